What follows belongs to an exercise in optimizing a design on an open flow for small area, a short achievable clock period and few clock cycles per item; a production flow would make more cautious choices. Only simulation tests tie the RTL to the original design; equivalence was not proved. The runs stand in the order in which they began. Some may have run side by side, so a run need not build on the results above it, and the first need not be the original design. Some runs may be left out. An edit can pass the tests and still lose a function that they never use.

==> flow/run.sh <==
#!/bin/bash
# synth_recipe.tcl (not shown) runs the flow's synth.tcl, then flattens the netlist and writes it again
# the make line also repeats each setting of config.mk as NAME=value (left out here)
make -C /OpenROAD-flow-scripts/flow DESIGN_CONFIG=/design/flow/config.mk WORK_HOME=/design/flow/orfs CLKGATE_MAP_FILE= SYNTH_SCRIPT=/design/flow/synth_recipe.tcl finish
==> flow/config.mk <==
export PLATFORM = sky130hd
export DESIGN_NAME = wire_model
export DESIGN_NICKNAME = wire_model
export VERILOG_FILES = /design/flow/design.v
export SDC_FILE = /design/flow/constraint.sdc
export NUM_CORES = 4
export LEC_CHECK = 0
export ABC_AREA = 1
export CAP_MARGIN = 20
export CORE_MARGIN = 2
export CORE_UTILIZATION = 40
export PLACE_DENSITY = 0.6
export SLEW_MARGIN = 20
==> flow/constraint.sdc <==
create_clock -name core_clock -period 33.0 [get_ports {clk}]
set_input_delay 6.6000 -clock core_clock [delete_from_list [all_inputs] [get_ports {clk}]]
set_output_delay 6.6000 -clock core_clock [all_outputs]
set_load 0.01 [all_outputs]
==> flow/design.v <==
module wire_model (
    input  wire        clk,
    input  wire        rst,
    input  wire        cfg_we,
    input  wire [3:0]  cfg_ch,
    input  wire [15:0] cfg_k,
    input  wire [15:0] cfg_alpha,
    input  wire [15:0] cfg_tlim,
    input  wire        clr,
    input  wire [3:0]  clr_ch,
    input  wire        s_valid,
    output wire        s_ready,
    input  wire [3:0]  s_ch,
    input  wire [15:0] s_irms,
    input  wire [15:0] s_tref,
    output reg         r_valid,
    output reg  [3:0]  r_ch,
    output wire [31:0] r_dt,
    output reg  [16:0] r_temp,
    output reg         r_warn,
    output reg         r_latch,
    output reg         r_cool,
    output reg         r_trip
);
    localparam [15:0] K_DEFAULT     = 16'd892;
    localparam [15:0] ALPHA_DEFAULT = 16'd559;
    localparam [15:0] TLIM_DEFAULT  = 16'd2000;
    integer i;
    reg rst_q;
    always @(posedge clk) rst_q <= rst;
    reg        rdy, blk, pr;
    reg  [3:0] hc, g, wch;
    assign s_ready = rdy;
    wire take = s_valid & rdy;
    always @(posedge clk) begin
        if (rst)
            rdy <= 1'b0;
        else if (rst_q)
            rdy <= 1'b1;
        else if (take)
            rdy <= pr | (s_ch == g);
        else if (blk && g == wch)
            rdy <= 1'b1;
    end
    always @(posedge clk) begin
        if (rst_q) begin
            blk <= 1'b0;
            pr  <= 1'b1;
            hc  <= 4'd0;
            g   <= 4'd3;
        end else begin
            hc <= hc + 4'd1;
            g  <= g + 4'd1;
            if (take) begin
                pr <= 1'b0;
                if (pr) begin
                    hc <= s_ch - 4'd2;
                    g  <= s_ch + 4'd1;
                end else begin
                    blk <= (s_ch != g);
                end
            end else if (blk && g == wch) begin
                blk <= 1'b0;
            end
        end
    end
    reg        a_v;
    reg  [3:0] a_ch;
    reg [15:0] a_irms, a_tref;
    reg        q_we;
    reg  [3:0] q_cch;
    reg [15:0] q_k, q_alpha, q_tlim;
    reg        q_clr;
    reg  [3:0] q_clrch;
    always @(posedge clk) begin
        a_v     <= take;
        a_ch    <= s_ch;
        wch     <= take ? s_ch : wch;
        a_irms  <= s_irms;
        a_tref  <= s_tref;
        q_we    <= cfg_we;
        q_cch   <= cfg_ch;
        q_k     <= cfg_k;
        q_alpha <= cfg_alpha;
        q_tlim  <= cfg_tlim;
        q_clr   <= clr;
        q_clrch <= clr_ch;
    end
    reg [15:0] k_mem     [0:15];
    reg [15:0] alpha_mem [0:15];
    reg [15:0] tlim_mem  [0:15];
    reg [15:0] cv;        
    always @(posedge clk) begin
        if (q_we) begin
            k_mem[q_cch]     <= q_k;
            alpha_mem[q_cch] <= q_alpha;
            tlim_mem[q_cch]  <= q_tlim;
        end
    end
    always @(posedge clk) begin
        if (rst_q)
            cv <= 16'd0;
        else if (q_we)
            cv[q_cch] <= 1'b1;
    end
    wire        a_cv    = cv[a_ch];
    wire [15:0] a_k     = a_cv ? k_mem[a_ch]     : K_DEFAULT;
    wire [15:0] a_alpha = a_cv ? alpha_mem[a_ch] : ALPHA_DEFAULT;
    wire [15:0] a_tlim  = a_cv ? tlim_mem[a_ch]  : TLIM_DEFAULT;
    wire [31:0] a_isq;
    wm_sq16 u_sq (.x(a_irms), .p(a_isq));
    wire [16:0] a_margin = {a_tlim[15], a_tlim} - {a_tref[15], a_tref};
    reg        b_v;
    reg  [3:0] b_ch;
    reg [31:0] b_isq;
    reg [15:0] b_k, b_alpha, b_tref;
    reg [16:0] b_margin;
    always @(posedge clk) begin
        b_v      <= a_v & ~rst_q;
        b_ch     <= a_ch;
        b_isq    <= a_isq;
        b_k      <= a_k;
        b_alpha  <= a_alpha;
        b_tref   <= a_tref;
        b_margin <= a_margin;
    end
    wire [47:0] b_ssraw;
    wm_mul32x16 u_mk (.a(b_isq), .b(b_k), .p(b_ssraw));
    wire [31:0] b_ss = (|b_ssraw[47:38]) ? 32'hFFFF_FFFF : b_ssraw[37:6];
    reg        c_v, c_pend;
    reg  [3:0] c_ch;
    reg [31:0] c_ss;
    reg [15:0] c_alpha, c_tref;
    reg [16:0] c_margin;
    reg [31:0] ring [0:15];
    reg [15:0] rv;        
    wire [31:0] dt0 = rv[0] ? ring[0] : 32'd0;
    wire c_go   = c_v & (c_ch == hc);
    wire c_hold = c_v & ~c_go;
    reg        e_v, e_pend;
    reg  [3:0] e_ch;
    reg [24:0] e_step;
    reg [15:0] e_tref;
    reg [16:0] e_margin;
    wire m_b = q_clr & b_v & (b_ch == q_clrch);
    wire m_c = q_clr & c_v & (c_ch == q_clrch);
    wire m_e = q_clr & e_v & (e_ch == q_clrch);
    wire s_c = m_c & ~m_b;
    wire s_e = m_e & ~m_c & ~m_b;
    wire clr_direct = q_clr & ~(m_b | m_c | m_e);
    always @(posedge clk) begin
        if (rst_q)
            c_v <= 1'b0;
        else if (!c_hold)
            c_v <= b_v;
        if (!c_hold) begin
            c_pend   <= m_b;
            c_ch     <= b_ch;
            c_ss     <= b_ss;
            c_alpha  <= b_alpha;
            c_tref   <= b_tref;
            c_margin <= b_margin;
        end else begin
            c_pend   <= c_pend | s_c;
        end
    end
    wire [32:0] c_diff = {1'b0, c_ss} - {1'b0, dt0};
    wire [48:0] c_prod;
    wm_smul33x16 u_ma (.a(c_diff), .b(c_alpha), .p(c_prod));
    always @(posedge clk) begin
        e_v      <= c_go & ~rst_q;
        e_pend   <= c_pend | s_c;
        e_ch     <= c_ch;
        e_step   <= c_prod[48:24];
        e_tref   <= c_tref;
        e_margin <= c_margin;
    end
    wire [31:0] e_dt   = ring[1];
    wire [31:0] dt_new = e_dt + {{7{e_step[24]}}, e_step};
    wire [13:0] dq     = dt_new[31:18];
    wire        lowz   = (dt_new[17:0] == 18'd0);
    wire signed [17:0] ex = $signed({4'd0, dq}) - $signed({e_margin[16], e_margin});
    wire hit     = ex >= 18'sd0;
    wire warn_hi = ex >= -18'sd160;
    wire warn_lo = ex < -18'sd192;
    wire cool_ok = (ex < -18'sd320) | ((ex == -18'sd320) & lowz);
    wire [16:0] temp_nx = {e_tref[15], e_tref} + {3'b000, dq};
    reg [15:0] warn, latch, cool;
    wire w0 = warn[e_ch];
    wire l0 = latch[e_ch];
    wire k0 = cool[e_ch];
    wire warn_nx  = w0 ? ~warn_lo : warn_hi;
    wire latch_nx = l0 | hit;
    wire cool_nx  = k0 & ~cool_ok;
    wire trip_nx  = hit & ~l0;
    wire pend_nx  = e_pend | s_e;
    always @(posedge clk) begin
        if (rst_q) begin
            warn  <= 16'd0;
            latch <= 16'd0;
            cool  <= 16'd0;
        end else begin
            if (clr_direct) begin
                latch[q_clrch] <= 1'b0;
                if (latch[q_clrch])
                    cool[q_clrch] <= 1'b1;
            end
            if (e_v) begin
                warn[e_ch]  <= warn_nx;
                latch[e_ch] <= latch_nx & ~pend_nx;
                cool[e_ch]  <= cool_nx | (latch_nx & pend_nx);
            end
        end
    end
    always @(posedge clk) begin
        r_valid <= e_v & ~rst & ~rst_q;
        r_ch    <= e_ch;
        r_temp  <= temp_nx;
        r_warn  <= warn_nx;
        r_latch <= latch_nx;
        r_cool  <= cool_nx;
        r_trip  <= trip_nx;
    end
    always @(posedge clk) begin
        ring[1] <= dt0;
        ring[2] <= e_v ? dt_new : ring[1];
        for (i = 3; i < 16; i = i + 1)
            ring[i] <= ring[i-1];
        ring[0] <= ring[15];
    end
    assign r_dt = ring[2];
    always @(posedge clk) begin
        if (rst_q)
            rv <= 16'd0;
        else
            rv <= {rv[14:1], 1'b1, rv[15]};
    end
endmodule
module wm_sq16 (input wire [15:0] x, output wire [31:0] p);
    wire t1 = ~(x[0]);
    wire t2 = ~(x[0] & x[1]);
    wire t3 = ~(x[0] & x[2]);
    wire t4 = ~(x[0] & x[3]);
    wire t5 = ~(x[0] & x[4]);
    wire t6 = ~(x[0] & x[5]);
    wire t7 = ~(x[0] & x[6]);
    wire t8 = ~(x[0] & x[7]);
    wire t9 = ~(x[0] & x[8]);
    wire t10 = ~(x[0] & x[9]);
    wire t11 = ~(x[0] & x[10]);
    wire t12 = ~(x[0] & x[11]);
    wire t13 = ~(x[0] & x[12]);
    wire t14 = ~(x[0] & x[13]);
    wire t15 = ~(x[0] & x[14]);
    wire t16 = ~(x[0] & x[15]);
    wire t17 = ~(x[1]);
    wire t18 = ~(x[1] & x[2]);
    wire t19 = ~(x[1] & x[3]);
    wire t20 = ~(x[1] & x[4]);
    wire t21 = ~(x[1] & x[5]);
    wire t22 = ~(x[1] & x[6]);
    wire t23 = ~(x[1] & x[7]);
    wire t24 = ~(x[1] & x[8]);
    wire t25 = ~(x[1] & x[9]);
    wire t26 = ~(x[1] & x[10]);
    wire t27 = ~(x[1] & x[11]);
    wire t28 = ~(x[1] & x[12]);
    wire t29 = ~(x[1] & x[13]);
    wire t30 = ~(x[1] & x[14]);
    wire t31 = ~(x[1] & x[15]);
    wire t32 = ~(x[2]);
    wire t33 = ~(x[2] & x[3]);
    wire t34 = ~(x[2] & x[4]);
    wire t35 = ~(x[2] & x[5]);
    wire t36 = ~(x[2] & x[6]);
    wire t37 = ~(x[2] & x[7]);
    wire t38 = ~(x[2] & x[8]);
    wire t39 = ~(x[2] & x[9]);
    wire t40 = ~(x[2] & x[10]);
    wire t41 = ~(x[2] & x[11]);
    wire t42 = ~(x[2] & x[12]);
    wire t43 = ~(x[2] & x[13]);
    wire t44 = ~(x[2] & x[14]);
    wire t45 = ~(x[2] & x[15]);
    wire t46 = ~(x[3]);
    wire t47 = ~(x[3] & x[4]);
    wire t48 = ~(x[3] & x[5]);
    wire t49 = ~(x[3] & x[6]);
    wire t50 = ~(x[3] & x[7]);
    wire t51 = ~(x[3] & x[8]);
    wire t52 = ~(x[3] & x[9]);
    wire t53 = ~(x[3] & x[10]);
    wire t54 = ~(x[3] & x[11]);
    wire t55 = ~(x[3] & x[12]);
    wire t56 = ~(x[3] & x[13]);
    wire t57 = ~(x[3] & x[14]);
    wire t58 = ~(x[3] & x[15]);
    wire t59 = ~(x[4]);
    wire t60 = ~(x[4] & x[5]);
    wire t61 = ~(x[4] & x[6]);
    wire t62 = ~(x[4] & x[7]);
    wire t63 = ~(x[4] & x[8]);
    wire t64 = ~(x[4] & x[9]);
    wire t65 = ~(x[4] & x[10]);
    wire t66 = ~(x[4] & x[11]);
    wire t67 = ~(x[4] & x[12]);
    wire t68 = ~(x[4] & x[13]);
    wire t69 = ~(x[4] & x[14]);
    wire t70 = ~(x[4] & x[15]);
    wire t71 = ~(x[5]);
    wire t72 = ~(x[5] & x[6]);
    wire t73 = ~(x[5] & x[7]);
    wire t74 = ~(x[5] & x[8]);
    wire t75 = ~(x[5] & x[9]);
    wire t76 = ~(x[5] & x[10]);
    wire t77 = ~(x[5] & x[11]);
    wire t78 = ~(x[5] & x[12]);
    wire t79 = ~(x[5] & x[13]);
    wire t80 = ~(x[5] & x[14]);
    wire t81 = ~(x[5] & x[15]);
    wire t82 = ~(x[6]);
    wire t83 = ~(x[6] & x[7]);
    wire t84 = ~(x[6] & x[8]);
    wire t85 = ~(x[6] & x[9]);
    wire t86 = ~(x[6] & x[10]);
    wire t87 = ~(x[6] & x[11]);
    wire t88 = ~(x[6] & x[12]);
    wire t89 = ~(x[6] & x[13]);
    wire t90 = ~(x[6] & x[14]);
    wire t91 = ~(x[6] & x[15]);
    wire t92 = ~(x[7]);
    wire t93 = ~(x[7] & x[8]);
    wire t94 = ~(x[7] & x[9]);
    wire t95 = ~(x[7] & x[10]);
    wire t96 = ~(x[7] & x[11]);
    wire t97 = ~(x[7] & x[12]);
    wire t98 = ~(x[7] & x[13]);
    wire t99 = ~(x[7] & x[14]);
    wire t100 = ~(x[7] & x[15]);
    wire t101 = ~(x[8]);
    wire t102 = ~(x[8] & x[9]);
    wire t103 = ~(x[8] & x[10]);
    wire t104 = ~(x[8] & x[11]);
    wire t105 = ~(x[8] & x[12]);
    wire t106 = ~(x[8] & x[13]);
    wire t107 = ~(x[8] & x[14]);
    wire t108 = ~(x[8] & x[15]);
    wire t109 = ~(x[9]);
    wire t110 = ~(x[9] & x[10]);
    wire t111 = ~(x[9] & x[11]);
    wire t112 = ~(x[9] & x[12]);
    wire t113 = ~(x[9] & x[13]);
    wire t114 = ~(x[9] & x[14]);
    wire t115 = ~(x[9] & x[15]);
    wire t116 = ~(x[10]);
    wire t117 = ~(x[10] & x[11]);
    wire t118 = ~(x[10] & x[12]);
    wire t119 = ~(x[10] & x[13]);
    wire t120 = ~(x[10] & x[14]);
    wire t121 = ~(x[10] & x[15]);
    wire t122 = ~(x[11]);
    wire t123 = ~(x[11] & x[12]);
    wire t124 = ~(x[11] & x[13]);
    wire t125 = ~(x[11] & x[14]);
    wire t126 = ~(x[11] & x[15]);
    wire t127 = ~(x[12]);
    wire t128 = ~(x[12] & x[13]);
    wire t129 = ~(x[12] & x[14]);
    wire t130 = ~(x[12] & x[15]);
    wire t131 = ~(x[13]);
    wire t132 = ~(x[13] & x[14]);
    wire t133 = ~(x[13] & x[15]);
    wire t134 = ~(x[14]);
    wire t135 = ~(x[14] & x[15]);
    wire t136 = ~(x[15]);
    wire t137 = ~(t12 ^ t26);
    wire t138 = t12 | t26;
    wire t139 = ~(t13 ^ t27);
    wire t140 = t13 | t27;
    wire t141, t142;
    assign {t142, t141} = t14 + t28 + t41;
    wire t143 = ~(t53 ^ t64);
    wire t144 = t53 | t64;
    wire t145, t146;
    assign {t146, t145} = t15 + t29 + t42;
    wire t147 = ~(t54 ^ t65);
    wire t148 = t54 | t65;
    wire t149, t150;
    assign {t150, t149} = t16 + t30 + t43;
    wire t151, t152;
    assign {t152, t151} = t55 + t66 + t76;
    wire t153 = ~(t85 ^ t93);
    wire t154 = t85 | t93;
    wire t155, t156;
    assign {t156, t155} = t31 + t44 + t56;
    wire t157, t158;
    assign {t158, t157} = t67 + t77 + t86;
    wire t159, t160;
    assign {t160, t159} = t45 + t57 + t68;
    wire t161, t162;
    assign {t162, t161} = t78 + t87 + t95;
    wire t163, t164;
    assign {t164, t163} = t58 + t69 + t79;
    wire t165, t166;
    assign {t166, t165} = t70 + t80 + t89;
    wire t167 = ~(t8 ^ t22);
    wire t168 = t8 | t22;
    wire t169 = ~(t9 ^ t23);
    wire t170 = t9 | t23;
    wire t171, t172;
    assign {t172, t171} = t10 + t24 + t37;
    wire t173 = ~(t49 ^ t60);
    wire t174 = t49 | t60;
    wire t175, t176;
    assign {t176, t175} = t11 + t25 + t38;
    wire t177 = ~(t50 ^ t61);
    wire t178 = t50 | t61;
    wire t179, t180;
    assign {t180, t179} = t39 + t51 + t62;
    wire t181, t182;
    assign {t182, t181} = t72 + t82 + t137;
    wire t183, t184;
    assign {t184, t183} = t40 + t52 + t63;
    wire t185, t186;
    assign {t186, t185} = t73 + t139 + t138;
    wire t187, t188;
    assign {t188, t187} = t74 + t83 + t92;
    wire t189, t190;
    assign {t190, t189} = t141 + t143 + t140;
    wire t191, t192;
    assign {t192, t191} = t75 + t84 + t145;
    wire t193, t194;
    assign {t194, t193} = t147 + t142 + t144;
    wire t195, t196;
    assign {t196, t195} = t101 + t149 + t151;
    wire t197, t198;
    assign {t198, t197} = t153 + t146 + t148;
    wire t199, t200;
    assign {t200, t199} = t94 + t155 + t157;
    wire t201, t202;
    assign {t202, t201} = t150 + t152 + t154;
    wire t203, t204;
    assign {t204, t203} = t102 + t109 + t159;
    wire t205, t206;
    assign {t206, t205} = t161 + t156 + t158;
    wire t207, t208;
    assign {t208, t207} = t88 + t96 + t103;
    wire t209, t210;
    assign {t210, t209} = t163 + t160 + t162;
    wire t211, t212;
    assign {t212, t211} = t97 + t104 + t110;
    wire t213, t214;
    assign {t214, t213} = t116 + t165 + t164;
    wire t215, t216;
    assign {t216, t215} = t81 + t90 + t98;
    wire t217, t218;
    assign {t218, t217} = t105 + t111 + t166;
    wire t219, t220;
    assign {t220, t219} = t91 + t99 + t106;
    wire t221, t222;
    assign {t222, t221} = t112 + t117 + t122;
    wire t223, t224;
    assign {t224, t223} = t100 + t107 + t113;
    wire t225, t226;
    assign {t226, t225} = t108 + t114 + t119;
    wire t227 = ~(t6 ^ t20);
    wire t228 = t6 | t20;
    wire t229 = ~(t7 ^ t21);
    wire t230 = t7 | t21;
    wire t231, t232;
    assign {t232, t231} = t35 + t47 + t59;
    wire t233, t234;
    assign {t234, t233} = t36 + t48 + t169;
    wire t235, t236;
    assign {t236, t235} = t71 + t171 + t173;
    wire t237, t238;
    assign {t238, t237} = t175 + t177 + t172;
    wire t239, t240;
    assign {t240, t239} = t179 + t181 + t176;
    wire t241, t242;
    assign {t242, t241} = t183 + t185 + t180;
    wire t243, t244;
    assign {t244, t243} = t187 + t189 + t184;
    wire t245, t246;
    assign {t246, t245} = t191 + t193 + t188;
    wire t247, t248;
    assign {t248, t247} = t195 + t197 + t192;
    wire t249, t250;
    assign {t250, t249} = t199 + t201 + t196;
    wire t251, t252;
    assign {t252, t251} = t203 + t205 + t200;
    wire t253, t254;
    assign {t254, t253} = t207 + t209 + t204;
    wire t255, t256;
    assign {t256, t255} = t211 + t213 + t208;
    wire t257, t258;
    assign {t258, t257} = t215 + t217 + t212;
    wire t259, t260;
    assign {t260, t259} = t219 + t221 + t216;
    wire t261, t262;
    assign {t262, t261} = t118 + t223 + t220;
    wire t263, t264;
    assign {t264, t263} = t123 + t127 + t225;
    wire t265, t266;
    assign {t266, t265} = t115 + t120 + t124;
    wire t267, t268;
    assign {t268, t267} = t121 + t125 + t128;
    wire t269 = ~(t4 ^ t18);
    wire t270 = t4 | t18;
    wire t271 = ~(t5 ^ t19);
    wire t272 = t5 | t19;
    wire t273, t274;
    assign {t274, t273} = t33 + t46 + t227;
    wire t275, t276;
    assign {t276, t275} = t34 + t229 + t228;
    wire t277, t278;
    assign {t278, t277} = t167 + t231 + t230;
    wire t279, t280;
    assign {t280, t279} = t168 + t233 + t232;
    wire t281, t282;
    assign {t282, t281} = t170 + t235 + t234;
    wire t283, t284;
    assign {t284, t283} = t174 + t237 + t236;
    wire t285, t286;
    assign {t286, t285} = t178 + t239 + t238;
    wire t287, t288;
    assign {t288, t287} = t182 + t241 + t240;
    wire t289, t290;
    assign {t290, t289} = t186 + t243 + t242;
    wire t291, t292;
    assign {t292, t291} = t190 + t245 + t244;
    wire t293, t294;
    assign {t294, t293} = t194 + t247 + t246;
    wire t295, t296;
    assign {t296, t295} = t198 + t249 + t248;
    wire t297, t298;
    assign {t298, t297} = t202 + t251 + t250;
    wire t299, t300;
    assign {t300, t299} = t206 + t253 + t252;
    wire t301, t302;
    assign {t302, t301} = t210 + t255 + t254;
    wire t303, t304;
    assign {t304, t303} = t214 + t257 + t256;
    wire t305, t306;
    assign {t306, t305} = t218 + t259 + t258;
    wire t307, t308;
    assign {t308, t307} = t222 + t261 + t260;
    wire t309, t310;
    assign {t310, t309} = t224 + t263 + t262;
    wire t311, t312;
    assign {t312, t311} = t226 + t265 + t264;
    wire t313, t314;
    assign {t314, t313} = t131 + t267 + t266;
    wire t315, t316;
    assign {t316, t315} = t126 + t129 + t268;
    wire t317, t318;
    assign {t318, t317} = t130 + t132 + t134;
    wire [31:0] ra = {1'b1, t135, t133, t317, t315, t313, t311, t309, t307, t305, t303, t301, t299, t297, t295, t293, t291, t289, t287, t285, t283, t281, t279, t277, t275, t273, t271, t32, t3, t2, 1'b1, t1};
    wire [31:0] rb = {1'b1, t136, t318, t316, t314, t312, t310, t308, t306, t304, t302, t300, t298, t296, t294, t292, t290, t288, t286, t284, t282, t280, t278, t276, t274, t272, t270, t269, 1'b1, t17, 1'b1, 1'b1};
    assign p = ~(ra + rb + 1'b1);
endmodule
module wm_mul32x16 (input wire [31:0] a, input wire [15:0] b, output wire [47:0] p);
    wire t1 = ~(a[0] & b[0]);
    wire t2 = ~(a[0] & b[1]);
    wire t3 = ~(a[0] & b[2]);
    wire t4 = ~(a[0] & b[3]);
    wire t5 = ~(a[0] & b[4]);
    wire t6 = ~(a[0] & b[5]);
    wire t7 = ~(a[0] & b[6]);
    wire t8 = ~(a[0] & b[7]);
    wire t9 = ~(a[0] & b[8]);
    wire t10 = ~(a[0] & b[9]);
    wire t11 = ~(a[0] & b[10]);
    wire t12 = ~(a[0] & b[11]);
    wire t13 = ~(a[0] & b[12]);
    wire t14 = ~(a[0] & b[13]);
    wire t15 = ~(a[0] & b[14]);
    wire t16 = ~(a[0] & b[15]);
    wire t17 = ~(a[1] & b[0]);
    wire t18 = ~(a[1] & b[1]);
    wire t19 = ~(a[1] & b[2]);
    wire t20 = ~(a[1] & b[3]);
    wire t21 = ~(a[1] & b[4]);
    wire t22 = ~(a[1] & b[5]);
    wire t23 = ~(a[1] & b[6]);
    wire t24 = ~(a[1] & b[7]);
    wire t25 = ~(a[1] & b[8]);
    wire t26 = ~(a[1] & b[9]);
    wire t27 = ~(a[1] & b[10]);
    wire t28 = ~(a[1] & b[11]);
    wire t29 = ~(a[1] & b[12]);
    wire t30 = ~(a[1] & b[13]);
    wire t31 = ~(a[1] & b[14]);
    wire t32 = ~(a[1] & b[15]);
    wire t33 = ~(a[2] & b[0]);
    wire t34 = ~(a[2] & b[1]);
    wire t35 = ~(a[2] & b[2]);
    wire t36 = ~(a[2] & b[3]);
    wire t37 = ~(a[2] & b[4]);
    wire t38 = ~(a[2] & b[5]);
    wire t39 = ~(a[2] & b[6]);
    wire t40 = ~(a[2] & b[7]);
    wire t41 = ~(a[2] & b[8]);
    wire t42 = ~(a[2] & b[9]);
    wire t43 = ~(a[2] & b[10]);
    wire t44 = ~(a[2] & b[11]);
    wire t45 = ~(a[2] & b[12]);
    wire t46 = ~(a[2] & b[13]);
    wire t47 = ~(a[2] & b[14]);
    wire t48 = ~(a[2] & b[15]);
    wire t49 = ~(a[3] & b[0]);
    wire t50 = ~(a[3] & b[1]);
    wire t51 = ~(a[3] & b[2]);
    wire t52 = ~(a[3] & b[3]);
    wire t53 = ~(a[3] & b[4]);
    wire t54 = ~(a[3] & b[5]);
    wire t55 = ~(a[3] & b[6]);
    wire t56 = ~(a[3] & b[7]);
    wire t57 = ~(a[3] & b[8]);
    wire t58 = ~(a[3] & b[9]);
    wire t59 = ~(a[3] & b[10]);
    wire t60 = ~(a[3] & b[11]);
    wire t61 = ~(a[3] & b[12]);
    wire t62 = ~(a[3] & b[13]);
    wire t63 = ~(a[3] & b[14]);
    wire t64 = ~(a[3] & b[15]);
    wire t65 = ~(a[4] & b[0]);
    wire t66 = ~(a[4] & b[1]);
    wire t67 = ~(a[4] & b[2]);
    wire t68 = ~(a[4] & b[3]);
    wire t69 = ~(a[4] & b[4]);
    wire t70 = ~(a[4] & b[5]);
    wire t71 = ~(a[4] & b[6]);
    wire t72 = ~(a[4] & b[7]);
    wire t73 = ~(a[4] & b[8]);
    wire t74 = ~(a[4] & b[9]);
    wire t75 = ~(a[4] & b[10]);
    wire t76 = ~(a[4] & b[11]);
    wire t77 = ~(a[4] & b[12]);
    wire t78 = ~(a[4] & b[13]);
    wire t79 = ~(a[4] & b[14]);
    wire t80 = ~(a[4] & b[15]);
    wire t81 = ~(a[5] & b[0]);
    wire t82 = ~(a[5] & b[1]);
    wire t83 = ~(a[5] & b[2]);
    wire t84 = ~(a[5] & b[3]);
    wire t85 = ~(a[5] & b[4]);
    wire t86 = ~(a[5] & b[5]);
    wire t87 = ~(a[5] & b[6]);
    wire t88 = ~(a[5] & b[7]);
    wire t89 = ~(a[5] & b[8]);
    wire t90 = ~(a[5] & b[9]);
    wire t91 = ~(a[5] & b[10]);
    wire t92 = ~(a[5] & b[11]);
    wire t93 = ~(a[5] & b[12]);
    wire t94 = ~(a[5] & b[13]);
    wire t95 = ~(a[5] & b[14]);
    wire t96 = ~(a[5] & b[15]);
    wire t97 = ~(a[6] & b[0]);
    wire t98 = ~(a[6] & b[1]);
    wire t99 = ~(a[6] & b[2]);
    wire t100 = ~(a[6] & b[3]);
    wire t101 = ~(a[6] & b[4]);
    wire t102 = ~(a[6] & b[5]);
    wire t103 = ~(a[6] & b[6]);
    wire t104 = ~(a[6] & b[7]);
    wire t105 = ~(a[6] & b[8]);
    wire t106 = ~(a[6] & b[9]);
    wire t107 = ~(a[6] & b[10]);
    wire t108 = ~(a[6] & b[11]);
    wire t109 = ~(a[6] & b[12]);
    wire t110 = ~(a[6] & b[13]);
    wire t111 = ~(a[6] & b[14]);
    wire t112 = ~(a[6] & b[15]);
    wire t113 = ~(a[7] & b[0]);
    wire t114 = ~(a[7] & b[1]);
    wire t115 = ~(a[7] & b[2]);
    wire t116 = ~(a[7] & b[3]);
    wire t117 = ~(a[7] & b[4]);
    wire t118 = ~(a[7] & b[5]);
    wire t119 = ~(a[7] & b[6]);
    wire t120 = ~(a[7] & b[7]);
    wire t121 = ~(a[7] & b[8]);
    wire t122 = ~(a[7] & b[9]);
    wire t123 = ~(a[7] & b[10]);
    wire t124 = ~(a[7] & b[11]);
    wire t125 = ~(a[7] & b[12]);
    wire t126 = ~(a[7] & b[13]);
    wire t127 = ~(a[7] & b[14]);
    wire t128 = ~(a[7] & b[15]);
    wire t129 = ~(a[8] & b[0]);
    wire t130 = ~(a[8] & b[1]);
    wire t131 = ~(a[8] & b[2]);
    wire t132 = ~(a[8] & b[3]);
    wire t133 = ~(a[8] & b[4]);
    wire t134 = ~(a[8] & b[5]);
    wire t135 = ~(a[8] & b[6]);
    wire t136 = ~(a[8] & b[7]);
    wire t137 = ~(a[8] & b[8]);
    wire t138 = ~(a[8] & b[9]);
    wire t139 = ~(a[8] & b[10]);
    wire t140 = ~(a[8] & b[11]);
    wire t141 = ~(a[8] & b[12]);
    wire t142 = ~(a[8] & b[13]);
    wire t143 = ~(a[8] & b[14]);
    wire t144 = ~(a[8] & b[15]);
    wire t145 = ~(a[9] & b[0]);
    wire t146 = ~(a[9] & b[1]);
    wire t147 = ~(a[9] & b[2]);
    wire t148 = ~(a[9] & b[3]);
    wire t149 = ~(a[9] & b[4]);
    wire t150 = ~(a[9] & b[5]);
    wire t151 = ~(a[9] & b[6]);
    wire t152 = ~(a[9] & b[7]);
    wire t153 = ~(a[9] & b[8]);
    wire t154 = ~(a[9] & b[9]);
    wire t155 = ~(a[9] & b[10]);
    wire t156 = ~(a[9] & b[11]);
    wire t157 = ~(a[9] & b[12]);
    wire t158 = ~(a[9] & b[13]);
    wire t159 = ~(a[9] & b[14]);
    wire t160 = ~(a[9] & b[15]);
    wire t161 = ~(a[10] & b[0]);
    wire t162 = ~(a[10] & b[1]);
    wire t163 = ~(a[10] & b[2]);
    wire t164 = ~(a[10] & b[3]);
    wire t165 = ~(a[10] & b[4]);
    wire t166 = ~(a[10] & b[5]);
    wire t167 = ~(a[10] & b[6]);
    wire t168 = ~(a[10] & b[7]);
    wire t169 = ~(a[10] & b[8]);
    wire t170 = ~(a[10] & b[9]);
    wire t171 = ~(a[10] & b[10]);
    wire t172 = ~(a[10] & b[11]);
    wire t173 = ~(a[10] & b[12]);
    wire t174 = ~(a[10] & b[13]);
    wire t175 = ~(a[10] & b[14]);
    wire t176 = ~(a[10] & b[15]);
    wire t177 = ~(a[11] & b[0]);
    wire t178 = ~(a[11] & b[1]);
    wire t179 = ~(a[11] & b[2]);
    wire t180 = ~(a[11] & b[3]);
    wire t181 = ~(a[11] & b[4]);
    wire t182 = ~(a[11] & b[5]);
    wire t183 = ~(a[11] & b[6]);
    wire t184 = ~(a[11] & b[7]);
    wire t185 = ~(a[11] & b[8]);
    wire t186 = ~(a[11] & b[9]);
    wire t187 = ~(a[11] & b[10]);
    wire t188 = ~(a[11] & b[11]);
    wire t189 = ~(a[11] & b[12]);
    wire t190 = ~(a[11] & b[13]);
    wire t191 = ~(a[11] & b[14]);
    wire t192 = ~(a[11] & b[15]);
    wire t193 = ~(a[12] & b[0]);
    wire t194 = ~(a[12] & b[1]);
    wire t195 = ~(a[12] & b[2]);
    wire t196 = ~(a[12] & b[3]);
    wire t197 = ~(a[12] & b[4]);
    wire t198 = ~(a[12] & b[5]);
    wire t199 = ~(a[12] & b[6]);
    wire t200 = ~(a[12] & b[7]);
    wire t201 = ~(a[12] & b[8]);
    wire t202 = ~(a[12] & b[9]);
    wire t203 = ~(a[12] & b[10]);
    wire t204 = ~(a[12] & b[11]);
    wire t205 = ~(a[12] & b[12]);
    wire t206 = ~(a[12] & b[13]);
    wire t207 = ~(a[12] & b[14]);
    wire t208 = ~(a[12] & b[15]);
    wire t209 = ~(a[13] & b[0]);
    wire t210 = ~(a[13] & b[1]);
    wire t211 = ~(a[13] & b[2]);
    wire t212 = ~(a[13] & b[3]);
    wire t213 = ~(a[13] & b[4]);
    wire t214 = ~(a[13] & b[5]);
    wire t215 = ~(a[13] & b[6]);
    wire t216 = ~(a[13] & b[7]);
    wire t217 = ~(a[13] & b[8]);
    wire t218 = ~(a[13] & b[9]);
    wire t219 = ~(a[13] & b[10]);
    wire t220 = ~(a[13] & b[11]);
    wire t221 = ~(a[13] & b[12]);
    wire t222 = ~(a[13] & b[13]);
    wire t223 = ~(a[13] & b[14]);
    wire t224 = ~(a[13] & b[15]);
    wire t225 = ~(a[14] & b[0]);
    wire t226 = ~(a[14] & b[1]);
    wire t227 = ~(a[14] & b[2]);
    wire t228 = ~(a[14] & b[3]);
    wire t229 = ~(a[14] & b[4]);
    wire t230 = ~(a[14] & b[5]);
    wire t231 = ~(a[14] & b[6]);
    wire t232 = ~(a[14] & b[7]);
    wire t233 = ~(a[14] & b[8]);
    wire t234 = ~(a[14] & b[9]);
    wire t235 = ~(a[14] & b[10]);
    wire t236 = ~(a[14] & b[11]);
    wire t237 = ~(a[14] & b[12]);
    wire t238 = ~(a[14] & b[13]);
    wire t239 = ~(a[14] & b[14]);
    wire t240 = ~(a[14] & b[15]);
    wire t241 = ~(a[15] & b[0]);
    wire t242 = ~(a[15] & b[1]);
    wire t243 = ~(a[15] & b[2]);
    wire t244 = ~(a[15] & b[3]);
    wire t245 = ~(a[15] & b[4]);
    wire t246 = ~(a[15] & b[5]);
    wire t247 = ~(a[15] & b[6]);
    wire t248 = ~(a[15] & b[7]);
    wire t249 = ~(a[15] & b[8]);
    wire t250 = ~(a[15] & b[9]);
    wire t251 = ~(a[15] & b[10]);
    wire t252 = ~(a[15] & b[11]);
    wire t253 = ~(a[15] & b[12]);
    wire t254 = ~(a[15] & b[13]);
    wire t255 = ~(a[15] & b[14]);
    wire t256 = ~(a[15] & b[15]);
    wire t257 = ~(a[16] & b[0]);
    wire t258 = ~(a[16] & b[1]);
    wire t259 = ~(a[16] & b[2]);
    wire t260 = ~(a[16] & b[3]);
    wire t261 = ~(a[16] & b[4]);
    wire t262 = ~(a[16] & b[5]);
    wire t263 = ~(a[16] & b[6]);
    wire t264 = ~(a[16] & b[7]);
    wire t265 = ~(a[16] & b[8]);
    wire t266 = ~(a[16] & b[9]);
    wire t267 = ~(a[16] & b[10]);
    wire t268 = ~(a[16] & b[11]);
    wire t269 = ~(a[16] & b[12]);
    wire t270 = ~(a[16] & b[13]);
    wire t271 = ~(a[16] & b[14]);
    wire t272 = ~(a[16] & b[15]);
    wire t273 = ~(a[17] & b[0]);
    wire t274 = ~(a[17] & b[1]);
    wire t275 = ~(a[17] & b[2]);
    wire t276 = ~(a[17] & b[3]);
    wire t277 = ~(a[17] & b[4]);
    wire t278 = ~(a[17] & b[5]);
    wire t279 = ~(a[17] & b[6]);
    wire t280 = ~(a[17] & b[7]);
    wire t281 = ~(a[17] & b[8]);
    wire t282 = ~(a[17] & b[9]);
    wire t283 = ~(a[17] & b[10]);
    wire t284 = ~(a[17] & b[11]);
    wire t285 = ~(a[17] & b[12]);
    wire t286 = ~(a[17] & b[13]);
    wire t287 = ~(a[17] & b[14]);
    wire t288 = ~(a[17] & b[15]);
    wire t289 = ~(a[18] & b[0]);
    wire t290 = ~(a[18] & b[1]);
    wire t291 = ~(a[18] & b[2]);
    wire t292 = ~(a[18] & b[3]);
    wire t293 = ~(a[18] & b[4]);
    wire t294 = ~(a[18] & b[5]);
    wire t295 = ~(a[18] & b[6]);
    wire t296 = ~(a[18] & b[7]);
    wire t297 = ~(a[18] & b[8]);
    wire t298 = ~(a[18] & b[9]);
    wire t299 = ~(a[18] & b[10]);
    wire t300 = ~(a[18] & b[11]);
    wire t301 = ~(a[18] & b[12]);
    wire t302 = ~(a[18] & b[13]);
    wire t303 = ~(a[18] & b[14]);
    wire t304 = ~(a[18] & b[15]);
    wire t305 = ~(a[19] & b[0]);
    wire t306 = ~(a[19] & b[1]);
    wire t307 = ~(a[19] & b[2]);
    wire t308 = ~(a[19] & b[3]);
    wire t309 = ~(a[19] & b[4]);
    wire t310 = ~(a[19] & b[5]);
    wire t311 = ~(a[19] & b[6]);
    wire t312 = ~(a[19] & b[7]);
    wire t313 = ~(a[19] & b[8]);
    wire t314 = ~(a[19] & b[9]);
    wire t315 = ~(a[19] & b[10]);
    wire t316 = ~(a[19] & b[11]);
    wire t317 = ~(a[19] & b[12]);
    wire t318 = ~(a[19] & b[13]);
    wire t319 = ~(a[19] & b[14]);
    wire t320 = ~(a[19] & b[15]);
    wire t321 = ~(a[20] & b[0]);
    wire t322 = ~(a[20] & b[1]);
    wire t323 = ~(a[20] & b[2]);
    wire t324 = ~(a[20] & b[3]);
    wire t325 = ~(a[20] & b[4]);
    wire t326 = ~(a[20] & b[5]);
    wire t327 = ~(a[20] & b[6]);
    wire t328 = ~(a[20] & b[7]);
    wire t329 = ~(a[20] & b[8]);
    wire t330 = ~(a[20] & b[9]);
    wire t331 = ~(a[20] & b[10]);
    wire t332 = ~(a[20] & b[11]);
    wire t333 = ~(a[20] & b[12]);
    wire t334 = ~(a[20] & b[13]);
    wire t335 = ~(a[20] & b[14]);
    wire t336 = ~(a[20] & b[15]);
    wire t337 = ~(a[21] & b[0]);
    wire t338 = ~(a[21] & b[1]);
    wire t339 = ~(a[21] & b[2]);
    wire t340 = ~(a[21] & b[3]);
    wire t341 = ~(a[21] & b[4]);
    wire t342 = ~(a[21] & b[5]);
    wire t343 = ~(a[21] & b[6]);
    wire t344 = ~(a[21] & b[7]);
    wire t345 = ~(a[21] & b[8]);
    wire t346 = ~(a[21] & b[9]);
    wire t347 = ~(a[21] & b[10]);
    wire t348 = ~(a[21] & b[11]);
    wire t349 = ~(a[21] & b[12]);
    wire t350 = ~(a[21] & b[13]);
    wire t351 = ~(a[21] & b[14]);
    wire t352 = ~(a[21] & b[15]);
    wire t353 = ~(a[22] & b[0]);
    wire t354 = ~(a[22] & b[1]);
    wire t355 = ~(a[22] & b[2]);
    wire t356 = ~(a[22] & b[3]);
    wire t357 = ~(a[22] & b[4]);
    wire t358 = ~(a[22] & b[5]);
    wire t359 = ~(a[22] & b[6]);
    wire t360 = ~(a[22] & b[7]);
    wire t361 = ~(a[22] & b[8]);
    wire t362 = ~(a[22] & b[9]);
    wire t363 = ~(a[22] & b[10]);
    wire t364 = ~(a[22] & b[11]);
    wire t365 = ~(a[22] & b[12]);
    wire t366 = ~(a[22] & b[13]);
    wire t367 = ~(a[22] & b[14]);
    wire t368 = ~(a[22] & b[15]);
    wire t369 = ~(a[23] & b[0]);
    wire t370 = ~(a[23] & b[1]);
    wire t371 = ~(a[23] & b[2]);
    wire t372 = ~(a[23] & b[3]);
    wire t373 = ~(a[23] & b[4]);
    wire t374 = ~(a[23] & b[5]);
    wire t375 = ~(a[23] & b[6]);
    wire t376 = ~(a[23] & b[7]);
    wire t377 = ~(a[23] & b[8]);
    wire t378 = ~(a[23] & b[9]);
    wire t379 = ~(a[23] & b[10]);
    wire t380 = ~(a[23] & b[11]);
    wire t381 = ~(a[23] & b[12]);
    wire t382 = ~(a[23] & b[13]);
    wire t383 = ~(a[23] & b[14]);
    wire t384 = ~(a[23] & b[15]);
    wire t385 = ~(a[24] & b[0]);
    wire t386 = ~(a[24] & b[1]);
    wire t387 = ~(a[24] & b[2]);
    wire t388 = ~(a[24] & b[3]);
    wire t389 = ~(a[24] & b[4]);
    wire t390 = ~(a[24] & b[5]);
    wire t391 = ~(a[24] & b[6]);
    wire t392 = ~(a[24] & b[7]);
    wire t393 = ~(a[24] & b[8]);
    wire t394 = ~(a[24] & b[9]);
    wire t395 = ~(a[24] & b[10]);
    wire t396 = ~(a[24] & b[11]);
    wire t397 = ~(a[24] & b[12]);
    wire t398 = ~(a[24] & b[13]);
    wire t399 = ~(a[24] & b[14]);
    wire t400 = ~(a[24] & b[15]);
    wire t401 = ~(a[25] & b[0]);
    wire t402 = ~(a[25] & b[1]);
    wire t403 = ~(a[25] & b[2]);
    wire t404 = ~(a[25] & b[3]);
    wire t405 = ~(a[25] & b[4]);
    wire t406 = ~(a[25] & b[5]);
    wire t407 = ~(a[25] & b[6]);
    wire t408 = ~(a[25] & b[7]);
    wire t409 = ~(a[25] & b[8]);
    wire t410 = ~(a[25] & b[9]);
    wire t411 = ~(a[25] & b[10]);
    wire t412 = ~(a[25] & b[11]);
    wire t413 = ~(a[25] & b[12]);
    wire t414 = ~(a[25] & b[13]);
    wire t415 = ~(a[25] & b[14]);
    wire t416 = ~(a[25] & b[15]);
    wire t417 = ~(a[26] & b[0]);
    wire t418 = ~(a[26] & b[1]);
    wire t419 = ~(a[26] & b[2]);
    wire t420 = ~(a[26] & b[3]);
    wire t421 = ~(a[26] & b[4]);
    wire t422 = ~(a[26] & b[5]);
    wire t423 = ~(a[26] & b[6]);
    wire t424 = ~(a[26] & b[7]);
    wire t425 = ~(a[26] & b[8]);
    wire t426 = ~(a[26] & b[9]);
    wire t427 = ~(a[26] & b[10]);
    wire t428 = ~(a[26] & b[11]);
    wire t429 = ~(a[26] & b[12]);
    wire t430 = ~(a[26] & b[13]);
    wire t431 = ~(a[26] & b[14]);
    wire t432 = ~(a[26] & b[15]);
    wire t433 = ~(a[27] & b[0]);
    wire t434 = ~(a[27] & b[1]);
    wire t435 = ~(a[27] & b[2]);
    wire t436 = ~(a[27] & b[3]);
    wire t437 = ~(a[27] & b[4]);
    wire t438 = ~(a[27] & b[5]);
    wire t439 = ~(a[27] & b[6]);
    wire t440 = ~(a[27] & b[7]);
    wire t441 = ~(a[27] & b[8]);
    wire t442 = ~(a[27] & b[9]);
    wire t443 = ~(a[27] & b[10]);
    wire t444 = ~(a[27] & b[11]);
    wire t445 = ~(a[27] & b[12]);
    wire t446 = ~(a[27] & b[13]);
    wire t447 = ~(a[27] & b[14]);
    wire t448 = ~(a[27] & b[15]);
    wire t449 = ~(a[28] & b[0]);
    wire t450 = ~(a[28] & b[1]);
    wire t451 = ~(a[28] & b[2]);
    wire t452 = ~(a[28] & b[3]);
    wire t453 = ~(a[28] & b[4]);
    wire t454 = ~(a[28] & b[5]);
    wire t455 = ~(a[28] & b[6]);
    wire t456 = ~(a[28] & b[7]);
    wire t457 = ~(a[28] & b[8]);
    wire t458 = ~(a[28] & b[9]);
    wire t459 = ~(a[28] & b[10]);
    wire t460 = ~(a[28] & b[11]);
    wire t461 = ~(a[28] & b[12]);
    wire t462 = ~(a[28] & b[13]);
    wire t463 = ~(a[28] & b[14]);
    wire t464 = ~(a[28] & b[15]);
    wire t465 = ~(a[29] & b[0]);
    wire t466 = ~(a[29] & b[1]);
    wire t467 = ~(a[29] & b[2]);
    wire t468 = ~(a[29] & b[3]);
    wire t469 = ~(a[29] & b[4]);
    wire t470 = ~(a[29] & b[5]);
    wire t471 = ~(a[29] & b[6]);
    wire t472 = ~(a[29] & b[7]);
    wire t473 = ~(a[29] & b[8]);
    wire t474 = ~(a[29] & b[9]);
    wire t475 = ~(a[29] & b[10]);
    wire t476 = ~(a[29] & b[11]);
    wire t477 = ~(a[29] & b[12]);
    wire t478 = ~(a[29] & b[13]);
    wire t479 = ~(a[29] & b[14]);
    wire t480 = ~(a[29] & b[15]);
    wire t481 = ~(a[30] & b[0]);
    wire t482 = ~(a[30] & b[1]);
    wire t483 = ~(a[30] & b[2]);
    wire t484 = ~(a[30] & b[3]);
    wire t485 = ~(a[30] & b[4]);
    wire t486 = ~(a[30] & b[5]);
    wire t487 = ~(a[30] & b[6]);
    wire t488 = ~(a[30] & b[7]);
    wire t489 = ~(a[30] & b[8]);
    wire t490 = ~(a[30] & b[9]);
    wire t491 = ~(a[30] & b[10]);
    wire t492 = ~(a[30] & b[11]);
    wire t493 = ~(a[30] & b[12]);
    wire t494 = ~(a[30] & b[13]);
    wire t495 = ~(a[30] & b[14]);
    wire t496 = ~(a[30] & b[15]);
    wire t497 = ~(a[31] & b[0]);
    wire t498 = ~(a[31] & b[1]);
    wire t499 = ~(a[31] & b[2]);
    wire t500 = ~(a[31] & b[3]);
    wire t501 = ~(a[31] & b[4]);
    wire t502 = ~(a[31] & b[5]);
    wire t503 = ~(a[31] & b[6]);
    wire t504 = ~(a[31] & b[7]);
    wire t505 = ~(a[31] & b[8]);
    wire t506 = ~(a[31] & b[9]);
    wire t507 = ~(a[31] & b[10]);
    wire t508 = ~(a[31] & b[11]);
    wire t509 = ~(a[31] & b[12]);
    wire t510 = ~(a[31] & b[13]);
    wire t511 = ~(a[31] & b[14]);
    wire t512 = ~(a[31] & b[15]);
    wire t513 = ~(t14 ^ t29);
    wire t514 = t14 | t29;
    wire t515, t516;
    assign {t516, t515} = t15 + t30 + t45;
    wire t517 = ~(t60 ^ t75);
    wire t518 = t60 | t75;
    wire t519, t520;
    assign {t520, t519} = t16 + t31 + t46;
    wire t521, t522;
    assign {t522, t521} = t61 + t76 + t91;
    wire t523 = ~(t106 ^ t121);
    wire t524 = t106 | t121;
    wire t525, t526;
    assign {t526, t525} = t32 + t47 + t62;
    wire t527, t528;
    assign {t528, t527} = t77 + t92 + t107;
    wire t529, t530;
    assign {t530, t529} = t122 + t137 + t152;
    wire t531, t532;
    assign {t532, t531} = t48 + t63 + t78;
    wire t533, t534;
    assign {t534, t533} = t93 + t108 + t123;
    wire t535, t536;
    assign {t536, t535} = t138 + t153 + t168;
    wire t537, t538;
    assign {t538, t537} = t64 + t79 + t94;
    wire t539, t540;
    assign {t540, t539} = t109 + t124 + t139;
    wire t541, t542;
    assign {t542, t541} = t154 + t169 + t184;
    wire t543, t544;
    assign {t544, t543} = t80 + t95 + t110;
    wire t545, t546;
    assign {t546, t545} = t125 + t140 + t155;
    wire t547, t548;
    assign {t548, t547} = t170 + t185 + t200;
    wire t549, t550;
    assign {t550, t549} = t96 + t111 + t126;
    wire t551, t552;
    assign {t552, t551} = t141 + t156 + t171;
    wire t553, t554;
    assign {t554, t553} = t186 + t201 + t216;
    wire t555, t556;
    assign {t556, t555} = t112 + t127 + t142;
    wire t557, t558;
    assign {t558, t557} = t157 + t172 + t187;
    wire t559, t560;
    assign {t560, t559} = t202 + t217 + t232;
    wire t561, t562;
    assign {t562, t561} = t128 + t143 + t158;
    wire t563, t564;
    assign {t564, t563} = t173 + t188 + t203;
    wire t565, t566;
    assign {t566, t565} = t218 + t233 + t248;
    wire t567, t568;
    assign {t568, t567} = t144 + t159 + t174;
    wire t569, t570;
    assign {t570, t569} = t189 + t204 + t219;
    wire t571, t572;
    assign {t572, t571} = t234 + t249 + t264;
    wire t573, t574;
    assign {t574, t573} = t160 + t175 + t190;
    wire t575, t576;
    assign {t576, t575} = t205 + t220 + t235;
    wire t577, t578;
    assign {t578, t577} = t250 + t265 + t280;
    wire t579, t580;
    assign {t580, t579} = t176 + t191 + t206;
    wire t581, t582;
    assign {t582, t581} = t221 + t236 + t251;
    wire t583, t584;
    assign {t584, t583} = t266 + t281 + t296;
    wire t585, t586;
    assign {t586, t585} = t192 + t207 + t222;
    wire t587, t588;
    assign {t588, t587} = t237 + t252 + t267;
    wire t589, t590;
    assign {t590, t589} = t282 + t297 + t312;
    wire t591, t592;
    assign {t592, t591} = t208 + t223 + t238;
    wire t593, t594;
    assign {t594, t593} = t253 + t268 + t283;
    wire t595, t596;
    assign {t596, t595} = t298 + t313 + t328;
    wire t597, t598;
    assign {t598, t597} = t224 + t239 + t254;
    wire t599, t600;
    assign {t600, t599} = t269 + t284 + t299;
    wire t601, t602;
    assign {t602, t601} = t314 + t329 + t344;
    wire t603, t604;
    assign {t604, t603} = t240 + t255 + t270;
    wire t605, t606;
    assign {t606, t605} = t285 + t300 + t315;
    wire t607, t608;
    assign {t608, t607} = t330 + t345 + t360;
    wire t609, t610;
    assign {t610, t609} = t256 + t271 + t286;
    wire t611, t612;
    assign {t612, t611} = t301 + t316 + t331;
    wire t613, t614;
    assign {t614, t613} = t346 + t361 + t376;
    wire t615, t616;
    assign {t616, t615} = t272 + t287 + t302;
    wire t617, t618;
    assign {t618, t617} = t317 + t332 + t347;
    wire t619, t620;
    assign {t620, t619} = t362 + t377 + t392;
    wire t621, t622;
    assign {t622, t621} = t288 + t303 + t318;
    wire t623, t624;
    assign {t624, t623} = t333 + t348 + t363;
    wire t625 = ~(t378 ^ t393);
    wire t626 = t378 | t393;
    wire t627, t628;
    assign {t628, t627} = t304 + t319 + t334;
    wire t629, t630;
    assign {t630, t629} = t349 + t364 + t379;
    wire t631, t632;
    assign {t632, t631} = t320 + t335 + t350;
    wire t633 = ~(t10 ^ t25);
    wire t634 = t10 | t25;
    wire t635, t636;
    assign {t636, t635} = t11 + t26 + t41;
    wire t637 = ~(t56 ^ t71);
    wire t638 = t56 | t71;
    wire t639, t640;
    assign {t640, t639} = t12 + t27 + t42;
    wire t641, t642;
    assign {t642, t641} = t57 + t72 + t87;
    wire t643 = ~(t102 ^ t117);
    wire t644 = t102 | t117;
    wire t645, t646;
    assign {t646, t645} = t13 + t28 + t43;
    wire t647, t648;
    assign {t648, t647} = t58 + t73 + t88;
    wire t649, t650;
    assign {t650, t649} = t103 + t118 + t133;
    wire t651 = ~(t148 ^ t163);
    wire t652 = t148 | t163;
    wire t653, t654;
    assign {t654, t653} = t44 + t59 + t74;
    wire t655, t656;
    assign {t656, t655} = t89 + t104 + t119;
    wire t657, t658;
    assign {t658, t657} = t134 + t149 + t164;
    wire t659, t660;
    assign {t660, t659} = t179 + t194 + t209;
    wire t661, t662;
    assign {t662, t661} = t90 + t105 + t120;
    wire t663, t664;
    assign {t664, t663} = t135 + t150 + t165;
    wire t665, t666;
    assign {t666, t665} = t180 + t195 + t210;
    wire t667, t668;
    assign {t668, t667} = t225 + t515 + t517;
    wire t669, t670;
    assign {t670, t669} = t136 + t151 + t166;
    wire t671, t672;
    assign {t672, t671} = t181 + t196 + t211;
    wire t673, t674;
    assign {t674, t673} = t226 + t241 + t519;
    wire t675, t676;
    assign {t676, t675} = t521 + t523 + t516;
    wire t677, t678;
    assign {t678, t677} = t167 + t182 + t197;
    wire t679, t680;
    assign {t680, t679} = t212 + t227 + t242;
    wire t681, t682;
    assign {t682, t681} = t257 + t525 + t527;
    wire t683, t684;
    assign {t684, t683} = t529 + t520 + t522;
    wire t685, t686;
    assign {t686, t685} = t183 + t198 + t213;
    wire t687, t688;
    assign {t688, t687} = t228 + t243 + t258;
    wire t689, t690;
    assign {t690, t689} = t273 + t531 + t533;
    wire t691, t692;
    assign {t692, t691} = t535 + t526 + t528;
    wire t693, t694;
    assign {t694, t693} = t199 + t214 + t229;
    wire t695, t696;
    assign {t696, t695} = t244 + t259 + t274;
    wire t697, t698;
    assign {t698, t697} = t289 + t537 + t539;
    wire t699, t700;
    assign {t700, t699} = t541 + t532 + t534;
    wire t701, t702;
    assign {t702, t701} = t215 + t230 + t245;
    wire t703, t704;
    assign {t704, t703} = t260 + t275 + t290;
    wire t705, t706;
    assign {t706, t705} = t305 + t543 + t545;
    wire t707, t708;
    assign {t708, t707} = t547 + t538 + t540;
    wire t709, t710;
    assign {t710, t709} = t231 + t246 + t261;
    wire t711, t712;
    assign {t712, t711} = t276 + t291 + t306;
    wire t713, t714;
    assign {t714, t713} = t321 + t549 + t551;
    wire t715, t716;
    assign {t716, t715} = t553 + t544 + t546;
    wire t717, t718;
    assign {t718, t717} = t247 + t262 + t277;
    wire t719, t720;
    assign {t720, t719} = t292 + t307 + t322;
    wire t721, t722;
    assign {t722, t721} = t337 + t555 + t557;
    wire t723, t724;
    assign {t724, t723} = t559 + t550 + t552;
    wire t725, t726;
    assign {t726, t725} = t263 + t278 + t293;
    wire t727, t728;
    assign {t728, t727} = t308 + t323 + t338;
    wire t729, t730;
    assign {t730, t729} = t353 + t561 + t563;
    wire t731, t732;
    assign {t732, t731} = t565 + t556 + t558;
    wire t733, t734;
    assign {t734, t733} = t279 + t294 + t309;
    wire t735, t736;
    assign {t736, t735} = t324 + t339 + t354;
    wire t737, t738;
    assign {t738, t737} = t369 + t567 + t569;
    wire t739, t740;
    assign {t740, t739} = t571 + t562 + t564;
    wire t741, t742;
    assign {t742, t741} = t295 + t310 + t325;
    wire t743, t744;
    assign {t744, t743} = t340 + t355 + t370;
    wire t745, t746;
    assign {t746, t745} = t385 + t573 + t575;
    wire t747, t748;
    assign {t748, t747} = t577 + t568 + t570;
    wire t749, t750;
    assign {t750, t749} = t311 + t326 + t341;
    wire t751, t752;
    assign {t752, t751} = t356 + t371 + t386;
    wire t753, t754;
    assign {t754, t753} = t401 + t579 + t581;
    wire t755, t756;
    assign {t756, t755} = t583 + t574 + t576;
    wire t757, t758;
    assign {t758, t757} = t327 + t342 + t357;
    wire t759, t760;
    assign {t760, t759} = t372 + t387 + t402;
    wire t761, t762;
    assign {t762, t761} = t417 + t585 + t587;
    wire t763, t764;
    assign {t764, t763} = t589 + t580 + t582;
    wire t765, t766;
    assign {t766, t765} = t343 + t358 + t373;
    wire t767, t768;
    assign {t768, t767} = t388 + t403 + t418;
    wire t769, t770;
    assign {t770, t769} = t433 + t591 + t593;
    wire t771, t772;
    assign {t772, t771} = t595 + t586 + t588;
    wire t773, t774;
    assign {t774, t773} = t359 + t374 + t389;
    wire t775, t776;
    assign {t776, t775} = t404 + t419 + t434;
    wire t777, t778;
    assign {t778, t777} = t449 + t597 + t599;
    wire t779, t780;
    assign {t780, t779} = t601 + t592 + t594;
    wire t781, t782;
    assign {t782, t781} = t375 + t390 + t405;
    wire t783, t784;
    assign {t784, t783} = t420 + t435 + t450;
    wire t785, t786;
    assign {t786, t785} = t465 + t603 + t605;
    wire t787, t788;
    assign {t788, t787} = t607 + t598 + t600;
    wire t789, t790;
    assign {t790, t789} = t391 + t406 + t421;
    wire t791, t792;
    assign {t792, t791} = t436 + t451 + t466;
    wire t793, t794;
    assign {t794, t793} = t481 + t609 + t611;
    wire t795, t796;
    assign {t796, t795} = t613 + t604 + t606;
    wire t797, t798;
    assign {t798, t797} = t407 + t422 + t437;
    wire t799, t800;
    assign {t800, t799} = t452 + t467 + t482;
    wire t801, t802;
    assign {t802, t801} = t497 + t615 + t617;
    wire t803, t804;
    assign {t804, t803} = t619 + t610 + t612;
    wire t805, t806;
    assign {t806, t805} = t408 + t423 + t438;
    wire t807, t808;
    assign {t808, t807} = t453 + t468 + t483;
    wire t809, t810;
    assign {t810, t809} = t498 + t621 + t623;
    wire t811, t812;
    assign {t812, t811} = t625 + t616 + t618;
    wire t813, t814;
    assign {t814, t813} = t394 + t409 + t424;
    wire t815, t816;
    assign {t816, t815} = t439 + t454 + t469;
    wire t817, t818;
    assign {t818, t817} = t484 + t499 + t627;
    wire t819, t820;
    assign {t820, t819} = t629 + t622 + t624;
    wire t821, t822;
    assign {t822, t821} = t365 + t380 + t395;
    wire t823, t824;
    assign {t824, t823} = t410 + t425 + t440;
    wire t825, t826;
    assign {t826, t825} = t455 + t470 + t485;
    wire t827, t828;
    assign {t828, t827} = t500 + t631 + t628;
    wire t829, t830;
    assign {t830, t829} = t336 + t351 + t366;
    wire t831, t832;
    assign {t832, t831} = t381 + t396 + t411;
    wire t833, t834;
    assign {t834, t833} = t426 + t441 + t456;
    wire t835, t836;
    assign {t836, t835} = t471 + t486 + t501;
    wire t837, t838;
    assign {t838, t837} = t352 + t367 + t382;
    wire t839, t840;
    assign {t840, t839} = t397 + t412 + t427;
    wire t841, t842;
    assign {t842, t841} = t442 + t457 + t472;
    wire t843, t844;
    assign {t844, t843} = t368 + t383 + t398;
    wire t845, t846;
    assign {t846, t845} = t413 + t428 + t443;
    wire t847, t848;
    assign {t848, t847} = t384 + t399 + t414;
    wire t849 = ~(t7 ^ t22);
    wire t850 = t7 | t22;
    wire t851, t852;
    assign {t852, t851} = t8 + t23 + t38;
    wire t853 = ~(t53 ^ t68);
    wire t854 = t53 | t68;
    wire t855, t856;
    assign {t856, t855} = t9 + t24 + t39;
    wire t857, t858;
    assign {t858, t857} = t54 + t69 + t84;
    wire t859 = ~(t99 ^ t114);
    wire t860 = t99 | t114;
    wire t861, t862;
    assign {t862, t861} = t40 + t55 + t70;
    wire t863, t864;
    assign {t864, t863} = t85 + t100 + t115;
    wire t865, t866;
    assign {t866, t865} = t130 + t145 + t633;
    wire t867, t868;
    assign {t868, t867} = t86 + t101 + t116;
    wire t869, t870;
    assign {t870, t869} = t131 + t146 + t161;
    wire t871, t872;
    assign {t872, t871} = t635 + t637 + t634;
    wire t873, t874;
    assign {t874, t873} = t132 + t147 + t162;
    wire t875, t876;
    assign {t876, t875} = t177 + t639 + t641;
    wire t877, t878;
    assign {t878, t877} = t643 + t636 + t638;
    wire t879, t880;
    assign {t880, t879} = t178 + t193 + t645;
    wire t881, t882;
    assign {t882, t881} = t647 + t649 + t651;
    wire t883, t884;
    assign {t884, t883} = t640 + t642 + t644;
    wire t885, t886;
    assign {t886, t885} = t513 + t653 + t655;
    wire t887, t888;
    assign {t888, t887} = t657 + t659 + t646;
    wire t889, t890;
    assign {t890, t889} = t648 + t650 + t652;
    wire t891, t892;
    assign {t892, t891} = t514 + t661 + t663;
    wire t893, t894;
    assign {t894, t893} = t665 + t667 + t654;
    wire t895, t896;
    assign {t896, t895} = t656 + t658 + t660;
    wire t897, t898;
    assign {t898, t897} = t518 + t669 + t671;
    wire t899, t900;
    assign {t900, t899} = t673 + t675 + t662;
    wire t901, t902;
    assign {t902, t901} = t664 + t666 + t668;
    wire t903, t904;
    assign {t904, t903} = t524 + t677 + t679;
    wire t905, t906;
    assign {t906, t905} = t681 + t683 + t670;
    wire t907, t908;
    assign {t908, t907} = t672 + t674 + t676;
    wire t909, t910;
    assign {t910, t909} = t530 + t685 + t687;
    wire t911, t912;
    assign {t912, t911} = t689 + t691 + t678;
    wire t913, t914;
    assign {t914, t913} = t680 + t682 + t684;
    wire t915, t916;
    assign {t916, t915} = t536 + t693 + t695;
    wire t917, t918;
    assign {t918, t917} = t697 + t699 + t686;
    wire t919, t920;
    assign {t920, t919} = t688 + t690 + t692;
    wire t921, t922;
    assign {t922, t921} = t542 + t701 + t703;
    wire t923, t924;
    assign {t924, t923} = t705 + t707 + t694;
    wire t925, t926;
    assign {t926, t925} = t696 + t698 + t700;
    wire t927, t928;
    assign {t928, t927} = t548 + t709 + t711;
    wire t929, t930;
    assign {t930, t929} = t713 + t715 + t702;
    wire t931, t932;
    assign {t932, t931} = t704 + t706 + t708;
    wire t933, t934;
    assign {t934, t933} = t554 + t717 + t719;
    wire t935, t936;
    assign {t936, t935} = t721 + t723 + t710;
    wire t937, t938;
    assign {t938, t937} = t712 + t714 + t716;
    wire t939, t940;
    assign {t940, t939} = t560 + t725 + t727;
    wire t941, t942;
    assign {t942, t941} = t729 + t731 + t718;
    wire t943, t944;
    assign {t944, t943} = t720 + t722 + t724;
    wire t945, t946;
    assign {t946, t945} = t566 + t733 + t735;
    wire t947, t948;
    assign {t948, t947} = t737 + t739 + t726;
    wire t949, t950;
    assign {t950, t949} = t728 + t730 + t732;
    wire t951, t952;
    assign {t952, t951} = t572 + t741 + t743;
    wire t953, t954;
    assign {t954, t953} = t745 + t747 + t734;
    wire t955, t956;
    assign {t956, t955} = t736 + t738 + t740;
    wire t957, t958;
    assign {t958, t957} = t578 + t749 + t751;
    wire t959, t960;
    assign {t960, t959} = t753 + t755 + t742;
    wire t961, t962;
    assign {t962, t961} = t744 + t746 + t748;
    wire t963, t964;
    assign {t964, t963} = t584 + t757 + t759;
    wire t965, t966;
    assign {t966, t965} = t761 + t763 + t750;
    wire t967, t968;
    assign {t968, t967} = t752 + t754 + t756;
    wire t969, t970;
    assign {t970, t969} = t590 + t765 + t767;
    wire t971, t972;
    assign {t972, t971} = t769 + t771 + t758;
    wire t973, t974;
    assign {t974, t973} = t760 + t762 + t764;
    wire t975, t976;
    assign {t976, t975} = t596 + t773 + t775;
    wire t977, t978;
    assign {t978, t977} = t777 + t779 + t766;
    wire t979, t980;
    assign {t980, t979} = t768 + t770 + t772;
    wire t981, t982;
    assign {t982, t981} = t602 + t781 + t783;
    wire t983, t984;
    assign {t984, t983} = t785 + t787 + t774;
    wire t985, t986;
    assign {t986, t985} = t776 + t778 + t780;
    wire t987, t988;
    assign {t988, t987} = t608 + t789 + t791;
    wire t989, t990;
    assign {t990, t989} = t793 + t795 + t782;
    wire t991, t992;
    assign {t992, t991} = t784 + t786 + t788;
    wire t993, t994;
    assign {t994, t993} = t614 + t797 + t799;
    wire t995, t996;
    assign {t996, t995} = t801 + t803 + t790;
    wire t997, t998;
    assign {t998, t997} = t792 + t794 + t796;
    wire t999, t1000;
    assign {t1000, t999} = t620 + t805 + t807;
    wire t1001, t1002;
    assign {t1002, t1001} = t809 + t811 + t798;
    wire t1003, t1004;
    assign {t1004, t1003} = t800 + t802 + t804;
    wire t1005, t1006;
    assign {t1006, t1005} = t626 + t813 + t815;
    wire t1007, t1008;
    assign {t1008, t1007} = t817 + t819 + t806;
    wire t1009, t1010;
    assign {t1010, t1009} = t808 + t810 + t812;
    wire t1011, t1012;
    assign {t1012, t1011} = t630 + t821 + t823;
    wire t1013, t1014;
    assign {t1014, t1013} = t825 + t827 + t814;
    wire t1015, t1016;
    assign {t1016, t1015} = t816 + t818 + t820;
    wire t1017, t1018;
    assign {t1018, t1017} = t632 + t829 + t831;
    wire t1019, t1020;
    assign {t1020, t1019} = t833 + t835 + t822;
    wire t1021, t1022;
    assign {t1022, t1021} = t824 + t826 + t828;
    wire t1023, t1024;
    assign {t1024, t1023} = t487 + t502 + t837;
    wire t1025, t1026;
    assign {t1026, t1025} = t839 + t841 + t830;
    wire t1027, t1028;
    assign {t1028, t1027} = t832 + t834 + t836;
    wire t1029, t1030;
    assign {t1030, t1029} = t458 + t473 + t488;
    wire t1031, t1032;
    assign {t1032, t1031} = t503 + t843 + t845;
    wire t1033, t1034;
    assign {t1034, t1033} = t838 + t840 + t842;
    wire t1035, t1036;
    assign {t1036, t1035} = t429 + t444 + t459;
    wire t1037, t1038;
    assign {t1038, t1037} = t474 + t489 + t504;
    wire t1039, t1040;
    assign {t1040, t1039} = t847 + t844 + t846;
    wire t1041, t1042;
    assign {t1042, t1041} = t400 + t415 + t430;
    wire t1043, t1044;
    assign {t1044, t1043} = t445 + t460 + t475;
    wire t1045, t1046;
    assign {t1046, t1045} = t490 + t505 + t848;
    wire t1047, t1048;
    assign {t1048, t1047} = t416 + t431 + t446;
    wire t1049, t1050;
    assign {t1050, t1049} = t461 + t476 + t491;
    wire t1051, t1052;
    assign {t1052, t1051} = t432 + t447 + t462;
    wire t1053 = ~(t5 ^ t20);
    wire t1054 = t5 | t20;
    wire t1055, t1056;
    assign {t1056, t1055} = t6 + t21 + t36;
    wire t1057 = ~(t51 ^ t66);
    wire t1058 = t51 | t66;
    wire t1059, t1060;
    assign {t1060, t1059} = t37 + t52 + t67;
    wire t1061, t1062;
    assign {t1062, t1061} = t82 + t97 + t849;
    wire t1063, t1064;
    assign {t1064, t1063} = t83 + t98 + t113;
    wire t1065, t1066;
    assign {t1066, t1065} = t851 + t853 + t850;
    wire t1067, t1068;
    assign {t1068, t1067} = t129 + t855 + t857;
    wire t1069, t1070;
    assign {t1070, t1069} = t859 + t852 + t854;
    wire t1071, t1072;
    assign {t1072, t1071} = t861 + t863 + t865;
    wire t1073, t1074;
    assign {t1074, t1073} = t856 + t858 + t860;
    wire t1075, t1076;
    assign {t1076, t1075} = t867 + t869 + t871;
    wire t1077, t1078;
    assign {t1078, t1077} = t862 + t864 + t866;
    wire t1079, t1080;
    assign {t1080, t1079} = t873 + t875 + t877;
    wire t1081, t1082;
    assign {t1082, t1081} = t868 + t870 + t872;
    wire t1083, t1084;
    assign {t1084, t1083} = t879 + t881 + t883;
    wire t1085, t1086;
    assign {t1086, t1085} = t874 + t876 + t878;
    wire t1087, t1088;
    assign {t1088, t1087} = t885 + t887 + t889;
    wire t1089, t1090;
    assign {t1090, t1089} = t880 + t882 + t884;
    wire t1091, t1092;
    assign {t1092, t1091} = t891 + t893 + t895;
    wire t1093, t1094;
    assign {t1094, t1093} = t886 + t888 + t890;
    wire t1095, t1096;
    assign {t1096, t1095} = t897 + t899 + t901;
    wire t1097, t1098;
    assign {t1098, t1097} = t892 + t894 + t896;
    wire t1099, t1100;
    assign {t1100, t1099} = t903 + t905 + t907;
    wire t1101, t1102;
    assign {t1102, t1101} = t898 + t900 + t902;
    wire t1103, t1104;
    assign {t1104, t1103} = t909 + t911 + t913;
    wire t1105, t1106;
    assign {t1106, t1105} = t904 + t906 + t908;
    wire t1107, t1108;
    assign {t1108, t1107} = t915 + t917 + t919;
    wire t1109, t1110;
    assign {t1110, t1109} = t910 + t912 + t914;
    wire t1111, t1112;
    assign {t1112, t1111} = t921 + t923 + t925;
    wire t1113, t1114;
    assign {t1114, t1113} = t916 + t918 + t920;
    wire t1115, t1116;
    assign {t1116, t1115} = t927 + t929 + t931;
    wire t1117, t1118;
    assign {t1118, t1117} = t922 + t924 + t926;
    wire t1119, t1120;
    assign {t1120, t1119} = t933 + t935 + t937;
    wire t1121, t1122;
    assign {t1122, t1121} = t928 + t930 + t932;
    wire t1123, t1124;
    assign {t1124, t1123} = t939 + t941 + t943;
    wire t1125, t1126;
    assign {t1126, t1125} = t934 + t936 + t938;
    wire t1127, t1128;
    assign {t1128, t1127} = t945 + t947 + t949;
    wire t1129, t1130;
    assign {t1130, t1129} = t940 + t942 + t944;
    wire t1131, t1132;
    assign {t1132, t1131} = t951 + t953 + t955;
    wire t1133, t1134;
    assign {t1134, t1133} = t946 + t948 + t950;
    wire t1135, t1136;
    assign {t1136, t1135} = t957 + t959 + t961;
    wire t1137, t1138;
    assign {t1138, t1137} = t952 + t954 + t956;
    wire t1139, t1140;
    assign {t1140, t1139} = t963 + t965 + t967;
    wire t1141, t1142;
    assign {t1142, t1141} = t958 + t960 + t962;
    wire t1143, t1144;
    assign {t1144, t1143} = t969 + t971 + t973;
    wire t1145, t1146;
    assign {t1146, t1145} = t964 + t966 + t968;
    wire t1147, t1148;
    assign {t1148, t1147} = t975 + t977 + t979;
    wire t1149, t1150;
    assign {t1150, t1149} = t970 + t972 + t974;
    wire t1151, t1152;
    assign {t1152, t1151} = t981 + t983 + t985;
    wire t1153, t1154;
    assign {t1154, t1153} = t976 + t978 + t980;
    wire t1155, t1156;
    assign {t1156, t1155} = t987 + t989 + t991;
    wire t1157, t1158;
    assign {t1158, t1157} = t982 + t984 + t986;
    wire t1159, t1160;
    assign {t1160, t1159} = t993 + t995 + t997;
    wire t1161, t1162;
    assign {t1162, t1161} = t988 + t990 + t992;
    wire t1163, t1164;
    assign {t1164, t1163} = t999 + t1001 + t1003;
    wire t1165, t1166;
    assign {t1166, t1165} = t994 + t996 + t998;
    wire t1167, t1168;
    assign {t1168, t1167} = t1005 + t1007 + t1009;
    wire t1169, t1170;
    assign {t1170, t1169} = t1000 + t1002 + t1004;
    wire t1171, t1172;
    assign {t1172, t1171} = t1011 + t1013 + t1015;
    wire t1173, t1174;
    assign {t1174, t1173} = t1006 + t1008 + t1010;
    wire t1175, t1176;
    assign {t1176, t1175} = t1017 + t1019 + t1021;
    wire t1177, t1178;
    assign {t1178, t1177} = t1012 + t1014 + t1016;
    wire t1179, t1180;
    assign {t1180, t1179} = t1023 + t1025 + t1027;
    wire t1181, t1182;
    assign {t1182, t1181} = t1018 + t1020 + t1022;
    wire t1183, t1184;
    assign {t1184, t1183} = t1029 + t1031 + t1033;
    wire t1185, t1186;
    assign {t1186, t1185} = t1024 + t1026 + t1028;
    wire t1187, t1188;
    assign {t1188, t1187} = t1035 + t1037 + t1039;
    wire t1189, t1190;
    assign {t1190, t1189} = t1030 + t1032 + t1034;
    wire t1191, t1192;
    assign {t1192, t1191} = t1041 + t1043 + t1045;
    wire t1193, t1194;
    assign {t1194, t1193} = t1036 + t1038 + t1040;
    wire t1195, t1196;
    assign {t1196, t1195} = t506 + t1047 + t1049;
    wire t1197, t1198;
    assign {t1198, t1197} = t1042 + t1044 + t1046;
    wire t1199, t1200;
    assign {t1200, t1199} = t477 + t492 + t507;
    wire t1201, t1202;
    assign {t1202, t1201} = t1051 + t1048 + t1050;
    wire t1203, t1204;
    assign {t1204, t1203} = t448 + t463 + t478;
    wire t1205, t1206;
    assign {t1206, t1205} = t493 + t508 + t1052;
    wire t1207, t1208;
    assign {t1208, t1207} = t464 + t479 + t494;
    wire t1209 = ~(t4 ^ t19);
    wire t1210 = t4 | t19;
    wire t1211, t1212;
    assign {t1212, t1211} = t35 + t50 + t65;
    wire t1213, t1214;
    assign {t1214, t1213} = t81 + t1055 + t1057;
    wire t1215, t1216;
    assign {t1216, t1215} = t1059 + t1061 + t1056;
    wire t1217, t1218;
    assign {t1218, t1217} = t1063 + t1065 + t1060;
    wire t1219, t1220;
    assign {t1220, t1219} = t1067 + t1069 + t1064;
    wire t1221, t1222;
    assign {t1222, t1221} = t1071 + t1073 + t1068;
    wire t1223, t1224;
    assign {t1224, t1223} = t1075 + t1077 + t1072;
    wire t1225, t1226;
    assign {t1226, t1225} = t1079 + t1081 + t1076;
    wire t1227, t1228;
    assign {t1228, t1227} = t1083 + t1085 + t1080;
    wire t1229, t1230;
    assign {t1230, t1229} = t1087 + t1089 + t1084;
    wire t1231, t1232;
    assign {t1232, t1231} = t1091 + t1093 + t1088;
    wire t1233, t1234;
    assign {t1234, t1233} = t1095 + t1097 + t1092;
    wire t1235, t1236;
    assign {t1236, t1235} = t1099 + t1101 + t1096;
    wire t1237, t1238;
    assign {t1238, t1237} = t1103 + t1105 + t1100;
    wire t1239, t1240;
    assign {t1240, t1239} = t1107 + t1109 + t1104;
    wire t1241, t1242;
    assign {t1242, t1241} = t1111 + t1113 + t1108;
    wire t1243, t1244;
    assign {t1244, t1243} = t1115 + t1117 + t1112;
    wire t1245, t1246;
    assign {t1246, t1245} = t1119 + t1121 + t1116;
    wire t1247, t1248;
    assign {t1248, t1247} = t1123 + t1125 + t1120;
    wire t1249, t1250;
    assign {t1250, t1249} = t1127 + t1129 + t1124;
    wire t1251, t1252;
    assign {t1252, t1251} = t1131 + t1133 + t1128;
    wire t1253, t1254;
    assign {t1254, t1253} = t1135 + t1137 + t1132;
    wire t1255, t1256;
    assign {t1256, t1255} = t1139 + t1141 + t1136;
    wire t1257, t1258;
    assign {t1258, t1257} = t1143 + t1145 + t1140;
    wire t1259, t1260;
    assign {t1260, t1259} = t1147 + t1149 + t1144;
    wire t1261, t1262;
    assign {t1262, t1261} = t1151 + t1153 + t1148;
    wire t1263, t1264;
    assign {t1264, t1263} = t1155 + t1157 + t1152;
    wire t1265, t1266;
    assign {t1266, t1265} = t1159 + t1161 + t1156;
    wire t1267, t1268;
    assign {t1268, t1267} = t1163 + t1165 + t1160;
    wire t1269, t1270;
    assign {t1270, t1269} = t1167 + t1169 + t1164;
    wire t1271, t1272;
    assign {t1272, t1271} = t1171 + t1173 + t1168;
    wire t1273, t1274;
    assign {t1274, t1273} = t1175 + t1177 + t1172;
    wire t1275, t1276;
    assign {t1276, t1275} = t1179 + t1181 + t1176;
    wire t1277, t1278;
    assign {t1278, t1277} = t1183 + t1185 + t1180;
    wire t1279, t1280;
    assign {t1280, t1279} = t1187 + t1189 + t1184;
    wire t1281, t1282;
    assign {t1282, t1281} = t1191 + t1193 + t1188;
    wire t1283, t1284;
    assign {t1284, t1283} = t1195 + t1197 + t1192;
    wire t1285, t1286;
    assign {t1286, t1285} = t1199 + t1201 + t1196;
    wire t1287, t1288;
    assign {t1288, t1287} = t1203 + t1205 + t1200;
    wire t1289, t1290;
    assign {t1290, t1289} = t509 + t1207 + t1204;
    wire t1291, t1292;
    assign {t1292, t1291} = t480 + t495 + t510;
    wire t1293 = ~(t3 ^ t18);
    wire t1294 = t3 | t18;
    wire t1295, t1296;
    assign {t1296, t1295} = t34 + t49 + t1209;
    wire t1297, t1298;
    assign {t1298, t1297} = t1053 + t1211 + t1210;
    wire t1299, t1300;
    assign {t1300, t1299} = t1054 + t1213 + t1212;
    wire t1301, t1302;
    assign {t1302, t1301} = t1058 + t1215 + t1214;
    wire t1303, t1304;
    assign {t1304, t1303} = t1062 + t1217 + t1216;
    wire t1305, t1306;
    assign {t1306, t1305} = t1066 + t1219 + t1218;
    wire t1307, t1308;
    assign {t1308, t1307} = t1070 + t1221 + t1220;
    wire t1309, t1310;
    assign {t1310, t1309} = t1074 + t1223 + t1222;
    wire t1311, t1312;
    assign {t1312, t1311} = t1078 + t1225 + t1224;
    wire t1313, t1314;
    assign {t1314, t1313} = t1082 + t1227 + t1226;
    wire t1315, t1316;
    assign {t1316, t1315} = t1086 + t1229 + t1228;
    wire t1317, t1318;
    assign {t1318, t1317} = t1090 + t1231 + t1230;
    wire t1319, t1320;
    assign {t1320, t1319} = t1094 + t1233 + t1232;
    wire t1321, t1322;
    assign {t1322, t1321} = t1098 + t1235 + t1234;
    wire t1323, t1324;
    assign {t1324, t1323} = t1102 + t1237 + t1236;
    wire t1325, t1326;
    assign {t1326, t1325} = t1106 + t1239 + t1238;
    wire t1327, t1328;
    assign {t1328, t1327} = t1110 + t1241 + t1240;
    wire t1329, t1330;
    assign {t1330, t1329} = t1114 + t1243 + t1242;
    wire t1331, t1332;
    assign {t1332, t1331} = t1118 + t1245 + t1244;
    wire t1333, t1334;
    assign {t1334, t1333} = t1122 + t1247 + t1246;
    wire t1335, t1336;
    assign {t1336, t1335} = t1126 + t1249 + t1248;
    wire t1337, t1338;
    assign {t1338, t1337} = t1130 + t1251 + t1250;
    wire t1339, t1340;
    assign {t1340, t1339} = t1134 + t1253 + t1252;
    wire t1341, t1342;
    assign {t1342, t1341} = t1138 + t1255 + t1254;
    wire t1343, t1344;
    assign {t1344, t1343} = t1142 + t1257 + t1256;
    wire t1345, t1346;
    assign {t1346, t1345} = t1146 + t1259 + t1258;
    wire t1347, t1348;
    assign {t1348, t1347} = t1150 + t1261 + t1260;
    wire t1349, t1350;
    assign {t1350, t1349} = t1154 + t1263 + t1262;
    wire t1351, t1352;
    assign {t1352, t1351} = t1158 + t1265 + t1264;
    wire t1353, t1354;
    assign {t1354, t1353} = t1162 + t1267 + t1266;
    wire t1355, t1356;
    assign {t1356, t1355} = t1166 + t1269 + t1268;
    wire t1357, t1358;
    assign {t1358, t1357} = t1170 + t1271 + t1270;
    wire t1359, t1360;
    assign {t1360, t1359} = t1174 + t1273 + t1272;
    wire t1361, t1362;
    assign {t1362, t1361} = t1178 + t1275 + t1274;
    wire t1363, t1364;
    assign {t1364, t1363} = t1182 + t1277 + t1276;
    wire t1365, t1366;
    assign {t1366, t1365} = t1186 + t1279 + t1278;
    wire t1367, t1368;
    assign {t1368, t1367} = t1190 + t1281 + t1280;
    wire t1369, t1370;
    assign {t1370, t1369} = t1194 + t1283 + t1282;
    wire t1371, t1372;
    assign {t1372, t1371} = t1198 + t1285 + t1284;
    wire t1373, t1374;
    assign {t1374, t1373} = t1202 + t1287 + t1286;
    wire t1375, t1376;
    assign {t1376, t1375} = t1206 + t1289 + t1288;
    wire t1377, t1378;
    assign {t1378, t1377} = t1208 + t1291 + t1290;
    wire t1379, t1380;
    assign {t1380, t1379} = t496 + t511 + t1292;
    wire [47:0] ra = {1'b1, t512, t1379, t1377, t1375, t1373, t1371, t1369, t1367, t1365, t1363, t1361, t1359, t1357, t1355, t1353, t1351, t1349, t1347, t1345, t1343, t1341, t1339, t1337, t1335, t1333, t1331, t1329, t1327, t1325, t1323, t1321, t1319, t1317, t1315, t1313, t1311, t1309, t1307, t1305, t1303, t1301, t1299, t1297, t1295, t33, t2, t1};
    wire [47:0] rb = {1'b1, t1380, t1378, t1376, t1374, t1372, t1370, t1368, t1366, t1364, t1362, t1360, t1358, t1356, t1354, t1352, t1350, t1348, t1346, t1344, t1342, t1340, t1338, t1336, t1334, t1332, t1330, t1328, t1326, t1324, t1322, t1320, t1318, t1316, t1314, t1312, t1310, t1308, t1306, t1304, t1302, t1300, t1298, t1296, t1294, t1293, t17, 1'b1};
    assign p = ~(ra + rb + 1'b1);
endmodule
module wm_smul33x16 (input wire [32:0] a, input wire [15:0] b, output wire [48:0] p);
    wire t1 = ~(a[0] & b[0]);
    wire t2 = ~(a[0] & b[1]);
    wire t3 = ~(a[0] & b[2]);
    wire t4 = ~(a[0] & b[3]);
    wire t5 = ~(a[0] & b[4]);
    wire t6 = ~(a[0] & b[5]);
    wire t7 = ~(a[0] & b[6]);
    wire t8 = ~(a[0] & b[7]);
    wire t9 = ~(a[0] & b[8]);
    wire t10 = ~(a[0] & b[9]);
    wire t11 = ~(a[0] & b[10]);
    wire t12 = ~(a[0] & b[11]);
    wire t13 = ~(a[0] & b[12]);
    wire t14 = ~(a[0] & b[13]);
    wire t15 = ~(a[0] & b[14]);
    wire t16 = ~(a[0] & b[15]);
    wire t17 = ~(a[1] & b[0]);
    wire t18 = ~(a[1] & b[1]);
    wire t19 = ~(a[1] & b[2]);
    wire t20 = ~(a[1] & b[3]);
    wire t21 = ~(a[1] & b[4]);
    wire t22 = ~(a[1] & b[5]);
    wire t23 = ~(a[1] & b[6]);
    wire t24 = ~(a[1] & b[7]);
    wire t25 = ~(a[1] & b[8]);
    wire t26 = ~(a[1] & b[9]);
    wire t27 = ~(a[1] & b[10]);
    wire t28 = ~(a[1] & b[11]);
    wire t29 = ~(a[1] & b[12]);
    wire t30 = ~(a[1] & b[13]);
    wire t31 = ~(a[1] & b[14]);
    wire t32 = ~(a[1] & b[15]);
    wire t33 = ~(a[2] & b[0]);
    wire t34 = ~(a[2] & b[1]);
    wire t35 = ~(a[2] & b[2]);
    wire t36 = ~(a[2] & b[3]);
    wire t37 = ~(a[2] & b[4]);
    wire t38 = ~(a[2] & b[5]);
    wire t39 = ~(a[2] & b[6]);
    wire t40 = ~(a[2] & b[7]);
    wire t41 = ~(a[2] & b[8]);
    wire t42 = ~(a[2] & b[9]);
    wire t43 = ~(a[2] & b[10]);
    wire t44 = ~(a[2] & b[11]);
    wire t45 = ~(a[2] & b[12]);
    wire t46 = ~(a[2] & b[13]);
    wire t47 = ~(a[2] & b[14]);
    wire t48 = ~(a[2] & b[15]);
    wire t49 = ~(a[3] & b[0]);
    wire t50 = ~(a[3] & b[1]);
    wire t51 = ~(a[3] & b[2]);
    wire t52 = ~(a[3] & b[3]);
    wire t53 = ~(a[3] & b[4]);
    wire t54 = ~(a[3] & b[5]);
    wire t55 = ~(a[3] & b[6]);
    wire t56 = ~(a[3] & b[7]);
    wire t57 = ~(a[3] & b[8]);
    wire t58 = ~(a[3] & b[9]);
    wire t59 = ~(a[3] & b[10]);
    wire t60 = ~(a[3] & b[11]);
    wire t61 = ~(a[3] & b[12]);
    wire t62 = ~(a[3] & b[13]);
    wire t63 = ~(a[3] & b[14]);
    wire t64 = ~(a[3] & b[15]);
    wire t65 = ~(a[4] & b[0]);
    wire t66 = ~(a[4] & b[1]);
    wire t67 = ~(a[4] & b[2]);
    wire t68 = ~(a[4] & b[3]);
    wire t69 = ~(a[4] & b[4]);
    wire t70 = ~(a[4] & b[5]);
    wire t71 = ~(a[4] & b[6]);
    wire t72 = ~(a[4] & b[7]);
    wire t73 = ~(a[4] & b[8]);
    wire t74 = ~(a[4] & b[9]);
    wire t75 = ~(a[4] & b[10]);
    wire t76 = ~(a[4] & b[11]);
    wire t77 = ~(a[4] & b[12]);
    wire t78 = ~(a[4] & b[13]);
    wire t79 = ~(a[4] & b[14]);
    wire t80 = ~(a[4] & b[15]);
    wire t81 = ~(a[5] & b[0]);
    wire t82 = ~(a[5] & b[1]);
    wire t83 = ~(a[5] & b[2]);
    wire t84 = ~(a[5] & b[3]);
    wire t85 = ~(a[5] & b[4]);
    wire t86 = ~(a[5] & b[5]);
    wire t87 = ~(a[5] & b[6]);
    wire t88 = ~(a[5] & b[7]);
    wire t89 = ~(a[5] & b[8]);
    wire t90 = ~(a[5] & b[9]);
    wire t91 = ~(a[5] & b[10]);
    wire t92 = ~(a[5] & b[11]);
    wire t93 = ~(a[5] & b[12]);
    wire t94 = ~(a[5] & b[13]);
    wire t95 = ~(a[5] & b[14]);
    wire t96 = ~(a[5] & b[15]);
    wire t97 = ~(a[6] & b[0]);
    wire t98 = ~(a[6] & b[1]);
    wire t99 = ~(a[6] & b[2]);
    wire t100 = ~(a[6] & b[3]);
    wire t101 = ~(a[6] & b[4]);
    wire t102 = ~(a[6] & b[5]);
    wire t103 = ~(a[6] & b[6]);
    wire t104 = ~(a[6] & b[7]);
    wire t105 = ~(a[6] & b[8]);
    wire t106 = ~(a[6] & b[9]);
    wire t107 = ~(a[6] & b[10]);
    wire t108 = ~(a[6] & b[11]);
    wire t109 = ~(a[6] & b[12]);
    wire t110 = ~(a[6] & b[13]);
    wire t111 = ~(a[6] & b[14]);
    wire t112 = ~(a[6] & b[15]);
    wire t113 = ~(a[7] & b[0]);
    wire t114 = ~(a[7] & b[1]);
    wire t115 = ~(a[7] & b[2]);
    wire t116 = ~(a[7] & b[3]);
    wire t117 = ~(a[7] & b[4]);
    wire t118 = ~(a[7] & b[5]);
    wire t119 = ~(a[7] & b[6]);
    wire t120 = ~(a[7] & b[7]);
    wire t121 = ~(a[7] & b[8]);
    wire t122 = ~(a[7] & b[9]);
    wire t123 = ~(a[7] & b[10]);
    wire t124 = ~(a[7] & b[11]);
    wire t125 = ~(a[7] & b[12]);
    wire t126 = ~(a[7] & b[13]);
    wire t127 = ~(a[7] & b[14]);
    wire t128 = ~(a[7] & b[15]);
    wire t129 = ~(a[8] & b[0]);
    wire t130 = ~(a[8] & b[1]);
    wire t131 = ~(a[8] & b[2]);
    wire t132 = ~(a[8] & b[3]);
    wire t133 = ~(a[8] & b[4]);
    wire t134 = ~(a[8] & b[5]);
    wire t135 = ~(a[8] & b[6]);
    wire t136 = ~(a[8] & b[7]);
    wire t137 = ~(a[8] & b[8]);
    wire t138 = ~(a[8] & b[9]);
    wire t139 = ~(a[8] & b[10]);
    wire t140 = ~(a[8] & b[11]);
    wire t141 = ~(a[8] & b[12]);
    wire t142 = ~(a[8] & b[13]);
    wire t143 = ~(a[8] & b[14]);
    wire t144 = ~(a[8] & b[15]);
    wire t145 = ~(a[9] & b[0]);
    wire t146 = ~(a[9] & b[1]);
    wire t147 = ~(a[9] & b[2]);
    wire t148 = ~(a[9] & b[3]);
    wire t149 = ~(a[9] & b[4]);
    wire t150 = ~(a[9] & b[5]);
    wire t151 = ~(a[9] & b[6]);
    wire t152 = ~(a[9] & b[7]);
    wire t153 = ~(a[9] & b[8]);
    wire t154 = ~(a[9] & b[9]);
    wire t155 = ~(a[9] & b[10]);
    wire t156 = ~(a[9] & b[11]);
    wire t157 = ~(a[9] & b[12]);
    wire t158 = ~(a[9] & b[13]);
    wire t159 = ~(a[9] & b[14]);
    wire t160 = ~(a[9] & b[15]);
    wire t161 = ~(a[10] & b[0]);
    wire t162 = ~(a[10] & b[1]);
    wire t163 = ~(a[10] & b[2]);
    wire t164 = ~(a[10] & b[3]);
    wire t165 = ~(a[10] & b[4]);
    wire t166 = ~(a[10] & b[5]);
    wire t167 = ~(a[10] & b[6]);
    wire t168 = ~(a[10] & b[7]);
    wire t169 = ~(a[10] & b[8]);
    wire t170 = ~(a[10] & b[9]);
    wire t171 = ~(a[10] & b[10]);
    wire t172 = ~(a[10] & b[11]);
    wire t173 = ~(a[10] & b[12]);
    wire t174 = ~(a[10] & b[13]);
    wire t175 = ~(a[10] & b[14]);
    wire t176 = ~(a[10] & b[15]);
    wire t177 = ~(a[11] & b[0]);
    wire t178 = ~(a[11] & b[1]);
    wire t179 = ~(a[11] & b[2]);
    wire t180 = ~(a[11] & b[3]);
    wire t181 = ~(a[11] & b[4]);
    wire t182 = ~(a[11] & b[5]);
    wire t183 = ~(a[11] & b[6]);
    wire t184 = ~(a[11] & b[7]);
    wire t185 = ~(a[11] & b[8]);
    wire t186 = ~(a[11] & b[9]);
    wire t187 = ~(a[11] & b[10]);
    wire t188 = ~(a[11] & b[11]);
    wire t189 = ~(a[11] & b[12]);
    wire t190 = ~(a[11] & b[13]);
    wire t191 = ~(a[11] & b[14]);
    wire t192 = ~(a[11] & b[15]);
    wire t193 = ~(a[12] & b[0]);
    wire t194 = ~(a[12] & b[1]);
    wire t195 = ~(a[12] & b[2]);
    wire t196 = ~(a[12] & b[3]);
    wire t197 = ~(a[12] & b[4]);
    wire t198 = ~(a[12] & b[5]);
    wire t199 = ~(a[12] & b[6]);
    wire t200 = ~(a[12] & b[7]);
    wire t201 = ~(a[12] & b[8]);
    wire t202 = ~(a[12] & b[9]);
    wire t203 = ~(a[12] & b[10]);
    wire t204 = ~(a[12] & b[11]);
    wire t205 = ~(a[12] & b[12]);
    wire t206 = ~(a[12] & b[13]);
    wire t207 = ~(a[12] & b[14]);
    wire t208 = ~(a[12] & b[15]);
    wire t209 = ~(a[13] & b[0]);
    wire t210 = ~(a[13] & b[1]);
    wire t211 = ~(a[13] & b[2]);
    wire t212 = ~(a[13] & b[3]);
    wire t213 = ~(a[13] & b[4]);
    wire t214 = ~(a[13] & b[5]);
    wire t215 = ~(a[13] & b[6]);
    wire t216 = ~(a[13] & b[7]);
    wire t217 = ~(a[13] & b[8]);
    wire t218 = ~(a[13] & b[9]);
    wire t219 = ~(a[13] & b[10]);
    wire t220 = ~(a[13] & b[11]);
    wire t221 = ~(a[13] & b[12]);
    wire t222 = ~(a[13] & b[13]);
    wire t223 = ~(a[13] & b[14]);
    wire t224 = ~(a[13] & b[15]);
    wire t225 = ~(a[14] & b[0]);
    wire t226 = ~(a[14] & b[1]);
    wire t227 = ~(a[14] & b[2]);
    wire t228 = ~(a[14] & b[3]);
    wire t229 = ~(a[14] & b[4]);
    wire t230 = ~(a[14] & b[5]);
    wire t231 = ~(a[14] & b[6]);
    wire t232 = ~(a[14] & b[7]);
    wire t233 = ~(a[14] & b[8]);
    wire t234 = ~(a[14] & b[9]);
    wire t235 = ~(a[14] & b[10]);
    wire t236 = ~(a[14] & b[11]);
    wire t237 = ~(a[14] & b[12]);
    wire t238 = ~(a[14] & b[13]);
    wire t239 = ~(a[14] & b[14]);
    wire t240 = ~(a[14] & b[15]);
    wire t241 = ~(a[15] & b[0]);
    wire t242 = ~(a[15] & b[1]);
    wire t243 = ~(a[15] & b[2]);
    wire t244 = ~(a[15] & b[3]);
    wire t245 = ~(a[15] & b[4]);
    wire t246 = ~(a[15] & b[5]);
    wire t247 = ~(a[15] & b[6]);
    wire t248 = ~(a[15] & b[7]);
    wire t249 = ~(a[15] & b[8]);
    wire t250 = ~(a[15] & b[9]);
    wire t251 = ~(a[15] & b[10]);
    wire t252 = ~(a[15] & b[11]);
    wire t253 = ~(a[15] & b[12]);
    wire t254 = ~(a[15] & b[13]);
    wire t255 = ~(a[15] & b[14]);
    wire t256 = ~(a[15] & b[15]);
    wire t257 = ~(a[16] & b[0]);
    wire t258 = ~(a[16] & b[1]);
    wire t259 = ~(a[16] & b[2]);
    wire t260 = ~(a[16] & b[3]);
    wire t261 = ~(a[16] & b[4]);
    wire t262 = ~(a[16] & b[5]);
    wire t263 = ~(a[16] & b[6]);
    wire t264 = ~(a[16] & b[7]);
    wire t265 = ~(a[16] & b[8]);
    wire t266 = ~(a[16] & b[9]);
    wire t267 = ~(a[16] & b[10]);
    wire t268 = ~(a[16] & b[11]);
    wire t269 = ~(a[16] & b[12]);
    wire t270 = ~(a[16] & b[13]);
    wire t271 = ~(a[16] & b[14]);
    wire t272 = ~(a[16] & b[15]);
    wire t273 = ~(a[17] & b[0]);
    wire t274 = ~(a[17] & b[1]);
    wire t275 = ~(a[17] & b[2]);
    wire t276 = ~(a[17] & b[3]);
    wire t277 = ~(a[17] & b[4]);
    wire t278 = ~(a[17] & b[5]);
    wire t279 = ~(a[17] & b[6]);
    wire t280 = ~(a[17] & b[7]);
    wire t281 = ~(a[17] & b[8]);
    wire t282 = ~(a[17] & b[9]);
    wire t283 = ~(a[17] & b[10]);
    wire t284 = ~(a[17] & b[11]);
    wire t285 = ~(a[17] & b[12]);
    wire t286 = ~(a[17] & b[13]);
    wire t287 = ~(a[17] & b[14]);
    wire t288 = ~(a[17] & b[15]);
    wire t289 = ~(a[18] & b[0]);
    wire t290 = ~(a[18] & b[1]);
    wire t291 = ~(a[18] & b[2]);
    wire t292 = ~(a[18] & b[3]);
    wire t293 = ~(a[18] & b[4]);
    wire t294 = ~(a[18] & b[5]);
    wire t295 = ~(a[18] & b[6]);
    wire t296 = ~(a[18] & b[7]);
    wire t297 = ~(a[18] & b[8]);
    wire t298 = ~(a[18] & b[9]);
    wire t299 = ~(a[18] & b[10]);
    wire t300 = ~(a[18] & b[11]);
    wire t301 = ~(a[18] & b[12]);
    wire t302 = ~(a[18] & b[13]);
    wire t303 = ~(a[18] & b[14]);
    wire t304 = ~(a[18] & b[15]);
    wire t305 = ~(a[19] & b[0]);
    wire t306 = ~(a[19] & b[1]);
    wire t307 = ~(a[19] & b[2]);
    wire t308 = ~(a[19] & b[3]);
    wire t309 = ~(a[19] & b[4]);
    wire t310 = ~(a[19] & b[5]);
    wire t311 = ~(a[19] & b[6]);
    wire t312 = ~(a[19] & b[7]);
    wire t313 = ~(a[19] & b[8]);
    wire t314 = ~(a[19] & b[9]);
    wire t315 = ~(a[19] & b[10]);
    wire t316 = ~(a[19] & b[11]);
    wire t317 = ~(a[19] & b[12]);
    wire t318 = ~(a[19] & b[13]);
    wire t319 = ~(a[19] & b[14]);
    wire t320 = ~(a[19] & b[15]);
    wire t321 = ~(a[20] & b[0]);
    wire t322 = ~(a[20] & b[1]);
    wire t323 = ~(a[20] & b[2]);
    wire t324 = ~(a[20] & b[3]);
    wire t325 = ~(a[20] & b[4]);
    wire t326 = ~(a[20] & b[5]);
    wire t327 = ~(a[20] & b[6]);
    wire t328 = ~(a[20] & b[7]);
    wire t329 = ~(a[20] & b[8]);
    wire t330 = ~(a[20] & b[9]);
    wire t331 = ~(a[20] & b[10]);
    wire t332 = ~(a[20] & b[11]);
    wire t333 = ~(a[20] & b[12]);
    wire t334 = ~(a[20] & b[13]);
    wire t335 = ~(a[20] & b[14]);
    wire t336 = ~(a[20] & b[15]);
    wire t337 = ~(a[21] & b[0]);
    wire t338 = ~(a[21] & b[1]);
    wire t339 = ~(a[21] & b[2]);
    wire t340 = ~(a[21] & b[3]);
    wire t341 = ~(a[21] & b[4]);
    wire t342 = ~(a[21] & b[5]);
    wire t343 = ~(a[21] & b[6]);
    wire t344 = ~(a[21] & b[7]);
    wire t345 = ~(a[21] & b[8]);
    wire t346 = ~(a[21] & b[9]);
    wire t347 = ~(a[21] & b[10]);
    wire t348 = ~(a[21] & b[11]);
    wire t349 = ~(a[21] & b[12]);
    wire t350 = ~(a[21] & b[13]);
    wire t351 = ~(a[21] & b[14]);
    wire t352 = ~(a[21] & b[15]);
    wire t353 = ~(a[22] & b[0]);
    wire t354 = ~(a[22] & b[1]);
    wire t355 = ~(a[22] & b[2]);
    wire t356 = ~(a[22] & b[3]);
    wire t357 = ~(a[22] & b[4]);
    wire t358 = ~(a[22] & b[5]);
    wire t359 = ~(a[22] & b[6]);
    wire t360 = ~(a[22] & b[7]);
    wire t361 = ~(a[22] & b[8]);
    wire t362 = ~(a[22] & b[9]);
    wire t363 = ~(a[22] & b[10]);
    wire t364 = ~(a[22] & b[11]);
    wire t365 = ~(a[22] & b[12]);
    wire t366 = ~(a[22] & b[13]);
    wire t367 = ~(a[22] & b[14]);
    wire t368 = ~(a[22] & b[15]);
    wire t369 = ~(a[23] & b[0]);
    wire t370 = ~(a[23] & b[1]);
    wire t371 = ~(a[23] & b[2]);
    wire t372 = ~(a[23] & b[3]);
    wire t373 = ~(a[23] & b[4]);
    wire t374 = ~(a[23] & b[5]);
    wire t375 = ~(a[23] & b[6]);
    wire t376 = ~(a[23] & b[7]);
    wire t377 = ~(a[23] & b[8]);
    wire t378 = ~(a[23] & b[9]);
    wire t379 = ~(a[23] & b[10]);
    wire t380 = ~(a[23] & b[11]);
    wire t381 = ~(a[23] & b[12]);
    wire t382 = ~(a[23] & b[13]);
    wire t383 = ~(a[23] & b[14]);
    wire t384 = ~(a[23] & b[15]);
    wire t385 = ~(a[24] & b[0]);
    wire t386 = ~(a[24] & b[1]);
    wire t387 = ~(a[24] & b[2]);
    wire t388 = ~(a[24] & b[3]);
    wire t389 = ~(a[24] & b[4]);
    wire t390 = ~(a[24] & b[5]);
    wire t391 = ~(a[24] & b[6]);
    wire t392 = ~(a[24] & b[7]);
    wire t393 = ~(a[24] & b[8]);
    wire t394 = ~(a[24] & b[9]);
    wire t395 = ~(a[24] & b[10]);
    wire t396 = ~(a[24] & b[11]);
    wire t397 = ~(a[24] & b[12]);
    wire t398 = ~(a[24] & b[13]);
    wire t399 = ~(a[24] & b[14]);
    wire t400 = ~(a[24] & b[15]);
    wire t401 = ~(a[25] & b[0]);
    wire t402 = ~(a[25] & b[1]);
    wire t403 = ~(a[25] & b[2]);
    wire t404 = ~(a[25] & b[3]);
    wire t405 = ~(a[25] & b[4]);
    wire t406 = ~(a[25] & b[5]);
    wire t407 = ~(a[25] & b[6]);
    wire t408 = ~(a[25] & b[7]);
    wire t409 = ~(a[25] & b[8]);
    wire t410 = ~(a[25] & b[9]);
    wire t411 = ~(a[25] & b[10]);
    wire t412 = ~(a[25] & b[11]);
    wire t413 = ~(a[25] & b[12]);
    wire t414 = ~(a[25] & b[13]);
    wire t415 = ~(a[25] & b[14]);
    wire t416 = ~(a[25] & b[15]);
    wire t417 = ~(a[26] & b[0]);
    wire t418 = ~(a[26] & b[1]);
    wire t419 = ~(a[26] & b[2]);
    wire t420 = ~(a[26] & b[3]);
    wire t421 = ~(a[26] & b[4]);
    wire t422 = ~(a[26] & b[5]);
    wire t423 = ~(a[26] & b[6]);
    wire t424 = ~(a[26] & b[7]);
    wire t425 = ~(a[26] & b[8]);
    wire t426 = ~(a[26] & b[9]);
    wire t427 = ~(a[26] & b[10]);
    wire t428 = ~(a[26] & b[11]);
    wire t429 = ~(a[26] & b[12]);
    wire t430 = ~(a[26] & b[13]);
    wire t431 = ~(a[26] & b[14]);
    wire t432 = ~(a[26] & b[15]);
    wire t433 = ~(a[27] & b[0]);
    wire t434 = ~(a[27] & b[1]);
    wire t435 = ~(a[27] & b[2]);
    wire t436 = ~(a[27] & b[3]);
    wire t437 = ~(a[27] & b[4]);
    wire t438 = ~(a[27] & b[5]);
    wire t439 = ~(a[27] & b[6]);
    wire t440 = ~(a[27] & b[7]);
    wire t441 = ~(a[27] & b[8]);
    wire t442 = ~(a[27] & b[9]);
    wire t443 = ~(a[27] & b[10]);
    wire t444 = ~(a[27] & b[11]);
    wire t445 = ~(a[27] & b[12]);
    wire t446 = ~(a[27] & b[13]);
    wire t447 = ~(a[27] & b[14]);
    wire t448 = ~(a[27] & b[15]);
    wire t449 = ~(a[28] & b[0]);
    wire t450 = ~(a[28] & b[1]);
    wire t451 = ~(a[28] & b[2]);
    wire t452 = ~(a[28] & b[3]);
    wire t453 = ~(a[28] & b[4]);
    wire t454 = ~(a[28] & b[5]);
    wire t455 = ~(a[28] & b[6]);
    wire t456 = ~(a[28] & b[7]);
    wire t457 = ~(a[28] & b[8]);
    wire t458 = ~(a[28] & b[9]);
    wire t459 = ~(a[28] & b[10]);
    wire t460 = ~(a[28] & b[11]);
    wire t461 = ~(a[28] & b[12]);
    wire t462 = ~(a[28] & b[13]);
    wire t463 = ~(a[28] & b[14]);
    wire t464 = ~(a[28] & b[15]);
    wire t465 = ~(a[29] & b[0]);
    wire t466 = ~(a[29] & b[1]);
    wire t467 = ~(a[29] & b[2]);
    wire t468 = ~(a[29] & b[3]);
    wire t469 = ~(a[29] & b[4]);
    wire t470 = ~(a[29] & b[5]);
    wire t471 = ~(a[29] & b[6]);
    wire t472 = ~(a[29] & b[7]);
    wire t473 = ~(a[29] & b[8]);
    wire t474 = ~(a[29] & b[9]);
    wire t475 = ~(a[29] & b[10]);
    wire t476 = ~(a[29] & b[11]);
    wire t477 = ~(a[29] & b[12]);
    wire t478 = ~(a[29] & b[13]);
    wire t479 = ~(a[29] & b[14]);
    wire t480 = ~(a[29] & b[15]);
    wire t481 = ~(a[30] & b[0]);
    wire t482 = ~(a[30] & b[1]);
    wire t483 = ~(a[30] & b[2]);
    wire t484 = ~(a[30] & b[3]);
    wire t485 = ~(a[30] & b[4]);
    wire t486 = ~(a[30] & b[5]);
    wire t487 = ~(a[30] & b[6]);
    wire t488 = ~(a[30] & b[7]);
    wire t489 = ~(a[30] & b[8]);
    wire t490 = ~(a[30] & b[9]);
    wire t491 = ~(a[30] & b[10]);
    wire t492 = ~(a[30] & b[11]);
    wire t493 = ~(a[30] & b[12]);
    wire t494 = ~(a[30] & b[13]);
    wire t495 = ~(a[30] & b[14]);
    wire t496 = ~(a[30] & b[15]);
    wire t497 = ~(a[31] & b[0]);
    wire t498 = ~(a[31] & b[1]);
    wire t499 = ~(a[31] & b[2]);
    wire t500 = ~(a[31] & b[3]);
    wire t501 = ~(a[31] & b[4]);
    wire t502 = ~(a[31] & b[5]);
    wire t503 = ~(a[31] & b[6]);
    wire t504 = ~(a[31] & b[7]);
    wire t505 = ~(a[31] & b[8]);
    wire t506 = ~(a[31] & b[9]);
    wire t507 = ~(a[31] & b[10]);
    wire t508 = ~(a[31] & b[11]);
    wire t509 = ~(a[31] & b[12]);
    wire t510 = ~(a[31] & b[13]);
    wire t511 = ~(a[31] & b[14]);
    wire t512 = ~(a[31] & b[15]);
    wire t513 = ~(~(a[32] & b[0]));
    wire t514 = ~(~(a[32] & b[1]));
    wire t515 = ~(~(a[32] & b[2]));
    wire t516 = ~(~(a[32] & b[3]));
    wire t517 = ~(~(a[32] & b[4]));
    wire t518 = ~(~(a[32] & b[5]));
    wire t519 = ~(~(a[32] & b[6]));
    wire t520 = ~(~(a[32] & b[7]));
    wire t521 = ~(~(a[32] & b[8]));
    wire t522 = ~(~(a[32] & b[9]));
    wire t523 = ~(~(a[32] & b[10]));
    wire t524 = ~(~(a[32] & b[11]));
    wire t525 = ~(~(a[32] & b[12]));
    wire t526 = ~(~(a[32] & b[13]));
    wire t527 = ~(~(a[32] & b[14]));
    wire t528 = ~(~(a[32] & b[15]));
    wire t529 = ~(t14 ^ t29);
    wire t530 = t14 | t29;
    wire t531, t532;
    assign {t532, t531} = t15 + t30 + t45;
    wire t533 = ~(t60 ^ t75);
    wire t534 = t60 | t75;
    wire t535, t536;
    assign {t536, t535} = t16 + t31 + t46;
    wire t537, t538;
    assign {t538, t537} = t61 + t76 + t91;
    wire t539 = ~(t106 ^ t121);
    wire t540 = t106 | t121;
    wire t541, t542;
    assign {t542, t541} = t32 + t47 + t62;
    wire t543, t544;
    assign {t544, t543} = t77 + t92 + t107;
    wire t545, t546;
    assign {t546, t545} = t122 + t137 + t152;
    wire t547, t548;
    assign {t548, t547} = t48 + t63 + t78;
    wire t549, t550;
    assign {t550, t549} = t93 + t108 + t123;
    wire t551, t552;
    assign {t552, t551} = t138 + t153 + t168;
    wire t553, t554;
    assign {t554, t553} = t64 + t79 + t94;
    wire t555, t556;
    assign {t556, t555} = t109 + t124 + t139;
    wire t557, t558;
    assign {t558, t557} = t154 + t169 + t184;
    wire t559, t560;
    assign {t560, t559} = t80 + t95 + t110;
    wire t561, t562;
    assign {t562, t561} = t125 + t140 + t155;
    wire t563, t564;
    assign {t564, t563} = t170 + t185 + t200;
    wire t565, t566;
    assign {t566, t565} = t96 + t111 + t126;
    wire t567, t568;
    assign {t568, t567} = t141 + t156 + t171;
    wire t569, t570;
    assign {t570, t569} = t186 + t201 + t216;
    wire t571, t572;
    assign {t572, t571} = t112 + t127 + t142;
    wire t573, t574;
    assign {t574, t573} = t157 + t172 + t187;
    wire t575, t576;
    assign {t576, t575} = t202 + t217 + t232;
    wire t577, t578;
    assign {t578, t577} = t128 + t143 + t158;
    wire t579, t580;
    assign {t580, t579} = t173 + t188 + t203;
    wire t581, t582;
    assign {t582, t581} = t218 + t233 + t248;
    wire t583, t584;
    assign {t584, t583} = t144 + t159 + t174;
    wire t585, t586;
    assign {t586, t585} = t189 + t204 + t219;
    wire t587, t588;
    assign {t588, t587} = t234 + t249 + t264;
    wire t589, t590;
    assign {t590, t589} = t160 + t175 + t190;
    wire t591, t592;
    assign {t592, t591} = t205 + t220 + t235;
    wire t593, t594;
    assign {t594, t593} = t250 + t265 + t280;
    wire t595, t596;
    assign {t596, t595} = t176 + t191 + t206;
    wire t597, t598;
    assign {t598, t597} = t221 + t236 + t251;
    wire t599, t600;
    assign {t600, t599} = t266 + t281 + t296;
    wire t601, t602;
    assign {t602, t601} = t192 + t207 + t222;
    wire t603, t604;
    assign {t604, t603} = t237 + t252 + t267;
    wire t605, t606;
    assign {t606, t605} = t282 + t297 + t312;
    wire t607, t608;
    assign {t608, t607} = t208 + t223 + t238;
    wire t609, t610;
    assign {t610, t609} = t253 + t268 + t283;
    wire t611, t612;
    assign {t612, t611} = t298 + t313 + t328;
    wire t613, t614;
    assign {t614, t613} = t224 + t239 + t254;
    wire t615, t616;
    assign {t616, t615} = t269 + t284 + t299;
    wire t617, t618;
    assign {t618, t617} = t314 + t329 + t344;
    wire t619, t620;
    assign {t620, t619} = t240 + t255 + t270;
    wire t621, t622;
    assign {t622, t621} = t285 + t300 + t315;
    wire t623, t624;
    assign {t624, t623} = t330 + t345 + t360;
    wire t625, t626;
    assign {t626, t625} = t256 + t271 + t286;
    wire t627, t628;
    assign {t628, t627} = t301 + t316 + t331;
    wire t629, t630;
    assign {t630, t629} = t346 + t361 + t376;
    wire t631, t632;
    assign {t632, t631} = t272 + t287 + t302;
    wire t633, t634;
    assign {t634, t633} = t317 + t332 + t347;
    wire t635, t636;
    assign {t636, t635} = t362 + t377 + t392;
    wire t637, t638;
    assign {t638, t637} = t288 + t303 + t318;
    wire t639, t640;
    assign {t640, t639} = t333 + t348 + t363;
    wire t641, t642;
    assign {t642, t641} = t378 + t393 + t408;
    wire t643 = ~(t423 ^ t438);
    wire t644 = t423 | t438;
    wire t645, t646;
    assign {t646, t645} = t304 + t319 + t334;
    wire t647, t648;
    assign {t648, t647} = t349 + t364 + t379;
    wire t649, t650;
    assign {t650, t649} = t394 + t409 + t424;
    wire t651, t652;
    assign {t652, t651} = t320 + t335 + t350;
    wire t653, t654;
    assign {t654, t653} = t365 + t380 + t395;
    wire t655, t656;
    assign {t656, t655} = t336 + t351 + t366;
    wire t657 = ~(t10 ^ t25);
    wire t658 = t10 | t25;
    wire t659, t660;
    assign {t660, t659} = t11 + t26 + t41;
    wire t661 = ~(t56 ^ t71);
    wire t662 = t56 | t71;
    wire t663, t664;
    assign {t664, t663} = t12 + t27 + t42;
    wire t665, t666;
    assign {t666, t665} = t57 + t72 + t87;
    wire t667 = ~(t102 ^ t117);
    wire t668 = t102 | t117;
    wire t669, t670;
    assign {t670, t669} = t13 + t28 + t43;
    wire t671, t672;
    assign {t672, t671} = t58 + t73 + t88;
    wire t673, t674;
    assign {t674, t673} = t103 + t118 + t133;
    wire t675 = ~(t148 ^ t163);
    wire t676 = t148 | t163;
    wire t677, t678;
    assign {t678, t677} = t44 + t59 + t74;
    wire t679, t680;
    assign {t680, t679} = t89 + t104 + t119;
    wire t681, t682;
    assign {t682, t681} = t134 + t149 + t164;
    wire t683, t684;
    assign {t684, t683} = t179 + t194 + t209;
    wire t685, t686;
    assign {t686, t685} = t90 + t105 + t120;
    wire t687, t688;
    assign {t688, t687} = t135 + t150 + t165;
    wire t689, t690;
    assign {t690, t689} = t180 + t195 + t210;
    wire t691, t692;
    assign {t692, t691} = t225 + t531 + t533;
    wire t693, t694;
    assign {t694, t693} = t136 + t151 + t166;
    wire t695, t696;
    assign {t696, t695} = t181 + t196 + t211;
    wire t697, t698;
    assign {t698, t697} = t226 + t241 + t535;
    wire t699, t700;
    assign {t700, t699} = t537 + t539 + t532;
    wire t701, t702;
    assign {t702, t701} = t167 + t182 + t197;
    wire t703, t704;
    assign {t704, t703} = t212 + t227 + t242;
    wire t705, t706;
    assign {t706, t705} = t257 + t541 + t543;
    wire t707, t708;
    assign {t708, t707} = t545 + t536 + t538;
    wire t709, t710;
    assign {t710, t709} = t183 + t198 + t213;
    wire t711, t712;
    assign {t712, t711} = t228 + t243 + t258;
    wire t713, t714;
    assign {t714, t713} = t273 + t547 + t549;
    wire t715, t716;
    assign {t716, t715} = t551 + t542 + t544;
    wire t717, t718;
    assign {t718, t717} = t199 + t214 + t229;
    wire t719, t720;
    assign {t720, t719} = t244 + t259 + t274;
    wire t721, t722;
    assign {t722, t721} = t289 + t553 + t555;
    wire t723, t724;
    assign {t724, t723} = t557 + t548 + t550;
    wire t725, t726;
    assign {t726, t725} = t215 + t230 + t245;
    wire t727, t728;
    assign {t728, t727} = t260 + t275 + t290;
    wire t729, t730;
    assign {t730, t729} = t305 + t559 + t561;
    wire t731, t732;
    assign {t732, t731} = t563 + t554 + t556;
    wire t733, t734;
    assign {t734, t733} = t231 + t246 + t261;
    wire t735, t736;
    assign {t736, t735} = t276 + t291 + t306;
    wire t737, t738;
    assign {t738, t737} = t321 + t565 + t567;
    wire t739, t740;
    assign {t740, t739} = t569 + t560 + t562;
    wire t741, t742;
    assign {t742, t741} = t247 + t262 + t277;
    wire t743, t744;
    assign {t744, t743} = t292 + t307 + t322;
    wire t745, t746;
    assign {t746, t745} = t337 + t571 + t573;
    wire t747, t748;
    assign {t748, t747} = t575 + t566 + t568;
    wire t749, t750;
    assign {t750, t749} = t263 + t278 + t293;
    wire t751, t752;
    assign {t752, t751} = t308 + t323 + t338;
    wire t753, t754;
    assign {t754, t753} = t353 + t577 + t579;
    wire t755, t756;
    assign {t756, t755} = t581 + t572 + t574;
    wire t757, t758;
    assign {t758, t757} = t279 + t294 + t309;
    wire t759, t760;
    assign {t760, t759} = t324 + t339 + t354;
    wire t761, t762;
    assign {t762, t761} = t369 + t583 + t585;
    wire t763, t764;
    assign {t764, t763} = t587 + t578 + t580;
    wire t765, t766;
    assign {t766, t765} = t295 + t310 + t325;
    wire t767, t768;
    assign {t768, t767} = t340 + t355 + t370;
    wire t769, t770;
    assign {t770, t769} = t385 + t589 + t591;
    wire t771, t772;
    assign {t772, t771} = t593 + t584 + t586;
    wire t773, t774;
    assign {t774, t773} = t311 + t326 + t341;
    wire t775, t776;
    assign {t776, t775} = t356 + t371 + t386;
    wire t777, t778;
    assign {t778, t777} = t401 + t595 + t597;
    wire t779, t780;
    assign {t780, t779} = t599 + t590 + t592;
    wire t781, t782;
    assign {t782, t781} = t327 + t342 + t357;
    wire t783, t784;
    assign {t784, t783} = t372 + t387 + t402;
    wire t785, t786;
    assign {t786, t785} = t417 + t601 + t603;
    wire t787, t788;
    assign {t788, t787} = t605 + t596 + t598;
    wire t789, t790;
    assign {t790, t789} = t343 + t358 + t373;
    wire t791, t792;
    assign {t792, t791} = t388 + t403 + t418;
    wire t793, t794;
    assign {t794, t793} = t433 + t607 + t609;
    wire t795, t796;
    assign {t796, t795} = t611 + t602 + t604;
    wire t797, t798;
    assign {t798, t797} = t359 + t374 + t389;
    wire t799, t800;
    assign {t800, t799} = t404 + t419 + t434;
    wire t801, t802;
    assign {t802, t801} = t449 + t613 + t615;
    wire t803, t804;
    assign {t804, t803} = t617 + t608 + t610;
    wire t805, t806;
    assign {t806, t805} = t375 + t390 + t405;
    wire t807, t808;
    assign {t808, t807} = t420 + t435 + t450;
    wire t809, t810;
    assign {t810, t809} = t465 + t619 + t621;
    wire t811, t812;
    assign {t812, t811} = t623 + t614 + t616;
    wire t813, t814;
    assign {t814, t813} = t391 + t406 + t421;
    wire t815, t816;
    assign {t816, t815} = t436 + t451 + t466;
    wire t817, t818;
    assign {t818, t817} = t481 + t625 + t627;
    wire t819, t820;
    assign {t820, t819} = t629 + t620 + t622;
    wire t821, t822;
    assign {t822, t821} = t407 + t422 + t437;
    wire t823, t824;
    assign {t824, t823} = t452 + t467 + t482;
    wire t825, t826;
    assign {t826, t825} = t497 + t631 + t633;
    wire t827, t828;
    assign {t828, t827} = t635 + t626 + t628;
    wire t829, t830;
    assign {t830, t829} = t453 + t468 + t483;
    wire t831, t832;
    assign {t832, t831} = t498 + t513 + 1'b0;
    wire t833, t834;
    assign {t834, t833} = t637 + t639 + t641;
    wire t835, t836;
    assign {t836, t835} = t643 + t632 + t634;
    wire t837, t838;
    assign {t838, t837} = t439 + t454 + t469;
    wire t839, t840;
    assign {t840, t839} = t484 + t499 + t514;
    wire t841, t842;
    assign {t842, t841} = t645 + t647 + t649;
    wire t843, t844;
    assign {t844, t843} = t638 + t640 + t642;
    wire t845, t846;
    assign {t846, t845} = t410 + t425 + t440;
    wire t847, t848;
    assign {t848, t847} = t455 + t470 + t485;
    wire t849, t850;
    assign {t850, t849} = t500 + t515 + t651;
    wire t851, t852;
    assign {t852, t851} = t653 + t646 + t648;
    wire t853, t854;
    assign {t854, t853} = t381 + t396 + t411;
    wire t855, t856;
    assign {t856, t855} = t426 + t441 + t456;
    wire t857, t858;
    assign {t858, t857} = t471 + t486 + t501;
    wire t859, t860;
    assign {t860, t859} = t516 + t655 + t652;
    wire t861, t862;
    assign {t862, t861} = t352 + t367 + t382;
    wire t863, t864;
    assign {t864, t863} = t397 + t412 + t427;
    wire t865, t866;
    assign {t866, t865} = t442 + t457 + t472;
    wire t867, t868;
    assign {t868, t867} = t487 + t502 + t517;
    wire t869, t870;
    assign {t870, t869} = t368 + t383 + t398;
    wire t871, t872;
    assign {t872, t871} = t413 + t428 + t443;
    wire t873, t874;
    assign {t874, t873} = t458 + t473 + t488;
    wire t875, t876;
    assign {t876, t875} = t384 + t399 + t414;
    wire t877, t878;
    assign {t878, t877} = t429 + t444 + t459;
    wire t879, t880;
    assign {t880, t879} = t400 + t415 + t430;
    wire t881 = ~(t7 ^ t22);
    wire t882 = t7 | t22;
    wire t883, t884;
    assign {t884, t883} = t8 + t23 + t38;
    wire t885 = ~(t53 ^ t68);
    wire t886 = t53 | t68;
    wire t887, t888;
    assign {t888, t887} = t9 + t24 + t39;
    wire t889, t890;
    assign {t890, t889} = t54 + t69 + t84;
    wire t891 = ~(t99 ^ t114);
    wire t892 = t99 | t114;
    wire t893, t894;
    assign {t894, t893} = t40 + t55 + t70;
    wire t895, t896;
    assign {t896, t895} = t85 + t100 + t115;
    wire t897, t898;
    assign {t898, t897} = t130 + t145 + t657;
    wire t899, t900;
    assign {t900, t899} = t86 + t101 + t116;
    wire t901, t902;
    assign {t902, t901} = t131 + t146 + t161;
    wire t903, t904;
    assign {t904, t903} = t659 + t661 + t658;
    wire t905, t906;
    assign {t906, t905} = t132 + t147 + t162;
    wire t907, t908;
    assign {t908, t907} = t177 + t663 + t665;
    wire t909, t910;
    assign {t910, t909} = t667 + t660 + t662;
    wire t911, t912;
    assign {t912, t911} = t178 + t193 + t669;
    wire t913, t914;
    assign {t914, t913} = t671 + t673 + t675;
    wire t915, t916;
    assign {t916, t915} = t664 + t666 + t668;
    wire t917, t918;
    assign {t918, t917} = t529 + t677 + t679;
    wire t919, t920;
    assign {t920, t919} = t681 + t683 + t670;
    wire t921, t922;
    assign {t922, t921} = t672 + t674 + t676;
    wire t923, t924;
    assign {t924, t923} = t530 + t685 + t687;
    wire t925, t926;
    assign {t926, t925} = t689 + t691 + t678;
    wire t927, t928;
    assign {t928, t927} = t680 + t682 + t684;
    wire t929, t930;
    assign {t930, t929} = t534 + t693 + t695;
    wire t931, t932;
    assign {t932, t931} = t697 + t699 + t686;
    wire t933, t934;
    assign {t934, t933} = t688 + t690 + t692;
    wire t935, t936;
    assign {t936, t935} = t540 + t701 + t703;
    wire t937, t938;
    assign {t938, t937} = t705 + t707 + t694;
    wire t939, t940;
    assign {t940, t939} = t696 + t698 + t700;
    wire t941, t942;
    assign {t942, t941} = t546 + t709 + t711;
    wire t943, t944;
    assign {t944, t943} = t713 + t715 + t702;
    wire t945, t946;
    assign {t946, t945} = t704 + t706 + t708;
    wire t947, t948;
    assign {t948, t947} = t552 + t717 + t719;
    wire t949, t950;
    assign {t950, t949} = t721 + t723 + t710;
    wire t951, t952;
    assign {t952, t951} = t712 + t714 + t716;
    wire t953, t954;
    assign {t954, t953} = t558 + t725 + t727;
    wire t955, t956;
    assign {t956, t955} = t729 + t731 + t718;
    wire t957, t958;
    assign {t958, t957} = t720 + t722 + t724;
    wire t959, t960;
    assign {t960, t959} = t564 + t733 + t735;
    wire t961, t962;
    assign {t962, t961} = t737 + t739 + t726;
    wire t963, t964;
    assign {t964, t963} = t728 + t730 + t732;
    wire t965, t966;
    assign {t966, t965} = t570 + t741 + t743;
    wire t967, t968;
    assign {t968, t967} = t745 + t747 + t734;
    wire t969, t970;
    assign {t970, t969} = t736 + t738 + t740;
    wire t971, t972;
    assign {t972, t971} = t576 + t749 + t751;
    wire t973, t974;
    assign {t974, t973} = t753 + t755 + t742;
    wire t975, t976;
    assign {t976, t975} = t744 + t746 + t748;
    wire t977, t978;
    assign {t978, t977} = t582 + t757 + t759;
    wire t979, t980;
    assign {t980, t979} = t761 + t763 + t750;
    wire t981, t982;
    assign {t982, t981} = t752 + t754 + t756;
    wire t983, t984;
    assign {t984, t983} = t588 + t765 + t767;
    wire t985, t986;
    assign {t986, t985} = t769 + t771 + t758;
    wire t987, t988;
    assign {t988, t987} = t760 + t762 + t764;
    wire t989, t990;
    assign {t990, t989} = t594 + t773 + t775;
    wire t991, t992;
    assign {t992, t991} = t777 + t779 + t766;
    wire t993, t994;
    assign {t994, t993} = t768 + t770 + t772;
    wire t995, t996;
    assign {t996, t995} = t600 + t781 + t783;
    wire t997, t998;
    assign {t998, t997} = t785 + t787 + t774;
    wire t999, t1000;
    assign {t1000, t999} = t776 + t778 + t780;
    wire t1001, t1002;
    assign {t1002, t1001} = t606 + t789 + t791;
    wire t1003, t1004;
    assign {t1004, t1003} = t793 + t795 + t782;
    wire t1005, t1006;
    assign {t1006, t1005} = t784 + t786 + t788;
    wire t1007, t1008;
    assign {t1008, t1007} = t612 + t797 + t799;
    wire t1009, t1010;
    assign {t1010, t1009} = t801 + t803 + t790;
    wire t1011, t1012;
    assign {t1012, t1011} = t792 + t794 + t796;
    wire t1013, t1014;
    assign {t1014, t1013} = t618 + t805 + t807;
    wire t1015, t1016;
    assign {t1016, t1015} = t809 + t811 + t798;
    wire t1017, t1018;
    assign {t1018, t1017} = t800 + t802 + t804;
    wire t1019, t1020;
    assign {t1020, t1019} = t624 + t813 + t815;
    wire t1021, t1022;
    assign {t1022, t1021} = t817 + t819 + t806;
    wire t1023, t1024;
    assign {t1024, t1023} = t808 + t810 + t812;
    wire t1025, t1026;
    assign {t1026, t1025} = t630 + t821 + t823;
    wire t1027, t1028;
    assign {t1028, t1027} = t825 + t827 + t814;
    wire t1029, t1030;
    assign {t1030, t1029} = t816 + t818 + t820;
    wire t1031, t1032;
    assign {t1032, t1031} = t636 + t829 + t831;
    wire t1033, t1034;
    assign {t1034, t1033} = t833 + t835 + t822;
    wire t1035, t1036;
    assign {t1036, t1035} = t824 + t826 + t828;
    wire t1037, t1038;
    assign {t1038, t1037} = t644 + t837 + t839;
    wire t1039, t1040;
    assign {t1040, t1039} = t841 + t843 + t830;
    wire t1041, t1042;
    assign {t1042, t1041} = t832 + t834 + t836;
    wire t1043, t1044;
    assign {t1044, t1043} = t650 + t845 + t847;
    wire t1045, t1046;
    assign {t1046, t1045} = t849 + t851 + t838;
    wire t1047, t1048;
    assign {t1048, t1047} = t840 + t842 + t844;
    wire t1049, t1050;
    assign {t1050, t1049} = t654 + t853 + t855;
    wire t1051, t1052;
    assign {t1052, t1051} = t857 + t859 + t846;
    wire t1053, t1054;
    assign {t1054, t1053} = t848 + t850 + t852;
    wire t1055, t1056;
    assign {t1056, t1055} = t656 + t861 + t863;
    wire t1057, t1058;
    assign {t1058, t1057} = t865 + t867 + t854;
    wire t1059, t1060;
    assign {t1060, t1059} = t856 + t858 + t860;
    wire t1061, t1062;
    assign {t1062, t1061} = t503 + t518 + t869;
    wire t1063, t1064;
    assign {t1064, t1063} = t871 + t873 + t862;
    wire t1065, t1066;
    assign {t1066, t1065} = t864 + t866 + t868;
    wire t1067, t1068;
    assign {t1068, t1067} = t474 + t489 + t504;
    wire t1069, t1070;
    assign {t1070, t1069} = t519 + t875 + t877;
    wire t1071, t1072;
    assign {t1072, t1071} = t870 + t872 + t874;
    wire t1073, t1074;
    assign {t1074, t1073} = t445 + t460 + t475;
    wire t1075, t1076;
    assign {t1076, t1075} = t490 + t505 + t520;
    wire t1077, t1078;
    assign {t1078, t1077} = t879 + t876 + t878;
    wire t1079, t1080;
    assign {t1080, t1079} = t416 + t431 + t446;
    wire t1081, t1082;
    assign {t1082, t1081} = t461 + t476 + t491;
    wire t1083, t1084;
    assign {t1084, t1083} = t506 + t521 + t880;
    wire t1085, t1086;
    assign {t1086, t1085} = t432 + t447 + t462;
    wire t1087, t1088;
    assign {t1088, t1087} = t477 + t492 + t507;
    wire t1089, t1090;
    assign {t1090, t1089} = t448 + t463 + t478;
    wire t1091 = ~(t5 ^ t20);
    wire t1092 = t5 | t20;
    wire t1093, t1094;
    assign {t1094, t1093} = t6 + t21 + t36;
    wire t1095 = ~(t51 ^ t66);
    wire t1096 = t51 | t66;
    wire t1097, t1098;
    assign {t1098, t1097} = t37 + t52 + t67;
    wire t1099, t1100;
    assign {t1100, t1099} = t82 + t97 + t881;
    wire t1101, t1102;
    assign {t1102, t1101} = t83 + t98 + t113;
    wire t1103, t1104;
    assign {t1104, t1103} = t883 + t885 + t882;
    wire t1105, t1106;
    assign {t1106, t1105} = t129 + t887 + t889;
    wire t1107, t1108;
    assign {t1108, t1107} = t891 + t884 + t886;
    wire t1109, t1110;
    assign {t1110, t1109} = t893 + t895 + t897;
    wire t1111, t1112;
    assign {t1112, t1111} = t888 + t890 + t892;
    wire t1113, t1114;
    assign {t1114, t1113} = t899 + t901 + t903;
    wire t1115, t1116;
    assign {t1116, t1115} = t894 + t896 + t898;
    wire t1117, t1118;
    assign {t1118, t1117} = t905 + t907 + t909;
    wire t1119, t1120;
    assign {t1120, t1119} = t900 + t902 + t904;
    wire t1121, t1122;
    assign {t1122, t1121} = t911 + t913 + t915;
    wire t1123, t1124;
    assign {t1124, t1123} = t906 + t908 + t910;
    wire t1125, t1126;
    assign {t1126, t1125} = t917 + t919 + t921;
    wire t1127, t1128;
    assign {t1128, t1127} = t912 + t914 + t916;
    wire t1129, t1130;
    assign {t1130, t1129} = t923 + t925 + t927;
    wire t1131, t1132;
    assign {t1132, t1131} = t918 + t920 + t922;
    wire t1133, t1134;
    assign {t1134, t1133} = t929 + t931 + t933;
    wire t1135, t1136;
    assign {t1136, t1135} = t924 + t926 + t928;
    wire t1137, t1138;
    assign {t1138, t1137} = t935 + t937 + t939;
    wire t1139, t1140;
    assign {t1140, t1139} = t930 + t932 + t934;
    wire t1141, t1142;
    assign {t1142, t1141} = t941 + t943 + t945;
    wire t1143, t1144;
    assign {t1144, t1143} = t936 + t938 + t940;
    wire t1145, t1146;
    assign {t1146, t1145} = t947 + t949 + t951;
    wire t1147, t1148;
    assign {t1148, t1147} = t942 + t944 + t946;
    wire t1149, t1150;
    assign {t1150, t1149} = t953 + t955 + t957;
    wire t1151, t1152;
    assign {t1152, t1151} = t948 + t950 + t952;
    wire t1153, t1154;
    assign {t1154, t1153} = t959 + t961 + t963;
    wire t1155, t1156;
    assign {t1156, t1155} = t954 + t956 + t958;
    wire t1157, t1158;
    assign {t1158, t1157} = t965 + t967 + t969;
    wire t1159, t1160;
    assign {t1160, t1159} = t960 + t962 + t964;
    wire t1161, t1162;
    assign {t1162, t1161} = t971 + t973 + t975;
    wire t1163, t1164;
    assign {t1164, t1163} = t966 + t968 + t970;
    wire t1165, t1166;
    assign {t1166, t1165} = t977 + t979 + t981;
    wire t1167, t1168;
    assign {t1168, t1167} = t972 + t974 + t976;
    wire t1169, t1170;
    assign {t1170, t1169} = t983 + t985 + t987;
    wire t1171, t1172;
    assign {t1172, t1171} = t978 + t980 + t982;
    wire t1173, t1174;
    assign {t1174, t1173} = t989 + t991 + t993;
    wire t1175, t1176;
    assign {t1176, t1175} = t984 + t986 + t988;
    wire t1177, t1178;
    assign {t1178, t1177} = t995 + t997 + t999;
    wire t1179, t1180;
    assign {t1180, t1179} = t990 + t992 + t994;
    wire t1181, t1182;
    assign {t1182, t1181} = t1001 + t1003 + t1005;
    wire t1183, t1184;
    assign {t1184, t1183} = t996 + t998 + t1000;
    wire t1185, t1186;
    assign {t1186, t1185} = t1007 + t1009 + t1011;
    wire t1187, t1188;
    assign {t1188, t1187} = t1002 + t1004 + t1006;
    wire t1189, t1190;
    assign {t1190, t1189} = t1013 + t1015 + t1017;
    wire t1191, t1192;
    assign {t1192, t1191} = t1008 + t1010 + t1012;
    wire t1193, t1194;
    assign {t1194, t1193} = t1019 + t1021 + t1023;
    wire t1195, t1196;
    assign {t1196, t1195} = t1014 + t1016 + t1018;
    wire t1197, t1198;
    assign {t1198, t1197} = t1025 + t1027 + t1029;
    wire t1199, t1200;
    assign {t1200, t1199} = t1020 + t1022 + t1024;
    wire t1201, t1202;
    assign {t1202, t1201} = t1031 + t1033 + t1035;
    wire t1203, t1204;
    assign {t1204, t1203} = t1026 + t1028 + t1030;
    wire t1205, t1206;
    assign {t1206, t1205} = t1037 + t1039 + t1041;
    wire t1207, t1208;
    assign {t1208, t1207} = t1032 + t1034 + t1036;
    wire t1209, t1210;
    assign {t1210, t1209} = t1043 + t1045 + t1047;
    wire t1211, t1212;
    assign {t1212, t1211} = t1038 + t1040 + t1042;
    wire t1213, t1214;
    assign {t1214, t1213} = t1049 + t1051 + t1053;
    wire t1215, t1216;
    assign {t1216, t1215} = t1044 + t1046 + t1048;
    wire t1217, t1218;
    assign {t1218, t1217} = t1055 + t1057 + t1059;
    wire t1219, t1220;
    assign {t1220, t1219} = t1050 + t1052 + t1054;
    wire t1221, t1222;
    assign {t1222, t1221} = t1061 + t1063 + t1065;
    wire t1223, t1224;
    assign {t1224, t1223} = t1056 + t1058 + t1060;
    wire t1225, t1226;
    assign {t1226, t1225} = t1067 + t1069 + t1071;
    wire t1227, t1228;
    assign {t1228, t1227} = t1062 + t1064 + t1066;
    wire t1229, t1230;
    assign {t1230, t1229} = t1073 + t1075 + t1077;
    wire t1231, t1232;
    assign {t1232, t1231} = t1068 + t1070 + t1072;
    wire t1233, t1234;
    assign {t1234, t1233} = t1079 + t1081 + t1083;
    wire t1235, t1236;
    assign {t1236, t1235} = t1074 + t1076 + t1078;
    wire t1237, t1238;
    assign {t1238, t1237} = t522 + t1085 + t1087;
    wire t1239, t1240;
    assign {t1240, t1239} = t1080 + t1082 + t1084;
    wire t1241, t1242;
    assign {t1242, t1241} = t493 + t508 + t523;
    wire t1243, t1244;
    assign {t1244, t1243} = t1089 + t1086 + t1088;
    wire t1245, t1246;
    assign {t1246, t1245} = t464 + t479 + t494;
    wire t1247, t1248;
    assign {t1248, t1247} = t509 + t524 + t1090;
    wire t1249, t1250;
    assign {t1250, t1249} = t480 + t495 + t510;
    wire t1251 = ~(t4 ^ t19);
    wire t1252 = t4 | t19;
    wire t1253, t1254;
    assign {t1254, t1253} = t35 + t50 + t65;
    wire t1255, t1256;
    assign {t1256, t1255} = t81 + t1093 + t1095;
    wire t1257, t1258;
    assign {t1258, t1257} = t1097 + t1099 + t1094;
    wire t1259, t1260;
    assign {t1260, t1259} = t1101 + t1103 + t1098;
    wire t1261, t1262;
    assign {t1262, t1261} = t1105 + t1107 + t1102;
    wire t1263, t1264;
    assign {t1264, t1263} = t1109 + t1111 + t1106;
    wire t1265, t1266;
    assign {t1266, t1265} = t1113 + t1115 + t1110;
    wire t1267, t1268;
    assign {t1268, t1267} = t1117 + t1119 + t1114;
    wire t1269, t1270;
    assign {t1270, t1269} = t1121 + t1123 + t1118;
    wire t1271, t1272;
    assign {t1272, t1271} = t1125 + t1127 + t1122;
    wire t1273, t1274;
    assign {t1274, t1273} = t1129 + t1131 + t1126;
    wire t1275, t1276;
    assign {t1276, t1275} = t1133 + t1135 + t1130;
    wire t1277, t1278;
    assign {t1278, t1277} = t1137 + t1139 + t1134;
    wire t1279, t1280;
    assign {t1280, t1279} = t1141 + t1143 + t1138;
    wire t1281, t1282;
    assign {t1282, t1281} = t1145 + t1147 + t1142;
    wire t1283, t1284;
    assign {t1284, t1283} = t1149 + t1151 + t1146;
    wire t1285, t1286;
    assign {t1286, t1285} = t1153 + t1155 + t1150;
    wire t1287, t1288;
    assign {t1288, t1287} = t1157 + t1159 + t1154;
    wire t1289, t1290;
    assign {t1290, t1289} = t1161 + t1163 + t1158;
    wire t1291, t1292;
    assign {t1292, t1291} = t1165 + t1167 + t1162;
    wire t1293, t1294;
    assign {t1294, t1293} = t1169 + t1171 + t1166;
    wire t1295, t1296;
    assign {t1296, t1295} = t1173 + t1175 + t1170;
    wire t1297, t1298;
    assign {t1298, t1297} = t1177 + t1179 + t1174;
    wire t1299, t1300;
    assign {t1300, t1299} = t1181 + t1183 + t1178;
    wire t1301, t1302;
    assign {t1302, t1301} = t1185 + t1187 + t1182;
    wire t1303, t1304;
    assign {t1304, t1303} = t1189 + t1191 + t1186;
    wire t1305, t1306;
    assign {t1306, t1305} = t1193 + t1195 + t1190;
    wire t1307, t1308;
    assign {t1308, t1307} = t1197 + t1199 + t1194;
    wire t1309, t1310;
    assign {t1310, t1309} = t1201 + t1203 + t1198;
    wire t1311, t1312;
    assign {t1312, t1311} = t1205 + t1207 + t1202;
    wire t1313, t1314;
    assign {t1314, t1313} = t1209 + t1211 + t1206;
    wire t1315, t1316;
    assign {t1316, t1315} = t1213 + t1215 + t1210;
    wire t1317, t1318;
    assign {t1318, t1317} = t1217 + t1219 + t1214;
    wire t1319, t1320;
    assign {t1320, t1319} = t1221 + t1223 + t1218;
    wire t1321, t1322;
    assign {t1322, t1321} = t1225 + t1227 + t1222;
    wire t1323, t1324;
    assign {t1324, t1323} = t1229 + t1231 + t1226;
    wire t1325, t1326;
    assign {t1326, t1325} = t1233 + t1235 + t1230;
    wire t1327, t1328;
    assign {t1328, t1327} = t1237 + t1239 + t1234;
    wire t1329, t1330;
    assign {t1330, t1329} = t1241 + t1243 + t1238;
    wire t1331, t1332;
    assign {t1332, t1331} = t1245 + t1247 + t1242;
    wire t1333, t1334;
    assign {t1334, t1333} = t525 + t1249 + t1246;
    wire t1335, t1336;
    assign {t1336, t1335} = t496 + t511 + t526;
    wire t1337 = ~(t3 ^ t18);
    wire t1338 = t3 | t18;
    wire t1339, t1340;
    assign {t1340, t1339} = t34 + t49 + t1251;
    wire t1341, t1342;
    assign {t1342, t1341} = t1091 + t1253 + t1252;
    wire t1343, t1344;
    assign {t1344, t1343} = t1092 + t1255 + t1254;
    wire t1345, t1346;
    assign {t1346, t1345} = t1096 + t1257 + t1256;
    wire t1347, t1348;
    assign {t1348, t1347} = t1100 + t1259 + t1258;
    wire t1349, t1350;
    assign {t1350, t1349} = t1104 + t1261 + t1260;
    wire t1351, t1352;
    assign {t1352, t1351} = t1108 + t1263 + t1262;
    wire t1353, t1354;
    assign {t1354, t1353} = t1112 + t1265 + t1264;
    wire t1355, t1356;
    assign {t1356, t1355} = t1116 + t1267 + t1266;
    wire t1357, t1358;
    assign {t1358, t1357} = t1120 + t1269 + t1268;
    wire t1359, t1360;
    assign {t1360, t1359} = t1124 + t1271 + t1270;
    wire t1361, t1362;
    assign {t1362, t1361} = t1128 + t1273 + t1272;
    wire t1363, t1364;
    assign {t1364, t1363} = t1132 + t1275 + t1274;
    wire t1365, t1366;
    assign {t1366, t1365} = t1136 + t1277 + t1276;
    wire t1367, t1368;
    assign {t1368, t1367} = t1140 + t1279 + t1278;
    wire t1369, t1370;
    assign {t1370, t1369} = t1144 + t1281 + t1280;
    wire t1371, t1372;
    assign {t1372, t1371} = t1148 + t1283 + t1282;
    wire t1373, t1374;
    assign {t1374, t1373} = t1152 + t1285 + t1284;
    wire t1375, t1376;
    assign {t1376, t1375} = t1156 + t1287 + t1286;
    wire t1377, t1378;
    assign {t1378, t1377} = t1160 + t1289 + t1288;
    wire t1379, t1380;
    assign {t1380, t1379} = t1164 + t1291 + t1290;
    wire t1381, t1382;
    assign {t1382, t1381} = t1168 + t1293 + t1292;
    wire t1383, t1384;
    assign {t1384, t1383} = t1172 + t1295 + t1294;
    wire t1385, t1386;
    assign {t1386, t1385} = t1176 + t1297 + t1296;
    wire t1387, t1388;
    assign {t1388, t1387} = t1180 + t1299 + t1298;
    wire t1389, t1390;
    assign {t1390, t1389} = t1184 + t1301 + t1300;
    wire t1391, t1392;
    assign {t1392, t1391} = t1188 + t1303 + t1302;
    wire t1393, t1394;
    assign {t1394, t1393} = t1192 + t1305 + t1304;
    wire t1395, t1396;
    assign {t1396, t1395} = t1196 + t1307 + t1306;
    wire t1397, t1398;
    assign {t1398, t1397} = t1200 + t1309 + t1308;
    wire t1399, t1400;
    assign {t1400, t1399} = t1204 + t1311 + t1310;
    wire t1401, t1402;
    assign {t1402, t1401} = t1208 + t1313 + t1312;
    wire t1403, t1404;
    assign {t1404, t1403} = t1212 + t1315 + t1314;
    wire t1405, t1406;
    assign {t1406, t1405} = t1216 + t1317 + t1316;
    wire t1407, t1408;
    assign {t1408, t1407} = t1220 + t1319 + t1318;
    wire t1409, t1410;
    assign {t1410, t1409} = t1224 + t1321 + t1320;
    wire t1411, t1412;
    assign {t1412, t1411} = t1228 + t1323 + t1322;
    wire t1413, t1414;
    assign {t1414, t1413} = t1232 + t1325 + t1324;
    wire t1415, t1416;
    assign {t1416, t1415} = t1236 + t1327 + t1326;
    wire t1417, t1418;
    assign {t1418, t1417} = t1240 + t1329 + t1328;
    wire t1419, t1420;
    assign {t1420, t1419} = t1244 + t1331 + t1330;
    wire t1421, t1422;
    assign {t1422, t1421} = t1248 + t1333 + t1332;
    wire t1423, t1424;
    assign {t1424, t1423} = t1250 + t1335 + t1334;
    wire t1425, t1426;
    assign {t1426, t1425} = t512 + t527 + t1336;
    wire [48:0] ra = {1'b0, t528, t1425, t1423, t1421, t1419, t1417, t1415, t1413, t1411, t1409, t1407, t1405, t1403, t1401, t1399, t1397, t1395, t1393, t1391, t1389, t1387, t1385, t1383, t1381, t1379, t1377, t1375, t1373, t1371, t1369, t1367, t1365, t1363, t1361, t1359, t1357, t1355, t1353, t1351, t1349, t1347, t1345, t1343, t1341, t1339, t33, t2, t1};
    wire [48:0] rb = {1'b1, t1426, t1424, t1422, t1420, t1418, t1416, t1414, t1412, t1410, t1408, t1406, t1404, t1402, t1400, t1398, t1396, t1394, t1392, t1390, t1388, t1386, t1384, t1382, t1380, t1378, t1376, t1374, t1372, t1370, t1368, t1366, t1364, t1362, t1360, t1358, t1356, t1354, t1352, t1350, t1348, t1346, t1344, t1342, t1340, t1338, t1337, t17, 1'b1};
    assign p = ~(ra + rb + 1'b1);
endmodule
==> results.txt, run 1 <==
status timing/DRC/antenna clean; max-cap violations 0; Setup TNS 0 ps; share of cells above drive strength 1 around 5.3%; Final period util 26.2%; Die Wd 492 µm; Sink Count approximately 1.7k; hold_buf cts 0; GRT Total Usage a little over a fifth; Routed WL roughly 260000 µm; CP Max Fanout 32; Slew headroom a little over a fifth; setup ws final 24360 ps; Tmin final between 8000 and 9000 ps; Setup crit end kind flip-flop; Synth Register Bits ~1.7k; gr ovfl total 0; die height about 490 µm; initial core utilization between 40% and 50%; Max Root-Sink Buffers 3; number of synthesized flops with an enable pin about 860; DRC viols 0; synth warn 2; clk slew on worst S/H paths ~70 ps; mux share of post-synthesis cell area about 2.0%; DR pass1 iterations 7; Adder-Cell Fraction of Synth Area 23.2%; DR vias/cell 5.05; Core Util, Final between 40% and 50%; largest net degree at the start of global routing roughly 200; GPL Wtd Cong ~0.90; final clock skew 126 ps; share of synthesized cell area in and, or, nand and nor gates between 10 and 15%; total CTS buffers 183; vias in the first global route between 60k and 70k; final slew viol count 0; core area around 0.24 mm²; worst min path class reg -> reg; Hold Vio Cnt, Final 0; num ports 156; Mapped Area ~0.095 mm²; syn_nets between 10k and 15k; HPWL Detailed about 170000 µm; Max H-tree Level 4; die footprint approximately 0.24 mm²; Slowest cell on crit path xnor2_2; TritonCTS clock tree done; Iter 0 DRT Violations slightly above 5k; XOR/XNOR share of the synthesized area 1.79%; fin nets about 11k; dpl cells about 12k; FMAX 0.116 GHz; Worst path most repeated cell fa_1; global-route wire length before repair around 400000 µm; Worst-Margin Slew 1180 ps; syn_area_per_cell ~10 µm²; Setup Viol. Count Final 0; Skew-Pair Late Insertion Delay about 900 ps; Post-Layout Cell Count 12.8k; crit path kind reg -> reg; Synth async-reset ratio 0%; Rows about 180; register area share after synthesis a little under half; WL/cell ~20 µm; Root Driver clkbuf_16; Distinct cells, synth 70; ys flop type dfxtp_1; critical path launch point type flip-flop; Routed Antenna Nets 0; PostCTS Resize Cnt 0; CP required roughly 34000 ps; main combinational cell family by area after synthesis adder cells; antenna violations before repair 18; Layout area overhead 11.8%; port bufs approximately 160; via count 64.6k; CP peak stage delay just under 800 ps; Post-CTS Repair Setup Buffers 0; synthesized netlist cell count between 9k and 10k; Crit path arrival time about 9400 ps; post-synthesis compound-gate area fraction around 8%; RSZ-0062 raised after global routing false; Place WS 24390 ps
placed cells by master, fill, tap and decap left out, drive strengths merged, types with 77 or more instances in the layout:
cell type	Yosys	layout
nor2	916	916
nand2	1368	1368
ha	294	294
clkbuf	299	240
inv	1648	1664
mux2i	192	192
xnor2	85	85
edfxtp	857	857
a21oi	539	539
fa	921	921
o21ai	606	606
nand3	199	199
buf	104	77
xor2	101	101
dfxtp	892	892
clkdlybuf4s50	0	155
cell type report:
cell class / instances / area [µm²]
Fill cell: 22100 / 131000
Multi-Input combinational cell: 5615 / 44300
Sequential cell: 1749 / 43600
Inverter: 1651 / 6200
Clock buffer: 240 / 5060
Tap cell: 3167 / 3960
Timing Repair Buffer: 232 / 2160
Clock inverter: 106 / 1420
Antenna cell: 20 / 50.0
flip-flops by register name (all words and copies together) (netlist names), 17 cells and up:
signal and cells:
alpha_mem 256, b_isq 31, b_margin 17, c_margin 17
c_ss 32, e_margin 17, e_step 25, k_mem 256
r_temp 17, ring 512, tlim_mem 256
routing by layer:
layer	vias up	track usage, %	wire [µm]
met3	475	3.21	16800
met5	-	0	20
met2	2180	34.3	119000
li1	30000	-	-
met4	4	7.63	9470
met1	32000	28.6	110000
through the flow:
| step | cell area, µm² | hold slack, ps |
|---|---|---|
| floorplan | 95400 | 310 |
| global placement | 100000 | 310 |
| detailed placement | 100000 | 312 |
| CTS | 107000 | 262 |
| global route | 107000 | 272 |
| finish | 107000 | 265 |
final timing paths:
path | from | endpoint | slack (ps) | cells after the start
max | rv[0] | e_step[22] | 24360 | 30
min | c_margin[6] | e_margin[6] | 260 | 0
max reg2reg | rv[0] | e_step[22] | 24360 | 30
min reg2reg | c_margin[6] | e_margin[6] | 260 | 0
cell families (layout without fill, tap and decap cells):
| group | count (synthesis) | count (layout) |
|---|---|---|
| multiplexers | 193 | 193 |
| XOR/XNOR | 186 | 186 |
| AO/OA/AOI/OAI | 1409 | 1409 |
| buffers and inverters | 2054 | 2229 |
| AND/OR/NAND/NOR | 2612 | 2612 |
| adder cells (fa/ha/maj) | 1215 | 1215 |
| flip-flops | 1749 | 1749 |
| other | 0 | 20 |
worst max-delay path: cells and delay by family (launching register included):
kind            cells  cell delay [ps]
simple gates        8              990
xor+xnor            2              950
flops               1              310
compound gates      9             1980
fa+ha+maj           8             3850
buf+inv             3              470
Yosys cell counts (all sizes together), types with 3 or more instances:
cell type | n | area [µm²]
and2 | 3 | 18.8
a21oi | 539 | 2720
o221ai | 29 | 254
fa | 921 | 18400
a21o | 14 | 105
xnor2 | 85 | 801
o21bai | 18 | 139
dfxtp | 892 | 17900
clkbuf | 299 | 1130
clkinv | 3 | 11.3
o21ai | 606 | 3040
a21boi | 8 | 67.6
nor4 | 19 | 125
mux2i | 192 | 1920
or2 | 11 | 68.8
nand3 | 199 | 1000
a221oi | 4 | 35.0
and3 | 3 | 18.8
ha | 294 | 3680
a31oi | 48 | 300
o31ai | 10 | 80.1
nand2 | 1368 | 5210
nand4 | 35 | 219
o211ai | 64 | 485
nor2 | 916 | 3490
o311ai | 3 | 26.3
inv | 1648 | 6190
xor2 | 101 | 907
edfxtp | 857 | 25700
o21a | 18 | 135
buf | 104 | 527
nand3b | 16 | 120
a211oi | 13 | 103
nor3 | 40 | 221
o22ai | 26 | 163
Testbench counts, summed over its fixed seeds: cycles 16,424, samples 16,384.
Power of run 1 is left out: the tool's default activity adds up to more than one toggle a clock period on the data nets, which glitch-free logic cannot reach.
==> run 2: too many edits to list; what changed since run 1 <==
flow/design.v: 3377 -> 2306 lines; modules unchanged: 1
  wire_model: edited, 238 -> 238 lines
  wm_bmul32x16: new, 871 lines, not shown
  wm_bsmul33x16: new, 874 lines, shown in part
  removed: wm_mul32x16, wm_smul33x16
==> module wire_model, changes in run 2 <==
@@ -125,7 +125,7 @@
         b_margin <= a_margin;
     end
     wire [47:0] b_ssraw;
-    wm_mul32x16 u_mk (.a(b_isq), .b(b_k), .p(b_ssraw));
+    wm_bmul32x16 u_mk (.x(b_isq), .y(b_k), .p(b_ssraw));
     wire [31:0] b_ss = (|b_ssraw[47:38]) ? 32'hFFFF_FFFF : b_ssraw[37:6];
     reg        c_v, c_pend;
     reg  [3:0] c_ch;
@@ -166,7 +166,7 @@
     end
     wire [32:0] c_diff = {1'b0, c_ss} - {1'b0, dt0};
     wire [48:0] c_prod;
-    wm_smul33x16 u_ma (.a(c_diff), .b(c_alpha), .p(c_prod));
+    wm_bsmul33x16 u_ma (.x(c_diff), .y(c_alpha), .p(c_prod));
     always @(posedge clk) begin
         e_v      <= c_go & ~rst_q;
         e_pend   <= c_pend | s_c;
==> module wm_bsmul33x16 as of run 2, first 38 of 874 lines <==
module wm_bsmul33x16 (input wire [32:0] x, input wire [15:0] y, output wire [48:0] p);
    wire neg0 = y[1];
    wire one0 = y[0] ^ 1'b0;
    wire two0 = (y[1] & ~y[0] & ~1'b0) | (~y[1] & y[0] & 1'b0);
    wire neg1 = y[3];
    wire one1 = y[2] ^ y[1];
    wire two1 = (y[3] & ~y[2] & ~y[1]) | (~y[3] & y[2] & y[1]);
    wire neg2 = y[5];
    wire one2 = y[4] ^ y[3];
    wire two2 = (y[5] & ~y[4] & ~y[3]) | (~y[5] & y[4] & y[3]);
    wire neg3 = y[7];
    wire one3 = y[6] ^ y[5];
    wire two3 = (y[7] & ~y[6] & ~y[5]) | (~y[7] & y[6] & y[5]);
    wire neg4 = y[9];
    wire one4 = y[8] ^ y[7];
    wire two4 = (y[9] & ~y[8] & ~y[7]) | (~y[9] & y[8] & y[7]);
    wire neg5 = y[11];
    wire one5 = y[10] ^ y[9];
    wire two5 = (y[11] & ~y[10] & ~y[9]) | (~y[11] & y[10] & y[9]);
    wire neg6 = y[13];
    wire one6 = y[12] ^ y[11];
    wire two6 = (y[13] & ~y[12] & ~y[11]) | (~y[13] & y[12] & y[11]);
    wire neg7 = y[15];
    wire one7 = y[14] ^ y[13];
    wire two7 = (y[15] & ~y[14] & ~y[13]) | (~y[15] & y[14] & y[13]);
    wire neg8 = 1'b0;
    wire one8 = 1'b0 ^ y[15];
    wire two8 = (1'b0 & ~1'b0 & ~y[15]) | (~1'b0 & 1'b0 & y[15]);
    wire t1 = ~((((one0 & x[0]) | (two0 & 1'b0)) ^ neg0));
    wire t2 = ~((((one0 & x[1]) | (two0 & x[0])) ^ neg0));
    wire t3 = ~((((one0 & x[2]) | (two0 & x[1])) ^ neg0));
    wire t4 = ~((((one0 & x[3]) | (two0 & x[2])) ^ neg0));
    wire t5 = ~((((one0 & x[4]) | (two0 & x[3])) ^ neg0));
    wire t6 = ~((((one0 & x[5]) | (two0 & x[4])) ^ neg0));
    wire t7 = ~((((one0 & x[6]) | (two0 & x[5])) ^ neg0));
    wire t8 = ~((((one0 & x[7]) | (two0 & x[6])) ^ neg0));
    wire t9 = ~((((one0 & x[8]) | (two0 & x[7])) ^ neg0));
    wire t10 = ~((((one0 & x[9]) | (two0 & x[8])) ^ neg0));
==> results.txt, run 2 <==
status timing/DRC/antenna clean; hold_buf cts 0 (unchanged); Post-Layout Cell Count 12.4k (-2.8%); Mapped Area 0.0922 mm² (-3.4%); RSZ-0062 raised after global routing false; largest net degree at the start of global routing 168 (-15%); Setup TNS 0 ps (unchanged); register area share after synthesis 47.3% (+1.6 points); Rows 176 (-1.7%); syn_area_per_cell 10.0 µm² (-1.3%); max-cap violations 0 (unchanged); Tmin final 8570 ps (-66.1 ps); Synth top cells by count inv_1 (1424), nand2_1 (1077), dfxtp_1 (892); die footprint 0.234 mm² (-3.4%); total CTS buffers 181 (-1.1%); Die Wd 484 µm (-1.7%); via count 66.2k (+2.5%); DRC viols 0 (unchanged); Routed WL 265000 µm (+3.6%); port bufs 155 (unchanged); Worst-Margin Slew 1240 ps (+59.6 ps); Crit Reg-Reg Endpoint c_ss[2]; Synth Register Bits 1749 (unchanged); core area 0.230 mm² (-3.3%); Slew headroom 16.9% (-4.2 points); FF-to-FF Start b_k[1]; Max H-tree Level 4 (unchanged); worst r2r path cells 25 (-17%); leading cell type in the layout, fill and taps excluded inv_1; worst min path class reg -> reg; family with the most delay on the worst path compound AO/OA/AOI/OAI gates; Fillers 21.5k (-2.8%); PostCTS Resize Cnt 0 (unchanged); top-count cell post-synth inv_1; WL/cell 21.3 µm (+6.6%); initial core utilization 40.1% (about the same); share of cells above drive strength 1 5.56% (+0.26 points); HPWL Detailed 178000 µm (+4.3%); antenna violations before repair 19 (+1); CP Buf/Inv Count 4 (+1); TritonCTS clock tree done; Routed Antenna Nets 0 (unchanged); top cell type's share of synthesized area 27.9% (+0.95 points); synth warn 2 (unchanged); Hold Vio Cnt, Final 0 (unchanged); Post-CTS Repair Setup Buffers 0 (unchanged); Reg with most FFs ring; FMAX 0.117 GHz (+0.77%); dpl cells 12.1k (-2.8%); CP peak stage delay 960 ps (+170 ps); number of synthesized flops with an enable pin 857 (unchanged); die height 484 µm (-1.7%); Synth async-reset ratio 0% (unchanged); top cells by area, synth edfxtp_1 (28%), dfxtp_1 (19%), fa_1 (11%), inv_1 (5.8%), xor2_1 (5.5%); DP Area 0.0968 mm² (-3.3%); final slew viol count 0 (unchanged); Layout area overhead 11.9% (about the same); Final period util 26.0% (-0.20 points); Skew-Pair Late Insertion Delay 860 ps (-30 ps); CP Max Fanout 32 (unchanged); most frequent cells in the layout inv_1 (1421), nand2_1 (1076), dfxtp_1 (885); syn_nets 10.2k (-5.1%); Hold Startpoint ring[5][9]; Design Area, Final 0.103 mm² (-3.3%); Worst Setup SP b_k[1]; Sink Count 1749 (unchanged); final clock skew 74.4 ps (-51.6 ps); fin nets 10.2k (-5.3%); Crit path arrival time 9070 ps (-340 ps); Iter 0 DRT Violations 6340 (+25%); Root Driver clkbuf_16; Setup Viol. Count Final 0 (unchanged); clk slew on worst S/H paths 60 ps (about the same); CP required 33490 ps (-290 ps); Max Root-Sink Buffers 3 (unchanged); Min-Delay Endpoint ring[6][9]; Synth area leader edfxtp_1; number of flip-flops in the largest register 512 (unchanged); DR vias/cell 5.33 (+5.5%); vias in the first global route 66.6k (-0.69%); Reg2Reg Setup Slack 24430 ps (+70 ps); global-route wire length before repair 402000 µm (+1.6%); ys flop type dfxtp_1; Setup crit end kind flip-flop; DR pass1 iterations 8 (+1); num ports 156 (unchanged); GRT Total Usage 22.2% (+1.1 points); gr ovfl total 0 (unchanged); crit path kind reg -> reg; Slowest cell on crit path o21a_1; critical path launch point type flip-flop; GPL Wtd Cong 0.975 (+8.0%); Worst Hold Depth 0 (unchanged); Distinct cells, synth 69 (-1.4%); synthesized netlist cell count 9223 (-2.1%)
==> run 2: logic make-up after synthesis <==
family	after synthesis	synth area share [%]
flops	1749	47.3
simple gates	1900	8.49
mux	195	2.12
fa+ha+maj	858	15.8
xor+xnor	658	6.27
buf+inv	1891	7.87
compound gates	1972	12.2
==> run 2: worst max path at each step <==
stage	end	slack [ps]	cells past startpoint
final	c_ss[2]	24430	25
after global routing	c_ss[2]	23910	24
after CTS	r_dt[28]	24460	1
after detailed placement	c_ss[2]	24600	25
after global placement	g[3]	24700	8
after floorplan	rdy	25440	5
==> run 2: cell type report <==
cell class | instances | area [µm²] | share of cell area [%]
Clock buffer | 253 | 5100 | 4.94
Inverter | 1456 | 5470 | 5.30
Multi-Input combinational cell | 5583 | 41600 | 40.3
Sequential cell | 1749 | 43600 | 42.2
Tap cell | 3026 | 3790 | 3.67
Timing Repair Buffer | 252 | 2340 | 2.27
Clock inverter | 88 | 1220 | 1.19
Antenna cell | 13 | 32.5 | 0.0315
==> run 2: metal layers <==
| layer | vias to the layer above | track usage [%] | wire length (µm) |
|---|---|---|---|
| li1 | 30600 | - | - |
| met1 | 32300 | 29.5 | 112000 |
| met2 | 2707 | 34.7 | 118000 |
| met3 | 624 | 4.35 | 20500 |
| met4 | 10 | 10.9 | 14000 |
| met5 | - | 0 | 72 |
==> run 2: through the flow <==
| stage | hold WS (ps) | util, % | setup slack, ps |
|---|---|---|---|
| finish | 322 | 44.9 | 24430 |
| detailed placement | 312 | 42.1 | 24600 |
| floorplan | 310 | - | 25440 |
| global placement | 310 | 42.1 | 24700 |
| CTS | 323 | 44.9 | 24460 |
| global route | 326 | 44.9 | 23910 |
Testbench counts for the RTL of run 2, summed over its fixed seeds: cycles 16,424, samples 16,384.
Power of run 2 is left out for the same reason.
==> run 3: too many edits to list; what changed since run 2 <==
flow/design.v: 2306 -> 3413 lines; modules unchanged: 1
  wire_model: edited, 238 -> 274 lines
  wm_mul32x16: new, 1385 lines, not shown
  wm_smul33x16: new, 1431 lines, shown in part
  removed: wm_bmul32x16, wm_bsmul33x16
==> module wire_model as of run 3 <==
module wire_model (
    input  wire        clk,
    input  wire        rst,
    input  wire        cfg_we,
    input  wire [3:0]  cfg_ch,
    input  wire [15:0] cfg_k,
    input  wire [15:0] cfg_alpha,
    input  wire [15:0] cfg_tlim,
    input  wire        clr,
    input  wire [3:0]  clr_ch,
    input  wire        s_valid,
    output wire        s_ready,
    input  wire [3:0]  s_ch,
    input  wire [15:0] s_irms,
    input  wire [15:0] s_tref,
    output reg         r_valid,
    output reg  [3:0]  r_ch,
    output wire [31:0] r_dt,
    output reg  [16:0] r_temp,
    output reg         r_warn,
    output reg         r_latch,
    output reg         r_cool,
    output reg         r_trip
);
    localparam [15:0] K_DEFAULT     = 16'd892;
    localparam [15:0] ALPHA_DEFAULT = 16'd559;
    localparam [15:0] TLIM_DEFAULT  = 16'd2000;
    integer i;
    reg rst_q;
    always @(posedge clk) rst_q <= rst;
    reg        rdy, blk;
    reg  [3:0] hc, g, wch;
    assign s_ready = rdy;
    wire take = s_valid & rdy;
    always @(posedge clk) begin
        if (rst)
            rdy <= 1'b0;
        else if (rst_q)
            rdy <= 1'b1;
        else if (take)
            rdy <= (s_ch == g);
        else if (blk && g == wch)
            rdy <= 1'b1;
    end
    always @(posedge clk) begin
        if (rst_q) begin
            blk <= 1'b0;
            hc  <= 4'd0;
            g   <= 4'd1;
        end else begin
            hc <= hc + 4'd1;
            g  <= g + 4'd1;
            if (take)
                blk <= (s_ch != g);
            else if (blk && g == wch)
                blk <= 1'b0;
        end
    end
    reg        a_v;
    reg  [3:0] a_ch;
    reg [15:0] a_irms, a_tref;
    reg        q_we;
    reg  [3:0] q_cch;
    reg [15:0] q_k, q_alpha, q_tlim;
    reg        q_clr;
    reg  [3:0] q_clrch;
    wire a_go   = a_v & (a_ch == hc);
    wire a_wait = a_v & ~a_go;
    always @(posedge clk) begin
        if (rst_q)
            a_v <= 1'b0;
        else if (!a_wait)
            a_v <= take;
        if (!a_wait) begin
            a_ch   <= s_ch;
            a_irms <= s_irms;
            a_tref <= s_tref;
        end
        wch     <= take ? s_ch : wch;
        q_we    <= cfg_we;
        q_cch   <= cfg_ch;
        q_k     <= cfg_k;
        q_alpha <= cfg_alpha;
        q_tlim  <= cfg_tlim;
        q_clr   <= clr;
        q_clrch <= clr_ch;
    end
    reg [15:0] rk  [0:15];
    reg [15:0] ra  [0:15];
    reg [15:0] rt  [0:15];
    reg [31:0] rd  [0:15];
    reg [15:0] rcv;       
    reg [15:0] rv;        
    reg        dv;
    reg [15:0] dk, da, dtl;
    wire       defer = q_we & a_wait & (q_cch == a_ch);
    wire       wr    = q_we & ~defer;
    wire       flush = dv & a_go;
    wire [3:0] wpos  = hc - q_cch;            
    reg  [15:0] wsel;                         
    always @* begin
        for (i = 0; i < 16; i = i + 1)
            wsel[i] = wr & (wpos == i[3:0] - 4'd1);
    end
    always @(posedge clk) begin
        if (rst_q)
            dv <= 1'b0;
        else if (defer)
            dv <= 1'b1;
        else if (a_go)
            dv <= 1'b0;
        if (defer) begin
            dk  <= q_k;
            da  <= q_alpha;
            dtl <= q_tlim;
        end
    end
    always @(posedge clk) begin
        for (i = 0; i < 16; i = i + 1) begin
            if (wsel[i]) begin
                rk[i] <= q_k;
                ra[i] <= q_alpha;
                rt[i] <= q_tlim;
            end else if (i == 1 && flush) begin
                rk[i] <= dk;
                ra[i] <= da;
                rt[i] <= dtl;
            end else begin
                rk[i] <= rk[(i + 15) % 16];
                ra[i] <= ra[(i + 15) % 16];
                rt[i] <= rt[(i + 15) % 16];
            end
        end
    end
    always @(posedge clk) begin
        if (rst_q)
            rcv <= 16'd0;
        else
            rcv <= {rcv[14:0], rcv[15]} | wsel | {14'd0, flush, 1'b0};
    end
    wire [15:0] a_k     = rcv[0] ? rk[0] : K_DEFAULT;
    wire [15:0] a_alpha = rcv[0] ? ra[0] : ALPHA_DEFAULT;
    wire [15:0] a_tlim  = rcv[0] ? rt[0] : TLIM_DEFAULT;
    wire [31:0] a_isq;
    wm_sq16 u_sq (.x(a_irms), .p(a_isq));
    wire [16:0] a_margin = {a_tlim[15], a_tlim} - {a_tref[15], a_tref};
    reg        b_v, b_pend;
    reg  [3:0] b_ch;
    reg [31:0] b_isq;
    reg [15:0] b_k, b_alpha, b_tref;
    reg [16:0] b_margin;
    reg        a_old;     
    reg        a_pend;
    reg        c_v, c_pend;
    reg        e_v, e_pend;
    reg  [3:0] c_ch, e_ch;
    wire m_a = q_clr & a_v & a_old & (a_ch == q_clrch);
    wire m_b = q_clr & b_v & (b_ch == q_clrch);
    wire m_c = q_clr & c_v & (c_ch == q_clrch);
    wire m_e = q_clr & e_v & (e_ch == q_clrch);
    wire s_b = m_b & ~m_a;
    wire s_c = m_c & ~m_b & ~m_a;
    wire s_e = m_e & ~m_c & ~m_b & ~m_a;
    wire clr_direct = q_clr & ~(m_a | m_b | m_c | m_e);
    always @(posedge clk) begin
        a_old  <= a_wait;
        a_pend <= a_wait & ((a_old & a_pend) | m_a);
    end
    always @(posedge clk) begin
        b_v      <= a_go & ~rst_q;
        b_pend   <= (a_old & a_pend) | m_a;
        b_ch     <= a_ch;
        b_isq    <= a_isq;
        b_k      <= a_k;
        b_alpha  <= a_alpha;
        b_tref   <= a_tref;
        b_margin <= a_margin;
    end
    wire [47:0] b_ssraw;
    wm_mul32x16 u_mk (.a(b_isq), .b(b_k), .p(b_ssraw));
    wire        b_sat  = |b_ssraw[47:38];
    wire [31:0] dt1    = rv[1] ? rd[1] : 32'd0;
    wire [32:0] b_diff = b_sat ? {1'b0, ~dt1} : ({1'b0, b_ssraw[37:6]} - {1'b0, dt1});
    reg [32:0] c_diff;
    reg [15:0] c_alpha, c_tref;
    reg [16:0] c_margin;
    always @(posedge clk) begin
        c_v      <= b_v & ~rst_q;
        c_pend   <= b_pend | s_b;
        c_ch     <= b_ch;
        c_diff   <= b_diff;
        c_alpha  <= b_alpha;
        c_tref   <= b_tref;
        c_margin <= b_margin;
    end
    wire [48:0] c_prod;
    wm_smul33x16 u_ma (.a(c_diff), .b(c_alpha), .p(c_prod));
    reg [24:0] e_step;
    reg [15:0] e_tref;
    reg [16:0] e_margin;
    always @(posedge clk) begin
        e_v      <= c_v & ~rst_q;
        e_pend   <= c_pend | s_c;
        e_ch     <= c_ch;
        e_step   <= c_prod[48:24];
        e_tref   <= c_tref;
        e_margin <= c_margin;
    end
    wire [31:0] e_dt   = rd[3];
    wire [31:0] dt_new = e_dt + {{7{e_step[24]}}, e_step};
    wire [13:0] dq     = dt_new[31:18];
    wire        lowz   = (dt_new[17:0] == 18'd0);
    wire signed [17:0] ex = $signed({4'd0, dq}) - $signed({e_margin[16], e_margin});
    wire hit     = ex >= 18'sd0;
    wire warn_hi = ex >= -18'sd160;
    wire warn_lo = ex < -18'sd192;
    wire cool_ok = (ex < -18'sd320) | ((ex == -18'sd320) & lowz);
    wire [16:0] temp_nx = {e_tref[15], e_tref} + {3'b000, dq};
    reg [15:0] warn, latch, cool;
    wire w0 = warn[e_ch];
    wire l0 = latch[e_ch];
    wire k0 = cool[e_ch];
    wire warn_nx  = w0 ? ~warn_lo : warn_hi;
    wire latch_nx = l0 | hit;
    wire cool_nx  = k0 & ~cool_ok;
    wire trip_nx  = hit & ~l0;
    wire pend_nx  = e_pend | s_e;
    always @(posedge clk) begin
        if (rst_q) begin
            warn  <= 16'd0;
            latch <= 16'd0;
            cool  <= 16'd0;
        end else begin
            if (clr_direct) begin
                latch[q_clrch] <= 1'b0;
                if (latch[q_clrch])
                    cool[q_clrch] <= 1'b1;
            end
            if (e_v) begin
                warn[e_ch]  <= warn_nx;
                latch[e_ch] <= latch_nx & ~pend_nx;
                cool[e_ch]  <= cool_nx | (latch_nx & pend_nx);
            end
        end
    end
    always @(posedge clk) begin
        r_valid <= e_v & ~rst & ~rst_q;
        r_ch    <= e_ch;
        r_temp  <= temp_nx;
        r_warn  <= warn_nx;
        r_latch <= latch_nx;
        r_cool  <= cool_nx;
        r_trip  <= trip_nx;
    end
    reg [31:0] r_dtq;
    always @(posedge clk) begin
        for (i = 0; i < 16; i = i + 1) begin
            if (i == 2)
                rd[i] <= dt1;
            else if (i == 4)
                rd[i] <= e_v ? dt_new : rd[3];
            else
                rd[i] <= rd[(i + 15) % 16];
        end
        r_dtq <= dt_new;
    end
    assign r_dt = r_dtq;
    always @(posedge clk) begin
        if (rst_q)
            rv <= 16'd0;
        else
            rv <= {rv[14:2], 1'b1, rv[0], rv[15]};
    end
endmodule
==> module wm_smul33x16 as of run 3, first 55 of 1431 lines <==
module wm_smul33x16 (input wire [32:0] a, input wire [15:0] b, output wire [48:0] p);
    wire t1 = ~(a[0] & b[0]);
    wire t2 = ~(a[0] & b[1]);
    wire t3 = ~(a[0] & b[2]);
    wire t4 = ~(a[0] & b[3]);
    wire t5 = ~(a[0] & b[4]);
    wire t6 = ~(a[0] & b[5]);
    wire t7 = ~(a[0] & b[6]);
    wire t8 = ~(a[0] & b[7]);
    wire t9 = ~(a[0] & b[8]);
    wire t10 = ~(a[0] & b[9]);
    wire t11 = ~(a[0] & b[10]);
    wire t12 = ~(a[0] & b[11]);
    wire t13 = ~(a[0] & b[12]);
    wire t14 = ~(a[0] & b[13]);
    wire t15 = ~(a[0] & b[14]);
    wire t16 = ~(a[0] & b[15]);
    wire t17 = ~(a[1] & b[0]);
    wire t18 = ~(a[1] & b[1]);
    wire t19 = ~(a[1] & b[2]);
    wire t20 = ~(a[1] & b[3]);
    wire t21 = ~(a[1] & b[4]);
    wire t22 = ~(a[1] & b[5]);
    wire t23 = ~(a[1] & b[6]);
    wire t24 = ~(a[1] & b[7]);
    wire t25 = ~(a[1] & b[8]);
    wire t26 = ~(a[1] & b[9]);
    wire t27 = ~(a[1] & b[10]);
    wire t28 = ~(a[1] & b[11]);
    wire t29 = ~(a[1] & b[12]);
    wire t30 = ~(a[1] & b[13]);
    wire t31 = ~(a[1] & b[14]);
    wire t32 = ~(a[1] & b[15]);
    wire t33 = ~(a[2] & b[0]);
    wire t34 = ~(a[2] & b[1]);
    wire t35 = ~(a[2] & b[2]);
    wire t36 = ~(a[2] & b[3]);
    wire t37 = ~(a[2] & b[4]);
    wire t38 = ~(a[2] & b[5]);
    wire t39 = ~(a[2] & b[6]);
    wire t40 = ~(a[2] & b[7]);
    wire t41 = ~(a[2] & b[8]);
    wire t42 = ~(a[2] & b[9]);
    wire t43 = ~(a[2] & b[10]);
    wire t44 = ~(a[2] & b[11]);
    wire t45 = ~(a[2] & b[12]);
    wire t46 = ~(a[2] & b[13]);
    wire t47 = ~(a[2] & b[14]);
    wire t48 = ~(a[2] & b[15]);
    wire t49 = ~(a[3] & b[0]);
    wire t50 = ~(a[3] & b[1]);
    wire t51 = ~(a[3] & b[2]);
    wire t52 = ~(a[3] & b[3]);
    wire t53 = ~(a[3] & b[4]);
    wire t54 = ~(a[3] & b[5]);
==> flow/config.mk (replaced) <==
export PLATFORM = sky130hd
export DESIGN_NAME = wire_model
export DESIGN_NICKNAME = wire_model
export VERILOG_FILES = /design/flow/design.v
export SDC_FILE = /design/flow/constraint.sdc
export NUM_CORES = 4
export LEC_CHECK = 0
export CAP_MARGIN = 20
export CORE_MARGIN = 2
export CORE_UTILIZATION = 55
export CTS_BUF_LIST = sky130_fd_sc_hd__clkbuf_8
export PLACE_DENSITY = 0.65
export SLEW_MARGIN = 20
==> results.txt, run 3 <==
status timing/DRC/antenna clean; die footprint 0.166 mm² (-29%); ys flop type dfxtp_1; global-route wire length before repair 326000 µm (-19%); vias in the first global route 57.3k (-14%); Synth Register Bits 1833 (+4.8%); critical path launch point type flip-flop; DR vias/cell 5.36 (+0.48%); register area share after synthesis 42.0% (-5.2 points); number of flip-flops in the largest register 512 (unchanged); Final period util 27.5% (+1.5 points); leading cell type in the layout, fill and taps excluded dfxtp_1; synth warn 5 (+3); Post-CTS Repair Setup Buffers 0 (unchanged); Reg with most FFs rd; number of synthesized flops with an enable pin 88 (-90%); RSZ-0062 raised after global routing false; port bufs 155 (unchanged); syn_nets 8831 (-13%); CP peak stage delay 680 ps (-280 ps); Iter 0 DRT Violations 3203 (-49%); core area 0.161 mm² (-30%); top cell type's share of synthesized area 39.1% (+11 points); Layout area overhead 10.6%; Skew-Pair Late Insertion Delay 990 ps (+130 ps); max-cap violations 0 (unchanged); GPL Wtd Cong 0.906 (-7.1%); Synth top cells by count dfxtp_1 (1745), and2_1 (1151), fa_1 (922); total CTS buffers 307 (+70%); Setup TNS 0 ps (unchanged); Routed Antenna Nets 0 (unchanged); gr ovfl total 0 (unchanged); Slew headroom 27.8% (+11 points); worst min path class reg -> reg; Setup Viol. Count Final 0 (unchanged); CP Buf/Inv Count 3 (-1); via count 53.9k (-19%); GRT Total Usage 25.7% (+3.4 points); CP Max Fanout 23 (-28%); Slowest cell on crit path o211ai_1; Mapped Area 0.0894 mm² (-3.1%); FMAX 0.110 GHz (-5.5%); PostCTS Resize Cnt 0 (unchanged); Root Driver clkbuf_8; top cells by area, synth dfxtp_1 (39%), fa_1 (21%), mux2_2 (9.5%), and2_1 (8.1%), ha_1 (4.0%); Synth async-reset ratio 0% (unchanged); fin nets 8990 (-12%); syn_area_per_cell 11.9 µm² (+19%); Die Wd 407 µm (-16%); synthesized netlist cell count 7524 (-18%); Fillers 13.0k (-40%); final clock skew 107 ps (+32.4 ps); Worst-Margin Slew 1070 ps (-167 ps); antenna violations before repair 9 (-10); Synth area leader dfxtp_1; top-count cell post-synth dfxtp_1; Distinct cells, synth 85 (+23%); Reg2Reg Setup Slack 23930 ps (-500 ps); clk slew on worst S/H paths 70 ps (about the same); setup ws final 23930 ps (-501 ps); initial core utilization 55.5% (+15 points); die height 407 µm (-16%); Max Root-Sink Buffers 4 (+1); CP required 33820 ps (+330 ps); DRC viols 0 (unchanged); largest net degree at the start of global routing 86 (-49%); WL/cell 20.7 µm (-2.8%); Setup crit end kind flip-flop; Worst path most repeated cell fa_1; num ports 156 (unchanged); Sink Count 1833 (+4.8%); Crit path arrival time 9890 ps (+820 ps); Tmin final 9070 ps (+501 ps); DR pass1 iterations 5 (-3); TritonCTS clock tree done; Place WS 23980 ps (-625 ps); Hold Vio Cnt, Final 0 (unchanged); hold_buf cts 0 (unchanged); HPWL Detailed 138000 µm (-23%); final slew viol count 0 (unchanged); share of cells above drive strength 1 16.9% (+11 points); family with the most delay on the worst path compound AO/OA/AOI/OAI gates; crit path kind reg -> reg; most frequent cells in the layout dfxtp_1 (1727), and2_1 (1151), fa_1 (922); Routed WL 208000 µm (-21%); Rows 147 (-16%); Max H-tree Level 5 (+1)
## run 3: cell count changes in the layout (fill, tap and decap cells not counted), sizes merged, moves of 185 or more
cell,before,now
mux2,1,757
nand3,219,34
a21oi,572,221
xor2,578,88
fa,508,922
nor2,457,260
and2,4,1151
o21ai,691,105
inv,1445,573
edfxtp,857,88
o22ai,439,22
dfxtp,892,1745
nand2,1095,221
## run 3: through the flow
stage / hold WS [ps] / instance area, µm² / utilization, % / std cells
after floorplan: 310 / 89400 / - / 7524
after CTS: 266 / 98800 / 61.4 / 10100
after global placement: 310 / 92800 / 57.7 / 9534
after global routing: 276 / 98800 / 61.4 / 10100
after detailed placement: 312 / 92800 / 57.7 / 9534
final: 280 / 98800 / 61.4 / 10100
## run 3: layout make-up
| cell class | count | area (µm²) | share of cell area (%) |
|---|---|---|---|
| multi-input cells | 4844 | 48700 | 49.3 |
| flip-flops and latches | 1833 | 37600 | 38.0 |
| clock buffers | 374 | 5150 | 5.21 |
| well taps | 2160 | 2700 | 2.73 |
| repair buffers | 224 | 2070 | 2.09 |
| inverters | 473 | 1780 | 1.80 |
| clock inverters | 148 | 823 | 0.833 |
| diodes | 3 | 7.51 | 0.00760 |
## run 3: path summary, 6_finish.rpt
| check | from | end | depth (start not counted) |
|---|---|---|---|
| max reg2reg | b_k[8] | c_diff[30] | 29 |
| max | b_k[8] | c_diff[30] | 29 |
| min | rd[2][16] | rd[3][16] | 0 |
| min reg2reg | rd[2][16] | rd[3][16] | 0 |
## run 3: per-layer routing
| metal | vias up | track usage (%) | share of wire, % |
|---|---|---|---|
| li1 | 24900 | - | - |
| met1 | 27100 | 33.5 | 43 |
| met2 | 1490 | 42.5 | 48 |
| met3 | 473 | 3.95 | 5.2 |
| met4 | 2 | 10.9 | 4.2 |
| met5 | - | 0 | 0.0062 |
## run 3: cells by family after synthesis
family	count (synthesis)	share of synthesized area [%]
and+or+nand+nor	1930	12.1
muxes	855	10.9
adders and majority gates	1210	24.7
DFF	1833	42.0
xor gates and xnor gates	190	1.86
buffers and inverters	847	3.58
AOI/OAI and AO/OA	659	4.77
## run 3: worst reg2reg max path, delay by kind of cell (launching register included)
| family | cells | cell delay [ps] |
|---|---|---|
| AOI/OAI and AO/OA | 12 | 3440 |
| DFF | 1 | 470 |
| and+or+nand+nor | 6 | 1100 |
| adders and majority gates | 7 | 3140 |
| muxes | 1 | 300 |
| buffers and inverters | 3 | 450 |
Testbench counts for the RTL of run 3, summed over its fixed seeds: cycles 16,424, samples 16,384.
Power of run 3 is left out for the same reason.
## Run 4: large edit since run 3, in outline
flow/design.v: 3413 -> 2342 lines; modules unchanged: 1
  wire_model: edited, 274 -> 274 lines
  wm_bmul32x16: new, 871 lines, not shown
  wm_bsmul33x16: new, 874 lines, shown in part
  removed: wm_mul32x16, wm_smul33x16
==> module wire_model, changes in run 4 <==
@@ -177,7 +177,7 @@
         b_margin <= a_margin;
     end
     wire [47:0] b_ssraw;
-    wm_mul32x16 u_mk (.a(b_isq), .b(b_k), .p(b_ssraw));
+    wm_bmul32x16 u_mk (.x(b_isq), .y(b_k), .p(b_ssraw));
     wire        b_sat  = |b_ssraw[47:38];
     wire [31:0] dt1    = rv[1] ? rd[1] : 32'd0;
     wire [32:0] b_diff = b_sat ? {1'b0, ~dt1} : ({1'b0, b_ssraw[37:6]} - {1'b0, dt1});
@@ -194,7 +194,7 @@
         c_margin <= b_margin;
     end
     wire [48:0] c_prod;
-    wm_smul33x16 u_ma (.a(c_diff), .b(c_alpha), .p(c_prod));
+    wm_bsmul33x16 u_ma (.x(c_diff), .y(c_alpha), .p(c_prod));
     reg [24:0] e_step;
     reg [15:0] e_tref;
     reg [16:0] e_margin;
==> module wm_bsmul33x16 as of run 4, first 38 of 874 lines <==
module wm_bsmul33x16 (input wire [32:0] x, input wire [15:0] y, output wire [48:0] p);
    wire neg0 = y[1];
    wire one0 = y[0] ^ 1'b0;
    wire two0 = (y[1] & ~y[0] & ~1'b0) | (~y[1] & y[0] & 1'b0);
    wire neg1 = y[3];
    wire one1 = y[2] ^ y[1];
    wire two1 = (y[3] & ~y[2] & ~y[1]) | (~y[3] & y[2] & y[1]);
    wire neg2 = y[5];
    wire one2 = y[4] ^ y[3];
    wire two2 = (y[5] & ~y[4] & ~y[3]) | (~y[5] & y[4] & y[3]);
    wire neg3 = y[7];
    wire one3 = y[6] ^ y[5];
    wire two3 = (y[7] & ~y[6] & ~y[5]) | (~y[7] & y[6] & y[5]);
    wire neg4 = y[9];
    wire one4 = y[8] ^ y[7];
    wire two4 = (y[9] & ~y[8] & ~y[7]) | (~y[9] & y[8] & y[7]);
    wire neg5 = y[11];
    wire one5 = y[10] ^ y[9];
    wire two5 = (y[11] & ~y[10] & ~y[9]) | (~y[11] & y[10] & y[9]);
    wire neg6 = y[13];
    wire one6 = y[12] ^ y[11];
    wire two6 = (y[13] & ~y[12] & ~y[11]) | (~y[13] & y[12] & y[11]);
    wire neg7 = y[15];
    wire one7 = y[14] ^ y[13];
    wire two7 = (y[15] & ~y[14] & ~y[13]) | (~y[15] & y[14] & y[13]);
    wire neg8 = 1'b0;
    wire one8 = 1'b0 ^ y[15];
    wire two8 = (1'b0 & ~1'b0 & ~y[15]) | (~1'b0 & 1'b0 & y[15]);
    wire t1 = ~((((one0 & x[0]) | (two0 & 1'b0)) ^ neg0));
    wire t2 = ~((((one0 & x[1]) | (two0 & x[0])) ^ neg0));
    wire t3 = ~((((one0 & x[2]) | (two0 & x[1])) ^ neg0));
    wire t4 = ~((((one0 & x[3]) | (two0 & x[2])) ^ neg0));
    wire t5 = ~((((one0 & x[4]) | (two0 & x[3])) ^ neg0));
    wire t6 = ~((((one0 & x[5]) | (two0 & x[4])) ^ neg0));
    wire t7 = ~((((one0 & x[6]) | (two0 & x[5])) ^ neg0));
    wire t8 = ~((((one0 & x[7]) | (two0 & x[6])) ^ neg0));
    wire t9 = ~((((one0 & x[8]) | (two0 & x[7])) ^ neg0));
    wire t10 = ~((((one0 & x[9]) | (two0 & x[8])) ^ neg0));
--- a/flow/config.mk
+++ b/flow/config.mk
@@ -5,6 +5,7 @@
 export SDC_FILE = /design/flow/constraint.sdc
 export NUM_CORES = 4
 export LEC_CHECK = 0
+export ABC_AREA = 1
 export CAP_MARGIN = 20
 export CORE_MARGIN = 2
 export CORE_UTILIZATION = 55
==> results.txt, run 4 <==
Crit path arrival time 9630 ps (-260 ps); Core Util, Final 61.1% (-0.30 points); family with the most delay on the worst path adder cells; total CTS buffers 304 (-0.98%); CP required 33910 ps (+90 ps); Setup TNS 0 ps (unchanged); status timing/DRC/antenna clean; Final period util 26.4% (-1.1 points); Fillers 13.6k (+5.0%); most frequent cells in the layout nand2_1 (1843), dfxtp_1 (1737), inv_1 (1406); DR pass1 iterations 8 (+3); largest net degree at the start of global routing 98 (+14%); clk slew on worst S/H paths 70 ps (about the same); leading cell type in the layout, fill and taps excluded nand2_1; Slew headroom 17.2% (-11 points); Iter 0 DRT Violations 6118 (+91%); core area 0.157 mm² (-2.7%); Sink Count 1833 (unchanged); PostCTS Resize Cnt 0 (unchanged); Mapped Area 0.0869 mm² (-2.7%); area occupied by multi-input gates 0.0424 mm² (-13%); Routed WL 243000 µm (+16%); Synth top cells by count nand2_1 (1859), dfxtp_1 (1745), inv_1 (1317); global-route wire length before repair 373000 µm (+14%); Die Wd 402 µm (-1.4%); Routed Antenna Nets 0 (unchanged); Slowest cell on crit path dfxtp_2; register area share after synthesis 43.2% (+1.2 points); max-cap violations 0 (unchanged); Root Driver clkbuf_8; WL/cell 20.0 µm (-3.3%); Rows 145 (-1.4%); synth warn 5 (unchanged); setup ws final 24270 ps (+348 ps); via count 66.2k (+23%); top cells by area, synth dfxtp_1 (40%), fa_1 (12%), nand2_1 (8.0%), xor2_1 (6.4%), inv_1 (5.7%); Worst-Margin Slew 1240 ps (+165 ps); DRC viols 0 (unchanged); gr ovfl total 0 (unchanged); worst min path class reg -> reg; Place WS 24500 ps (+525 ps); die height 402 µm (-1.4%); CP Max Fanout 32 (+39%); final clock skew 117 ps (+9.81 ps); Crit path depth 29 (unchanged); Reg with most FFs rd; num ports 156 (unchanged); crit path kind reg -> reg; Sequential Area 0.0376 mm² (about the same); FMAX 0.115 GHz (+4.0%); Setup crit end kind flip-flop; Post-CTS Repair Setup Buffers 0 (unchanged); CP Buf/Inv Count 3 (unchanged); ys flop type dfxtp_1; TritonCTS clock tree done; port bufs 155 (unchanged); syn_area_per_cell 8.84 µm² (-26%); Worst Hold Depth 0 (unchanged); CP peak stage delay 960 ps (+280 ps); initial core utilization 55.5% (about the same); fin nets 10.8k (+20%); number of flip-flops in the largest register 512 (unchanged); critical path launch point type flip-flop; RSZ-0062 raised after global routing false; DR vias/cell 5.46 (+1.9%); Skew-Pair Late Insertion Delay 1060 ps (+70 ps); hold_buf cts 0 (unchanged); Setup Viol. Count Final 0 (unchanged); HPWL Detailed 166000 µm (+20%); GPL Wtd Cong 0.980 (+8.2%); Synth Register Bits 1833 (unchanged); Tmin final 8730 ps (-348 ps); top-count cell post-synth nand2_1; worst r2r path cells 29 (unchanged); antenna violations before repair 8 (-1); Layout area overhead 10.0%; Synth async-reset ratio 0% (unchanged); share of cells above drive strength 1 5.83% (-11 points); worst hold margin 232 ps (-48.4 ps); vias in the first global route 65.5k (+14%); Max Root-Sink Buffers 4 (unchanged); number of synthesized flops with an enable pin 88 (unchanged); die footprint 0.161 mm² (-2.7%); syn_nets 10.8k (+22%); Distinct cells, synth 62 (-27%); Max H-tree Level 5 (unchanged); Hold Vio Cnt, Final 0 (unchanged); synthesized netlist cell count 9832 (+31%); final slew viol count 0 (unchanged); top cell type's share of synthesized area 40.2% (+1.1 points); Synth area leader dfxtp_1; GRT Total Usage 29.7% (+4.0 points)
## run 4: changes by cell type after synthesis, sizes merged, moves of 155 or more
cell   before   now
a21oi     221   376
and2     1151     3
fa        922   509
inv       473  1329
mux2      757     0
nand2     221  1866
o21ai     105   958
o22ai      22   489
xor2       88   634
## run 4: final timing paths
kind	startpoint	slack, ps	end
max	b_k[1]	24270	c_diff[29]
min reg2reg	rd[5][21]	230	rd[6][21]
max reg2reg	b_k[1]	24270	c_diff[29]
min	rd[5][21]	230	rd[6][21]
## run 4: through the flow
| step | cell area (µm²) | std cells |
|---|---|---|
| 3_3_place_gp | 89700 | 11600 |
| 4_1_cts | 95600 | 12100 |
| 5_1_grt | 95700 | 12100 |
| 3_5_place_dp | 89700 | 11600 |
| 6_report | 95700 | 12100 |
| 2_1_floorplan | 86900 | 9832 |
## run 4: routing by layer
layer,track usage (%),wire (µm)
met3,7.09,20300
met4,12.8,10400
met1,39.5,105000
met2,46.1,107000
met5,0,50
## run 4: cell type report
class / instances / area share, %
inverters: 1337 / 5.25
flip-flops and latches: 1833 / 39.3
clock inverters: 148 / 0.896
multi-input cells: 6139 / 44.3
diodes: 4 / 0.0105
repair buffers: 235 / 2.28
well taps: 2058 / 2.69
clock buffers: 368 / 5.29
## run 4: cells by family (layout without fill, tap and decap cells)
logic type / Yosys count / after routing / share of synthesized area [%]
other cells: 0 / 4 / 0
flops: 1833 / 1833 / 43.2
mux: 1 / 1 / 0.0115
buf+inv: 1860 / 2088 / 8.36
xor+xnor: 717 / 717 / 7.23
simple gates: 2560 / 2560 / 11.7
fa+ha+maj: 849 / 849 / 16.6
compound gates: 2012 / 2012 / 12.8
Testbench counts for the RTL of run 4, summed over its fixed seeds: cycles 16,424, samples 16,384.
Power of run 4 is left out for the same reason.
==> run 5, diff against run 4 <==
--- a/flow/design.v
+++ b/flow/design.v
@@ -143,11 +143,14 @@
     wire [15:0] a_tlim  = rcv[0] ? rt[0] : TLIM_DEFAULT;
     wire [31:0] a_isq;
     wm_sq16 u_sq (.x(a_irms), .p(a_isq));
+    wire [26:0] a_kenc;               
+    wm_benc16 u_ke (.y(a_k), .e(a_kenc));
     wire [16:0] a_margin = {a_tlim[15], a_tlim} - {a_tref[15], a_tref};
     reg        b_v, b_pend;
     reg  [3:0] b_ch;
     reg [31:0] b_isq;
-    reg [15:0] b_k, b_alpha, b_tref;
+    reg [26:0] b_kenc;
+    reg [15:0] b_alpha, b_tref;
     reg [16:0] b_margin;
     reg        a_old;     
     reg        a_pend;
@@ -171,16 +174,14 @@
         b_pend   <= (a_old & a_pend) | m_a;
         b_ch     <= a_ch;
         b_isq    <= a_isq;
-        b_k      <= a_k;
+        b_kenc   <= a_kenc;
         b_alpha  <= a_alpha;
         b_tref   <= a_tref;
         b_margin <= a_margin;
     end
-    wire [47:0] b_ssraw;
-    wm_bmul32x16 u_mk (.x(b_isq), .y(b_k), .p(b_ssraw));
-    wire        b_sat  = |b_ssraw[47:38];
-    wire [31:0] dt1    = rv[1] ? rd[1] : 32'd0;
-    wire [32:0] b_diff = b_sat ? {1'b0, ~dt1} : ({1'b0, b_ssraw[37:6]} - {1'b0, dt1});
+    wire [31:0] dt1 = rv[1] ? rd[1] : 32'd0;
+    wire [32:0] b_diff;
+    wm_ssdiff u_mk (.x(b_isq), .e(b_kenc), .dt(dt1), .diff(b_diff));
     reg [32:0] c_diff;
     reg [15:0] c_alpha, c_tref;
     reg [16:0] c_margin;
@@ -595,347 +596,349 @@
     wire [31:0] rb = {1'b1, t136, t318, t316, t314, t312, t310, t308, t306, t304, t302, t300, t298, t296, t294, t292, t290, t288, t286, t284, t282, t280, t278, t276, t274, t272, t270, t269, 1'b1, t17, 1'b1, 1'b1};
     assign p = ~(ra + rb + 1'b1);
 endmodule
-module wm_bmul32x16 (input wire [31:0] x, input wire [15:0] y, output wire [47:0] p);
-    wire neg0 = y[1];
-    wire one0 = y[0] ^ 1'b0;
-    wire two0 = (y[1] & ~y[0] & ~1'b0) | (~y[1] & y[0] & 1'b0);
-    wire neg1 = y[3];
-    wire one1 = y[2] ^ y[1];
-    wire two1 = (y[3] & ~y[2] & ~y[1]) | (~y[3] & y[2] & y[1]);
-    wire neg2 = y[5];
-    wire one2 = y[4] ^ y[3];
-    wire two2 = (y[5] & ~y[4] & ~y[3]) | (~y[5] & y[4] & y[3]);
-    wire neg3 = y[7];
-    wire one3 = y[6] ^ y[5];
-    wire two3 = (y[7] & ~y[6] & ~y[5]) | (~y[7] & y[6] & y[5]);
-    wire neg4 = y[9];
-    wire one4 = y[8] ^ y[7];
-    wire two4 = (y[9] & ~y[8] & ~y[7]) | (~y[9] & y[8] & y[7]);
-    wire neg5 = y[11];
-    wire one5 = y[10] ^ y[9];
-    wire two5 = (y[11] & ~y[10] & ~y[9]) | (~y[11] & y[10] & y[9]);
-    wire neg6 = y[13];
-    wire one6 = y[12] ^ y[11];
-    wire two6 = (y[13] & ~y[12] & ~y[11]) | (~y[13] & y[12] & y[11]);
-    wire neg7 = y[15];
-    wire one7 = y[14] ^ y[13];
-    wire two7 = (y[15] & ~y[14] & ~y[13]) | (~y[15] & y[14] & y[13]);
-    wire neg8 = 1'b0;
-    wire one8 = 1'b0 ^ y[15];
-    wire two8 = (1'b0 & ~1'b0 & ~y[15]) | (~1'b0 & 1'b0 & y[15]);
-    wire t1 = ~((((one0 & x[0]) | (two0 & 1'b0)) ^ neg0));
-    wire t2 = ~((((one0 & x[1]) | (two0 & x[0])) ^ neg0));
-    wire t3 = ~((((one0 & x[2]) | (two0 & x[1])) ^ neg0));
-    wire t4 = ~((((one0 & x[3]) | (two0 & x[2])) ^ neg0));
-    wire t5 = ~((((one0 & x[4]) | (two0 & x[3])) ^ neg0));
-    wire t6 = ~((((one0 & x[5]) | (two0 & x[4])) ^ neg0));
-    wire t7 = ~((((one0 & x[6]) | (two0 & x[5])) ^ neg0));
-    wire t8 = ~((((one0 & x[7]) | (two0 & x[6])) ^ neg0));
-    wire t9 = ~((((one0 & x[8]) | (two0 & x[7])) ^ neg0));
-    wire t10 = ~((((one0 & x[9]) | (two0 & x[8])) ^ neg0));
-    wire t11 = ~((((one0 & x[10]) | (two0 & x[9])) ^ neg0));
-    wire t12 = ~((((one0 & x[11]) | (two0 & x[10])) ^ neg0));
-    wire t13 = ~((((one0 & x[12]) | (two0 & x[11])) ^ neg0));
-    wire t14 = ~((((one0 & x[13]) | (two0 & x[12])) ^ neg0));
-    wire t15 = ~((((one0 & x[14]) | (two0 & x[13])) ^ neg0));
-    wire t16 = ~((((one0 & x[15]) | (two0 & x[14])) ^ neg0));
-    wire t17 = ~((((one0 & x[16]) | (two0 & x[15])) ^ neg0));
-    wire t18 = ~((((one0 & x[17]) | (two0 & x[16])) ^ neg0));
-    wire t19 = ~((((one0 & x[18]) | (two0 & x[17])) ^ neg0));
-    wire t20 = ~((((one0 & x[19]) | (two0 & x[18])) ^ neg0));
-    wire t21 = ~((((one0 & x[20]) | (two0 & x[19])) ^ neg0));
-    wire t22 = ~((((one0 & x[21]) | (two0 & x[20])) ^ neg0));
-    wire t23 = ~((((one0 & x[22]) | (two0 & x[21])) ^ neg0));
-    wire t24 = ~((((one0 & x[23]) | (two0 & x[22])) ^ neg0));
-    wire t25 = ~((((one0 & x[24]) | (two0 & x[23])) ^ neg0));
-    wire t26 = ~((((one0 & x[25]) | (two0 & x[24])) ^ neg0));
-    wire t27 = ~((((one0 & x[26]) | (two0 & x[25])) ^ neg0));
-    wire t28 = ~((((one0 & x[27]) | (two0 & x[26])) ^ neg0));
-    wire t29 = ~((((one0 & x[28]) | (two0 & x[27])) ^ neg0));
-    wire t30 = ~((((one0 & x[29]) | (two0 & x[28])) ^ neg0));
-    wire t31 = ~((((one0 & x[30]) | (two0 & x[29])) ^ neg0));
-    wire t32 = ~((((one0 & x[31]) | (two0 & x[30])) ^ neg0));
-    wire t33 = ~((((one0 & 1'b0) | (two0 & x[31])) ^ neg0));
-    wire t34 = ~(~(((one0 & 1'b0) | (two0 & 1'b0)) ^ neg0));
-    wire t35 = ~(neg0);
-    wire t36 = ~((((one1 & x[0]) | (two1 & 1'b0)) ^ neg1));
-    wire t37 = ~((((one1 & x[1]) | (two1 & x[0])) ^ neg1));
-    wire t38 = ~((((one1 & x[2]) | (two1 & x[1])) ^ neg1));
-    wire t39 = ~((((one1 & x[3]) | (two1 & x[2])) ^ neg1));
-    wire t40 = ~((((one1 & x[4]) | (two1 & x[3])) ^ neg1));
-    wire t41 = ~((((one1 & x[5]) | (two1 & x[4])) ^ neg1));
-    wire t42 = ~((((one1 & x[6]) | (two1 & x[5])) ^ neg1));
-    wire t43 = ~((((one1 & x[7]) | (two1 & x[6])) ^ neg1));
-    wire t44 = ~((((one1 & x[8]) | (two1 & x[7])) ^ neg1));
-    wire t45 = ~((((one1 & x[9]) | (two1 & x[8])) ^ neg1));
-    wire t46 = ~((((one1 & x[10]) | (two1 & x[9])) ^ neg1));
-    wire t47 = ~((((one1 & x[11]) | (two1 & x[10])) ^ neg1));
-    wire t48 = ~((((one1 & x[12]) | (two1 & x[11])) ^ neg1));
-    wire t49 = ~((((one1 & x[13]) | (two1 & x[12])) ^ neg1));
-    wire t50 = ~((((one1 & x[14]) | (two1 & x[13])) ^ neg1));
-    wire t51 = ~((((one1 & x[15]) | (two1 & x[14])) ^ neg1));
-    wire t52 = ~((((one1 & x[16]) | (two1 & x[15])) ^ neg1));
-    wire t53 = ~((((one1 & x[17]) | (two1 & x[16])) ^ neg1));
-    wire t54 = ~((((one1 & x[18]) | (two1 & x[17])) ^ neg1));
-    wire t55 = ~((((one1 & x[19]) | (two1 & x[18])) ^ neg1));
-    wire t56 = ~((((one1 & x[20]) | (two1 & x[19])) ^ neg1));
-    wire t57 = ~((((one1 & x[21]) | (two1 & x[20])) ^ neg1));
-    wire t58 = ~((((one1 & x[22]) | (two1 & x[21])) ^ neg1));
-    wire t59 = ~((((one1 & x[23]) | (two1 & x[22])) ^ neg1));
-    wire t60 = ~((((one1 & x[24]) | (two1 & x[23])) ^ neg1));
-    wire t61 = ~((((one1 & x[25]) | (two1 & x[24])) ^ neg1));
-    wire t62 = ~((((one1 & x[26]) | (two1 & x[25])) ^ neg1));
-    wire t63 = ~((((one1 & x[27]) | (two1 & x[26])) ^ neg1));
-    wire t64 = ~((((one1 & x[28]) | (two1 & x[27])) ^ neg1));
-    wire t65 = ~((((one1 & x[29]) | (two1 & x[28])) ^ neg1));
-    wire t66 = ~((((one1 & x[30]) | (two1 & x[29])) ^ neg1));
-    wire t67 = ~((((one1 & x[31]) | (two1 & x[30])) ^ neg1));
-    wire t68 = ~((((one1 & 1'b0) | (two1 & x[31])) ^ neg1));
-    wire t69 = ~(~(((one1 & 1'b0) | (two1 & 1'b0)) ^ neg1));
-    wire t70 = ~(neg1);
-    wire t71 = ~((((one2 & x[0]) | (two2 & 1'b0)) ^ neg2));
-    wire t72 = ~((((one2 & x[1]) | (two2 & x[0])) ^ neg2));
-    wire t73 = ~((((one2 & x[2]) | (two2 & x[1])) ^ neg2));
-    wire t74 = ~((((one2 & x[3]) | (two2 & x[2])) ^ neg2));
-    wire t75 = ~((((one2 & x[4]) | (two2 & x[3])) ^ neg2));
-    wire t76 = ~((((one2 & x[5]) | (two2 & x[4])) ^ neg2));
-    wire t77 = ~((((one2 & x[6]) | (two2 & x[5])) ^ neg2));
-    wire t78 = ~((((one2 & x[7]) | (two2 & x[6])) ^ neg2));
-    wire t79 = ~((((one2 & x[8]) | (two2 & x[7])) ^ neg2));
-    wire t80 = ~((((one2 & x[9]) | (two2 & x[8])) ^ neg2));
-    wire t81 = ~((((one2 & x[10]) | (two2 & x[9])) ^ neg2));
-    wire t82 = ~((((one2 & x[11]) | (two2 & x[10])) ^ neg2));
-    wire t83 = ~((((one2 & x[12]) | (two2 & x[11])) ^ neg2));
-    wire t84 = ~((((one2 & x[13]) | (two2 & x[12])) ^ neg2));
-    wire t85 = ~((((one2 & x[14]) | (two2 & x[13])) ^ neg2));
-    wire t86 = ~((((one2 & x[15]) | (two2 & x[14])) ^ neg2));
-    wire t87 = ~((((one2 & x[16]) | (two2 & x[15])) ^ neg2));
-    wire t88 = ~((((one2 & x[17]) | (two2 & x[16])) ^ neg2));
-    wire t89 = ~((((one2 & x[18]) | (two2 & x[17])) ^ neg2));
-    wire t90 = ~((((one2 & x[19]) | (two2 & x[18])) ^ neg2));
-    wire t91 = ~((((one2 & x[20]) | (two2 & x[19])) ^ neg2));
-    wire t92 = ~((((one2 & x[21]) | (two2 & x[20])) ^ neg2));
-    wire t93 = ~((((one2 & x[22]) | (two2 & x[21])) ^ neg2));
-    wire t94 = ~((((one2 & x[23]) | (two2 & x[22])) ^ neg2));
-    wire t95 = ~((((one2 & x[24]) | (two2 & x[23])) ^ neg2));
-    wire t96 = ~((((one2 & x[25]) | (two2 & x[24])) ^ neg2));
-    wire t97 = ~((((one2 & x[26]) | (two2 & x[25])) ^ neg2));
-    wire t98 = ~((((one2 & x[27]) | (two2 & x[26])) ^ neg2));
-    wire t99 = ~((((one2 & x[28]) | (two2 & x[27])) ^ neg2));
-    wire t100 = ~((((one2 & x[29]) | (two2 & x[28])) ^ neg2));
-    wire t101 = ~((((one2 & x[30]) | (two2 & x[29])) ^ neg2));
-    wire t102 = ~((((one2 & x[31]) | (two2 & x[30])) ^ neg2));
-    wire t103 = ~((((one2 & 1'b0) | (two2 & x[31])) ^ neg2));
-    wire t104 = ~(~(((one2 & 1'b0) | (two2 & 1'b0)) ^ neg2));
-    wire t105 = ~(neg2);
-    wire t106 = ~((((one3 & x[0]) | (two3 & 1'b0)) ^ neg3));
-    wire t107 = ~((((one3 & x[1]) | (two3 & x[0])) ^ neg3));
-    wire t108 = ~((((one3 & x[2]) | (two3 & x[1])) ^ neg3));
-    wire t109 = ~((((one3 & x[3]) | (two3 & x[2])) ^ neg3));
-    wire t110 = ~((((one3 & x[4]) | (two3 & x[3])) ^ neg3));
-    wire t111 = ~((((one3 & x[5]) | (two3 & x[4])) ^ neg3));
-    wire t112 = ~((((one3 & x[6]) | (two3 & x[5])) ^ neg3));
-    wire t113 = ~((((one3 & x[7]) | (two3 & x[6])) ^ neg3));
-    wire t114 = ~((((one3 & x[8]) | (two3 & x[7])) ^ neg3));
-    wire t115 = ~((((one3 & x[9]) | (two3 & x[8])) ^ neg3));
-    wire t116 = ~((((one3 & x[10]) | (two3 & x[9])) ^ neg3));
-    wire t117 = ~((((one3 & x[11]) | (two3 & x[10])) ^ neg3));
-    wire t118 = ~((((one3 & x[12]) | (two3 & x[11])) ^ neg3));
-    wire t119 = ~((((one3 & x[13]) | (two3 & x[12])) ^ neg3));
-    wire t120 = ~((((one3 & x[14]) | (two3 & x[13])) ^ neg3));
-    wire t121 = ~((((one3 & x[15]) | (two3 & x[14])) ^ neg3));
-    wire t122 = ~((((one3 & x[16]) | (two3 & x[15])) ^ neg3));
-    wire t123 = ~((((one3 & x[17]) | (two3 & x[16])) ^ neg3));
-    wire t124 = ~((((one3 & x[18]) | (two3 & x[17])) ^ neg3));
-    wire t125 = ~((((one3 & x[19]) | (two3 & x[18])) ^ neg3));
-    wire t126 = ~((((one3 & x[20]) | (two3 & x[19])) ^ neg3));
-    wire t127 = ~((((one3 & x[21]) | (two3 & x[20])) ^ neg3));
-    wire t128 = ~((((one3 & x[22]) | (two3 & x[21])) ^ neg3));
-    wire t129 = ~((((one3 & x[23]) | (two3 & x[22])) ^ neg3));
-    wire t130 = ~((((one3 & x[24]) | (two3 & x[23])) ^ neg3));
-    wire t131 = ~((((one3 & x[25]) | (two3 & x[24])) ^ neg3));
-    wire t132 = ~((((one3 & x[26]) | (two3 & x[25])) ^ neg3));
-    wire t133 = ~((((one3 & x[27]) | (two3 & x[26])) ^ neg3));
-    wire t134 = ~((((one3 & x[28]) | (two3 & x[27])) ^ neg3));
-    wire t135 = ~((((one3 & x[29]) | (two3 & x[28])) ^ neg3));
-    wire t136 = ~((((one3 & x[30]) | (two3 & x[29])) ^ neg3));
-    wire t137 = ~((((one3 & x[31]) | (two3 & x[30])) ^ neg3));
-    wire t138 = ~((((one3 & 1'b0) | (two3 & x[31])) ^ neg3));
-    wire t139 = ~(~(((one3 & 1'b0) | (two3 & 1'b0)) ^ neg3));
-    wire t140 = ~(neg3);
-    wire t141 = ~((((one4 & x[0]) | (two4 & 1'b0)) ^ neg4));
-    wire t142 = ~((((one4 & x[1]) | (two4 & x[0])) ^ neg4));
-    wire t143 = ~((((one4 & x[2]) | (two4 & x[1])) ^ neg4));
-    wire t144 = ~((((one4 & x[3]) | (two4 & x[2])) ^ neg4));
-    wire t145 = ~((((one4 & x[4]) | (two4 & x[3])) ^ neg4));
-    wire t146 = ~((((one4 & x[5]) | (two4 & x[4])) ^ neg4));
-    wire t147 = ~((((one4 & x[6]) | (two4 & x[5])) ^ neg4));
-    wire t148 = ~((((one4 & x[7]) | (two4 & x[6])) ^ neg4));
-    wire t149 = ~((((one4 & x[8]) | (two4 & x[7])) ^ neg4));
-    wire t150 = ~((((one4 & x[9]) | (two4 & x[8])) ^ neg4));
-    wire t151 = ~((((one4 & x[10]) | (two4 & x[9])) ^ neg4));
-    wire t152 = ~((((one4 & x[11]) | (two4 & x[10])) ^ neg4));
-    wire t153 = ~((((one4 & x[12]) | (two4 & x[11])) ^ neg4));
-    wire t154 = ~((((one4 & x[13]) | (two4 & x[12])) ^ neg4));
-    wire t155 = ~((((one4 & x[14]) | (two4 & x[13])) ^ neg4));
-    wire t156 = ~((((one4 & x[15]) | (two4 & x[14])) ^ neg4));
-    wire t157 = ~((((one4 & x[16]) | (two4 & x[15])) ^ neg4));
-    wire t158 = ~((((one4 & x[17]) | (two4 & x[16])) ^ neg4));
-    wire t159 = ~((((one4 & x[18]) | (two4 & x[17])) ^ neg4));
-    wire t160 = ~((((one4 & x[19]) | (two4 & x[18])) ^ neg4));
-    wire t161 = ~((((one4 & x[20]) | (two4 & x[19])) ^ neg4));
-    wire t162 = ~((((one4 & x[21]) | (two4 & x[20])) ^ neg4));
-    wire t163 = ~((((one4 & x[22]) | (two4 & x[21])) ^ neg4));
-    wire t164 = ~((((one4 & x[23]) | (two4 & x[22])) ^ neg4));
-    wire t165 = ~((((one4 & x[24]) | (two4 & x[23])) ^ neg4));
-    wire t166 = ~((((one4 & x[25]) | (two4 & x[24])) ^ neg4));
-    wire t167 = ~((((one4 & x[26]) | (two4 & x[25])) ^ neg4));
-    wire t168 = ~((((one4 & x[27]) | (two4 & x[26])) ^ neg4));
-    wire t169 = ~((((one4 & x[28]) | (two4 & x[27])) ^ neg4));
-    wire t170 = ~((((one4 & x[29]) | (two4 & x[28])) ^ neg4));
-    wire t171 = ~((((one4 & x[30]) | (two4 & x[29])) ^ neg4));
-    wire t172 = ~((((one4 & x[31]) | (two4 & x[30])) ^ neg4));
-    wire t173 = ~((((one4 & 1'b0) | (two4 & x[31])) ^ neg4));
-    wire t174 = ~(~(((one4 & 1'b0) | (two4 & 1'b0)) ^ neg4));
-    wire t175 = ~(neg4);
-    wire t176 = ~((((one5 & x[0]) | (two5 & 1'b0)) ^ neg5));
-    wire t177 = ~((((one5 & x[1]) | (two5 & x[0])) ^ neg5));
-    wire t178 = ~((((one5 & x[2]) | (two5 & x[1])) ^ neg5));
-    wire t179 = ~((((one5 & x[3]) | (two5 & x[2])) ^ neg5));
-    wire t180 = ~((((one5 & x[4]) | (two5 & x[3])) ^ neg5));
-    wire t181 = ~((((one5 & x[5]) | (two5 & x[4])) ^ neg5));
-    wire t182 = ~((((one5 & x[6]) | (two5 & x[5])) ^ neg5));
-    wire t183 = ~((((one5 & x[7]) | (two5 & x[6])) ^ neg5));
-    wire t184 = ~((((one5 & x[8]) | (two5 & x[7])) ^ neg5));
-    wire t185 = ~((((one5 & x[9]) | (two5 & x[8])) ^ neg5));
-    wire t186 = ~((((one5 & x[10]) | (two5 & x[9])) ^ neg5));
-    wire t187 = ~((((one5 & x[11]) | (two5 & x[10])) ^ neg5));
-    wire t188 = ~((((one5 & x[12]) | (two5 & x[11])) ^ neg5));
-    wire t189 = ~((((one5 & x[13]) | (two5 & x[12])) ^ neg5));
-    wire t190 = ~((((one5 & x[14]) | (two5 & x[13])) ^ neg5));
-    wire t191 = ~((((one5 & x[15]) | (two5 & x[14])) ^ neg5));
-    wire t192 = ~((((one5 & x[16]) | (two5 & x[15])) ^ neg5));
-    wire t193 = ~((((one5 & x[17]) | (two5 & x[16])) ^ neg5));
-    wire t194 = ~((((one5 & x[18]) | (two5 & x[17])) ^ neg5));
-    wire t195 = ~((((one5 & x[19]) | (two5 & x[18])) ^ neg5));
-    wire t196 = ~((((one5 & x[20]) | (two5 & x[19])) ^ neg5));
-    wire t197 = ~((((one5 & x[21]) | (two5 & x[20])) ^ neg5));
-    wire t198 = ~((((one5 & x[22]) | (two5 & x[21])) ^ neg5));
-    wire t199 = ~((((one5 & x[23]) | (two5 & x[22])) ^ neg5));
-    wire t200 = ~((((one5 & x[24]) | (two5 & x[23])) ^ neg5));
-    wire t201 = ~((((one5 & x[25]) | (two5 & x[24])) ^ neg5));
-    wire t202 = ~((((one5 & x[26]) | (two5 & x[25])) ^ neg5));
-    wire t203 = ~((((one5 & x[27]) | (two5 & x[26])) ^ neg5));
-    wire t204 = ~((((one5 & x[28]) | (two5 & x[27])) ^ neg5));
-    wire t205 = ~((((one5 & x[29]) | (two5 & x[28])) ^ neg5));
-    wire t206 = ~((((one5 & x[30]) | (two5 & x[29])) ^ neg5));
-    wire t207 = ~((((one5 & x[31]) | (two5 & x[30])) ^ neg5));
-    wire t208 = ~((((one5 & 1'b0) | (two5 & x[31])) ^ neg5));
-    wire t209 = ~(~(((one5 & 1'b0) | (two5 & 1'b0)) ^ neg5));
-    wire t210 = ~(neg5);
-    wire t211 = ~((((one6 & x[0]) | (two6 & 1'b0)) ^ neg6));
-    wire t212 = ~((((one6 & x[1]) | (two6 & x[0])) ^ neg6));
-    wire t213 = ~((((one6 & x[2]) | (two6 & x[1])) ^ neg6));
-    wire t214 = ~((((one6 & x[3]) | (two6 & x[2])) ^ neg6));
-    wire t215 = ~((((one6 & x[4]) | (two6 & x[3])) ^ neg6));
-    wire t216 = ~((((one6 & x[5]) | (two6 & x[4])) ^ neg6));
-    wire t217 = ~((((one6 & x[6]) | (two6 & x[5])) ^ neg6));
-    wire t218 = ~((((one6 & x[7]) | (two6 & x[6])) ^ neg6));
-    wire t219 = ~((((one6 & x[8]) | (two6 & x[7])) ^ neg6));
-    wire t220 = ~((((one6 & x[9]) | (two6 & x[8])) ^ neg6));
-    wire t221 = ~((((one6 & x[10]) | (two6 & x[9])) ^ neg6));
-    wire t222 = ~((((one6 & x[11]) | (two6 & x[10])) ^ neg6));
-    wire t223 = ~((((one6 & x[12]) | (two6 & x[11])) ^ neg6));
-    wire t224 = ~((((one6 & x[13]) | (two6 & x[12])) ^ neg6));
-    wire t225 = ~((((one6 & x[14]) | (two6 & x[13])) ^ neg6));
-    wire t226 = ~((((one6 & x[15]) | (two6 & x[14])) ^ neg6));
-    wire t227 = ~((((one6 & x[16]) | (two6 & x[15])) ^ neg6));
-    wire t228 = ~((((one6 & x[17]) | (two6 & x[16])) ^ neg6));
-    wire t229 = ~((((one6 & x[18]) | (two6 & x[17])) ^ neg6));
-    wire t230 = ~((((one6 & x[19]) | (two6 & x[18])) ^ neg6));
-    wire t231 = ~((((one6 & x[20]) | (two6 & x[19])) ^ neg6));
-    wire t232 = ~((((one6 & x[21]) | (two6 & x[20])) ^ neg6));
-    wire t233 = ~((((one6 & x[22]) | (two6 & x[21])) ^ neg6));
-    wire t234 = ~((((one6 & x[23]) | (two6 & x[22])) ^ neg6));
-    wire t235 = ~((((one6 & x[24]) | (two6 & x[23])) ^ neg6));
-    wire t236 = ~((((one6 & x[25]) | (two6 & x[24])) ^ neg6));
-    wire t237 = ~((((one6 & x[26]) | (two6 & x[25])) ^ neg6));
-    wire t238 = ~((((one6 & x[27]) | (two6 & x[26])) ^ neg6));
-    wire t239 = ~((((one6 & x[28]) | (two6 & x[27])) ^ neg6));
-    wire t240 = ~((((one6 & x[29]) | (two6 & x[28])) ^ neg6));
-    wire t241 = ~((((one6 & x[30]) | (two6 & x[29])) ^ neg6));
-    wire t242 = ~((((one6 & x[31]) | (two6 & x[30])) ^ neg6));
-    wire t243 = ~((((one6 & 1'b0) | (two6 & x[31])) ^ neg6));
-    wire t244 = ~(~(((one6 & 1'b0) | (two6 & 1'b0)) ^ neg6));
-    wire t245 = ~(neg6);
-    wire t246 = ~((((one7 & x[0]) | (two7 & 1'b0)) ^ neg7));
-    wire t247 = ~((((one7 & x[1]) | (two7 & x[0])) ^ neg7));
-    wire t248 = ~((((one7 & x[2]) | (two7 & x[1])) ^ neg7));
-    wire t249 = ~((((one7 & x[3]) | (two7 & x[2])) ^ neg7));
-    wire t250 = ~((((one7 & x[4]) | (two7 & x[3])) ^ neg7));
-    wire t251 = ~((((one7 & x[5]) | (two7 & x[4])) ^ neg7));
-    wire t252 = ~((((one7 & x[6]) | (two7 & x[5])) ^ neg7));
-    wire t253 = ~((((one7 & x[7]) | (two7 & x[6])) ^ neg7));
-    wire t254 = ~((((one7 & x[8]) | (two7 & x[7])) ^ neg7));
-    wire t255 = ~((((one7 & x[9]) | (two7 & x[8])) ^ neg7));
-    wire t256 = ~((((one7 & x[10]) | (two7 & x[9])) ^ neg7));
-    wire t257 = ~((((one7 & x[11]) | (two7 & x[10])) ^ neg7));
-    wire t258 = ~((((one7 & x[12]) | (two7 & x[11])) ^ neg7));
-    wire t259 = ~((((one7 & x[13]) | (two7 & x[12])) ^ neg7));
-    wire t260 = ~((((one7 & x[14]) | (two7 & x[13])) ^ neg7));
-    wire t261 = ~((((one7 & x[15]) | (two7 & x[14])) ^ neg7));
-    wire t262 = ~((((one7 & x[16]) | (two7 & x[15])) ^ neg7));
-    wire t263 = ~((((one7 & x[17]) | (two7 & x[16])) ^ neg7));
-    wire t264 = ~((((one7 & x[18]) | (two7 & x[17])) ^ neg7));
-    wire t265 = ~((((one7 & x[19]) | (two7 & x[18])) ^ neg7));
-    wire t266 = ~((((one7 & x[20]) | (two7 & x[19])) ^ neg7));
-    wire t267 = ~((((one7 & x[21]) | (two7 & x[20])) ^ neg7));
-    wire t268 = ~((((one7 & x[22]) | (two7 & x[21])) ^ neg7));
-    wire t269 = ~((((one7 & x[23]) | (two7 & x[22])) ^ neg7));
-    wire t270 = ~((((one7 & x[24]) | (two7 & x[23])) ^ neg7));
-    wire t271 = ~((((one7 & x[25]) | (two7 & x[24])) ^ neg7));
-    wire t272 = ~((((one7 & x[26]) | (two7 & x[25])) ^ neg7));
-    wire t273 = ~((((one7 & x[27]) | (two7 & x[26])) ^ neg7));
-    wire t274 = ~((((one7 & x[28]) | (two7 & x[27])) ^ neg7));
-    wire t275 = ~((((one7 & x[29]) | (two7 & x[28])) ^ neg7));
-    wire t276 = ~((((one7 & x[30]) | (two7 & x[29])) ^ neg7));
-    wire t277 = ~((((one7 & x[31]) | (two7 & x[30])) ^ neg7));
-    wire t278 = ~((((one7 & 1'b0) | (two7 & x[31])) ^ neg7));
-    wire t279 = ~(~(((one7 & 1'b0) | (two7 & 1'b0)) ^ neg7));
-    wire t280 = ~(neg7);
-    wire t281 = ~((((one8 & x[0]) | (two8 & 1'b0)) ^ neg8));
-    wire t282 = ~((((one8 & x[1]) | (two8 & x[0])) ^ neg8));
-    wire t283 = ~((((one8 & x[2]) | (two8 & x[1])) ^ neg8));
-    wire t284 = ~((((one8 & x[3]) | (two8 & x[2])) ^ neg8));
-    wire t285 = ~((((one8 & x[4]) | (two8 & x[3])) ^ neg8));
-    wire t286 = ~((((one8 & x[5]) | (two8 & x[4])) ^ neg8));
-    wire t287 = ~((((one8 & x[6]) | (two8 & x[5])) ^ neg8));
-    wire t288 = ~((((one8 & x[7]) | (two8 & x[6])) ^ neg8));
-    wire t289 = ~((((one8 & x[8]) | (two8 & x[7])) ^ neg8));
-    wire t290 = ~((((one8 & x[9]) | (two8 & x[8])) ^ neg8));
-    wire t291 = ~((((one8 & x[10]) | (two8 & x[9])) ^ neg8));
-    wire t292 = ~((((one8 & x[11]) | (two8 & x[10])) ^ neg8));
-    wire t293 = ~((((one8 & x[12]) | (two8 & x[11])) ^ neg8));
-    wire t294 = ~((((one8 & x[13]) | (two8 & x[12])) ^ neg8));
-    wire t295 = ~((((one8 & x[14]) | (two8 & x[13])) ^ neg8));
-    wire t296 = ~((((one8 & x[15]) | (two8 & x[14])) ^ neg8));
-    wire t297 = ~((((one8 & x[16]) | (two8 & x[15])) ^ neg8));
-    wire t298 = ~((((one8 & x[17]) | (two8 & x[16])) ^ neg8));
-    wire t299 = ~((((one8 & x[18]) | (two8 & x[17])) ^ neg8));
-    wire t300 = ~((((one8 & x[19]) | (two8 & x[18])) ^ neg8));
-    wire t301 = ~((((one8 & x[20]) | (two8 & x[19])) ^ neg8));
-    wire t302 = ~((((one8 & x[21]) | (two8 & x[20])) ^ neg8));
-    wire t303 = ~((((one8 & x[22]) | (two8 & x[21])) ^ neg8));
-    wire t304 = ~((((one8 & x[23]) | (two8 & x[22])) ^ neg8));
-    wire t305 = ~((((one8 & x[24]) | (two8 & x[23])) ^ neg8));
-    wire t306 = ~((((one8 & x[25]) | (two8 & x[24])) ^ neg8));
-    wire t307 = ~((((one8 & x[26]) | (two8 & x[25])) ^ neg8));
-    wire t308 = ~((((one8 & x[27]) | (two8 & x[26])) ^ neg8));
-    wire t309 = ~((((one8 & x[28]) | (two8 & x[27])) ^ neg8));
-    wire t310 = ~((((one8 & x[29]) | (two8 & x[28])) ^ neg8));
-    wire t311 = ~((((one8 & x[30]) | (two8 & x[29])) ^ neg8));
-    wire t312 = ~((((one8 & x[31]) | (two8 & x[30])) ^ neg8));
-    wire t313 = ~(neg8);
+module wm_benc16 (input wire [15:0] y, output wire [26:0] e);
+    assign e[0] = y[1];
+    assign e[1] = y[0] ^ 1'b0;
+    assign e[2] = (y[1] & ~y[0] & ~1'b0) | (~y[1] & y[0] & 1'b0);
+    assign e[3] = y[3];
+    assign e[4] = y[2] ^ y[1];
+    assign e[5] = (y[3] & ~y[2] & ~y[1]) | (~y[3] & y[2] & y[1]);
+    assign e[6] = y[5];
+    assign e[7] = y[4] ^ y[3];
+    assign e[8] = (y[5] & ~y[4] & ~y[3]) | (~y[5] & y[4] & y[3]);
+    assign e[9] = y[7];
+    assign e[10] = y[6] ^ y[5];
+    assign e[11] = (y[7] & ~y[6] & ~y[5]) | (~y[7] & y[6] & y[5]);
+    assign e[12] = y[9];
+    assign e[13] = y[8] ^ y[7];
+    assign e[14] = (y[9] & ~y[8] & ~y[7]) | (~y[9] & y[8] & y[7]);
+    assign e[15] = y[11];
+    assign e[16] = y[10] ^ y[9];
+    assign e[17] = (y[11] & ~y[10] & ~y[9]) | (~y[11] & y[10] & y[9]);
+    assign e[18] = y[13];
+    assign e[19] = y[12] ^ y[11];
+    assign e[20] = (y[13] & ~y[12] & ~y[11]) | (~y[13] & y[12] & y[11]);
+    assign e[21] = y[15];
+    assign e[22] = y[14] ^ y[13];
+    assign e[23] = (y[15] & ~y[14] & ~y[13]) | (~y[15] & y[14] & y[13]);
+    assign e[24] = 1'b0;
+    assign e[25] = 1'b0 ^ y[15];
+    assign e[26] = (1'b0 & ~1'b0 & ~y[15]) | (~1'b0 & 1'b0 & y[15]);
+endmodule
+module wm_ssdiff (input wire [31:0] x, input wire [26:0] e, input wire [31:0] dt, output wire [32:0] diff);
+    wire t1 = ~((((e[1] & x[0]) | (e[2] & 1'b0)) ^ e[0]));
+    wire t2 = ~((((e[1] & x[1]) | (e[2] & x[0])) ^ e[0]));
+    wire t3 = ~((((e[1] & x[2]) | (e[2] & x[1])) ^ e[0]));
+    wire t4 = ~((((e[1] & x[3]) | (e[2] & x[2])) ^ e[0]));
+    wire t5 = ~((((e[1] & x[4]) | (e[2] & x[3])) ^ e[0]));
+    wire t6 = ~((((e[1] & x[5]) | (e[2] & x[4])) ^ e[0]));
+    wire t7 = ~((((e[1] & x[6]) | (e[2] & x[5])) ^ e[0]));
+    wire t8 = ~((((e[1] & x[7]) | (e[2] & x[6])) ^ e[0]));
+    wire t9 = ~((((e[1] & x[8]) | (e[2] & x[7])) ^ e[0]));
+    wire t10 = ~((((e[1] & x[9]) | (e[2] & x[8])) ^ e[0]));
+    wire t11 = ~((((e[1] & x[10]) | (e[2] & x[9])) ^ e[0]));
+    wire t12 = ~((((e[1] & x[11]) | (e[2] & x[10])) ^ e[0]));
+    wire t13 = ~((((e[1] & x[12]) | (e[2] & x[11])) ^ e[0]));
+    wire t14 = ~((((e[1] & x[13]) | (e[2] & x[12])) ^ e[0]));
+    wire t15 = ~((((e[1] & x[14]) | (e[2] & x[13])) ^ e[0]));
+    wire t16 = ~((((e[1] & x[15]) | (e[2] & x[14])) ^ e[0]));
+    wire t17 = ~((((e[1] & x[16]) | (e[2] & x[15])) ^ e[0]));
+    wire t18 = ~((((e[1] & x[17]) | (e[2] & x[16])) ^ e[0]));
+    wire t19 = ~((((e[1] & x[18]) | (e[2] & x[17])) ^ e[0]));
+    wire t20 = ~((((e[1] & x[19]) | (e[2] & x[18])) ^ e[0]));
+    wire t21 = ~((((e[1] & x[20]) | (e[2] & x[19])) ^ e[0]));
+    wire t22 = ~((((e[1] & x[21]) | (e[2] & x[20])) ^ e[0]));
+    wire t23 = ~((((e[1] & x[22]) | (e[2] & x[21])) ^ e[0]));
+    wire t24 = ~((((e[1] & x[23]) | (e[2] & x[22])) ^ e[0]));
+    wire t25 = ~((((e[1] & x[24]) | (e[2] & x[23])) ^ e[0]));
+    wire t26 = ~((((e[1] & x[25]) | (e[2] & x[24])) ^ e[0]));
+    wire t27 = ~((((e[1] & x[26]) | (e[2] & x[25])) ^ e[0]));
+    wire t28 = ~((((e[1] & x[27]) | (e[2] & x[26])) ^ e[0]));
+    wire t29 = ~((((e[1] & x[28]) | (e[2] & x[27])) ^ e[0]));
+    wire t30 = ~((((e[1] & x[29]) | (e[2] & x[28])) ^ e[0]));
+    wire t31 = ~((((e[1] & x[30]) | (e[2] & x[29])) ^ e[0]));
+    wire t32 = ~((((e[1] & x[31]) | (e[2] & x[30])) ^ e[0]));
+    wire t33 = ~((((e[1] & 1'b0) | (e[2] & x[31])) ^ e[0]));
+    wire t34 = ~(~(((e[1] & 1'b0) | (e[2] & 1'b0)) ^ e[0]));
+    wire t35 = ~(e[0]);
+    wire t36 = ~((((e[4] & x[0]) | (e[5] & 1'b0)) ^ e[3]));
+    wire t37 = ~((((e[4] & x[1]) | (e[5] & x[0])) ^ e[3]));
+    wire t38 = ~((((e[4] & x[2]) | (e[5] & x[1])) ^ e[3]));
+    wire t39 = ~((((e[4] & x[3]) | (e[5] & x[2])) ^ e[3]));
+    wire t40 = ~((((e[4] & x[4]) | (e[5] & x[3])) ^ e[3]));
+    wire t41 = ~((((e[4] & x[5]) | (e[5] & x[4])) ^ e[3]));
+    wire t42 = ~((((e[4] & x[6]) | (e[5] & x[5])) ^ e[3]));
+    wire t43 = ~((((e[4] & x[7]) | (e[5] & x[6])) ^ e[3]));
+    wire t44 = ~((((e[4] & x[8]) | (e[5] & x[7])) ^ e[3]));
+    wire t45 = ~((((e[4] & x[9]) | (e[5] & x[8])) ^ e[3]));
+    wire t46 = ~((((e[4] & x[10]) | (e[5] & x[9])) ^ e[3]));
+    wire t47 = ~((((e[4] & x[11]) | (e[5] & x[10])) ^ e[3]));
+    wire t48 = ~((((e[4] & x[12]) | (e[5] & x[11])) ^ e[3]));
+    wire t49 = ~((((e[4] & x[13]) | (e[5] & x[12])) ^ e[3]));
+    wire t50 = ~((((e[4] & x[14]) | (e[5] & x[13])) ^ e[3]));
+    wire t51 = ~((((e[4] & x[15]) | (e[5] & x[14])) ^ e[3]));
+    wire t52 = ~((((e[4] & x[16]) | (e[5] & x[15])) ^ e[3]));
+    wire t53 = ~((((e[4] & x[17]) | (e[5] & x[16])) ^ e[3]));
+    wire t54 = ~((((e[4] & x[18]) | (e[5] & x[17])) ^ e[3]));
+    wire t55 = ~((((e[4] & x[19]) | (e[5] & x[18])) ^ e[3]));
+    wire t56 = ~((((e[4] & x[20]) | (e[5] & x[19])) ^ e[3]));
+    wire t57 = ~((((e[4] & x[21]) | (e[5] & x[20])) ^ e[3]));
+    wire t58 = ~((((e[4] & x[22]) | (e[5] & x[21])) ^ e[3]));
+    wire t59 = ~((((e[4] & x[23]) | (e[5] & x[22])) ^ e[3]));
+    wire t60 = ~((((e[4] & x[24]) | (e[5] & x[23])) ^ e[3]));
+    wire t61 = ~((((e[4] & x[25]) | (e[5] & x[24])) ^ e[3]));
+    wire t62 = ~((((e[4] & x[26]) | (e[5] & x[25])) ^ e[3]));
+    wire t63 = ~((((e[4] & x[27]) | (e[5] & x[26])) ^ e[3]));
+    wire t64 = ~((((e[4] & x[28]) | (e[5] & x[27])) ^ e[3]));
+    wire t65 = ~((((e[4] & x[29]) | (e[5] & x[28])) ^ e[3]));
+    wire t66 = ~((((e[4] & x[30]) | (e[5] & x[29])) ^ e[3]));
+    wire t67 = ~((((e[4] & x[31]) | (e[5] & x[30])) ^ e[3]));
+    wire t68 = ~((((e[4] & 1'b0) | (e[5] & x[31])) ^ e[3]));
+    wire t69 = ~(~(((e[4] & 1'b0) | (e[5] & 1'b0)) ^ e[3]));
+    wire t70 = ~(e[3]);
+    wire t71 = ~((((e[7] & x[0]) | (e[8] & 1'b0)) ^ e[6]));
+    wire t72 = ~((((e[7] & x[1]) | (e[8] & x[0])) ^ e[6]));
+    wire t73 = ~((((e[7] & x[2]) | (e[8] & x[1])) ^ e[6]));
+    wire t74 = ~((((e[7] & x[3]) | (e[8] & x[2])) ^ e[6]));
+    wire t75 = ~((((e[7] & x[4]) | (e[8] & x[3])) ^ e[6]));
+    wire t76 = ~((((e[7] & x[5]) | (e[8] & x[4])) ^ e[6]));
+    wire t77 = ~((((e[7] & x[6]) | (e[8] & x[5])) ^ e[6]));
+    wire t78 = ~((((e[7] & x[7]) | (e[8] & x[6])) ^ e[6]));
+    wire t79 = ~((((e[7] & x[8]) | (e[8] & x[7])) ^ e[6]));
+    wire t80 = ~((((e[7] & x[9]) | (e[8] & x[8])) ^ e[6]));
+    wire t81 = ~((((e[7] & x[10]) | (e[8] & x[9])) ^ e[6]));
+    wire t82 = ~((((e[7] & x[11]) | (e[8] & x[10])) ^ e[6]));
+    wire t83 = ~((((e[7] & x[12]) | (e[8] & x[11])) ^ e[6]));
+    wire t84 = ~((((e[7] & x[13]) | (e[8] & x[12])) ^ e[6]));
+    wire t85 = ~((((e[7] & x[14]) | (e[8] & x[13])) ^ e[6]));
+    wire t86 = ~((((e[7] & x[15]) | (e[8] & x[14])) ^ e[6]));
+    wire t87 = ~((((e[7] & x[16]) | (e[8] & x[15])) ^ e[6]));
+    wire t88 = ~((((e[7] & x[17]) | (e[8] & x[16])) ^ e[6]));
+    wire t89 = ~((((e[7] & x[18]) | (e[8] & x[17])) ^ e[6]));
+    wire t90 = ~((((e[7] & x[19]) | (e[8] & x[18])) ^ e[6]));
+    wire t91 = ~((((e[7] & x[20]) | (e[8] & x[19])) ^ e[6]));
+    wire t92 = ~((((e[7] & x[21]) | (e[8] & x[20])) ^ e[6]));
+    wire t93 = ~((((e[7] & x[22]) | (e[8] & x[21])) ^ e[6]));
+    wire t94 = ~((((e[7] & x[23]) | (e[8] & x[22])) ^ e[6]));
+    wire t95 = ~((((e[7] & x[24]) | (e[8] & x[23])) ^ e[6]));
+    wire t96 = ~((((e[7] & x[25]) | (e[8] & x[24])) ^ e[6]));
+    wire t97 = ~((((e[7] & x[26]) | (e[8] & x[25])) ^ e[6]));
+    wire t98 = ~((((e[7] & x[27]) | (e[8] & x[26])) ^ e[6]));
+    wire t99 = ~((((e[7] & x[28]) | (e[8] & x[27])) ^ e[6]));
+    wire t100 = ~((((e[7] & x[29]) | (e[8] & x[28])) ^ e[6]));
+    wire t101 = ~((((e[7] & x[30]) | (e[8] & x[29])) ^ e[6]));
+    wire t102 = ~((((e[7] & x[31]) | (e[8] & x[30])) ^ e[6]));
+    wire t103 = ~((((e[7] & 1'b0) | (e[8] & x[31])) ^ e[6]));
+    wire t104 = ~(~(((e[7] & 1'b0) | (e[8] & 1'b0)) ^ e[6]));
+    wire t105 = ~(e[6]);
+    wire t106 = ~((((e[10] & x[0]) | (e[11] & 1'b0)) ^ e[9]));
+    wire t107 = ~((((e[10] & x[1]) | (e[11] & x[0])) ^ e[9]));
+    wire t108 = ~((((e[10] & x[2]) | (e[11] & x[1])) ^ e[9]));
+    wire t109 = ~((((e[10] & x[3]) | (e[11] & x[2])) ^ e[9]));
+    wire t110 = ~((((e[10] & x[4]) | (e[11] & x[3])) ^ e[9]));
+    wire t111 = ~((((e[10] & x[5]) | (e[11] & x[4])) ^ e[9]));
+    wire t112 = ~((((e[10] & x[6]) | (e[11] & x[5])) ^ e[9]));
+    wire t113 = ~((((e[10] & x[7]) | (e[11] & x[6])) ^ e[9]));
+    wire t114 = ~((((e[10] & x[8]) | (e[11] & x[7])) ^ e[9]));
+    wire t115 = ~((((e[10] & x[9]) | (e[11] & x[8])) ^ e[9]));
+    wire t116 = ~((((e[10] & x[10]) | (e[11] & x[9])) ^ e[9]));
+    wire t117 = ~((((e[10] & x[11]) | (e[11] & x[10])) ^ e[9]));
+    wire t118 = ~((((e[10] & x[12]) | (e[11] & x[11])) ^ e[9]));
+    wire t119 = ~((((e[10] & x[13]) | (e[11] & x[12])) ^ e[9]));
+    wire t120 = ~((((e[10] & x[14]) | (e[11] & x[13])) ^ e[9]));
+    wire t121 = ~((((e[10] & x[15]) | (e[11] & x[14])) ^ e[9]));
+    wire t122 = ~((((e[10] & x[16]) | (e[11] & x[15])) ^ e[9]));
+    wire t123 = ~((((e[10] & x[17]) | (e[11] & x[16])) ^ e[9]));
+    wire t124 = ~((((e[10] & x[18]) | (e[11] & x[17])) ^ e[9]));
+    wire t125 = ~((((e[10] & x[19]) | (e[11] & x[18])) ^ e[9]));
+    wire t126 = ~((((e[10] & x[20]) | (e[11] & x[19])) ^ e[9]));
+    wire t127 = ~((((e[10] & x[21]) | (e[11] & x[20])) ^ e[9]));
+    wire t128 = ~((((e[10] & x[22]) | (e[11] & x[21])) ^ e[9]));
+    wire t129 = ~((((e[10] & x[23]) | (e[11] & x[22])) ^ e[9]));
+    wire t130 = ~((((e[10] & x[24]) | (e[11] & x[23])) ^ e[9]));
+    wire t131 = ~((((e[10] & x[25]) | (e[11] & x[24])) ^ e[9]));
+    wire t132 = ~((((e[10] & x[26]) | (e[11] & x[25])) ^ e[9]));
+    wire t133 = ~((((e[10] & x[27]) | (e[11] & x[26])) ^ e[9]));
+    wire t134 = ~((((e[10] & x[28]) | (e[11] & x[27])) ^ e[9]));
+    wire t135 = ~((((e[10] & x[29]) | (e[11] & x[28])) ^ e[9]));
+    wire t136 = ~((((e[10] & x[30]) | (e[11] & x[29])) ^ e[9]));
+    wire t137 = ~((((e[10] & x[31]) | (e[11] & x[30])) ^ e[9]));
+    wire t138 = ~((((e[10] & 1'b0) | (e[11] & x[31])) ^ e[9]));
+    wire t139 = ~(~(((e[10] & 1'b0) | (e[11] & 1'b0)) ^ e[9]));
+    wire t140 = ~(e[9]);
+    wire t141 = ~((((e[13] & x[0]) | (e[14] & 1'b0)) ^ e[12]));
+    wire t142 = ~((((e[13] & x[1]) | (e[14] & x[0])) ^ e[12]));
+    wire t143 = ~((((e[13] & x[2]) | (e[14] & x[1])) ^ e[12]));
+    wire t144 = ~((((e[13] & x[3]) | (e[14] & x[2])) ^ e[12]));
+    wire t145 = ~((((e[13] & x[4]) | (e[14] & x[3])) ^ e[12]));
+    wire t146 = ~((((e[13] & x[5]) | (e[14] & x[4])) ^ e[12]));
+    wire t147 = ~((((e[13] & x[6]) | (e[14] & x[5])) ^ e[12]));
+    wire t148 = ~((((e[13] & x[7]) | (e[14] & x[6])) ^ e[12]));
+    wire t149 = ~((((e[13] & x[8]) | (e[14] & x[7])) ^ e[12]));
+    wire t150 = ~((((e[13] & x[9]) | (e[14] & x[8])) ^ e[12]));
+    wire t151 = ~((((e[13] & x[10]) | (e[14] & x[9])) ^ e[12]));
+    wire t152 = ~((((e[13] & x[11]) | (e[14] & x[10])) ^ e[12]));
+    wire t153 = ~((((e[13] & x[12]) | (e[14] & x[11])) ^ e[12]));
+    wire t154 = ~((((e[13] & x[13]) | (e[14] & x[12])) ^ e[12]));
+    wire t155 = ~((((e[13] & x[14]) | (e[14] & x[13])) ^ e[12]));
+    wire t156 = ~((((e[13] & x[15]) | (e[14] & x[14])) ^ e[12]));
+    wire t157 = ~((((e[13] & x[16]) | (e[14] & x[15])) ^ e[12]));
+    wire t158 = ~((((e[13] & x[17]) | (e[14] & x[16])) ^ e[12]));
+    wire t159 = ~((((e[13] & x[18]) | (e[14] & x[17])) ^ e[12]));
+    wire t160 = ~((((e[13] & x[19]) | (e[14] & x[18])) ^ e[12]));
+    wire t161 = ~((((e[13] & x[20]) | (e[14] & x[19])) ^ e[12]));
+    wire t162 = ~((((e[13] & x[21]) | (e[14] & x[20])) ^ e[12]));
+    wire t163 = ~((((e[13] & x[22]) | (e[14] & x[21])) ^ e[12]));
+    wire t164 = ~((((e[13] & x[23]) | (e[14] & x[22])) ^ e[12]));
+    wire t165 = ~((((e[13] & x[24]) | (e[14] & x[23])) ^ e[12]));
+    wire t166 = ~((((e[13] & x[25]) | (e[14] & x[24])) ^ e[12]));
+    wire t167 = ~((((e[13] & x[26]) | (e[14] & x[25])) ^ e[12]));
+    wire t168 = ~((((e[13] & x[27]) | (e[14] & x[26])) ^ e[12]));
+    wire t169 = ~((((e[13] & x[28]) | (e[14] & x[27])) ^ e[12]));
+    wire t170 = ~((((e[13] & x[29]) | (e[14] & x[28])) ^ e[12]));
+    wire t171 = ~((((e[13] & x[30]) | (e[14] & x[29])) ^ e[12]));
+    wire t172 = ~((((e[13] & x[31]) | (e[14] & x[30])) ^ e[12]));
+    wire t173 = ~((((e[13] & 1'b0) | (e[14] & x[31])) ^ e[12]));
+    wire t174 = ~(~(((e[13] & 1'b0) | (e[14] & 1'b0)) ^ e[12]));
+    wire t175 = ~(e[12]);
+    wire t176 = ~((((e[16] & x[0]) | (e[17] & 1'b0)) ^ e[15]));
+    wire t177 = ~((((e[16] & x[1]) | (e[17] & x[0])) ^ e[15]));
+    wire t178 = ~((((e[16] & x[2]) | (e[17] & x[1])) ^ e[15]));
+    wire t179 = ~((((e[16] & x[3]) | (e[17] & x[2])) ^ e[15]));
+    wire t180 = ~((((e[16] & x[4]) | (e[17] & x[3])) ^ e[15]));
+    wire t181 = ~((((e[16] & x[5]) | (e[17] & x[4])) ^ e[15]));
+    wire t182 = ~((((e[16] & x[6]) | (e[17] & x[5])) ^ e[15]));
+    wire t183 = ~((((e[16] & x[7]) | (e[17] & x[6])) ^ e[15]));
+    wire t184 = ~((((e[16] & x[8]) | (e[17] & x[7])) ^ e[15]));
+    wire t185 = ~((((e[16] & x[9]) | (e[17] & x[8])) ^ e[15]));
+    wire t186 = ~((((e[16] & x[10]) | (e[17] & x[9])) ^ e[15]));
+    wire t187 = ~((((e[16] & x[11]) | (e[17] & x[10])) ^ e[15]));
+    wire t188 = ~((((e[16] & x[12]) | (e[17] & x[11])) ^ e[15]));
+    wire t189 = ~((((e[16] & x[13]) | (e[17] & x[12])) ^ e[15]));
+    wire t190 = ~((((e[16] & x[14]) | (e[17] & x[13])) ^ e[15]));
+    wire t191 = ~((((e[16] & x[15]) | (e[17] & x[14])) ^ e[15]));
+    wire t192 = ~((((e[16] & x[16]) | (e[17] & x[15])) ^ e[15]));
+    wire t193 = ~((((e[16] & x[17]) | (e[17] & x[16])) ^ e[15]));
+    wire t194 = ~((((e[16] & x[18]) | (e[17] & x[17])) ^ e[15]));
+    wire t195 = ~((((e[16] & x[19]) | (e[17] & x[18])) ^ e[15]));
+    wire t196 = ~((((e[16] & x[20]) | (e[17] & x[19])) ^ e[15]));
+    wire t197 = ~((((e[16] & x[21]) | (e[17] & x[20])) ^ e[15]));
+    wire t198 = ~((((e[16] & x[22]) | (e[17] & x[21])) ^ e[15]));
+    wire t199 = ~((((e[16] & x[23]) | (e[17] & x[22])) ^ e[15]));
+    wire t200 = ~((((e[16] & x[24]) | (e[17] & x[23])) ^ e[15]));
+    wire t201 = ~((((e[16] & x[25]) | (e[17] & x[24])) ^ e[15]));
+    wire t202 = ~((((e[16] & x[26]) | (e[17] & x[25])) ^ e[15]));
+    wire t203 = ~((((e[16] & x[27]) | (e[17] & x[26])) ^ e[15]));
+    wire t204 = ~((((e[16] & x[28]) | (e[17] & x[27])) ^ e[15]));
+    wire t205 = ~((((e[16] & x[29]) | (e[17] & x[28])) ^ e[15]));
+    wire t206 = ~((((e[16] & x[30]) | (e[17] & x[29])) ^ e[15]));
+    wire t207 = ~((((e[16] & x[31]) | (e[17] & x[30])) ^ e[15]));
+    wire t208 = ~((((e[16] & 1'b0) | (e[17] & x[31])) ^ e[15]));
+    wire t209 = ~(~(((e[16] & 1'b0) | (e[17] & 1'b0)) ^ e[15]));
+    wire t210 = ~(e[15]);
+    wire t211 = ~((((e[19] & x[0]) | (e[20] & 1'b0)) ^ e[18]));
+    wire t212 = ~((((e[19] & x[1]) | (e[20] & x[0])) ^ e[18]));
+    wire t213 = ~((((e[19] & x[2]) | (e[20] & x[1])) ^ e[18]));
+    wire t214 = ~((((e[19] & x[3]) | (e[20] & x[2])) ^ e[18]));
+    wire t215 = ~((((e[19] & x[4]) | (e[20] & x[3])) ^ e[18]));
+    wire t216 = ~((((e[19] & x[5]) | (e[20] & x[4])) ^ e[18]));
+    wire t217 = ~((((e[19] & x[6]) | (e[20] & x[5])) ^ e[18]));
+    wire t218 = ~((((e[19] & x[7]) | (e[20] & x[6])) ^ e[18]));
+    wire t219 = ~((((e[19] & x[8]) | (e[20] & x[7])) ^ e[18]));
+    wire t220 = ~((((e[19] & x[9]) | (e[20] & x[8])) ^ e[18]));
+    wire t221 = ~((((e[19] & x[10]) | (e[20] & x[9])) ^ e[18]));
+    wire t222 = ~((((e[19] & x[11]) | (e[20] & x[10])) ^ e[18]));
+    wire t223 = ~((((e[19] & x[12]) | (e[20] & x[11])) ^ e[18]));
+    wire t224 = ~((((e[19] & x[13]) | (e[20] & x[12])) ^ e[18]));
+    wire t225 = ~((((e[19] & x[14]) | (e[20] & x[13])) ^ e[18]));
+    wire t226 = ~((((e[19] & x[15]) | (e[20] & x[14])) ^ e[18]));
+    wire t227 = ~((((e[19] & x[16]) | (e[20] & x[15])) ^ e[18]));
+    wire t228 = ~((((e[19] & x[17]) | (e[20] & x[16])) ^ e[18]));
+    wire t229 = ~((((e[19] & x[18]) | (e[20] & x[17])) ^ e[18]));
+    wire t230 = ~((((e[19] & x[19]) | (e[20] & x[18])) ^ e[18]));
+    wire t231 = ~((((e[19] & x[20]) | (e[20] & x[19])) ^ e[18]));
+    wire t232 = ~((((e[19] & x[21]) | (e[20] & x[20])) ^ e[18]));
+    wire t233 = ~((((e[19] & x[22]) | (e[20] & x[21])) ^ e[18]));
+    wire t234 = ~((((e[19] & x[23]) | (e[20] & x[22])) ^ e[18]));
+    wire t235 = ~((((e[19] & x[24]) | (e[20] & x[23])) ^ e[18]));
+    wire t236 = ~((((e[19] & x[25]) | (e[20] & x[24])) ^ e[18]));
+    wire t237 = ~((((e[19] & x[26]) | (e[20] & x[25])) ^ e[18]));
+    wire t238 = ~((((e[19] & x[27]) | (e[20] & x[26])) ^ e[18]));
+    wire t239 = ~((((e[19] & x[28]) | (e[20] & x[27])) ^ e[18]));
+    wire t240 = ~((((e[19] & x[29]) | (e[20] & x[28])) ^ e[18]));
+    wire t241 = ~((((e[19] & x[30]) | (e[20] & x[29])) ^ e[18]));
+    wire t242 = ~((((e[19] & x[31]) | (e[20] & x[30])) ^ e[18]));
+    wire t243 = ~((((e[19] & 1'b0) | (e[20] & x[31])) ^ e[18]));
+    wire t244 = ~(~(((e[19] & 1'b0) | (e[20] & 1'b0)) ^ e[18]));
+    wire t245 = ~(e[18]);
+    wire t246 = ~((((e[22] & x[0]) | (e[23] & 1'b0)) ^ e[21]));
+    wire t247 = ~((((e[22] & x[1]) | (e[23] & x[0])) ^ e[21]));
+    wire t248 = ~((((e[22] & x[2]) | (e[23] & x[1])) ^ e[21]));
+    wire t249 = ~((((e[22] & x[3]) | (e[23] & x[2])) ^ e[21]));
+    wire t250 = ~((((e[22] & x[4]) | (e[23] & x[3])) ^ e[21]));
+    wire t251 = ~((((e[22] & x[5]) | (e[23] & x[4])) ^ e[21]));
+    wire t252 = ~((((e[22] & x[6]) | (e[23] & x[5])) ^ e[21]));
+    wire t253 = ~((((e[22] & x[7]) | (e[23] & x[6])) ^ e[21]));
+    wire t254 = ~((((e[22] & x[8]) | (e[23] & x[7])) ^ e[21]));
+    wire t255 = ~((((e[22] & x[9]) | (e[23] & x[8])) ^ e[21]));
+    wire t256 = ~((((e[22] & x[10]) | (e[23] & x[9])) ^ e[21]));
+    wire t257 = ~((((e[22] & x[11]) | (e[23] & x[10])) ^ e[21]));
+    wire t258 = ~((((e[22] & x[12]) | (e[23] & x[11])) ^ e[21]));
+    wire t259 = ~((((e[22] & x[13]) | (e[23] & x[12])) ^ e[21]));
+    wire t260 = ~((((e[22] & x[14]) | (e[23] & x[13])) ^ e[21]));
+    wire t261 = ~((((e[22] & x[15]) | (e[23] & x[14])) ^ e[21]));
+    wire t262 = ~((((e[22] & x[16]) | (e[23] & x[15])) ^ e[21]));
+    wire t263 = ~((((e[22] & x[17]) | (e[23] & x[16])) ^ e[21]));
+    wire t264 = ~((((e[22] & x[18]) | (e[23] & x[17])) ^ e[21]));
+    wire t265 = ~((((e[22] & x[19]) | (e[23] & x[18])) ^ e[21]));
+    wire t266 = ~((((e[22] & x[20]) | (e[23] & x[19])) ^ e[21]));
+    wire t267 = ~((((e[22] & x[21]) | (e[23] & x[20])) ^ e[21]));
+    wire t268 = ~((((e[22] & x[22]) | (e[23] & x[21])) ^ e[21]));
+    wire t269 = ~((((e[22] & x[23]) | (e[23] & x[22])) ^ e[21]));
+    wire t270 = ~((((e[22] & x[24]) | (e[23] & x[23])) ^ e[21]));
+    wire t271 = ~((((e[22] & x[25]) | (e[23] & x[24])) ^ e[21]));
+    wire t272 = ~((((e[22] & x[26]) | (e[23] & x[25])) ^ e[21]));
+    wire t273 = ~((((e[22] & x[27]) | (e[23] & x[26])) ^ e[21]));
+    wire t274 = ~((((e[22] & x[28]) | (e[23] & x[27])) ^ e[21]));
+    wire t275 = ~((((e[22] & x[29]) | (e[23] & x[28])) ^ e[21]));
+    wire t276 = ~((((e[22] & x[30]) | (e[23] & x[29])) ^ e[21]));
+    wire t277 = ~((((e[22] & x[31]) | (e[23] & x[30])) ^ e[21]));
+    wire t278 = ~((((e[22] & 1'b0) | (e[23] & x[31])) ^ e[21]));
+    wire t279 = ~(~(((e[22] & 1'b0) | (e[23] & 1'b0)) ^ e[21]));
+    wire t280 = ~(e[21]);
+    wire t281 = ~((((e[25] & x[0]) | (e[26] & 1'b0)) ^ e[24]));
+    wire t282 = ~((((e[25] & x[1]) | (e[26] & x[0])) ^ e[24]));
+    wire t283 = ~((((e[25] & x[2]) | (e[26] & x[1])) ^ e[24]));
+    wire t284 = ~((((e[25] & x[3]) | (e[26] & x[2])) ^ e[24]));
+    wire t285 = ~((((e[25] & x[4]) | (e[26] & x[3])) ^ e[24]));
+    wire t286 = ~((((e[25] & x[5]) | (e[26] & x[4])) ^ e[24]));
+    wire t287 = ~((((e[25] & x[6]) | (e[26] & x[5])) ^ e[24]));
+    wire t288 = ~((((e[25] & x[7]) | (e[26] & x[6])) ^ e[24]));
+    wire t289 = ~((((e[25] & x[8]) | (e[26] & x[7])) ^ e[24]));
+    wire t290 = ~((((e[25] & x[9]) | (e[26] & x[8])) ^ e[24]));
+    wire t291 = ~((((e[25] & x[10]) | (e[26] & x[9])) ^ e[24]));
+    wire t292 = ~((((e[25] & x[11]) | (e[26] & x[10])) ^ e[24]));
+    wire t293 = ~((((e[25] & x[12]) | (e[26] & x[11])) ^ e[24]));
+    wire t294 = ~((((e[25] & x[13]) | (e[26] & x[12])) ^ e[24]));
+    wire t295 = ~((((e[25] & x[14]) | (e[26] & x[13])) ^ e[24]));
+    wire t296 = ~((((e[25] & x[15]) | (e[26] & x[14])) ^ e[24]));
+    wire t297 = ~((((e[25] & x[16]) | (e[26] & x[15])) ^ e[24]));
+    wire t298 = ~((((e[25] & x[17]) | (e[26] & x[16])) ^ e[24]));
+    wire t299 = ~((((e[25] & x[18]) | (e[26] & x[17])) ^ e[24]));
+    wire t300 = ~((((e[25] & x[19]) | (e[26] & x[18])) ^ e[24]));
+    wire t301 = ~((((e[25] & x[20]) | (e[26] & x[19])) ^ e[24]));
+    wire t302 = ~((((e[25] & x[21]) | (e[26] & x[20])) ^ e[24]));
+    wire t303 = ~((((e[25] & x[22]) | (e[26] & x[21])) ^ e[24]));
+    wire t304 = ~((((e[25] & x[23]) | (e[26] & x[22])) ^ e[24]));
+    wire t305 = ~((((e[25] & x[24]) | (e[26] & x[23])) ^ e[24]));
+    wire t306 = ~((((e[25] & x[25]) | (e[26] & x[24])) ^ e[24]));
+    wire t307 = ~((((e[25] & x[26]) | (e[26] & x[25])) ^ e[24]));
+    wire t308 = ~((((e[25] & x[27]) | (e[26] & x[26])) ^ e[24]));
+    wire t309 = ~((((e[25] & x[28]) | (e[26] & x[27])) ^ e[24]));
+    wire t310 = ~((((e[25] & x[29]) | (e[26] & x[28])) ^ e[24]));
+    wire t311 = ~((((e[25] & x[30]) | (e[26] & x[29])) ^ e[24]));
+    wire t312 = ~((((e[25] & x[31]) | (e[26] & x[30])) ^ e[24]));
+    wire t313 = ~(e[24]);
     wire t314 = ~(t17 ^ t50);
     wire t315 = t17 | t50;
     wire t316 = ~(t18 ^ t51);
@@ -1462,9 +1465,145 @@
     assign {t837, t836} = 1'b0 + t746 + t745;
     wire t838, t839;
     assign {t839, t838} = t279 + t312 + t747;
-    wire [47:0] ra = {t838, t836, t834, t832, t830, t828, t826, t824, t822, t820, t818, t816, t814, t812, t810, t808, t806, t804, t802, t800, t798, t796, t794, t792, t790, t788, t786, t784, t782, t780, t778, t776, t774, t772, t770, t768, t766, t764, t762, t760, t758, t756, t754, t752, t750, t70, t2, t1};
-    wire [47:0] rb = {t837, t835, t833, t831, t829, t827, t825, t823, t821, t819, t817, t815, t813, t811, t809, t807, t805, t803, t801, t799, t797, t795, t793, t791, t789, t787, t785, t783, t781, t779, t777, t775, t773, t771, t769, t767, t765, t763, t761, t759, t757, t755, t753, t751, t749, t748, 1'b1, t35};
-    assign p = ~(ra + rb + 1'b1);
+    wire [47:0] ra = ~{t838, t836, t834, t832, t830, t828, t826, t824, t822, t820, t818, t816, t814, t812, t810, t808, t806, t804, t802, t800, t798, t796, t794, t792, t790, t788, t786, t784, t782, t780, t778, t776, t774, t772, t770, t768, t766, t764, t762, t760, t758, t756, t754, t752, t750, t70, t2, t1};
+    wire [47:0] rb = ~{t837, t835, t833, t831, t829, t827, t825, t823, t821, t819, t817, t815, t813, t811, t809, t807, t805, t803, t801, t799, t797, t795, t793, t791, t789, t787, t785, t783, t781, t779, t777, t775, t773, t771, t769, t767, t765, t763, t761, t759, t757, t755, t753, t751, t749, t748, 1'b1, t35};
+    wire [47:0] raw = ra + rb;
+    wire sat = |raw[47:38];
+    wire c38 = raw[38] ^ ra[38] ^ rb[38];
+    wire [31:0] ndt = ~dt;
+    wire [38:0] uu;
+    wire t1000840, t1000841;
+    assign {t1000841, t1000840} = ra[6] + rb[6];
+    wire t1000842, t1000843;
+    assign {t1000843, t1000842} = ra[7] + rb[7];
+    wire t1000844, t1000845;
+    assign {t1000845, t1000844} = ra[8] + rb[8];
+    wire t1000846, t1000847;
+    assign {t1000847, t1000846} = ra[9] + rb[9];
+    wire t1000848, t1000849;
+    assign {t1000849, t1000848} = ra[10] + rb[10];
+    wire t1000850, t1000851;
+    assign {t1000851, t1000850} = ra[11] + rb[11];
+    wire t1000852, t1000853;
+    assign {t1000853, t1000852} = ra[12] + rb[12];
+    wire t1000854, t1000855;
+    assign {t1000855, t1000854} = ra[13] + rb[13];
+    wire t1000856, t1000857;
+    assign {t1000857, t1000856} = ra[14] + rb[14];
+    wire t1000858, t1000859;
+    assign {t1000859, t1000858} = ra[15] + rb[15];
+    wire t1000860, t1000861;
+    assign {t1000861, t1000860} = ra[16] + rb[16];
+    wire t1000862, t1000863;
+    assign {t1000863, t1000862} = ra[17] + rb[17];
+    wire t1000864, t1000865;
+    assign {t1000865, t1000864} = ra[18] + rb[18];
+    wire t1000866, t1000867;
+    assign {t1000867, t1000866} = ra[19] + rb[19];
+    wire t1000868, t1000869;
+    assign {t1000869, t1000868} = ra[20] + rb[20];
+    wire t1000870, t1000871;
+    assign {t1000871, t1000870} = ra[21] + rb[21];
+    wire t1000872, t1000873;
+    assign {t1000873, t1000872} = ra[22] + rb[22];
+    wire t1000874, t1000875;
+    assign {t1000875, t1000874} = ra[23] + rb[23];
+    wire t1000876, t1000877;
+    assign {t1000877, t1000876} = ra[24] + rb[24];
+    wire t1000878, t1000879;
+    assign {t1000879, t1000878} = ra[25] + rb[25];
+    wire t1000880, t1000881;
+    assign {t1000881, t1000880} = ra[26] + rb[26];
+    wire t1000882, t1000883;
+    assign {t1000883, t1000882} = ra[27] + rb[27];
+    wire t1000884, t1000885;
+    assign {t1000885, t1000884} = ra[28] + rb[28];
+    wire t1000886, t1000887;
+    assign {t1000887, t1000886} = ra[29] + rb[29];
+    wire t1000888, t1000889;
+    assign {t1000889, t1000888} = ra[30] + rb[30];
+    wire t1000890, t1000891;
+    assign {t1000891, t1000890} = ra[31] + rb[31];
+    wire t1000892, t1000893;
+    assign {t1000893, t1000892} = ra[32] + rb[32];
+    wire t1000894, t1000895;
+    assign {t1000895, t1000894} = ra[33] + rb[33];
+    wire t1000896, t1000897;
+    assign {t1000897, t1000896} = ra[34] + rb[34];
+    wire t1000898, t1000899;
+    assign {t1000899, t1000898} = ra[35] + rb[35];
+    wire t1000900, t1000901;
+    assign {t1000901, t1000900} = ra[36] + rb[36];
+    wire t1000902, t1000903;
+    assign {t1000903, t1000902} = ra[37] + rb[37];
+    wire t1000904, t1000905;
+    assign {t1000905, t1000904} = ndt[0] + 1'b1;
+    wire t1000906, t1000907;
+    assign {t1000907, t1000906} = ndt[1] + t1000842 + t1000841;
+    wire t1000908, t1000909;
+    assign {t1000909, t1000908} = ndt[2] + t1000844 + t1000843;
+    wire t1000910, t1000911;
+    assign {t1000911, t1000910} = ndt[3] + t1000846 + t1000845;
+    wire t1000912, t1000913;
+    assign {t1000913, t1000912} = ndt[4] + t1000848 + t1000847;
+    wire t1000914, t1000915;
+    assign {t1000915, t1000914} = ndt[5] + t1000850 + t1000849;
+    wire t1000916, t1000917;
+    assign {t1000917, t1000916} = ndt[6] + t1000852 + t1000851;
+    wire t1000918, t1000919;
+    assign {t1000919, t1000918} = ndt[7] + t1000854 + t1000853;
+    wire t1000920, t1000921;
+    assign {t1000921, t1000920} = ndt[8] + t1000856 + t1000855;
+    wire t1000922, t1000923;
+    assign {t1000923, t1000922} = ndt[9] + t1000858 + t1000857;
+    wire t1000924, t1000925;
+    assign {t1000925, t1000924} = ndt[10] + t1000860 + t1000859;
+    wire t1000926, t1000927;
+    assign {t1000927, t1000926} = ndt[11] + t1000862 + t1000861;
+    wire t1000928, t1000929;
+    assign {t1000929, t1000928} = ndt[12] + t1000864 + t1000863;
+    wire t1000930, t1000931;
+    assign {t1000931, t1000930} = ndt[13] + t1000866 + t1000865;
+    wire t1000932, t1000933;
+    assign {t1000933, t1000932} = ndt[14] + t1000868 + t1000867;
+    wire t1000934, t1000935;
+    assign {t1000935, t1000934} = ndt[15] + t1000870 + t1000869;
+    wire t1000936, t1000937;
+    assign {t1000937, t1000936} = ndt[16] + t1000872 + t1000871;
+    wire t1000938, t1000939;
+    assign {t1000939, t1000938} = ndt[17] + t1000874 + t1000873;
+    wire t1000940, t1000941;
+    assign {t1000941, t1000940} = ndt[18] + t1000876 + t1000875;
+    wire t1000942, t1000943;
+    assign {t1000943, t1000942} = ndt[19] + t1000878 + t1000877;
+    wire t1000944, t1000945;
+    assign {t1000945, t1000944} = ndt[20] + t1000880 + t1000879;
+    wire t1000946, t1000947;
+    assign {t1000947, t1000946} = ndt[21] + t1000882 + t1000881;
+    wire t1000948, t1000949;
+    assign {t1000949, t1000948} = ndt[22] + t1000884 + t1000883;
+    wire t1000950, t1000951;
+    assign {t1000951, t1000950} = ndt[23] + t1000886 + t1000885;
+    wire t1000952, t1000953;
+    assign {t1000953, t1000952} = ndt[24] + t1000888 + t1000887;
+    wire t1000954, t1000955;
+    assign {t1000955, t1000954} = ndt[25] + t1000890 + t1000889;
+    wire t1000956, t1000957;
+    assign {t1000957, t1000956} = ndt[26] + t1000892 + t1000891;
+    wire t1000958, t1000959;
+    assign {t1000959, t1000958} = ndt[27] + t1000894 + t1000893;
+    wire t1000960, t1000961;
+    assign {t1000961, t1000960} = ndt[28] + t1000896 + t1000895;
+    wire t1000962, t1000963;
+    assign {t1000963, t1000962} = ndt[29] + t1000898 + t1000897;
+    wire t1000964, t1000965;
+    assign {t1000965, t1000964} = ndt[30] + t1000900 + t1000899;
+    wire t1000966, t1000967;
+    assign {t1000967, t1000966} = ndt[31] + t1000902 + t1000901;
+    wire [38:0] ua = {t1000903, t1000966, t1000964, t1000962, t1000960, t1000958, t1000956, t1000954, t1000952, t1000950, t1000948, t1000946, t1000944, t1000942, t1000940, t1000938, t1000936, t1000934, t1000932, t1000930, t1000928, t1000926, t1000924, t1000922, t1000920, t1000918, t1000916, t1000914, t1000912, t1000910, t1000908, t1000906, t1000840, ra[5], ra[4], ra[3], ra[2], ra[1], ra[0]};
+    wire [38:0] ub = {t1000967, t1000965, t1000963, t1000961, t1000959, t1000957, t1000955, t1000953, t1000951, t1000949, t1000947, t1000945, t1000943, t1000941, t1000939, t1000937, t1000935, t1000933, t1000931, t1000929, t1000927, t1000925, t1000923, t1000921, t1000919, t1000917, t1000915, t1000913, t1000911, t1000909, t1000907, t1000905, t1000904, rb[5], rb[4], rb[3], rb[2], rb[1], rb[0]};
+    assign uu = ua + ub;
+    assign diff = sat ? {1'b0, ndt} : {~(uu[38] ^ c38), uu[37:6]};
 endmodule
 module wm_bsmul33x16 (input wire [32:0] x, input wire [15:0] y, output wire [48:0] p);
     wire neg0 = y[1];
==> flow/flow/run.sh (new file) <==
#!/bin/bash
# The standard layout (standard.sh: ORFS synthesis to finish), with one
# change: the port buffers are plain sky130_fd_sc_hd__buf_2 cells instead of
# the delay cell the resizer picks by default. Every port still gets its own
# buffer. make's full output goes to standard.log here; ORFS keeps each
# step's log under orfs/logs/.
set -euo pipefail
export BUFFER_PORTS_ARGS="-buffer_cell sky130_fd_sc_hd__buf_2"
bash standard.sh > standard.log 2>&1
==> flow/standard.sh (new file) <==
#!/bin/bash
# synth_recipe.tcl (not shown) runs the flow's synth.tcl, then flattens the netlist and writes it again
# the make line also repeats each setting of config.mk as NAME=value (left out here)
make -C /OpenROAD-flow-scripts/flow DESIGN_CONFIG=/design/flow/config.mk WORK_HOME=/design/flow/orfs CLKGATE_MAP_FILE= SYNTH_SCRIPT=/design/flow/synth_recipe.tcl "${@:-finish}"
--- a/flow/config.mk
+++ b/flow/config.mk
@@ -9,6 +9,7 @@
 export CAP_MARGIN = 20
 export CORE_MARGIN = 2
 export CORE_UTILIZATION = 55
-export CTS_BUF_LIST = sky130_fd_sc_hd__clkbuf_8
+export CTS_CLUSTER_DIAMETER = 80
+export CTS_CLUSTER_SIZE = 22
 export PLACE_DENSITY = 0.65
 export SLEW_MARGIN = 20
removed: flow/run.sh
==> results.txt, run 5 <==
status timing/DRC/antenna clean; Final period util 23.9% (-2.6 points); Reg2Reg Setup Slack 25530 ps (+1260 ps); vias in the first global route 63.4k (-3.1%); WL/cell 19.7 µm (-1.4%); Root Driver clkbuf_16; PostCTS Resize Cnt 0 (unchanged); syn_area_per_cell 8.82 µm² (-0.31%); max-cap violations 0 (unchanged); RSZ-0062 raised after global routing false; CP Buf/Inv Count 1 (-2); worst min path class reg -> reg; Place WS 25240 ps (+741 ps); register area share after synthesis 42.6% (-0.66 points); share of cells above drive strength 1 4.84% (-1.0 points); HPWL Detailed 169000 µm (+1.5%); Routed WL 239000 µm (-1.6%); number of synthesized flops with an enable pin 88 (unchanged); critical path launch point type flip-flop; Tmin final 7870 ps (-852 ps); clk slew on worst S/H paths 90 ps (+20 ps); CP Cell Sequence buf_2; CP Max Fanout 3 (-91%); Synth Register Bits 1841 (+0.44%); number of flip-flops in the largest register 512 (unchanged); Worst-Margin Slew 1140 ps (-94.3 ps); ys flop type dfxtp_1; worst r2r path cells 23 (-21%); Layout area overhead 5.73%; setup ws final 25130 ps (+852 ps); global-route wire length before repair 367000 µm (-1.7%); FMAX 0.127 GHz (+11%); crit path kind reg -> out; die height 405 µm (+0.97%); Hold Vio Cnt, Final 0 (unchanged); Slew headroom 23.7% (+6.5 points); family with the most delay on the worst path flip-flops; Die Wd 405 µm (+0.97%); synthesized netlist cell count 10.1k (+2.3%); Max H-tree Level 3 (-2); Skew-Pair Late Insertion Delay 780 ps (-280 ps); Slowest cell on crit path dfxtp_1; TritonCTS clock tree done; syn_nets 11.0k (+2.4%); top-count cell post-synth nand2_1; Synth async-reset ratio 0% (unchanged); fin nets 10.9k (+0.58%); Reg with most FFs rd; top cell type's share of synthesized area 39.6% (-0.60 points); Post-CTS Repair Setup Buffers 0 (unchanged); die footprint 0.164 mm² (+2.0%); DP Area 0.0905 mm² (+0.87%); synth warn 5 (unchanged); num ports 156 (unchanged); antenna violations before repair 7 (-1); Worst Setup SP rdy; final slew viol count 0 (unchanged); total CTS buffers 104 (-66%); gr ovfl total 0 (unchanged); DR pass1 iterations 8 (unchanged); Routed Antenna Nets 0 (unchanged); Setup TNS 0 ps (unchanged); GRT Total Usage 28.8% (-0.87 points); top cells by area, synth dfxtp_1 (40%), fa_1 (12%), nand2_1 (7.7%), inv_1 (6.3%), xor2_1 (5.8%); CP peak stage delay 360 ps (-600 ps); via count 66.1k (-0.035%); final clock skew 47.6 ps (-69.0 ps); port bufs 155 (unchanged); initial core utilization 55.3% (-0.25 points); Crit path arrival time 1270 ps (-8360 ps); Crit path depth 1 (-97%); Synth area leader dfxtp_1; FF-to-FF Start c_alpha[3]; DR vias/cell 5.46 (about the same); Worst setup endpoint s_ready; Iter 0 DRT Violations 6152 (+0.56%); Mapped Area 0.0887 mm² (+2.0%); most frequent cells in the layout nand2_1 (1822), dfxtp_1 (1748), inv_1 (1478); Crit Reg-Reg Endpoint e_step[24]; hold_buf cts 0 (unchanged); Distinct cells, synth 68 (+9.7%); Max Root-Sink Buffers 3 (-1); DRC viols 0 (unchanged); core area 0.160 mm² (+2.4%); Setup crit end kind primary output; Sink Count 1841 (+0.44%); Synth top cells by count nand2_1 (1828), dfxtp_1 (1753), inv_1 (1480); largest net degree at the start of global routing 98 (unchanged); Setup Viol. Count Final 0 (unchanged); Rows 147 (+1.4%); GPL Wtd Cong 0.988 (+0.79%); CP required 26400 ps (-7510 ps); leading cell type in the layout, fill and taps excluded nand2_1; Worst Hold Depth 0 (unchanged); Design Area, Final 0.0937 mm² (-2.0%)
==> run 5: cells by family (layout without fill, tap and decap cells) <==
logic type	Yosys count	count (layout)	share of synthesized area, %
multiplexers	1	1	0.0127
buffers and inverters	2019	1907	9.08
XOR/XNOR	666	666	6.58
AND/OR/NAND/NOR	2564	2564	11.6
flip-flops	1841	1841	42.6
AO/OA/AOI/OAI	2088	2088	13.2
other	0	1	0
adder cells (fa/ha/maj)	878	878	17.0
==> run 5: how the worst min path moves through the flow <==
stage	startpoint	slack, ps	to
after floorplan	b_alpha[0]	310	c_alpha[0]
after global placement	rd[15][27]	310	rd[0][27]
after detailed placement	rd[7][17]	310	rd[8][17]
after CTS	b_tref[6]	300	c_tref[6]
after global routing	c_margin[9]	320	e_margin[9]
final	b_tref[6]	320	c_tref[6]
==> run 5: area by class of cell <==
type,instances,area (µm²)
Tap cell,2160,2700
Sequential cell,1841,37700
Timing Repair Buffer,241,1470
Fill cell,14500,66700
Inverter,1499,5630
Clock inverter,26,407
Clock buffer,141,2790
Multi-Input combinational cell,6197,43000
Antenna cell,1,2.50
==> run 5: metal layers <==
metal / wire (µm) / up-vias / global-route usage (%)
li1: - / 31600 / -
met1: 103000 / 31600 / 39.3
met2: 105000 / 2451 / 44.1
met3: 17800 / 515 / 5.12
met4: 12900 / 2 / 14.3
met5: 11 / - / 0
==> run 5: metrics by stage <==
| step | utilization (%) | std cells | hold WS [ps] |
|---|---|---|---|
| 2_1_floorplan | - | 10100 | 310 |
| 3_3_place_gp | 56.4 | 11900 | 310 |
| 3_5_place_dp | 56.4 | 11900 | 312 |
| 4_1_cts | 58.4 | 12100 | 305 |
| 5_1_grt | 58.4 | 12100 | 323 |
| 6_report | 58.4 | 12100 | 319 |
Testbench counts for the RTL of run 5, summed over its fixed seeds: cycles 16,424, samples 16,384.
Power of run 5 is left out for the same reason.
==> run 6: too many edits to list; what changed since run 5 <==
flow/design.v: 2481 -> 2481 lines; modules unchanged: 2
  wm_sq16: edited, 323 -> 323 lines
  wm_ssdiff: edited, 980 -> 980 lines, shown in part
  wm_bsmul33x16: edited, 874 -> 874 lines, not shown
==> module wm_sq16 as of run 6 <==
module wm_sq16 (input wire [15:0] x, output wire [31:0] p);
    wire t1 = x[0];
    wire t2 = x[0] & x[1];
    wire t3 = x[0] & x[2];
    wire t4 = x[0] & x[3];
    wire t5 = x[0] & x[4];
    wire t6 = x[0] & x[5];
    wire t7 = x[0] & x[6];
    wire t8 = x[0] & x[7];
    wire t9 = x[0] & x[8];
    wire t10 = x[0] & x[9];
    wire t11 = x[0] & x[10];
    wire t12 = x[0] & x[11];
    wire t13 = x[0] & x[12];
    wire t14 = x[0] & x[13];
    wire t15 = x[0] & x[14];
    wire t16 = x[0] & x[15];
    wire t17 = x[1];
    wire t18 = x[1] & x[2];
    wire t19 = x[1] & x[3];
    wire t20 = x[1] & x[4];
    wire t21 = x[1] & x[5];
    wire t22 = x[1] & x[6];
    wire t23 = x[1] & x[7];
    wire t24 = x[1] & x[8];
    wire t25 = x[1] & x[9];
    wire t26 = x[1] & x[10];
    wire t27 = x[1] & x[11];
    wire t28 = x[1] & x[12];
    wire t29 = x[1] & x[13];
    wire t30 = x[1] & x[14];
    wire t31 = x[1] & x[15];
    wire t32 = x[2];
    wire t33 = x[2] & x[3];
    wire t34 = x[2] & x[4];
    wire t35 = x[2] & x[5];
    wire t36 = x[2] & x[6];
    wire t37 = x[2] & x[7];
    wire t38 = x[2] & x[8];
    wire t39 = x[2] & x[9];
    wire t40 = x[2] & x[10];
    wire t41 = x[2] & x[11];
    wire t42 = x[2] & x[12];
    wire t43 = x[2] & x[13];
    wire t44 = x[2] & x[14];
    wire t45 = x[2] & x[15];
    wire t46 = x[3];
    wire t47 = x[3] & x[4];
    wire t48 = x[3] & x[5];
    wire t49 = x[3] & x[6];
    wire t50 = x[3] & x[7];
    wire t51 = x[3] & x[8];
    wire t52 = x[3] & x[9];
    wire t53 = x[3] & x[10];
    wire t54 = x[3] & x[11];
    wire t55 = x[3] & x[12];
    wire t56 = x[3] & x[13];
    wire t57 = x[3] & x[14];
    wire t58 = x[3] & x[15];
    wire t59 = x[4];
    wire t60 = x[4] & x[5];
    wire t61 = x[4] & x[6];
    wire t62 = x[4] & x[7];
    wire t63 = x[4] & x[8];
    wire t64 = x[4] & x[9];
    wire t65 = x[4] & x[10];
    wire t66 = x[4] & x[11];
    wire t67 = x[4] & x[12];
    wire t68 = x[4] & x[13];
    wire t69 = x[4] & x[14];
    wire t70 = x[4] & x[15];
    wire t71 = x[5];
    wire t72 = x[5] & x[6];
    wire t73 = x[5] & x[7];
    wire t74 = x[5] & x[8];
    wire t75 = x[5] & x[9];
    wire t76 = x[5] & x[10];
    wire t77 = x[5] & x[11];
    wire t78 = x[5] & x[12];
    wire t79 = x[5] & x[13];
    wire t80 = x[5] & x[14];
    wire t81 = x[5] & x[15];
    wire t82 = x[6];
    wire t83 = x[6] & x[7];
    wire t84 = x[6] & x[8];
    wire t85 = x[6] & x[9];
    wire t86 = x[6] & x[10];
    wire t87 = x[6] & x[11];
    wire t88 = x[6] & x[12];
    wire t89 = x[6] & x[13];
    wire t90 = x[6] & x[14];
    wire t91 = x[6] & x[15];
    wire t92 = x[7];
    wire t93 = x[7] & x[8];
    wire t94 = x[7] & x[9];
    wire t95 = x[7] & x[10];
    wire t96 = x[7] & x[11];
    wire t97 = x[7] & x[12];
    wire t98 = x[7] & x[13];
    wire t99 = x[7] & x[14];
    wire t100 = x[7] & x[15];
    wire t101 = x[8];
    wire t102 = x[8] & x[9];
    wire t103 = x[8] & x[10];
    wire t104 = x[8] & x[11];
    wire t105 = x[8] & x[12];
    wire t106 = x[8] & x[13];
    wire t107 = x[8] & x[14];
    wire t108 = x[8] & x[15];
    wire t109 = x[9];
    wire t110 = x[9] & x[10];
    wire t111 = x[9] & x[11];
    wire t112 = x[9] & x[12];
    wire t113 = x[9] & x[13];
    wire t114 = x[9] & x[14];
    wire t115 = x[9] & x[15];
    wire t116 = x[10];
    wire t117 = x[10] & x[11];
    wire t118 = x[10] & x[12];
    wire t119 = x[10] & x[13];
    wire t120 = x[10] & x[14];
    wire t121 = x[10] & x[15];
    wire t122 = x[11];
    wire t123 = x[11] & x[12];
    wire t124 = x[11] & x[13];
    wire t125 = x[11] & x[14];
    wire t126 = x[11] & x[15];
    wire t127 = x[12];
    wire t128 = x[12] & x[13];
    wire t129 = x[12] & x[14];
    wire t130 = x[12] & x[15];
    wire t131 = x[13];
    wire t132 = x[13] & x[14];
    wire t133 = x[13] & x[15];
    wire t134 = x[14];
    wire t135 = x[14] & x[15];
    wire t136 = x[15];
    wire t137, t138;
    assign {t138, t137} = t12 + t26;
    wire t139, t140;
    assign {t140, t139} = t13 + t27;
    wire t141, t142;
    assign {t142, t141} = t14 + t28 + t41;
    wire t143, t144;
    assign {t144, t143} = t53 + t64;
    wire t145, t146;
    assign {t146, t145} = t15 + t29 + t42;
    wire t147, t148;
    assign {t148, t147} = t54 + t65;
    wire t149, t150;
    assign {t150, t149} = t16 + t30 + t43;
    wire t151, t152;
    assign {t152, t151} = t55 + t66 + t76;
    wire t153, t154;
    assign {t154, t153} = t85 + t93;
    wire t155, t156;
    assign {t156, t155} = t31 + t44 + t56;
    wire t157, t158;
    assign {t158, t157} = t67 + t77 + t86;
    wire t159, t160;
    assign {t160, t159} = t45 + t57 + t68;
    wire t161, t162;
    assign {t162, t161} = t78 + t87 + t95;
    wire t163, t164;
    assign {t164, t163} = t58 + t69 + t79;
    wire t165, t166;
    assign {t166, t165} = t70 + t80 + t89;
    wire t167, t168;
    assign {t168, t167} = t8 + t22;
    wire t169, t170;
    assign {t170, t169} = t9 + t23;
    wire t171, t172;
    assign {t172, t171} = t10 + t24 + t37;
    wire t173, t174;
    assign {t174, t173} = t49 + t60;
    wire t175, t176;
    assign {t176, t175} = t11 + t25 + t38;
    wire t177, t178;
    assign {t178, t177} = t50 + t61;
    wire t179, t180;
    assign {t180, t179} = t39 + t51 + t62;
    wire t181, t182;
    assign {t182, t181} = t72 + t82 + t137;
    wire t183, t184;
    assign {t184, t183} = t40 + t52 + t63;
    wire t185, t186;
    assign {t186, t185} = t73 + t139 + t138;
    wire t187, t188;
    assign {t188, t187} = t74 + t83 + t92;
    wire t189, t190;
    assign {t190, t189} = t141 + t143 + t140;
    wire t191, t192;
    assign {t192, t191} = t75 + t84 + t145;
    wire t193, t194;
    assign {t194, t193} = t147 + t142 + t144;
    wire t195, t196;
    assign {t196, t195} = t101 + t149 + t151;
    wire t197, t198;
    assign {t198, t197} = t153 + t146 + t148;
    wire t199, t200;
    assign {t200, t199} = t94 + t155 + t157;
    wire t201, t202;
    assign {t202, t201} = t150 + t152 + t154;
    wire t203, t204;
    assign {t204, t203} = t102 + t109 + t159;
    wire t205, t206;
    assign {t206, t205} = t161 + t156 + t158;
    wire t207, t208;
    assign {t208, t207} = t88 + t96 + t103;
    wire t209, t210;
    assign {t210, t209} = t163 + t160 + t162;
    wire t211, t212;
    assign {t212, t211} = t97 + t104 + t110;
    wire t213, t214;
    assign {t214, t213} = t116 + t165 + t164;
    wire t215, t216;
    assign {t216, t215} = t81 + t90 + t98;
    wire t217, t218;
    assign {t218, t217} = t105 + t111 + t166;
    wire t219, t220;
    assign {t220, t219} = t91 + t99 + t106;
    wire t221, t222;
    assign {t222, t221} = t112 + t117 + t122;
    wire t223, t224;
    assign {t224, t223} = t100 + t107 + t113;
    wire t225, t226;
    assign {t226, t225} = t108 + t114 + t119;
    wire t227, t228;
    assign {t228, t227} = t6 + t20;
    wire t229, t230;
    assign {t230, t229} = t7 + t21;
    wire t231, t232;
    assign {t232, t231} = t35 + t47 + t59;
    wire t233, t234;
    assign {t234, t233} = t36 + t48 + t169;
    wire t235, t236;
    assign {t236, t235} = t71 + t171 + t173;
    wire t237, t238;
    assign {t238, t237} = t175 + t177 + t172;
    wire t239, t240;
    assign {t240, t239} = t179 + t181 + t176;
    wire t241, t242;
    assign {t242, t241} = t183 + t185 + t180;
    wire t243, t244;
    assign {t244, t243} = t187 + t189 + t184;
    wire t245, t246;
    assign {t246, t245} = t191 + t193 + t188;
    wire t247, t248;
    assign {t248, t247} = t195 + t197 + t192;
    wire t249, t250;
    assign {t250, t249} = t199 + t201 + t196;
    wire t251, t252;
    assign {t252, t251} = t203 + t205 + t200;
    wire t253, t254;
    assign {t254, t253} = t207 + t209 + t204;
    wire t255, t256;
    assign {t256, t255} = t211 + t213 + t208;
    wire t257, t258;
    assign {t258, t257} = t215 + t217 + t212;
    wire t259, t260;
    assign {t260, t259} = t219 + t221 + t216;
    wire t261, t262;
    assign {t262, t261} = t118 + t223 + t220;
    wire t263, t264;
    assign {t264, t263} = t123 + t127 + t225;
    wire t265, t266;
    assign {t266, t265} = t115 + t120 + t124;
    wire t267, t268;
    assign {t268, t267} = t121 + t125 + t128;
    wire t269, t270;
    assign {t270, t269} = t4 + t18;
    wire t271, t272;
    assign {t272, t271} = t5 + t19;
    wire t273, t274;
    assign {t274, t273} = t33 + t46 + t227;
    wire t275, t276;
    assign {t276, t275} = t34 + t229 + t228;
    wire t277, t278;
    assign {t278, t277} = t167 + t231 + t230;
    wire t279, t280;
    assign {t280, t279} = t168 + t233 + t232;
    wire t281, t282;
    assign {t282, t281} = t170 + t235 + t234;
    wire t283, t284;
    assign {t284, t283} = t174 + t237 + t236;
    wire t285, t286;
    assign {t286, t285} = t178 + t239 + t238;
    wire t287, t288;
    assign {t288, t287} = t182 + t241 + t240;
    wire t289, t290;
    assign {t290, t289} = t186 + t243 + t242;
    wire t291, t292;
    assign {t292, t291} = t190 + t245 + t244;
    wire t293, t294;
    assign {t294, t293} = t194 + t247 + t246;
    wire t295, t296;
    assign {t296, t295} = t198 + t249 + t248;
    wire t297, t298;
    assign {t298, t297} = t202 + t251 + t250;
    wire t299, t300;
    assign {t300, t299} = t206 + t253 + t252;
    wire t301, t302;
    assign {t302, t301} = t210 + t255 + t254;
    wire t303, t304;
    assign {t304, t303} = t214 + t257 + t256;
    wire t305, t306;
    assign {t306, t305} = t218 + t259 + t258;
    wire t307, t308;
    assign {t308, t307} = t222 + t261 + t260;
    wire t309, t310;
    assign {t310, t309} = t224 + t263 + t262;
    wire t311, t312;
    assign {t312, t311} = t226 + t265 + t264;
    wire t313, t314;
    assign {t314, t313} = t131 + t267 + t266;
    wire t315, t316;
    assign {t316, t315} = t126 + t129 + t268;
    wire t317, t318;
    assign {t318, t317} = t130 + t132 + t134;
    wire [31:0] ra = {1'b0, t135, t133, t317, t315, t313, t311, t309, t307, t305, t303, t301, t299, t297, t295, t293, t291, t289, t287, t285, t283, t281, t279, t277, t275, t273, t271, t32, t3, t2, 1'b0, t1};
    wire [31:0] rb = {1'b0, t136, t318, t316, t314, t312, t310, t308, t306, t304, t302, t300, t298, t296, t294, t292, t290, t288, t286, t284, t282, t280, t278, t276, t274, t272, t270, t269, 1'b0, t17, 1'b0, 1'b0};
    assign p = ra + rb;
endmodule
==> module wm_ssdiff as of run 6, first 30 of 980 lines <==
module wm_ssdiff (input wire [31:0] x, input wire [26:0] e, input wire [31:0] dt, output wire [32:0] diff);
    wire t1 = (((e[1] & x[0]) | (e[2] & 1'b0)) ^ e[0]);
    wire t2 = (((e[1] & x[1]) | (e[2] & x[0])) ^ e[0]);
    wire t3 = (((e[1] & x[2]) | (e[2] & x[1])) ^ e[0]);
    wire t4 = (((e[1] & x[3]) | (e[2] & x[2])) ^ e[0]);
    wire t5 = (((e[1] & x[4]) | (e[2] & x[3])) ^ e[0]);
    wire t6 = (((e[1] & x[5]) | (e[2] & x[4])) ^ e[0]);
    wire t7 = (((e[1] & x[6]) | (e[2] & x[5])) ^ e[0]);
    wire t8 = (((e[1] & x[7]) | (e[2] & x[6])) ^ e[0]);
    wire t9 = (((e[1] & x[8]) | (e[2] & x[7])) ^ e[0]);
    wire t10 = (((e[1] & x[9]) | (e[2] & x[8])) ^ e[0]);
    wire t11 = (((e[1] & x[10]) | (e[2] & x[9])) ^ e[0]);
    wire t12 = (((e[1] & x[11]) | (e[2] & x[10])) ^ e[0]);
    wire t13 = (((e[1] & x[12]) | (e[2] & x[11])) ^ e[0]);
    wire t14 = (((e[1] & x[13]) | (e[2] & x[12])) ^ e[0]);
    wire t15 = (((e[1] & x[14]) | (e[2] & x[13])) ^ e[0]);
    wire t16 = (((e[1] & x[15]) | (e[2] & x[14])) ^ e[0]);
    wire t17 = (((e[1] & x[16]) | (e[2] & x[15])) ^ e[0]);
    wire t18 = (((e[1] & x[17]) | (e[2] & x[16])) ^ e[0]);
    wire t19 = (((e[1] & x[18]) | (e[2] & x[17])) ^ e[0]);
    wire t20 = (((e[1] & x[19]) | (e[2] & x[18])) ^ e[0]);
    wire t21 = (((e[1] & x[20]) | (e[2] & x[19])) ^ e[0]);
    wire t22 = (((e[1] & x[21]) | (e[2] & x[20])) ^ e[0]);
    wire t23 = (((e[1] & x[22]) | (e[2] & x[21])) ^ e[0]);
    wire t24 = (((e[1] & x[23]) | (e[2] & x[22])) ^ e[0]);
    wire t25 = (((e[1] & x[24]) | (e[2] & x[23])) ^ e[0]);
    wire t26 = (((e[1] & x[25]) | (e[2] & x[24])) ^ e[0]);
    wire t27 = (((e[1] & x[26]) | (e[2] & x[25])) ^ e[0]);
    wire t28 = (((e[1] & x[27]) | (e[2] & x[26])) ^ e[0]);
    wire t29 = (((e[1] & x[28]) | (e[2] & x[27])) ^ e[0]);
--- a/flow/config.mk
+++ b/flow/config.mk
@@ -8,8 +8,8 @@
 export ABC_AREA = 1
 export CAP_MARGIN = 20
 export CORE_MARGIN = 2
-export CORE_UTILIZATION = 55
+export CORE_UTILIZATION = 65
 export CTS_CLUSTER_DIAMETER = 80
 export CTS_CLUSTER_SIZE = 22
-export PLACE_DENSITY = 0.65
+export PLACE_DENSITY = 0.72
 export SLEW_MARGIN = 20
==> results.txt, run 6 <==
final slew viol count 0 (unchanged); Slew headroom 21.4% (-2.3 points); Worst Setup SP rdy; Iter 0 DRT Violations 7021 (+14%); Rows 135 (-8.2%); die height 372 µm (-8.3%); register area share after synthesis 42.9% (+0.30 points); ys flop type dfxtp_1; DR vias/cell 5.75 (+5.3%); Die Wd 372 µm (-8.3%); Post-Layout Cell Count 11.6k (-4.5%); most frequent cells in the layout nand2_1 (1891), dfxtp_1 (1748), inv_1 (1300); Setup TNS 0 ps (unchanged); Setup Viol. Count Final 0 (unchanged); port bufs 155 (unchanged); number of synthesized flops with an enable pin 88 (unchanged); DR pass1 iterations 6 (-2); Core Util, Final 68.6% (+10 points); GPL Wtd Cong 0.988 (about the same); leading cell type in the layout, fill and taps excluded nand2_1; synthesized netlist cell count 9921 (-1.4%); Hold Startpoint rd[2][28]; RSZ-0062 raised after global routing false; global-route wire length before repair 361000 µm (-1.5%); CP required 26400 ps (about the same); top cell type's share of synthesized area 39.9% (+0.28 points); vias in the first global route 64.4k (+1.6%); GRT Total Usage 33.5% (+4.7 points); max-cap violations 0 (unchanged); setup ws final 25120 ps (-2.70 ps); Synth top cells by count nand2_1 (1897), dfxtp_1 (1753), inv_1 (1307); total CTS buffers 100 (-3.8%); initial core utilization 65.2% (+10 points); Final period util 23.9% (about the same); CP peak stage delay 360 ps (about the same); clk slew on worst S/H paths 90 ps (about the same); syn_nets 10.9k (-1.2%); Sink Count 1841 (unchanged); num ports 156 (unchanged); syn_area_per_cell 8.87 µm² (+0.67%); critical path launch point type flip-flop; FMAX 0.127 GHz (about the same); CP Buf/Inv Count 1 (unchanged); largest net degree at the start of global routing 98 (unchanged); Tmin final 7880 ps (+2.70 ps); worst min path class reg -> reg; status timing/DRC/antenna clean; TritonCTS clock tree done; Hold Vio Cnt, Final 0 (unchanged); Layout area overhead 5.15%; Routed Antenna Nets 0 (unchanged); Worst-Margin Slew 1170 ps (+29.4 ps); final clock skew 98.5 ps (+50.8 ps); Setup crit end kind primary output; via count 66.6k (+0.64%); Crit path arrival time 1280 ps (about the same); core area 0.135 mm² (-16%); family with the most delay on the worst path flip-flops; crit path kind reg -> out; WL/cell 20.3 µm (+3.0%); Slowest cell on crit path dfxtp_1; die footprint 0.138 mm² (-16%); dpl cells 11.4k (-4.5%); PostCTS Resize Cnt 0 (unchanged); fin nets 10.7k (-1.4%); gr ovfl total 0 (unchanged); share of cells above drive strength 1 4.53% (-0.31 points); Synth async-reset ratio 0% (unchanged); Place WS 25250 ps (+10.0 ps); number of flip-flops in the largest register 512 (unchanged); CP Max Fanout 3 (unchanged); FF-to-FF Start b_kenc[20]; Distinct cells, synth 66 (-2.9%); Skew-Pair Late Insertion Delay 790 ps (about the same); hold_buf cts 0 (unchanged); HPWL Detailed 163000 µm (-3.6%); top-count cell post-synth nand2_1; Synth area leader dfxtp_1; Root Driver clkbuf_16; synth warn 5 (unchanged); Post-CTS Repair Setup Buffers 0 (unchanged); antenna violations before repair 4 (-3); Max Root-Sink Buffers 3 (unchanged); CP Cell Sequence buf_2; Mapped Area 0.0880 mm² (-0.70%); Synth Register Bits 1841 (unchanged); Max H-tree Level 3 (unchanged); Reg with most FFs rd; top cells by area, synth dfxtp_1 (40%), fa_1 (12%), nand2_1 (8.1%), xor2_1 (6.1%), inv_1 (5.6%); Routed WL 235000 µm (-1.6%); DRC viols 0 (unchanged)
==> run 6: cell count changes after synthesis, moves of 9 or more <==
cell,delta
o21ai_0,-66
nand3_1,+15
inv_1,-173
o21ai_2,-13
o211ai_1,+11
nand2_1,+69
nor2_1,-9
nor3_1,+10
o21ai_1,+40
a31oi_1,+9
xor2_1,+17
o21a_1,-13
==> run 6: per-layer routing <==
layer	up-vias	wire length, µm	global-route usage (%)
met1	31600	97900	45.4
li1	31300	-	-
met4	0	13100	16.4
met3	692	20900	6.59
met5	-	0	0.105
met2	2942	103000	51.6
==> run 6: final timing paths <==
check | end | slack (ps) | cells after the start
worst max-delay path | s_ready | 25120 | 1
worst min-delay path | rd[3][28] | 270 | 0
worst max register to register | c_diff[25] | 25360 | 24
worst min register to register | rd[3][28] | 270 | 0
==> run 6: cells by family (layout without fill, tap and decap cells) <==
logic type	Yosys count	count (layout)	share of synthesized area, %
simple gates	2634	2634	12.0
fa+ha+maj	878	878	17.1
compound gates	2040	2040	13.0
buf+inv	1851	1713	8.38
xor+xnor	675	675	6.72
other cells	0	2	0
mux	2	2	0.0227
flops	1841	1841	42.9
==> run 6: final cells by class <==
class	count	area, µm²
fillers	10900	42400
well taps	1781	2230
multi-input cells	6229	43100
clock inverters	22	378
repair buffers	228	1450
flip-flops and latches	1841	37700
clock buffers	134	2630
inverters	1329	4990
diodes	2	5.00
==> run 6: per-stage QoR <==
step	hold slack [ps]	cell area, µm²
floorplan	310	88000
global placement	310	89300
detailed placement	312	89300
CTS	268	92300
global route	270	92600
finish	274	92600
Testbench counts for the RTL of run 6, summed over its fixed seeds: cycles 16,424, samples 16,384.
Power of run 6 is left out for the same reason.
==> run 7, diff against run 6 <==
--- a/flow/design.v
+++ b/flow/design.v
@@ -31,7 +31,7 @@
     reg        rdy, blk;
     reg  [3:0] hc, g, wch;
     assign s_ready = rdy;
-    wire take = s_valid & rdy;
+    wire take = s_valid & ~blk & ~rst_q;
     always @(posedge clk) begin
         if (rst)
             rdy <= 1'b0;
--- a/flow/config.mk
+++ b/flow/config.mk
@@ -10,6 +10,6 @@
 export CORE_MARGIN = 2
 export CORE_UTILIZATION = 65
 export CTS_CLUSTER_DIAMETER = 80
-export CTS_CLUSTER_SIZE = 22
+export CTS_CLUSTER_SIZE = 26
 export PLACE_DENSITY = 0.72
 export SLEW_MARGIN = 20
==> results.txt, run 7 <==
CP Cell Sequence buf_2; Max Root-Sink Buffers 3 (unchanged); CP required 26400 ps (about the same); WL/cell 20.8 µm (+2.2%); TritonCTS clock tree done; DR vias/cell 5.78 (+0.45%); Worst-Margin Slew 1270 ps (+94.1 ps); max-cap violations 0 (unchanged); synthesized netlist cell count 9973 (+0.52%); via count 67.1k (+0.78%); die footprint 0.138 mm² (-0.19%); number of flip-flops in the largest register 512 (unchanged); Crit path depth 1 (unchanged); share of cells above drive strength 1 4.29% (-0.24 points); most frequent cells in the layout nand2_1 (1867), dfxtp_1 (1748), inv_1 (1353); Post-CTS Repair Setup Buffers 0 (unchanged); global-route wire length before repair 370000 µm (+2.4%); Crit Reg-Reg Endpoint c_diff[30]; Synth Register Bits 1841 (unchanged); worst min path class reg -> reg; FMAX 0.128 GHz (+0.48%); CP Max Fanout 2 (-1); Reg with most FFs rd; Hold Vio Cnt, Final 0 (unchanged); Die Wd 372 µm (about the same); number of synthesized flops with an enable pin 88 (unchanged); leading cell type in the layout, fill and taps excluded nand2_1; Synth area leader dfxtp_1; Setup Viol. Count Final 0 (unchanged); Setup TNS 0 ps (unchanged); HPWL Detailed 167000 µm (+2.5%); Routed Antenna Nets 0 (unchanged); Iter 0 DRT Violations 7242 (+3.1%); top cells by area, synth dfxtp_1 (40%), fa_1 (12%), nand2_1 (8.0%), xor2_1 (6.0%), inv_1 (5.8%); area occupied by multi-input gates 0.0431 mm² (about the same); RSZ-0062 raised after global routing false; Slowest cell on crit path dfxtp_1; synth warn 5 (unchanged); Post-Layout Cell Count 11.6k (+0.33%); Worst Hold Depth 0 (unchanged); Layout area overhead 5.31%; vias in the first global route 65.2k (+1.1%); Sequential Area 0.0377 mm² (unchanged); Hold Startpoint rd[0][27]; Skew-Pair Late Insertion Delay 790 ps (about the same); register area share after synthesis 42.9% (+0.082 points); status timing/DRC/antenna clean; syn_area_per_cell 8.81 µm² (-0.71%); Reg2Reg Setup Slack 25420 ps (+60 ps); critical path launch point type flip-flop; final slew viol count 0 (unchanged); gr ovfl total 0 (unchanged); Setup crit end kind primary output; largest net degree at the start of global routing 98 (unchanged); num ports 156 (unchanged); PostCTS Resize Cnt 0 (unchanged); top-count cell post-synth nand2_1; Slew headroom 15.1% (-6.3 points); antenna violations before repair 7 (+3); family with the most delay on the worst path flip-flops; dpl cells 11.5k (+0.45%); Sink Count 1841 (unchanged); Max H-tree Level 3 (unchanged); GRT Total Usage 34.6% (+1.0 points); initial core utilization 65.7% (+0.44 points); Synth top cells by count nand2_1 (1876), dfxtp_1 (1753), inv_1 (1355); Root Driver clkbuf_16; DRC viols 0 (unchanged); crit path kind reg -> out; total CTS buffers 91 (-9.0%); Crit path arrival time 1240 ps (-40 ps); Min-Delay Endpoint rd[1][27]; Rows 134 (-0.74%); die height 372 µm (about the same); final clock skew 76.9 ps (-21.6 ps); port bufs 155 (unchanged); fin nets 10.8k (+0.47%); Mapped Area 0.0879 mm² (-0.19%); ys flop type dfxtp_1; worst r2r path cells 23 (-4.2%); Synth async-reset ratio 0% (unchanged); CP peak stage delay 340 ps (-20 ps); Core Util, Final 69.2% (+0.58 points); clk slew on worst S/H paths 90 ps (about the same); Final period util 23.8% (-0.11 points); FF-to-FF Start b_kenc[21]; Distinct cells, synth 58 (-12%); Fillers 10.6k (-2.7%); core area 0.134 mm² (-0.87%); syn_nets 10.9k (+0.48%); Routed WL 241000 µm (+2.6%); CP Buf/Inv Count 1 (unchanged); GPL Wtd Cong 0.978 (-1.1%); DR pass1 iterations 7 (+1); top cell type's share of synthesized area 39.9% (+0.076 points); Tmin final 7840 ps (-37.8 ps); hold_buf cts 0 (unchanged)
run 7: cell types whose count changed after synthesis, sizes merged, moves of 13 or more:
| cell | before | now |
|---|---|---|
| inv | 1323 | 1366 |
| o21ai | 982 | 995 |
| nand2 | 1911 | 1887 |
| nor2 | 417 | 433 |
run 7: final cells by class:
cell class / count / share of cell area, %
Clock inverter: 25 / 0.507
Antenna cell: 3 / 0.00811
Tap cell: 1768 / 2.39
Timing Repair Buffer: 233 / 1.53
Clock buffer: 122 / 2.59
Multi-Input combinational cell: 6239 / 46.6
Inverter: 1373 / 5.57
Sequential cell: 1841 / 40.8
run 7: layer usage:
layer	share of wire (%)	global-route usage (%)
met5	0.0054	0
met4	5.7	17.5
met3	9.6	7.57
met2	43	51.6
met1	42	47.4
run 7: cell families after synthesis:
logic type / Yosys count / synth area share [%]
mux: 3 / 0.0342
flops: 1841 / 42.9
xor+xnor: 665 / 6.64
fa+ha+maj: 878 / 17.1
buf+inv: 1893 / 8.25
simple gates: 2625 / 11.8
compound gates: 2068 / 13.2
run 7: worst max-delay path by stage:
stage,slack (ps),start,to
2_1_floorplan,25510,s_valid,rdy
3_3_place_gp,25230,s_valid,rdy
3_5_place_dp,25230,s_valid,blk
4_1_cts,25110,rdy,s_ready
5_1_grt,25090,rdy,s_ready
6_report,25160,rdy,s_ready
run 7: metrics by stage:
step / worst slack (ps) / instance area [µm²] / hold slack, ps
finish: 25160 / 92500 / 251
global route: 25090 / 92500 / 253
CTS: 25110 / 92400 / 256
detailed placement: 25230 / 89500 / 312
global placement: 25230 / 89500 / 310
floorplan: 25510 / 87900 / 310
Testbench counts for the RTL of run 7, summed over its fixed seeds: cycles 16,424, samples 16,384.
Power of run 7 is left out for the same reason.
==> run 8, diff against run 7 <==
--- a/flow/config.mk
+++ b/flow/config.mk
@@ -8,8 +8,8 @@
 export ABC_AREA = 1
 export CAP_MARGIN = 20
 export CORE_MARGIN = 2
-export CORE_UTILIZATION = 65
+export CORE_UTILIZATION = 75
 export CTS_CLUSTER_DIAMETER = 80
 export CTS_CLUSTER_SIZE = 26
-export PLACE_DENSITY = 0.72
+export PLACE_DENSITY = 0.8
 export SLEW_MARGIN = 20
==> results.txt, run 8 <==
Hold Vio Cnt, Final 0 (unchanged); Tmin final 7860 ps (+21.4 ps); Max Root-Sink Buffers 3 (unchanged); Slew headroom 8.34% (-6.8 points); Root Driver clkbuf_16; Slowest cell on crit path dfxtp_1; PostCTS Resize Cnt 0 (unchanged); Final period util 23.8% (+0.065 points); most frequent cells in the layout nand2_1 (1868), dfxtp_1 (1748), inv_1 (1352); synthesized netlist cell count 9973 (unchanged); Synth Register Bits 1841 (unchanged); Skew-Pair Late Insertion Delay 770 ps (-20 ps); core area 0.116 mm² (-13%); share of cells above drive strength 1 4.13% (-0.17 points); number of synthesized flops with an enable pin 88 (unchanged); Routed WL 249000 µm (+3.3%); vias in the first global route 69.4k (+6.6%); Sink Count 1841 (unchanged); CP Max Fanout 2 (unchanged); top cell type's share of synthesized area 39.9% (unchanged); CP peak stage delay 360 ps (+20 ps); Max H-tree Level 3 (unchanged); DR pass1 iterations 12 (+5); Reg with most FFs rd; antenna violations before repair 5 (-2); worst min path class reg -> reg; crit path kind reg -> out; number of flip-flops in the largest register 512 (unchanged); via count 70.1k (+4.6%); hold_buf cts 0 (unchanged); Mapped Area 0.0879 mm² (unchanged); TritonCTS clock tree done; HPWL Detailed 168000 µm (+1.0%); register area share after synthesis 42.9% (unchanged); CP required 26400 ps (about the same); CP Buf/Inv Count 1 (unchanged); DR vias/cell 6.18 (+7.0%); num ports 156 (unchanged); GRT Total Usage 40.6% (+6.0 points); max-cap violations 0 (unchanged); synth warn 5 (unchanged); family with the most delay on the worst path flip-flops; Die Wd 346 µm (-6.8%); RSZ-0062 raised after global routing false; fin nets 10.7k (-0.11%); Synth area leader dfxtp_1; syn_nets 10.9k (unchanged); final slew viol count 0 (unchanged); ys flop type dfxtp_1; total CTS buffers 87 (-4.4%); final clock skew 101 ps (+23.9 ps); Rows 125 (-6.7%); status timing/DRC/antenna clean; Setup Viol. Count Final 0 (unchanged); Crit path arrival time 1260 ps (+20 ps); die footprint 0.120 mm² (-13%); global-route wire length before repair 381000 µm (+3.1%); Iter 0 DRT Violations 8601 (+19%); FMAX 0.127 GHz (-0.27%); DRC viols 0 (unchanged); die height 346 µm (-6.8%); clk slew on worst S/H paths 100 ps (about the same); initial core utilization 75.6% (+9.9 points); Ant. Diodes 0 (-3); GPL Wtd Cong 1.05 (+7.3%); leading cell type in the layout, fill and taps excluded nand2_1; critical path launch point type flip-flop; WL/cell 22.0 µm (+5.7%); Layout area overhead 4.83%; Worst-Margin Slew 1360 ps (+92.3 ps); CP Cell Sequence buf_2; gr ovfl total 0 (unchanged); Distinct cells, synth 58 (unchanged); Fillers 7430 (-30%); Routed Antenna Nets 0 (unchanged); Synth async-reset ratio 0% (unchanged); top-count cell post-synth nand2_1; Synth top cells by count nand2_1 (1876), dfxtp_1 (1753), inv_1 (1355); port bufs 155 (unchanged); Post-CTS Repair Setup Buffers 0 (unchanged); largest net degree at the start of global routing 98 (unchanged); syn_area_per_cell 8.81 µm² (unchanged); Setup TNS 0 ps (unchanged); Core Util, Final 79.3% (+10 points); Setup crit end kind primary output; top cells by area, synth dfxtp_1 (40%), fa_1 (12%), nand2_1 (8.0%), xor2_1 (6.0%), inv_1 (5.8%)
run 8: changes by cell type in the layout (fill, tap and decap cells not counted), moves of 4 or more:
cell	delta
clkbuf_16	-4
buf_4	-5
buf_6	-7
nand2_4	-7
buf_16	+5
inv_16	-5
nand2_8	+7
run 8: area by class of cell:
cell class / count / area, µm² / share of cell area (%)
multi-input cells: 6239 / 43200 / 46.9
flip-flops and latches: 1841 / 37700 / 41.0
inverters: 1373 / 5160 / 5.60
clock buffers: 119 / 2310 / 2.50
well taps: 1524 / 1910 / 2.07
repair buffers: 225 / 1410 / 1.53
clock inverters: 20 / 379 / 0.412
run 8: logic make-up (layout without fill, tap and decap cells):
kind of cell    Yosys count  after routing  share of synthesized area (%)
mux                       3              3                         0.0342
buf+inv                1893           1737                           8.25
compound gates         2068           2068                           13.2
fa+ha+maj               878            878                           17.1
simple gates           2625           2625                           11.8
flops                  1841           1841                           42.9
xor+xnor                665            665                           6.64
run 8: through the flow:
stage | setup slack [ps] | area [µm²] | hold slack [ps] | std cells
after floorplan | 25510 | 87900 | 310 | 9973
after global placement | 25200 | 89100 | 310 | 11200
after detailed placement | 25210 | 89100 | 312 | 11200
after CTS | 25090 | 91800 | 310 | 11300
after global routing | 25060 | 92100 | 311 | 11300
final | 25140 | 92100 | 302 | 11300
run 8: final timing paths:
kind / from / end / slack [ps] / cells after the start
worst max register to register: b_kenc[20] / c_diff[30] / 25280 / 23
worst min-delay path: rd[11][25] / rd[12][25] / 300 / 0
worst min register to register: rd[11][25] / rd[12][25] / 300 / 0
worst max-delay path: rdy / s_ready / 25140 / 1
run 8: metal layers:
layer	share of wire (%)	global-route usage [%]	vias to the layer above
li1	-	-	31400
met1	37	51.5	33300
met2	45	63.8	4449
met3	11	9.99	1031
met4	6.7	22.7	8
met5	0.017	0	-
Power of run 8 is left out for the same reason.
==> run 9, diff against run 8 <==
--- a/flow/design.v
+++ b/flow/design.v
@@ -145,7 +145,9 @@
     wm_sq16 u_sq (.x(a_irms), .p(a_isq));
     wire [26:0] a_kenc;               
     wm_benc16 u_ke (.y(a_k), .e(a_kenc));
-    wire [16:0] a_margin = {a_tlim[15], a_tlim} - {a_tref[15], a_tref};
+    wire [16:0] a_margin;             
+    wire        a_mco;
+    wm_bk17 u_mg (.a({a_tlim[15], a_tlim}), .b(~{a_tref[15], a_tref}), .ci(1'b1), .s(a_margin), .co(a_mco));
     reg        b_v, b_pend;
     reg  [3:0] b_ch;
     reg [31:0] b_isq;
@@ -208,7 +210,9 @@
         e_margin <= c_margin;
     end
     wire [31:0] e_dt   = rd[3];
-    wire [31:0] dt_new = e_dt + {{7{e_step[24]}}, e_step};
+    wire [31:0] dt_new;
+    wire        dt_co;
+    wm_bk32 u_dn (.a(e_dt), .b({{7{e_step[24]}}, e_step}), .ci(1'b0), .s(dt_new), .co(dt_co));
     wire [13:0] dq     = dt_new[31:18];
     wire        lowz   = (dt_new[17:0] == 18'd0);
     wire signed [17:0] ex = $signed({4'd0, dq}) - $signed({e_margin[16], e_margin});
@@ -216,7 +220,9 @@
     wire warn_hi = ex >= -18'sd160;
     wire warn_lo = ex < -18'sd192;
     wire cool_ok = (ex < -18'sd320) | ((ex == -18'sd320) & lowz);
-    wire [16:0] temp_nx = {e_tref[15], e_tref} + {3'b000, dq};
+    wire [16:0] temp_nx;
+    wire        temp_co;
+    wm_bk17 u_tp (.a({e_tref[15], e_tref}), .b({3'b000, dq}), .ci(1'b0), .s(temp_nx), .co(temp_co));
     reg [15:0] warn, latch, cool;
     wire w0 = warn[e_ch];
     wire l0 = latch[e_ch];
@@ -594,7 +600,8 @@
     assign {t318, t317} = t130 + t132 + t134;
     wire [31:0] ra = {1'b0, t135, t133, t317, t315, t313, t311, t309, t307, t305, t303, t301, t299, t297, t295, t293, t291, t289, t287, t285, t283, t281, t279, t277, t275, t273, t271, t32, t3, t2, 1'b0, t1};
     wire [31:0] rb = {1'b0, t136, t318, t316, t314, t312, t310, t308, t306, t304, t302, t300, t298, t296, t294, t292, t290, t288, t286, t284, t282, t280, t278, t276, t274, t272, t270, t269, 1'b0, t17, 1'b0, 1'b0};
-    assign p = ra + rb;
+    wire bco;
+    wm_bk32 u_cpa (.a(ra), .b(rb), .ci(1'b0), .s(p), .co(bco));
 endmodule
 module wm_benc16 (input wire [15:0] y, output wire [26:0] e);
     assign e[0] = y[1];
@@ -2479,3 +2486,236 @@
     wire [48:0] rb = {t840, t838, t836, t834, t832, t830, t828, t826, t824, t822, t820, t818, t816, t814, t812, t810, t808, t806, t804, t802, t800, t798, t796, t794, t792, t790, t788, t786, t784, t782, t780, t778, t776, t774, t772, t770, t768, t766, t764, t762, t760, t758, t756, t754, t752, t750, t749, 1'b0, t35};
     assign p = ra + rb;
 endmodule
+module wm_bk32 (input wire [31:0] a, input wire [31:0] b, input wire ci, output wire [31:0] s, output wire co);
+    wire [31:0] p = a ^ b;
+    wire [31:0] g = a & b;
+    wire bg1 = g[0] | (p[0] & ci);
+    wire bp1 = p[0] & 1'b0;
+    wire bg2 = g[2] | (p[2] & g[1]);
+    wire bp2 = p[2] & p[1];
+    wire bg3 = g[4] | (p[4] & g[3]);
+    wire bp3 = p[4] & p[3];
+    wire bg4 = g[6] | (p[6] & g[5]);
+    wire bp4 = p[6] & p[5];
+    wire bg5 = g[8] | (p[8] & g[7]);
+    wire bp5 = p[8] & p[7];
+    wire bg6 = g[10] | (p[10] & g[9]);
+    wire bp6 = p[10] & p[9];
+    wire bg7 = g[12] | (p[12] & g[11]);
+    wire bp7 = p[12] & p[11];
+    wire bg8 = g[14] | (p[14] & g[13]);
+    wire bp8 = p[14] & p[13];
+    wire bg9 = g[16] | (p[16] & g[15]);
+    wire bp9 = p[16] & p[15];
+    wire bg10 = g[18] | (p[18] & g[17]);
+    wire bp10 = p[18] & p[17];
+    wire bg11 = g[20] | (p[20] & g[19]);
+    wire bp11 = p[20] & p[19];
+    wire bg12 = g[22] | (p[22] & g[21]);
+    wire bp12 = p[22] & p[21];
+    wire bg13 = g[24] | (p[24] & g[23]);
+    wire bp13 = p[24] & p[23];
+    wire bg14 = g[26] | (p[26] & g[25]);
+    wire bp14 = p[26] & p[25];
+    wire bg15 = g[28] | (p[28] & g[27]);
+    wire bp15 = p[28] & p[27];
+    wire bg16 = g[30] | (p[30] & g[29]);
+    wire bp16 = p[30] & p[29];
+    wire bg17 = bg2 | (bp2 & bg1);
+    wire bp17 = bp2 & bp1;
+    wire bg18 = bg4 | (bp4 & bg3);
+    wire bp18 = bp4 & bp3;
+    wire bg19 = bg6 | (bp6 & bg5);
+    wire bp19 = bp6 & bp5;
+    wire bg20 = bg8 | (bp8 & bg7);
+    wire bp20 = bp8 & bp7;
+    wire bg21 = bg10 | (bp10 & bg9);
+    wire bp21 = bp10 & bp9;
+    wire bg22 = bg12 | (bp12 & bg11);
+    wire bp22 = bp12 & bp11;
+    wire bg23 = bg14 | (bp14 & bg13);
+    wire bp23 = bp14 & bp13;
+    wire bg24 = bg16 | (bp16 & bg15);
+    wire bp24 = bp16 & bp15;
+    wire bg25 = bg18 | (bp18 & bg17);
+    wire bp25 = bp18 & bp17;
+    wire bg26 = bg20 | (bp20 & bg19);
+    wire bp26 = bp20 & bp19;
+    wire bg27 = bg22 | (bp22 & bg21);
+    wire bp27 = bp22 & bp21;
+    wire bg28 = bg24 | (bp24 & bg23);
+    wire bp28 = bp24 & bp23;
+    wire bg29 = bg26 | (bp26 & bg25);
+    wire bp29 = bp26 & bp25;
+    wire bg30 = bg28 | (bp28 & bg27);
+    wire bp30 = bp28 & bp27;
+    wire bg31 = bg30 | (bp30 & bg29);
+    wire bp31 = bp30 & bp29;
+    wire bg32 = bg27 | (bp27 & bg29);
+    wire bp32 = bp27 & bp29;
+    wire bg33 = bg19 | (bp19 & bg25);
+    wire bp33 = bp19 & bp25;
+    wire bg34 = bg21 | (bp21 & bg29);
+    wire bp34 = bp21 & bp29;
+    wire bg35 = bg23 | (bp23 & bg32);
+    wire bp35 = bp23 & bp32;
+    wire bg36 = bg3 | (bp3 & bg17);
+    wire bp36 = bp3 & bp17;
+    wire bg37 = bg5 | (bp5 & bg25);
+    wire bp37 = bp5 & bp25;
+    wire bg38 = bg7 | (bp7 & bg33);
+    wire bp38 = bp7 & bp33;
+    wire bg39 = bg9 | (bp9 & bg29);
+    wire bp39 = bp9 & bp29;
+    wire bg40 = bg11 | (bp11 & bg34);
+    wire bp40 = bp11 & bp34;
+    wire bg41 = bg13 | (bp13 & bg32);
+    wire bp41 = bp13 & bp32;
+    wire bg42 = bg15 | (bp15 & bg35);
+    wire bp42 = bp15 & bp35;
+    wire bg43 = g[1] | (p[1] & bg1);
+    wire bp43 = p[1] & bp1;
+    wire bg44 = g[3] | (p[3] & bg17);
+    wire bp44 = p[3] & bp17;
+    wire bg45 = g[5] | (p[5] & bg36);
+    wire bp45 = p[5] & bp36;
+    wire bg46 = g[7] | (p[7] & bg25);
+    wire bp46 = p[7] & bp25;
+    wire bg47 = g[9] | (p[9] & bg37);
+    wire bp47 = p[9] & bp37;
+    wire bg48 = g[11] | (p[11] & bg33);
+    wire bp48 = p[11] & bp33;
+    wire bg49 = g[13] | (p[13] & bg38);
+    wire bp49 = p[13] & bp38;
+    wire bg50 = g[15] | (p[15] & bg29);
+    wire bp50 = p[15] & bp29;
+    wire bg51 = g[17] | (p[17] & bg39);
+    wire bp51 = p[17] & bp39;
+    wire bg52 = g[19] | (p[19] & bg34);
+    wire bp52 = p[19] & bp34;
+    wire bg53 = g[21] | (p[21] & bg40);
+    wire bp53 = p[21] & bp40;
+    wire bg54 = g[23] | (p[23] & bg32);
+    wire bp54 = p[23] & bp32;
+    wire bg55 = g[25] | (p[25] & bg41);
+    wire bp55 = p[25] & bp41;
+    wire bg56 = g[27] | (p[27] & bg35);
+    wire bp56 = p[27] & bp35;
+    wire bg57 = g[29] | (p[29] & bg42);
+    wire bp57 = p[29] & bp42;
+    wire bg58 = g[31] | (p[31] & bg31);
+    wire bp58 = p[31] & bp31;
+    assign s[0] = p[0] ^ ci;
+    assign s[1] = p[1] ^ bg1;
+    assign s[2] = p[2] ^ bg43;
+    assign s[3] = p[3] ^ bg17;
+    assign s[4] = p[4] ^ bg44;
+    assign s[5] = p[5] ^ bg36;
+    assign s[6] = p[6] ^ bg45;
+    assign s[7] = p[7] ^ bg25;
+    assign s[8] = p[8] ^ bg46;
+    assign s[9] = p[9] ^ bg37;
+    assign s[10] = p[10] ^ bg47;
+    assign s[11] = p[11] ^ bg33;
+    assign s[12] = p[12] ^ bg48;
+    assign s[13] = p[13] ^ bg38;
+    assign s[14] = p[14] ^ bg49;
+    assign s[15] = p[15] ^ bg29;
+    assign s[16] = p[16] ^ bg50;
+    assign s[17] = p[17] ^ bg39;
+    assign s[18] = p[18] ^ bg51;
+    assign s[19] = p[19] ^ bg34;
+    assign s[20] = p[20] ^ bg52;
+    assign s[21] = p[21] ^ bg40;
+    assign s[22] = p[22] ^ bg53;
+    assign s[23] = p[23] ^ bg32;
+    assign s[24] = p[24] ^ bg54;
+    assign s[25] = p[25] ^ bg41;
+    assign s[26] = p[26] ^ bg55;
+    assign s[27] = p[27] ^ bg35;
+    assign s[28] = p[28] ^ bg56;
+    assign s[29] = p[29] ^ bg42;
+    assign s[30] = p[30] ^ bg57;
+    assign s[31] = p[31] ^ bg31;
+    assign co = bg58;
+endmodule
+module wm_bk17 (input wire [16:0] a, input wire [16:0] b, input wire ci, output wire [16:0] s, output wire co);
+    wire [16:0] p = a ^ b;
+    wire [16:0] g = a & b;
+    wire bg1 = g[0] | (p[0] & ci);
+    wire bp1 = p[0] & 1'b0;
+    wire bg2 = g[2] | (p[2] & g[1]);
+    wire bp2 = p[2] & p[1];
+    wire bg3 = g[4] | (p[4] & g[3]);
+    wire bp3 = p[4] & p[3];
+    wire bg4 = g[6] | (p[6] & g[5]);
+    wire bp4 = p[6] & p[5];
+    wire bg5 = g[8] | (p[8] & g[7]);
+    wire bp5 = p[8] & p[7];
+    wire bg6 = g[10] | (p[10] & g[9]);
+    wire bp6 = p[10] & p[9];
+    wire bg7 = g[12] | (p[12] & g[11]);
+    wire bp7 = p[12] & p[11];
+    wire bg8 = g[14] | (p[14] & g[13]);
+    wire bp8 = p[14] & p[13];
+    wire bg9 = g[16] | (p[16] & g[15]);
+    wire bp9 = p[16] & p[15];
+    wire bg10 = bg2 | (bp2 & bg1);
+    wire bp10 = bp2 & bp1;
+    wire bg11 = bg4 | (bp4 & bg3);
+    wire bp11 = bp4 & bp3;
+    wire bg12 = bg6 | (bp6 & bg5);
+    wire bp12 = bp6 & bp5;
+    wire bg13 = bg8 | (bp8 & bg7);
+    wire bp13 = bp8 & bp7;
+    wire bg14 = bg11 | (bp11 & bg10);
+    wire bp14 = bp11 & bp10;
+    wire bg15 = bg13 | (bp13 & bg12);
+    wire bp15 = bp13 & bp12;
+    wire bg16 = bg15 | (bp15 & bg14);
+    wire bp16 = bp15 & bp14;
+    wire bg17 = bg12 | (bp12 & bg14);
+    wire bp17 = bp12 & bp14;
+    wire bg18 = bg3 | (bp3 & bg10);
+    wire bp18 = bp3 & bp10;
+    wire bg19 = bg5 | (bp5 & bg14);
+    wire bp19 = bp5 & bp14;
+    wire bg20 = bg7 | (bp7 & bg17);
+    wire bp20 = bp7 & bp17;
+    wire bg21 = bg9 | (bp9 & bg16);
+    wire bp21 = bp9 & bp16;
+    wire bg22 = g[1] | (p[1] & bg1);
+    wire bp22 = p[1] & bp1;
+    wire bg23 = g[3] | (p[3] & bg10);
+    wire bp23 = p[3] & bp10;
+    wire bg24 = g[5] | (p[5] & bg18);
+    wire bp24 = p[5] & bp18;
+    wire bg25 = g[7] | (p[7] & bg14);
+    wire bp25 = p[7] & bp14;
+    wire bg26 = g[9] | (p[9] & bg19);
+    wire bp26 = p[9] & bp19;
+    wire bg27 = g[11] | (p[11] & bg17);
+    wire bp27 = p[11] & bp17;
+    wire bg28 = g[13] | (p[13] & bg20);
+    wire bp28 = p[13] & bp20;
+    wire bg29 = g[15] | (p[15] & bg16);
+    wire bp29 = p[15] & bp16;
+    assign s[0] = p[0] ^ ci;
+    assign s[1] = p[1] ^ bg1;
+    assign s[2] = p[2] ^ bg22;
+    assign s[3] = p[3] ^ bg10;
+    assign s[4] = p[4] ^ bg23;
+    assign s[5] = p[5] ^ bg18;
+    assign s[6] = p[6] ^ bg24;
+    assign s[7] = p[7] ^ bg14;
+    assign s[8] = p[8] ^ bg25;
+    assign s[9] = p[9] ^ bg19;
+    assign s[10] = p[10] ^ bg26;
+    assign s[11] = p[11] ^ bg17;
+    assign s[12] = p[12] ^ bg27;
+    assign s[13] = p[13] ^ bg20;
+    assign s[14] = p[14] ^ bg28;
+    assign s[15] = p[15] ^ bg16;
+    assign s[16] = p[16] ^ bg29;
+    assign co = bg21;
+endmodule
--- a/flow/config.mk
+++ b/flow/config.mk
@@ -8,8 +8,8 @@
 export ABC_AREA = 1
 export CAP_MARGIN = 20
 export CORE_MARGIN = 2
-export CORE_UTILIZATION = 75
+export CORE_UTILIZATION = 65
 export CTS_CLUSTER_DIAMETER = 80
 export CTS_CLUSTER_SIZE = 26
-export PLACE_DENSITY = 0.8
+export PLACE_DENSITY = 0.72
 export SLEW_MARGIN = 20
==> results.txt, run 9 <==
status timing/DRC/antenna clean; DR vias/cell 5.72 (-7.5%); Root Driver clkbuf_16; syn_area_per_cell 8.98 µm² (+1.9%); Sink Count 1841 (unchanged); Ant. Diodes 0 (unchanged); setup ws final 25160 ps (+16.3 ps); register area share after synthesis 43.3% (+0.34 points); Distinct cells, synth 60 (+3.4%); synth warn 5 (unchanged); initial core utilization 65.4% (-10 points); antenna violations before repair 5 (unchanged); family with the most delay on the worst path flip-flops; DRC viols 0 (unchanged); num ports 156 (unchanged); critical path launch point type flip-flop; CP required 26400 ps (about the same); final clock skew 47.6 ps (-53.1 ps); PostCTS Resize Cnt 0 (unchanged); Synth Register Bits 1841 (unchanged); number of synthesized flops with an enable pin 88 (unchanged); hold_buf cts 0 (unchanged); global-route wire length before repair 355000 µm (-6.8%); Design Area, Final 0.0919 mm² (-0.19%); Reg with most FFs rd; Max Root-Sink Buffers 3 (unchanged); worst min path class reg -> reg; Crit path arrival time 1240 ps (-20 ps); die footprint 0.137 mm² (+14%); max-cap violations 0 (unchanged); CP Cell Sequence buf_2; vias in the first global route 62.9k (-9.3%); final slew viol count 0 (unchanged); GPL Wtd Cong 0.978 (-6.8%); ys flop type dfxtp_1; total CTS buffers 92 (+5.7%); Tmin final 7840 ps (-16.3 ps); most frequent cells in the layout nand2_1 (1787), dfxtp_1 (1749), inv_1 (1328); top cells by area, synth dfxtp_1 (40%), fa_1 (13%), nand2_1 (7.7%), xor2_1 (5.8%), inv_1 (5.7%); Synth async-reset ratio 0% (unchanged); Setup TNS 0 ps (unchanged); top cell type's share of synthesized area 40.3% (+0.32 points); WL/cell 20.4 µm (-7.2%); Synth area leader dfxtp_1; CP Buf/Inv Count 1 (unchanged); Max H-tree Level 3 (unchanged); fin nets 10.5k (-2.0%); Slew headroom 16.3% (+8.0 points); FMAX 0.127 GHz (+0.21%); number of flip-flops in the largest register 512 (unchanged); Worst-Margin Slew 1250 ps (-110 ps); Final period util 23.8% (-0.049 points); Die Wd 370 µm (+6.9%); CP Max Fanout 2 (unchanged); Place WS 25320 ps (+109 ps); gr ovfl total 0 (unchanged); Routed Antenna Nets 0 (unchanged); RSZ-0062 raised after global routing false; synthesized netlist cell count 9706 (-2.7%); clk slew on worst S/H paths 100 ps (about the same); DR pass1 iterations 9 (-3); share of cells above drive strength 1 4.48% (+0.36 points); leading cell type in the layout, fill and taps excluded nand2_1; Worst Setup SP rdy; dpl cells 11.2k (-0.098%); largest net degree at the start of global routing 98 (unchanged); Hold Vio Cnt, Final 0 (unchanged); Layout area overhead 5.45%; Setup Viol. Count Final 0 (unchanged); Slowest cell on crit path dfxtp_1; Synth top cells by count nand2_1 (1793), dfxtp_1 (1753), inv_1 (1332); Routed WL 231000 µm (-7.3%); DP Area 0.0888 mm² (-0.36%); Setup crit end kind primary output; port bufs 155 (unchanged); HPWL Detailed 160000 µm (-5.0%); top-count cell post-synth nand2_1; TritonCTS clock tree done; FF-to-FF Start b_kenc[2]; GRT Total Usage 33.3% (-7.3 points); Post-Layout Cell Count 11.3k (-0.053%); Iter 0 DRT Violations 6676 (-22%); Mapped Area 0.0872 mm² (-0.79%); die height 370 µm (+6.9%); via count 64.8k (-7.6%); CP peak stage delay 360 ps (about the same); Skew-Pair Late Insertion Delay 760 ps (about the same); syn_nets 10.7k (-2.1%); crit path kind reg -> out; Post-CTS Repair Setup Buffers 0 (unchanged); Rows 134 (+7.2%); Hold Startpoint rd[11][14]; core area 0.133 mm² (+15%); Reg2Reg Setup Slack 25160 ps (-120 ps)
## run 9: cell count changes in the layout (fill, tap and decap cells not counted), moves of 34 or more
cell	change
fa_1	+41
nand2_1	-81
a21oi_1	-68
nor2_1	-49
o21ai_1	+34
o21ai_0	-51
## run 9: stage by stage
step	util, %	hold WS, ps
global placement	66.6	310
CTS	68.9	292
global route	69.0	305
detailed placement	66.6	312
finish	69.0	291
floorplan	-	310
## run 9: worst register-to-register path: stages (launching register included)
cell,delay (ps)
dfxtp_1,380
clkinv_1,860
o22ai_1,550
xor2_1,180
ha_1,240
inv_1,70
fa_1,430
fa_1,530
fa_1,500
fa_1,510
inv_1,50
ha_1,430
nand2_1,170
nor2_1,250
nand2_1,110
o21ai_0,310
nand2_1,130
nand3_1,160
nand2_1,70
nand2_1,70
xor2_1,90
nor2_4,600
nand3_2,700
nand2_1,250
nand2_1,90
## run 9: cell families after synthesis
logic type	Yosys count	synth area share, %
buffers and inverters	1874	8.26
adder cells (fa/ha/maj)	917	18.2
XOR/XNOR	636	6.40
flip-flops	1841	43.3
AO/OA/AOI/OAI	1959	12.6
AND/OR/NAND/NOR	2476	11.3
multiplexers	3	0.0344
## run 9: path summary, 6_finish.rpt
check,to,cells after the start
worst min-delay path,rd[12][14],0
worst max register to register,c_diff[31],24
worst min register to register,rd[12][14],0
worst max-delay path,s_ready,1
## run 9: metal layers
layer	global-route usage [%]	up-vias	share of wire, %
met3	6.28	731	8.4
met2	51.9	2883	45
met5	0	-	0.018
met1	44.8	30700	41
li1	-	30500	-
met4	16.2	6	5.6
## run 9: area by class of cell
type                            instances  area [µm²]
Multi-Input combinational cell       5991       42500
Clock buffer                          122        2450
Clock inverter                         26         548
Tap cell                             1768        2210
Fill cell                           10800       41400
Timing Repair Buffer                  234        1440
Sequential cell                      1841       37700
Inverter                             1353        5080
Testbench counts for the RTL of run 9, summed over its fixed seeds: cycles 16,424, samples 16,384.
Power of run 9 is left out for the same reason.
==> run 10, diff against run 9 <==
--- a/flow/design.v
+++ b/flow/design.v
@@ -1474,9 +1474,11 @@
     assign {t839, t838} = t279 + t312 + t747;
     wire [47:0] ra = {t838, t836, t834, t832, t830, t828, t826, t824, t822, t820, t818, t816, t814, t812, t810, t808, t806, t804, t802, t800, t798, t796, t794, t792, t790, t788, t786, t784, t782, t780, t778, t776, t774, t772, t770, t768, t766, t764, t762, t760, t758, t756, t754, t752, t750, t70, t2, t1};
     wire [47:0] rb = {t837, t835, t833, t831, t829, t827, t825, t823, t821, t819, t817, t815, t813, t811, t809, t807, t805, t803, t801, t799, t797, t795, t793, t791, t789, t787, t785, t783, t781, t779, t777, t775, t773, t771, t769, t767, t765, t763, t761, t759, t757, t755, t753, t751, t749, t748, 1'b0, t35};
-    wire [47:0] raw = ra + rb;
-    wire sat = |raw[47:38];
-    wire c38 = raw[38] ^ ra[38] ^ rb[38];
+    wire [38:0] low = {1'b0, ra[37:0]} + {1'b0, rb[37:0]};
+    wire c38 = low[38];
+    wire [9:0] hp = ra[47:38] ^ rb[47:38];
+    wire [9:0] hk = {ra[46:38] | rb[46:38], c38};
+    wire sat = |(hp ^ hk);
     wire [31:0] ndt = ~dt;
     wire [38:0] uu;
     wire t1000840, t1000841;
==> results.txt, run 10 <==
status timing/DRC/antenna clean; total CTS buffers 94 (+2.2%); HPWL Detailed 154000 µm (-3.7%); Setup Viol. Count Final 0 (unchanged); RSZ-0062 raised after global routing false; Post-CTS Repair Setup Buffers 0 (unchanged); via count 62.2k (-4.1%); TritonCTS clock tree done; crit path kind reg -> out; synthesized netlist cell count 9332 (-3.9%); initial core utilization 65.4% (about the same); hold_buf cts 0 (unchanged); CP required 26400 ps (about the same); Synth Register Bits 1841 (unchanged); clk slew on worst S/H paths 90 ps (about the same); share of cells above drive strength 1 4.46% (-0.022 points); Hold Vio Cnt, Final 0 (unchanged); worst hold margin 312 ps (+20.8 ps); GPL Wtd Cong 1.02 (+4.2%); Die Wd 367 µm (-0.75%); CP Max Fanout 2 (unchanged); family with the most delay on the worst path flip-flops; setup ws final 25160 ps (+9.00 ps); syn_area_per_cell 9.20 µm² (+2.4%); PostCTS Resize Cnt 0 (unchanged); top cells by area, synth dfxtp_1 (41%), fa_1 (13%), nand2_1 (7.2%), xor2_1 (6.0%), inv_1 (5.6%); DRC viols 0 (unchanged); Iter 0 DRT Violations 6291 (-5.8%); largest net degree at the start of global routing 98 (unchanged); Final period util 23.7% (-0.027 points); syn_nets 10.3k (-3.5%); Routed Antenna Nets 0 (unchanged); Synth async-reset ratio 0% (unchanged); die footprint 0.135 mm² (-1.5%); final slew viol count 0 (unchanged); final clock skew 59.7 ps (+12.1 ps); max-cap violations 0 (unchanged); worst min path class reg -> reg; leading cell type in the layout, fill and taps excluded dfxtp_1; num ports 156 (unchanged); Root Driver clkbuf_16; Setup TNS 0 ps (unchanged); CP Cell Sequence buf_2; Reg with most FFs rd; FMAX 0.128 GHz (+0.12%); synth warn 5 (unchanged); CP peak stage delay 340 ps (-20 ps); CP Buf/Inv Count 1 (unchanged); Worst-Margin Slew 1120 ps (-127 ps); Synth area leader dfxtp_1; WL/cell 20.3 µm (-0.20%); Core Util, Final 68.8% (-0.18 points); GRT Total Usage 32.7% (-0.65 points); Layout area overhead 5.20%; Max H-tree Level 3 (unchanged); port bufs 155 (unchanged); Crit path arrival time 1240 ps (about the same); Max Root-Sink Buffers 3 (unchanged); antenna violations before repair 1 (-4); DR vias/cell 5.68 (-0.63%); most frequent cells in the layout dfxtp_1 (1749), nand2_1 (1637), inv_1 (1287); Synth top cells by count dfxtp_1 (1753), nand2_1 (1648), inv_1 (1289); Routed WL 223000 µm (-3.6%); DR pass1 iterations 6 (-3); Skew-Pair Late Insertion Delay 770 ps (about the same); Place WS 25320 ps (-6.10 ps); top cell type's share of synthesized area 40.9% (+0.62 points); core area 0.131 mm² (-1.5%); number of synthesized flops with an enable pin 88 (unchanged); Setup crit end kind primary output; fin nets 10.1k (-3.6%); Distinct cells, synth 59 (-1.7%); Ant. Diodes 0 (unchanged); register area share after synthesis 43.9% (+0.66 points); vias in the first global route 61.0k (-3.0%); gr ovfl total 0 (unchanged); Rows 133 (-0.75%); Slowest cell on crit path dfxtp_1; die height 367 µm (-0.75%); top-count cell post-synth dfxtp_1; Tmin final 7840 ps (-9.00 ps); Mapped Area 0.0859 mm² (-1.5%); Sink Count 1841 (unchanged); global-route wire length before repair 345000 µm (-2.9%); ys flop type dfxtp_1; number of flip-flops in the largest register 512 (unchanged); critical path launch point type flip-flop; Slew headroom 24.3% (+8.0 points)
run 10: changes by cell type after synthesis, moves of 17 or more:
cell | before | now
a21oi_1 | 292 | 263
nor2_1 | 380 | 300
buf_6 | 9 | 37
o21ai_0 | 881 | 848
xnor2_1 | 55 | 72
nand3_1 | 177 | 130
nand2_1 | 1793 | 1648
o22ai_1 | 462 | 489
buf_2 | 72 | 41
inv_1 | 1332 | 1289
o211ai_1 | 58 | 38
run 10: worst reg2reg max path, cell delays in order (launching register included):
cell and delay, ps:
dfxtp_1 750, inv_2 610, o21ai_4 690, buf_4 410, o22ai_1 170, xor2_1 210, fa_1 550, inv_1 60
fa_1 500, inv_1 60, fa_1 480, fa_1 500, inv_1 50, ha_1 310, nand2_1 100, nor2_1 140
inv_1 50, nor3_1 220, nand2_1 90, nand2_1 60, a21boi_0 190, o21ai_0 690, nand3_1 170, nand2_1 130
xor2_1 140
run 10: logic make-up after synthesis:
group	synth area share, %
flops	43.9
buf+inv	8.41
compound gates	12.3
mux	0.0233
fa+ha+maj	18.4
xor+xnor	6.73
simple gates	10.2
run 10: layout make-up:
| type | count | area [µm²] |
|---|---|---|
| clock inverter | 29 | 523 |
| tap | 1755 | 2200 |
| sequential | 1841 | 37700 |
| timing repair buffer | 216 | 1280 |
| clock buffer | 128 | 2480 |
| multi-input combinational | 5665 | 41200 |
| fill | 10500 | 41000 |
| inverter | 1310 | 4920 |
run 10: stage by stage:
stage          cells  cell area (µm²)
2_1_floorplan   9332            85900
3_3_place_gp   10800            87100
3_5_place_dp   10800            87100
4_1_cts        10900            90200
5_1_grt        10900            90300
6_report       10900            90300
run 10: worst paths after layout:
check / startpoint / end / slack (ps) / depth (start not counted)
min: c_margin[5] / e_margin[5] / 310 / 0
max reg2reg: c_alpha[7] / e_step[19] / 25560 / 24
min reg2reg: c_margin[5] / e_margin[5] / 310 / 0
max: rdy / s_ready / 25160 / 1
run 10: metal layers:
layer  share of wire [%]  global-route usage, %  vias to the layer above
met3                 8.1                   6.28                      576
met1                  42                   44.1                    29900
met4                 5.1                   14.6                        0
li1                    -                      -                    29300
met5                   0                      0                        -
met2                  45                   51.2                     2487
Testbench counts for the RTL of run 10, summed over its fixed seeds: cycles 16,424, samples 16,384.
Power of run 10 is left out for the same reason.
==> run 11, diff against run 10 <==
==> flow/flow/run.sh (replaced) <==
#!/bin/bash
# The standard layout (standard.sh: ORFS synthesis to finish), with two
# changes:
#  - ABC's area script (used with ABC_AREA=1) maps for area with "map -a"
#    after "dch -f"; everything else in the synthesis, and every register,
#    is as in the standard synthesis. The ORFS scripts are copied into
#    abcscripts/ with only abc_area.script replaced.
#  - the port buffers are plain sky130_fd_sc_hd__buf_2 cells instead of the
#    delay cell the resizer picks by default; every port still gets its own
#    buffer.
# make's full output goes to standard.log here; ORFS keeps each step's log
# under orfs/logs/.
set -euo pipefail
rm -rf abcscripts
cp -r "$FLOW_HOME/scripts" abcscripts
printf 'strash\ndch -f\nmap -a -B 0.9\ntopo\nstime -c\nbuffer -c\nupsize -c\ndnsize -c\n' > abcscripts/abc_area.script
export BUFFER_PORTS_ARGS="-buffer_cell sky130_fd_sc_hd__buf_2"
bash standard.sh SCRIPTS_DIR="$PWD/abcscripts" > standard.log 2>&1
==> results.txt, run 11 <==
main combinational cell family by area after synthesis adder cells; Sink Count 1841 (unchanged); Root Driver clkbuf_16; CP Cell Sequence buf_2; DRC viols 0 (unchanged); GRT Total Usage 31.8% (-0.84 points); final slew viol count 0 (unchanged); max-cap violations 0 (unchanged); Synth Register Bits 1841 (unchanged); CP Max Fanout 1 (-1); Post-CTS Repair Setup Buffers 0 (unchanged); vias in the first global route 58.2k (-4.7%); die height 364 µm (-0.86%); syn_nets 9959 (-3.7%); Hold Startpoint rd[10][18]; top-count cell post-synth dfxtp_1; Setup TNS 0 ps (unchanged); clk slew on worst S/H paths 90 ps (about the same); RSZ-0062 raised after global routing false; Fillers 10.3k (-1.6%); Final period util 23.8% (+0.034 points); CP required 26400 ps (about the same); Setup crit end kind primary output; Crit Reg-Reg Endpoint e_step[24]; gr ovfl total 0 (unchanged); area occupied by multi-input gates 0.0404 mm² (-1.9%); XOR/XNOR share of the synthesized area 7.01% (+0.27 points); critical path launch point type flip-flop; mux share of post-synthesis cell area 0.0237% (+0.00041 points); Min-Delay Endpoint rd[11][18]; Iter 0 DRT Violations 5251 (-17%); final clock skew 31.9 ps (-27.8 ps); synthesized netlist cell count 8944 (-4.2%); Routed Antenna Nets 0 (unchanged); Skew-Pair Late Insertion Delay 740 ps (-30 ps); die footprint 0.133 mm² (-1.7%); top cell type's share of synthesized area 41.6% (+0.72 points); Routed WL 212000 µm (-4.7%); Crit path arrival time 1250 ps (about the same); number of synthesized flops with an enable pin 88 (unchanged); Core Util, Final 69.0% (+0.21 points); syn_area_per_cell 9.43 µm² (+2.5%); top cells by area, synth dfxtp_1 (42%), fa_1 (14%), xor2_1 (6.5%), o21ai_0 (5.6%), nand2_1 (5.3%); worst min path class reg -> reg; Synth top cells by count dfxtp_1 (1753), nand2_1 (1195), inv_1 (1181); crit path kind reg -> out; Die Wd 364 µm (-0.86%); GPL Wtd Cong 0.963 (-5.5%); setup ws final 25150 ps (-11.1 ps); DR vias/cell 5.69 (+0.16%); Tmin final 7850 ps (+11.1 ps); HPWL Detailed 145000 µm (-5.8%); Slew headroom 22.5% (-1.8 points); family with the most delay on the worst path flip-flops; Max Root-Sink Buffers 3 (unchanged); worst r2r path cells 23 (-4.2%); Layout area overhead 5.63%; global-route wire length before repair 328000 µm (-4.8%); Slowest cell on crit path dfxtp_1; hold_buf cts 0 (unchanged); Distinct cells, synth 70 (+19%); num ports 156 (unchanged); Reg2Reg Setup Slack 25210 ps (-350 ps); Worst-Margin Slew 1140 ps (+20.4 ps); share of synthesized cell area in and, or, nand and nor gates 8.79% (-1.4 points); Mapped Area 0.0844 mm² (-1.7%); core area 0.129 mm² (-1.6%); largest net degree at the start of global routing 98 (unchanged); CP Buf/Inv Count 1 (unchanged); FMAX 0.127 GHz (-0.14%); TritonCTS clock tree done; PostCTS Resize Cnt 0 (unchanged); number of flip-flops in the largest register 512 (unchanged); initial core utilization 65.3% (-0.069 points); synth warn 5 (unchanged); status timing/DRC/antenna clean; fin nets 9768 (-3.7%); DR pass1 iterations 7 (+1); CP peak stage delay 370 ps (+30 ps); most frequent cells in the layout dfxtp_1 (1751), inv_1 (1179), nand2_1 (1179); Place WS 25360 ps (+44.5 ps); Worst Hold Depth 0 (unchanged); leading cell type in the layout, fill and taps excluded dfxtp_1; FF-to-FF Start c_alpha[3]; antenna violations before repair 5 (+4); Max H-tree Level 3 (unchanged); share of cells above drive strength 1 4.95% (+0.49 points); Reg with most FFs rd; via count 60.1k (-3.4%); ys flop type dfxtp_1; Synth async-reset ratio 0% (unchanged); Sequential Area 0.0377 mm² (about the same); total CTS buffers 91 (-3.2%); Synth area leader dfxtp_1; register area share after synthesis 44.7% (+0.78 points); Setup Viol. Count Final 0 (unchanged); Hold Vio Cnt, Final 0 (unchanged); Adder-Cell Fraction of Synth Area 18.8% (+0.33 points); WL/cell 20.1 µm (-1.2%); port bufs 155 (unchanged); Rows 132 (-0.75%); post-synthesis compound-gate area fraction 12.9% (+0.66 points)
[run 11: final cells by class]
cell class	count	area share, %
multi-input cells	5383	45.3
flip-flops and latches	1841	42.3
inverters	1215	5.12
clock buffers	125	2.77
well taps	1742	2.45
repair buffers	221	1.48
clock inverters	24	0.521
diodes	1	0.00281
[run 11: cells by family after synthesis]
kind of cell	after synthesis
adder cells (fa/ha/maj)	918
XOR/XNOR	675
buffers and inverters	1720
multiplexers	2
AND/OR/NAND/NOR	1870
AO/OA/AOI/OAI	1918
flip-flops	1841
[run 11: routing by layer]
layer | global-route usage (%) | vias up | wire [µm]
li1 | - | 28200 | -
met3 | 5.57 | 546 | 15600
met2 | 50.0 | 2275 | 96400
met5 | 0 | - | 47
met1 | 43.2 | 29000 | 89400
met4 | 14.4 | 6 | 10500
[run 11: stage by stage]
step	hold WS, ps	cell area (µm²)	std cells
floorplan	310	84400	8944
global placement	309	86000	10400
detailed placement	312	86000	10400
CTS	319	88900	10500
global route	320	89100	10600
finish	321	89100	10600
[run 11: how the worst max path moves through the flow]
stage,start,endpoint,slack (ps),cells after the start
global placement,s_valid,blk,25410,7
CTS,r_dtq[30],r_dt[30],25100,1
detailed placement,s_valid,blk,25360,7
finish,r_dtq[30],r_dt[30],25150,1
floorplan,a_ch[2],ra[0][10],24960,11
global route,c_alpha[3],e_step[24],24860,23
Power of run 11 is left out for the same reason.
==> run 12, diff against run 11 <==
--- a/flow/design.v
+++ b/flow/design.v
@@ -143,8 +143,9 @@
     wire [15:0] a_tlim  = rcv[0] ? rt[0] : TLIM_DEFAULT;
     wire [31:0] a_isq;
     wm_sq16 u_sq (.x(a_irms), .p(a_isq));
-    wire [26:0] a_kenc;               
+    wire [26:0] a_kenc, a_aenc;       
     wm_benc16 u_ke (.y(a_k), .e(a_kenc));
+    wm_benc16 u_ae (.y(a_alpha), .e(a_aenc));
     wire [16:0] a_margin;             
     wire        a_mco;
     wm_bk17 u_mg (.a({a_tlim[15], a_tlim}), .b(~{a_tref[15], a_tref}), .ci(1'b1), .s(a_margin), .co(a_mco));
@@ -152,7 +153,8 @@
     reg  [3:0] b_ch;
     reg [31:0] b_isq;
     reg [26:0] b_kenc;
-    reg [15:0] b_alpha, b_tref;
+    reg [26:0] b_aenc;
+    reg [15:0] b_tref;
     reg [16:0] b_margin;
     reg        a_old;     
     reg        a_pend;
@@ -177,7 +179,7 @@
         b_ch     <= a_ch;
         b_isq    <= a_isq;
         b_kenc   <= a_kenc;
-        b_alpha  <= a_alpha;
+        b_aenc   <= a_aenc;
         b_tref   <= a_tref;
         b_margin <= a_margin;
     end
@@ -185,19 +187,20 @@
     wire [32:0] b_diff;
     wm_ssdiff u_mk (.x(b_isq), .e(b_kenc), .dt(dt1), .diff(b_diff));
     reg [32:0] c_diff;
-    reg [15:0] c_alpha, c_tref;
+    reg [26:0] c_aenc;
+    reg [15:0] c_tref;
     reg [16:0] c_margin;
     always @(posedge clk) begin
         c_v      <= b_v & ~rst_q;
         c_pend   <= b_pend | s_b;
         c_ch     <= b_ch;
         c_diff   <= b_diff;
-        c_alpha  <= b_alpha;
+        c_aenc   <= b_aenc;
         c_tref   <= b_tref;
         c_margin <= b_margin;
     end
     wire [48:0] c_prod;
-    wm_bsmul33x16 u_ma (.x(c_diff), .y(c_alpha), .p(c_prod));
+    wm_bsmul33e u_ma (.x(c_diff), .e(c_aenc), .p(c_prod));
     reg [24:0] e_step;
     reg [15:0] e_tref;
     reg [16:0] e_margin;
@@ -1614,348 +1617,321 @@
     assign uu = ua + ub;
     assign diff = sat ? {1'b0, ndt} : {~(uu[38] ^ c38), uu[37:6]};
 endmodule
-module wm_bsmul33x16 (input wire [32:0] x, input wire [15:0] y, output wire [48:0] p);
-    wire neg0 = y[1];
-    wire one0 = y[0] ^ 1'b0;
-    wire two0 = (y[1] & ~y[0] & ~1'b0) | (~y[1] & y[0] & 1'b0);
-    wire neg1 = y[3];
-    wire one1 = y[2] ^ y[1];
-    wire two1 = (y[3] & ~y[2] & ~y[1]) | (~y[3] & y[2] & y[1]);
-    wire neg2 = y[5];
-    wire one2 = y[4] ^ y[3];
-    wire two2 = (y[5] & ~y[4] & ~y[3]) | (~y[5] & y[4] & y[3]);
-    wire neg3 = y[7];
-    wire one3 = y[6] ^ y[5];
-    wire two3 = (y[7] & ~y[6] & ~y[5]) | (~y[7] & y[6] & y[5]);
-    wire neg4 = y[9];
-    wire one4 = y[8] ^ y[7];
-    wire two4 = (y[9] & ~y[8] & ~y[7]) | (~y[9] & y[8] & y[7]);
-    wire neg5 = y[11];
-    wire one5 = y[10] ^ y[9];
-    wire two5 = (y[11] & ~y[10] & ~y[9]) | (~y[11] & y[10] & y[9]);
-    wire neg6 = y[13];
-    wire one6 = y[12] ^ y[11];
-    wire two6 = (y[13] & ~y[12] & ~y[11]) | (~y[13] & y[12] & y[11]);
-    wire neg7 = y[15];
-    wire one7 = y[14] ^ y[13];
-    wire two7 = (y[15] & ~y[14] & ~y[13]) | (~y[15] & y[14] & y[13]);
-    wire neg8 = 1'b0;
-    wire one8 = 1'b0 ^ y[15];
-    wire two8 = (1'b0 & ~1'b0 & ~y[15]) | (~1'b0 & 1'b0 & y[15]);
-    wire t1 = (((one0 & x[0]) | (two0 & 1'b0)) ^ neg0);
-    wire t2 = (((one0 & x[1]) | (two0 & x[0])) ^ neg0);
-    wire t3 = (((one0 & x[2]) | (two0 & x[1])) ^ neg0);
-    wire t4 = (((one0 & x[3]) | (two0 & x[2])) ^ neg0);
-    wire t5 = (((one0 & x[4]) | (two0 & x[3])) ^ neg0);
-    wire t6 = (((one0 & x[5]) | (two0 & x[4])) ^ neg0);
-    wire t7 = (((one0 & x[6]) | (two0 & x[5])) ^ neg0);
-    wire t8 = (((one0 & x[7]) | (two0 & x[6])) ^ neg0);
-    wire t9 = (((one0 & x[8]) | (two0 & x[7])) ^ neg0);
-    wire t10 = (((one0 & x[9]) | (two0 & x[8])) ^ neg0);
-    wire t11 = (((one0 & x[10]) | (two0 & x[9])) ^ neg0);
-    wire t12 = (((one0 & x[11]) | (two0 & x[10])) ^ neg0);
-    wire t13 = (((one0 & x[12]) | (two0 & x[11])) ^ neg0);
-    wire t14 = (((one0 & x[13]) | (two0 & x[12])) ^ neg0);
-    wire t15 = (((one0 & x[14]) | (two0 & x[13])) ^ neg0);
-    wire t16 = (((one0 & x[15]) | (two0 & x[14])) ^ neg0);
-    wire t17 = (((one0 & x[16]) | (two0 & x[15])) ^ neg0);
-    wire t18 = (((one0 & x[17]) | (two0 & x[16])) ^ neg0);
-    wire t19 = (((one0 & x[18]) | (two0 & x[17])) ^ neg0);
-    wire t20 = (((one0 & x[19]) | (two0 & x[18])) ^ neg0);
-    wire t21 = (((one0 & x[20]) | (two0 & x[19])) ^ neg0);
-    wire t22 = (((one0 & x[21]) | (two0 & x[20])) ^ neg0);
-    wire t23 = (((one0 & x[22]) | (two0 & x[21])) ^ neg0);
-    wire t24 = (((one0 & x[23]) | (two0 & x[22])) ^ neg0);
-    wire t25 = (((one0 & x[24]) | (two0 & x[23])) ^ neg0);
-    wire t26 = (((one0 & x[25]) | (two0 & x[24])) ^ neg0);
-    wire t27 = (((one0 & x[26]) | (two0 & x[25])) ^ neg0);
-    wire t28 = (((one0 & x[27]) | (two0 & x[26])) ^ neg0);
-    wire t29 = (((one0 & x[28]) | (two0 & x[27])) ^ neg0);
-    wire t30 = (((one0 & x[29]) | (two0 & x[28])) ^ neg0);
-    wire t31 = (((one0 & x[30]) | (two0 & x[29])) ^ neg0);
-    wire t32 = (((one0 & x[31]) | (two0 & x[30])) ^ neg0);
-    wire t33 = (((one0 & x[32]) | (two0 & x[31])) ^ neg0);
-    wire t34 = ~(((one0 & x[32]) | (two0 & x[32])) ^ neg0);
-    wire t35 = neg0;
-    wire t36 = (((one1 & x[0]) | (two1 & 1'b0)) ^ neg1);
-    wire t37 = (((one1 & x[1]) | (two1 & x[0])) ^ neg1);
-    wire t38 = (((one1 & x[2]) | (two1 & x[1])) ^ neg1);
-    wire t39 = (((one1 & x[3]) | (two1 & x[2])) ^ neg1);
-    wire t40 = (((one1 & x[4]) | (two1 & x[3])) ^ neg1);
-    wire t41 = (((one1 & x[5]) | (two1 & x[4])) ^ neg1);
-    wire t42 = (((one1 & x[6]) | (two1 & x[5])) ^ neg1);
-    wire t43 = (((one1 & x[7]) | (two1 & x[6])) ^ neg1);
-    wire t44 = (((one1 & x[8]) | (two1 & x[7])) ^ neg1);
-    wire t45 = (((one1 & x[9]) | (two1 & x[8])) ^ neg1);
-    wire t46 = (((one1 & x[10]) | (two1 & x[9])) ^ neg1);
-    wire t47 = (((one1 & x[11]) | (two1 & x[10])) ^ neg1);
-    wire t48 = (((one1 & x[12]) | (two1 & x[11])) ^ neg1);
-    wire t49 = (((one1 & x[13]) | (two1 & x[12])) ^ neg1);
-    wire t50 = (((one1 & x[14]) | (two1 & x[13])) ^ neg1);
-    wire t51 = (((one1 & x[15]) | (two1 & x[14])) ^ neg1);
-    wire t52 = (((one1 & x[16]) | (two1 & x[15])) ^ neg1);
-    wire t53 = (((one1 & x[17]) | (two1 & x[16])) ^ neg1);
-    wire t54 = (((one1 & x[18]) | (two1 & x[17])) ^ neg1);
-    wire t55 = (((one1 & x[19]) | (two1 & x[18])) ^ neg1);
-    wire t56 = (((one1 & x[20]) | (two1 & x[19])) ^ neg1);
-    wire t57 = (((one1 & x[21]) | (two1 & x[20])) ^ neg1);
-    wire t58 = (((one1 & x[22]) | (two1 & x[21])) ^ neg1);
-    wire t59 = (((one1 & x[23]) | (two1 & x[22])) ^ neg1);
-    wire t60 = (((one1 & x[24]) | (two1 & x[23])) ^ neg1);
-    wire t61 = (((one1 & x[25]) | (two1 & x[24])) ^ neg1);
-    wire t62 = (((one1 & x[26]) | (two1 & x[25])) ^ neg1);
-    wire t63 = (((one1 & x[27]) | (two1 & x[26])) ^ neg1);
-    wire t64 = (((one1 & x[28]) | (two1 & x[27])) ^ neg1);
-    wire t65 = (((one1 & x[29]) | (two1 & x[28])) ^ neg1);
-    wire t66 = (((one1 & x[30]) | (two1 & x[29])) ^ neg1);
-    wire t67 = (((one1 & x[31]) | (two1 & x[30])) ^ neg1);
-    wire t68 = (((one1 & x[32]) | (two1 & x[31])) ^ neg1);
-    wire t69 = ~(((one1 & x[32]) | (two1 & x[32])) ^ neg1);
-    wire t70 = neg1;
-    wire t71 = (((one2 & x[0]) | (two2 & 1'b0)) ^ neg2);
-    wire t72 = (((one2 & x[1]) | (two2 & x[0])) ^ neg2);
-    wire t73 = (((one2 & x[2]) | (two2 & x[1])) ^ neg2);
-    wire t74 = (((one2 & x[3]) | (two2 & x[2])) ^ neg2);
-    wire t75 = (((one2 & x[4]) | (two2 & x[3])) ^ neg2);
-    wire t76 = (((one2 & x[5]) | (two2 & x[4])) ^ neg2);
-    wire t77 = (((one2 & x[6]) | (two2 & x[5])) ^ neg2);
-    wire t78 = (((one2 & x[7]) | (two2 & x[6])) ^ neg2);
-    wire t79 = (((one2 & x[8]) | (two2 & x[7])) ^ neg2);
-    wire t80 = (((one2 & x[9]) | (two2 & x[8])) ^ neg2);
-    wire t81 = (((one2 & x[10]) | (two2 & x[9])) ^ neg2);
-    wire t82 = (((one2 & x[11]) | (two2 & x[10])) ^ neg2);
-    wire t83 = (((one2 & x[12]) | (two2 & x[11])) ^ neg2);
-    wire t84 = (((one2 & x[13]) | (two2 & x[12])) ^ neg2);
-    wire t85 = (((one2 & x[14]) | (two2 & x[13])) ^ neg2);
-    wire t86 = (((one2 & x[15]) | (two2 & x[14])) ^ neg2);
-    wire t87 = (((one2 & x[16]) | (two2 & x[15])) ^ neg2);
-    wire t88 = (((one2 & x[17]) | (two2 & x[16])) ^ neg2);
-    wire t89 = (((one2 & x[18]) | (two2 & x[17])) ^ neg2);
-    wire t90 = (((one2 & x[19]) | (two2 & x[18])) ^ neg2);
-    wire t91 = (((one2 & x[20]) | (two2 & x[19])) ^ neg2);
-    wire t92 = (((one2 & x[21]) | (two2 & x[20])) ^ neg2);
-    wire t93 = (((one2 & x[22]) | (two2 & x[21])) ^ neg2);
-    wire t94 = (((one2 & x[23]) | (two2 & x[22])) ^ neg2);
-    wire t95 = (((one2 & x[24]) | (two2 & x[23])) ^ neg2);
-    wire t96 = (((one2 & x[25]) | (two2 & x[24])) ^ neg2);
-    wire t97 = (((one2 & x[26]) | (two2 & x[25])) ^ neg2);
-    wire t98 = (((one2 & x[27]) | (two2 & x[26])) ^ neg2);
-    wire t99 = (((one2 & x[28]) | (two2 & x[27])) ^ neg2);
-    wire t100 = (((one2 & x[29]) | (two2 & x[28])) ^ neg2);
-    wire t101 = (((one2 & x[30]) | (two2 & x[29])) ^ neg2);
-    wire t102 = (((one2 & x[31]) | (two2 & x[30])) ^ neg2);
-    wire t103 = (((one2 & x[32]) | (two2 & x[31])) ^ neg2);
-    wire t104 = ~(((one2 & x[32]) | (two2 & x[32])) ^ neg2);
-    wire t105 = neg2;
-    wire t106 = (((one3 & x[0]) | (two3 & 1'b0)) ^ neg3);
-    wire t107 = (((one3 & x[1]) | (two3 & x[0])) ^ neg3);
-    wire t108 = (((one3 & x[2]) | (two3 & x[1])) ^ neg3);
-    wire t109 = (((one3 & x[3]) | (two3 & x[2])) ^ neg3);
-    wire t110 = (((one3 & x[4]) | (two3 & x[3])) ^ neg3);
-    wire t111 = (((one3 & x[5]) | (two3 & x[4])) ^ neg3);
-    wire t112 = (((one3 & x[6]) | (two3 & x[5])) ^ neg3);
-    wire t113 = (((one3 & x[7]) | (two3 & x[6])) ^ neg3);
-    wire t114 = (((one3 & x[8]) | (two3 & x[7])) ^ neg3);
-    wire t115 = (((one3 & x[9]) | (two3 & x[8])) ^ neg3);
-    wire t116 = (((one3 & x[10]) | (two3 & x[9])) ^ neg3);
-    wire t117 = (((one3 & x[11]) | (two3 & x[10])) ^ neg3);
-    wire t118 = (((one3 & x[12]) | (two3 & x[11])) ^ neg3);
-    wire t119 = (((one3 & x[13]) | (two3 & x[12])) ^ neg3);
-    wire t120 = (((one3 & x[14]) | (two3 & x[13])) ^ neg3);
-    wire t121 = (((one3 & x[15]) | (two3 & x[14])) ^ neg3);
-    wire t122 = (((one3 & x[16]) | (two3 & x[15])) ^ neg3);
-    wire t123 = (((one3 & x[17]) | (two3 & x[16])) ^ neg3);
-    wire t124 = (((one3 & x[18]) | (two3 & x[17])) ^ neg3);
-    wire t125 = (((one3 & x[19]) | (two3 & x[18])) ^ neg3);
-    wire t126 = (((one3 & x[20]) | (two3 & x[19])) ^ neg3);
-    wire t127 = (((one3 & x[21]) | (two3 & x[20])) ^ neg3);
-    wire t128 = (((one3 & x[22]) | (two3 & x[21])) ^ neg3);
-    wire t129 = (((one3 & x[23]) | (two3 & x[22])) ^ neg3);
-    wire t130 = (((one3 & x[24]) | (two3 & x[23])) ^ neg3);
-    wire t131 = (((one3 & x[25]) | (two3 & x[24])) ^ neg3);
-    wire t132 = (((one3 & x[26]) | (two3 & x[25])) ^ neg3);
-    wire t133 = (((one3 & x[27]) | (two3 & x[26])) ^ neg3);
-    wire t134 = (((one3 & x[28]) | (two3 & x[27])) ^ neg3);
-    wire t135 = (((one3 & x[29]) | (two3 & x[28])) ^ neg3);
-    wire t136 = (((one3 & x[30]) | (two3 & x[29])) ^ neg3);
-    wire t137 = (((one3 & x[31]) | (two3 & x[30])) ^ neg3);
-    wire t138 = (((one3 & x[32]) | (two3 & x[31])) ^ neg3);
-    wire t139 = ~(((one3 & x[32]) | (two3 & x[32])) ^ neg3);
-    wire t140 = neg3;
-    wire t141 = (((one4 & x[0]) | (two4 & 1'b0)) ^ neg4);
-    wire t142 = (((one4 & x[1]) | (two4 & x[0])) ^ neg4);
-    wire t143 = (((one4 & x[2]) | (two4 & x[1])) ^ neg4);
-    wire t144 = (((one4 & x[3]) | (two4 & x[2])) ^ neg4);
-    wire t145 = (((one4 & x[4]) | (two4 & x[3])) ^ neg4);
-    wire t146 = (((one4 & x[5]) | (two4 & x[4])) ^ neg4);
-    wire t147 = (((one4 & x[6]) | (two4 & x[5])) ^ neg4);
-    wire t148 = (((one4 & x[7]) | (two4 & x[6])) ^ neg4);
-    wire t149 = (((one4 & x[8]) | (two4 & x[7])) ^ neg4);
-    wire t150 = (((one4 & x[9]) | (two4 & x[8])) ^ neg4);
-    wire t151 = (((one4 & x[10]) | (two4 & x[9])) ^ neg4);
-    wire t152 = (((one4 & x[11]) | (two4 & x[10])) ^ neg4);
-    wire t153 = (((one4 & x[12]) | (two4 & x[11])) ^ neg4);
-    wire t154 = (((one4 & x[13]) | (two4 & x[12])) ^ neg4);
-    wire t155 = (((one4 & x[14]) | (two4 & x[13])) ^ neg4);
-    wire t156 = (((one4 & x[15]) | (two4 & x[14])) ^ neg4);
-    wire t157 = (((one4 & x[16]) | (two4 & x[15])) ^ neg4);
-    wire t158 = (((one4 & x[17]) | (two4 & x[16])) ^ neg4);
-    wire t159 = (((one4 & x[18]) | (two4 & x[17])) ^ neg4);
-    wire t160 = (((one4 & x[19]) | (two4 & x[18])) ^ neg4);
-    wire t161 = (((one4 & x[20]) | (two4 & x[19])) ^ neg4);
-    wire t162 = (((one4 & x[21]) | (two4 & x[20])) ^ neg4);
-    wire t163 = (((one4 & x[22]) | (two4 & x[21])) ^ neg4);
-    wire t164 = (((one4 & x[23]) | (two4 & x[22])) ^ neg4);
-    wire t165 = (((one4 & x[24]) | (two4 & x[23])) ^ neg4);
-    wire t166 = (((one4 & x[25]) | (two4 & x[24])) ^ neg4);
-    wire t167 = (((one4 & x[26]) | (two4 & x[25])) ^ neg4);
-    wire t168 = (((one4 & x[27]) | (two4 & x[26])) ^ neg4);
-    wire t169 = (((one4 & x[28]) | (two4 & x[27])) ^ neg4);
-    wire t170 = (((one4 & x[29]) | (two4 & x[28])) ^ neg4);
-    wire t171 = (((one4 & x[30]) | (two4 & x[29])) ^ neg4);
-    wire t172 = (((one4 & x[31]) | (two4 & x[30])) ^ neg4);
-    wire t173 = (((one4 & x[32]) | (two4 & x[31])) ^ neg4);
-    wire t174 = ~(((one4 & x[32]) | (two4 & x[32])) ^ neg4);
-    wire t175 = neg4;
-    wire t176 = (((one5 & x[0]) | (two5 & 1'b0)) ^ neg5);
-    wire t177 = (((one5 & x[1]) | (two5 & x[0])) ^ neg5);
-    wire t178 = (((one5 & x[2]) | (two5 & x[1])) ^ neg5);
-    wire t179 = (((one5 & x[3]) | (two5 & x[2])) ^ neg5);
-    wire t180 = (((one5 & x[4]) | (two5 & x[3])) ^ neg5);
-    wire t181 = (((one5 & x[5]) | (two5 & x[4])) ^ neg5);
-    wire t182 = (((one5 & x[6]) | (two5 & x[5])) ^ neg5);
-    wire t183 = (((one5 & x[7]) | (two5 & x[6])) ^ neg5);
-    wire t184 = (((one5 & x[8]) | (two5 & x[7])) ^ neg5);
-    wire t185 = (((one5 & x[9]) | (two5 & x[8])) ^ neg5);
-    wire t186 = (((one5 & x[10]) | (two5 & x[9])) ^ neg5);
-    wire t187 = (((one5 & x[11]) | (two5 & x[10])) ^ neg5);
-    wire t188 = (((one5 & x[12]) | (two5 & x[11])) ^ neg5);
-    wire t189 = (((one5 & x[13]) | (two5 & x[12])) ^ neg5);
-    wire t190 = (((one5 & x[14]) | (two5 & x[13])) ^ neg5);
-    wire t191 = (((one5 & x[15]) | (two5 & x[14])) ^ neg5);
-    wire t192 = (((one5 & x[16]) | (two5 & x[15])) ^ neg5);
-    wire t193 = (((one5 & x[17]) | (two5 & x[16])) ^ neg5);
-    wire t194 = (((one5 & x[18]) | (two5 & x[17])) ^ neg5);
-    wire t195 = (((one5 & x[19]) | (two5 & x[18])) ^ neg5);
-    wire t196 = (((one5 & x[20]) | (two5 & x[19])) ^ neg5);
-    wire t197 = (((one5 & x[21]) | (two5 & x[20])) ^ neg5);
-    wire t198 = (((one5 & x[22]) | (two5 & x[21])) ^ neg5);
-    wire t199 = (((one5 & x[23]) | (two5 & x[22])) ^ neg5);
-    wire t200 = (((one5 & x[24]) | (two5 & x[23])) ^ neg5);
-    wire t201 = (((one5 & x[25]) | (two5 & x[24])) ^ neg5);
-    wire t202 = (((one5 & x[26]) | (two5 & x[25])) ^ neg5);
-    wire t203 = (((one5 & x[27]) | (two5 & x[26])) ^ neg5);
-    wire t204 = (((one5 & x[28]) | (two5 & x[27])) ^ neg5);
-    wire t205 = (((one5 & x[29]) | (two5 & x[28])) ^ neg5);
-    wire t206 = (((one5 & x[30]) | (two5 & x[29])) ^ neg5);
-    wire t207 = (((one5 & x[31]) | (two5 & x[30])) ^ neg5);
-    wire t208 = (((one5 & x[32]) | (two5 & x[31])) ^ neg5);
-    wire t209 = ~(((one5 & x[32]) | (two5 & x[32])) ^ neg5);
-    wire t210 = neg5;
-    wire t211 = (((one6 & x[0]) | (two6 & 1'b0)) ^ neg6);
-    wire t212 = (((one6 & x[1]) | (two6 & x[0])) ^ neg6);
-    wire t213 = (((one6 & x[2]) | (two6 & x[1])) ^ neg6);
-    wire t214 = (((one6 & x[3]) | (two6 & x[2])) ^ neg6);
-    wire t215 = (((one6 & x[4]) | (two6 & x[3])) ^ neg6);
-    wire t216 = (((one6 & x[5]) | (two6 & x[4])) ^ neg6);
-    wire t217 = (((one6 & x[6]) | (two6 & x[5])) ^ neg6);
-    wire t218 = (((one6 & x[7]) | (two6 & x[6])) ^ neg6);
-    wire t219 = (((one6 & x[8]) | (two6 & x[7])) ^ neg6);
-    wire t220 = (((one6 & x[9]) | (two6 & x[8])) ^ neg6);
-    wire t221 = (((one6 & x[10]) | (two6 & x[9])) ^ neg6);
-    wire t222 = (((one6 & x[11]) | (two6 & x[10])) ^ neg6);
-    wire t223 = (((one6 & x[12]) | (two6 & x[11])) ^ neg6);
-    wire t224 = (((one6 & x[13]) | (two6 & x[12])) ^ neg6);
-    wire t225 = (((one6 & x[14]) | (two6 & x[13])) ^ neg6);
-    wire t226 = (((one6 & x[15]) | (two6 & x[14])) ^ neg6);
-    wire t227 = (((one6 & x[16]) | (two6 & x[15])) ^ neg6);
-    wire t228 = (((one6 & x[17]) | (two6 & x[16])) ^ neg6);
-    wire t229 = (((one6 & x[18]) | (two6 & x[17])) ^ neg6);
-    wire t230 = (((one6 & x[19]) | (two6 & x[18])) ^ neg6);
-    wire t231 = (((one6 & x[20]) | (two6 & x[19])) ^ neg6);
-    wire t232 = (((one6 & x[21]) | (two6 & x[20])) ^ neg6);
-    wire t233 = (((one6 & x[22]) | (two6 & x[21])) ^ neg6);
-    wire t234 = (((one6 & x[23]) | (two6 & x[22])) ^ neg6);
-    wire t235 = (((one6 & x[24]) | (two6 & x[23])) ^ neg6);
-    wire t236 = (((one6 & x[25]) | (two6 & x[24])) ^ neg6);
-    wire t237 = (((one6 & x[26]) | (two6 & x[25])) ^ neg6);
-    wire t238 = (((one6 & x[27]) | (two6 & x[26])) ^ neg6);
-    wire t239 = (((one6 & x[28]) | (two6 & x[27])) ^ neg6);
-    wire t240 = (((one6 & x[29]) | (two6 & x[28])) ^ neg6);
-    wire t241 = (((one6 & x[30]) | (two6 & x[29])) ^ neg6);
-    wire t242 = (((one6 & x[31]) | (two6 & x[30])) ^ neg6);
-    wire t243 = (((one6 & x[32]) | (two6 & x[31])) ^ neg6);
-    wire t244 = ~(((one6 & x[32]) | (two6 & x[32])) ^ neg6);
-    wire t245 = neg6;
-    wire t246 = (((one7 & x[0]) | (two7 & 1'b0)) ^ neg7);
-    wire t247 = (((one7 & x[1]) | (two7 & x[0])) ^ neg7);
-    wire t248 = (((one7 & x[2]) | (two7 & x[1])) ^ neg7);
-    wire t249 = (((one7 & x[3]) | (two7 & x[2])) ^ neg7);
-    wire t250 = (((one7 & x[4]) | (two7 & x[3])) ^ neg7);
-    wire t251 = (((one7 & x[5]) | (two7 & x[4])) ^ neg7);
-    wire t252 = (((one7 & x[6]) | (two7 & x[5])) ^ neg7);
-    wire t253 = (((one7 & x[7]) | (two7 & x[6])) ^ neg7);
-    wire t254 = (((one7 & x[8]) | (two7 & x[7])) ^ neg7);
-    wire t255 = (((one7 & x[9]) | (two7 & x[8])) ^ neg7);
-    wire t256 = (((one7 & x[10]) | (two7 & x[9])) ^ neg7);
-    wire t257 = (((one7 & x[11]) | (two7 & x[10])) ^ neg7);
-    wire t258 = (((one7 & x[12]) | (two7 & x[11])) ^ neg7);
-    wire t259 = (((one7 & x[13]) | (two7 & x[12])) ^ neg7);
-    wire t260 = (((one7 & x[14]) | (two7 & x[13])) ^ neg7);
-    wire t261 = (((one7 & x[15]) | (two7 & x[14])) ^ neg7);
-    wire t262 = (((one7 & x[16]) | (two7 & x[15])) ^ neg7);
-    wire t263 = (((one7 & x[17]) | (two7 & x[16])) ^ neg7);
-    wire t264 = (((one7 & x[18]) | (two7 & x[17])) ^ neg7);
-    wire t265 = (((one7 & x[19]) | (two7 & x[18])) ^ neg7);
-    wire t266 = (((one7 & x[20]) | (two7 & x[19])) ^ neg7);
-    wire t267 = (((one7 & x[21]) | (two7 & x[20])) ^ neg7);
-    wire t268 = (((one7 & x[22]) | (two7 & x[21])) ^ neg7);
-    wire t269 = (((one7 & x[23]) | (two7 & x[22])) ^ neg7);
-    wire t270 = (((one7 & x[24]) | (two7 & x[23])) ^ neg7);
-    wire t271 = (((one7 & x[25]) | (two7 & x[24])) ^ neg7);
-    wire t272 = (((one7 & x[26]) | (two7 & x[25])) ^ neg7);
-    wire t273 = (((one7 & x[27]) | (two7 & x[26])) ^ neg7);
-    wire t274 = (((one7 & x[28]) | (two7 & x[27])) ^ neg7);
-    wire t275 = (((one7 & x[29]) | (two7 & x[28])) ^ neg7);
-    wire t276 = (((one7 & x[30]) | (two7 & x[29])) ^ neg7);
-    wire t277 = (((one7 & x[31]) | (two7 & x[30])) ^ neg7);
-    wire t278 = (((one7 & x[32]) | (two7 & x[31])) ^ neg7);
-    wire t279 = ~(((one7 & x[32]) | (two7 & x[32])) ^ neg7);
-    wire t280 = neg7;
-    wire t281 = (((one8 & x[0]) | (two8 & 1'b0)) ^ neg8);
-    wire t282 = (((one8 & x[1]) | (two8 & x[0])) ^ neg8);
-    wire t283 = (((one8 & x[2]) | (two8 & x[1])) ^ neg8);
-    wire t284 = (((one8 & x[3]) | (two8 & x[2])) ^ neg8);
-    wire t285 = (((one8 & x[4]) | (two8 & x[3])) ^ neg8);
-    wire t286 = (((one8 & x[5]) | (two8 & x[4])) ^ neg8);
-    wire t287 = (((one8 & x[6]) | (two8 & x[5])) ^ neg8);
-    wire t288 = (((one8 & x[7]) | (two8 & x[6])) ^ neg8);
-    wire t289 = (((one8 & x[8]) | (two8 & x[7])) ^ neg8);
-    wire t290 = (((one8 & x[9]) | (two8 & x[8])) ^ neg8);
-    wire t291 = (((one8 & x[10]) | (two8 & x[9])) ^ neg8);
-    wire t292 = (((one8 & x[11]) | (two8 & x[10])) ^ neg8);
-    wire t293 = (((one8 & x[12]) | (two8 & x[11])) ^ neg8);
-    wire t294 = (((one8 & x[13]) | (two8 & x[12])) ^ neg8);
-    wire t295 = (((one8 & x[14]) | (two8 & x[13])) ^ neg8);
-    wire t296 = (((one8 & x[15]) | (two8 & x[14])) ^ neg8);
-    wire t297 = (((one8 & x[16]) | (two8 & x[15])) ^ neg8);
-    wire t298 = (((one8 & x[17]) | (two8 & x[16])) ^ neg8);
-    wire t299 = (((one8 & x[18]) | (two8 & x[17])) ^ neg8);
-    wire t300 = (((one8 & x[19]) | (two8 & x[18])) ^ neg8);
-    wire t301 = (((one8 & x[20]) | (two8 & x[19])) ^ neg8);
-    wire t302 = (((one8 & x[21]) | (two8 & x[20])) ^ neg8);
-    wire t303 = (((one8 & x[22]) | (two8 & x[21])) ^ neg8);
-    wire t304 = (((one8 & x[23]) | (two8 & x[22])) ^ neg8);
-    wire t305 = (((one8 & x[24]) | (two8 & x[23])) ^ neg8);
-    wire t306 = (((one8 & x[25]) | (two8 & x[24])) ^ neg8);
-    wire t307 = (((one8 & x[26]) | (two8 & x[25])) ^ neg8);
-    wire t308 = (((one8 & x[27]) | (two8 & x[26])) ^ neg8);
-    wire t309 = (((one8 & x[28]) | (two8 & x[27])) ^ neg8);
-    wire t310 = (((one8 & x[29]) | (two8 & x[28])) ^ neg8);
-    wire t311 = (((one8 & x[30]) | (two8 & x[29])) ^ neg8);
-    wire t312 = (((one8 & x[31]) | (two8 & x[30])) ^ neg8);
-    wire t313 = (((one8 & x[32]) | (two8 & x[31])) ^ neg8);
-    wire t314 = neg8;
+module wm_bsmul33e (input wire [32:0] x, input wire [26:0] e, output wire [48:0] p);
+    wire t1 = (((e[1] & x[0]) | (e[2] & 1'b0)) ^ e[0]);
+    wire t2 = (((e[1] & x[1]) | (e[2] & x[0])) ^ e[0]);
+    wire t3 = (((e[1] & x[2]) | (e[2] & x[1])) ^ e[0]);
+    wire t4 = (((e[1] & x[3]) | (e[2] & x[2])) ^ e[0]);
+    wire t5 = (((e[1] & x[4]) | (e[2] & x[3])) ^ e[0]);
+    wire t6 = (((e[1] & x[5]) | (e[2] & x[4])) ^ e[0]);
+    wire t7 = (((e[1] & x[6]) | (e[2] & x[5])) ^ e[0]);
+    wire t8 = (((e[1] & x[7]) | (e[2] & x[6])) ^ e[0]);
+    wire t9 = (((e[1] & x[8]) | (e[2] & x[7])) ^ e[0]);
+    wire t10 = (((e[1] & x[9]) | (e[2] & x[8])) ^ e[0]);
+    wire t11 = (((e[1] & x[10]) | (e[2] & x[9])) ^ e[0]);
+    wire t12 = (((e[1] & x[11]) | (e[2] & x[10])) ^ e[0]);
+    wire t13 = (((e[1] & x[12]) | (e[2] & x[11])) ^ e[0]);
+    wire t14 = (((e[1] & x[13]) | (e[2] & x[12])) ^ e[0]);
+    wire t15 = (((e[1] & x[14]) | (e[2] & x[13])) ^ e[0]);
+    wire t16 = (((e[1] & x[15]) | (e[2] & x[14])) ^ e[0]);
+    wire t17 = (((e[1] & x[16]) | (e[2] & x[15])) ^ e[0]);
+    wire t18 = (((e[1] & x[17]) | (e[2] & x[16])) ^ e[0]);
+    wire t19 = (((e[1] & x[18]) | (e[2] & x[17])) ^ e[0]);
+    wire t20 = (((e[1] & x[19]) | (e[2] & x[18])) ^ e[0]);
+    wire t21 = (((e[1] & x[20]) | (e[2] & x[19])) ^ e[0]);
+    wire t22 = (((e[1] & x[21]) | (e[2] & x[20])) ^ e[0]);
+    wire t23 = (((e[1] & x[22]) | (e[2] & x[21])) ^ e[0]);
+    wire t24 = (((e[1] & x[23]) | (e[2] & x[22])) ^ e[0]);
+    wire t25 = (((e[1] & x[24]) | (e[2] & x[23])) ^ e[0]);
+    wire t26 = (((e[1] & x[25]) | (e[2] & x[24])) ^ e[0]);
+    wire t27 = (((e[1] & x[26]) | (e[2] & x[25])) ^ e[0]);
+    wire t28 = (((e[1] & x[27]) | (e[2] & x[26])) ^ e[0]);
+    wire t29 = (((e[1] & x[28]) | (e[2] & x[27])) ^ e[0]);
+    wire t30 = (((e[1] & x[29]) | (e[2] & x[28])) ^ e[0]);
+    wire t31 = (((e[1] & x[30]) | (e[2] & x[29])) ^ e[0]);
+    wire t32 = (((e[1] & x[31]) | (e[2] & x[30])) ^ e[0]);
+    wire t33 = (((e[1] & x[32]) | (e[2] & x[31])) ^ e[0]);
+    wire t34 = ~(((e[1] & x[32]) | (e[2] & x[32])) ^ e[0]);
+    wire t35 = e[0];
+    wire t36 = (((e[4] & x[0]) | (e[5] & 1'b0)) ^ e[3]);
+    wire t37 = (((e[4] & x[1]) | (e[5] & x[0])) ^ e[3]);
+    wire t38 = (((e[4] & x[2]) | (e[5] & x[1])) ^ e[3]);
+    wire t39 = (((e[4] & x[3]) | (e[5] & x[2])) ^ e[3]);
+    wire t40 = (((e[4] & x[4]) | (e[5] & x[3])) ^ e[3]);
+    wire t41 = (((e[4] & x[5]) | (e[5] & x[4])) ^ e[3]);
+    wire t42 = (((e[4] & x[6]) | (e[5] & x[5])) ^ e[3]);
+    wire t43 = (((e[4] & x[7]) | (e[5] & x[6])) ^ e[3]);
+    wire t44 = (((e[4] & x[8]) | (e[5] & x[7])) ^ e[3]);
+    wire t45 = (((e[4] & x[9]) | (e[5] & x[8])) ^ e[3]);
+    wire t46 = (((e[4] & x[10]) | (e[5] & x[9])) ^ e[3]);
+    wire t47 = (((e[4] & x[11]) | (e[5] & x[10])) ^ e[3]);
+    wire t48 = (((e[4] & x[12]) | (e[5] & x[11])) ^ e[3]);
+    wire t49 = (((e[4] & x[13]) | (e[5] & x[12])) ^ e[3]);
+    wire t50 = (((e[4] & x[14]) | (e[5] & x[13])) ^ e[3]);
+    wire t51 = (((e[4] & x[15]) | (e[5] & x[14])) ^ e[3]);
+    wire t52 = (((e[4] & x[16]) | (e[5] & x[15])) ^ e[3]);
+    wire t53 = (((e[4] & x[17]) | (e[5] & x[16])) ^ e[3]);
+    wire t54 = (((e[4] & x[18]) | (e[5] & x[17])) ^ e[3]);
+    wire t55 = (((e[4] & x[19]) | (e[5] & x[18])) ^ e[3]);
+    wire t56 = (((e[4] & x[20]) | (e[5] & x[19])) ^ e[3]);
+    wire t57 = (((e[4] & x[21]) | (e[5] & x[20])) ^ e[3]);
+    wire t58 = (((e[4] & x[22]) | (e[5] & x[21])) ^ e[3]);
+    wire t59 = (((e[4] & x[23]) | (e[5] & x[22])) ^ e[3]);
+    wire t60 = (((e[4] & x[24]) | (e[5] & x[23])) ^ e[3]);
+    wire t61 = (((e[4] & x[25]) | (e[5] & x[24])) ^ e[3]);
+    wire t62 = (((e[4] & x[26]) | (e[5] & x[25])) ^ e[3]);
+    wire t63 = (((e[4] & x[27]) | (e[5] & x[26])) ^ e[3]);
+    wire t64 = (((e[4] & x[28]) | (e[5] & x[27])) ^ e[3]);
+    wire t65 = (((e[4] & x[29]) | (e[5] & x[28])) ^ e[3]);
+    wire t66 = (((e[4] & x[30]) | (e[5] & x[29])) ^ e[3]);
+    wire t67 = (((e[4] & x[31]) | (e[5] & x[30])) ^ e[3]);
+    wire t68 = (((e[4] & x[32]) | (e[5] & x[31])) ^ e[3]);
+    wire t69 = ~(((e[4] & x[32]) | (e[5] & x[32])) ^ e[3]);
+    wire t70 = e[3];
+    wire t71 = (((e[7] & x[0]) | (e[8] & 1'b0)) ^ e[6]);
+    wire t72 = (((e[7] & x[1]) | (e[8] & x[0])) ^ e[6]);
+    wire t73 = (((e[7] & x[2]) | (e[8] & x[1])) ^ e[6]);
+    wire t74 = (((e[7] & x[3]) | (e[8] & x[2])) ^ e[6]);
+    wire t75 = (((e[7] & x[4]) | (e[8] & x[3])) ^ e[6]);
+    wire t76 = (((e[7] & x[5]) | (e[8] & x[4])) ^ e[6]);
+    wire t77 = (((e[7] & x[6]) | (e[8] & x[5])) ^ e[6]);
+    wire t78 = (((e[7] & x[7]) | (e[8] & x[6])) ^ e[6]);
+    wire t79 = (((e[7] & x[8]) | (e[8] & x[7])) ^ e[6]);
+    wire t80 = (((e[7] & x[9]) | (e[8] & x[8])) ^ e[6]);
+    wire t81 = (((e[7] & x[10]) | (e[8] & x[9])) ^ e[6]);
+    wire t82 = (((e[7] & x[11]) | (e[8] & x[10])) ^ e[6]);
+    wire t83 = (((e[7] & x[12]) | (e[8] & x[11])) ^ e[6]);
+    wire t84 = (((e[7] & x[13]) | (e[8] & x[12])) ^ e[6]);
+    wire t85 = (((e[7] & x[14]) | (e[8] & x[13])) ^ e[6]);
+    wire t86 = (((e[7] & x[15]) | (e[8] & x[14])) ^ e[6]);
+    wire t87 = (((e[7] & x[16]) | (e[8] & x[15])) ^ e[6]);
+    wire t88 = (((e[7] & x[17]) | (e[8] & x[16])) ^ e[6]);
+    wire t89 = (((e[7] & x[18]) | (e[8] & x[17])) ^ e[6]);
+    wire t90 = (((e[7] & x[19]) | (e[8] & x[18])) ^ e[6]);
+    wire t91 = (((e[7] & x[20]) | (e[8] & x[19])) ^ e[6]);
+    wire t92 = (((e[7] & x[21]) | (e[8] & x[20])) ^ e[6]);
+    wire t93 = (((e[7] & x[22]) | (e[8] & x[21])) ^ e[6]);
+    wire t94 = (((e[7] & x[23]) | (e[8] & x[22])) ^ e[6]);
+    wire t95 = (((e[7] & x[24]) | (e[8] & x[23])) ^ e[6]);
+    wire t96 = (((e[7] & x[25]) | (e[8] & x[24])) ^ e[6]);
+    wire t97 = (((e[7] & x[26]) | (e[8] & x[25])) ^ e[6]);
+    wire t98 = (((e[7] & x[27]) | (e[8] & x[26])) ^ e[6]);
+    wire t99 = (((e[7] & x[28]) | (e[8] & x[27])) ^ e[6]);
+    wire t100 = (((e[7] & x[29]) | (e[8] & x[28])) ^ e[6]);
+    wire t101 = (((e[7] & x[30]) | (e[8] & x[29])) ^ e[6]);
+    wire t102 = (((e[7] & x[31]) | (e[8] & x[30])) ^ e[6]);
+    wire t103 = (((e[7] & x[32]) | (e[8] & x[31])) ^ e[6]);
+    wire t104 = ~(((e[7] & x[32]) | (e[8] & x[32])) ^ e[6]);
+    wire t105 = e[6];
+    wire t106 = (((e[10] & x[0]) | (e[11] & 1'b0)) ^ e[9]);
+    wire t107 = (((e[10] & x[1]) | (e[11] & x[0])) ^ e[9]);
+    wire t108 = (((e[10] & x[2]) | (e[11] & x[1])) ^ e[9]);
+    wire t109 = (((e[10] & x[3]) | (e[11] & x[2])) ^ e[9]);
+    wire t110 = (((e[10] & x[4]) | (e[11] & x[3])) ^ e[9]);
+    wire t111 = (((e[10] & x[5]) | (e[11] & x[4])) ^ e[9]);
+    wire t112 = (((e[10] & x[6]) | (e[11] & x[5])) ^ e[9]);
+    wire t113 = (((e[10] & x[7]) | (e[11] & x[6])) ^ e[9]);
+    wire t114 = (((e[10] & x[8]) | (e[11] & x[7])) ^ e[9]);
+    wire t115 = (((e[10] & x[9]) | (e[11] & x[8])) ^ e[9]);
+    wire t116 = (((e[10] & x[10]) | (e[11] & x[9])) ^ e[9]);
+    wire t117 = (((e[10] & x[11]) | (e[11] & x[10])) ^ e[9]);
+    wire t118 = (((e[10] & x[12]) | (e[11] & x[11])) ^ e[9]);
+    wire t119 = (((e[10] & x[13]) | (e[11] & x[12])) ^ e[9]);
+    wire t120 = (((e[10] & x[14]) | (e[11] & x[13])) ^ e[9]);
+    wire t121 = (((e[10] & x[15]) | (e[11] & x[14])) ^ e[9]);
+    wire t122 = (((e[10] & x[16]) | (e[11] & x[15])) ^ e[9]);
+    wire t123 = (((e[10] & x[17]) | (e[11] & x[16])) ^ e[9]);
+    wire t124 = (((e[10] & x[18]) | (e[11] & x[17])) ^ e[9]);
+    wire t125 = (((e[10] & x[19]) | (e[11] & x[18])) ^ e[9]);
+    wire t126 = (((e[10] & x[20]) | (e[11] & x[19])) ^ e[9]);
+    wire t127 = (((e[10] & x[21]) | (e[11] & x[20])) ^ e[9]);
+    wire t128 = (((e[10] & x[22]) | (e[11] & x[21])) ^ e[9]);
+    wire t129 = (((e[10] & x[23]) | (e[11] & x[22])) ^ e[9]);
+    wire t130 = (((e[10] & x[24]) | (e[11] & x[23])) ^ e[9]);
+    wire t131 = (((e[10] & x[25]) | (e[11] & x[24])) ^ e[9]);
+    wire t132 = (((e[10] & x[26]) | (e[11] & x[25])) ^ e[9]);
+    wire t133 = (((e[10] & x[27]) | (e[11] & x[26])) ^ e[9]);
+    wire t134 = (((e[10] & x[28]) | (e[11] & x[27])) ^ e[9]);
+    wire t135 = (((e[10] & x[29]) | (e[11] & x[28])) ^ e[9]);
+    wire t136 = (((e[10] & x[30]) | (e[11] & x[29])) ^ e[9]);
+    wire t137 = (((e[10] & x[31]) | (e[11] & x[30])) ^ e[9]);
+    wire t138 = (((e[10] & x[32]) | (e[11] & x[31])) ^ e[9]);
+    wire t139 = ~(((e[10] & x[32]) | (e[11] & x[32])) ^ e[9]);
+    wire t140 = e[9];
+    wire t141 = (((e[13] & x[0]) | (e[14] & 1'b0)) ^ e[12]);
+    wire t142 = (((e[13] & x[1]) | (e[14] & x[0])) ^ e[12]);
+    wire t143 = (((e[13] & x[2]) | (e[14] & x[1])) ^ e[12]);
+    wire t144 = (((e[13] & x[3]) | (e[14] & x[2])) ^ e[12]);
+    wire t145 = (((e[13] & x[4]) | (e[14] & x[3])) ^ e[12]);
+    wire t146 = (((e[13] & x[5]) | (e[14] & x[4])) ^ e[12]);
+    wire t147 = (((e[13] & x[6]) | (e[14] & x[5])) ^ e[12]);
+    wire t148 = (((e[13] & x[7]) | (e[14] & x[6])) ^ e[12]);
+    wire t149 = (((e[13] & x[8]) | (e[14] & x[7])) ^ e[12]);
+    wire t150 = (((e[13] & x[9]) | (e[14] & x[8])) ^ e[12]);
+    wire t151 = (((e[13] & x[10]) | (e[14] & x[9])) ^ e[12]);
+    wire t152 = (((e[13] & x[11]) | (e[14] & x[10])) ^ e[12]);
+    wire t153 = (((e[13] & x[12]) | (e[14] & x[11])) ^ e[12]);
+    wire t154 = (((e[13] & x[13]) | (e[14] & x[12])) ^ e[12]);
+    wire t155 = (((e[13] & x[14]) | (e[14] & x[13])) ^ e[12]);
+    wire t156 = (((e[13] & x[15]) | (e[14] & x[14])) ^ e[12]);
+    wire t157 = (((e[13] & x[16]) | (e[14] & x[15])) ^ e[12]);
+    wire t158 = (((e[13] & x[17]) | (e[14] & x[16])) ^ e[12]);
+    wire t159 = (((e[13] & x[18]) | (e[14] & x[17])) ^ e[12]);
+    wire t160 = (((e[13] & x[19]) | (e[14] & x[18])) ^ e[12]);
+    wire t161 = (((e[13] & x[20]) | (e[14] & x[19])) ^ e[12]);
+    wire t162 = (((e[13] & x[21]) | (e[14] & x[20])) ^ e[12]);
+    wire t163 = (((e[13] & x[22]) | (e[14] & x[21])) ^ e[12]);
+    wire t164 = (((e[13] & x[23]) | (e[14] & x[22])) ^ e[12]);
+    wire t165 = (((e[13] & x[24]) | (e[14] & x[23])) ^ e[12]);
+    wire t166 = (((e[13] & x[25]) | (e[14] & x[24])) ^ e[12]);
+    wire t167 = (((e[13] & x[26]) | (e[14] & x[25])) ^ e[12]);
+    wire t168 = (((e[13] & x[27]) | (e[14] & x[26])) ^ e[12]);
+    wire t169 = (((e[13] & x[28]) | (e[14] & x[27])) ^ e[12]);
+    wire t170 = (((e[13] & x[29]) | (e[14] & x[28])) ^ e[12]);
+    wire t171 = (((e[13] & x[30]) | (e[14] & x[29])) ^ e[12]);
+    wire t172 = (((e[13] & x[31]) | (e[14] & x[30])) ^ e[12]);
+    wire t173 = (((e[13] & x[32]) | (e[14] & x[31])) ^ e[12]);
+    wire t174 = ~(((e[13] & x[32]) | (e[14] & x[32])) ^ e[12]);
+    wire t175 = e[12];
+    wire t176 = (((e[16] & x[0]) | (e[17] & 1'b0)) ^ e[15]);
+    wire t177 = (((e[16] & x[1]) | (e[17] & x[0])) ^ e[15]);
+    wire t178 = (((e[16] & x[2]) | (e[17] & x[1])) ^ e[15]);
+    wire t179 = (((e[16] & x[3]) | (e[17] & x[2])) ^ e[15]);
+    wire t180 = (((e[16] & x[4]) | (e[17] & x[3])) ^ e[15]);
+    wire t181 = (((e[16] & x[5]) | (e[17] & x[4])) ^ e[15]);
+    wire t182 = (((e[16] & x[6]) | (e[17] & x[5])) ^ e[15]);
+    wire t183 = (((e[16] & x[7]) | (e[17] & x[6])) ^ e[15]);
+    wire t184 = (((e[16] & x[8]) | (e[17] & x[7])) ^ e[15]);
+    wire t185 = (((e[16] & x[9]) | (e[17] & x[8])) ^ e[15]);
+    wire t186 = (((e[16] & x[10]) | (e[17] & x[9])) ^ e[15]);
+    wire t187 = (((e[16] & x[11]) | (e[17] & x[10])) ^ e[15]);
+    wire t188 = (((e[16] & x[12]) | (e[17] & x[11])) ^ e[15]);
+    wire t189 = (((e[16] & x[13]) | (e[17] & x[12])) ^ e[15]);
+    wire t190 = (((e[16] & x[14]) | (e[17] & x[13])) ^ e[15]);
+    wire t191 = (((e[16] & x[15]) | (e[17] & x[14])) ^ e[15]);
+    wire t192 = (((e[16] & x[16]) | (e[17] & x[15])) ^ e[15]);
+    wire t193 = (((e[16] & x[17]) | (e[17] & x[16])) ^ e[15]);
+    wire t194 = (((e[16] & x[18]) | (e[17] & x[17])) ^ e[15]);
+    wire t195 = (((e[16] & x[19]) | (e[17] & x[18])) ^ e[15]);
+    wire t196 = (((e[16] & x[20]) | (e[17] & x[19])) ^ e[15]);
+    wire t197 = (((e[16] & x[21]) | (e[17] & x[20])) ^ e[15]);
+    wire t198 = (((e[16] & x[22]) | (e[17] & x[21])) ^ e[15]);
+    wire t199 = (((e[16] & x[23]) | (e[17] & x[22])) ^ e[15]);
+    wire t200 = (((e[16] & x[24]) | (e[17] & x[23])) ^ e[15]);
+    wire t201 = (((e[16] & x[25]) | (e[17] & x[24])) ^ e[15]);
+    wire t202 = (((e[16] & x[26]) | (e[17] & x[25])) ^ e[15]);
+    wire t203 = (((e[16] & x[27]) | (e[17] & x[26])) ^ e[15]);
+    wire t204 = (((e[16] & x[28]) | (e[17] & x[27])) ^ e[15]);
+    wire t205 = (((e[16] & x[29]) | (e[17] & x[28])) ^ e[15]);
+    wire t206 = (((e[16] & x[30]) | (e[17] & x[29])) ^ e[15]);
+    wire t207 = (((e[16] & x[31]) | (e[17] & x[30])) ^ e[15]);
+    wire t208 = (((e[16] & x[32]) | (e[17] & x[31])) ^ e[15]);
+    wire t209 = ~(((e[16] & x[32]) | (e[17] & x[32])) ^ e[15]);
+    wire t210 = e[15];
+    wire t211 = (((e[19] & x[0]) | (e[20] & 1'b0)) ^ e[18]);
+    wire t212 = (((e[19] & x[1]) | (e[20] & x[0])) ^ e[18]);
+    wire t213 = (((e[19] & x[2]) | (e[20] & x[1])) ^ e[18]);
+    wire t214 = (((e[19] & x[3]) | (e[20] & x[2])) ^ e[18]);
+    wire t215 = (((e[19] & x[4]) | (e[20] & x[3])) ^ e[18]);
+    wire t216 = (((e[19] & x[5]) | (e[20] & x[4])) ^ e[18]);
+    wire t217 = (((e[19] & x[6]) | (e[20] & x[5])) ^ e[18]);
+    wire t218 = (((e[19] & x[7]) | (e[20] & x[6])) ^ e[18]);
+    wire t219 = (((e[19] & x[8]) | (e[20] & x[7])) ^ e[18]);
+    wire t220 = (((e[19] & x[9]) | (e[20] & x[8])) ^ e[18]);
+    wire t221 = (((e[19] & x[10]) | (e[20] & x[9])) ^ e[18]);
+    wire t222 = (((e[19] & x[11]) | (e[20] & x[10])) ^ e[18]);
+    wire t223 = (((e[19] & x[12]) | (e[20] & x[11])) ^ e[18]);
+    wire t224 = (((e[19] & x[13]) | (e[20] & x[12])) ^ e[18]);
+    wire t225 = (((e[19] & x[14]) | (e[20] & x[13])) ^ e[18]);
+    wire t226 = (((e[19] & x[15]) | (e[20] & x[14])) ^ e[18]);
+    wire t227 = (((e[19] & x[16]) | (e[20] & x[15])) ^ e[18]);
+    wire t228 = (((e[19] & x[17]) | (e[20] & x[16])) ^ e[18]);
+    wire t229 = (((e[19] & x[18]) | (e[20] & x[17])) ^ e[18]);
+    wire t230 = (((e[19] & x[19]) | (e[20] & x[18])) ^ e[18]);
+    wire t231 = (((e[19] & x[20]) | (e[20] & x[19])) ^ e[18]);
+    wire t232 = (((e[19] & x[21]) | (e[20] & x[20])) ^ e[18]);
+    wire t233 = (((e[19] & x[22]) | (e[20] & x[21])) ^ e[18]);
+    wire t234 = (((e[19] & x[23]) | (e[20] & x[22])) ^ e[18]);
+    wire t235 = (((e[19] & x[24]) | (e[20] & x[23])) ^ e[18]);
+    wire t236 = (((e[19] & x[25]) | (e[20] & x[24])) ^ e[18]);
+    wire t237 = (((e[19] & x[26]) | (e[20] & x[25])) ^ e[18]);
+    wire t238 = (((e[19] & x[27]) | (e[20] & x[26])) ^ e[18]);
+    wire t239 = (((e[19] & x[28]) | (e[20] & x[27])) ^ e[18]);
+    wire t240 = (((e[19] & x[29]) | (e[20] & x[28])) ^ e[18]);
+    wire t241 = (((e[19] & x[30]) | (e[20] & x[29])) ^ e[18]);
+    wire t242 = (((e[19] & x[31]) | (e[20] & x[30])) ^ e[18]);
+    wire t243 = (((e[19] & x[32]) | (e[20] & x[31])) ^ e[18]);
+    wire t244 = ~(((e[19] & x[32]) | (e[20] & x[32])) ^ e[18]);
+    wire t245 = e[18];
+    wire t246 = (((e[22] & x[0]) | (e[23] & 1'b0)) ^ e[21]);
+    wire t247 = (((e[22] & x[1]) | (e[23] & x[0])) ^ e[21]);
+    wire t248 = (((e[22] & x[2]) | (e[23] & x[1])) ^ e[21]);
+    wire t249 = (((e[22] & x[3]) | (e[23] & x[2])) ^ e[21]);
+    wire t250 = (((e[22] & x[4]) | (e[23] & x[3])) ^ e[21]);
+    wire t251 = (((e[22] & x[5]) | (e[23] & x[4])) ^ e[21]);
+    wire t252 = (((e[22] & x[6]) | (e[23] & x[5])) ^ e[21]);
+    wire t253 = (((e[22] & x[7]) | (e[23] & x[6])) ^ e[21]);
+    wire t254 = (((e[22] & x[8]) | (e[23] & x[7])) ^ e[21]);
+    wire t255 = (((e[22] & x[9]) | (e[23] & x[8])) ^ e[21]);
+    wire t256 = (((e[22] & x[10]) | (e[23] & x[9])) ^ e[21]);
+    wire t257 = (((e[22] & x[11]) | (e[23] & x[10])) ^ e[21]);
+    wire t258 = (((e[22] & x[12]) | (e[23] & x[11])) ^ e[21]);
+    wire t259 = (((e[22] & x[13]) | (e[23] & x[12])) ^ e[21]);
+    wire t260 = (((e[22] & x[14]) | (e[23] & x[13])) ^ e[21]);
+    wire t261 = (((e[22] & x[15]) | (e[23] & x[14])) ^ e[21]);
+    wire t262 = (((e[22] & x[16]) | (e[23] & x[15])) ^ e[21]);
+    wire t263 = (((e[22] & x[17]) | (e[23] & x[16])) ^ e[21]);
+    wire t264 = (((e[22] & x[18]) | (e[23] & x[17])) ^ e[21]);
+    wire t265 = (((e[22] & x[19]) | (e[23] & x[18])) ^ e[21]);
+    wire t266 = (((e[22] & x[20]) | (e[23] & x[19])) ^ e[21]);
+    wire t267 = (((e[22] & x[21]) | (e[23] & x[20])) ^ e[21]);
+    wire t268 = (((e[22] & x[22]) | (e[23] & x[21])) ^ e[21]);
+    wire t269 = (((e[22] & x[23]) | (e[23] & x[22])) ^ e[21]);
+    wire t270 = (((e[22] & x[24]) | (e[23] & x[23])) ^ e[21]);
+    wire t271 = (((e[22] & x[25]) | (e[23] & x[24])) ^ e[21]);
+    wire t272 = (((e[22] & x[26]) | (e[23] & x[25])) ^ e[21]);
+    wire t273 = (((e[22] & x[27]) | (e[23] & x[26])) ^ e[21]);
+    wire t274 = (((e[22] & x[28]) | (e[23] & x[27])) ^ e[21]);
+    wire t275 = (((e[22] & x[29]) | (e[23] & x[28])) ^ e[21]);
+    wire t276 = (((e[22] & x[30]) | (e[23] & x[29])) ^ e[21]);
+    wire t277 = (((e[22] & x[31]) | (e[23] & x[30])) ^ e[21]);
+    wire t278 = (((e[22] & x[32]) | (e[23] & x[31])) ^ e[21]);
+    wire t279 = ~(((e[22] & x[32]) | (e[23] & x[32])) ^ e[21]);
+    wire t280 = e[21];
+    wire t281 = (((e[25] & x[0]) | (e[26] & 1'b0)) ^ e[24]);
+    wire t282 = (((e[25] & x[1]) | (e[26] & x[0])) ^ e[24]);
+    wire t283 = (((e[25] & x[2]) | (e[26] & x[1])) ^ e[24]);
+    wire t284 = (((e[25] & x[3]) | (e[26] & x[2])) ^ e[24]);
+    wire t285 = (((e[25] & x[4]) | (e[26] & x[3])) ^ e[24]);
+    wire t286 = (((e[25] & x[5]) | (e[26] & x[4])) ^ e[24]);
+    wire t287 = (((e[25] & x[6]) | (e[26] & x[5])) ^ e[24]);
+    wire t288 = (((e[25] & x[7]) | (e[26] & x[6])) ^ e[24]);
+    wire t289 = (((e[25] & x[8]) | (e[26] & x[7])) ^ e[24]);
+    wire t290 = (((e[25] & x[9]) | (e[26] & x[8])) ^ e[24]);
+    wire t291 = (((e[25] & x[10]) | (e[26] & x[9])) ^ e[24]);
+    wire t292 = (((e[25] & x[11]) | (e[26] & x[10])) ^ e[24]);
+    wire t293 = (((e[25] & x[12]) | (e[26] & x[11])) ^ e[24]);
+    wire t294 = (((e[25] & x[13]) | (e[26] & x[12])) ^ e[24]);
+    wire t295 = (((e[25] & x[14]) | (e[26] & x[13])) ^ e[24]);
+    wire t296 = (((e[25] & x[15]) | (e[26] & x[14])) ^ e[24]);
+    wire t297 = (((e[25] & x[16]) | (e[26] & x[15])) ^ e[24]);
+    wire t298 = (((e[25] & x[17]) | (e[26] & x[16])) ^ e[24]);
+    wire t299 = (((e[25] & x[18]) | (e[26] & x[17])) ^ e[24]);
+    wire t300 = (((e[25] & x[19]) | (e[26] & x[18])) ^ e[24]);
+    wire t301 = (((e[25] & x[20]) | (e[26] & x[19])) ^ e[24]);
+    wire t302 = (((e[25] & x[21]) | (e[26] & x[20])) ^ e[24]);
+    wire t303 = (((e[25] & x[22]) | (e[26] & x[21])) ^ e[24]);
+    wire t304 = (((e[25] & x[23]) | (e[26] & x[22])) ^ e[24]);
+    wire t305 = (((e[25] & x[24]) | (e[26] & x[23])) ^ e[24]);
+    wire t306 = (((e[25] & x[25]) | (e[26] & x[24])) ^ e[24]);
+    wire t307 = (((e[25] & x[26]) | (e[26] & x[25])) ^ e[24]);
+    wire t308 = (((e[25] & x[27]) | (e[26] & x[26])) ^ e[24]);
+    wire t309 = (((e[25] & x[28]) | (e[26] & x[27])) ^ e[24]);
+    wire t310 = (((e[25] & x[29]) | (e[26] & x[28])) ^ e[24]);
+    wire t311 = (((e[25] & x[30]) | (e[26] & x[29])) ^ e[24]);
+    wire t312 = (((e[25] & x[31]) | (e[26] & x[30])) ^ e[24]);
+    wire t313 = (((e[25] & x[32]) | (e[26] & x[31])) ^ e[24]);
+    wire t314 = e[24];
     wire t315, t316;
     assign {t316, t315} = t17 + t50;
     wire t317, t318;
==> results.txt, run 12 <==
leading cell type in the layout, fill and taps excluded dfxtp_1; CP Max Fanout 4 (+3); Sink Count 1857 (+0.87%); Rows 132 (unchanged); Max H-tree Level 3 (unchanged); Reg with most FFs rd; most frequent cells in the layout dfxtp_1 (1768), inv_1 (1203), nand2_1 (1162); Worst Hold Depth 0 (unchanged); worst min path class reg -> reg; HPWL Detailed 150000 µm (+3.4%); fin nets 9798 (+0.31%); initial core utilization 65.4% (+0.077 points); Slew headroom 26.0% (+3.5 points); Slowest cell on crit path o21ai_0; GPL Wtd Cong 0.976 (+1.4%); ys flop type dfxtp_1; worst r2r path cells 34 (+48%); FMAX 0.125 GHz (-2.3%); port bufs 155 (unchanged); Crit Reg-Reg Endpoint cool[3]; critical path launch point type flip-flop; Synth area leader dfxtp_1; Mapped Area 0.0846 mm² (+0.25%); Skew-Pair Late Insertion Delay 730 ps (about the same); largest net degree at the start of global routing 98 (unchanged); vias in the first global route 59.3k (+1.9%); synth warn 5 (unchanged); Setup TNS 0 ps (unchanged); top cells by area, synth dfxtp_1 (42%), fa_1 (14%), xor2_1 (6.6%), o21ai_0 (5.6%), inv_1 (5.3%); Die Wd 365 µm (+0.12%); WL/cell 20.6 µm (+2.8%); num ports 156 (unchanged); WL met2 99200 µm (+3.0%); final clock skew 36.1 ps (+4.21 ps); via count 60.5k (+0.63%); synthesized netlist cell count 8965 (+0.23%); gr ovfl total 0 (unchanged); crit path kind reg -> reg; CP peak stage delay 820 ps (+450 ps); number of flip-flops in the largest register 512 (unchanged); Distinct cells, synth 69 (-1.4%); Worst Setup SP rd[3][6]; Worst-Margin Slew 1100 ps (-43.7 ps); status timing/DRC/antenna clean; clk slew on worst S/H paths 100 ps (about the same); Setup Viol. Count Final 0 (unchanged); top cell type's share of synthesized area 41.9% (+0.28 points); CP required 33650 ps (+7250 ps); antenna violations before repair 4 (-1); Worst setup endpoint cool[3]; Metal-1 WL 91900 µm (+2.8%); Post-Layout Cell Count 10.6k (+0.26%); Max Root-Sink Buffers 3 (unchanged); Root Driver clkbuf_16; max-cap violations 0 (unchanged); total CTS buffers 92 (+1.1%); GRT Total Usage 32.9% (+1.1 points); top-count cell post-synth dfxtp_1; PostCTS Resize Cnt 0 (unchanged); Routed WL 218000 µm (+3.0%); DR pass1 iterations 6 (-1); syn_area_per_cell 9.43 µm² (about the same); core area 0.129 mm² (+0.13%); Place WS 25180 ps (-187 ps); Hold Vio Cnt, Final 0 (unchanged); hold_buf cts 0 (unchanged); global-route wire length before repair 339000 µm (+3.2%); syn_nets 9980 (+0.21%); RSZ-0062 raised after global routing false; Post-CTS Repair Setup Buffers 0 (unchanged); WL met3 16600 µm (+6.2%); DRC viols 0 (unchanged); FF-to-FF Start rd[3][6]; die height 365 µm (+0.12%); Routed Antenna Nets 0 (unchanged); Setup crit end kind flip-flop; number of synthesized flops with an enable pin 88 (unchanged); dpl cells 10.4k (+0.28%); uppermost layer routed met5; TritonCTS clock tree done; Iter 0 DRT Violations 5780 (+10%); Core Util, Final 69.1% (+0.080 points); Tmin final 8030 ps (+183 ps); Synth top cells by count dfxtp_1 (1769), inv_1 (1205), nand2_1 (1178); Layout area overhead 5.63% (about the same); Synth async-reset ratio 0% (unchanged); die footprint 0.133 mm² (+0.24%); Crit path arrival time 8680 ps (+7430 ps); Final period util 24.3% (+0.55 points); Reg2Reg Setup Slack 24970 ps (-240 ps); final slew viol count 0 (unchanged); DR vias/cell 5.72 (+0.38%); share of cells above drive strength 1 4.80% (-0.15 points); setup ws final 24970 ps (-183 ps); register area share after synthesis 45.0% (+0.27 points); Synth Register Bits 1857 (+0.87%)
==> run 12: cell types whose count changed after synthesis, moves of 9 or more <==
| cell | change |
|---|---|
| a21oi_1 | +19 |
| buf_2 | -49 |
| clkbuf_1 | +50 |
| dfxtp_1 | +16 |
| inv_1 | +24 |
| nand2_1 | -17 |
| nor2_1 | -18 |
| o21ai_0 | +9 |
==> run 12: area by class of cell <==
type,instances,area (µm²)
multi-input combinational,5366,40200
fill,10300,40000
sequential,1857,38100
inverter,1239,4650
clock buffer,122,2440
tap,1742,2180
timing repair buffer,227,1380
clock inverter,25,415
antenna,1,2.50
==> run 12: cell families after synthesis <==
kind of cell	after synthesis	share of synthesized area [%]
mux	4	0.0503
flops	1857	45.0
fa+ha+maj	918	18.7
compound gates	1934	12.9
xor+xnor	679	7.03
simple gates	1831	8.56
buf+inv	1742	7.75
==> run 12: how the worst min path moves through the flow <==
stage | start | endpoint | slack (ps)
after floorplan | b_aenc[0] | c_aenc[0] | 310
after global placement | rd[11][21] | rd[12][21] | 310
after detailed placement | rd[6][14] | rd[7][14] | 310
after CTS | rd[9][14] | rd[10][14] | 320
after global routing | rd[9][14] | rd[10][14] | 310
final | rd[9][14] | rd[10][14] | 310
==> run 12: worst max-delay path, delay by kind of cell, from the launching register on <==
family                     cells  cell delay (ps)
AOI/OAI and AO/OA             14             3310
and+or+nand+nor               11             2220
adders and majority gates      3             1080
buffers and inverters          5              590
xor gates and xnor gates       1              420
DFF                            1              330
==> run 12: per-stage QoR <==
stage	hold slack [ps]	area [µm²]
2_1_floorplan	310	84600
3_3_place_gp	310	86300
3_5_place_dp	312	86300
4_1_cts	317	89200
5_1_grt	307	89300
6_report	310	89300
==> run 12: layer usage <==
layer | vias up | track usage (%)
met3 | 524 | 5.16
met4 | 4 | 14.8
li1 | 28300 | -
met2 | 2437 | 52.4
met5 | - | 0
met1 | 29200 | 44.5
Testbench counts for the RTL of run 12, summed over its fixed seeds: cycles 16,424, samples 16,384.
Power of run 12 is left out for the same reason.
==> run 13, diff against run 12 <==
==> flow/flow/run.sh (replaced) <==
#!/bin/bash
# The standard layout (standard.sh: ORFS synthesis to finish), with one
# change: the port buffers are plain sky130_fd_sc_hd__buf_2 cells instead of
# the delay cell the resizer picks by default. Every port still gets its own
# buffer. make's full output goes to standard.log here; ORFS keeps each
# step's log under orfs/logs/.
set -euo pipefail
export BUFFER_PORTS_ARGS="-buffer_cell sky130_fd_sc_hd__buf_2"
bash standard.sh > standard.log 2>&1
==> results.txt, run 13 <==
status timing/DRC/antenna clean; Synth area leader dfxtp_1; Synth Register Bits 1857 (unchanged); Fillers 10.5k (+2.3%); Design Area, Final 0.0907 mm² (+1.5%); number of synthesized flops with an enable pin 88 (unchanged); synthesized netlist cell count 9367 (+4.5%); FF-to-FF Start b_kenc[5]; total CTS buffers 91 (-1.1%); leading cell type in the layout, fill and taps excluded dfxtp_1; CP Cell Sequence buf_2; Mapped Area 0.0864 mm² (+2.2%); syn_nets 10.4k (+4.0%); Distinct cells, synth 66 (-4.3%); core area 0.132 mm² (+1.9%); worst hold margin 322 ps (+11.6 ps); Max Root-Sink Buffers 3 (unchanged); Post-CTS Repair Setup Buffers 0 (unchanged); Sequential Area 0.0381 mm² (about the same); Layout area overhead 4.94%; FMAX 0.128 GHz (+2.6%); Worst-Margin Slew 1150 ps (+50.0 ps); TritonCTS clock tree done; Hold Vio Cnt, Final 0 (unchanged); Synth top cells by count dfxtp_1 (1769), nand2_1 (1684), inv_1 (1274); Worst Hold Depth 0 (unchanged); die height 369 µm (+1.1%); Slowest cell on crit path dfxtp_1; vias in the first global route 61.7k (+4.1%); DR vias/cell 5.70 (-0.24%); Final period util 23.7% (-0.62 points); family with the most delay on the worst path flip-flops; most frequent cells in the layout dfxtp_1 (1766), nand2_1 (1678), inv_1 (1270); crit path kind reg -> out; worst min path class reg -> reg; gr ovfl total 0 (unchanged); area occupied by multi-input gates 0.0413 mm² (+2.8%); Skew-Pair Late Insertion Delay 760 ps (+30 ps); Die Wd 369 µm (+1.1%); die footprint 0.136 mm² (+2.1%); top cell type's share of synthesized area 41.0% (-0.89 points); ys flop type dfxtp_1; DP Area 0.0877 mm² (+1.6%); max-cap violations 0 (unchanged); Max H-tree Level 3 (unchanged); Root Driver clkbuf_16; final slew viol count 0 (unchanged); Reg with most FFs rd; port bufs 155 (unchanged); Min-Delay Endpoint c_aenc[0]; clk slew on worst S/H paths 100 ps (about the same); CP Max Fanout 1 (-3); DRC viols 0 (unchanged); CP required 26400 ps (-7250 ps); Routed Antenna Nets 0 (unchanged); Core Util, Final 68.8% (-0.28 points); RSZ-0062 raised after global routing false; via count 62.6k (+3.5%); Reg2Reg Setup Slack 25660 ps (+690 ps); final clock skew 40.6 ps (+4.48 ps); hold_buf cts 0 (unchanged); Sink Count 1857 (unchanged); num ports 156 (unchanged); Tmin final 7820 ps (-206 ps); antenna violations before repair 3 (-1); CP Buf/Inv Count 1 (-4); syn_area_per_cell 9.23 µm² (-2.2%); critical path launch point type flip-flop; global-route wire length before repair 352000 µm (+3.8%); number of flip-flops in the largest register 512 (unchanged); WL/cell 20.7 µm (+0.32%); PostCTS Resize Cnt 0 (unchanged); Setup Viol. Count Final 0 (unchanged); Crit Reg-Reg Endpoint c_diff[32]; fin nets 10.2k (+3.9%); Slew headroom 23.3% (-2.7 points); largest net degree at the start of global routing 98 (unchanged); share of cells above drive strength 1 4.55% (-0.24 points); Rows 133 (+0.76%); CP peak stage delay 340 ps (-480 ps); GPL Wtd Cong 0.986 (+1.0%); GRT Total Usage 33.3% (+0.36 points); synth warn 5 (unchanged); Synth async-reset ratio 0% (unchanged); Setup TNS 0 ps (unchanged); DR pass1 iterations 8 (+2); Routed WL 227000 µm (+4.1%); HPWL Detailed 158000 µm (+5.6%); Ant. Diodes 0 (-1); top-count cell post-synth dfxtp_1; Hold Startpoint b_aenc[0]; initial core utilization 65.6% (+0.17 points); worst r2r path cells 25 (-26%); register area share after synthesis 44.0% (-0.96 points); Iter 0 DRT Violations 6682 (+16%); top cells by area, synth dfxtp_1 (41%), fa_1 (13%), nand2_1 (7.3%), xor2_1 (6.0%), inv_1 (5.5%); Setup crit end kind primary output; Crit path arrival time 1220 ps (-7460 ps)
==> run 13: changes by cell type in the layout (fill, tap and decap cells not counted), sizes merged, moves of 12 or more <==
cell and delta:
a21oi -18, a22oi -15, inv +58, nand2 +512, nand3 +55, nand4 +12
nor2 -193, o21ai -18, xnor2 +30, xor2 -37
==> run 13: metal layers <==
layer / share of wire (%) / track usage [%]
met1: 42 / 45.3
met2: 44 / 51.1
met3: 9.6 / 8.27
met4: 4.1 / 13.1
met5: 0.012 / 0
==> run 13: kinds of logic after synthesis <==
logic type / Yosys count / synth area share (%)
simple gates: 2224 / 10.3
compound gates: 1882 / 12.2
flops: 1857 / 44.0
buf+inv: 1811 / 8.27
fa+ha+maj: 918 / 18.3
xor+xnor: 672 / 6.81
mux: 3 / 0.0376
==> run 13: layout make-up <==
type | instances | area share, %
multi-input combinational | 5699 | 45.6
timing repair buffer | 221 | 1.43
sequential | 1857 | 42.0
clock buffer | 122 | 2.72
clock inverter | 25 | 0.516
inverter | 1298 | 5.37
tap | 1755 | 2.42
==> run 13: worst max path at each step <==
stage               slack, ps  startpoint  depth (start not counted)      end
detailed placement      25390     s_valid                          8      rdy
global route            25140         rdy                          1  s_ready
floorplan               25610     s_valid                          7      rdy
finish                  25180    r_dtq[8]                          1  r_dt[8]
CTS                     25130    r_dtq[8]                          1  r_dt[8]
global placement        25360     s_valid                          8      rdy
==> run 13: through the flow <==
step	cells	worst slack, ps
6_report	11000	25180
5_1_grt	11000	25140
4_1_cts	11000	25130
3_5_place_dp	10800	25390
3_3_place_gp	10800	25360
2_1_floorplan	9367	25610
==> run 13: worst reg2reg max path, delay by kind of cell (launching register included) <==
family	cells	cell delay, ps
adder cells (fa/ha/maj)	8	3500
XOR/XNOR	1	200
AND/OR/NAND/NOR	7	900
flip-flops	1	360
AO/OA/AOI/OAI	3	1230
buffers and inverters	6	1090
Power of run 13 is left out for the same reason.
==> run 14, diff against run 13 <==
==> flow/design.v: back to that of run 10 <==
==> flow/flow/run.sh (replaced) <==
#!/bin/bash
# The standard layout (standard.sh: ORFS synthesis to finish), with two
# changes:
#  - ABC's area script (used with ABC_AREA=1) maps with a delay target of
#    5000 ps ("map -D 5000"), so that ABC recovers area on paths faster than
#    that; everything else in the synthesis, and every register, is as in
#    the standard synthesis. The ORFS scripts are copied into abcscripts/
#    with only abc_area.script replaced.
#  - the port buffers are plain sky130_fd_sc_hd__buf_2 cells instead of the
#    delay cell the resizer picks by default; every port still gets its own
#    buffer.
# make's full output goes to standard.log here; ORFS keeps each step's log
# under orfs/logs/.
set -euo pipefail
rm -rf abcscripts
cp -r "$FLOW_HOME/scripts" abcscripts
printf 'strash\ndch -f\nmap -D 5000 -B 0.9\ntopo\nstime -c\nbuffer -c\nupsize -c\ndnsize -c\n' > abcscripts/abc_area.script
export BUFFER_PORTS_ARGS="-buffer_cell sky130_fd_sc_hd__buf_2"
bash standard.sh SCRIPTS_DIR="$PWD/abcscripts" > standard.log 2>&1
==> results.txt, run 14 <==
Mapped Area 0.0845 mm² (-2.2%); Synth top cells by count dfxtp_1 (1753), nand2_1 (1531), inv_1 (1199); CP required 26400 ps (about the same); worst min path class reg -> reg; syn_area_per_cell 9.36 µm² (+1.5%); Setup TNS 0 ps (unchanged); crit path kind reg -> out; Fillers 10.3k (-2.0%); most frequent cells in the layout dfxtp_1 (1749), nand2_1 (1515), inv_1 (1197); CP Max Fanout 2 (+1); Sink Count 1841 (-0.86%); met1 GRT Util 45.3% (about the same); DP Area 0.0862 mm² (-1.7%); Max Root-Sink Buffers 3 (unchanged); family with the most delay on the worst path flip-flops; synthesized netlist cell count 9030 (-3.6%); Crit path arrival time 1290 ps (+70 ps); total CTS buffers 90 (-1.1%); DRC viols 0 (unchanged); PostCTS Resize Cnt 0 (unchanged); synth warn 5 (unchanged); Setup Viol. Count Final 0 (unchanged); vias in the first global route 59.2k (-4.2%); RSZ-0062 raised after global routing false; HPWL Detailed 150000 µm (-5.3%); Synth async-reset ratio 0% (unchanged); Reg2Reg Setup Slack 25730 ps (+70 ps); post-synthesis compound-gate area fraction 12.5% (+0.23 points); largest net degree at the start of global routing 98 (unchanged); Synth area leader dfxtp_1; WL/cell 20.8 µm (+0.56%); Final period util 23.9% (+0.20 points); Slew headroom 24.2% (+0.88 points); final slew viol count 0 (unchanged); Slowest cell on crit path dfxtp_1; final clock skew 74.6 ps (+34.0 ps); via count 60.7k (-3.0%); share of synthesized cell area in and, or, nand and nor gates 9.28% (-1.0 points); leading cell type in the layout, fill and taps excluded dfxtp_1; mux share of post-synthesis cell area 0.144% (+0.11 points); Adder-Cell Fraction of Synth Area 18.7% (+0.41 points); die height 365 µm (-1.1%); FMAX 0.127 GHz (-0.85%); DR vias/cell 5.70 (about the same); fin nets 9860 (-3.2%); Root Driver clkbuf_16; Routed WL 222000 µm (-2.4%); Worst-Margin Slew 1140 ps (-14.5 ps); antenna violations before repair 12 (+9); top-count cell post-synth dfxtp_1; ys flop type dfxtp_1; main combinational cell family by area after synthesis adder cells; num ports 156 (unchanged); Routed Antenna Nets 0 (unchanged); max-cap violations 0 (unchanged); Skew-Pair Late Insertion Delay 760 ps (about the same); hold_buf cts 0 (unchanged); Min-Delay Endpoint rd[14][27]; met3 usage 6.41% (-1.9 points); Worst Hold Depth 0 (unchanged); Die Wd 365 µm (-1.1%); Tmin final 7890 ps (+66.9 ps); GR Util met2 51.1% (about the same); CP peak stage delay 380 ps (+40 ps); Setup crit end kind primary output; FF-to-FF Start c_alpha[1]; gr busiest metal met2; syn_nets 10.0k (-3.2%); worst hold margin 311 ps (-11.0 ps); global-route wire length before repair 342000 µm (-2.8%); Max H-tree Level 3 (unchanged); CP Cell Sequence buf_2; setup ws final 25110 ps (-66.9 ps); Synth Register Bits 1841 (-0.86%); Hold Startpoint rd[13][27]; Post-CTS Repair Setup Buffers 0 (unchanged); DR pass1 iterations 9 (+1); share of cells above drive strength 1 5.24% (+0.69 points); TritonCTS clock tree done; CP Buf/Inv Count 1 (unchanged); worst r2r path cells 26 (+4.0%); top cells by area, synth dfxtp_1 (42%), fa_1 (14%), nand2_1 (6.8%), xor2_1 (6.1%), o21ai_0 (5.4%); GPL Wtd Cong 0.971 (-1.6%); initial core utilization 65.4% (-0.20 points); Layout area overhead 5.59%; critical path launch point type flip-flop; Crit Reg-Reg Endpoint e_step[18]; gr ovfl total 0 (unchanged); Hold Vio Cnt, Final 0 (unchanged); XOR/XNOR share of the synthesized area 6.95% (+0.14 points); Design Area, Final 0.0893 mm² (-1.6%); register area share after synthesis 44.6% (+0.60 points); status timing/DRC/antenna clean; Reg with most FFs rd; number of flip-flops in the largest register 512 (unchanged); Iter 0 DRT Violations 5924 (-11%); port bufs 155 (unchanged); core area 0.129 mm² (-1.9%); Distinct cells, synth 67 (+1.5%); GRT Total Usage 33.3% (+0.079 points); top cell type's share of synthesized area 41.5% (+0.53 points); die footprint 0.133 mm² (-2.2%); Rows 132 (-0.75%); clk slew on worst S/H paths 100 ps (about the same); number of synthesized flops with an enable pin 88 (unchanged); Place WS 25410 ps (+18.2 ps)
==> run 14: final cells by class <==
cell class / instances / area (µm²) / area share [%]
inverters: 1224 / 4590 / 5.15
multi-input cells: 5454 / 40400 / 45.3
repair buffers: 234 / 1420 / 1.59
flip-flops and latches: 1841 / 37700 / 42.3
clock inverters: 26 / 455 / 0.510
clock buffers: 125 / 2430 / 2.73
diodes: 3 / 7.51 / 0.00841
well taps: 1742 / 2180 / 2.44
==> run 14: worst max path at each step <==
stage	startpoint	to	cells after the start
after floorplan	s_ch[0]	rdy	4
after global placement	s_ch[0]	rdy	5
after detailed placement	s_ch[0]	rdy	5
after CTS	rdy	s_ready	1
after global routing	rdy	s_ready	1
final	rdy	s_ready	1
==> run 14: routing by layer <==
layer / share of wire [%] / vias up
met5: 0.021 / -
met4: 5.8 / 8
met3: 8.1 / 606
met2: 44 / 2500
met1: 42 / 29200
li1: - / 28400
==> run 14: through the flow <==
stage	cells	util [%]
global placement	10500	66.7
CTS	10600	68.9
global route	10600	69.0
detailed placement	10500	66.7
finish	10600	69.0
floorplan	9030	-
==> run 14: kinds of logic after synthesis <==
family                   count (synthesis)
buffers and inverters                 1735
multiplexers                            11
adder cells (fa/ha/maj)                918
AO/OA/AOI/OAI                         1865
XOR/XNOR                               671
flip-flops                            1841
AND/OR/NAND/NOR                       1989
Testbench counts for the RTL of run 14, summed over its fixed seeds: cycles 16,424, samples 16,384.
Power of run 14 is left out for the same reason.
==> run 15, diff against run 14 <==
==> flow/flow/run.sh (replaced) <==
#!/bin/bash
# The standard layout (standard.sh: ORFS synthesis to finish), with two
# changes:
#  - ABC's area script (used with ABC_AREA=1) maps with a delay target of
#    4000 ps ("map -D 4000", and the sizing steps too), so that ABC recovers area on paths faster than
#    that; everything else in the synthesis, and every register, is as in
#    the standard synthesis. The ORFS scripts are copied into abcscripts/
#    with only abc_area.script replaced.
#  - the port buffers are plain sky130_fd_sc_hd__buf_2 cells instead of the
#    delay cell the resizer picks by default; every port still gets its own
#    buffer.
# make's full output goes to standard.log here; ORFS keeps each step's log
# under orfs/logs/.
set -euo pipefail
rm -rf abcscripts
cp -r "$FLOW_HOME/scripts" abcscripts
printf 'strash\ndch -f\nmap -D 4000 -B 0.9\ntopo\nstime -c\nbuffer -c\nupsize -c -D 4000\ndnsize -c -D 4000\n' > abcscripts/abc_area.script
export BUFFER_PORTS_ARGS="-buffer_cell sky130_fd_sc_hd__buf_2"
bash standard.sh SCRIPTS_DIR="$PWD/abcscripts" > standard.log 2>&1
==> results.txt, run 15 <==
Layout area overhead 5.62% (about the same); Setup TNS 0 ps (unchanged); number of synthesized flops with an enable pin 88 (unchanged); Setup crit end kind primary output; Mapped Area 0.0846 mm² (about the same); gr ovfl total 0 (unchanged); RSZ-0062 raised after global routing false; Synth Register Bits 1841 (unchanged); Sink Count 1841 (unchanged); core area 0.129 mm² (unchanged); syn_nets 10.1k (+0.87%); family with the most delay on the worst path flip-flops; setup ws final 25160 ps (+50.6 ps); top cells by area, synth dfxtp_1 (41%), fa_1 (14%), nand2_1 (6.9%), xor2_1 (6.1%), o21ai_0 (5.6%); FMAX 0.128 GHz (+0.65%); register area share after synthesis 44.6% (about the same); Place WS 25340 ps (-69.3 ps); syn_area_per_cell 9.28 µm² (-0.91%); DR vias/cell 5.68 (-0.38%); largest net degree at the start of global routing 98 (unchanged); DR pass1 iterations 6 (-3); Max Root-Sink Buffers 3 (unchanged); Rows 132 (unchanged); synth warn 5 (unchanged); hold_buf cts 0 (unchanged); Min-Delay Endpoint rd[14][20]; number of flip-flops in the largest register 512 (unchanged); CP Max Fanout 2 (unchanged); Routed WL 218000 µm (-1.6%); global-route wire length before repair 338000 µm (-0.97%); antenna violations before repair 1 (-11); CP Cell Sequence buf_2; Post-CTS Repair Setup Buffers 0 (unchanged); fin nets 9943 (+0.84%); status timing/DRC/antenna clean; HPWL Detailed 148000 µm (-1.2%); Design Area, Final 0.0893 mm² (about the same); Iter 0 DRT Violations 5813 (-1.9%); CP required 26400 ps (about the same); FF-to-FF Start b_kenc[5]; Setup Viol. Count Final 0 (unchanged); Hold Startpoint rd[13][20]; max-cap violations 0 (unchanged); PostCTS Resize Cnt 0 (unchanged); top cell type's share of synthesized area 41.5% (about the same); Final period util 23.8% (-0.15 points); WL/cell 20.4 µm (-2.3%); Synth area leader dfxtp_1; CP peak stage delay 350 ps (-30 ps); crit path kind reg -> out; total CTS buffers 91 (+1.1%); Synth top cells by count dfxtp_1 (1753), nand2_1 (1550), inv_1 (1221); die footprint 0.133 mm² (about the same); synthesized netlist cell count 9117 (+0.96%); Skew-Pair Late Insertion Delay 760 ps (about the same); Synth async-reset ratio 0% (unchanged); worst r2r path cells 23 (-12%); Crit Reg-Reg Endpoint c_diff[29]; DRC viols 0 (unchanged); Fillers 10.3k (+0.35%); via count 60.9k (+0.32%); critical path launch point type flip-flop; top-count cell post-synth dfxtp_1; Ant. Diodes 0 (-3); Reg2Reg Setup Slack 25840 ps (+110 ps); Routed Antenna Nets 0 (unchanged); GRT Total Usage 32.8% (-0.56 points); port bufs 155 (unchanged); Worst-Margin Slew 1190 ps (+54.1 ps); GPL Wtd Cong 0.957 (-1.4%); CP Buf/Inv Count 1 (unchanged); DP Area 0.0863 mm² (about the same); final clock skew 46.4 ps (-28.2 ps); num ports 156 (unchanged); ys flop type dfxtp_1; final slew viol count 0 (unchanged); vias in the first global route 59.8k (+0.99%); Die Wd 365 µm (about the same); initial core utilization 65.4% (about the same); Crit path arrival time 1240 ps (-50 ps); TritonCTS clock tree done; Root Driver clkbuf_16; most frequent cells in the layout dfxtp_1 (1749), nand2_1 (1534), inv_1 (1216); Reg with most FFs rd; Slowest cell on crit path dfxtp_1; leading cell type in the layout, fill and taps excluded dfxtp_1; share of cells above drive strength 1 4.50% (-0.75 points); worst hold margin 318 ps (+7.05 ps); Slew headroom 20.6% (-3.6 points); Max H-tree Level 3 (unchanged); Tmin final 7840 ps (-50.6 ps); Distinct cells, synth 44 (-34%); worst min path class reg -> reg; Hold Vio Cnt, Final 0 (unchanged); clk slew on worst S/H paths 100 ps (about the same); die height 365 µm (about the same); Worst Hold Depth 0 (unchanged)
## run 15: cell count changes in the layout (fill, tap and decap cells not counted), sizes merged, moves of 5 or more
cell and change:
buf -6, a21oi +14, nand2 +11, o21ai +17, a22oi -8, clkbuf -6
nor3 -9, mux2 -9, clkinv +5, nand3 +25, inv +18, nand4 +17
nor2 +10
## run 15: metal layers
layer	up-vias	routed length, µm	GRT usage [%]
met5	-	0	0
met4	0	11900	15.8
met3	553	16500	5.67
met2	2414	97800	51.2
met1	29300	92100	44.4
li1	28700	-	-
## run 15: stage by stage
stage	utilization [%]	std cells
3_5_place_dp	66.7	10600
5_1_grt	69.1	10700
4_1_cts	69.0	10700
3_3_place_gp	66.7	10600
2_1_floorplan	-	9117
6_report	69.1	10700
## run 15: worst max-delay path by stage
| stage | startpoint | endpoint | slack, ps | depth (start not counted) |
|---|---|---|---|---|
| finish | rdy | s_ready | 25160 | 1 |
| global route | rdy | s_ready | 25090 | 1 |
| CTS | rdy | s_ready | 25110 | 1 |
| detailed placement | s_ch[0] | rdy | 25340 | 5 |
| global placement | s_ch[0] | rdy | 25270 | 5 |
| floorplan | a_ch[2] | ra[1][10] | 24820 | 11 |
## run 15: cell type report
| cell class | instances | area [µm²] | area share, % |
|---|---|---|---|
| clock buffers | 119 | 2390 | 2.68 |
| clock inverters | 28 | 537 | 0.601 |
| inverters | 1243 | 4670 | 5.22 |
| multi-input cells | 5523 | 40400 | 45.3 |
| flip-flops and latches | 1841 | 37700 | 42.2 |
| well taps | 1742 | 2180 | 2.44 |
| repair buffers | 228 | 1370 | 1.53 |
## run 15: kinds of logic (layout without fill, tap and decap cells)
logic type	Yosys count	count (layout)	synth area share, %
XOR/XNOR	671	671	6.95
multiplexers	2	2	0.0237
buffers and inverters	1753	1618	7.78
flip-flops	1841	1841	44.6
adder cells (fa/ha/maj)	918	918	18.7
AO/OA/AOI/OAI	1889	1889	12.4
AND/OR/NAND/NOR	2043	2043	9.48
Power of run 15 is left out for the same reason.
==> run 16, diff against run 15 <==
==> flow/flow/run.sh (replaced) <==
#!/bin/bash
# The standard layout (standard.sh: ORFS synthesis to finish), with two
# changes:
#  - ABC's area script (used with ABC_AREA=1) rewrites the logic once more ("dc2") and maps with a
#    delay target of 4000 ps ("map -D 4000", and the sizing steps too), so that ABC recovers area on paths faster than
#    that; everything else in the synthesis, and every register, is as in
#    the standard synthesis. The ORFS scripts are copied into abcscripts/
#    with only abc_area.script replaced.
#  - the port buffers are plain sky130_fd_sc_hd__buf_2 cells instead of the
#    delay cell the resizer picks by default; every port still gets its own
#    buffer.
# make's full output goes to standard.log here; ORFS keeps each step's log
# under orfs/logs/.
set -euo pipefail
rm -rf abcscripts
cp -r "$FLOW_HOME/scripts" abcscripts
printf 'strash\ndc2\ndch -f\nmap -D 4000 -B 0.9\ntopo\nstime -c\nbuffer -c\nupsize -c -D 4000\ndnsize -c -D 4000\n' > abcscripts/abc_area.script
export BUFFER_PORTS_ARGS="-buffer_cell sky130_fd_sc_hd__buf_2"
bash standard.sh SCRIPTS_DIR="$PWD/abcscripts" > standard.log 2>&1
==> results.txt, run 16 <==
status timing/DRC/antenna clean; gr ovfl total 0 (unchanged); leading cell type in the layout, fill and taps excluded dfxtp_1; worst hold margin 321 ps (+3.41 ps); Distinct cells, synth 47 (+6.8%); Setup crit end kind primary output; WL/cell 19.7 µm (-3.2%); Final period util 23.7% (-0.082 points); Reg2Reg Setup Slack 25640 ps (-200 ps); Routed Antenna Nets 0 (unchanged); ys flop type dfxtp_1; clk slew on worst S/H paths 100 ps (about the same); number of synthesized flops with an enable pin 88 (unchanged); Fillers 10.2k (-1.3%); Slew headroom 25.0% (+4.4 points); PostCTS Resize Cnt 0 (unchanged); Worst-Margin Slew 1130 ps (-64.1 ps); antenna violations before repair 1 (unchanged); Skew-Pair Late Insertion Delay 740 ps (-20 ps); Synth top cells by count dfxtp_1 (1753), nand2_1 (1620), inv_1 (1214); DRC viols 0 (unchanged); Iter 0 DRT Violations 5371 (-7.6%); Ant. Diodes 0 (unchanged); die footprint 0.131 mm² (-1.5%); Post-CTS Repair Setup Buffers 0 (unchanged); top cells by area, synth dfxtp_1 (42%), fa_1 (14%), nand2_1 (7.3%), xor2_1 (5.8%), o21ai_0 (5.6%); DR pass1 iterations 6 (unchanged); Synth Register Bits 1841 (unchanged); CP required 26400 ps (about the same); HPWL Detailed 139000 µm (-6.2%); Sink Count 1841 (unchanged); most frequent cells in the layout dfxtp_1 (1749), nand2_1 (1612), inv_1 (1213); register area share after synthesis 45.3% (+0.68 points); GPL Wtd Cong 0.941 (-1.6%); fin nets 9762 (-1.8%); final slew viol count 0 (unchanged); gr busiest metal met2; critical path launch point type flip-flop; worst min path class reg -> reg; Setup Viol. Count Final 0 (unchanged); TritonCTS clock tree done; largest net degree at the start of global routing 98 (unchanged); Min-Delay Endpoint rd[15][29]; Rows 131 (-0.76%); synthesized netlist cell count 8937 (-2.0%); synth warn 5 (unchanged); total CTS buffers 89 (-2.2%); syn_area_per_cell 9.32 µm² (+0.49%); via count 59.0k (-3.1%); max-cap violations 0 (unchanged); Synth area leader dfxtp_1; Setup TNS 0 ps (unchanged); top cell type's share of synthesized area 42.1% (+0.63 points); CP Cell Sequence buf_2; Die Wd 362 µm (-0.74%); Slowest cell on crit path dfxtp_1; CP Buf/Inv Count 1 (unchanged); Mapped Area 0.0833 mm² (-1.5%); Worst Hold Depth 0 (unchanged); CP Max Fanout 2 (unchanged); RSZ-0062 raised after global routing false; Max H-tree Level 3 (unchanged); FF-to-FF Start b_kenc[9]; CP peak stage delay 340 ps (about the same); met3 usage 5.05% (-0.62 points); Layout area overhead 5.47%; Worst Setup SP rdy; global-route wire length before repair 322000 µm (-4.8%); Max Root-Sink Buffers 3 (unchanged); Root Driver clkbuf_16; GR Util met2 49.3% (-1.9 points); worst r2r path cells 38 (+65%); GRT Total Usage 31.4% (-1.4 points); core area 0.127 mm² (-1.5%); share of cells above drive strength 1 4.54% (+0.047 points); initial core utilization 65.4% (about the same); Crit Reg-Reg Endpoint c_diff[30]; Tmin final 7810 ps (-26.9 ps); Reg with most FFs rd; family with the most delay on the worst path flip-flops; FMAX 0.128 GHz (+0.34%); port bufs 155 (unchanged); met1 GRT Util 42.8% (-1.6 points); syn_nets 9952 (-1.8%); Synth async-reset ratio 0% (unchanged); crit path kind reg -> out; die height 362 µm (-0.74%); Hold Vio Cnt, Final 0 (unchanged); final clock skew 52.8 ps (+6.38 ps); top-count cell post-synth dfxtp_1; Crit path arrival time 1210 ps (-30 ps); Hold Startpoint rd[14][29]; DR vias/cell 5.64 (-0.67%); hold_buf cts 0 (unchanged); Routed WL 206000 µm (-5.5%); number of flip-flops in the largest register 512 (unchanged); num ports 156 (unchanged); vias in the first global route 57.8k (-3.3%)
-- run 16: cell count changes in the layout (fill, tap and decap cells not counted), moves of 24 or more --
| cell | previous run | this run |
|---|---|---|
| a21oi_1 | 264 | 217 |
| nand2_1 | 1534 | 1612 |
| o22ai_1 | 493 | 462 |
| xor2_1 | 591 | 550 |
| xnor2_1 | 80 | 56 |
| nor2_1 | 286 | 216 |
-- run 16: cell type report --
| cell class | count | area, µm² | share of cell area [%] |
|---|---|---|---|
| clock buffer | 124 | 2410 | 2.74 |
| clock inverter | 21 | 337 | 0.383 |
| inverter | 1235 | 4640 | 5.28 |
| multi-input combinational | 5345 | 39200 | 44.6 |
| sequential | 1841 | 37700 | 43.0 |
| tap | 1662 | 2080 | 2.37 |
| timing repair buffer | 235 | 1440 | 1.64 |
-- run 16: how the worst max path moves through the flow --
stage,slack [ps],cells after the start,to
3_5_place_dp,25320,5,rdy
4_1_cts,25130,1,s_ready
6_report,25190,1,s_ready
3_3_place_gp,25320,5,rdy
2_1_floorplan,25600,4,rdy
5_1_grt,24900,55,warn[6]
-- run 16: kinds of logic after synthesis --
kind of cell / after synthesis / synth area share (%)
XOR/XNOR: 606 / 6.37
multiplexers: 2 / 0.0240
flip-flops: 1841 / 45.3
adder cells (fa/ha/maj): 918 / 19.0
buffers and inverters: 1751 / 7.89
AND/OR/NAND/NOR: 2040 / 9.59
AO/OA/AOI/OAI: 1779 / 11.8
-- run 16: layer usage --
| metal | routed length, µm | share of wire (%) |
|---|---|---|
| met2 | 92900 | 45 |
| met4 | 10300 | 5.0 |
| met1 | 88200 | 43 |
| met5 | 0 | 0 |
| met3 | 14700 | 7.1 |
-- run 16: per-stage QoR --
step                cells  utilization, %  cell area, µm²  worst slack, ps
finish              10500            69.0           87900            25190
global route        10500            69.0           87900            24900
CTS                 10500            68.9           87800            25130
detailed placement  10300            66.8           85000            25320
global placement    10300            66.8           85000            25320
floorplan            8937               -           83300            25600
Power of run 16 is left out for the same reason.
==> run 17, diff against run 16 <==
==> flow/flow/run.sh (replaced) <==
#!/bin/bash
# The standard layout (standard.sh: ORFS synthesis to finish), with two
# changes:
#  - ABC's area script (used with ABC_AREA=1) maps twice with a delay target
#    of 4000 ps ("map -D 4000", and the sizing steps too), so that ABC recovers area on paths faster than
#    that; everything else in the synthesis, and every register, is as in
#    the standard synthesis. The ORFS scripts are copied into abcscripts/
#    with only abc_area.script replaced.
#  - the port buffers are plain sky130_fd_sc_hd__buf_2 cells instead of the
#    delay cell the resizer picks by default; every port still gets its own
#    buffer.
# make's full output goes to standard.log here; ORFS keeps each step's log
# under orfs/logs/.
set -euo pipefail
rm -rf abcscripts
cp -r "$FLOW_HOME/scripts" abcscripts
printf 'strash\ndch -f\nmap -D 4000 -B 0.9\ntopo\nstime -c\nbuffer -c\nupsize -c -D 4000\ndnsize -c -D 4000\nstrash\ndch -f\nmap -D 4000 -B 0.9\ntopo\nstime -c\nbuffer -c\nupsize -c -D 4000\ndnsize -c -D 4000\n' > abcscripts/abc_area.script
export BUFFER_PORTS_ARGS="-buffer_cell sky130_fd_sc_hd__buf_2"
bash standard.sh SCRIPTS_DIR="$PWD/abcscripts" > standard.log 2>&1
==> results.txt, run 17 <==
status timing/DRC/antenna clean; HPWL Detailed 148000 µm (+6.5%); number of synthesized flops with an enable pin 88 (unchanged); worst min path class reg -> reg; family with the most delay on the worst path flip-flops; uppermost layer routed met5; Reg with most FFs rd; final clock skew 49.1 ps (-3.75 ps); vias in the first global route 59.0k (+2.1%); Setup Viol. Count Final 0 (unchanged); Root Driver clkbuf_16; RSZ-0062 raised after global routing false; Worst-Margin Slew 1150 ps (+22.8 ps); share of cells above drive strength 1 4.60% (+0.050 points); Max Root-Sink Buffers 3 (unchanged); CP required 26400 ps (about the same); core area 0.129 mm² (+1.3%); Fillers 10.3k (+0.92%); hold_buf cts 0 (unchanged); synthesized netlist cell count 9100 (+1.8%); syn_area_per_cell 9.26 µm² (-0.70%); Rows 132 (+0.76%); largest net degree at the start of global routing 98 (unchanged); DR vias/cell 5.70 (+1.0%); top cells by area, synth dfxtp_1 (42%), fa_1 (14%), nand2_1 (7.2%), xor2_1 (6.0%), o21ai_0 (5.5%); Final period util 23.8% (+0.14 points); Setup crit end kind primary output; Setup TNS 0 ps (unchanged); Synth Register Bits 1841 (unchanged); die height 364 µm (+0.55%); Distinct cells, synth 48 (+2.1%); Mapped Area 0.0842 mm² (+1.1%); WL met2 96700 µm (+4.0%); Sink Count 1841 (unchanged); die footprint 0.132 mm² (+1.1%); Post-CTS Repair Setup Buffers 0 (unchanged); Routed WL 217000 µm (+5.4%); Slew headroom 23.3% (-1.6 points); Max H-tree Level 3 (unchanged); DRC viols 0 (unchanged); GPL Wtd Cong 0.960 (+2.0%); leading cell type in the layout, fill and taps excluded dfxtp_1; CP Max Fanout 1 (-1); FMAX 0.127 GHz (-0.58%); num ports 156 (unchanged); via count 61.1k (+3.4%); Slowest cell on crit path dfxtp_1; crit path kind reg -> out; fin nets 9925 (+1.7%); final slew viol count 0 (unchanged); top-count cell post-synth dfxtp_1; WL/cell 20.3 µm (+2.9%); Layout area overhead 5.84%; GRT Total Usage 32.6% (+1.2 points); DR pass1 iterations 12 (+6); ys flop type dfxtp_1; syn_nets 10.1k (+1.6%); Hold Vio Cnt, Final 0 (unchanged); total CTS buffers 92 (+3.4%); max-cap violations 0 (unchanged); Synth async-reset ratio 0% (unchanged); top cell type's share of synthesized area 41.7% (-0.46 points); synth warn 5 (unchanged); Skew-Pair Late Insertion Delay 750 ps (about the same); Routed Antenna Nets 0 (unchanged); CP Cell Sequence buf_2; register area share after synthesis 44.8% (-0.50 points); critical path launch point type flip-flop; global-route wire length before repair 335000 µm (+3.9%); clk slew on worst S/H paths 100 ps (about the same); CP peak stage delay 320 ps (-20 ps); Synth top cells by count dfxtp_1 (1753), nand2_1 (1608), inv_1 (1183); number of flip-flops in the largest register 512 (unchanged); Tmin final 7860 ps (+45.7 ps); Iter 0 DRT Violations 5592 (+4.1%); CP Buf/Inv Count 1 (unchanged); antenna violations before repair 5 (+4); Synth area leader dfxtp_1; gr ovfl total 0 (unchanged); port bufs 155 (unchanged); Crit path arrival time 1260 ps (+50 ps); WL met3 17600 µm (+20%); Die Wd 364 µm (+0.55%); TritonCTS clock tree done; initial core utilization 65.3% (-0.11 points); most frequent cells in the layout dfxtp_1 (1750), nand2_1 (1592), inv_1 (1181); Metal-1 WL 90100 µm (+2.1%); PostCTS Resize Cnt 0 (unchanged)
[run 17: cell types whose count changed after synthesis, moves of 28 or more]
cell | before | now
a21oi_1 | 217 | 267
nor2_1 | 217 | 274
nand3_1 | 125 | 153
inv_1 | 1214 | 1183
o22ai_1 | 462 | 514
xor2_1 | 550 | 579
[run 17: worst reg2reg max path: cells and delay by family (launching register included)]
family                     cells  cell delay, ps
buffers and inverters          6            1140
AOI/OAI and AO/OA              4            1020
and+or+nand+nor                9            1100
adders and majority gates      8            3340
xor gates and xnor gates       1             200
DFF                            1             350
[run 17: cell families (layout without fill, tap and decap cells)]
group	Yosys count	after routing	share of synthesized area [%]
DFF	1841	1841	44.8
AOI/OAI and AO/OA	1854	1854	12.2
and+or+nand+nor	2143	2143	10.1
muxes	2	2	0.0238
adders and majority gates	918	918	18.8
other	0	8	0
buffers and inverters	1715	1581	7.64
xor gates and xnor gates	627	627	6.52
[run 17: path summary, 6_finish.rpt]
| check | cells past startpoint | to | from | slack [ps] |
|---|---|---|---|---|
| min | 0 | rd[14][29] | rd[13][29] | 320 |
| min reg2reg | 0 | rd[14][29] | rd[13][29] | 320 |
| max reg2reg | 28 | c_diff[28] | b_kenc[1] | 25770 |
| max | 1 | r_valid | r_valid | 25140 |
[run 17: final cells by class]
type | instances | area (µm²) | share of cell area, %
clock buffers | 120 | 2420 | 2.71
diodes | 8 | 20.0 | 0.0225
multi-input cells | 5544 | 40300 | 45.2
flip-flops and latches | 1841 | 37700 | 42.3
inverters | 1202 | 4510 | 5.06
well taps | 1742 | 2180 | 2.44
repair buffers | 229 | 1460 | 1.64
clock inverters | 30 | 532 | 0.596
[run 17: metal layers]
| metal | GRT usage, % | vias to the layer above |
|---|---|---|
| met1 | 43.4 | 29400 |
| met2 | 50.3 | 2430 |
| met4 | 17.6 | 2 |
| met3 | 6.37 | 602 |
| met5 | 0 | - |
| li1 | - | 28700 |
[run 17: metrics by stage]
stage	cell area [µm²]	std cells	setup WS, ps	hold WS [ps]	utilization, %
2_1_floorplan	84200	9100	24900	310	-
3_3_place_gp	86000	10600	25510	310	66.7
3_5_place_dp	86100	10600	25500	312	66.7
4_1_cts	89000	10700	25090	312	69.0
5_1_grt	89100	10700	25090	300	69.1
6_report	89200	10700	25140	315	69.1
Power of run 17 is left out for the same reason.

## port drivers added, routing unchanged
The flow's constraints put no driver on any port. The routed layouts listed below were extracted and timed again, unchanged, in two steps. Step 1: set_driving_cell puts a clkbuf_16 on clk and a buf_2 on each other input, an assumption about the parent block. Step 2 also shifts input and output timing later by t, the mid clock arrival at the registers, as if the neighbouring blocks saw the same clock. Slacks: ideal ports / drivers / drivers and shift; pairs: ideal ports / drivers.
run	t (ns)	setup WS [ns]	cell pins on the clock port's net
run 1	0.920	24.360 / 24.360 / 24.360	1
run 2	0.913	24.427 / 24.422 / 24.427	1
run 3	1.020	23.926 / 23.926 / 23.926	1
run 4	1.083	24.274 / 24.274 / 24.274	1
run 5	0.842	25.126 / 25.038 / 25.193	1
run 6	0.820	25.123 / 25.047 / 25.274	1
run 7	0.827	25.161 / 25.081 / 25.198	1
run 8	0.806	25.139 / 25.060 / 25.145	1
run 9	0.807	25.156 / 25.079 / 25.159	1
run 10	0.827	25.165 / 25.079 / 25.327	1
run 11	0.797	25.154 / 25.079 / 25.208	1
run 12	0.794	24.971 / 24.948 / 24.971	1
run 13	0.813	25.177 / 25.099 / 25.376	1
run 14	0.799	25.110 / 25.034 / 25.425	1
run 15	0.821	25.160 / 25.077 / 25.334	1
run 16	0.786	25.187 / 25.115 / 25.322	1
run 17	0.806	25.142 / 25.064 / 25.455	1
After both steps setup and hold are still met in every run listed.
